What follows belongs to an exercise in optimizing a design on an open flow for small area, a short achievable clock period and few clock cycles per item; a production flow would make more cautious choices.
Where RTL was checked, it was by simulation tests only, not by an equivalence proof against the original.
Order is by start time. A run may have started before the one above it ended, and the first run may already hold edits.
The series may have gaps, and a smaller design here may also do less where the tests do not look.
Only the layout flow was run in runs 1, 2, 4 and 6 to 9; the RTL was not checked for function there.

==> flow/design.v <==
module rs_gf_mul (
    input  wire [7:0] a,
    input  wire [7:0] b,
    output reg  [7:0] p
);
    reg [7:0] t;
    integer i;
    always @* begin
        p = 8'h00;
        t = a;
        for (i = 0; i < 8; i = i + 1) begin
            if (b[i])
                p = p ^ t;
            t = {t[6:0], 1'b0} ^ (t[7] ? 8'h1D : 8'h00);
        end
    end
endmodule
module rs_gf_sq (
    input  wire [7:0] a,
    output wire [7:0] p
);
    assign p = {a[6], a[6] ^ a[5] ^ a[3], a[5], a[7] ^ a[5] ^ a[4] ^ a[2],
                a[6] ^ a[4], a[6] ^ a[5] ^ a[4] ^ a[1], a[7], a[7] ^ a[6] ^ a[4] ^ a[0]};
endmodule
module rs_gf_inv (
    input  wire [7:0] a,
    output reg  [7:0] y
);
    always @* begin
        case (a)
            8'h00: y = 8'h00;
            8'h01: y = 8'h01;
            8'h02: y = 8'h8E;
            8'h03: y = 8'hF4;
            8'h04: y = 8'h47;
            8'h05: y = 8'hA7;
            8'h06: y = 8'h7A;
            8'h07: y = 8'hBA;
            8'h08: y = 8'hAD;
            8'h09: y = 8'h9D;
            8'h0A: y = 8'hDD;
            8'h0B: y = 8'h98;
            8'h0C: y = 8'h3D;
            8'h0D: y = 8'hAA;
            8'h0E: y = 8'h5D;
            8'h0F: y = 8'h96;
            8'h10: y = 8'hD8;
            8'h11: y = 8'h72;
            8'h12: y = 8'hC0;
            8'h13: y = 8'h58;
            8'h14: y = 8'hE0;
            8'h15: y = 8'h3E;
            8'h16: y = 8'h4C;
            8'h17: y = 8'h66;
            8'h18: y = 8'h90;
            8'h19: y = 8'hDE;
            8'h1A: y = 8'h55;
            8'h1B: y = 8'h80;
            8'h1C: y = 8'hA0;
            8'h1D: y = 8'h83;
            8'h1E: y = 8'h4B;
            8'h1F: y = 8'h2A;
            8'h20: y = 8'h6C;
            8'h21: y = 8'hED;
            8'h22: y = 8'h39;
            8'h23: y = 8'h51;
            8'h24: y = 8'h60;
            8'h25: y = 8'h56;
            8'h26: y = 8'h2C;
            8'h27: y = 8'h8A;
            8'h28: y = 8'h70;
            8'h29: y = 8'hD0;
            8'h2A: y = 8'h1F;
            8'h2B: y = 8'h4A;
            8'h2C: y = 8'h26;
            8'h2D: y = 8'h8B;
            8'h2E: y = 8'h33;
            8'h2F: y = 8'h6E;
            8'h30: y = 8'h48;
            8'h31: y = 8'h89;
            8'h32: y = 8'h6F;
            8'h33: y = 8'h2E;
            8'h34: y = 8'hA4;
            8'h35: y = 8'hC3;
            8'h36: y = 8'h40;
            8'h37: y = 8'h5E;
            8'h38: y = 8'h50;
            8'h39: y = 8'h22;
            8'h3A: y = 8'hCF;
            8'h3B: y = 8'hA9;
            8'h3C: y = 8'hAB;
            8'h3D: y = 8'h0C;
            8'h3E: y = 8'h15;
            8'h3F: y = 8'hE1;
            8'h40: y = 8'h36;
            8'h41: y = 8'h5F;
            8'h42: y = 8'hF8;
            8'h43: y = 8'hD5;
            8'h44: y = 8'h92;
            8'h45: y = 8'h4E;
            8'h46: y = 8'hA6;
            8'h47: y = 8'h04;
            8'h48: y = 8'h30;
            8'h49: y = 8'h88;
            8'h4A: y = 8'h2B;
            8'h4B: y = 8'h1E;
            8'h4C: y = 8'h16;
            8'h4D: y = 8'h67;
            8'h4E: y = 8'h45;
            8'h4F: y = 8'h93;
            8'h50: y = 8'h38;
            8'h51: y = 8'h23;
            8'h52: y = 8'h68;
            8'h53: y = 8'h8C;
            8'h54: y = 8'h81;
            8'h55: y = 8'h1A;
            8'h56: y = 8'h25;
            8'h57: y = 8'h61;
            8'h58: y = 8'h13;
            8'h59: y = 8'hC1;
            8'h5A: y = 8'hCB;
            8'h5B: y = 8'h63;
            8'h5C: y = 8'h97;
            8'h5D: y = 8'h0E;
            8'h5E: y = 8'h37;
            8'h5F: y = 8'h41;
            8'h60: y = 8'h24;
            8'h61: y = 8'h57;
            8'h62: y = 8'hCA;
            8'h63: y = 8'h5B;
            8'h64: y = 8'hB9;
            8'h65: y = 8'hC4;
            8'h66: y = 8'h17;
            8'h67: y = 8'h4D;
            8'h68: y = 8'h52;
            8'h69: y = 8'h8D;
            8'h6A: y = 8'hEF;
            8'h6B: y = 8'hB3;
            8'h6C: y = 8'h20;
            8'h6D: y = 8'hEC;
            8'h6E: y = 8'h2F;
            8'h6F: y = 8'h32;
            8'h70: y = 8'h28;
            8'h71: y = 8'hD1;
            8'h72: y = 8'h11;
            8'h73: y = 8'hD9;
            8'h74: y = 8'hE9;
            8'h75: y = 8'hFB;
            8'h76: y = 8'hDA;
            8'h77: y = 8'h79;
            8'h78: y = 8'hDB;
            8'h79: y = 8'h77;
            8'h7A: y = 8'h06;
            8'h7B: y = 8'hBB;
            8'h7C: y = 8'h84;
            8'h7D: y = 8'hCD;
            8'h7E: y = 8'hFE;
            8'h7F: y = 8'hFC;
            8'h80: y = 8'h1B;
            8'h81: y = 8'h54;
            8'h82: y = 8'hA1;
            8'h83: y = 8'h1D;
            8'h84: y = 8'h7C;
            8'h85: y = 8'hCC;
            8'h86: y = 8'hE4;
            8'h87: y = 8'hB0;
            8'h88: y = 8'h49;
            8'h89: y = 8'h31;
            8'h8A: y = 8'h27;
            8'h8B: y = 8'h2D;
            8'h8C: y = 8'h53;
            8'h8D: y = 8'h69;
            8'h8E: y = 8'h02;
            8'h8F: y = 8'hF5;
            8'h90: y = 8'h18;
            8'h91: y = 8'hDF;
            8'h92: y = 8'h44;
            8'h93: y = 8'h4F;
            8'h94: y = 8'h9B;
            8'h95: y = 8'hBC;
            8'h96: y = 8'h0F;
            8'h97: y = 8'h5C;
            8'h98: y = 8'h0B;
            8'h99: y = 8'hDC;
            8'h9A: y = 8'hBD;
            8'h9B: y = 8'h94;
            8'h9C: y = 8'hAC;
            8'h9D: y = 8'h09;
            8'h9E: y = 8'hC7;
            8'h9F: y = 8'hA2;
            8'hA0: y = 8'h1C;
            8'hA1: y = 8'h82;
            8'hA2: y = 8'h9F;
            8'hA3: y = 8'hC6;
            8'hA4: y = 8'h34;
            8'hA5: y = 8'hC2;
            8'hA6: y = 8'h46;
            8'hA7: y = 8'h05;
            8'hA8: y = 8'hCE;
            8'hA9: y = 8'h3B;
            8'hAA: y = 8'h0D;
            8'hAB: y = 8'h3C;
            8'hAC: y = 8'h9C;
            8'hAD: y = 8'h08;
            8'hAE: y = 8'hBE;
            8'hAF: y = 8'hB7;
            8'hB0: y = 8'h87;
            8'hB1: y = 8'hE5;
            8'hB2: y = 8'hEE;
            8'hB3: y = 8'h6B;
            8'hB4: y = 8'hEB;
            8'hB5: y = 8'hF2;
            8'hB6: y = 8'hBF;
            8'hB7: y = 8'hAF;
            8'hB8: y = 8'hC5;
            8'hB9: y = 8'h64;
            8'hBA: y = 8'h07;
            8'hBB: y = 8'h7B;
            8'hBC: y = 8'h95;
            8'hBD: y = 8'h9A;
            8'hBE: y = 8'hAE;
            8'hBF: y = 8'hB6;
            8'hC0: y = 8'h12;
            8'hC1: y = 8'h59;
            8'hC2: y = 8'hA5;
            8'hC3: y = 8'h35;
            8'hC4: y = 8'h65;
            8'hC5: y = 8'hB8;
            8'hC6: y = 8'hA3;
            8'hC7: y = 8'h9E;
            8'hC8: y = 8'hD2;
            8'hC9: y = 8'hF7;
            8'hCA: y = 8'h62;
            8'hCB: y = 8'h5A;
            8'hCC: y = 8'h85;
            8'hCD: y = 8'h7D;
            8'hCE: y = 8'hA8;
            8'hCF: y = 8'h3A;
            8'hD0: y = 8'h29;
            8'hD1: y = 8'h71;
            8'hD2: y = 8'hC8;
            8'hD3: y = 8'hF6;
            8'hD4: y = 8'hF9;
            8'hD5: y = 8'h43;
            8'hD6: y = 8'hD7;
            8'hD7: y = 8'hD6;
            8'hD8: y = 8'h10;
            8'hD9: y = 8'h73;
            8'hDA: y = 8'h76;
            8'hDB: y = 8'h78;
            8'hDC: y = 8'h99;
            8'hDD: y = 8'h0A;
            8'hDE: y = 8'h19;
            8'hDF: y = 8'h91;
            8'hE0: y = 8'h14;
            8'hE1: y = 8'h3F;
            8'hE2: y = 8'hE6;
            8'hE3: y = 8'hF0;
            8'hE4: y = 8'h86;
            8'hE5: y = 8'hB1;
            8'hE6: y = 8'hE2;
            8'hE7: y = 8'hF1;
            8'hE8: y = 8'hFA;
            8'hE9: y = 8'h74;
            8'hEA: y = 8'hF3;
            8'hEB: y = 8'hB4;
            8'hEC: y = 8'h6D;
            8'hED: y = 8'h21;
            8'hEE: y = 8'hB2;
            8'hEF: y = 8'h6A;
            8'hF0: y = 8'hE3;
            8'hF1: y = 8'hE7;
            8'hF2: y = 8'hB5;
            8'hF3: y = 8'hEA;
            8'hF4: y = 8'h03;
            8'hF5: y = 8'h8F;
            8'hF6: y = 8'hD3;
            8'hF7: y = 8'hC9;
            8'hF8: y = 8'h42;
            8'hF9: y = 8'hD4;
            8'hFA: y = 8'hE8;
            8'hFB: y = 8'h75;
            8'hFC: y = 8'h7F;
            8'hFD: y = 8'hFF;
            8'hFE: y = 8'h7E;
            8'hFF: y = 8'hFD;
            default: y = 8'h00;
        endcase
    end
endmodule
module rs_encoder (
    input  wire [127:0] x,       
    output wire [31:0]  t,
    output wire [31:0]  chk
);
    wire [385:0] e;
    assign e[127:0] = x;
    assign e[128] = e[109] ^ e[125];
    assign e[129] = e[22] ^ e[50];
    assign e[130] = e[84] ^ e[118];
    assign e[131] = e[119] ^ e[124];
    assign e[132] = e[4] ^ e[52];
    assign e[133] = e[11] ^ e[64];
    assign e[134] = e[15] ^ e[57];
    assign e[135] = e[27] ^ e[87];
    assign e[136] = e[56] ^ e[116];
    assign e[137] = e[79] ^ e[115];
    assign e[138] = e[111] ^ e[123];
    assign e[139] = e[10] ^ e[58];
    assign e[140] = e[20] ^ e[122];
    assign e[141] = e[37] ^ e[43];
    assign e[142] = e[38] ^ e[126];
    assign e[143] = e[46] ^ e[51];
    assign e[144] = e[71] ^ e[76];
    assign e[145] = e[77] ^ e[82];
    assign e[146] = e[93] ^ e[114];
    assign e[147] = e[99] ^ e[120];
    assign e[148] = e[0] ^ e[32];
    assign e[149] = e[5] ^ e[12];
    assign e[150] = e[6] ^ e[121];
    assign e[151] = e[7] ^ e[110];
    assign e[152] = e[13] ^ e[19];
    assign e[153] = e[14] ^ e[62];
    assign e[154] = e[21] ^ e[78];
    assign e[155] = e[23] ^ e[29];
    assign e[156] = e[25] ^ e[63];
    assign e[157] = e[26] ^ e[92];
    assign e[158] = e[30] ^ e[36];
    assign e[159] = e[34] ^ e[94];
    assign e[160] = e[35] ^ e[95];
    assign e[161] = e[41] ^ e[101];
    assign e[162] = e[42] ^ e[102];
    assign e[163] = e[45] ^ e[80];
    assign e[164] = e[48] ^ e[108];
    assign e[165] = e[49] ^ e[103];
    assign e[166] = e[70] ^ e[75];
    assign e[167] = e[85] ^ e[106];
    assign e[168] = e[86] ^ e[107];
    assign e[169] = e[89] ^ e[127];
    assign e[170] = e[91] ^ e[112];
    assign e[171] = e[69] ^ e[128];
    assign e[172] = e[1] ^ e[81];
    assign e[173] = e[16] ^ e[96];
    assign e[174] = e[17] ^ e[65];
    assign e[175] = e[18] ^ e[66];
    assign e[176] = e[24] ^ e[72];
    assign e[177] = e[28] ^ e[90];
    assign e[178] = e[39] ^ e[44];
    assign e[179] = e[40] ^ e[97];
    assign e[180] = e[55] ^ e[104];
    assign e[181] = e[98] ^ e[105];
    assign e[182] = e[54] ^ e[133];
    assign e[183] = e[68] ^ e[134];
    assign e[184] = e[100] ^ e[137];
    assign e[185] = e[117] ^ e[130];
    assign e[186] = e[136] ^ e[160];
    assign e[187] = e[53] ^ e[74];
    assign e[188] = e[8] ^ e[131];
    assign e[189] = e[31] ^ e[141];
    assign e[190] = e[33] ^ e[147];
    assign e[191] = e[47] ^ e[145];
    assign e[192] = e[61] ^ e[129];
    assign e[193] = e[67] ^ e[143];
    assign e[194] = e[73] ^ e[132];
    assign e[195] = e[113] ^ e[157];
    assign e[196] = e[135] ^ e[140];
    assign e[197] = e[146] ^ e[164];
    assign e[198] = e[161] ^ e[168];
    assign e[199] = e[159] ^ e[184];
    assign e[200] = e[3] ^ e[9];
    assign e[201] = e[59] ^ e[163];
    assign e[202] = e[83] ^ e[138];
    assign e[203] = e[88] ^ e[178];
    assign e[204] = e[110] ^ e[142];
    assign e[205] = e[125] ^ e[155];
    assign e[206] = e[144] ^ e[153];
    assign e[207] = e[156] ^ e[170];
    assign e[208] = e[162] ^ e[165];
    assign e[209] = e[167] ^ e[179];
    assign e[210] = e[177] ^ e[180];
    assign e[211] = e[166] ^ e[182];
    assign e[212] = e[183] ^ e[191];
    assign e[213] = e[60] ^ e[116];
    assign e[214] = e[2] ^ e[151];
    assign e[215] = e[18] ^ e[150];
    assign e[216] = e[31] ^ e[149];
    assign e[217] = e[79] ^ e[176];
    assign e[218] = e[122] ^ e[175];
    assign e[219] = e[129] ^ e[158];
    assign e[220] = e[139] ^ e[148];
    assign e[221] = e[32] ^ e[205];
    assign e[222] = e[152] ^ e[188];
    assign e[223] = e[154] ^ e[185];
    assign e[224] = e[158] ^ e[197];
    assign e[225] = e[181] ^ e[192];
    assign e[226] = e[186] ^ e[198];
    assign e[227] = e[96] ^ e[212];
    assign e[228] = e[193] ^ e[211];
    assign e[229] = e[199] ^ e[209];
    assign e[230] = e[0] ^ e[24];
    assign e[231] = e[2] ^ e[98];
    assign e[232] = e[6] ^ e[92];
    assign e[233] = e[7] ^ e[14];
    assign e[234] = e[19] ^ e[43];
    assign e[235] = e[22] ^ e[78];
    assign e[236] = e[25] ^ e[97];
    assign e[237] = e[36] ^ e[124];
    assign e[238] = e[41] ^ e[105];
    assign e[239] = e[44] ^ e[76];
    assign e[240] = e[45] ^ e[53];
    assign e[241] = e[46] ^ e[60];
    assign e[242] = e[58] ^ e[65];
    assign e[243] = e[67] ^ e[123];
    assign e[244] = e[75] ^ e[115];
    assign e[245] = e[9] ^ e[174];
    assign e[246] = e[16] ^ e[169];
    assign e[247] = e[20] ^ e[138];
    assign e[248] = e[33] ^ e[172];
    assign e[249] = e[50] ^ e[139];
    assign e[250] = e[56] ^ e[169];
    assign e[251] = e[64] ^ e[173];
    assign e[252] = e[72] ^ e[242];
    assign e[253] = e[81] ^ e[187];
    assign e[254] = e[117] ^ e[140];
    assign e[255] = e[120] ^ e[176];
    assign e[256] = e[130] ^ e[131];
    assign e[257] = e[132] ^ e[173];
    assign e[258] = e[13] ^ e[196];
    assign e[259] = e[29] ^ e[171];
    assign e[260] = e[70] ^ e[204];
    assign e[261] = e[90] ^ e[190];
    assign e[262] = e[111] ^ e[207];
    assign e[263] = e[121] ^ e[171];
    assign e[264] = e[144] ^ e[254];
    assign e[265] = e[146] ^ e[217];
    assign e[266] = e[148] ^ e[201];
    assign e[267] = e[186] ^ e[208];
    assign e[268] = e[194] ^ e[220];
    assign e[269] = e[195] ^ e[203];
    assign e[270] = e[189] ^ e[229];
    assign e[271] = e[206] ^ e[228];
    assign e[272] = e[3] ^ e[27];
    assign e[273] = e[3] ^ e[118];
    assign e[274] = e[5] ^ e[17];
    assign e[275] = e[8] ^ e[40];
    assign e[276] = e[11] ^ e[35];
    assign e[277] = e[12] ^ e[68];
    assign e[278] = e[15] ^ e[63];
    assign e[279] = e[19] ^ e[23];
    assign e[280] = e[21] ^ e[77];
    assign e[281] = e[26] ^ e[49];
    assign e[282] = e[28] ^ e[82];
    assign e[283] = e[28] ^ e[84];
    assign e[284] = e[30] ^ e[86];
    assign e[285] = e[34] ^ e[74];
    assign e[286] = e[37] ^ e[61];
    assign e[287] = e[38] ^ e[83];
    assign e[288] = e[39] ^ e[47];
    assign e[289] = e[42] ^ e[90];
    assign e[290] = e[47] ^ e[113];
    assign e[291] = e[48] ^ e[88];
    assign e[292] = e[49] ^ e[57];
    assign e[293] = e[50] ^ e[104];
    assign e[294] = e[52] ^ e[73];
    assign e[295] = e[55] ^ e[127];
    assign e[296] = e[58] ^ e[91];
    assign e[297] = e[71] ^ e[95];
    assign e[298] = e[73] ^ e[113];
    assign e[299] = e[87] ^ e[103];
    assign e[300] = e[88] ^ e[109];
    assign e[301] = e[89] ^ e[123];
    assign e[302] = e[101] ^ e[115];
    assign e[303] = e[102] ^ e[118];
    assign e[304] = e[106] ^ e[114];
    assign e[305] = e[1] ^ e[163];
    assign e[306] = e[15] ^ e[145];
    assign e[307] = e[21] ^ e[151];
    assign e[308] = e[26] ^ e[231];
    assign e[309] = e[45] ^ e[200];
    assign e[310] = e[51] ^ e[134];
    assign e[311] = e[59] ^ e[149];
    assign e[312] = e[66] ^ e[128];
    assign e[313] = e[69] ^ e[175];
    assign e[314] = e[74] ^ e[230];
    assign e[315] = e[77] ^ e[133];
    assign e[316] = e[84] ^ e[172];
    assign e[317] = e[85] ^ e[174];
    assign e[318] = e[91] ^ e[272];
    assign e[319] = e[100] ^ e[239];
    assign e[320] = e[107] ^ e[243];
    assign e[321] = e[119] ^ e[142];
    assign e[322] = e[128] ^ e[240];
    assign e[323] = e[135] ^ e[179];
    assign e[324] = e[137] ^ e[156];
    assign e[325] = e[139] ^ e[174];
    assign e[326] = e[141] ^ e[273];
    assign e[327] = e[147] ^ e[157];
    assign e[328] = e[150] ^ e[152];
    assign e[329] = e[153] ^ e[155];
    assign e[330] = e[164] ^ e[167];
    assign e[331] = e[165] ^ e[166];
    assign e[332] = e[170] ^ e[181];
    assign e[333] = e[232] ^ e[290];
    assign e[334] = e[233] ^ e[241];
    assign e[335] = e[2] ^ e[208];
    assign e[336] = e[4] ^ e[202];
    assign e[337] = e[40] ^ e[193];
    assign e[338] = e[44] ^ e[218];
    assign e[339] = e[57] ^ e[257];
    assign e[340] = e[78] ^ e[216];
    assign e[341] = e[80] ^ e[215];
    assign e[342] = e[86] ^ e[210];
    assign e[343] = e[94] ^ e[219];
    assign e[344] = e[112] ^ e[255];
    assign e[345] = e[124] ^ e[202];
    assign e[346] = e[131] ^ e[194];
    assign e[347] = e[143] ^ e[250];
    assign e[348] = e[150] ^ e[246];
    assign e[349] = e[154] ^ e[183];
    assign e[350] = e[159] ^ e[214];
    assign e[351] = e[162] ^ e[249];
    assign e[352] = e[169] ^ e[253];
    assign e[353] = e[171] ^ e[238];
    assign e[354] = e[177] ^ e[256];
    assign e[355] = e[190] ^ e[294];
    assign e[356] = e[192] ^ e[301];
    assign e[357] = e[195] ^ e[196];
    assign e[358] = e[197] ^ e[328];
    assign e[359] = e[201] ^ e[252];
    assign e[360] = e[210] ^ e[329];
    assign e[361] = e[213] ^ e[245];
    assign e[362] = e[247] ^ e[327];
    assign e[363] = e[248] ^ e[300];
    assign e[364] = e[332] ^ e[334];
    assign e[365] = e[12] ^ e[264];
    assign e[366] = e[60] ^ e[221];
    assign e[367] = e[62] ^ e[261];
    assign e[368] = e[117] ^ e[267];
    assign e[369] = e[135] ^ e[223];
    assign e[370] = e[136] ^ e[222];
    assign e[371] = e[168] ^ e[263];
    assign e[372] = e[189] ^ e[221];
    assign e[373] = e[200] ^ e[225];
    assign e[374] = e[203] ^ e[262];
    assign e[375] = e[224] ^ e[274];
    assign e[376] = e[226] ^ e[293];
    assign e[377] = e[251] ^ e[349];
    assign e[378] = e[258] ^ e[356];
    assign e[379] = e[265] ^ e[266];
    assign e[380] = e[268] ^ e[362];
    assign e[381] = e[225] ^ e[227];
    assign e[382] = e[227] ^ e[365];
    assign e[383] = e[260] ^ e[372];
    assign e[384] = e[235] ^ e[270];
    assign e[385] = e[271] ^ e[379];
    assign t[0] = e[56] ^ e[80] ^ e[104] ^ e[148] ^ e[251] ^ e[275] ^ e[291] ^ e[344];
    assign t[1] = e[89] ^ e[121] ^ e[236] ^ e[238] ^ e[245] ^ e[248] ^ e[292] ^ e[298];
    assign t[2] = e[82] ^ e[218] ^ e[249] ^ e[285] ^ e[289] ^ e[304] ^ e[308];
    assign t[3] = e[51] ^ e[59] ^ e[83] ^ e[99] ^ e[234] ^ e[244] ^ e[276] ^ e[318] ^ e[320];
    assign t[4] = e[20] ^ e[92] ^ e[108] ^ e[132] ^ e[213] ^ e[237] ^ e[277] ^ e[283] ^ e[319];
    assign t[5] = e[5] ^ e[13] ^ e[85] ^ e[93] ^ e[101] ^ e[117] ^ e[240] ^ e[259] ^ e[280] ^ e[286];
    assign t[6] = e[6] ^ e[46] ^ e[54] ^ e[94] ^ e[153] ^ e[235] ^ e[260] ^ e[284] ^ e[303];
    assign t[7] = e[7] ^ e[23] ^ e[31] ^ e[79] ^ e[111] ^ e[119] ^ e[278] ^ e[288] ^ e[295] ^ e[297] ^ e[299];
    assign t[8] = e[108] ^ e[181] ^ e[185] ^ e[262] ^ e[299] ^ e[302] ^ e[310] ^ e[315] ^ e[338] ^ e[343] ^ e[346] ^ e[359] ^ e[383];
    assign t[9] = e[30] ^ e[37] ^ e[127] ^ e[138] ^ e[167] ^ e[213] ^ e[253] ^ e[269] ^ e[279] ^ e[297] ^ e[303] ^ e[312] ^ e[321] ^ e[337] ^ e[340] ^ e[355] ^ e[359];
    assign t[10] = e[4] ^ e[130] ^ e[141] ^ e[198] ^ e[199] ^ e[215] ^ e[224] ^ e[228] ^ e[252] ^ e[258] ^ e[352] ^ e[366] ^ e[374] ^ e[381];
    assign t[11] = e[18] ^ e[32] ^ e[89] ^ e[149] ^ e[151] ^ e[190] ^ e[195] ^ e[206] ^ e[207] ^ e[209] ^ e[210] ^ e[211] ^ e[223] ^ e[234] ^ e[237] ^ e[259] ^ e[267] ^ e[336] ^ e[381];
    assign t[12] = e[11] ^ e[25] ^ e[144] ^ e[180] ^ e[194] ^ e[198] ^ e[229] ^ e[266] ^ e[287] ^ e[313] ^ e[340] ^ e[357] ^ e[358] ^ e[367];
    assign t[13] = e[39] ^ e[63] ^ e[70] ^ e[149] ^ e[162] ^ e[187] ^ e[196] ^ e[199] ^ e[226] ^ e[243] ^ e[275] ^ e[280] ^ e[281] ^ e[283] ^ e[358] ^ e[363] ^ e[364];
    assign t[14] = e[9] ^ e[14] ^ e[29] ^ e[43] ^ e[54] ^ e[71] ^ e[109] ^ e[147] ^ e[161] ^ e[237] ^ e[244] ^ e[282] ^ e[330] ^ e[333] ^ e[350] ^ e[368] ^ e[377] ^ e[378];
    assign t[15] = e[64] ^ e[97] ^ e[219] ^ e[265] ^ e[307] ^ e[310] ^ e[319] ^ e[325] ^ e[326] ^ e[345] ^ e[360] ^ e[368] ^ e[371];
    assign t[16] = e[127] ^ e[133] ^ e[143] ^ e[165] ^ e[170] ^ e[215] ^ e[230] ^ e[288] ^ e[311] ^ e[322] ^ e[325] ^ e[339] ^ e[354] ^ e[384];
    assign t[17] = e[1] ^ e[52] ^ e[53] ^ e[98] ^ e[151] ^ e[152] ^ e[182] ^ e[205] ^ e[217] ^ e[236] ^ e[241] ^ e[296] ^ e[311] ^ e[317] ^ e[321] ^ e[333] ^ e[338] ^ e[376];
    assign t[18] = e[25] ^ e[61] ^ e[67] ^ e[72] ^ e[87] ^ e[121] ^ e[126] ^ e[173] ^ e[182] ^ e[185] ^ e[222] ^ e[312] ^ e[335] ^ e[342] ^ e[364] ^ e[375] ^ e[380] ^ e[384];
    assign t[19] = e[33] ^ e[84] ^ e[93] ^ e[99] ^ e[178] ^ e[204] ^ e[226] ^ e[268] ^ e[285] ^ e[305] ^ e[337] ^ e[357] ^ e[360] ^ e[373] ^ e[377];
    assign t[20] = e[35] ^ e[96] ^ e[138] ^ e[155] ^ e[172] ^ e[188] ^ e[189] ^ e[224] ^ e[244] ^ e[277] ^ e[278] ^ e[314] ^ e[335] ^ e[341] ^ e[353] ^ e[367] ^ e[369];
    assign t[21] = e[42] ^ e[118] ^ e[122] ^ e[142] ^ e[172] ^ e[200] ^ e[207] ^ e[214] ^ e[219] ^ e[239] ^ e[263] ^ e[270] ^ e[282] ^ e[291] ^ e[331] ^ e[370];
    assign t[22] = e[8] ^ e[10] ^ e[14] ^ e[51] ^ e[119] ^ e[145] ^ e[231] ^ e[246] ^ e[264] ^ e[269] ^ e[292] ^ e[309] ^ e[336] ^ e[376] ^ e[383];
    assign t[23] = e[71] ^ e[105] ^ e[134] ^ e[142] ^ e[178] ^ e[257] ^ e[261] ^ e[309] ^ e[315] ^ e[345] ^ e[347] ^ e[351] ^ e[369] ^ e[375];
    assign t[24] = e[27] ^ e[85] ^ e[126] ^ e[129] ^ e[136] ^ e[154] ^ e[202] ^ e[279] ^ e[308] ^ e[348] ^ e[354] ^ e[363] ^ e[385];
    assign t[25] = e[22] ^ e[188] ^ e[316] ^ e[317] ^ e[318] ^ e[324] ^ e[342] ^ e[347] ^ e[350] ^ e[355] ^ e[366] ^ e[382];
    assign t[26] = e[34] ^ e[100] ^ e[160] ^ e[175] ^ e[187] ^ e[191] ^ e[222] ^ e[232] ^ e[250] ^ e[259] ^ e[284] ^ e[296] ^ e[316] ^ e[323] ^ e[339] ^ e[373] ^ e[385];
    assign t[27] = e[161] ^ e[180] ^ e[212] ^ e[216] ^ e[256] ^ e[276] ^ e[304] ^ e[307] ^ e[322] ^ e[323] ^ e[324] ^ e[343] ^ e[348] ^ e[361] ^ e[380];
    assign t[28] = e[17] ^ e[36] ^ e[95] ^ e[114] ^ e[152] ^ e[163] ^ e[166] ^ e[184] ^ e[185] ^ e[206] ^ e[214] ^ e[216] ^ e[218] ^ e[286] ^ e[320] ^ e[344] ^ e[351] ^ e[352] ^ e[353];
    assign t[29] = e[16] ^ e[59] ^ e[68] ^ e[81] ^ e[103] ^ e[156] ^ e[204] ^ e[247] ^ e[255] ^ e[271] ^ e[289] ^ e[298] ^ e[302] ^ e[306] ^ e[326] ^ e[330] ^ e[341] ^ e[370];
    assign t[30] = e[48] ^ e[81] ^ e[102] ^ e[114] ^ e[154] ^ e[233] ^ e[234] ^ e[281] ^ e[287] ^ e[295] ^ e[314] ^ e[346] ^ e[361] ^ e[371] ^ e[374] ^ e[382];
    assign t[31] = e[5] ^ e[83] ^ e[108] ^ e[110] ^ e[120] ^ e[125] ^ e[126] ^ e[137] ^ e[187] ^ e[220] ^ e[223] ^ e[236] ^ e[269] ^ e[305] ^ e[306] ^ e[313] ^ e[331] ^ e[378];
    rs_vinv u_vinv (.x(t), .y(chk));
endmodule
module rs_vinv (
    input  wire [31:0] x,
    output wire [31:0] y
);
    wire [104:0] e;
    assign e[31:0] = x;
    assign e[32] = e[0] ^ e[29];
    assign e[33] = e[2] ^ e[27];
    assign e[34] = e[3] ^ e[30];
    assign e[35] = e[1] ^ e[28];
    assign e[36] = e[4] ^ e[32];
    assign e[37] = e[6] ^ e[31];
    assign e[38] = e[12] ^ e[22];
    assign e[39] = e[24] ^ e[26];
    assign e[40] = e[18] ^ e[25];
    assign e[41] = e[15] ^ e[34];
    assign e[42] = e[10] ^ e[14];
    assign e[43] = e[19] ^ e[23];
    assign e[44] = e[13] ^ e[35];
    assign e[45] = e[8] ^ e[17];
    assign e[46] = e[16] ^ e[33];
    assign e[47] = e[11] ^ e[21];
    assign e[48] = e[9] ^ e[39];
    assign e[49] = e[5] ^ e[36];
    assign e[50] = e[7] ^ e[20];
    assign e[51] = e[38] ^ e[40];
    assign e[52] = e[42] ^ e[43];
    assign e[53] = e[5] ^ e[41];
    assign e[54] = e[20] ^ e[44];
    assign e[55] = e[7] ^ e[22];
    assign e[56] = e[1] ^ e[37];
    assign e[57] = e[26] ^ e[33];
    assign e[58] = e[45] ^ e[47];
    assign e[59] = e[30] ^ e[49];
    assign e[60] = e[3] ^ e[31];
    assign e[61] = e[6] ^ e[18];
    assign e[62] = e[14] ^ e[17];
    assign e[63] = e[4] ^ e[37];
    assign e[64] = e[9] ^ e[37];
    assign e[65] = e[39] ^ e[55];
    assign e[66] = e[11] ^ e[41];
    assign e[67] = e[13] ^ e[46];
    assign e[68] = e[29] ^ e[56];
    assign e[69] = e[41] ^ e[50];
    assign e[70] = e[52] ^ e[54];
    assign e[71] = e[2] ^ e[16];
    assign e[72] = e[4] ^ e[15];
    assign e[73] = e[5] ^ e[9];
    assign e[74] = e[7] ^ e[21];
    assign e[75] = e[8] ^ e[25];
    assign e[76] = e[8] ^ e[30];
    assign e[77] = e[12] ^ e[31];
    assign e[78] = e[14] ^ e[21];
    assign e[79] = e[17] ^ e[27];
    assign e[80] = e[26] ^ e[28];
    assign e[81] = e[0] ^ e[43];
    assign e[82] = e[6] ^ e[40];
    assign e[83] = e[13] ^ e[38];
    assign e[84] = e[22] ^ e[61];
    assign e[85] = e[23] ^ e[34];
    assign e[86] = e[23] ^ e[62];
    assign e[87] = e[25] ^ e[47];
    assign e[88] = e[28] ^ e[37];
    assign e[89] = e[32] ^ e[73];
    assign e[90] = e[38] ^ e[39];
    assign e[91] = e[50] ^ e[60];
    assign e[92] = e[11] ^ e[36];
    assign e[93] = e[15] ^ e[48];
    assign e[94] = e[29] ^ e[58];
    assign e[95] = e[32] ^ e[48];
    assign e[96] = e[35] ^ e[36];
    assign e[97] = e[42] ^ e[46];
    assign e[98] = e[44] ^ e[45];
    assign e[99] = e[51] ^ e[64];
    assign e[100] = e[10] ^ e[67];
    assign e[101] = e[19] ^ e[68];
    assign e[102] = e[35] ^ e[49];
    assign e[103] = e[52] ^ e[98];
    assign e[104] = e[53] ^ e[54];
    assign y[0] = e[18] ^ e[27] ^ e[28] ^ e[43] ^ e[53] ^ e[58] ^ e[83] ^ e[95];
    assign y[1] = e[27] ^ e[36] ^ e[70] ^ e[76] ^ e[99];
    assign y[2] = e[1] ^ e[18] ^ e[38] ^ e[45] ^ e[91] ^ e[97];
    assign y[3] = e[33] ^ e[59] ^ e[90];
    assign y[4] = e[51] ^ e[58] ^ e[93] ^ e[101];
    assign y[5] = e[48] ^ e[50] ^ e[51] ^ e[76] ^ e[81] ^ e[100];
    assign y[6] = e[16] ^ e[48] ^ e[60] ^ e[70] ^ e[79] ^ e[87];
    assign y[7] = e[20] ^ e[51] ^ e[72] ^ e[80] ^ e[94] ^ e[97];
    assign y[8] = e[55] ^ e[66] ^ e[75] ^ e[102];
    assign y[9] = e[2] ^ e[12] ^ e[23] ^ e[48] ^ e[56] ^ e[59];
    assign y[10] = e[15] ^ e[22] ^ e[88] ^ e[92] ^ e[100];
    assign y[11] = e[25] ^ e[38] ^ e[72] ^ e[86];
    assign y[12] = e[40] ^ e[44] ^ e[65] ^ e[85] ^ e[92];
    assign y[13] = e[1] ^ e[14] ^ e[43] ^ e[57] ^ e[59] ^ e[75] ^ e[77];
    assign y[14] = e[57] ^ e[64] ^ e[104];
    assign y[15] = e[3] ^ e[24] ^ e[33] ^ e[36] ^ e[42] ^ e[74] ^ e[88];
    assign y[16] = e[5] ^ e[34] ^ e[62] ^ e[65] ^ e[71] ^ e[101];
    assign y[17] = e[17] ^ e[23] ^ e[33] ^ e[40] ^ e[63] ^ e[69];
    assign y[18] = e[2] ^ e[30] ^ e[45] ^ e[78] ^ e[84] ^ e[96];
    assign y[19] = e[16] ^ e[61] ^ e[86] ^ e[93];
    assign y[20] = e[22] ^ e[40] ^ e[42] ^ e[53] ^ e[57] ^ e[68];
    assign y[21] = e[7] ^ e[46] ^ e[63] ^ e[66] ^ e[80] ^ e[81];
    assign y[22] = e[12] ^ e[24] ^ e[79] ^ e[91] ^ e[102];
    assign y[23] = e[21] ^ e[44] ^ e[59] ^ e[71] ^ e[82];
    assign y[24] = e[49] ^ e[67] ^ e[78] ^ e[85] ^ e[99];
    assign y[25] = e[53] ^ e[63] ^ e[65] ^ e[103];
    assign y[26] = e[47] ^ e[69] ^ e[83];
    assign y[27] = e[34] ^ e[46] ^ e[82] ^ e[89];
    assign y[28] = e[51] ^ e[57] ^ e[74] ^ e[89] ^ e[103];
    assign y[29] = e[33] ^ e[66] ^ e[70] ^ e[84] ^ e[95];
    assign y[30] = e[46] ^ e[52] ^ e[69] ^ e[77] ^ e[87] ^ e[96];
    assign y[31] = e[2] ^ e[4] ^ e[31] ^ e[90] ^ e[94] ^ e[104];
endmodule
module rs_syndrome (
    input  wire [31:0] t,
    input  wire [31:0] x,        
    output wire [31:0] s         
);
    wire [31:0] v;
    wire [63:0] e;
    assign e[31:0] = x;
    assign e[32] = e[23] ^ e[30];
    assign e[33] = e[15] ^ e[22];
    assign e[34] = e[21] ^ e[27];
    assign e[35] = e[14] ^ e[20];
    assign e[36] = e[29] ^ e[32];
    assign e[37] = e[26] ^ e[31];
    assign e[38] = e[13] ^ e[18];
    assign e[39] = e[19] ^ e[24];
    assign e[40] = e[22] ^ e[28];
    assign e[41] = e[10] ^ e[26];
    assign e[42] = e[25] ^ e[31];
    assign e[43] = e[11] ^ e[33];
    assign e[44] = e[15] ^ e[35];
    assign e[45] = e[0] ^ e[29];
    assign e[46] = e[4] ^ e[28];
    assign e[47] = e[5] ^ e[21];
    assign e[48] = e[6] ^ e[20];
    assign e[49] = e[7] ^ e[23];
    assign e[50] = e[9] ^ e[25];
    assign e[51] = e[14] ^ e[22];
    assign e[52] = e[14] ^ e[28];
    assign e[53] = e[15] ^ e[31];
    assign e[54] = e[2] ^ e[33];
    assign e[55] = e[3] ^ e[34];
    assign e[56] = e[8] ^ e[37];
    assign e[57] = e[12] ^ e[40];
    assign e[58] = e[16] ^ e[34];
    assign e[59] = e[17] ^ e[34];
    assign e[60] = e[27] ^ e[38];
    assign e[61] = e[30] ^ e[35];
    assign e[62] = e[38] ^ e[39];
    assign e[63] = e[18] ^ e[36];
    assign v[0] = e[0] ^ e[8] ^ e[16] ^ e[24];
    assign v[1] = e[1] ^ e[17] ^ e[50];
    assign v[2] = e[2] ^ e[18] ^ e[41];
    assign v[3] = e[3] ^ e[11] ^ e[19] ^ e[27];
    assign v[4] = e[12] ^ e[20] ^ e[46];
    assign v[5] = e[13] ^ e[29] ^ e[47];
    assign v[6] = e[6] ^ e[30] ^ e[51];
    assign v[7] = e[49] ^ e[53];
    assign v[8] = e[33] ^ e[45];
    assign v[9] = e[1] ^ e[8] ^ e[32];
    assign v[10] = e[9] ^ e[16] ^ e[29] ^ e[31] ^ e[54];
    assign v[11] = e[3] ^ e[10] ^ e[17] ^ e[24] ^ e[33] ^ e[36];
    assign v[12] = e[4] ^ e[42] ^ e[43] ^ e[63];
    assign v[13] = e[5] ^ e[12] ^ e[19] ^ e[32] ^ e[37];
    assign v[14] = e[13] ^ e[27] ^ e[31] ^ e[48];
    assign v[15] = e[7] ^ e[21] ^ e[52];
    assign v[16] = e[0] ^ e[37] ^ e[61];
    assign v[17] = e[1] ^ e[34] ^ e[53];
    assign v[18] = e[2] ^ e[40] ^ e[56] ^ e[61];
    assign v[19] = e[9] ^ e[26] ^ e[36] ^ e[44] ^ e[55];
    assign v[20] = e[33] ^ e[35] ^ e[41] ^ e[46] ^ e[58];
    assign v[21] = e[5] ^ e[23] ^ e[28] ^ e[29] ^ e[43] ^ e[59];
    assign v[22] = e[6] ^ e[24] ^ e[57] ^ e[63];
    assign v[23] = e[7] ^ e[13] ^ e[19] ^ e[36] ^ e[42];
    assign v[24] = e[23] ^ e[40] ^ e[45] ^ e[60];
    assign v[25] = e[1] ^ e[36] ^ e[39] ^ e[52];
    assign v[26] = e[20] ^ e[28] ^ e[32] ^ e[42] ^ e[54] ^ e[60];
    assign v[27] = e[51] ^ e[55] ^ e[56] ^ e[62];
    assign v[28] = e[4] ^ e[29] ^ e[44] ^ e[50] ^ e[62];
    assign v[29] = e[25] ^ e[30] ^ e[39] ^ e[41] ^ e[44] ^ e[47];
    assign v[30] = e[25] ^ e[37] ^ e[43] ^ e[48] ^ e[58];
    assign v[31] = e[26] ^ e[49] ^ e[57] ^ e[59];
    assign s = t ^ v;
endmodule
module rs_keyeq (
    input  wire [31:0] s,        
    output wire [7:0]  d,
    output wire [7:0]  n1,
    output wire [7:0]  n2
);
    wire [7:0] s0 = s[7:0];
    wire [7:0] s1 = s[15:8];
    wire [7:0] s2 = s[23:16];
    wire [7:0] s3 = s[31:24];
    wire [7:0] s0s2, s0s3, s1s2, s1s3, s1s1, s2s2;
    rs_gf_mul u_s0s2 (.a(s0), .b(s2), .p(s0s2));
    rs_gf_mul u_s0s3 (.a(s0), .b(s3), .p(s0s3));
    rs_gf_mul u_s1s2 (.a(s1), .b(s2), .p(s1s2));
    rs_gf_mul u_s1s3 (.a(s1), .b(s3), .p(s1s3));
    rs_gf_sq  u_s1s1 (.a(s1), .p(s1s1));
    rs_gf_sq  u_s2s2 (.a(s2), .p(s2s2));
    assign d  = s0s2 ^ s1s1;
    assign n1 = s0s3 ^ s1s2;
    assign n2 = s1s3 ^ s2s2;
endmodule
module rs_locate (
    input  wire [7:0]  d,
    input  wire [7:0]  n1,
    input  wire [7:0]  n2,
    input  wire [7:0]  s0,
    input  wire [7:0]  s1,
    output wire [19:0] first,
    output wire [19:0] second,
    output wire [7:0]  x1,
    output wire [7:0]  w,
    output wire        single_ok,
    output wire        double_ok
);
    localparam [159:0] ALPHA_POS  = 160'h5A2D984C261387CDE8743A1D8040201008040201;
    localparam [159:0] ALPHA_POS2 = 160'h94254E9D6018068FEAB42D4C13CD741D40100401;
    wire dz = (d == 8'h00);
    wire [7:0] l0 = dz ? 8'h00 : d;
    wire [7:0] l1 = dz ? s0 : n1;
    wire [7:0] l2 = dz ? s1 : n2;
    wire [19:0] hit;
    genvar i;
    generate
        for (i = 0; i < 20; i = i + 1) begin : pos
            wire [7:0] t0, t1;
            rs_gf_mul u_t0 (.a(l0), .b(ALPHA_POS2[8*i +: 8]), .p(t0));
            rs_gf_mul u_t1 (.a(l1), .b(ALPHA_POS[8*i +: 8]),  .p(t1));
            assign hit[i] = ((t0 ^ t1) == l2);
        end
    endgenerate
    wire [19:0] below;
    assign below[0] = 1'b0;
    generate
        for (i = 1; i < 20; i = i + 1) begin : pre
            assign below[i] = below[i-1] | hit[i-1];
        end
    endgenerate
    assign first  = hit & ~below;
    assign second = hit & below;
    reg [7:0] x;
    integer n;
    always @* begin
        x = 8'h00;
        for (n = 0; n < 20; n = n + 1)
            x = x | (first[n] ? ALPHA_POS[8*n +: 8] : 8'h00);
    end
    assign x1 = x;
    wire [7:0] n1_inv;
    rs_gf_inv u_inv (.a(n1), .y(n1_inv));
    rs_gf_mul u_w (.a(d), .b(n1_inv), .p(w));
    assign single_ok = dz && (n1 == 8'h00) && (s0 != 8'h00) && (hit != 20'h0);
    assign double_ok = !dz && (second != 20'h0);
endmodule
module rs_correct (
    input  wire [159:0] cw,
    input  wire [19:0]  first,
    input  wire [19:0]  second,
    input  wire         ok,
    input  wire [7:0]   x1,
    input  wire [7:0]   w,
    input  wire [7:0]   s0,
    input  wire [7:0]   s1,
    output wire [159:0] corrected
);
    wire [7:0] s0x1, y1w;
    rs_gf_mul u_s0x1 (.a(s0), .b(x1), .p(s0x1));
    rs_gf_mul u_y1w  (.a(s1 ^ s0x1), .b(w), .p(y1w));
    wire [7:0] y1 = ok ? (s0 ^ y1w) : 8'h00;
    wire [7:0] y2 = ok ? y1w : 8'h00;
    genvar i;
    generate
        for (i = 0; i < 20; i = i + 1) begin : fix
            assign corrected[8*i +: 8] = cw[8*i +: 8] ^ ({8{first[i]}} & y1) ^ ({8{second[i]}} & y2);
        end
    endgenerate
endmodule
module rs_codec (
    input  wire         clk,
    input  wire         rst,         
    input  wire         req_valid,
    output wire         req_ready,
    input  wire         req_write,   
    input  wire [159:0] req_word,    
    output reg          rsp_valid,
    output reg  [159:0] rsp_word,
    output reg  [1:0]   rsp_nerr,
    output reg          rsp_uncorr
);
    assign req_ready = 1'b1;
    reg         v0, wr0;
    reg [159:0] w0;
    always @(posedge clk) begin
        v0  <= req_valid && !rst;
        wr0 <= req_write;
        w0  <= req_word;
    end
    wire [31:0] t, chk, s;
    rs_encoder  u_enc (.x(w0[159:32]), .t(t), .chk(chk));
    rs_syndrome u_syn (.t(t), .x(w0[31:0]), .s(s));
    wire [7:0] d, n1, n2;
    rs_keyeq u_key (.s(s), .d(d), .n1(n1), .n2(n2));
    reg         v1, rd1, nz1;
    reg [159:0] w1;
    reg [7:0]   d1, n11, n21, s01, s11;
    always @(posedge clk) begin
        v1  <= v0 && !rst;
        rd1 <= !wr0;
        nz1 <= (s != 32'h0);
        w1  <= {w0[159:32], wr0 ? chk : w0[31:0]};
        d1  <= d;
        n11 <= n1;
        n21 <= n2;
        s01 <= s[7:0];
        s11 <= s[15:8];
    end
    wire [19:0] first, second;
    wire [7:0]  x1, w;
    wire        single_ok, double_ok;
    rs_locate u_loc (.d(d1), .n1(n11), .n2(n21), .s0(s01), .s1(s11),
                     .first(first), .second(second), .x1(x1), .w(w),
                     .single_ok(single_ok), .double_ok(double_ok));
    reg         v2, ok2, unc2;
    reg [1:0]   nerr2;
    reg [159:0] w2;
    reg [19:0]  f2, sc2;
    reg [7:0]   x12, wq2, s02, s12;
    always @(posedge clk) begin
        v2    <= v1 && !rst;
        ok2   <= rd1 && (single_ok || double_ok);
        unc2  <= rd1 && nz1 && !single_ok && !double_ok;
        nerr2 <= !rd1 ? 2'd0 : single_ok ? 2'd1 : double_ok ? 2'd2 : 2'd0;
        w2    <= w1;
        f2    <= first;
        sc2   <= second;
        x12   <= x1;
        wq2   <= w;
        s02   <= s01;
        s12   <= s11;
    end
    wire [159:0] corrected;
    rs_correct u_cor (.cw(w2), .first(f2), .second(sc2), .ok(ok2), .x1(x12), .w(wq2),
                      .s0(s02), .s1(s12), .corrected(corrected));
    always @(posedge clk) begin
        rsp_valid  <= v2 && !rst;
        rsp_word   <= corrected;
        rsp_nerr   <= nerr2;
        rsp_uncorr <= unc2;
    end
endmodule
==> flow/run.sh <==
#!/bin/bash
# synth_recipe.tcl (not shown) runs the flow's synth.tcl, then flattens the netlist and writes it again
# the make line also repeats each setting of config.mk as NAME=value (left out here)
make -C /OpenROAD-flow-scripts/flow DESIGN_CONFIG=/design/flow/config.mk WORK_HOME=/design/flow/orfs CLKGATE_MAP_FILE= SYNTH_SCRIPT=/design/flow/synth_recipe.tcl finish
==> flow/config.mk <==
export PLATFORM = sky130hd
export DESIGN_NAME = rs_codec
export DESIGN_NICKNAME = rs_codec
export VERILOG_FILES = /design/flow/design.v
export SDC_FILE = /design/flow/constraint.sdc
export NUM_CORES = 4
export LEC_CHECK = 0
export CAP_MARGIN = 20
export CORE_MARGIN = 2
export CORE_UTILIZATION = 40
export SLEW_MARGIN = 20
==> flow/constraint.sdc <==
create_clock -name core_clock -period 18.0 [get_ports {clk}]
set_input_delay 3.6000 -clock core_clock [delete_from_list [all_inputs] [get_ports {clk}]]
set_output_delay 3.6000 -clock core_clock [all_outputs]
set_load 0.01 [all_outputs]
==> metrics.csv, run 1 <==
metric,value,unit
met1_length,92200,µm
maxCapViolCount,0,
synth-seq-cells,773,
wl_met2,93900,µm
crit_top_cell,xnor2_1,
synth-async-reset-ratio,0,
viasPerCell,5.37,
drt_iter0_drc,4733,
outcome,finished clean,
io_buffers,327,
hold-path-endpoint,w2[46],
seq_area_frac_synth,0.301,
place_congestion,1.05,
slowest_delay,0.91,ns
fin_crit,8.29,ns
pin_count,329,
reg2reg_from,w0[143],
initial_utilization,0.403,
r2r_setup_slack,9.71,ns
cts_tree,done,
clkLatencyLatePin,0.71,ns
worst_setup_path_end_kind,flop,
dieArea,131000,µm²
root_buffer,clkbuf_16,
fmax,121,MHz
maxSlewViolCount,0,
path_delay_family,XOR/XNOR gates,
final_nets,5856,
crit_fanout,28,
synth_area_leaders,"dfxtp_1, xnor2_1, xor2_1",
whs_path_depth,0,
wl_per_cell,28.3,µm
dr.pass1.iters,5,
routed-via-count,39800,
row_count,131,
setup_slack,9.71,ns
layout_common_cells,"xnor2_1, dfxtp_1, nand2_1, xor2_1, nor2_1",
synth_area,51300,µm²
antenna_left,0,
synthCells,5532,
route.met3.wl,16500,µm
ys_types,89,
clkSlewWorstSetupHoldPaths,0.07,ns
drive_above_1_share,0.0663,
holdCritStartpoint,w1[46],
final_common_cell,xnor2_1,
cp_num_buf_inv,4,
die_h,362,µm
slowest_stage,xnor2_2,
place_worst_setup_slack,9.94,ns
grt_setup_unrepaired,no,
rr_endpoint,u_loc.n1_inv[5],
grt_pass1_vias,38100,
finalSetupViolations,0,
hold_viol_final,0,
ctsHoldBuffers,0,
synth_top_area_cell,dfxtp_1,
synth_edf_count,0,
cts_buffer_depth,3,
relSlewSlack,0.150,
grt_pass1_wl,293000,µm
worstSetupPathType,flop to flop,
finalClockSkew,0.0326,ns
grt_max_degree,71,
required,18.61,ns
wl,210000,µm
coreArea,128000,µm²
synth_ff_type,dfxtp_1,
synth_nets,5712,
yosys_warnings,4,
synth_top_area_frac,0.301,
clkSinkCount,773,
synth_area_per_cell,9.28,µm²
dpl.hpwl,161000,µm
cts_buffers,82,
crit_chain,"xnor2_1, xnor2_1, xnor2_1, xnor2_2, xor2_2, inv_1, xnor3_1, nor2_1, xnor2_1, xnor2_1, xnor3_1, xnor2_2, buf_4, inv_2, ha_1, inv_1, mux2i_1, o21ai_0, a31oi_1, a221oi_1, o31ai_1",
die_x,362,µm
highest_layer,met5,
syn2layout_area_growth,14.9,%
drc_errors,0,
post-cts-setup-buffer-count,0,
worst_slew_pin_slew,1.24,ns
antenna_found_initial,7,
hp-class,flop to flop,
gr-total-overflow,0,
htreeDepth,3,
crit_arrival,8.91,ns
setup_tns,0,ns
reg2regPathDepth,21,
final.period_utilization,0.461,
grt_use_total,0.311,
startpoint_type,flop,
cts_resized,0,
[synth_stat cells, drive strengths merged, types with 14 or more instances]
cell type  count
ha            16
and2          33
buf          128
xor2         492
or3           15
mux2          29
nor3          59
nand2        615
nand4         17
o21ai        104
o211ai        19
nand2b        18
dfxtp        773
nor2         394
inv           55
a211oi        24
nor2b         25
clkbuf       270
nor4          25
nand3         46
xnor2       1767
a221oi        14
a31oi         20
o311ai        15
mux2i         42
o22ai         17
xnor3        177
a21oi        145
[worst max path at each step]
stage                       start              end  cells after the start
after CTS                 w0[151]  u_loc.n1_inv[7]                     20
after global placement    w0[119]  u_loc.n1_inv[7]                     20
after floorplan            w0[57]  u_loc.n1_inv[5]                     23
final                     w0[143]  u_loc.n1_inv[5]                     21
after global routing       w0[39]  u_loc.n1_inv[7]                     20
after detailed placement  w0[119]  u_loc.n1_inv[7]                     20
[state kept, by name, indices dropped and copies added, names as in the netlist, 19 cells and up]
name      cells
rsp_word    160
sc2          19
w2          160
w0          160
f2           20
w1          160
[per-layer routing]
| layer | global-route usage | up-vias |
|---|---|---|
| met3 | 0.0477 | 332 |
| met4 | 0.0925 | 4 |
| met5 | 0 | - |
| met2 | 0.490 | 2009 |
| li1 | - | 17900 |
| met1 | 0.437 | 19500 |
[cell type report]
class | instances | area, µm²
fill | 12200 | 68500
antenna | 3 | 7.51
clock buffer | 111 | 2260
timing repair buffer | 458 | 4260
inverter | 56 | 210
multi-input combinational | 4305 | 34200
sequential | 773 | 15500
tap | 1662 | 2080
clock inverter | 41 | 519
[worst register-to-register path, cell delays in order, from the launching register on]
cell and delay, ns:
dfxtp_1 0.73, xnor2_1 0.16, xnor2_1 0.32, xnor2_1 0.18
xnor2_2 0.91, xor2_2 0.64, inv_1 0.51, xnor3_1 0.80
nor2_1 0.13, xnor2_1 0.17, xnor2_1 0.22, xnor3_1 0.43
xnor2_2 0.16, buf_4 0.26, inv_2 0.50, ha_1 0.56
inv_1 0.39, mux2i_1 0.29, o21ai_0 0.13, a31oi_1 0.31
a221oi_1 0.16, o31ai_1 0.25
[kinds of logic after synthesis]
group	count (synthesis)	share of synthesized area
muxes	73	0.0154
AOI/OAI and AO/OA	486	0.0619
adders and majority gates	18	0.00429
DFF	773	0.301
other	1	0.0000730
and+or+nand+nor	1278	0.105
xor gates and xnor gates	2449	0.475
buffers and inverters	454	0.0367
[stage by stage]
step | hold slack [ns] | area (µm²) | utilization | cells
floorplan | 0.310 | 51300 | - | 5532
finish | 0.307 | 59000 | 0.462 | 7409
global placement | 0.310 | 56200 | 0.440 | 7254
detailed placement | 0.312 | 56200 | 0.441 | 7254
CTS | 0.300 | 59000 | 0.462 | 7406
global route | 0.306 | 59000 | 0.462 | 7406
Power of run 1 is not shown: default switching activity piles up to over one toggle a cycle in this logic, so the estimate is an artifact.
==> run 2: changes to the inputs <==
==> flow/design.v (replaced) <==
module rs_gf_mul (
    input  wire [7:0] a,
    input  wire [7:0] b,
    output reg  [7:0] p
);
    reg [7:0] t;
    integer i;
    always @* begin
        p = 8'h00;
        t = a;
        for (i = 0; i < 8; i = i + 1) begin
            if (b[i])
                p = p ^ t;
            t = {t[6:0], 1'b0} ^ (t[7] ? 8'h1D : 8'h00);
        end
    end
endmodule
module rs_gf_sq (
    input  wire [7:0] a,
    output wire [7:0] p
);
    assign p = {a[6], a[6] ^ a[5] ^ a[3], a[5], a[7] ^ a[5] ^ a[4] ^ a[2],
                a[6] ^ a[4], a[6] ^ a[5] ^ a[4] ^ a[1], a[7], a[7] ^ a[6] ^ a[4] ^ a[0]};
endmodule
module rs_gf_inv (
    input  wire [7:0] a,
    output wire [7:0] y
);
    function [3:0] m16;
        input [3:0] x;
        input [3:0] z;
        reg [3:0] p, t;
        integer i;
        begin
            p = 4'h0;
            t = x;
            for (i = 0; i < 4; i = i + 1) begin
                if (z[i])
                    p = p ^ t;
                t = {t[2:0], 1'b0} ^ (t[3] ? 4'h3 : 4'h0);
            end
            m16 = p;
        end
    endfunction
    wire [7:0] t = {a[5], a[2] ^ a[5] ^ a[6], a[1] ^ a[3] ^ a[4], a[4] ^ a[7],
                    a[3] ^ a[4] ^ a[5] ^ a[6], a[2] ^ a[4] ^ a[6], a[2] ^ a[3] ^ a[6] ^ a[7],
                    a[0] ^ a[1] ^ a[2] ^ a[3] ^ a[4] ^ a[6] ^ a[7]};
    wire [3:0] h = t[7:4];
    wire [3:0] l = t[3:0];
    wire [3:0] h2l = {h[0] ^ h[2] ^ h[3], h[1], h[1] ^ h[2] ^ h[3], h[2]};
    wire [3:0] dl = h2l ^ m16(h, l) ^ m16(l, l);
    localparam [15:0] INV0 = 16'h4976;
    localparam [15:0] INV1 = 16'h53E8;
    localparam [15:0] INV2 = 16'h2DD8;
    localparam [15:0] INV3 = 16'h953C;
    wire [3:0] di = {INV3[dl], INV2[dl], INV1[dl], INV0[dl]};
    wire [7:0] u = {m16(h, di), m16(h ^ l, di)};
    assign y = {u[2] ^ u[4] ^ u[6] ^ u[7], u[1] ^ u[3] ^ u[4] ^ u[6], u[7], u[2] ^ u[6] ^ u[7],
                u[1] ^ u[2] ^ u[4], u[1] ^ u[3] ^ u[4] ^ u[7], u[1] ^ u[4] ^ u[5] ^ u[6] ^ u[7],
                u[0] ^ u[2] ^ u[4] ^ u[5]};
endmodule
module rs_encoder (
    input  wire [127:0] x,       
    output wire [31:0]  t,
    output wire [31:0]  chk
);
    wire [801:0] e;
    assign e[127:0] = x;
    assign e[128] = e[109] ^ e[125];
    assign e[129] = e[50] ^ e[58];
    assign e[130] = e[84] ^ e[124];
    assign e[131] = e[22] ^ e[118];
    assign e[132] = e[56] ^ e[64];
    assign e[133] = e[4] ^ e[52];
    assign e[134] = e[15] ^ e[111];
    assign e[135] = e[94] ^ e[115];
    assign e[136] = e[120] ^ e[123];
    assign e[137] = e[27] ^ e[87];
    assign e[138] = e[57] ^ e[89];
    assign e[139] = e[38] ^ e[126];
    assign e[140] = e[7] ^ e[79];
    assign e[141] = e[31] ^ e[119];
    assign e[142] = e[71] ^ e[127];
    assign e[143] = e[37] ^ e[43];
    assign e[144] = e[110] ^ e[122];
    assign e[145] = e[46] ^ e[51];
    assign e[146] = e[77] ^ e[82];
    assign e[147] = e[93] ^ e[114];
    assign e[148] = e[14] ^ e[116];
    assign e[149] = e[0] ^ e[32];
    assign e[150] = e[25] ^ e[73];
    assign e[151] = e[49] ^ e[121];
    assign e[152] = e[11] ^ e[19];
    assign e[153] = e[20] ^ e[68];
    assign e[154] = e[5] ^ e[45];
    assign e[155] = e[21] ^ e[117];
    assign e[156] = e[78] ^ e[102];
    assign e[157] = e[23] ^ e[29];
    assign e[158] = e[30] ^ e[36];
    assign e[159] = e[91] ^ e[112];
    assign e[160] = e[26] ^ e[92];
    assign e[161] = e[85] ^ e[106];
    assign e[162] = e[41] ^ e[101];
    assign e[163] = e[48] ^ e[108];
    assign e[164] = e[70] ^ e[75];
    assign e[165] = e[86] ^ e[107];
    assign e[166] = e[35] ^ e[95];
    assign e[167] = e[69] ^ e[128];
    assign e[168] = e[63] ^ e[134];
    assign e[169] = e[34] ^ e[135];
    assign e[170] = e[16] ^ e[96];
    assign e[171] = e[24] ^ e[72];
    assign e[172] = e[1] ^ e[81];
    assign e[173] = e[17] ^ e[65];
    assign e[174] = e[18] ^ e[66];
    assign e[175] = e[42] ^ e[90];
    assign e[176] = e[12] ^ e[60];
    assign e[177] = e[13] ^ e[53];
    assign e[178] = e[6] ^ e[54];
    assign e[179] = e[98] ^ e[105];
    assign e[180] = e[33] ^ e[99];
    assign e[181] = e[39] ^ e[44];
    assign e[182] = e[40] ^ e[97];
    assign e[183] = e[55] ^ e[104];
    assign e[184] = e[62] ^ e[76];
    assign e[185] = e[10] ^ e[129];
    assign e[186] = e[103] ^ e[131];
    assign e[187] = e[130] ^ e[133];
    assign e[188] = e[28] ^ e[100];
    assign e[189] = e[59] ^ e[80];
    assign e[190] = e[67] ^ e[74];
    assign e[191] = e[9] ^ e[138];
    assign e[192] = e[141] ^ e[143];
    assign e[193] = e[47] ^ e[146];
    assign e[194] = e[137] ^ e[147];
    assign e[195] = e[132] ^ e[148];
    assign e[196] = e[136] ^ e[156];
    assign e[197] = e[113] ^ e[160];
    assign e[198] = e[162] ^ e[165];
    assign e[199] = e[2] ^ e[8];
    assign e[200] = e[3] ^ e[139];
    assign e[201] = e[125] ^ e[144];
    assign e[202] = e[142] ^ e[145];
    assign e[203] = e[83] ^ e[155];
    assign e[204] = e[151] ^ e[159];
    assign e[205] = e[13] ^ e[161];
    assign e[206] = e[61] ^ e[164];
    assign e[207] = e[88] ^ e[181];
    assign e[208] = e[152] ^ e[184];
    assign e[209] = e[163] ^ e[169];
    assign e[210] = e[78] ^ e[90];
    assign e[211] = e[79] ^ e[149];
    assign e[212] = e[150] ^ e[153];
    assign e[213] = e[32] ^ e[157];
    assign e[214] = e[11] ^ e[158];
    assign e[215] = e[119] ^ e[171];
    assign e[216] = e[140] ^ e[173];
    assign e[217] = e[116] ^ e[176];
    assign e[218] = e[84] ^ e[177];
    assign e[219] = e[166] ^ e[179];
    assign e[220] = e[180] ^ e[183];
    assign e[221] = e[18] ^ e[168];
    assign e[222] = e[154] ^ e[185];
    assign e[223] = e[182] ^ e[186];
    assign e[224] = e[170] ^ e[187];
    assign e[225] = e[96] ^ e[193];
    assign e[226] = e[28] ^ e[195];
    assign e[227] = e[175] ^ e[196];
    assign e[228] = e[192] ^ e[199];
    assign e[229] = e[188] ^ e[204];
    assign e[230] = e[189] ^ e[208];
    assign e[231] = e[178] ^ e[215];
    assign e[232] = e[0] ^ e[24];
    assign e[233] = e[64] ^ e[72];
    assign e[234] = e[41] ^ e[105];
    assign e[235] = e[26] ^ e[122];
    assign e[236] = e[3] ^ e[91];
    assign e[237] = e[51] ^ e[123];
    assign e[238] = e[14] ^ e[86];
    assign e[239] = e[15] ^ e[22];
    assign e[240] = e[80] ^ e[115];
    assign e[241] = e[5] ^ e[46];
    assign e[242] = e[19] ^ e[81];
    assign e[243] = e[7] ^ e[43];
    assign e[244] = e[49] ^ e[50];
    assign e[245] = e[56] ^ e[63];
    assign e[246] = e[6] ^ e[12];
    assign e[247] = e[16] ^ e[121];
    assign e[248] = e[53] ^ e[128];
    assign e[249] = e[42] ^ e[140];
    assign e[250] = e[118] ^ e[163];
    assign e[251] = e[33] ^ e[172];
    assign e[252] = e[129] ^ e[174];
    assign e[253] = e[40] ^ e[190];
    assign e[254] = e[100] ^ e[190];
    assign e[255] = e[179] ^ e[233];
    assign e[256] = e[29] ^ e[167];
    assign e[257] = e[158] ^ e[167];
    assign e[258] = e[20] ^ e[197];
    assign e[259] = e[194] ^ e[198];
    assign e[260] = e[117] ^ e[201];
    assign e[261] = e[71] ^ e[205];
    assign e[262] = e[25] ^ e[206];
    assign e[263] = e[136] ^ e[222];
    assign e[264] = e[138] ^ e[225];
    assign e[265] = e[223] ^ e[229];
    assign e[266] = e[211] ^ e[230];
    assign e[267] = e[209] ^ e[259];
    assign e[268] = e[213] ^ e[260];
    assign e[269] = e[8] ^ e[88];
    assign e[270] = e[1] ^ e[97];
    assign e[271] = e[9] ^ e[57];
    assign e[272] = e[2] ^ e[82];
    assign e[273] = e[10] ^ e[58];
    assign e[274] = e[74] ^ e[114];
    assign e[275] = e[27] ^ e[67];
    assign e[276] = e[35] ^ e[75];
    assign e[277] = e[12] ^ e[36];
    assign e[278] = e[36] ^ e[92];
    assign e[279] = e[44] ^ e[76];
    assign e[280] = e[21] ^ e[45];
    assign e[281] = e[61] ^ e[93];
    assign e[282] = e[77] ^ e[101];
    assign e[283] = e[23] ^ e[95];
    assign e[284] = e[39] ^ e[47];
    assign e[285] = e[79] ^ e[127];
    assign e[286] = e[37] ^ e[118];
    assign e[287] = e[44] ^ e[57];
    assign e[288] = e[45] ^ e[70];
    assign e[289] = e[66] ^ e[111];
    assign e[290] = e[98] ^ e[111];
    assign e[291] = e[103] ^ e[124];
    assign e[292] = e[52] ^ e[85];
    assign e[293] = e[109] ^ e[123];
    assign e[294] = e[50] ^ e[88];
    assign e[295] = e[121] ^ e[122];
    assign e[296] = e[47] ^ e[113];
    assign e[297] = e[61] ^ e[99];
    assign e[298] = e[6] ^ e[21];
    assign e[299] = e[2] ^ e[89];
    assign e[300] = e[48] ^ e[124];
    assign e[301] = e[17] ^ e[117];
    assign e[302] = e[76] ^ e[119];
    assign e[303] = e[68] ^ e[130];
    assign e[304] = e[110] ^ e[131];
    assign e[305] = e[104] ^ e[132];
    assign e[306] = e[38] ^ e[133];
    assign e[307] = e[30] ^ e[139];
    assign e[308] = e[87] ^ e[140];
    assign e[309] = e[55] ^ e[142];
    assign e[310] = e[110] ^ e[143];
    assign e[311] = e[137] ^ e[144];
    assign e[312] = e[81] ^ e[145];
    assign e[313] = e[126] ^ e[147];
    assign e[314] = e[80] ^ e[149];
    assign e[315] = e[97] ^ e[151];
    assign e[316] = e[59] ^ e[152];
    assign e[317] = e[62] ^ e[157];
    assign e[318] = e[65] ^ e[159];
    assign e[319] = e[149] ^ e[160];
    assign e[320] = e[154] ^ e[161];
    assign e[321] = e[157] ^ e[166];
    assign e[322] = e[153] ^ e[170];
    assign e[323] = e[112] ^ e[171];
    assign e[324] = e[31] ^ e[174];
    assign e[325] = e[148] ^ e[176];
    assign e[326] = e[92] ^ e[177];
    assign e[327] = e[102] ^ e[184];
    assign e[328] = e[83] ^ e[210];
    assign e[329] = e[145] ^ e[210];
    assign e[330] = e[173] ^ e[232];
    assign e[331] = e[172] ^ e[236];
    assign e[332] = e[83] ^ e[237];
    assign e[333] = e[74] ^ e[240];
    assign e[334] = e[20] ^ e[241];
    assign e[335] = e[4] ^ e[244];
    assign e[336] = e[19] ^ e[245];
    assign e[337] = e[164] ^ e[247];
    assign e[338] = e[235] ^ e[274];
    assign e[339] = e[141] ^ e[283];
    assign e[340] = e[242] ^ e[286];
    assign e[341] = e[135] ^ e[168];
    assign e[342] = e[34] ^ e[185];
    assign e[343] = e[108] ^ e[186];
    assign e[344] = e[132] ^ e[191];
    assign e[345] = e[162] ^ e[191];
    assign e[346] = e[182] ^ e[193];
    assign e[347] = e[180] ^ e[194];
    assign e[348] = e[175] ^ e[195];
    assign e[349] = e[73] ^ e[197];
    assign e[350] = e[181] ^ e[200];
    assign e[351] = e[146] ^ e[200];
    assign e[352] = e[130] ^ e[202];
    assign e[353] = e[134] ^ e[203];
    assign e[354] = e[203] ^ e[207];
    assign e[355] = e[187] ^ e[214];
    assign e[356] = e[183] ^ e[216];
    assign e[357] = e[219] ^ e[220];
    assign e[358] = e[120] ^ e[220];
    assign e[359] = e[217] ^ e[248];
    assign e[360] = e[218] ^ e[249];
    assign e[361] = e[139] ^ e[252];
    assign e[362] = e[206] ^ e[254];
    assign e[363] = e[150] ^ e[255];
    assign e[364] = e[201] ^ e[270];
    assign e[365] = e[216] ^ e[292];
    assign e[366] = e[251] ^ e[293];
    assign e[367] = e[212] ^ e[302];
    assign e[368] = e[168] ^ e[309];
    assign e[369] = e[239] ^ e[311];
    assign e[370] = e[202] ^ e[224];
    assign e[371] = e[54] ^ e[227];
    assign e[372] = e[205] ^ e[228];
    assign e[373] = e[8] ^ e[231];
    assign e[374] = e[226] ^ e[243];
    assign e[375] = e[221] ^ e[250];
    assign e[376] = e[172] ^ e[257];
    assign e[377] = e[69] ^ e[258];
    assign e[378] = e[218] ^ e[262];
    assign e[379] = e[224] ^ e[273];
    assign e[380] = e[226] ^ e[280];
    assign e[381] = e[261] ^ e[291];
    assign e[382] = e[209] ^ e[297];
    assign e[383] = e[227] ^ e[347];
    assign e[384] = e[310] ^ e[348];
    assign e[385] = e[253] ^ e[349];
    assign e[386] = e[341] ^ e[355];
    assign e[387] = e[322] ^ e[369];
    assign e[388] = e[114] ^ e[263];
    assign e[389] = e[221] ^ e[264];
    assign e[390] = e[169] ^ e[265];
    assign e[391] = e[268] ^ e[288];
    assign e[392] = e[267] ^ e[295];
    assign e[393] = e[266] ^ e[328];
    assign e[394] = e[344] ^ e[370];
    assign e[395] = e[40] ^ e[48];
    assign e[396] = e[120] ^ e[170];
    assign e[397] = e[269] ^ e[395];
    assign e[398] = e[305] ^ e[314];
    assign e[399] = e[323] ^ e[396];
    assign e[400] = e[397] ^ e[398];
    assign e[401] = e[399] ^ e[400];
    assign e[402] = e[113] ^ e[150];
    assign e[403] = e[173] ^ e[234];
    assign e[404] = e[191] ^ e[251];
    assign e[405] = e[315] ^ e[402];
    assign e[406] = e[403] ^ e[404];
    assign e[407] = e[405] ^ e[406];
    assign e[408] = e[98] ^ e[106];
    assign e[409] = e[174] ^ e[175];
    assign e[410] = e[272] ^ e[408];
    assign e[411] = e[338] ^ e[409];
    assign e[412] = e[410] ^ e[342];
    assign e[413] = e[411] ^ e[412];
    assign e[414] = e[43] ^ e[99];
    assign e[415] = e[107] ^ e[115];
    assign e[416] = e[236] ^ e[275];
    assign e[417] = e[276] ^ e[414];
    assign e[418] = e[415] ^ e[316];
    assign e[419] = e[332] ^ e[416];
    assign e[420] = e[417] ^ e[418];
    assign e[421] = e[419] ^ e[420];
    assign e[422] = e[108] ^ e[153];
    assign e[423] = e[188] ^ e[278];
    assign e[424] = e[279] ^ e[187];
    assign e[425] = e[217] ^ e[422];
    assign e[426] = e[423] ^ e[424];
    assign e[427] = e[425] ^ e[426];
    assign e[428] = e[37] ^ e[85];
    assign e[429] = e[154] ^ e[155];
    assign e[430] = e[177] ^ e[281];
    assign e[431] = e[282] ^ e[428];
    assign e[432] = e[429] ^ e[430];
    assign e[433] = e[431] ^ e[256];
    assign e[434] = e[432] ^ e[433];
    assign e[435] = e[46] ^ e[62];
    assign e[436] = e[70] ^ e[94];
    assign e[437] = e[156] ^ e[178];
    assign e[438] = e[238] ^ e[435];
    assign e[439] = e[436] ^ e[304];
    assign e[440] = e[307] ^ e[437];
    assign e[441] = e[438] ^ e[439];
    assign e[442] = e[440] ^ e[441];
    assign e[443] = e[103] ^ e[284];
    assign e[444] = e[308] ^ e[339];
    assign e[445] = e[443] ^ e[368];
    assign e[446] = e[444] ^ e[445];
    assign e[447] = e[51] ^ e[87];
    assign e[448] = e[189] ^ e[282];
    assign e[449] = e[287] ^ e[447];
    assign e[450] = e[192] ^ e[318];
    assign e[451] = e[448] ^ e[449];
    assign e[452] = e[343] ^ e[361];
    assign e[453] = e[363] ^ e[450];
    assign e[454] = e[451] ^ e[386];
    assign e[455] = e[452] ^ e[453];
    assign e[456] = e[391] ^ e[454];
    assign e[457] = e[455] ^ e[456];
    assign e[458] = e[52] ^ e[58];
    assign e[459] = e[65] ^ e[72];
    assign e[460] = e[180] ^ e[189];
    assign e[461] = e[289] ^ e[458];
    assign e[462] = e[459] ^ e[196];
    assign e[463] = e[202] ^ e[207];
    assign e[464] = e[307] ^ e[320];
    assign e[465] = e[339] ^ e[340];
    assign e[466] = e[460] ^ e[461];
    assign e[467] = e[359] ^ e[462];
    assign e[468] = e[463] ^ e[464];
    assign e[469] = e[465] ^ e[466];
    assign e[470] = e[385] ^ e[467];
    assign e[471] = e[468] ^ e[469];
    assign e[472] = e[470] ^ e[471];
    assign e[473] = e[4] ^ e[60];
    assign e[474] = e[125] ^ e[129];
    assign e[475] = e[131] ^ e[143];
    assign e[476] = e[153] ^ e[178];
    assign e[477] = e[285] ^ e[473];
    assign e[478] = e[207] ^ e[213];
    assign e[479] = e[214] ^ e[254];
    assign e[480] = e[255] ^ e[312];
    assign e[481] = e[318] ^ e[474];
    assign e[482] = e[475] ^ e[476];
    assign e[483] = e[477] ^ e[478];
    assign e[484] = e[479] ^ e[480];
    assign e[485] = e[481] ^ e[482];
    assign e[486] = e[378] ^ e[483];
    assign e[487] = e[484] ^ e[485];
    assign e[488] = e[389] ^ e[392];
    assign e[489] = e[486] ^ e[487];
    assign e[490] = e[488] ^ e[489];
    assign e[491] = e[5] ^ e[32];
    assign e[492] = e[71] ^ e[110];
    assign e[493] = e[159] ^ e[161];
    assign e[494] = e[277] ^ e[491];
    assign e[495] = e[492] ^ e[197];
    assign e[496] = e[203] ^ e[208];
    assign e[497] = e[303] ^ e[335];
    assign e[498] = e[493] ^ e[494];
    assign e[499] = e[223] ^ e[256];
    assign e[500] = e[262] ^ e[357];
    assign e[501] = e[495] ^ e[496];
    assign e[502] = e[497] ^ e[498];
    assign e[503] = e[371] ^ e[374];
    assign e[504] = e[499] ^ e[500];
    assign e[505] = e[501] ^ e[502];
    assign e[506] = e[389] ^ e[503];
    assign e[507] = e[504] ^ e[505];
    assign e[508] = e[506] ^ e[507];
    assign e[509] = e[100] ^ e[150];
    assign e[510] = e[154] ^ e[182];
    assign e[511] = e[246] ^ e[306];
    assign e[512] = e[324] ^ e[509];
    assign e[513] = e[510] ^ e[261];
    assign e[514] = e[358] ^ e[511];
    assign e[515] = e[512] ^ e[377];
    assign e[516] = e[513] ^ e[514];
    assign e[517] = e[392] ^ e[393];
    assign e[518] = e[515] ^ e[516];
    assign e[519] = e[517] ^ e[518];
    assign e[520] = e[39] ^ e[70];
    assign e[521] = e[77] ^ e[102];
    assign e[522] = e[235] ^ e[269];
    assign e[523] = e[298] ^ e[520];
    assign e[524] = e[521] ^ e[219];
    assign e[525] = e[253] ^ e[325];
    assign e[526] = e[334] ^ e[336];
    assign e[527] = e[522] ^ e[523];
    assign e[528] = e[229] ^ e[360];
    assign e[529] = e[366] ^ e[524];
    assign e[530] = e[525] ^ e[526];
    assign e[531] = e[527] ^ e[267];
    assign e[532] = e[528] ^ e[529];
    assign e[533] = e[530] ^ e[531];
    assign e[534] = e[532] ^ e[533];
    assign e[535] = e[29] ^ e[42];
    assign e[536] = e[75] ^ e[109];
    assign e[537] = e[155] ^ e[166];
    assign e[538] = e[178] ^ e[244];
    assign e[539] = e[272] ^ e[278];
    assign e[540] = e[296] ^ e[535];
    assign e[541] = e[536] ^ e[196];
    assign e[542] = e[537] ^ e[538];
    assign e[543] = e[539] ^ e[540];
    assign e[544] = e[345] ^ e[541];
    assign e[545] = e[542] ^ e[543];
    assign e[546] = e[374] ^ e[381];
    assign e[547] = e[382] ^ e[387];
    assign e[548] = e[544] ^ e[545];
    assign e[549] = e[546] ^ e[547];
    assign e[550] = e[548] ^ e[549];
    assign e[551] = e[3] ^ e[124];
    assign e[552] = e[147] ^ e[165];
    assign e[553] = e[171] ^ e[188];
    assign e[554] = e[237] ^ e[287];
    assign e[555] = e[551] ^ e[185];
    assign e[556] = e[186] ^ e[315];
    assign e[557] = e[321] ^ e[327];
    assign e[558] = e[552] ^ e[553];
    assign e[559] = e[554] ^ e[257];
    assign e[560] = e[353] ^ e[356];
    assign e[561] = e[555] ^ e[556];
    assign e[562] = e[557] ^ e[558];
    assign e[563] = e[384] ^ e[559];
    assign e[564] = e[560] ^ e[561];
    assign e[565] = e[562] ^ e[563];
    assign e[566] = e[564] ^ e[565];
    assign e[567] = e[11] ^ e[18];
    assign e[568] = e[57] ^ e[59];
    assign e[569] = e[64] ^ e[246];
    assign e[570] = e[284] ^ e[285];
    assign e[571] = e[567] ^ e[568];
    assign e[572] = e[192] ^ e[248];
    assign e[573] = e[320] ^ e[329];
    assign e[574] = e[330] ^ e[569];
    assign e[575] = e[570] ^ e[571];
    assign e[576] = e[572] ^ e[573];
    assign e[577] = e[574] ^ e[575];
    assign e[578] = e[379] ^ e[576];
    assign e[579] = e[577] ^ e[390];
    assign e[580] = e[578] ^ e[579];
    assign e[581] = e[25] ^ e[44];
    assign e[582] = e[91] ^ e[98];
    assign e[583] = e[241] ^ e[296];
    assign e[584] = e[581] ^ e[582];
    assign e[585] = e[198] ^ e[217];
    assign e[586] = e[305] ^ e[316];
    assign e[587] = e[321] ^ e[326];
    assign e[588] = e[583] ^ e[584];
    assign e[589] = e[231] ^ e[361];
    assign e[590] = e[364] ^ e[365];
    assign e[591] = e[585] ^ e[586];
    assign e[592] = e[587] ^ e[588];
    assign e[593] = e[589] ^ e[590];
    assign e[594] = e[591] ^ e[592];
    assign e[595] = e[593] ^ e[594];
    assign e[596] = e[60] ^ e[67];
    assign e[597] = e[128] ^ e[152];
    assign e[598] = e[158] ^ e[183];
    assign e[599] = e[238] ^ e[289];
    assign e[600] = e[301] ^ e[596];
    assign e[601] = e[308] ^ e[313];
    assign e[602] = e[319] ^ e[334];
    assign e[603] = e[597] ^ e[598];
    assign e[604] = e[599] ^ e[600];
    assign e[605] = e[363] ^ e[601];
    assign e[606] = e[602] ^ e[603];
    assign e[607] = e[604] ^ e[265];
    assign e[608] = e[371] ^ e[372];
    assign e[609] = e[379] ^ e[382];
    assign e[610] = e[605] ^ e[606];
    assign e[611] = e[607] ^ e[608];
    assign e[612] = e[609] ^ e[610];
    assign e[613] = e[611] ^ e[612];
    assign e[614] = e[1] ^ e[84];
    assign e[615] = e[133] ^ e[271];
    assign e[616] = e[281] ^ e[614];
    assign e[617] = e[198] ^ e[314];
    assign e[618] = e[317] ^ e[329];
    assign e[619] = e[615] ^ e[616];
    assign e[620] = e[342] ^ e[350];
    assign e[621] = e[357] ^ e[617];
    assign e[622] = e[618] ^ e[619];
    assign e[623] = e[380] ^ e[385];
    assign e[624] = e[387] ^ e[620];
    assign e[625] = e[621] ^ e[622];
    assign e[626] = e[623] ^ e[624];
    assign e[627] = e[625] ^ e[626];
    assign e[628] = e[96] ^ e[103];
    assign e[629] = e[151] ^ e[155];
    assign e[630] = e[232] ^ e[234];
    assign e[631] = e[246] ^ e[276];
    assign e[632] = e[628] ^ e[303];
    assign e[633] = e[317] ^ e[333];
    assign e[634] = e[629] ^ e[630];
    assign e[635] = e[631] ^ e[228];
    assign e[636] = e[632] ^ e[633];
    assign e[637] = e[634] ^ e[375];
    assign e[638] = e[376] ^ e[383];
    assign e[639] = e[635] ^ e[636];
    assign e[640] = e[637] ^ e[638];
    assign e[641] = e[639] ^ e[640];
    assign e[642] = e[9] ^ e[25];
    assign e[643] = e[82] ^ e[116];
    assign e[644] = e[144] ^ e[164];
    assign e[645] = e[279] ^ e[294];
    assign e[646] = e[300] ^ e[642];
    assign e[647] = e[643] ^ e[200];
    assign e[648] = e[249] ^ e[336];
    assign e[649] = e[644] ^ e[645];
    assign e[650] = e[646] ^ e[647];
    assign e[651] = e[648] ^ e[649];
    assign e[652] = e[372] ^ e[376];
    assign e[653] = e[650] ^ e[651];
    assign e[654] = e[390] ^ e[652];
    assign e[655] = e[653] ^ e[654];
    assign e[656] = e[10] ^ e[16];
    assign e[657] = e[56] ^ e[76];
    assign e[658] = e[104] ^ e[142];
    assign e[659] = e[148] ^ e[166];
    assign e[660] = e[290] ^ e[656];
    assign e[661] = e[657] ^ e[191];
    assign e[662] = e[198] ^ e[207];
    assign e[663] = e[332] ^ e[335];
    assign e[664] = e[658] ^ e[659];
    assign e[665] = e[660] ^ e[228];
    assign e[666] = e[258] ^ e[351];
    assign e[667] = e[661] ^ e[662];
    assign e[668] = e[663] ^ e[664];
    assign e[669] = e[665] ^ e[666];
    assign e[670] = e[667] ^ e[668];
    assign e[671] = e[391] ^ e[669];
    assign e[672] = e[670] ^ e[671];
    assign e[673] = e[17] ^ e[77];
    assign e[674] = e[105] ^ e[673];
    assign e[675] = e[214] ^ e[250];
    assign e[676] = e[674] ^ e[222];
    assign e[677] = e[350] ^ e[353];
    assign e[678] = e[675] ^ e[383];
    assign e[679] = e[676] ^ e[677];
    assign e[680] = e[394] ^ e[678];
    assign e[681] = e[679] ^ e[680];
    assign e[682] = e[23] ^ e[26];
    assign e[683] = e[85] ^ e[131];
    assign e[684] = e[275] ^ e[290];
    assign e[685] = e[294] ^ e[299];
    assign e[686] = e[682] ^ e[313];
    assign e[687] = e[337] ^ e[683];
    assign e[688] = e[684] ^ e[685];
    assign e[689] = e[231] ^ e[352];
    assign e[690] = e[366] ^ e[686];
    assign e[691] = e[687] ^ e[688];
    assign e[692] = e[380] ^ e[689];
    assign e[693] = e[690] ^ e[691];
    assign e[694] = e[393] ^ e[692];
    assign e[695] = e[693] ^ e[694];
    assign e[696] = e[27] ^ e[28];
    assign e[697] = e[86] ^ e[90];
    assign e[698] = e[176] ^ e[199];
    assign e[699] = e[239] ^ e[245];
    assign e[700] = e[696] ^ e[697];
    assign e[701] = e[169] ^ e[331];
    assign e[702] = e[698] ^ e[699];
    assign e[703] = e[700] ^ e[352];
    assign e[704] = e[358] ^ e[365];
    assign e[705] = e[367] ^ e[701];
    assign e[706] = e[702] ^ e[264];
    assign e[707] = e[268] ^ e[703];
    assign e[708] = e[704] ^ e[705];
    assign e[709] = e[706] ^ e[707];
    assign e[710] = e[708] ^ e[709];
    assign e[711] = e[22] ^ e[30];
    assign e[712] = e[34] ^ e[45];
    assign e[713] = e[238] ^ e[711];
    assign e[714] = e[712] ^ e[194];
    assign e[715] = e[219] ^ e[252];
    assign e[716] = e[326] ^ e[331];
    assign e[717] = e[713] ^ e[256];
    assign e[718] = e[346] ^ e[362];
    assign e[719] = e[714] ^ e[715];
    assign e[720] = e[716] ^ e[266];
    assign e[721] = e[373] ^ e[717];
    assign e[722] = e[718] ^ e[719];
    assign e[723] = e[394] ^ e[720];
    assign e[724] = e[721] ^ e[722];
    assign e[725] = e[723] ^ e[724];
    assign e[726] = e[35] ^ e[99];
    assign e[727] = e[106] ^ e[127];
    assign e[728] = e[137] ^ e[141];
    assign e[729] = e[247] ^ e[298];
    assign e[730] = e[726] ^ e[727];
    assign e[731] = e[212] ^ e[304];
    assign e[732] = e[319] ^ e[728];
    assign e[733] = e[729] ^ e[730];
    assign e[734] = e[345] ^ e[346];
    assign e[735] = e[356] ^ e[359];
    assign e[736] = e[731] ^ e[732];
    assign e[737] = e[733] ^ e[386];
    assign e[738] = e[734] ^ e[735];
    assign e[739] = e[736] ^ e[388];
    assign e[740] = e[737] ^ e[738];
    assign e[741] = e[739] ^ e[740];
    assign e[742] = e[14] ^ e[95];
    assign e[743] = e[107] ^ e[142];
    assign e[744] = e[144] ^ e[234];
    assign e[745] = e[240] ^ e[277];
    assign e[746] = e[299] ^ e[301];
    assign e[747] = e[742] ^ e[167];
    assign e[748] = e[323] ^ e[324];
    assign e[749] = e[327] ^ e[340];
    assign e[750] = e[743] ^ e[744];
    assign e[751] = e[745] ^ e[746];
    assign e[752] = e[360] ^ e[362];
    assign e[753] = e[747] ^ e[748];
    assign e[754] = e[749] ^ e[750];
    assign e[755] = e[751] ^ e[752];
    assign e[756] = e[753] ^ e[754];
    assign e[757] = e[388] ^ e[755];
    assign e[758] = e[756] ^ e[757];
    assign e[759] = e[67] ^ e[101];
    assign e[760] = e[113] ^ e[115];
    assign e[761] = e[136] ^ e[759];
    assign e[762] = e[760] ^ e[212];
    assign e[763] = e[312] ^ e[337];
    assign e[764] = e[761] ^ e[230];
    assign e[765] = e[351] ^ e[762];
    assign e[766] = e[763] ^ e[373];
    assign e[767] = e[375] ^ e[381];
    assign e[768] = e[384] ^ e[764];
    assign e[769] = e[765] ^ e[766];
    assign e[770] = e[767] ^ e[768];
    assign e[771] = e[769] ^ e[770];
    assign e[772] = e[156] ^ e[165];
    assign e[773] = e[242] ^ e[243];
    assign e[774] = e[271] ^ e[300];
    assign e[775] = e[167] ^ e[204];
    assign e[776] = e[306] ^ e[325];
    assign e[777] = e[330] ^ e[338];
    assign e[778] = e[772] ^ e[773];
    assign e[779] = e[774] ^ e[225];
    assign e[780] = e[354] ^ e[367];
    assign e[781] = e[368] ^ e[775];
    assign e[782] = e[776] ^ e[777];
    assign e[783] = e[778] ^ e[779];
    assign e[784] = e[780] ^ e[781];
    assign e[785] = e[782] ^ e[783];
    assign e[786] = e[784] ^ e[785];
    assign e[787] = e[15] ^ e[49];
    assign e[788] = e[78] ^ e[89];
    assign e[789] = e[126] ^ e[137];
    assign e[790] = e[146] ^ e[174];
    assign e[791] = e[787] ^ e[788];
    assign e[792] = e[211] ^ e[333];
    assign e[793] = e[789] ^ e[790];
    assign e[794] = e[791] ^ e[343];
    assign e[795] = e[354] ^ e[364];
    assign e[796] = e[792] ^ e[793];
    assign e[797] = e[263] ^ e[377];
    assign e[798] = e[378] ^ e[794];
    assign e[799] = e[795] ^ e[796];
    assign e[800] = e[797] ^ e[798];
    assign e[801] = e[799] ^ e[800];
    assign t[0] = e[401];
    assign t[1] = e[407];
    assign t[2] = e[413];
    assign t[3] = e[421];
    assign t[4] = e[427];
    assign t[5] = e[434];
    assign t[6] = e[442];
    assign t[7] = e[446];
    assign t[8] = e[457];
    assign t[9] = e[472];
    assign t[10] = e[490];
    assign t[11] = e[508];
    assign t[12] = e[519];
    assign t[13] = e[534];
    assign t[14] = e[550];
    assign t[15] = e[566];
    assign t[16] = e[580];
    assign t[17] = e[595];
    assign t[18] = e[613];
    assign t[19] = e[627];
    assign t[20] = e[641];
    assign t[21] = e[655];
    assign t[22] = e[672];
    assign t[23] = e[681];
    assign t[24] = e[695];
    assign t[25] = e[710];
    assign t[26] = e[725];
    assign t[27] = e[741];
    assign t[28] = e[758];
    assign t[29] = e[771];
    assign t[30] = e[786];
    assign t[31] = e[801];
    rs_vinv u_vinv (.x(t), .y(chk));
endmodule
module rs_vinv (
    input  wire [31:0] x,
    output wire [31:0] y
);
    wire [240:0] e;
    assign e[31:0] = x;
    assign e[32] = e[0] ^ e[29];
    assign e[33] = e[2] ^ e[27];
    assign e[34] = e[3] ^ e[30];
    assign e[35] = e[1] ^ e[28];
    assign e[36] = e[4] ^ e[32];
    assign e[37] = e[12] ^ e[22];
    assign e[38] = e[24] ^ e[26];
    assign e[39] = e[6] ^ e[31];
    assign e[40] = e[18] ^ e[25];
    assign e[41] = e[15] ^ e[34];
    assign e[42] = e[19] ^ e[23];
    assign e[43] = e[10] ^ e[14];
    assign e[44] = e[13] ^ e[35];
    assign e[45] = e[8] ^ e[17];
    assign e[46] = e[16] ^ e[33];
    assign e[47] = e[11] ^ e[21];
    assign e[48] = e[9] ^ e[38];
    assign e[49] = e[5] ^ e[36];
    assign e[50] = e[7] ^ e[20];
    assign e[51] = e[37] ^ e[40];
    assign e[52] = e[42] ^ e[43];
    assign e[53] = e[5] ^ e[41];
    assign e[54] = e[20] ^ e[44];
    assign e[55] = e[11] ^ e[22];
    assign e[56] = e[26] ^ e[33];
    assign e[57] = e[1] ^ e[39];
    assign e[58] = e[45] ^ e[47];
    assign e[59] = e[30] ^ e[49];
    assign e[60] = e[17] ^ e[23];
    assign e[61] = e[6] ^ e[18];
    assign e[62] = e[12] ^ e[31];
    assign e[63] = e[7] ^ e[38];
    assign e[64] = e[9] ^ e[39];
    assign e[65] = e[28] ^ e[39];
    assign e[66] = e[13] ^ e[46];
    assign e[67] = e[41] ^ e[50];
    assign e[68] = e[29] ^ e[57];
    assign e[69] = e[52] ^ e[54];
    assign e[70] = e[3] ^ e[17];
    assign e[71] = e[5] ^ e[9];
    assign e[72] = e[8] ^ e[30];
    assign e[73] = e[4] ^ e[29];
    assign e[74] = e[8] ^ e[25];
    assign e[75] = e[14] ^ e[22];
    assign e[76] = e[2] ^ e[16];
    assign e[77] = e[14] ^ e[15];
    assign e[78] = e[7] ^ e[21];
    assign e[79] = e[23] ^ e[34];
    assign e[80] = e[13] ^ e[37];
    assign e[81] = e[31] ^ e[37];
    assign e[82] = e[4] ^ e[39];
    assign e[83] = e[6] ^ e[40];
    assign e[84] = e[0] ^ e[42];
    assign e[85] = e[3] ^ e[43];
    assign e[86] = e[25] ^ e[47];
    assign e[87] = e[35] ^ e[62];
    assign e[88] = e[27] ^ e[70];
    assign e[89] = e[32] ^ e[71];
    assign e[90] = e[60] ^ e[77];
    assign e[91] = e[7] ^ e[41];
    assign e[92] = e[44] ^ e[45];
    assign e[93] = e[26] ^ e[46];
    assign e[94] = e[32] ^ e[48];
    assign e[95] = e[16] ^ e[48];
    assign e[96] = e[15] ^ e[51];
    assign e[97] = e[36] ^ e[55];
    assign e[98] = e[28] ^ e[58];
    assign e[99] = e[51] ^ e[64];
    assign e[100] = e[22] ^ e[53];
    assign e[101] = e[53] ^ e[54];
    assign e[102] = e[10] ^ e[66];
    assign e[103] = e[19] ^ e[68];
    assign e[104] = e[52] ^ e[92];
    assign e[105] = e[18] ^ e[27];
    assign e[106] = e[42] ^ e[105];
    assign e[107] = e[80] ^ e[106];
    assign e[108] = e[53] ^ e[94];
    assign e[109] = e[98] ^ e[107];
    assign e[110] = e[108] ^ e[109];
    assign e[111] = e[27] ^ e[72];
    assign e[112] = e[36] ^ e[111];
    assign e[113] = e[99] ^ e[112];
    assign e[114] = e[69] ^ e[113];
    assign e[115] = e[1] ^ e[18];
    assign e[116] = e[45] ^ e[50];
    assign e[117] = e[115] ^ e[46];
    assign e[118] = e[81] ^ e[85];
    assign e[119] = e[116] ^ e[117];
    assign e[120] = e[118] ^ e[119];
    assign e[121] = e[33] ^ e[37];
    assign e[122] = e[38] ^ e[121];
    assign e[123] = e[122] ^ e[59];
    assign e[124] = e[48] ^ e[58];
    assign e[125] = e[96] ^ e[124];
    assign e[126] = e[103] ^ e[125];
    assign e[127] = e[50] ^ e[72];
    assign e[128] = e[48] ^ e[51];
    assign e[129] = e[84] ^ e[127];
    assign e[130] = e[128] ^ e[129];
    assign e[131] = e[102] ^ e[130];
    assign e[132] = e[31] ^ e[86];
    assign e[133] = e[88] ^ e[95];
    assign e[134] = e[132] ^ e[69];
    assign e[135] = e[133] ^ e[134];
    assign e[136] = e[20] ^ e[43];
    assign e[137] = e[73] ^ e[136];
    assign e[138] = e[93] ^ e[96];
    assign e[139] = e[98] ^ e[137];
    assign e[140] = e[138] ^ e[139];
    assign e[141] = e[35] ^ e[55];
    assign e[142] = e[74] ^ e[141];
    assign e[143] = e[49] ^ e[91];
    assign e[144] = e[142] ^ e[143];
    assign e[145] = e[2] ^ e[12];
    assign e[146] = e[23] ^ e[145];
    assign e[147] = e[48] ^ e[57];
    assign e[148] = e[146] ^ e[147];
    assign e[149] = e[59] ^ e[148];
    assign e[150] = e[15] ^ e[65];
    assign e[151] = e[97] ^ e[150];
    assign e[152] = e[102] ^ e[151];
    assign e[153] = e[4] ^ e[25];
    assign e[154] = e[37] ^ e[153];
    assign e[155] = e[90] ^ e[154];
    assign e[156] = e[40] ^ e[44];
    assign e[157] = e[63] ^ e[79];
    assign e[158] = e[97] ^ e[156];
    assign e[159] = e[157] ^ e[158];
    assign e[160] = e[1] ^ e[14];
    assign e[161] = e[42] ^ e[62];
    assign e[162] = e[74] ^ e[160];
    assign e[163] = e[56] ^ e[161];
    assign e[164] = e[162] ^ e[163];
    assign e[165] = e[59] ^ e[164];
    assign e[166] = e[56] ^ e[64];
    assign e[167] = e[166] ^ e[101];
    assign e[168] = e[24] ^ e[33];
    assign e[169] = e[78] ^ e[36];
    assign e[170] = e[65] ^ e[85];
    assign e[171] = e[168] ^ e[169];
    assign e[172] = e[170] ^ e[171];
    assign e[173] = e[5] ^ e[17];
    assign e[174] = e[34] ^ e[75];
    assign e[175] = e[76] ^ e[173];
    assign e[176] = e[63] ^ e[174];
    assign e[177] = e[175] ^ e[176];
    assign e[178] = e[103] ^ e[177];
    assign e[179] = e[33] ^ e[40];
    assign e[180] = e[60] ^ e[82];
    assign e[181] = e[179] ^ e[67];
    assign e[182] = e[180] ^ e[181];
    assign e[183] = e[2] ^ e[21];
    assign e[184] = e[30] ^ e[35];
    assign e[185] = e[45] ^ e[61];
    assign e[186] = e[75] ^ e[183];
    assign e[187] = e[36] ^ e[184];
    assign e[188] = e[185] ^ e[186];
    assign e[189] = e[187] ^ e[188];
    assign e[190] = e[61] ^ e[90];
    assign e[191] = e[95] ^ e[190];
    assign e[192] = e[40] ^ e[43];
    assign e[193] = e[56] ^ e[192];
    assign e[194] = e[68] ^ e[193];
    assign e[195] = e[100] ^ e[194];
    assign e[196] = e[4] ^ e[11];
    assign e[197] = e[196] ^ e[65];
    assign e[198] = e[84] ^ e[91];
    assign e[199] = e[93] ^ e[197];
    assign e[200] = e[198] ^ e[199];
    assign e[201] = e[24] ^ e[50];
    assign e[202] = e[87] ^ e[88];
    assign e[203] = e[201] ^ e[49];
    assign e[204] = e[202] ^ e[203];
    assign e[205] = e[21] ^ e[76];
    assign e[206] = e[44] ^ e[83];
    assign e[207] = e[205] ^ e[206];
    assign e[208] = e[59] ^ e[207];
    assign e[209] = e[14] ^ e[21];
    assign e[210] = e[209] ^ e[79];
    assign e[211] = e[49] ^ e[66];
    assign e[212] = e[99] ^ e[210];
    assign e[213] = e[211] ^ e[212];
    assign e[214] = e[63] ^ e[82];
    assign e[215] = e[214] ^ e[100];
    assign e[216] = e[104] ^ e[215];
    assign e[217] = e[47] ^ e[80];
    assign e[218] = e[67] ^ e[217];
    assign e[219] = e[34] ^ e[46];
    assign e[220] = e[83] ^ e[89];
    assign e[221] = e[219] ^ e[220];
    assign e[222] = e[78] ^ e[51];
    assign e[223] = e[56] ^ e[89];
    assign e[224] = e[222] ^ e[223];
    assign e[225] = e[104] ^ e[224];
    assign e[226] = e[33] ^ e[55];
    assign e[227] = e[61] ^ e[41];
    assign e[228] = e[226] ^ e[94];
    assign e[229] = e[227] ^ e[69];
    assign e[230] = e[228] ^ e[229];
    assign e[231] = e[36] ^ e[46];
    assign e[232] = e[52] ^ e[86];
    assign e[233] = e[87] ^ e[67];
    assign e[234] = e[231] ^ e[232];
    assign e[235] = e[233] ^ e[234];
    assign e[236] = e[2] ^ e[38];
    assign e[237] = e[73] ^ e[58];
    assign e[238] = e[81] ^ e[236];
    assign e[239] = e[237] ^ e[238];
    assign e[240] = e[101] ^ e[239];
    assign y[0] = e[110];
    assign y[1] = e[114];
    assign y[2] = e[120];
    assign y[3] = e[123];
    assign y[4] = e[126];
    assign y[5] = e[131];
    assign y[6] = e[135];
    assign y[7] = e[140];
    assign y[8] = e[144];
    assign y[9] = e[149];
    assign y[10] = e[152];
    assign y[11] = e[155];
    assign y[12] = e[159];
    assign y[13] = e[165];
    assign y[14] = e[167];
    assign y[15] = e[172];
    assign y[16] = e[178];
    assign y[17] = e[182];
    assign y[18] = e[189];
    assign y[19] = e[191];
    assign y[20] = e[195];
    assign y[21] = e[200];
    assign y[22] = e[204];
    assign y[23] = e[208];
    assign y[24] = e[213];
    assign y[25] = e[216];
    assign y[26] = e[218];
    assign y[27] = e[221];
    assign y[28] = e[225];
    assign y[29] = e[230];
    assign y[30] = e[235];
    assign y[31] = e[240];
endmodule
module rs_syndrome (
    input  wire [31:0] t,
    input  wire [31:0] x,        
    output wire [31:0] s         
);
    wire [31:0] v;
    wire [162:0] e;
    assign e[31:0] = x;
    assign e[32] = e[23] ^ e[30];
    assign e[33] = e[15] ^ e[22];
    assign e[34] = e[21] ^ e[27];
    assign e[35] = e[14] ^ e[20];
    assign e[36] = e[29] ^ e[32];
    assign e[37] = e[26] ^ e[31];
    assign e[38] = e[22] ^ e[28];
    assign e[39] = e[13] ^ e[18];
    assign e[40] = e[19] ^ e[24];
    assign e[41] = e[10] ^ e[26];
    assign e[42] = e[25] ^ e[31];
    assign e[43] = e[29] ^ e[33];
    assign e[44] = e[30] ^ e[35];
    assign e[45] = e[9] ^ e[25];
    assign e[46] = e[4] ^ e[28];
    assign e[47] = e[5] ^ e[21];
    assign e[48] = e[14] ^ e[22];
    assign e[49] = e[7] ^ e[23];
    assign e[50] = e[15] ^ e[31];
    assign e[51] = e[6] ^ e[20];
    assign e[52] = e[14] ^ e[28];
    assign e[53] = e[16] ^ e[33];
    assign e[54] = e[3] ^ e[34];
    assign e[55] = e[11] ^ e[34];
    assign e[56] = e[15] ^ e[35];
    assign e[57] = e[8] ^ e[37];
    assign e[58] = e[12] ^ e[38];
    assign e[59] = e[27] ^ e[39];
    assign e[60] = e[39] ^ e[40];
    assign e[61] = e[33] ^ e[42];
    assign e[62] = e[24] ^ e[36];
    assign e[63] = e[0] ^ e[8];
    assign e[64] = e[16] ^ e[24];
    assign e[65] = e[63] ^ e[64];
    assign e[66] = e[1] ^ e[17];
    assign e[67] = e[45] ^ e[66];
    assign e[68] = e[2] ^ e[18];
    assign e[69] = e[41] ^ e[68];
    assign e[70] = e[3] ^ e[11];
    assign e[71] = e[19] ^ e[27];
    assign e[72] = e[70] ^ e[71];
    assign e[73] = e[12] ^ e[20];
    assign e[74] = e[46] ^ e[73];
    assign e[75] = e[13] ^ e[29];
    assign e[76] = e[47] ^ e[75];
    assign e[77] = e[6] ^ e[30];
    assign e[78] = e[48] ^ e[77];
    assign e[79] = e[49] ^ e[50];
    assign e[80] = e[0] ^ e[43];
    assign e[81] = e[1] ^ e[8];
    assign e[82] = e[32] ^ e[81];
    assign e[83] = e[2] ^ e[9];
    assign e[84] = e[16] ^ e[31];
    assign e[85] = e[83] ^ e[84];
    assign e[86] = e[43] ^ e[85];
    assign e[87] = e[3] ^ e[10];
    assign e[88] = e[17] ^ e[33];
    assign e[89] = e[87] ^ e[88];
    assign e[90] = e[62] ^ e[89];
    assign e[91] = e[4] ^ e[11];
    assign e[92] = e[18] ^ e[91];
    assign e[93] = e[36] ^ e[61];
    assign e[94] = e[92] ^ e[93];
    assign e[95] = e[5] ^ e[12];
    assign e[96] = e[19] ^ e[32];
    assign e[97] = e[37] ^ e[95];
    assign e[98] = e[96] ^ e[97];
    assign e[99] = e[13] ^ e[27];
    assign e[100] = e[31] ^ e[51];
    assign e[101] = e[99] ^ e[100];
    assign e[102] = e[7] ^ e[21];
    assign e[103] = e[52] ^ e[102];
    assign e[104] = e[0] ^ e[37];
    assign e[105] = e[44] ^ e[104];
    assign e[106] = e[1] ^ e[34];
    assign e[107] = e[50] ^ e[106];
    assign e[108] = e[2] ^ e[38];
    assign e[109] = e[44] ^ e[57];
    assign e[110] = e[108] ^ e[109];
    assign e[111] = e[9] ^ e[26];
    assign e[112] = e[111] ^ e[36];
    assign e[113] = e[54] ^ e[56];
    assign e[114] = e[112] ^ e[113];
    assign e[115] = e[34] ^ e[35];
    assign e[116] = e[41] ^ e[46];
    assign e[117] = e[53] ^ e[115];
    assign e[118] = e[116] ^ e[117];
    assign e[119] = e[5] ^ e[17];
    assign e[120] = e[23] ^ e[28];
    assign e[121] = e[119] ^ e[120];
    assign e[122] = e[43] ^ e[55];
    assign e[123] = e[121] ^ e[122];
    assign e[124] = e[6] ^ e[18];
    assign e[125] = e[124] ^ e[58];
    assign e[126] = e[62] ^ e[125];
    assign e[127] = e[7] ^ e[13];
    assign e[128] = e[19] ^ e[42];
    assign e[129] = e[127] ^ e[36];
    assign e[130] = e[128] ^ e[129];
    assign e[131] = e[0] ^ e[23];
    assign e[132] = e[29] ^ e[38];
    assign e[133] = e[131] ^ e[59];
    assign e[134] = e[132] ^ e[133];
    assign e[135] = e[1] ^ e[40];
    assign e[136] = e[52] ^ e[36];
    assign e[137] = e[135] ^ e[136];
    assign e[138] = e[2] ^ e[20];
    assign e[139] = e[28] ^ e[32];
    assign e[140] = e[138] ^ e[59];
    assign e[141] = e[61] ^ e[139];
    assign e[142] = e[140] ^ e[141];
    assign e[143] = e[48] ^ e[54];
    assign e[144] = e[57] ^ e[60];
    assign e[145] = e[143] ^ e[144];
    assign e[146] = e[4] ^ e[29];
    assign e[147] = e[45] ^ e[146];
    assign e[148] = e[56] ^ e[60];
    assign e[149] = e[147] ^ e[148];
    assign e[150] = e[15] ^ e[25];
    assign e[151] = e[40] ^ e[41];
    assign e[152] = e[47] ^ e[150];
    assign e[153] = e[44] ^ e[151];
    assign e[154] = e[152] ^ e[153];
    assign e[155] = e[25] ^ e[37];
    assign e[156] = e[51] ^ e[53];
    assign e[157] = e[55] ^ e[155];
    assign e[158] = e[156] ^ e[157];
    assign e[159] = e[17] ^ e[26];
    assign e[160] = e[34] ^ e[49];
    assign e[161] = e[159] ^ e[58];
    assign e[162] = e[160] ^ e[161];
    assign v[0] = e[65];
    assign v[1] = e[67];
    assign v[2] = e[69];
    assign v[3] = e[72];
    assign v[4] = e[74];
    assign v[5] = e[76];
    assign v[6] = e[78];
    assign v[7] = e[79];
    assign v[8] = e[80];
    assign v[9] = e[82];
    assign v[10] = e[86];
    assign v[11] = e[90];
    assign v[12] = e[94];
    assign v[13] = e[98];
    assign v[14] = e[101];
    assign v[15] = e[103];
    assign v[16] = e[105];
    assign v[17] = e[107];
    assign v[18] = e[110];
    assign v[19] = e[114];
    assign v[20] = e[118];
    assign v[21] = e[123];
    assign v[22] = e[126];
    assign v[23] = e[130];
    assign v[24] = e[134];
    assign v[25] = e[137];
    assign v[26] = e[142];
    assign v[27] = e[145];
    assign v[28] = e[149];
    assign v[29] = e[154];
    assign v[30] = e[158];
    assign v[31] = e[162];
    assign s = t ^ v;
endmodule
module rs_keyeq (
    input  wire [31:0] s,        
    output wire [7:0]  d,
    output wire [7:0]  n1,
    output wire [7:0]  n2
);
    wire [7:0] s0 = s[7:0];
    wire [7:0] s1 = s[15:8];
    wire [7:0] s2 = s[23:16];
    wire [7:0] s3 = s[31:24];
    wire [7:0] s0s2, s0s3, s1s2, s1s3, s1s1, s2s2;
    rs_gf_mul u_s0s2 (.a(s0), .b(s2), .p(s0s2));
    rs_gf_mul u_s0s3 (.a(s0), .b(s3), .p(s0s3));
    rs_gf_mul u_s1s2 (.a(s1), .b(s2), .p(s1s2));
    rs_gf_mul u_s1s3 (.a(s1), .b(s3), .p(s1s3));
    rs_gf_sq  u_s1s1 (.a(s1), .p(s1s1));
    rs_gf_sq  u_s2s2 (.a(s2), .p(s2s2));
    assign d  = s0s2 ^ s1s1;
    assign n1 = s0s3 ^ s1s2;
    assign n2 = s1s3 ^ s2s2;
endmodule
module rs_chien (
    input  wire [7:0]  d,
    input  wire [7:0]  n1,
    input  wire [7:0]  n2,
    input  wire [7:0]  s0,
    input  wire [7:0]  s1,
    output wire [19:0] hit
);
    localparam [159:0] ALPHA_POS  = 160'h5A2D984C261387CDE8743A1D8040201008040201;
    localparam [159:0] ALPHA_POS2 = 160'h94254E9D6018068FEAB42D4C13CD741D40100401;
    wire dz = (d == 8'h00);
    wire [7:0] l0 = dz ? 8'h00 : d;
    wire [7:0] l1 = dz ? s0 : n1;
    wire [7:0] l2 = dz ? s1 : n2;
    genvar i;
    generate
        for (i = 0; i < 20; i = i + 1) begin : pos
            wire [7:0] t0, t1;
            rs_gf_mul u_t0 (.a(l0), .b(ALPHA_POS2[8*i +: 8]), .p(t0));
            rs_gf_mul u_t1 (.a(l1), .b(ALPHA_POS[8*i +: 8]),  .p(t1));
            assign hit[i] = ((t0 ^ t1) == l2);
        end
    endgenerate
endmodule
module rs_locate (
    input  wire [19:0] hit,
    input  wire [7:0]  d,
    input  wire [7:0]  n1,
    input  wire [7:0]  s0,
    input  wire [7:0]  s1,
    output wire [19:0] first,
    output wire [19:0] second,
    output wire        any,
    output wire        two,
    output wire [7:0]  p,        
    output wire [7:0]  w         
);
    localparam [159:0] ALPHA_POS  = 160'h5A2D984C261387CDE8743A1D8040201008040201;
    wire [19:0] below;
    assign below[0] = 1'b0;
    genvar i;
    generate
        for (i = 1; i < 20; i = i + 1) begin : pre
            assign below[i] = below[i-1] | hit[i-1];
        end
    endgenerate
    assign first  = hit & ~below;
    assign second = hit & below;
    assign any    = (hit != 20'h0);
    assign two    = (second != 20'h0);
    reg [7:0] x;
    integer n;
    always @* begin
        x = 8'h00;
        for (n = 0; n < 20; n = n + 1)
            x = x | (first[n] ? ALPHA_POS[8*n +: 8] : 8'h00);
    end
    wire [7:0] s0x1;
    rs_gf_mul u_s0x1 (.a(s0), .b(x), .p(s0x1));
    assign p = s1 ^ s0x1;
    wire [7:0] n1_inv;
    rs_gf_inv u_inv (.a(n1), .y(n1_inv));
    rs_gf_mul u_w (.a(d), .b(n1_inv), .p(w));
endmodule
module rs_correct (
    input  wire [159:0] cw,
    input  wire [19:0]  first,
    input  wire [19:0]  second,
    input  wire         ok,
    input  wire [7:0]   p,
    input  wire [7:0]   w,
    input  wire [7:0]   s0,
    output wire [159:0] corrected
);
    wire [7:0] q;
    rs_gf_mul u_q (.a(p), .b(w), .p(q));
    wire [7:0] y1 = ok ? (s0 ^ q) : 8'h00;
    wire [7:0] y2 = ok ? q : 8'h00;
    genvar i;
    generate
        for (i = 0; i < 20; i = i + 1) begin : fix
            assign corrected[8*i +: 8] = cw[8*i +: 8] ^ ({8{first[i]}} & y1) ^ ({8{second[i]}} & y2);
        end
    endgenerate
endmodule
module rs_codec (
    input  wire         clk,
    input  wire         rst,         
    input  wire         req_valid,
    output wire         req_ready,
    input  wire         req_write,   
    input  wire [159:0] req_word,    
    output reg          rsp_valid,
    output reg  [159:0] rsp_word,
    output reg  [1:0]   rsp_nerr,
    output reg          rsp_uncorr
);
    assign req_ready = 1'b1;
    reg         v0, wr0;
    reg [159:0] w0;
    always @(posedge clk) begin
        v0  <= req_valid && !rst;
        wr0 <= req_write;
        w0  <= req_word;
    end
    wire [31:0] t, chk, s;
    rs_encoder  u_enc (.x(w0[159:32]), .t(t), .chk(chk));
    rs_syndrome u_syn (.t(t), .x(w0[31:0]), .s(s));
    reg         v1, rd1;
    reg [159:0] w1;
    reg [31:0]  s1r;
    always @(posedge clk) begin
        v1  <= v0 && !rst;
        rd1 <= !wr0;
        w1  <= {w0[159:32], wr0 ? chk : w0[31:0]};
        s1r <= s;
    end
    wire [7:0] d, n1, n2;
    rs_keyeq u_key (.s(s1r), .d(d), .n1(n1), .n2(n2));
    wire [19:0] hit;
    rs_chien u_chien (.d(d), .n1(n1), .n2(n2), .s0(s1r[7:0]), .s1(s1r[15:8]), .hit(hit));
    reg         v2, rd2, nz2, dz2, n1z2, s0nz2;
    reg [159:0] w2;
    reg [19:0]  hit2;
    reg [7:0]   d2, n12, s02, s12;
    always @(posedge clk) begin
        v2    <= v1 && !rst;
        rd2   <= rd1;
        nz2   <= (s1r != 32'h0);
        dz2   <= (d == 8'h00);
        n1z2  <= (n1 == 8'h00);
        s0nz2 <= (s1r[7:0] != 8'h00);
        w2    <= w1;
        hit2  <= hit;
        d2    <= d;
        n12   <= n1;
        s02   <= s1r[7:0];
        s12   <= s1r[15:8];
    end
    wire [19:0] first, second;
    wire        any, two;
    wire [7:0]  p, w;
    rs_locate u_loc (.hit(hit2), .d(d2), .n1(n12), .s0(s02), .s1(s12),
                     .first(first), .second(second), .any(any), .two(two), .p(p), .w(w));
    wire single_ok = dz2 && n1z2 && s0nz2 && any;
    wire double_ok = !dz2 && two;
    reg         v3, ok3, unc3;
    reg [1:0]   nerr3;
    reg [159:0] w3;
    reg [19:0]  f3, sc3;
    reg [7:0]   p3, wq3, s03;
    always @(posedge clk) begin
        v3    <= v2 && !rst;
        ok3   <= rd2 && (single_ok || double_ok);
        unc3  <= rd2 && nz2 && !single_ok && !double_ok;
        nerr3 <= !rd2 ? 2'd0 : single_ok ? 2'd1 : double_ok ? 2'd2 : 2'd0;
        w3    <= w2;
        f3    <= first;
        sc3   <= second;
        p3    <= p;
        wq3   <= w;
        s03   <= s02;
    end
    wire [159:0] corrected;
    rs_correct u_cor (.cw(w3), .first(f3), .second(sc3), .ok(ok3), .p(p3), .w(wq3),
                      .s0(s03), .corrected(corrected));
    always @(posedge clk) begin
        rsp_valid  <= v3 && !rst;
        rsp_word   <= corrected;
        rsp_nerr   <= nerr3;
        rsp_uncorr <= unc3;
    end
endmodule
--- a/flow/config.mk
+++ b/flow/config.mk
@@ -7,5 +7,5 @@
 export LEC_CHECK = 0
 export CAP_MARGIN = 20
 export CORE_MARGIN = 2
-export CORE_UTILIZATION = 40
-export SLEW_MARGIN = 20
+export CORE_UTILIZATION = 55
+export SLEW_MARGIN = 80
==> metrics.csv, run 2 <==
metric,value,unit,change
outcome,finished clean,,unchanged
setup_slack,10.57,ns,was 9.71 ns
initial_utilization,0.552,,was 0.403
startpoint_type,flop,,unchanged
synth-seq-cells,966,,was 773
synth_area_per_cell,9.62,µm²,was 9.28 µm²
slowest_delay,0.57,ns,was 0.91 ns
htreeDepth,3,,unchanged
cts_resized,0,,unchanged
crit_top_cell,xnor2_1,,unchanged
row_count,110,,was 131
required,18.60,ns,was 18.61 ns
worstSetupPathType,flop to flop,,unchanged
maxCapViolCount,0,,unchanged
wl_per_cell,26.3,µm,was 28.3 µm
yosys_warnings,4,,unchanged
gr-total-overflow,0,,unchanged
r2r_setup_slack,10.57,ns,was 9.71 ns
final.period_utilization,0.413,,was 0.461
place_congestion,1.02,,was 1.05
root_buffer,clkbuf_16,,unchanged
fin_crit,7.43,ns,was 8.29 ns
ctsHoldBuffers,0,,unchanged
die_x,304,µm,was 362 µm
synthCells,5154,,"was 5,532"
coreArea,89700,µm²,"was 128,000 µm²"
layout_common_cells,"xnor2_1, dfxtp_1, nand2_1, xnor2_2, clkdlybuf4s50_1",,"was xnor2_1, dfxtp_1, nand2_1, xor2_1, nor2_1"
die_h,304,µm,was 362 µm
drc_errors,0,,unchanged
cts_buffers,92,,was 82
synth_nets,5332,,"was 5,712"
yosysMostFrequentCell,xnor2_1,,unchanged
reg2regPathDepth,30,,was 21
crit_arrival,8.03,ns,was 8.91 ns
clkLatencyLatePin,0.72,ns,was 0.71 ns
grt_use_total,0.395,,was 0.311
finalSetupViolations,0,,unchanged
viasPerCell,5.50,,was 5.37
place_worst_setup_slack,10.76,ns,was 9.94 ns
clkSinkCount,966,,was 773
cts_buffer_depth,3,,unchanged
fmax,135,MHz,was 121 MHz
wl,189000,µm,"was 210,000 µm"
slowest_stage,clkdlybuf4s50_1,,was xnor2_2
setup_tns,0,ns,unchanged
dieArea,92600,µm²,"was 131,000 µm²"
synth_edf_count,0,,unchanged
synth_ff_type,dfxtp_1,,unchanged
synth_top_area_cell,dfxtp_1,,unchanged
finalClockSkew,0.0818,ns,was 0.0326 ns
drt_iter0_drc,4477,,"was 4,733"
finish.utilization,0.775,,was 0.462
crit_fanout,13,,was 28
routed-via-count,39600,,"was 39,800"
antenna_found_initial,22,,was 7
post-cts-setup-buffer-count,0,,unchanged
final_nets,6108,,"was 5,856"
drive_above_1_share,0.296,,was 0.0663
dpl.hpwl,145000,µm,"was 161,000 µm"
dr.pass1.iters,6,,was 5
synth_common_cells,"xnor2_1, dfxtp_1, nand2_1, xor2_1, clkbuf_1",,"was xnor2_1, dfxtp_1, nand2_1, xor2_1, nor2_1"
grt_max_degree,28,,was 71
worst_setup_path_end_kind,flop,,unchanged
final_common_cell,xnor2_1,,unchanged
hp-class,flop to flop,,unchanged
synth_area_leaders,"dfxtp_1, xnor2_1, xor2_1",,unchanged
holdWs,0.247,ns,was 0.307 ns
io_buffers,327,,unchanged
ys_types,94,,was 89
hold-path-endpoint,w3[100],,was w2[46]
seq_area_frac_synth,0.390,,was 0.301
synth_area,49600,µm²,"was 51,300 µm²"
hold_viol_final,0,,unchanged
holdCritStartpoint,w2[100],,was w1[46]
synth-async-reset-ratio,0,,unchanged
cts_tree,done,,unchanged
antenna_left,0,,unchanged
reg2reg_from,n12[4],,was w0[143]
rr_endpoint,wq3[4],,was u_loc.n1_inv[5]
grt_pass1_vias,38300,,"was 38,100"
maxSlewViolCount,0,,unchanged
pin_count,329,,unchanged
grt_pass1_wl,265000,µm,"was 293,000 µm"
synth_top_area_frac,0.390,,was 0.301
num-fill-cells,5850,,"was 12,200"
syn2layout_area_growth,40.3,%,was 14.9%
clkSlewWorstSetupHoldPaths,0.06,ns,was 0.07 ns
grt_setup_unrepaired,no,,unchanged
whs_path_depth,0,,unchanged
==> run 2: area by class of cell <==
cell class / instances / area (µm²) / share of cell area
well taps: 1176 / 1470 / 0.0212
inverters: 66 / 259 / 0.00372
clock inverters: 41 / 622 / 0.00894
multi-input cells: 3858 / 37400 / 0.537
flip-flops and latches: 966 / 19900 / 0.287
repair buffers: 946 / 7130 / 0.103
diodes: 5 / 12.5 / 0.000180
clock buffers: 132 / 2730 / 0.0392
==> run 2: worst max-delay path by stage <==
stage	startpoint	endpoint	slack, ns
2_1_floorplan	n12[4]	wq3[4]	12.00
3_3_place_gp	s1r[7]	hit2[15]	10.51
3_5_place_dp	n12[3]	wq3[3]	10.76
4_1_cts	n12[3]	wq3[4]	10.72
5_1_grt	n12[3]	wq3[3]	10.24
6_report	n12[4]	wq3[4]	10.57
==> run 2: metal layers <==
layer | vias up | routed length (µm) | part of all wire | track usage
met3 | 493 | 22600 | 0.12 | 0.0970
met2 | 2310 | 81200 | 0.43 | 0.589
met5 | - | 48 | 0.00025 | 0
met1 | 19200 | 76100 | 0.40 | 0.552
met4 | 8 | 9110 | 0.048 | 0.155
li1 | 17600 | - | - | -
==> run 2: logic make-up after synthesis <==
kind of cell	Yosys count	synth area share
other cells	1	0.0000756
xor+xnor	2407	0.435
fa+ha+maj	15	0.00374
mux	48	0.0111
buf+inv	330	0.0276
compound gates	272	0.0358
simple gates	1115	0.0964
flops	966	0.390
==> run 2: critical path, delay by kind of cell, from the launching register on <==
family	cells	cell delay, ns
xor+xnor	10	2.10
buf+inv	10	2.50
simple gates	5	1.56
flops	1	0.40
fa+ha+maj	2	0.52
compound gates	3	0.25
==> run 2: stage by stage <==
step,area (µm²),std cells
floorplan,49600,5154
global placement,54000,6500
detailed placement,63300,6970
CTS,66600,7143
global route,69500,7185
finish,69500,7190
Power of run 2 is left out for the same reason.
==> run 3: changes to the inputs <==
--- a/flow/design.v
+++ b/flow/design.v
@@ -26,38 +26,15 @@
     input  wire [7:0] a,
     output wire [7:0] y
 );
-    function [3:0] m16;
-        input [3:0] x;
-        input [3:0] z;
-        reg [3:0] p, t;
-        integer i;
-        begin
-            p = 4'h0;
-            t = x;
-            for (i = 0; i < 4; i = i + 1) begin
-                if (z[i])
-                    p = p ^ t;
-                t = {t[2:0], 1'b0} ^ (t[3] ? 4'h3 : 4'h0);
-            end
-            m16 = p;
-        end
-    endfunction
-    wire [7:0] t = {a[5], a[2] ^ a[5] ^ a[6], a[1] ^ a[3] ^ a[4], a[4] ^ a[7],
-                    a[3] ^ a[4] ^ a[5] ^ a[6], a[2] ^ a[4] ^ a[6], a[2] ^ a[3] ^ a[6] ^ a[7],
-                    a[0] ^ a[1] ^ a[2] ^ a[3] ^ a[4] ^ a[6] ^ a[7]};
-    wire [3:0] h = t[7:4];
-    wire [3:0] l = t[3:0];
-    wire [3:0] h2l = {h[0] ^ h[2] ^ h[3], h[1], h[1] ^ h[2] ^ h[3], h[2]};
-    wire [3:0] dl = h2l ^ m16(h, l) ^ m16(l, l);
-    localparam [15:0] INV0 = 16'h4976;
-    localparam [15:0] INV1 = 16'h53E8;
-    localparam [15:0] INV2 = 16'h2DD8;
-    localparam [15:0] INV3 = 16'h953C;
-    wire [3:0] di = {INV3[dl], INV2[dl], INV1[dl], INV0[dl]};
-    wire [7:0] u = {m16(h, di), m16(h ^ l, di)};
-    assign y = {u[2] ^ u[4] ^ u[6] ^ u[7], u[1] ^ u[3] ^ u[4] ^ u[6], u[7], u[2] ^ u[6] ^ u[7],
-                u[1] ^ u[2] ^ u[4], u[1] ^ u[3] ^ u[4] ^ u[7], u[1] ^ u[4] ^ u[5] ^ u[6] ^ u[7],
-                u[0] ^ u[2] ^ u[4] ^ u[5]};
+    localparam [255:0] INV0 = 256'hB8F734A2D273325E1DDB8684655ABF0D2BBE4EDADFD2E40ADC26640E64005732;
+    localparam [255:0] INV1 = 256'h717BC55626E88FC1ECFDC36EC15A54014F60CD4E7D22BC7316ACFCA0E2A2A0F4;
+    localparam [255:0] INV2 = 256'hFA261A1704C8329CD7C7DDDD5EEE8C7AF60066E3704878EB649C946306E0D73C;
+    localparam [255:0] INV3 = 256'hF4A891027815E8A268DC7F0537FB2939E9F9669C242D0E263C8FACC7C2697FC4;
+    localparam [255:0] INV4 = 256'hFA444FABDFDAABABB860DA150EB3929BCBEE895A5121991F4180472C072BDEC8;
+    localparam [255:0] INV5 = 256'hFC0FFFEE0E1BE67CCAFECA109420AED4CAB1FC1148C725459A1CD15790B231E8;
+    localparam [255:0] INV6 = 256'hFFCB97CC0EFE2F120B3E0168428EB172E3FA25AE8E84602E85E58B3B46DF4458;
+    localparam [255:0] INV7 = 256'hA6EF4DFC90DC53E4F1F7D12EDE3280E4F97A2E341618825C9C3222823B15AFAC;
+    assign y = {INV7[a], INV6[a], INV5[a], INV4[a], INV3[a], INV2[a], INV1[a], INV0[a]};
 endmodule
 module rs_encoder (
     input  wire [127:0] x,       
@@ -1199,7 +1176,8 @@
     input  wire [31:0] s,        
     output wire [7:0]  d,
     output wire [7:0]  n1,
-    output wire [7:0]  n2
+    output wire [7:0]  l1,
+    output wire [7:0]  l2
 );
     wire [7:0] s0 = s[7:0];
     wire [7:0] s1 = s[15:8];
@@ -1212,24 +1190,21 @@
     rs_gf_mul u_s1s3 (.a(s1), .b(s3), .p(s1s3));
     rs_gf_sq  u_s1s1 (.a(s1), .p(s1s1));
     rs_gf_sq  u_s2s2 (.a(s2), .p(s2s2));
+    wire [7:0] n2 = s1s3 ^ s2s2;
     assign d  = s0s2 ^ s1s1;
     assign n1 = s0s3 ^ s1s2;
-    assign n2 = s1s3 ^ s2s2;
+    wire dz = (d == 8'h00);
+    assign l1 = dz ? s0 : n1;
+    assign l2 = dz ? s1 : n2;
 endmodule
 module rs_chien (
-    input  wire [7:0]  d,
-    input  wire [7:0]  n1,
-    input  wire [7:0]  n2,
-    input  wire [7:0]  s0,
-    input  wire [7:0]  s1,
+    input  wire [7:0]  l0,
+    input  wire [7:0]  l1,
+    input  wire [7:0]  l2,
     output wire [19:0] hit
 );
     localparam [159:0] ALPHA_POS  = 160'h5A2D984C261387CDE8743A1D8040201008040201;
     localparam [159:0] ALPHA_POS2 = 160'h94254E9D6018068FEAB42D4C13CD741D40100401;
-    wire dz = (d == 8'h00);
-    wire [7:0] l0 = dz ? 8'h00 : d;
-    wire [7:0] l1 = dz ? s0 : n1;
-    wire [7:0] l2 = dz ? s1 : n2;
     genvar i;
     generate
         for (i = 0; i < 20; i = i + 1) begin : pos
@@ -1240,20 +1215,11 @@
         end
     endgenerate
 endmodule
-module rs_locate (
+module rs_count (
     input  wire [19:0] hit,
-    input  wire [7:0]  d,
-    input  wire [7:0]  n1,
-    input  wire [7:0]  s0,
-    input  wire [7:0]  s1,
-    output wire [19:0] first,
-    output wire [19:0] second,
     output wire        any,
-    output wire        two,
-    output wire [7:0]  p,        
-    output wire [7:0]  w         
+    output wire        two
 );
-    localparam [159:0] ALPHA_POS  = 160'h5A2D984C261387CDE8743A1D8040201008040201;
     wire [19:0] below;
     assign below[0] = 1'b0;
     genvar i;
@@ -1262,42 +1228,36 @@
             assign below[i] = below[i-1] | hit[i-1];
         end
     endgenerate
-    assign first  = hit & ~below;
-    assign second = hit & below;
-    assign any    = (hit != 20'h0);
-    assign two    = (second != 20'h0);
-    reg [7:0] x;
-    integer n;
-    always @* begin
-        x = 8'h00;
-        for (n = 0; n < 20; n = n + 1)
-            x = x | (first[n] ? ALPHA_POS[8*n +: 8] : 8'h00);
-    end
-    wire [7:0] s0x1;
-    rs_gf_mul u_s0x1 (.a(s0), .b(x), .p(s0x1));
-    assign p = s1 ^ s0x1;
-    wire [7:0] n1_inv;
-    rs_gf_inv u_inv (.a(n1), .y(n1_inv));
-    rs_gf_mul u_w (.a(d), .b(n1_inv), .p(w));
+    assign any = (hit != 20'h0);
+    assign two = ((hit & below) != 20'h0);
+endmodule
+module rs_values (
+    input  wire [7:0]  s0d,      
+    input  wire [7:0]  s1d,      
+    input  wire [7:0]  n1_inv,   
+    input  wire [7:0]  s0,
+    output wire [7:0]  a,
+    output wire [7:0]  b
+);
+    wire [7:0] m;
+    rs_gf_mul u_a (.a(s1d), .b(n1_inv), .p(m));
+    rs_gf_mul u_b (.a(s0d), .b(n1_inv), .p(b));
+    assign a = s0 ^ m;
 endmodule
 module rs_correct (
     input  wire [159:0] cw,
-    input  wire [19:0]  first,
-    input  wire [19:0]  second,
-    input  wire         ok,
-    input  wire [7:0]   p,
-    input  wire [7:0]   w,
-    input  wire [7:0]   s0,
+    input  wire [19:0]  fix,     
+    input  wire [7:0]   a,
+    input  wire [7:0]   b,
     output wire [159:0] corrected
 );
-    wire [7:0] q;
-    rs_gf_mul u_q (.a(p), .b(w), .p(q));
-    wire [7:0] y1 = ok ? (s0 ^ q) : 8'h00;
-    wire [7:0] y2 = ok ? q : 8'h00;
+    localparam [159:0] ALPHA_POS  = 160'h5A2D984C261387CDE8743A1D8040201008040201;
     genvar i;
     generate
-        for (i = 0; i < 20; i = i + 1) begin : fix
-            assign corrected[8*i +: 8] = cw[8*i +: 8] ^ ({8{first[i]}} & y1) ^ ({8{second[i]}} & y2);
+        for (i = 0; i < 20; i = i + 1) begin : pos
+            wire [7:0] bx;
+            rs_gf_mul u_bx (.a(b), .b(ALPHA_POS[8*i +: 8]), .p(bx));
+            assign corrected[8*i +: 8] = cw[8*i +: 8] ^ ({8{fix[i]}} & (a ^ bx));
         end
     endgenerate
 endmodule
@@ -1333,55 +1293,56 @@
         w1  <= {w0[159:32], wr0 ? chk : w0[31:0]};
         s1r <= s;
     end
-    wire [7:0] d, n1, n2;
-    rs_keyeq u_key (.s(s1r), .d(d), .n1(n1), .n2(n2));
-    wire [19:0] hit;
-    rs_chien u_chien (.d(d), .n1(n1), .n2(n2), .s0(s1r[7:0]), .s1(s1r[15:8]), .hit(hit));
-    reg         v2, rd2, nz2, dz2, n1z2, s0nz2;
+    wire [7:0] d, n1, l1, l2;
+    rs_keyeq u_key (.s(s1r), .d(d), .n1(n1), .l1(l1), .l2(l2));
+    reg         v2, rd2, nz2, s0nz2;
     reg [159:0] w2;
-    reg [19:0]  hit2;
-    reg [7:0]   d2, n12, s02, s12;
+    reg [7:0]   d2, n12, l12, l22, s02, s12;
     always @(posedge clk) begin
         v2    <= v1 && !rst;
         rd2   <= rd1;
         nz2   <= (s1r != 32'h0);
-        dz2   <= (d == 8'h00);
-        n1z2  <= (n1 == 8'h00);
         s0nz2 <= (s1r[7:0] != 8'h00);
         w2    <= w1;
-        hit2  <= hit;
         d2    <= d;
         n12   <= n1;
+        l12   <= l1;
+        l22   <= l2;
         s02   <= s1r[7:0];
         s12   <= s1r[15:8];
     end
-    wire [19:0] first, second;
-    wire        any, two;
-    wire [7:0]  p, w;
-    rs_locate u_loc (.hit(hit2), .d(d2), .n1(n12), .s0(s02), .s1(s12),
-                     .first(first), .second(second), .any(any), .two(two), .p(p), .w(w));
-    wire single_ok = dz2 && n1z2 && s0nz2 && any;
-    wire double_ok = !dz2 && two;
-    reg         v3, ok3, unc3;
+    wire [19:0] hit;
+    rs_chien u_chien (.l0(d2), .l1(l12), .l2(l22), .hit(hit));
+    wire any, two;
+    rs_count u_cnt (.hit(hit), .any(any), .two(two));
+    wire dz = (d2 == 8'h00);
+    wire single_ok = dz && (n12 == 8'h00) && s0nz2 && any;
+    wire double_ok = !dz && two;
+    wire ok = rd2 && (single_ok || double_ok);
+    wire [7:0] n1_inv, s0d, s1d;
+    rs_gf_inv u_inv (.a(n12), .y(n1_inv));
+    rs_gf_mul u_s0d (.a(s02), .b(d2), .p(s0d));
+    rs_gf_mul u_s1d (.a(s12), .b(d2), .p(s1d));
+    reg         v3, unc3;
     reg [1:0]   nerr3;
     reg [159:0] w3;
-    reg [19:0]  f3, sc3;
-    reg [7:0]   p3, wq3, s03;
+    reg [19:0]  fix3;
+    reg [7:0]   s0d3, s1d3, ninv3, s03;
     always @(posedge clk) begin
         v3    <= v2 && !rst;
-        ok3   <= rd2 && (single_ok || double_ok);
         unc3  <= rd2 && nz2 && !single_ok && !double_ok;
         nerr3 <= !rd2 ? 2'd0 : single_ok ? 2'd1 : double_ok ? 2'd2 : 2'd0;
         w3    <= w2;
-        f3    <= first;
-        sc3   <= second;
-        p3    <= p;
-        wq3   <= w;
+        fix3  <= hit & {20{ok}};
+        s0d3  <= s0d;
+        s1d3  <= s1d;
+        ninv3 <= n1_inv;
         s03   <= s02;
     end
+    wire [7:0] a, b;
+    rs_values u_val (.s0d(s0d3), .s1d(s1d3), .n1_inv(ninv3), .s0(s03), .a(a), .b(b));
     wire [159:0] corrected;
-    rs_correct u_cor (.cw(w3), .first(f3), .second(sc3), .ok(ok3), .p(p3), .w(wq3),
-                      .s0(s03), .corrected(corrected));
+    rs_correct u_cor (.cw(w3), .fix(fix3), .a(a), .b(b), .corrected(corrected));
     always @(posedge clk) begin
         rsp_valid  <= v3 && !rst;
         rsp_word   <= corrected;
--- a/flow/config.mk
+++ b/flow/config.mk
@@ -8,4 +8,4 @@
 export CAP_MARGIN = 20
 export CORE_MARGIN = 2
 export CORE_UTILIZATION = 55
-export SLEW_MARGIN = 80
+export SLEW_MARGIN = 20
==> metrics.csv, run 3 <==
metric,value,unit,change
outcome,finished clean,,unchanged
final_common_cell,xnor2_1,,unchanged
required,14.40,ns,was 18.60 ns
synth_area_leaders,"dfxtp_1, xnor2_1, xnor3_1",,"was dfxtp_1, xnor2_1, xor2_1"
clkLatencyLatePin,0.73,ns,was 0.72 ns
crit_arrival,1.74,ns,was 8.03 ns
wl_met2,78900,µm,"was 81,200 µm"
synth_comb_area_leader,XOR/XNOR gates,,unchanged
synth-async-reset-ratio,0,,unchanged
coreArea,95200,µm²,"was 89,700 µm²"
antenna_found_initial,14,,was 22
seq_area_frac_synth,0.359,,was 0.390
synth_top_area_cell,dfxtp_1,,unchanged
grt_pass1_vias,35400,,"was 38,300"
holdWs,0.280,ns,was 0.247 ns
die_x,314,µm,was 304 µm
synth_top_area_frac,0.359,,was 0.390
fmax,187,MHz,was 135 MHz
hold_viol_final,0,,unchanged
wl_per_cell,27.8,µm,was 26.3 µm
routed-via-count,37300,,"was 39,600"
synth_edf_count,0,,unchanged
cts_buffers,91,,was 92
crit_fanout,1,,was 13
drc_errors,0,,unchanged
synth_nets,5301,,"was 5,332"
wl,186000,µm,"was 189,000 µm"
drive_above_1_share,0.0783,,was 0.296
clkSlewWorstSetupHoldPaths,0.06,ns,about the same
antenna_left,0,,unchanged
worstSetupPathType,flop to output pin,,was flop to flop
root_buffer,clkbuf_16,,unchanged
met1_length,78500,µm,"was 76,100 µm"
place_congestion,1.01,,was 1.02
dr.pass1.iters,6,,unchanged
worst_slew_pin_slew,1.18,ns,
final.period_utilization,0.297,,was 0.413
dieArea,98500,µm²,"was 92,600 µm²"
place_worst_setup_slack,12.53,ns,was 10.76 ns
synthCells,5123,,"was 5,154"
initial_utilization,0.555,,was 0.552
grt_max_degree,74,,was 28
layout_common_cells,"xnor2_1, dfxtp_1, nand2_1, xor2_1, clkdlybuf4s50_1",,"was xnor2_1, dfxtp_1, nand2_1, xnor2_2, clkdlybuf4s50_1"
synthMuxAreaShare,0.0125,,was 0.0111
dpl.hpwl,141000,µm,"was 145,000 µm"
htreeDepth,3,,unchanged
synthAdderAreaFrac,0.00351,,was 0.00374
grt_setup_unrepaired,no,,unchanged
worst_setup_path_end_kind,output pin,,was flop
hp-class,flop to flop,,unchanged
grt_use_total,0.371,,was 0.395
drt_iter0_drc,4516,,"was 4,477"
synth_common_cells,"xnor2_1, dfxtp_1, nand2_1, xor2_1, clkbuf_1",,unchanged
crit_chain,clkdlybuf4s50_1,,
gr-total-overflow,0,,unchanged
synth_compound_area_frac,0.0492,,was 0.0358
relSlewSlack,0.204,,
row_count,113,,was 110
setup_tns,0,ns,unchanged
io_buffers,327,,unchanged
path_delay_family,buffers and inverters,,unchanged
synth-seq-cells,948,,was 966
startpoint_type,flop,,unchanged
syn2layout_area_growth,14.5,%,was 40.3%
slowest_delay,0.58,ns,was 0.57 ns
pin_count,329,,unchanged
yosys_warnings,2,,was 4
finalClockSkew,0.0736,ns,was 0.0818 ns
synth_area_per_cell,10.3,µm²,was 9.62 µm²
clkSinkCount,948,,was 966
synth_area,52800,µm²,"was 49,600 µm²"
synth_ff_type,dfxtp_1,,unchanged
maxCapViolCount,0,,unchanged
cts_buffer_depth,3,,unchanged
post-cts-setup-buffer-count,0,,unchanged
setup_slack,12.66,ns,was 10.57 ns
ctsHoldBuffers,0,,unchanged
ys_types,83,,was 94
die_h,314,µm,was 304 µm
yosysMostFrequentCell,xnor2_1,,unchanged
viasPerCell,5.60,,was 5.50
final_nets,5503,,"was 6,108"
route.met3.wl,21700,µm,"was 22,600 µm"
cts_resized,0,,unchanged
grt_pass1_wl,261000,µm,"was 265,000 µm"
finalSetupViolations,0,,unchanged
slowest_stage,clkdlybuf4s50_1,,unchanged
fin_crit,5.34,ns,was 7.43 ns
cts_tree,done,,unchanged
highest_layer,met4,,was met5
synth_xor_xnor_area_share,0.468,,was 0.435
cp_num_buf_inv,1,,was 10
maxSlewViolCount,0,,unchanged
yosys.area_share.simple,0.0798,,was 0.0964
run 3: path summary, 6_finish.rpt:
kind	startpoint	to	slack, ns	depth (start not counted)
hold / removal	w2[85]	w3[85]	0.28	0
hold reg to reg	w2[85]	w3[85]	0.28	0
setup / recovery	rsp_word[103]	rsp_word[103]	12.66	1
setup reg to reg	l12[4]	fix3[5]	12.81	12
run 3: cell families (layout without fill, tap and decap cells):
kind of cell / Yosys count / count (layout)
other: 1 / 4
adder cells (fa/ha/maj): 15 / 15
multiplexers: 57 / 57
XOR/XNOR: 2338 / 2338
buffers and inverters: 357 / 636
flip-flops: 948 / 948
AND/OR/NAND/NOR: 998 / 998
AO/OA/AOI/OAI: 409 / 409
run 3: metal layers:
| metal | GRT usage | up-vias |
|---|---|---|
| met5 | 0 | - |
| met4 | 0.116 | 0 |
| met3 | 0.0910 | 343 |
| met2 | 0.551 | 2228 |
| met1 | 0.532 | 18000 |
| li1 | - | 16800 |
run 3: final cells by class:
cell class | instances | area [µm²]
inverter | 42 | 158
fill | 7814 | 34700
clock inverter | 45 | 686
timing repair buffer | 424 | 4000
sequential | 948 | 19000
tap | 1265 | 1580
multi-input combinational | 3818 | 32500
antenna | 3 | 7.51
clock buffer | 125 | 2550
run 3: per-stage QoR:
stage | instance area (µm²) | utilization | instances
after floorplan | 52800 | - | 5123
after global placement | 57200 | 0.601 | 6497
after detailed placement | 57200 | 0.601 | 6497
after CTS | 60400 | 0.635 | 6667
after global routing | 60500 | 0.635 | 6667
final | 60500 | 0.635 | 6670
Testbench counts for the RTL of run 3, summed over its fixed seeds: cycles 6,440, items 6,400.
Power of run 3 is left out for the same reason.
==> run 4: changes to the inputs <==
--- a/flow/design.v
+++ b/flow/design.v
@@ -1,6 +1,53 @@
+module rs_gf16_mul (
+    input  wire [3:0] x,
+    input  wire [3:0] z,
+    output wire [3:0] p
+);
+    assign p[0] = (x[0] & z[0]) ^ (x[1] & z[3]) ^ (x[2] & z[2]) ^ (x[3] & z[1]);
+    assign p[1] = (x[0] & z[1]) ^ (x[1] & z[0]) ^ (x[1] & z[3]) ^ (x[2] & z[2]) ^ (x[2] & z[3]) ^
+                  (x[3] & z[1]) ^ (x[3] & z[2]);
+    assign p[2] = (x[0] & z[2]) ^ (x[1] & z[1]) ^ (x[2] & z[0]) ^ (x[2] & z[3]) ^ (x[3] & z[2]) ^
+                  (x[3] & z[3]);
+    assign p[3] = (x[0] & z[3]) ^ (x[1] & z[2]) ^ (x[2] & z[1]) ^ (x[3] & z[0]) ^ (x[3] & z[3]);
+endmodule
 module rs_gf_mul (
     input  wire [7:0] a,
     input  wire [7:0] b,
+    output wire [7:0] p
+);
+    wire [3:0] m1, m0, m2;
+    rs_gf16_mul u_m1 (.x(a[7:4]), .z(b[7:4]), .p(m1));
+    rs_gf16_mul u_m0 (.x(a[3:0]), .z(b[3:0]), .p(m0));
+    rs_gf16_mul u_m2 (.x(a[7:4] ^ a[3:0]), .z(b[7:4] ^ b[3:0]), .p(m2));
+    wire [3:0] m1x8 = {m1[0] ^ m1[3], m1[2] ^ m1[3], m1[1] ^ m1[2], m1[1]};    
+    assign p = {m2 ^ m0, m1x8 ^ m0};
+endmodule
+module rs_gf_sq (
+    input  wire [7:0] a,
+    output wire [7:0] p
+);
+    assign p = {a[7], a[5] ^ a[7], a[6], a[4] ^ a[6], a[3] ^ a[4] ^ a[6] ^ a[7],
+                a[1] ^ a[3] ^ a[5], a[2] ^ a[5] ^ a[6] ^ a[7], a[0] ^ a[2] ^ a[6]};
+endmodule
+module rs_gf_to_tower (
+    input  wire [7:0] a,
+    output wire [7:0] t
+);
+    assign t = {a[5], a[2] ^ a[5] ^ a[6], a[1] ^ a[3] ^ a[4], a[4] ^ a[7],
+                a[3] ^ a[4] ^ a[5] ^ a[6], a[2] ^ a[4] ^ a[6], a[2] ^ a[3] ^ a[6] ^ a[7],
+                a[0] ^ a[1] ^ a[2] ^ a[3] ^ a[4] ^ a[6] ^ a[7]};
+endmodule
+module rs_gf_from_tower (
+    input  wire [7:0] t,
+    output wire [7:0] a
+);
+    assign a = {t[2] ^ t[4] ^ t[6] ^ t[7], t[1] ^ t[3] ^ t[4] ^ t[6], t[7], t[2] ^ t[6] ^ t[7],
+                t[1] ^ t[2] ^ t[4], t[1] ^ t[3] ^ t[4] ^ t[7], t[1] ^ t[4] ^ t[5] ^ t[6] ^ t[7],
+                t[0] ^ t[2] ^ t[4] ^ t[5]};
+endmodule
+module rs_gf_mulp (
+    input  wire [7:0] a,
+    input  wire [7:0] b,
     output reg  [7:0] p
 );
     reg [7:0] t;
@@ -15,26 +62,24 @@
         end
     end
 endmodule
-module rs_gf_sq (
-    input  wire [7:0] a,
-    output wire [7:0] p
-);
-    assign p = {a[6], a[6] ^ a[5] ^ a[3], a[5], a[7] ^ a[5] ^ a[4] ^ a[2],
-                a[6] ^ a[4], a[6] ^ a[5] ^ a[4] ^ a[1], a[7], a[7] ^ a[6] ^ a[4] ^ a[0]};
-endmodule
 module rs_gf_inv (
     input  wire [7:0] a,
     output wire [7:0] y
 );
-    localparam [255:0] INV0 = 256'hB8F734A2D273325E1DDB8684655ABF0D2BBE4EDADFD2E40ADC26640E64005732;
-    localparam [255:0] INV1 = 256'h717BC55626E88FC1ECFDC36EC15A54014F60CD4E7D22BC7316ACFCA0E2A2A0F4;
-    localparam [255:0] INV2 = 256'hFA261A1704C8329CD7C7DDDD5EEE8C7AF60066E3704878EB649C946306E0D73C;
-    localparam [255:0] INV3 = 256'hF4A891027815E8A268DC7F0537FB2939E9F9669C242D0E263C8FACC7C2697FC4;
-    localparam [255:0] INV4 = 256'hFA444FABDFDAABABB860DA150EB3929BCBEE895A5121991F4180472C072BDEC8;
-    localparam [255:0] INV5 = 256'hFC0FFFEE0E1BE67CCAFECA109420AED4CAB1FC1148C725459A1CD15790B231E8;
-    localparam [255:0] INV6 = 256'hFFCB97CC0EFE2F120B3E0168428EB172E3FA25AE8E84602E85E58B3B46DF4458;
-    localparam [255:0] INV7 = 256'hA6EF4DFC90DC53E4F1F7D12EDE3280E4F97A2E341618825C9C3222823B15AFAC;
-    assign y = {INV7[a], INV6[a], INV5[a], INV4[a], INV3[a], INV2[a], INV1[a], INV0[a]};
+    wire [3:0] h = a[7:4];
+    wire [3:0] l = a[3:0];
+    wire [3:0] h2x8 = {h[0] ^ h[2] ^ h[3], h[1], h[1] ^ h[2] ^ h[3], h[2]};    
+    wire [3:0] l2   = {l[3], l[1] ^ l[3], l[2], l[0] ^ l[2]};                   
+    wire [3:0] hl;
+    rs_gf16_mul u_hl (.x(h), .z(l), .p(hl));
+    wire [3:0] dl = h2x8 ^ hl ^ l2;
+    localparam [15:0] INV0 = 16'h4976;
+    localparam [15:0] INV1 = 16'h53E8;
+    localparam [15:0] INV2 = 16'h2DD8;
+    localparam [15:0] INV3 = 16'h953C;
+    wire [3:0] di = {INV3[dl], INV2[dl], INV1[dl], INV0[dl]};
+    rs_gf16_mul u_yh (.x(h), .z(di), .p(y[7:4]));
+    rs_gf16_mul u_yl (.x(h ^ l), .z(di), .p(y[3:0]));
 endmodule
 module rs_encoder (
     input  wire [127:0] x,       
@@ -1203,8 +1248,8 @@
     input  wire [7:0]  l2,
     output wire [19:0] hit
 );
-    localparam [159:0] ALPHA_POS  = 160'h5A2D984C261387CDE8743A1D8040201008040201;
-    localparam [159:0] ALPHA_POS2 = 160'h94254E9D6018068FEAB42D4C13CD741D40100401;
+    localparam [159:0] ALPHA_POS  = 160'h78A50523AE1D7431BFFDFF50134FC83D2B472101;
+    localparam [159:0] ALPHA_POS2 = 160'h698E02438716665F9EA1A5231D31FD504F3D4701;
     genvar i;
     generate
         for (i = 0; i < 20; i = i + 1) begin : pos
@@ -1236,13 +1281,14 @@
     input  wire [7:0]  s1d,      
     input  wire [7:0]  n1_inv,   
     input  wire [7:0]  s0,
-    output wire [7:0]  a,
-    output wire [7:0]  b
+    output wire [7:0]  a,        
+    output wire [7:0]  b         
 );
-    wire [7:0] m;
+    wire [7:0] m, bt;
     rs_gf_mul u_a (.a(s1d), .b(n1_inv), .p(m));
-    rs_gf_mul u_b (.a(s0d), .b(n1_inv), .p(b));
-    assign a = s0 ^ m;
+    rs_gf_mul u_b (.a(s0d), .b(n1_inv), .p(bt));
+    rs_gf_from_tower u_ap (.t(s0 ^ m), .a(a));
+    rs_gf_from_tower u_bp (.t(bt), .a(b));
 endmodule
 module rs_correct (
     input  wire [159:0] cw,
@@ -1256,7 +1302,7 @@
     generate
         for (i = 0; i < 20; i = i + 1) begin : pos
             wire [7:0] bx;
-            rs_gf_mul u_bx (.a(b), .b(ALPHA_POS[8*i +: 8]), .p(bx));
+            rs_gf_mulp u_bx (.a(b), .b(ALPHA_POS[8*i +: 8]), .p(bx));
             assign corrected[8*i +: 8] = cw[8*i +: 8] ^ ({8{fix[i]}} & (a ^ bx));
         end
     endgenerate
@@ -1281,9 +1327,15 @@
         wr0 <= req_write;
         w0  <= req_word;
     end
-    wire [31:0] t, chk, s;
+    wire [31:0] t, chk, sp, s;
     rs_encoder  u_enc (.x(w0[159:32]), .t(t), .chk(chk));
-    rs_syndrome u_syn (.t(t), .x(w0[31:0]), .s(s));
+    rs_syndrome u_syn (.t(t), .x(w0[31:0]), .s(sp));
+    genvar j;
+    generate
+        for (j = 0; j < 4; j = j + 1) begin : tw
+            rs_gf_to_tower u_tw (.a(sp[8*j +: 8]), .t(s[8*j +: 8]));
+        end
+    endgenerate
     reg         v1, rd1;
     reg [159:0] w1;
     reg [31:0]  s1r;
@@ -1313,40 +1365,41 @@
     end
     wire [19:0] hit;
     rs_chien u_chien (.l0(d2), .l1(l12), .l2(l22), .hit(hit));
-    wire any, two;
-    rs_count u_cnt (.hit(hit), .any(any), .two(two));
-    wire dz = (d2 == 8'h00);
-    wire single_ok = dz && (n12 == 8'h00) && s0nz2 && any;
-    wire double_ok = !dz && two;
-    wire ok = rd2 && (single_ok || double_ok);
     wire [7:0] n1_inv, s0d, s1d;
     rs_gf_inv u_inv (.a(n12), .y(n1_inv));
     rs_gf_mul u_s0d (.a(s02), .b(d2), .p(s0d));
     rs_gf_mul u_s1d (.a(s12), .b(d2), .p(s1d));
-    reg         v3, unc3;
-    reg [1:0]   nerr3;
+    reg         v3, rd3, nz3, dz3, n1z3, s0nz3;
     reg [159:0] w3;
-    reg [19:0]  fix3;
+    reg [19:0]  hit3;
     reg [7:0]   s0d3, s1d3, ninv3, s03;
     always @(posedge clk) begin
         v3    <= v2 && !rst;
-        unc3  <= rd2 && nz2 && !single_ok && !double_ok;
-        nerr3 <= !rd2 ? 2'd0 : single_ok ? 2'd1 : double_ok ? 2'd2 : 2'd0;
+        rd3   <= rd2;
+        nz3   <= nz2;
+        dz3   <= (d2 == 8'h00);
+        n1z3  <= (n12 == 8'h00);
+        s0nz3 <= s0nz2;
         w3    <= w2;
-        fix3  <= hit & {20{ok}};
+        hit3  <= hit;
         s0d3  <= s0d;
         s1d3  <= s1d;
         ninv3 <= n1_inv;
         s03   <= s02;
     end
+    wire any, two;
+    rs_count u_cnt (.hit(hit3), .any(any), .two(two));
+    wire single_ok = dz3 && n1z3 && s0nz3 && any;
+    wire double_ok = !dz3 && two;
+    wire ok = rd3 && (single_ok || double_ok);
     wire [7:0] a, b;
     rs_values u_val (.s0d(s0d3), .s1d(s1d3), .n1_inv(ninv3), .s0(s03), .a(a), .b(b));
     wire [159:0] corrected;
-    rs_correct u_cor (.cw(w3), .fix(fix3), .a(a), .b(b), .corrected(corrected));
+    rs_correct u_cor (.cw(w3), .fix(hit3 & {20{ok}}), .a(a), .b(b), .corrected(corrected));
     always @(posedge clk) begin
         rsp_valid  <= v3 && !rst;
         rsp_word   <= corrected;
-        rsp_nerr   <= nerr3;
-        rsp_uncorr <= unc3;
+        rsp_nerr   <= !rd3 ? 2'd0 : single_ok ? 2'd1 : double_ok ? 2'd2 : 2'd0;
+        rsp_uncorr <= rd3 && nz3 && !single_ok && !double_ok;
     end
 endmodule
==> metrics.csv, run 4 <==
metric,value,unit,change
slowest_delay,0.61,ns,was 0.58 ns
synth_compound_area_frac,0.0223,,was 0.0492
slowest_stage,clkdlybuf4s50_1,,unchanged
seq_area_frac_synth,0.378,,was 0.359
syn2layout_area_growth,15.7,%,was 14.5%
dr.pass1.iters,5,,was 6
viasPerCell,5.50,,was 5.60
synth_area_leaders,"dfxtp_1, xnor2_1, xnor3_1",,unchanged
place_congestion,1.10,,was 1.01
yosys_warnings,2,,unchanged
final_common_cell,xnor2_1,,unchanged
reg2reg_from,w0[51],,was l12[4]
whs_path_depth,0,,unchanged
synth_common_cells,"xnor2_1, dfxtp_1, xor2_1, nand2_1, xnor3_1",,"was xnor2_1, dfxtp_1, nand2_1, xor2_1, clkbuf_1"
cts_buffers,95,,was 91
setup_tns,0,ns,unchanged
synth_area_per_cell,11.1,µm²,was 10.3 µm²
grt_most_used_layer,met1,,was met2
outcome,finished clean,,unchanged
maxSlewViolCount,0,,unchanged
die_h,306,µm,was 314 µm
synth-seq-cells,950,,was 948
use_met2,0.514,,was 0.551
drt_iter0_drc,4238,,"was 4,516"
cts_tree,done,,unchanged
io_buffers,327,,unchanged
maxCapViolCount,0,,unchanged
layout_common_cells,"xnor2_1, dfxtp_1, xor2_1, clkdlybuf4s50_1, nand2_1",,"was xnor2_1, dfxtp_1, nand2_1, xor2_1, clkdlybuf4s50_1"
fin_crit,5.37,ns,was 5.34 ns
routed-via-count,33400,,"was 37,300"
grtUsageMet3,0.118,,was 0.0910
synth-async-reset-ratio,0,,unchanged
wl_per_cell,28.7,µm,was 27.8 µm
post-cts-setup-buffer-count,0,,unchanged
dieArea,93800,µm²,"was 98,500 µm²"
final_nets,4995,,"was 5,503"
wl,174000,µm,"was 186,000 µm"
coreArea,90300,µm²,"was 95,200 µm²"
dpl.hpwl,137000,µm,"was 141,000 µm"
ctsHoldBuffers,0,,unchanged
antenna_found_initial,10,,was 14
antenna_left,0,,unchanged
fmax,186,MHz,was 187 MHz
synth_area,50300,µm²,"was 52,800 µm²"
cts_resized,0,,unchanged
pin_count,329,,unchanged
rr_endpoint,w1[29],,was fix3[5]
regArea,19000,µm²,about the same
finalSetupViolations,0,,unchanged
num-fill-cells,7255,,"was 7,814"
drive_above_1_share,0.0789,,was 0.0783
clkSinkCount,950,,was 948
crit_chain,clkdlybuf4s50_1,,unchanged
synth_nets,4720,,"was 5,301"
cts_buffer_depth,3,,unchanged
hold-path-endpoint,w2[148],,was w3[85]
r2r_setup_slack,12.80,ns,was 12.81 ns
row_count,110,,was 113
relSlewSlack,0.139,,was 0.204
required,14.40,ns,about the same
initial_utilization,0.557,,was 0.555
hp-class,flop to flop,,unchanged
gr-total-overflow,0,,unchanged
ys_types,69,,was 83
grt_setup_unrepaired,no,,unchanged
path_delay_family,buffers and inverters,,unchanged
met1_usage,0.528,,was 0.532
synthAdderAreaFrac,0.00423,,was 0.00351
synth_comb_area_leader,XOR/XNOR gates,,unchanged
crit_fanout,1,,unchanged
synthMuxAreaShare,0.0160,,was 0.0125
synth_ff_type,dfxtp_1,,unchanged
final.period_utilization,0.298,,was 0.297
die_x,306,µm,was 314 µm
grt_pass1_vias,32000,,"was 35,400"
clkSlewWorstSetupHoldPaths,0.07,ns,was 0.06 ns
finalClockSkew,0.0638,ns,was 0.0736 ns
root_buffer,clkbuf_16,,unchanged
grt_max_degree,99,,was 74
clkLatencyLatePin,0.70,ns,was 0.73 ns
synthCells,4543,,"was 5,123"
grt_pass1_wl,241000,µm,"was 261,000 µm"
drc_errors,0,,unchanged
synth_top_area_frac,0.378,,was 0.359
synth_top_area_cell,dfxtp_1,,unchanged
crit_arrival,1.77,ns,was 1.74 ns
holdCritStartpoint,w1[148],,was w2[85]
reg2regPathDepth,10,,was 12
worst_setup_path_end_kind,output pin,,unchanged
yosysMostFrequentCell,xnor2_1,,unchanged
cp_num_buf_inv,1,,unchanged
synth_edf_count,0,,unchanged
htreeDepth,3,,unchanged
worst_slew_pin_slew,1.28,ns,was 1.18 ns
worstSetupPathType,flop to output pin,,unchanged
startpoint_type,flop,,unchanged
grt_use_total,0.365,,was 0.371
synth_xor_xnor_area_share,0.490,,was 0.468
multi_input_area,30400,µm²,"was 32,500 µm²"
yosys.area_share.simple,0.0691,,was 0.0798
hold_viol_final,0,,unchanged
run 4: routing by layer:
metal	routed length (µm)	up-vias	share of wire
li1	-	15100	-
met1	75500	16200	0.43
met2	71300	1852	0.41
met3	21600	304	0.12
met4	5840	4	0.034
met5	29	-	0.00017
run 4: area by class of cell:
class                   count  area share
multi-input cells        3348       0.523
flip-flops and latches    950       0.327
diodes                      4    0.000172
well taps                1176      0.0253
repair buffers            402      0.0660
clock buffers             125      0.0459
inverters                  21     0.00136
clock inverters            49      0.0113
run 4: worst max path at each step:
stage	endpoint	cells after the start	startpoint	slack (ns)
2_1_floorplan	rsp_nerr[0]	0	rsp_nerr[0]	14.07
3_3_place_gp	rsp_word[71]	10	ninv3[7]	12.77
3_5_place_dp	rsp_word[71]	10	ninv3[7]	12.78
4_1_cts	rsp_word[12]	1	rsp_word[12]	12.64
5_1_grt	rsp_word[12]	1	rsp_word[12]	12.58
6_report	rsp_word[19]	1	rsp_word[19]	12.63
run 4: cell families (layout without fill, tap and decap cells):
| family | Yosys count | after routing |
|---|---|---|
| buffers and inverters | 245 | 597 |
| muxes | 73 | 73 |
| AOI/OAI and AO/OA | 187 | 187 |
| and+or+nand+nor | 757 | 757 |
| adders and majority gates | 18 | 18 |
| other | 1 | 5 |
| DFF | 950 | 950 |
| xor gates and xnor gates | 2312 | 2312 |
run 4: through the flow:
| stage | utilization | std cells | setup WS (ns) | hold slack (ns) | area, µm² |
|---|---|---|---|---|---|
| final | 0.644 | 6075 | 12.63 | 0.271 | 58100 |
| after CTS | 0.644 | 6071 | 12.64 | 0.271 | 58100 |
| after global routing | 0.644 | 6071 | 12.58 | 0.288 | 58100 |
| after detailed placement | 0.607 | 5897 | 12.78 | 0.312 | 54800 |
| after global placement | 0.607 | 5897 | 12.77 | 0.310 | 54800 |
| after floorplan | - | 4543 | 14.07 | 0.310 | 50300 |
Power of run 4 is left out for the same reason.
==> run 5: changes to the inputs <==
==> flow/design.v: back to that of run 3 <==
==> flow/flow/run.sh (new file) <==
#!/bin/bash
# The standard layout (standard.sh: ORFS synthesis to finish, unchanged), with the
# setup repair of floorplan, CTS and global routing asked to leave 13 ns of slack on the
# 18 ns clock, so that it shortens the paths to about 5 ns. The SDC is the design's.
set -uo pipefail
bash standard.sh SETUP_SLACK_MARGIN=13 finish > standard.log 2>&1
==> flow/standard.sh (new file) <==
#!/bin/bash
# synth_recipe.tcl (not shown) runs the flow's synth.tcl, then flattens the netlist and writes it again
# the make line also repeats each setting of config.mk as NAME=value (left out here)
make -C /OpenROAD-flow-scripts/flow DESIGN_CONFIG=/design/flow/config.mk WORK_HOME=/design/flow/orfs CLKGATE_MAP_FILE= SYNTH_SCRIPT=/design/flow/synth_recipe.tcl "${@:-finish}"
removed: flow/run.sh
==> metrics.csv, run 5 <==
metric,value,unit,change
grt_setup_unrepaired,no,,unchanged
wl,186000,µm,"was 174,000 µm"
grt_use_total,0.372,,was 0.365
dpl.hpwl,141000,µm,"was 137,000 µm"
outcome,finished clean,,unchanged
worst_slew_pin_slew,1.16,ns,was 1.28 ns
ctsHoldBuffers,0,,unchanged
final.period_utilization,0.276,,was 0.298
syn2layout_area_growth,14.2,%,was 15.7%
required,14.40,ns,about the same
post-cts-setup-buffer-count,0,,unchanged
crit_fanout,1,,unchanged
synthCells,5123,,"was 4,543"
synth_area_per_cell,10.3,µm²,was 11.1 µm²
relSlewSlack,0.220,,was 0.139
initial_utilization,0.555,,was 0.557
reg2regPathDepth,12,,was 10
fmax,201,MHz,was 186 MHz
synth_common_cells,"xnor2_1, dfxtp_1, nand2_1, xor2_1, clkbuf_1",,"was xnor2_1, dfxtp_1, xor2_1, nand2_1, xnor3_1"
die_h,314,µm,was 306 µm
die_x,314,µm,was 306 µm
clkSlewWorstSetupHoldPaths,0.07,ns,about the same
maxCapViolCount,0,,unchanged
worstSetupPathType,flop to output pin,,unchanged
drc_errors,0,,unchanged
crit_chain,dlygate4sd2_1,,was clkdlybuf4s50_1
setup_tns,0,ns,unchanged
cts_tree,done,,unchanged
root_buffer,clkbuf_16,,unchanged
finalClockSkew,0.0747,ns,was 0.0638 ns
synth_nets,5301,,"was 4,720"
htreeDepth,3,,unchanged
synth_edf_count,0,,unchanged
synth_top_area_cell,dfxtp_1,,unchanged
grt_pass1_wl,262000,µm,"was 241,000 µm"
cp_num_buf_inv,1,,unchanged
synth_area,52800,µm²,"was 50,300 µm²"
routed-via-count,37200,,"was 33,400"
drt_iter0_drc,4524,,"was 4,238"
layout_common_cells,"xnor2_1, dfxtp_1, nand2_1, xor2_1, xnor3_1",,"was xnor2_1, dfxtp_1, xor2_1, clkdlybuf4s50_1, nand2_1"
holdCritStartpoint,w2[85],,was w1[148]
clkLatencyLatePin,0.72,ns,was 0.70 ns
slowest_delay,0.37,ns,was 0.61 ns
startpoint_type,flop,,unchanged
cp.depth,1,,unchanged
dieArea,98500,µm²,"was 93,800 µm²"
wl_per_cell,27.8,µm,was 28.7 µm
cts_buffer_depth,3,,unchanged
viasPerCell,5.58,,was 5.50
drive_above_1_share,0.0824,,was 0.0789
hp-class,flop to flop,,unchanged
ys_types,83,,was 69
place_congestion,1.01,,was 1.10
synth-async-reset-ratio,0,,unchanged
gr-total-overflow,0,,unchanged
io_buffers,327,,unchanged
maxSlewViolCount,0,,unchanged
whs_path_depth,0,,unchanged
dr.pass1.iters,6,,was 5
grt_pass1_vias,35400,,"was 32,000"
synth-seq-cells,948,,was 950
finalSetupViolations,0,,unchanged
crit_start,rsp_word[82],,was rsp_word[19]
fin_crit,4.97,ns,was 5.37 ns
yosysMostFrequentCell,xnor2_1,,unchanged
worst_setup_path_end_kind,output pin,,unchanged
crit_arrival,1.37,ns,was 1.77 ns
synth_area_leaders,"dfxtp_1, xnor2_1, xnor3_1",,unchanged
seq_area_frac_synth,0.359,,was 0.378
antenna_found_initial,14,,was 10
synth_ff_type,dfxtp_1,,unchanged
antenna_left,0,,unchanged
pin_count,329,,unchanged
path_delay_family,flip-flops,,was buffers and inverters
slowest_stage,dfxtp_2,,was clkdlybuf4s50_1
num-fill-cells,7904,,"was 7,255"
cts_resized,200,,was 0
hold_viol_final,0,,unchanged
row_count,113,,was 110
cts_buffers,91,,was 95
synth_top_area_frac,0.359,,was 0.378
final_common_cell,xnor2_1,,unchanged
yosys_warnings,2,,unchanged
coreArea,95200,µm²,"was 90,300 µm²"
final_nets,5503,,"was 4,995"
grt_max_degree,74,,was 99
reg2reg_from,d2[5],,was w0[51]
clkSinkCount,948,,was 950
-- run 5: cell count changes in the layout (fill, tap and decap cells not counted), moves of 23 or more --
cell	previous run	this run
nand2_1	258	676
xnor2_1	1370	1570
dfxtp_1	950	927
xor2_1	594	427
clkdlybuf4s50_1	327	163
o211ai_1	4	34
o21ai_0	60	97
xnor3_1	237	190
nor2_1	163	127
nor3_1	177	35
a21oi_1	53	115
dlygate4sd2_1	0	149
-- run 5: cells by family (layout without fill, tap and decap cells) --
| kind of cell | after synthesis | after routing | share of synthesized area |
|---|---|---|---|
| XOR/XNOR | 2338 | 2338 | 0.468 |
| flip-flops | 948 | 948 | 0.359 |
| adder cells (fa/ha/maj) | 15 | 15 | 0.00351 |
| other | 1 | 7 | 0.0000710 |
| multiplexers | 57 | 57 | 0.0125 |
| AO/OA/AOI/OAI | 409 | 409 | 0.0492 |
| buffers and inverters | 357 | 636 | 0.0274 |
| AND/OR/NAND/NOR | 998 | 998 | 0.0798 |
-- run 5: worst paths after layout --
path | to | slack [ns]
worst max-delay path | rsp_word[82] | 13.03
worst min-delay path | w3[85] | 0.27
worst max register to register | fix3[5] | 13.16
worst min register to register | w3[85] | 0.27
-- run 5: metrics by stage --
step | instance area [µm²] | std cells | hold WS (ns) | worst slack, ns | utilization
2_1_floorplan | 52800 | 5123 | 0.310 | 14.07 | -
3_3_place_gp | 57200 | 6497 | 0.310 | 12.60 | 0.601
3_5_place_dp | 57200 | 6497 | 0.312 | 12.53 | 0.601
4_1_cts | 60300 | 6667 | 0.274 | 13.00 | 0.634
5_1_grt | 60300 | 6667 | 0.297 | 13.00 | 0.634
6_report | 60300 | 6673 | 0.273 | 13.03 | 0.634
-- run 5: per-layer routing --
| metal | global-route usage | wire length (µm) | vias to the layer above |
|---|---|---|---|
| li1 | - | - | 16800 |
| met4 | 0.115 | 6350 | 0 |
| met5 | 0 | 0 | - |
| met3 | 0.0913 | 21700 | 317 |
| met1 | 0.532 | 78500 | 18000 |
| met2 | 0.552 | 79300 | 2149 |
-- run 5: layout make-up --
cell class                 count  area, µm²  share of cell area
multi-input combinational   3818      32500               0.539
sequential                   948      19000               0.315
timing repair buffer         424       3820              0.0633
clock buffer                 125       2550              0.0422
tap                         1265       1580              0.0262
clock inverter                45        686              0.0114
inverter                      42        158             0.00261
antenna                        6       15.0            0.000249
-- run 5: worst reg2reg max path: cells and delay by family (launching register included) --
family | cells | cell delay (ns)
and+or+nand+nor | 3 | 1.44
DFF | 1 | 0.31
xor gates and xnor gates | 4 | 1.57
buffers and inverters | 1 | 0.44
AOI/OAI and AO/OA | 4 | 0.99
Testbench counts for the RTL of run 5, summed over its fixed seeds: cycles 6,440, items 6,400.
Power of run 5 is left out for the same reason.
==> run 6: changes to the inputs <==
==> flow/design.v: back to that of run 4 <==
==> flow/flow/run.sh (replaced) <==
#!/bin/bash
# The standard layout (standard.sh: ORFS synthesis to finish, unchanged), with the
# setup repair of floorplan, CTS and global routing asked to leave 13.5 ns of slack on the
# 18 ns clock, so that it shortens the paths to about 4.5 ns. The SDC is the design's.
set -uo pipefail
bash standard.sh SETUP_SLACK_MARGIN=13.5 finish > standard.log 2>&1
--- a/flow/config.mk
+++ b/flow/config.mk
@@ -7,5 +7,5 @@
 export LEC_CHECK = 0
 export CAP_MARGIN = 20
 export CORE_MARGIN = 2
-export CORE_UTILIZATION = 55
+export CORE_UTILIZATION = 60
 export SLEW_MARGIN = 20
==> metrics.csv, run 6 <==
metric,value,unit,change
viasPerCell,5.66,,was 5.58
cp_num_buf_inv,1,,unchanged
drt_iter0_drc,4387,,"was 4,524"
die_x,293,µm,was 314 µm
fin_area,58900,µm²,"was 60,300 µm²"
setup_tns,0,ns,unchanged
synth_nets,4720,,"was 5,301"
whs_path_depth,0,,unchanged
yosysMostFrequentCell,xnor2_1,,unchanged
die_h,293,µm,was 314 µm
relSlewSlack,0.186,,was 0.220
dpl.hpwl,130000,µm,"was 141,000 µm"
grt_setup_unrepaired,yes,,was no
antenna_left,0,,unchanged
hold_viol_final,0,,unchanged
grt_use_total,0.385,,was 0.372
maxCapViolCount,0,,unchanged
clkSlewWorstSetupHoldPaths,0.06,ns,was 0.07 ns
post_dp_cell_area,54600,µm²,"was 57,200 µm²"
finalSetupViolations,0,,unchanged
startpoint_type,flop,,unchanged
finish.utilization,0.707,,was 0.634
synth_area_leaders,"dfxtp_1, xnor2_1, xnor3_1",,unchanged
required,14.40,ns,about the same
r2r_setup_slack,13.49,ns,was 13.16 ns
wl_per_cell,28.3,µm,was 27.8 µm
ctsHoldBuffers,0,,unchanged
path_delay_family,flip-flops,,unchanged
row_count,106,,was 113
reg2regPathDepth,10,,was 12
synth_common_cells,"xnor2_1, dfxtp_1, xor2_1, nand2_1, xnor3_1",,"was xnor2_1, dfxtp_1, nand2_1, xor2_1, clkbuf_1"
rr_endpoint,w1[7],,was fix3[5]
fin_crit,4.79,ns,was 4.97 ns
root_buffer,clkbuf_16,,unchanged
worstSetupPathType,flop to output pin,,unchanged
initial_utilization,0.603,,was 0.555
cts_tree,done,,unchanged
outcome,finished clean,,unchanged
synth_area_per_cell,11.1,µm²,was 10.3 µm²
synth-async-reset-ratio,0,,unchanged
maxSlewViolCount,0,,unchanged
routed-via-count,34000,,"was 37,200"
drive_above_1_share,0.159,,was 0.0824
yosys_warnings,2,,unchanged
synth-seq-cells,950,,was 948
worst_slew_pin_slew,1.21,ns,was 1.16 ns
synth_edf_count,0,,unchanged
crit_chain,buf_6,,was dlygate4sd2_1
synth_top_area_frac,0.378,,was 0.359
clkSinkCount,950,,was 948
grt_pass1_vias,31800,,"was 35,400"
slowest_stage,dfxtp_4,,was dfxtp_2
dieArea,86100,µm²,"was 98,500 µm²"
crit_arrival,1.19,ns,was 1.37 ns
coreArea,83300,µm²,"was 95,200 µm²"
antenna_found_initial,9,,was 14
hold-path-endpoint,w3[87],,was w3[85]
synth_top_area_cell,dfxtp_1,,unchanged
cts_buffers,90,,was 91
synth_ff_type,dfxtp_1,,unchanged
place_congestion,1.06,,was 1.01
cts_buffer_depth,3,,unchanged
clkLatencyLatePin,0.70,ns,was 0.72 ns
instances_no_fill,6004,,"was 6,673"
drc_errors,0,,unchanged
synthCells,4543,,"was 5,123"
final_nets,5021,,"was 5,503"
crit_fanout,1,,unchanged
dr.pass1.iters,5,,was 6
pin_count,329,,unchanged
slowest_delay,0.40,ns,was 0.37 ns
final_common_cell,xnor2_1,,unchanged
placedCellCount,5802,,"was 6,497"
layout_common_cells,"xnor2_1, dfxtp_1, xor2_1, nand2_1, xnor3_1",,"was xnor2_1, dfxtp_1, nand2_1, xor2_1, xnor3_1"
reg2reg_from,w0[115],,was d2[5]
holdCritStartpoint,w2[87],,was w2[85]
htreeDepth,3,,unchanged
grt_max_degree,87,,was 74
fmax,209,MHz,was 201 MHz
hp-class,flop to flop,,unchanged
syn2layout_area_growth,17.2,%,was 14.2%
seq_area_frac_synth,0.378,,was 0.359
io_buffers,327,,unchanged
worst_setup_path_end_kind,output pin,,unchanged
num-fill-cells,6082,,"was 7,904"
synth_area,50300,µm²,"was 52,800 µm²"
final.period_utilization,0.266,,was 0.276
ys_types,69,,was 83
finalClockSkew,0.0562,ns,was 0.0747 ns
wl,170000,µm,"was 186,000 µm"
gr-total-overflow,0,,unchanged
grt_pass1_wl,235000,µm,"was 262,000 µm"
[run 6: routing by layer]
layer,global-route usage,vias to the layer above,share of wire
met5,0,-,0.00018
met2,0.554,2166,0.42
met1,0.558,16300,0.42
met4,0.135,4,0.038
li1,-,15100,-
met3,0.101,366,0.12
[run 6: how the worst max path moves through the flow]
stage,start,to,cells past startpoint
final,rsp_word[58],rsp_word[58],1
after global placement,ninv3[2],rsp_word[98],10
after CTS,rsp_word[135],rsp_word[135],1
after global routing,rsp_word[58],rsp_word[58],1
after detailed placement,ninv3[2],rsp_word[98],10
after floorplan,rsp_nerr[0],rsp_nerr[0],0
[run 6: metrics by stage]
stage,worst slack (ns),hold WS [ns]
final,13.21,0.297
after global routing,13.20,0.308
after CTS,13.21,0.299
after detailed placement,13.02,0.312
after global placement,13.02,0.310
after floorplan,14.07,0.310
[run 6: timing repair]
action | 4_1_cts | 5_1_grt
resized for setup | 904 | 136
gates cloned | 0 | 2
pin swaps | 2 | 11
setup buffers | 1 | 27
endpoints found under the setup margin | 246 | 229
endpoints found under the hold margin | 0 | 0
[run 6: logic make-up (layout without fill, tap and decap cells)]
| group | after synthesis | count (layout) | share of synthesized area |
|---|---|---|---|
| AOI/OAI and AO/OA | 187 | 187 | 0.0223 |
| other | 1 | 6 | 0.0000746 |
| xor gates and xnor gates | 2312 | 2314 | 0.490 |
| buffers and inverters | 245 | 619 | 0.0199 |
| adders and majority gates | 18 | 18 | 0.00423 |
| and+or+nand+nor | 757 | 757 | 0.0691 |
| muxes | 73 | 73 | 0.0160 |
| DFF | 950 | 950 | 0.378 |
[run 6: cell type report]
cell class | count | area, µm² | share of cell area
Multi-Input combinational cell | 3350 | 31000 | 0.526
Sequential cell | 950 | 19300 | 0.327
Timing Repair Buffer | 431 | 3930 | 0.0666
Clock buffer | 117 | 2500 | 0.0425
Tap cell | 1080 | 1350 | 0.0229
Clock inverter | 50 | 747 | 0.0127
Inverter | 21 | 78.8 | 0.00134
Antenna cell | 5 | 12.5 | 0.000212
Power of run 6 is left out for the same reason.
==> run 7: changes to the inputs <==
==> flow/flow/run.sh (replaced) <==
#!/bin/bash
set -uo pipefail
bash standard.sh SETUP_SLACK_MARGIN=13.3 "BUFFER_PORTS_ARGS=-buffer_cell sky130_fd_sc_hd__buf_1" finish > standard.log 2>&1
--- a/flow/config.mk
+++ b/flow/config.mk
@@ -7,5 +7,5 @@
 export LEC_CHECK = 0
 export CAP_MARGIN = 20
 export CORE_MARGIN = 2
-export CORE_UTILIZATION = 60
+export CORE_UTILIZATION = 65
 export SLEW_MARGIN = 20
==> metrics.csv, run 7 <==
metric,value,unit,change
crit_top_cell,xnor3_1,,
cts_buffers,90,,unchanged
hp-class,flop to flop,,unchanged
relSlewSlack,0.204,,was 0.186
synth_top_area_frac,0.378,,unchanged
outcome,finished clean,,unchanged
crit_chain,"xor2_2, nand2_1, xnor3_1, xnor3_1, xnor3_1, xnor3_2, xnor2_4, buf_6, xnor3_1, nor3_1, xor2_1",,was buf_6
required,18.59,ns,was 14.40 ns
dieArea,79600,µm²,"was 86,100 µm²"
htreeDepth,3,,unchanged
final_nets,5012,,"was 5,021"
fmax,198,MHz,was 209 MHz
ys_types,69,,unchanged
dr.pass1.iters,7,,was 5
synth_area_per_cell,11.1,µm²,unchanged
crit_fanout,17,,was 1
worst_slew_pin_slew,1.19,ns,was 1.21 ns
grt_pass1_wl,258000,µm,"was 235,000 µm"
cts_buffer_depth,3,,unchanged
setup_slack,12.96,ns,was 13.21 ns
finalClockSkew,0.105,ns,was 0.0562 ns
synth-seq-cells,950,,unchanged
slowest_stage,dfxtp_1,,was dfxtp_4
yosys_warnings,2,,unchanged
synth-async-reset-ratio,0,,unchanged
coreArea,76200,µm²,"was 83,300 µm²"
gr-total-overflow,0,,unchanged
die_h,282,µm,was 293 µm
pin_count,329,,unchanged
layout_common_cells,"xnor2_1, dfxtp_1, xor2_1, nand2_1, xnor3_1",,unchanged
ctsHoldBuffers,0,,unchanged
slowest_delay,0.55,ns,was 0.40 ns
fin_crit,5.04,ns,was 4.79 ns
finalSetupViolations,0,,unchanged
die_x,282,µm,was 293 µm
fin_area,57500,µm²,"was 58,900 µm²"
place_congestion,1.06,,unchanged
maxSlewViolCount,0,,unchanged
root_buffer,clkbuf_16,,unchanged
setup_tns,0,ns,unchanged
wl,194000,µm,"was 170,000 µm"
drt_iter0_drc,5984,,"was 4,387"
synth_area,50300,µm²,unchanged
synth_edf_count,0,,unchanged
final.period_utilization,0.280,,was 0.266
place_worst_setup_slack,12.98,ns,was 13.02 ns
worstSetupPathType,flop to flop,,was flop to output pin
grt_max_degree,102,,was 87
clkLatencyLatePin,0.71,ns,was 0.70 ns
synth_nets,4720,,unchanged
wl_per_cell,32.6,µm,was 28.3 µm
crit_arrival,5.63,ns,was 1.19 ns
dpl.hpwl,135000,µm,"was 130,000 µm"
synth_top_area_cell,dfxtp_1,,unchanged
synth_ff_type,dfxtp_1,,unchanged
seq_area_frac_synth,0.378,,unchanged
routed-via-count,37100,,"was 34,000"
startpoint_type,flop,,unchanged
clkSinkCount,950,,unchanged
yosysMostFrequentCell,xnor2_1,,unchanged
synth_area_leaders,"dfxtp_1, xnor2_1, xnor3_1",,unchanged
syn2layout_area_growth,14.5,%,was 17.2%
worst_setup_path_end_kind,flop,,was output pin
clkSlewWorstSetupHoldPaths,0.07,ns,was 0.06 ns
synthCells,4543,,unchanged
synth_common_cells,"xnor2_1, dfxtp_1, xor2_1, nand2_1, xnor3_1",,unchanged
hold_viol_final,0,,unchanged
initial_utilization,0.660,,was 0.603
antenna_found_initial,25,,was 9
viasPerCell,6.24,,was 5.66
io_buffers,327,,unchanged
final_common_cell,xnor2_1,,unchanged
post_dp_cell_area,52500,µm²,"was 54,600 µm²"
row_count,101,,was 106
grt_use_total,0.462,,was 0.385
maxCapViolCount,0,,unchanged
grt_setup_unrepaired,yes,,unchanged
cts_tree,done,,unchanged
drive_above_1_share,0.150,,was 0.159
antenna_left,0,,unchanged
drc_errors,0,,unchanged
grt_pass1_vias,34700,,"was 31,800"
[run 7: changes by cell type in the layout (fill, tap and decap cells not counted), moves of 12 or more]
cell,before,now
buf_6,109,138
xnor2_2,63,44
xor2_2,30,15
buf_2,56,21
buf_1,0,164
xnor2_1,1341,1364
xor2_1,578,594
dfxtp_1,809,794
dfxtp_2,109,121
clkdlybuf4s50_1,163,0
[run 7: repair_timing]
action                                 4_1_cts  5_1_grt
endpoints found under the hold margin        0        0
gates cloned                                 0        1
gates resized for setup                    427      119
setup buffers                                0       19
setup endpoints to repair                  198      209
pin swaps                                    1        3
[run 7: final timing paths]
kind | startpoint | endpoint | slack [ns] | cells after the start
max | s1d3[2] | rsp_word[134] | 12.96 | 11
min | w2[47] | w3[47] | 0.30 | 0
max reg2reg | s1d3[2] | rsp_word[134] | 12.96 | 11
min reg2reg | w2[47] | w3[47] | 0.30 | 0
[run 7: cells by family (layout without fill, tap and decap cells)]
| group | Yosys count | count (layout) | share of synthesized area |
|---|---|---|---|
| muxes | 73 | 73 | 0.0160 |
| DFF | 950 | 950 | 0.378 |
| adders and majority gates | 18 | 18 | 0.00423 |
| and+or+nand+nor | 757 | 757 | 0.0691 |
| AOI/OAI and AO/OA | 187 | 187 | 0.0223 |
| buffers and inverters | 245 | 609 | 0.0199 |
| xor gates and xnor gates | 2312 | 2313 | 0.490 |
| other | 1 | 13 | 0.0000746 |
[run 7: metrics by stage]
| stage | util | std cells | hold WS (ns) |
|---|---|---|---|
| after floorplan | - | 4543 | 0.310 |
| after global placement | 0.689 | 5752 | 0.310 |
| after detailed placement | 0.689 | 5752 | 0.312 |
| after CTS | 0.746 | 5917 | 0.293 |
| after global routing | 0.755 | 5939 | 0.311 |
| final | 0.755 | 5950 | 0.296 |
[run 7: area by class of cell]
cell class,count,area [µm²]
Antenna cell,12,30.0
Multi-Input combinational cell,3349,30600
Tap cell,1030,1290
Inverter,21,78.8
Clock inverter,52,751
Clock buffer,113,2450
Sequential cell,950,19300
Timing Repair Buffer,423,3030
Fill cell,4781,18700
[run 7: per-layer routing]
metal,global-route usage,part of all wire,vias up
met5,0,0.00087,-
met4,0.225,0.066,14
met3,0.184,0.16,923
met2,0.653,0.41,3409
met1,0.615,0.36,17700
li1,-,-,15100
[run 7: worst max-delay path, delay by kind of cell, from the launching register on]
kind / cells / cell delay (ns)
xor gates and xnor gates: 8 / 3.63
DFF: 1 / 0.55
and+or+nand+nor: 2 / 0.45
buffers and inverters: 1 / 0.33
Power of run 7 is left out for the same reason.
==> run 8: changes to the inputs <==
--- a/flow/design.v
+++ b/flow/design.v
@@ -1221,35 +1221,36 @@
     input  wire [31:0] s,        
     output wire [7:0]  d,
     output wire [7:0]  n1,
-    output wire [7:0]  l1,
-    output wire [7:0]  l2
+    output wire [7:0]  n2
 );
     wire [7:0] s0 = s[7:0];
     wire [7:0] s1 = s[15:8];
     wire [7:0] s2 = s[23:16];
     wire [7:0] s3 = s[31:24];
-    wire [7:0] s0s2, s0s3, s1s2, s1s3, s1s1, s2s2;
+    wire [7:0] s0s2, s1s3, sx, s1s1, s2s2;
     rs_gf_mul u_s0s2 (.a(s0), .b(s2), .p(s0s2));
-    rs_gf_mul u_s0s3 (.a(s0), .b(s3), .p(s0s3));
-    rs_gf_mul u_s1s2 (.a(s1), .b(s2), .p(s1s2));
     rs_gf_mul u_s1s3 (.a(s1), .b(s3), .p(s1s3));
+    rs_gf_mul u_sx   (.a(s0 ^ s1), .b(s2 ^ s3), .p(sx));
     rs_gf_sq  u_s1s1 (.a(s1), .p(s1s1));
     rs_gf_sq  u_s2s2 (.a(s2), .p(s2s2));
-    wire [7:0] n2 = s1s3 ^ s2s2;
     assign d  = s0s2 ^ s1s1;
-    assign n1 = s0s3 ^ s1s2;
-    wire dz = (d == 8'h00);
-    assign l1 = dz ? s0 : n1;
-    assign l2 = dz ? s1 : n2;
+    assign n1 = sx ^ s0s2 ^ s1s3;
+    assign n2 = s1s3 ^ s2s2;
 endmodule
 module rs_chien (
-    input  wire [7:0]  l0,
-    input  wire [7:0]  l1,
-    input  wire [7:0]  l2,
+    input  wire        dz,       
+    input  wire [7:0]  d,
+    input  wire [7:0]  n1,
+    input  wire [7:0]  n2,
+    input  wire [7:0]  s0,
+    input  wire [7:0]  s1,
     output wire [19:0] hit
 );
     localparam [159:0] ALPHA_POS  = 160'h78A50523AE1D7431BFFDFF50134FC83D2B472101;
     localparam [159:0] ALPHA_POS2 = 160'h698E02438716665F9EA1A5231D31FD504F3D4701;
+    wire [7:0] l0 = d;
+    wire [7:0] l1 = dz ? s0 : n1;
+    wire [7:0] l2 = dz ? s1 : n2;
     genvar i;
     generate
         for (i = 0; i < 20; i = i + 1) begin : pos
@@ -1345,26 +1346,26 @@
         w1  <= {w0[159:32], wr0 ? chk : w0[31:0]};
         s1r <= s;
     end
-    wire [7:0] d, n1, l1, l2;
-    rs_keyeq u_key (.s(s1r), .d(d), .n1(n1), .l1(l1), .l2(l2));
-    reg         v2, rd2, nz2, s0nz2;
+    wire [7:0] d, n1, n2;
+    rs_keyeq u_key (.s(s1r), .d(d), .n1(n1), .n2(n2));
+    reg         v2, rd2, nz2, s0nz2, dz2;
     reg [159:0] w2;
-    reg [7:0]   d2, n12, l12, l22, s02, s12;
+    reg [7:0]   d2, n12, n22, s02, s12;
     always @(posedge clk) begin
         v2    <= v1 && !rst;
         rd2   <= rd1;
         nz2   <= (s1r != 32'h0);
         s0nz2 <= (s1r[7:0] != 8'h00);
+        dz2   <= (d == 8'h00);
         w2    <= w1;
         d2    <= d;
         n12   <= n1;
-        l12   <= l1;
-        l22   <= l2;
+        n22   <= n2;
         s02   <= s1r[7:0];
         s12   <= s1r[15:8];
     end
     wire [19:0] hit;
-    rs_chien u_chien (.l0(d2), .l1(l12), .l2(l22), .hit(hit));
+    rs_chien u_chien (.dz(dz2), .d(d2), .n1(n12), .n2(n22), .s0(s02), .s1(s12), .hit(hit));
     wire [7:0] n1_inv, s0d, s1d;
     rs_gf_inv u_inv (.a(n12), .y(n1_inv));
     rs_gf_mul u_s0d (.a(s02), .b(d2), .p(s0d));
@@ -1377,7 +1378,7 @@
         v3    <= v2 && !rst;
         rd3   <= rd2;
         nz3   <= nz2;
-        dz3   <= (d2 == 8'h00);
+        dz3   <= dz2;
         n1z3  <= (n12 == 8'h00);
         s0nz3 <= s0nz2;
         w3    <= w2;
==> flow/flow/run.sh (replaced) <==
#!/bin/bash
set -uo pipefail
bash standard.sh SETUP_SLACK_MARGIN=13.5 "BUFFER_PORTS_ARGS=-buffer_cell sky130_fd_sc_hd__buf_1" finish > standard.log 2>&1
--- a/flow/config.mk
+++ b/flow/config.mk
@@ -7,5 +7,6 @@
 export LEC_CHECK = 0
 export CAP_MARGIN = 20
 export CORE_MARGIN = 2
-export CORE_UTILIZATION = 65
+export CORE_UTILIZATION = 60
+export CTS_BUF_LIST = sky130_fd_sc_hd__clkbuf_4 sky130_fd_sc_hd__clkbuf_8
 export SLEW_MARGIN = 20
==> metrics.csv, run 8 <==
metric,value,unit,change
io_buffers,327,,unchanged
crit_end,rsp_word[132],,was rsp_word[134]
drc_errors,0,,unchanged
hold_viol_final,0,,unchanged
antenna_left,0,,unchanged
synth_nets,4650,,"was 4,720"
wl,174000,µm,"was 194,000 µm"
place_congestion,1.07,,was 1.06
fmax,203,MHz,was 198 MHz
seq_area_frac_synth,0.382,,was 0.378
worst_slew_pin_slew,1.10,ns,was 1.19 ns
startpoint_type,flop,,unchanged
finalSetupViolations,0,,unchanged
synth-async-reset-ratio,0,,unchanged
htreeDepth,4,,was 3
relSlewSlack,0.269,,was 0.204
clkSlewWorstSetupHoldPaths,0.07,ns,about the same
r2r_setup_slack,13.46,ns,was 12.96 ns
cts_buffer_depth,3,,unchanged
die_h,291,µm,was 282 µm
cp.depth,1,,was 11
yosys_warnings,2,,unchanged
synth_top_area_frac,0.382,,was 0.378
grt_pass1_wl,242000,µm,"was 258,000 µm"
synth-seq-cells,943,,was 950
regArea,19100,µm²,"was 19,300 µm²"
worstSetupPathType,flop to output pin,,was flop to flop
synth_ff_type,dfxtp_1,,unchanged
row_count,105,,was 101
crit_start,rsp_word[132],,was s1d3[2]
coreArea,81800,µm²,"was 76,200 µm²"
syn2layout_area_growth,15.3,%,was 14.5%
grt_pass1_vias,33100,,"was 34,700"
initial_utilization,0.604,,was 0.660
crit_chain,buf_6,,"was xor2_2, nand2_1, xnor3_1, xnor3_1, xnor3_1, xnor3_2, xnor2_4, buf_6, xnor3_1, nor3_1, xor2_1"
setup_tns,0,ns,unchanged
grt_use_total,0.405,,was 0.462
grt_max_degree,71,,was 102
synth_area_leaders,"dfxtp_1, xnor2_1, xnor3_1",,unchanged
final.period_utilization,0.274,,was 0.280
fin_crit,4.93,ns,was 5.04 ns
synth_area_per_cell,11.0,µm²,was 11.1 µm²
ys_types,68,,was 69
worst_setup_path_end_kind,output pin,,was flop
outcome,finished clean,,unchanged
reg2regPathDepth,10,,was 11
required,14.40,ns,was 18.59 ns
hp-class,flop to flop,,unchanged
synth_edf_count,0,,unchanged
grt_setup_unrepaired,yes,,unchanged
wl_per_cell,28.9,µm,was 32.6 µm
dr.pass1.iters,6,,was 7
layout_common_cells,"xnor2_1, dfxtp_1, xor2_1, nor2_1, xnor3_1",,"was xnor2_1, dfxtp_1, xor2_1, nand2_1, xnor3_1"
drt_iter0_drc,3783,,"was 5,984"
finalClockSkew,0.0534,ns,was 0.105 ns
maxSlewViolCount,0,,unchanged
synth_top_area_cell,dfxtp_1,,unchanged
cp_num_buf_inv,1,,unchanged
crit_fanout,1,,was 17
synthCells,4477,,"was 4,543"
multi_input_area,30400,µm²,"was 30,600 µm²"
clkLatencyLatePin,0.84,ns,was 0.71 ns
maxCapViolCount,0,,unchanged
rr_endpoint,w1[1],,was rsp_word[134]
dieArea,84700,µm²,"was 79,600 µm²"
drive_above_1_share,0.168,,was 0.150
yosysMostFrequentCell,xnor2_1,,unchanged
synth_area,49500,µm²,"was 50,300 µm²"
slowest_stage,dfxtp_4,,was dfxtp_1
reg2reg_from,w0[149],,was s1d3[2]
synth_common_cells,"xnor2_1, dfxtp_1, xor2_1, nor2_1, xnor3_1",,"was xnor2_1, dfxtp_1, xor2_1, nand2_1, xnor3_1"
root_buffer,clkbuf_8,,was clkbuf_16
pin_count,329,,unchanged
dpl.hpwl,134000,µm,"was 135,000 µm"
final_nets,5020,,"was 5,012"
gr-total-overflow,0,,unchanged
cts_tree,done,,unchanged
clkSinkCount,943,,was 950
ctsHoldBuffers,0,,unchanged
die_x,291,µm,was 282 µm
num-fill-cells,6088,,"was 4,781"
final_common_cell,xnor2_1,,unchanged
routed-via-count,33800,,"was 37,100"
viasPerCell,5.60,,was 6.24
cts_buffers,148,,was 90
crit_arrival,1.33,ns,was 5.63 ns
antenna_found_initial,18,,was 25
path_delay_family,flip-flops,,was XOR/XNOR gates
slowest_delay,0.41,ns,was 0.55 ns
## run 8: cell types whose count changed after synthesis, moves of 22 or more
cell      delta
xnor2_1     +90
nor2_1     +135
nor3_1     -146
nand2_1     -41
clkbuf_1    -22
xor2_1      -27
o21ai_0     -32
nand3_1     +46
## run 8: final cells by class
type                            instances  area share
Multi-Input combinational cell       3313       0.533
Sequential cell                       943       0.335
Timing Repair Buffer                  427      0.0501
Clock buffer                          212      0.0470
Tap cell                             1070      0.0235
Clock inverter                         51      0.0102
Inverter                               14    0.000922
Antenna cell                            5    0.000219
## run 8: logic make-up after synthesis
family          synth area share
simple gates              0.0639
compound gates            0.0193
fa+ha+maj                0.00268
flops                      0.382
other cells            0.0000758
buf+inv                   0.0179
mux                       0.0153
xor+xnor                   0.499
## run 8: metal layers
layer,GRT usage,routed length (µm)
met1,0.550,70100
met2,0.591,73700
met3,0.131,22800
met4,0.173,7730
met5,0,38
## run 8: worst min path at each step
stage             from  endpoint  slack (ns)  cells past startpoint
6_report       w2[143]   w3[143]        0.29                      0
5_1_grt          w2[5]     w3[5]        0.30                      0
4_1_cts        w2[140]   w3[140]        0.28                      0
3_5_place_dp   w1[108]   w2[108]        0.31                      0
3_3_place_gp   w1[106]   w2[106]        0.31                      0
2_1_floorplan      nz2       nz3        0.31                      0
## run 8: per-stage QoR
stage	utilization	instances	worst slack (ns)	area [µm²]	hold slack, ns
after floorplan	-	4477	13.98	49500	0.310
after global placement	0.635	5755	12.92	52000	0.310
after detailed placement	0.635	5756	12.92	52000	0.312
after CTS	0.690	6020	13.04	56400	0.279
after global routing	0.697	6034	13.05	57000	0.295
final	0.697	6035	13.07	57000	0.288
## run 8: repair_timing
action | in CTS | in global routing
setup buffers | 1 | 10
pin swaps | 2 | 4
endpoints found under the setup margin | 282 | 225
resized for setup | 415 | 101
Power of run 8 is left out for the same reason.
==> run 9: changes to the inputs <==
--- a/flow/config.mk
+++ b/flow/config.mk
@@ -8,5 +8,4 @@
 export CAP_MARGIN = 20
 export CORE_MARGIN = 2
 export CORE_UTILIZATION = 60
-export CTS_BUF_LIST = sky130_fd_sc_hd__clkbuf_4 sky130_fd_sc_hd__clkbuf_8
 export SLEW_MARGIN = 20
==> metrics.csv, run 9 <==
metric,value,unit,change
holdWs,0.272,ns,was 0.288 ns
synthCells,4477,,unchanged
clkLatencyLatePin,0.71,ns,was 0.84 ns
num-fill-cells,6087,,"was 6,088"
ys_types,68,,unchanged
wl,175000,µm,"was 174,000 µm"
worst_slew_pin_slew,1.10,ns,about the same
relSlewSlack,0.263,,was 0.269
synth_top_area_cell,dfxtp_1,,unchanged
maxSlewViolCount,0,,unchanged
seq_area_frac_synth,0.382,,unchanged
yosysMostFrequentCell,xnor2_1,,unchanged
synth_area,49500,µm²,unchanged
setup_tns,0,ns,unchanged
cp_num_buf_inv,1,,unchanged
antenna_left,0,,unchanged
worst_setup_path_end_kind,output pin,,unchanged
slowest_delay,0.37,ns,was 0.41 ns
die_h,291,µm,unchanged
synth_nets,4650,,unchanged
finalSetupViolations,0,,unchanged
worstSetupPathType,flop to output pin,,unchanged
drive_above_1_share,0.148,,was 0.168
synth_common_cells,"xnor2_1, dfxtp_1, xor2_1, nor2_1, xnor3_1",,unchanged
synth-async-reset-ratio,0,,unchanged
synth_area_per_cell,11.0,µm²,unchanged
synth-seq-cells,943,,unchanged
cts_buffer_depth,3,,unchanged
synth_area_leaders,"dfxtp_1, xnor2_1, xnor3_1",,unchanged
startpoint_type,flop,,unchanged
holdCritStartpoint,w1[79],,was w2[143]
htreeDepth,3,,was 4
synth_top_area_frac,0.382,,unchanged
crit_start,rsp_word[97],,was rsp_word[132]
final_nets,4960,,"was 5,020"
setup_slack,13.22,ns,was 13.07 ns
cts_tree,done,,unchanged
crit_chain,buf_6,,unchanged
viasPerCell,5.63,,was 5.60
outcome,finished clean,,unchanged
gr-total-overflow,0,,unchanged
path_delay_family,flip-flops,,unchanged
dieArea,84700,µm²,unchanged
drc_errors,0,,unchanged
grt_pass1_wl,242000,µm,about the same
synth_edf_count,0,,unchanged
clkSlewWorstSetupHoldPaths,0.06,ns,was 0.07 ns
hp-class,flop to flop,,unchanged
clkSinkCount,943,,unchanged
grt_max_degree,71,,unchanged
synth_ff_type,dfxtp_1,,unchanged
coreArea,81800,µm²,unchanged
final_common_cell,xnor2_1,,unchanged
place_congestion,1.07,,unchanged
initial_utilization,0.604,,unchanged
placedCellCount,5756,,unchanged
grt_use_total,0.404,,was 0.405
grt_setup_unrepaired,yes,,unchanged
fmax,209,MHz,was 203 MHz
grt_pass1_vias,32500,,"was 33,100"
routed-via-count,33400,,"was 33,800"
root_buffer,clkbuf_16,,was clkbuf_8
die_x,291,µm,unchanged
dpl.hpwl,134000,µm,unchanged
reg2reg_from,w0[74],,was w0[149]
pin_count,329,,unchanged
place_worst_setup_slack,12.92,ns,unchanged
wl_per_cell,29.4,µm,was 28.9 µm
row_count,105,,unchanged
crit_fanout,1,,unchanged
required,14.40,ns,about the same
maxCapViolCount,0,,unchanged
drt_iter0_drc,3992,,"was 3,783"
dr.pass1.iters,5,,was 6
io_buffers,327,,unchanged
slowest_stage,dfxtp_4,,unchanged
finalClockSkew,0.0812,ns,was 0.0534 ns
instances_no_fill,5936,,"was 6,035"
cts_buffers,92,,was 148
syn2layout_area_growth,15.0,%,was 15.3%
fin_crit,4.78,ns,was 4.93 ns
hold_viol_final,0,,unchanged
crit_arrival,1.18,ns,was 1.33 ns
layout_common_cells,"xnor2_1, dfxtp_1, xor2_1, nor2_1, xnor3_1",,unchanged
yosys_warnings,2,,unchanged
antenna_found_initial,17,,was 18
final.period_utilization,0.266,,was 0.274
==> run 9: repair_timing <==
action / 4_1_cts / 5_1_grt
gates resized for setup: 416 / 97
setup buffers: 3 / 4
hold buffers: 0 / 0
setup endpoints to repair: 283 / 240
pin swaps: 3 / 3
==> run 9: per-layer routing <==
layer	up-vias	global-route usage	wire length, µm
li1	14800	-	-
met1	16200	0.559	70400
met4	8	0.160	7840
met2	2075	0.595	74100
met5	-	0	56
met3	378	0.115	22200
==> run 9: final timing paths <==
check	endpoint	slack, ns	cells after the start
max reg2reg	w1[1]	13.49	10
min reg2reg	w2[79]	0.27	0
max	rsp_word[97]	13.22	1
min	w2[79]	0.27	0
==> run 9: cells by family (layout without fill, tap and decap cells) <==
kind of cell,count (synthesis),in the layout,share of synthesized area
AOI/OAI and AO/OA,155,155,0.0193
xor gates and xnor gates,2350,2350,0.499
adders and majority gates,11,11,0.00268
buffers and inverters,221,608,0.0179
DFF,943,943,0.382
muxes,69,69,0.0153
other,1,3,0.0000758
and+or+nand+nor,727,727,0.0639
==> run 9: cell type report <==
type	count	area, µm²	share of cell area
repair buffers	423	2830	0.0497
clock buffers	124	2620	0.0461
clock inverters	47	524	0.00922
well taps	1070	1340	0.0235
multi-input cells	3313	30400	0.534
flip-flops and latches	943	19100	0.336
inverters	14	52.6	0.000924
diodes	2	5.00	0.0000880
==> run 9: per-stage QoR <==
| step | cell area (µm²) | util |
|---|---|---|
| 2_1_floorplan | 49500 | - |
| 3_3_place_gp | 52000 | 0.635 |
| 3_5_place_dp | 52000 | 0.635 |
| 4_1_cts | 56400 | 0.689 |
| 5_1_grt | 56900 | 0.695 |
| 6_report | 56900 | 0.695 |
Power of run 9 is left out for the same reason.
==> run 10: changes to the inputs <==
--- a/flow/design.v
+++ b/flow/design.v
@@ -62,9 +62,9 @@
         end
     end
 endmodule
-module rs_gf_inv (
+module rs_gf_inv_den (
     input  wire [7:0] a,
-    output wire [7:0] y
+    output wire [3:0] dl
 );
     wire [3:0] h = a[7:4];
     wire [3:0] l = a[3:0];
@@ -72,7 +72,15 @@
     wire [3:0] l2   = {l[3], l[1] ^ l[3], l[2], l[0] ^ l[2]};                   
     wire [3:0] hl;
     rs_gf16_mul u_hl (.x(h), .z(l), .p(hl));
-    wire [3:0] dl = h2x8 ^ hl ^ l2;
+    assign dl = h2x8 ^ hl ^ l2;
+endmodule
+module rs_gf_inv_fin (
+    input  wire [7:0] a,
+    input  wire [3:0] dl,
+    output wire [7:0] y
+);
+    wire [3:0] h = a[7:4];
+    wire [3:0] l = a[3:0];
     localparam [15:0] INV0 = 16'h4976;
     localparam [15:0] INV1 = 16'h53E8;
     localparam [15:0] INV2 = 16'h2DD8;
@@ -1278,16 +1286,15 @@
     assign two = ((hit & below) != 20'h0);
 endmodule
 module rs_values (
-    input  wire [7:0]  s0d,      
-    input  wire [7:0]  s1d,      
-    input  wire [7:0]  n1_inv,   
+    input  wire [7:0]  w,        
     input  wire [7:0]  s0,
+    input  wire [7:0]  s1,
     output wire [7:0]  a,        
     output wire [7:0]  b         
 );
     wire [7:0] m, bt;
-    rs_gf_mul u_a (.a(s1d), .b(n1_inv), .p(m));
-    rs_gf_mul u_b (.a(s0d), .b(n1_inv), .p(bt));
+    rs_gf_mul u_a (.a(s1), .b(w), .p(m));
+    rs_gf_mul u_b (.a(s0), .b(w), .p(bt));
     rs_gf_from_tower u_ap (.t(s0 ^ m), .a(a));
     rs_gf_from_tower u_bp (.t(bt), .a(b));
 endmodule
@@ -1348,9 +1355,12 @@
     end
     wire [7:0] d, n1, n2;
     rs_keyeq u_key (.s(s1r), .d(d), .n1(n1), .n2(n2));
+    wire [3:0] n1_den;
+    rs_gf_inv_den u_inv_den (.a(n1), .dl(n1_den));
     reg         v2, rd2, nz2, s0nz2, dz2;
     reg [159:0] w2;
     reg [7:0]   d2, n12, n22, s02, s12;
+    reg [3:0]   nden2;
     always @(posedge clk) begin
         v2    <= v1 && !rst;
         rd2   <= rd1;
@@ -1363,17 +1373,17 @@
         n22   <= n2;
         s02   <= s1r[7:0];
         s12   <= s1r[15:8];
+        nden2 <= n1_den;
     end
     wire [19:0] hit;
     rs_chien u_chien (.dz(dz2), .d(d2), .n1(n12), .n2(n22), .s0(s02), .s1(s12), .hit(hit));
-    wire [7:0] n1_inv, s0d, s1d;
-    rs_gf_inv u_inv (.a(n12), .y(n1_inv));
-    rs_gf_mul u_s0d (.a(s02), .b(d2), .p(s0d));
-    rs_gf_mul u_s1d (.a(s12), .b(d2), .p(s1d));
+    wire [7:0] n1_inv, w;
+    rs_gf_inv_fin u_inv_fin (.a(n12), .dl(nden2), .y(n1_inv));
+    rs_gf_mul u_w (.a(d2), .b(n1_inv), .p(w));
     reg         v3, rd3, nz3, dz3, n1z3, s0nz3;
     reg [159:0] w3;
     reg [19:0]  hit3;
-    reg [7:0]   s0d3, s1d3, ninv3, s03;
+    reg [7:0]   wq3, s03, s13;
     always @(posedge clk) begin
         v3    <= v2 && !rst;
         rd3   <= rd2;
@@ -1383,10 +1393,9 @@
         s0nz3 <= s0nz2;
         w3    <= w2;
         hit3  <= hit;
-        s0d3  <= s0d;
-        s1d3  <= s1d;
-        ninv3 <= n1_inv;
+        wq3   <= w;
         s03   <= s02;
+        s13   <= s12;
     end
     wire any, two;
     rs_count u_cnt (.hit(hit3), .any(any), .two(two));
@@ -1394,7 +1403,7 @@
     wire double_ok = !dz3 && two;
     wire ok = rd3 && (single_ok || double_ok);
     wire [7:0] a, b;
-    rs_values u_val (.s0d(s0d3), .s1d(s1d3), .n1_inv(ninv3), .s0(s03), .a(a), .b(b));
+    rs_values u_val (.w(wq3), .s0(s03), .s1(s13), .a(a), .b(b));
     wire [159:0] corrected;
     rs_correct u_cor (.cw(w3), .fix(hit3 & {20{ok}}), .a(a), .b(b), .corrected(corrected));
     always @(posedge clk) begin
==> metrics.csv, run 10 <==
metric,value,unit,change
viasPerCell,5.55,,was 5.63
crit_chain,buf_6,,unchanged
grt_pass1_vias,30800,,"was 32,500"
synth_top_area_cell,dfxtp_1,,unchanged
die_h,285,µm,was 291 µm
drive_above_1_share,0.161,,was 0.148
final_nets,4811,,"was 4,960"
hp-class,flop to flop,,unchanged
synth_area,47500,µm²,"was 49,500 µm²"
dieArea,81400,µm²,"was 84,700 µm²"
antenna_found_initial,17,,unchanged
required,14.40,ns,about the same
worst_slew_pin_slew,1.15,ns,was 1.10 ns
synth_top_area_frac,0.396,,was 0.382
synth_ff_type,dfxtp_1,,unchanged
crit_fanout,1,,unchanged
coreArea,78600,µm²,"was 81,800 µm²"
ys_types,70,,was 68
htreeDepth,3,,unchanged
synth_comb_area_leader,XOR/XNOR gates,,unchanged
outcome,finished clean,,unchanged
drc_errors,0,,unchanged
maxCapViolCount,0,,unchanged
synth_xor_xnor_area_share,0.491,,was 0.499
drt_iter0_drc,3511,,"was 3,992"
synth_area_per_cell,11.1,µm²,was 11.0 µm²
synth_compound_area_frac,0.0196,,was 0.0193
synth_common_cells,"xnor2_1, dfxtp_1, xor2_1, nor2_1, xnor3_1",,unchanged
yosys.area_share.simple,0.0600,,was 0.0639
pin_count,329,,unchanged
slowest_stage,dfxtp_4,,unchanged
synthCells,4297,,"was 4,477"
final_common_cell,xnor2_1,,unchanged
routed-via-count,32100,,"was 33,400"
wl_per_cell,28.2,µm,was 29.4 µm
finalSetupViolations,0,,unchanged
clkSinkCount,939,,was 943
worstSetupPathType,flop to output pin,,unchanged
fmax,209,MHz,about the same
crit_start,rsp_word[63],,was rsp_word[97]
finalClockSkew,0.0390,ns,was 0.0812 ns
startpoint_type,flop,,unchanged
antenna_left,0,,unchanged
cp_num_buf_inv,1,,unchanged
initial_utilization,0.604,,about the same
dpl.hpwl,125000,µm,"was 134,000 µm"
synth_nets,4465,,"was 4,650"
grt_max_degree,37,,was 71
reg2reg_from,w0[53],,was w0[74]
holdCritStartpoint,w2[120],,was w1[79]
grt_pass1_wl,226000,µm,"was 242,000 µm"
cts_tree,done,,unchanged
synth_area_leaders,"dfxtp_1, xnor2_1, xor2_1",,"was dfxtp_1, xnor2_1, xnor3_1"
layout_common_cells,"xnor2_1, dfxtp_1, xor2_1, nor2_1, nand2_1",,"was xnor2_1, dfxtp_1, xor2_1, nor2_1, xnor3_1"
root_buffer,clkbuf_16,,unchanged
synth-async-reset-ratio,0,,unchanged
yosysMostFrequentCell,xnor2_1,,unchanged
final.period_utilization,0.266,,about the same
yosys_warnings,2,,unchanged
row_count,103,,was 105
wl,163000,µm,"was 175,000 µm"
cts_buffers,90,,was 92
dr.pass1.iters,6,,was 5
fin_crit,4.78,ns,about the same
grt_use_total,0.390,,was 0.404
die_x,285,µm,was 291 µm
cts_buffer_depth,3,,unchanged
clkLatencyLatePin,0.68,ns,was 0.71 ns
gr-total-overflow,0,,unchanged
slowest_delay,0.41,ns,was 0.37 ns
crit_arrival,1.18,ns,about the same
hold_viol_final,0,,unchanged
worst_setup_path_end_kind,output pin,,unchanged
setup_tns,0,ns,unchanged
synth_edf_count,0,,unchanged
path_delay_family,flip-flops,,unchanged
maxSlewViolCount,0,,unchanged
syn2layout_area_growth,17.1,%,was 15.0%
synthMuxAreaShare,0.0168,,was 0.0153
synthAdderAreaFrac,0.00148,,was 0.00268
synth-seq-cells,939,,was 943
grt_setup_unrepaired,yes,,unchanged
io_buffers,327,,unchanged
relSlewSlack,0.225,,was 0.263
clkSlewWorstSetupHoldPaths,0.07,ns,was 0.06 ns
place_congestion,1.08,,was 1.07
seq_area_frac_synth,0.396,,was 0.382
-- run 10: timing repair --
action | in CTS | in global routing
setup endpoints to repair | 257 | 229
hold buffers | 0 | 0
setup buffers | 5 | 9
resized for setup | 431 | 143
pin swaps | 4 | 7
-- run 10: stage by stage --
stage | std cells | hold WS (ns) | setup slack (ns) | area [µm²] | util
final | 5777 | 0.306 | 13.22 | 55600 | 0.707
after floorplan | 4297 | 0.310 | 13.76 | 47500 | -
after global placement | 5587 | 0.310 | 12.70 | 50100 | 0.637
after detailed placement | 5587 | 0.312 | 12.71 | 50100 | 0.637
after CTS | 5762 | 0.305 | 13.21 | 54800 | 0.697
after global routing | 5772 | 0.318 | 13.19 | 55600 | 0.707
-- run 10: kinds of logic after synthesis --
logic type,after synthesis
adder cells (fa/ha/maj),6
other,1
XOR/XNOR,2308
flip-flops,939
AO/OA/AOI/OAI,141
multiplexers,72
AND/OR/NAND/NOR,650
buffers and inverters,180
-- run 10: final cells by class --
type                       count  area, µm²
inverter                      17       63.8
clock buffer                 122       2540
multi-input combinational   3178      28900
fill                        5714      23000
clock inverter                48        806
timing repair buffer         417       2870
antenna                        6       15.0
tap                         1050       1310
sequential                   939      19000
-- run 10: worst paths after layout --
kind,end,slack [ns],cells past startpoint
hold reg to reg,w3[120],0.31,0
setup / recovery,rsp_word[63],13.22,1
hold / removal,w3[120],0.31,0
setup reg to reg,w1[1],13.43,11
-- run 10: routing by layer --
metal,global-route usage,vias to the layer above,share of wire
met5,0,-,0.00052
met4,0.162,14,0.047
met1,0.545,15400,0.41
met2,0.559,1990,0.42
met3,0.120,432,0.12
li1,-,14300,-
Testbench counts for the RTL of run 10, summed over its fixed seeds: cycles 6,440, items 6,400.
Power of run 10 is left out for the same reason.
==> run 11: changes to the inputs <==
==> flow/flow/run.sh (replaced) <==
#!/bin/bash
set -uo pipefail
bash standard.sh SETUP_SLACK_MARGIN=13.2 "BUFFER_PORTS_ARGS=-buffer_cell sky130_fd_sc_hd__buf_1" finish > standard.log 2>&1
==> metrics.csv, run 11 <==
metric,value,unit,change
grt_use_total,0.386,,was 0.390
cts_tree,done,,unchanged
synth_nets,4465,,unchanged
worst_setup_path_end_kind,output pin,,unchanged
synth_area,47500,µm²,unchanged
place_congestion,1.08,,unchanged
dr.pass1.iters,5,,was 6
met1_usage,0.547,,was 0.545
yosys_warnings,2,,unchanged
fmax,208,MHz,was 209 MHz
antenna_found_initial,10,,was 17
seq_area_frac_synth,0.396,,unchanged
synth_top_area_frac,0.396,,unchanged
maxSlewViolCount,0,,unchanged
r2r_setup_slack,13.21,ns,was 13.43 ns
grt_setup_unrepaired,no,,was yes
cts_buffers,90,,unchanged
final_nets,4800,,"was 4,811"
drive_above_1_share,0.101,,was 0.161
slowest_stage,dfxtp_2,,was dfxtp_4
ys_types,70,,unchanged
htreeDepth,3,,unchanged
viasPerCell,5.56,,was 5.55
dpl.hpwl,125000,µm,unchanged
worst_slew_pin_slew,1.17,ns,was 1.15 ns
clkSinkCount,939,,unchanged
synth_ff_type,dfxtp_1,,unchanged
grt_most_used_layer,met2,,unchanged
crit_fanout,1,,unchanged
startpoint_type,flop,,unchanged
pin_count,329,,unchanged
maxCapViolCount,0,,unchanged
required,14.40,ns,about the same
grtUsageMet3,0.111,,was 0.120
antenna_left,0,,unchanged
ctsHoldBuffers,0,,unchanged
use_met2,0.554,,was 0.559
grt_pass1_wl,223000,µm,"was 226,000 µm"
fin_crit,4.80,ns,was 4.78 ns
routed-via-count,32000,,"was 32,100"
finalClockSkew,0.0367,ns,was 0.0390 ns
final.period_utilization,0.267,,was 0.266
drt_iter0_drc,3613,,"was 3,511"
hp-class,flop to flop,,unchanged
synth_area_leaders,"dfxtp_1, xnor2_1, xor2_1",,unchanged
final_common_cell,xnor2_1,,unchanged
crit_chain,buf_2,,was buf_6
synth-seq-cells,939,,unchanged
dieArea,81400,µm²,unchanged
die_h,285,µm,unchanged
row_count,103,,unchanged
io_buffers,327,,unchanged
clkLatencyLatePin,0.67,ns,was 0.68 ns
coreArea,78600,µm²,unchanged
synth_common_cells,"xnor2_1, dfxtp_1, xor2_1, nor2_1, xnor3_1",,unchanged
drc_errors,0,,unchanged
layout_common_cells,"xnor2_1, dfxtp_1, xor2_1, nor2_1, buf_1",,"was xnor2_1, dfxtp_1, xor2_1, nor2_1, nand2_1"
wl,160000,µm,"was 163,000 µm"
initial_utilization,0.604,,unchanged
finalSetupViolations,0,,unchanged
hold_viol_final,0,,unchanged
relSlewSlack,0.218,,was 0.225
synth_edf_count,0,,unchanged
worstSetupPathType,flop to output pin,,unchanged
cp_num_buf_inv,1,,unchanged
wl_per_cell,27.8,µm,was 28.2 µm
root_buffer,clkbuf_16,,unchanged
slowest_delay,0.39,ns,was 0.41 ns
synth_top_area_cell,dfxtp_1,,unchanged
grt_max_degree,37,,unchanged
path_delay_family,flip-flops,,unchanged
grt_pass1_vias,30400,,"was 30,800"
yosysMostFrequentCell,xnor2_1,,unchanged
setup_tns,0,ns,unchanged
cts_buffer_depth,3,,unchanged
gr-total-overflow,0,,unchanged
synth_area_per_cell,11.1,µm²,unchanged
clkSlewWorstSetupHoldPaths,0.06,ns,was 0.07 ns
die_x,285,µm,unchanged
outcome,finished clean,,unchanged
synthCells,4297,,unchanged
crit_arrival,1.20,ns,was 1.18 ns
synth-async-reset-ratio,0,,unchanged
syn2layout_area_growth,13.6,%,was 17.1%
==> run 11: cell type report <==
| cell class | instances | area (µm²) |
|---|---|---|
| Antenna cell | 4 | 10.0 |
| Clock buffer | 122 | 2540 |
| Clock inverter | 48 | 806 |
| Fill cell | 6021 | 24700 |
| Inverter | 17 | 63.8 |
| Multi-Input combinational cell | 3178 | 28400 |
| Sequential cell | 939 | 18900 |
| Tap cell | 1050 | 1310 |
| Timing Repair Buffer | 406 | 1910 |
==> run 11: worst paths after layout <==
path / cells past startpoint / to / start
worst min register to register: 0 / w3[120] / w2[120]
worst max register to register: 11 / w1[1] / w0[58]
worst max-delay path: 1 / rsp_word[147] / rsp_word[147]
worst min-delay path: 0 / w3[120] / w2[120]
==> run 11: repair_timing <==
item / CTS / global route
resized for setup: 111 / 42
setup buffers: 0 / 3
pin swaps: 0 / 2
setup endpoints to repair: 80 / 45
==> run 11: through the flow <==
step / hold WS, ns / setup slack, ns / cell area (µm²) / utilization / instances
2_1_floorplan: 0.310 / 13.76 / 47500 / - / 4297
3_3_place_gp: 0.310 / 12.70 / 50100 / 0.637 / 5587
3_5_place_dp: 0.312 / 12.71 / 50100 / 0.637 / 5587
4_1_cts: 0.305 / 13.12 / 53700 / 0.683 / 5757
5_1_grt: 0.318 / 13.19 / 53900 / 0.686 / 5760
6_report: 0.305 / 13.20 / 53900 / 0.686 / 5764
==> run 11: logic make-up (layout without fill, tap and decap cells) <==
family	after synthesis	count (layout)	synth area share
DFF	939	939	0.396
adders and majority gates	6	6	0.00148
and+or+nand+nor	650	650	0.0600
buffers and inverters	180	593	0.0151
AOI/OAI and AO/OA	141	141	0.0196
other	1	5	0.0000790
muxes	72	72	0.0168
xor gates and xnor gates	2308	2308	0.491
==> run 11: routing by layer <==
layer | routed length, µm | share of wire
met5 | 35 | 0.00022
met1 | 67400 | 0.42
met2 | 66400 | 0.41
met4 | 7240 | 0.045
met3 | 19100 | 0.12
Power of run 11 is left out for the same reason.
==> run 12: changes to the inputs <==
--- a/flow/design.v
+++ b/flow/design.v
@@ -1225,6 +1225,652 @@
     assign v[31] = e[162];
     assign s = t ^ v;
 endmodule
+module rs_chien_net (
+    input  wire [23:0]  x,       
+    output wire [159:0] e        
+);
+    wire [502:0] c;
+    assign c[23:0] = x;
+    assign c[24] = c[7] ^ c[12];
+    assign c[25] = c[4] ^ c[6];
+    assign c[26] = c[5] ^ c[13];
+    assign c[27] = c[2] ^ c[8];
+    assign c[28] = c[3] ^ c[10];
+    assign c[29] = c[1] ^ c[9];
+    assign c[30] = c[11] ^ c[15];
+    assign c[31] = c[0] ^ c[14];
+    assign c[32] = c[11] ^ c[25];
+    assign c[33] = c[0] ^ c[24];
+    assign c[34] = c[26] ^ c[28];
+    assign c[35] = c[27] ^ c[29];
+    assign c[36] = c[6] ^ c[15];
+    assign c[37] = c[5] ^ c[9];
+    assign c[38] = c[4] ^ c[30];
+    assign c[39] = c[7] ^ c[31];
+    assign c[40] = c[1] ^ c[10];
+    assign c[41] = c[2] ^ c[14];
+    assign c[42] = c[13] ^ c[25];
+    assign c[43] = c[6] ^ c[30];
+    assign c[44] = c[0] ^ c[12];
+    assign c[45] = c[3] ^ c[26];
+    assign c[46] = c[7] ^ c[23];
+    assign c[47] = c[4] ^ c[11];
+    assign c[48] = c[2] ^ c[24];
+    assign c[49] = c[14] ^ c[24];
+    assign c[50] = c[21] ^ c[27];
+    assign c[51] = c[8] ^ c[28];
+    assign c[52] = c[12] ^ c[14];
+    assign c[53] = c[15] ^ c[25];
+    assign c[54] = c[18] ^ c[26];
+    assign c[55] = c[16] ^ c[27];
+    assign c[56] = c[4] ^ c[15];
+    assign c[57] = c[1] ^ c[3];
+    assign c[58] = c[8] ^ c[10];
+    assign c[59] = c[5] ^ c[20];
+    assign c[60] = c[19] ^ c[31];
+    assign c[61] = c[3] ^ c[37];
+    assign c[62] = c[9] ^ c[34];
+    assign c[63] = c[6] ^ c[11];
+    assign c[64] = c[10] ^ c[29];
+    assign c[65] = c[27] ^ c[30];
+    assign c[66] = c[1] ^ c[17];
+    assign c[67] = c[2] ^ c[10];
+    assign c[68] = c[0] ^ c[7];
+    assign c[69] = c[5] ^ c[22];
+    assign c[70] = c[12] ^ c[23];
+    assign c[71] = c[5] ^ c[17];
+    assign c[72] = c[21] ^ c[24];
+    assign c[73] = c[13] ^ c[31];
+    assign c[74] = c[14] ^ c[32];
+    assign c[75] = c[1] ^ c[34];
+    assign c[76] = c[16] ^ c[43];
+    assign c[77] = c[42] ^ c[44];
+    assign c[78] = c[25] ^ c[49];
+    assign c[79] = c[29] ^ c[51];
+    assign c[80] = c[0] ^ c[8];
+    assign c[81] = c[9] ^ c[17];
+    assign c[82] = c[11] ^ c[19];
+    assign c[83] = c[6] ^ c[22];
+    assign c[84] = c[4] ^ c[18];
+    assign c[85] = c[5] ^ c[14];
+    assign c[86] = c[5] ^ c[19];
+    assign c[87] = c[9] ^ c[10];
+    assign c[88] = c[8] ^ c[18];
+    assign c[89] = c[1] ^ c[26];
+    assign c[90] = c[20] ^ c[28];
+    assign c[91] = c[17] ^ c[29];
+    assign c[92] = c[25] ^ c[30];
+    assign c[93] = c[28] ^ c[31];
+    assign c[94] = c[12] ^ c[31];
+    assign c[95] = c[36] ^ c[40];
+    assign c[96] = c[29] ^ c[47];
+    assign c[97] = c[13] ^ c[56];
+    assign c[98] = c[16] ^ c[58];
+    assign c[99] = c[7] ^ c[59];
+    assign c[100] = c[3] ^ c[33];
+    assign c[101] = c[21] ^ c[38];
+    assign c[102] = c[20] ^ c[48];
+    assign c[103] = c[36] ^ c[55];
+    assign c[104] = c[22] ^ c[61];
+    assign c[105] = c[41] ^ c[64];
+    assign c[106] = c[4] ^ c[20];
+    assign c[107] = c[2] ^ c[9];
+    assign c[108] = c[13] ^ c[15];
+    assign c[109] = c[0] ^ c[11];
+    assign c[110] = c[8] ^ c[22];
+    assign c[111] = c[8] ^ c[19];
+    assign c[112] = c[8] ^ c[20];
+    assign c[113] = c[13] ^ c[23];
+    assign c[114] = c[8] ^ c[24];
+    assign c[115] = c[9] ^ c[24];
+    assign c[116] = c[18] ^ c[24];
+    assign c[117] = c[19] ^ c[24];
+    assign c[118] = c[23] ^ c[25];
+    assign c[119] = c[21] ^ c[26];
+    assign c[120] = c[13] ^ c[27];
+    assign c[121] = c[12] ^ c[28];
+    assign c[122] = c[2] ^ c[29];
+    assign c[123] = c[23] ^ c[30];
+    assign c[124] = c[17] ^ c[37];
+    assign c[125] = c[3] ^ c[41];
+    assign c[126] = c[40] ^ c[44];
+    assign c[127] = c[15] ^ c[52];
+    assign c[128] = c[4] ^ c[57];
+    assign c[129] = c[30] ^ c[58];
+    assign c[130] = c[36] ^ c[59];
+    assign c[131] = c[8] ^ c[63];
+    assign c[132] = c[27] ^ c[84];
+    assign c[133] = c[41] ^ c[86];
+    assign c[134] = c[44] ^ c[87];
+    assign c[135] = c[57] ^ c[88];
+    assign c[136] = c[10] ^ c[32];
+    assign c[137] = c[3] ^ c[35];
+    assign c[138] = c[28] ^ c[35];
+    assign c[139] = c[34] ^ c[35];
+    assign c[140] = c[33] ^ c[37];
+    assign c[141] = c[37] ^ c[38];
+    assign c[142] = c[36] ^ c[39];
+    assign c[143] = c[38] ^ c[40];
+    assign c[144] = c[9] ^ c[42];
+    assign c[145] = c[16] ^ c[42];
+    assign c[146] = c[24] ^ c[45];
+    assign c[147] = c[35] ^ c[45];
+    assign c[148] = c[33] ^ c[45];
+    assign c[149] = c[22] ^ c[48];
+    assign c[150] = c[20] ^ c[49];
+    assign c[151] = c[53] ^ c[54];
+    assign c[152] = c[35] ^ c[56];
+    assign c[153] = c[32] ^ c[60];
+    assign c[154] = c[53] ^ c[61];
+    assign c[155] = c[20] ^ c[65];
+    assign c[156] = c[33] ^ c[71];
+    assign c[157] = c[5] ^ c[72];
+    assign c[158] = c[22] ^ c[89];
+    assign c[159] = c[46] ^ c[95];
+    assign c[160] = c[16] ^ c[97];
+    assign c[161] = c[39] ^ c[112];
+    assign c[162] = c[27] ^ c[118];
+    assign c[163] = c[43] ^ c[133];
+    assign c[164] = c[50] ^ c[134];
+    assign c[165] = c[2] ^ c[62];
+    assign c[166] = c[77] ^ c[91];
+    assign c[167] = c[79] ^ c[99];
+    assign c[168] = c[76] ^ c[100];
+    assign c[169] = c[16] ^ c[80];
+    assign c[170] = c[18] ^ c[67];
+    assign c[171] = c[3] ^ c[82];
+    assign c[172] = c[12] ^ c[106];
+    assign c[173] = c[14] ^ c[83];
+    assign c[174] = c[15] ^ c[46];
+    assign c[175] = c[100] ^ c[103];
+    assign c[176] = c[2] ^ c[15];
+    assign c[177] = c[176] ^ c[166];
+    assign c[178] = c[2] ^ c[84];
+    assign c[179] = c[39] ^ c[178];
+    assign c[180] = c[75] ^ c[179];
+    assign c[181] = c[57] ^ c[163];
+    assign c[182] = c[38] ^ c[102];
+    assign c[183] = c[38] ^ c[50];
+    assign c[184] = c[146] ^ c[183];
+    assign c[185] = c[9] ^ c[31];
+    assign c[186] = c[83] ^ c[45];
+    assign c[187] = c[185] ^ c[186];
+    assign c[188] = c[14] ^ c[159];
+    assign c[189] = c[5] ^ c[39];
+    assign c[190] = c[55] ^ c[143];
+    assign c[191] = c[189] ^ c[190];
+    assign c[192] = c[81] ^ c[51];
+    assign c[193] = c[78] ^ c[192];
+    assign c[194] = c[9] ^ c[33];
+    assign c[195] = c[54] ^ c[129];
+    assign c[196] = c[194] ^ c[195];
+    assign c[197] = c[13] ^ c[64];
+    assign c[198] = c[153] ^ c[197];
+    assign c[199] = c[28] ^ c[33];
+    assign c[200] = c[130] ^ c[199];
+    assign c[201] = c[44] ^ c[75];
+    assign c[202] = c[101] ^ c[201];
+    assign c[203] = c[27] ^ c[74];
+    assign c[204] = c[158] ^ c[203];
+    assign c[205] = c[41] ^ c[46];
+    assign c[206] = c[205] ^ c[154];
+    assign c[207] = c[35] ^ c[168];
+    assign c[208] = c[17] ^ c[129];
+    assign c[209] = c[77] ^ c[208];
+    assign c[210] = c[39] ^ c[54];
+    assign c[211] = c[96] ^ c[210];
+    assign c[212] = c[5] ^ c[27];
+    assign c[213] = c[60] ^ c[95];
+    assign c[214] = c[212] ^ c[213];
+    assign c[215] = c[26] ^ c[47];
+    assign c[216] = c[215] ^ c[102];
+    assign c[217] = c[3] ^ c[7];
+    assign c[218] = c[217] ^ c[50];
+    assign c[219] = c[74] ^ c[218];
+    assign c[220] = c[15] ^ c[68];
+    assign c[221] = c[220] ^ c[104];
+    assign c[222] = c[25] ^ c[40];
+    assign c[223] = c[70] ^ c[222];
+    assign c[224] = c[26] ^ c[36];
+    assign c[225] = c[98] ^ c[115];
+    assign c[226] = c[224] ^ c[225];
+    assign c[227] = c[52] ^ c[71];
+    assign c[228] = c[38] ^ c[227];
+    assign c[229] = c[8] ^ c[151];
+    assign c[230] = c[37] ^ c[111];
+    assign c[231] = c[230] ^ c[78];
+    assign c[232] = c[31] ^ c[42];
+    assign c[233] = c[155] ^ c[232];
+    assign c[234] = c[63] ^ c[72];
+    assign c[235] = c[147] ^ c[234];
+    assign c[236] = c[93] ^ c[144];
+    assign c[237] = c[149] ^ c[236];
+    assign c[238] = c[49] ^ c[123];
+    assign c[239] = c[75] ^ c[238];
+    assign c[240] = c[0] ^ c[122];
+    assign c[241] = c[160] ^ c[240];
+    assign c[242] = c[17] ^ c[127];
+    assign c[243] = c[62] ^ c[242];
+    assign c[244] = c[10] ^ c[18];
+    assign c[245] = c[244] ^ c[43];
+    assign c[246] = c[73] ^ c[245];
+    assign c[247] = c[1] ^ c[30];
+    assign c[248] = c[60] ^ c[114];
+    assign c[249] = c[247] ^ c[248];
+    assign c[250] = c[39] ^ c[90];
+    assign c[251] = c[122] ^ c[250];
+    assign c[252] = c[9] ^ c[39];
+    assign c[253] = c[101] ^ c[252];
+    assign c[254] = c[8] ^ c[15];
+    assign c[255] = c[69] ^ c[254];
+    assign c[256] = c[126] ^ c[255];
+    assign c[257] = c[0] ^ c[63];
+    assign c[258] = c[113] ^ c[35];
+    assign c[259] = c[257] ^ c[258];
+    assign c[260] = c[39] ^ c[98];
+    assign c[261] = c[141] ^ c[260];
+    assign c[262] = c[8] ^ c[66];
+    assign c[263] = c[262] ^ c[78];
+    assign c[264] = c[15] ^ c[27];
+    assign c[265] = c[54] ^ c[115];
+    assign c[266] = c[264] ^ c[265];
+    assign c[267] = c[14] ^ c[19];
+    assign c[268] = c[267] ^ c[51];
+    assign c[269] = c[144] ^ c[268];
+    assign c[270] = c[108] ^ c[33];
+    assign c[271] = c[90] ^ c[270];
+    assign c[272] = c[1] ^ c[38];
+    assign c[273] = c[72] ^ c[93];
+    assign c[274] = c[272] ^ c[273];
+    assign c[275] = c[65] ^ c[158];
+    assign c[276] = c[6] ^ c[9];
+    assign c[277] = c[70] ^ c[276];
+    assign c[278] = c[125] ^ c[277];
+    assign c[279] = c[109] ^ c[55];
+    assign c[280] = c[89] ^ c[279];
+    assign c[281] = c[14] ^ c[81];
+    assign c[282] = c[45] ^ c[131];
+    assign c[283] = c[281] ^ c[282];
+    assign c[284] = c[18] ^ c[87];
+    assign c[285] = c[284] ^ c[142];
+    assign c[286] = c[19] ^ c[33];
+    assign c[287] = c[143] ^ c[286];
+    assign c[288] = c[80] ^ c[130];
+    assign c[289] = c[15] ^ c[29];
+    assign c[290] = c[289] ^ c[157];
+    assign c[291] = c[22] ^ c[67];
+    assign c[292] = c[42] ^ c[291];
+    assign c[293] = c[3] ^ c[46];
+    assign c[294] = c[47] ^ c[85];
+    assign c[295] = c[293] ^ c[294];
+    assign c[296] = c[3] ^ c[39];
+    assign c[297] = c[160] ^ c[296];
+    assign c[298] = c[4] ^ c[66];
+    assign c[299] = c[298] ^ c[148];
+    assign c[300] = c[1] ^ c[6];
+    assign c[301] = c[12] ^ c[41];
+    assign c[302] = c[300] ^ c[54];
+    assign c[303] = c[301] ^ c[302];
+    assign c[304] = c[13] ^ c[36];
+    assign c[305] = c[117] ^ c[125];
+    assign c[306] = c[304] ^ c[305];
+    assign c[307] = c[52] ^ c[106];
+    assign c[308] = c[51] ^ c[307];
+    assign c[309] = c[21] ^ c[30];
+    assign c[310] = c[31] ^ c[309];
+    assign c[311] = c[62] ^ c[310];
+    assign c[312] = c[40] ^ c[52];
+    assign c[313] = c[110] ^ c[43];
+    assign c[314] = c[312] ^ c[313];
+    assign c[315] = c[13] ^ c[30];
+    assign c[316] = c[46] ^ c[107];
+    assign c[317] = c[315] ^ c[316];
+    assign c[318] = c[55] ^ c[136];
+    assign c[319] = c[140] ^ c[318];
+    assign c[320] = c[17] ^ c[120];
+    assign c[321] = c[128] ^ c[320];
+    assign c[322] = c[31] ^ c[61];
+    assign c[323] = c[132] ^ c[322];
+    assign c[324] = c[86] ^ c[53];
+    assign c[325] = c[79] ^ c[324];
+    assign c[326] = c[32] ^ c[167];
+    assign c[327] = c[0] ^ c[50];
+    assign c[328] = c[128] ^ c[327];
+    assign c[329] = c[4] ^ c[69];
+    assign c[330] = c[329] ^ c[137];
+    assign c[331] = c[0] ^ c[28];
+    assign c[332] = c[37] ^ c[331];
+    assign c[333] = c[162] ^ c[332];
+    assign c[334] = c[25] ^ c[98];
+    assign c[335] = c[140] ^ c[334];
+    assign c[336] = c[13] ^ c[47];
+    assign c[337] = c[66] ^ c[336];
+    assign c[338] = c[85] ^ c[132];
+    assign c[339] = c[111] ^ c[154];
+    assign c[340] = c[38] ^ c[167];
+    assign c[341] = c[57] ^ c[33];
+    assign c[342] = c[50] ^ c[53];
+    assign c[343] = c[341] ^ c[342];
+    assign c[344] = c[7] ^ c[22];
+    assign c[345] = c[344] ^ c[147];
+    assign c[346] = c[9] ^ c[93];
+    assign c[347] = c[162] ^ c[346];
+    assign c[348] = c[52] ^ c[76];
+    assign c[349] = c[138] ^ c[348];
+    assign c[350] = c[6] ^ c[66];
+    assign c[351] = c[73] ^ c[114];
+    assign c[352] = c[350] ^ c[351];
+    assign c[353] = c[73] ^ c[116];
+    assign c[354] = c[152] ^ c[353];
+    assign c[355] = c[15] ^ c[60];
+    assign c[356] = c[139] ^ c[355];
+    assign c[357] = c[29] ^ c[32];
+    assign c[358] = c[161] ^ c[357];
+    assign c[359] = c[10] ^ c[85];
+    assign c[360] = c[50] ^ c[92];
+    assign c[361] = c[359] ^ c[360];
+    assign c[362] = c[24] ^ c[92];
+    assign c[363] = c[104] ^ c[362];
+    assign c[364] = c[0] ^ c[6];
+    assign c[365] = c[26] ^ c[46];
+    assign c[366] = c[58] ^ c[364];
+    assign c[367] = c[365] ^ c[366];
+    assign c[368] = c[1] ^ c[103];
+    assign c[369] = c[148] ^ c[368];
+    assign c[370] = c[56] ^ c[94];
+    assign c[371] = c[124] ^ c[370];
+    assign c[372] = c[0] ^ c[40];
+    assign c[373] = c[372] ^ c[151];
+    assign c[374] = c[1] ^ c[5];
+    assign c[375] = c[374] ^ c[48];
+    assign c[376] = c[153] ^ c[375];
+    assign c[377] = c[59] ^ c[68];
+    assign c[378] = c[65] ^ c[377];
+    assign c[379] = c[92] ^ c[137];
+    assign c[380] = c[157] ^ c[379];
+    assign c[381] = c[68] ^ c[83];
+    assign c[382] = c[381] ^ c[165];
+    assign c[383] = c[1] ^ c[28];
+    assign c[384] = c[46] ^ c[383];
+    assign c[385] = c[74] ^ c[384];
+    assign c[386] = c[41] ^ c[121];
+    assign c[387] = c[145] ^ c[386];
+    assign c[388] = c[67] ^ c[68];
+    assign c[389] = c[71] ^ c[43];
+    assign c[390] = c[388] ^ c[389];
+    assign c[391] = c[32] ^ c[33];
+    assign c[392] = c[135] ^ c[391];
+    assign c[393] = c[19] ^ c[26];
+    assign c[394] = c[29] ^ c[48];
+    assign c[395] = c[393] ^ c[394];
+    assign c[396] = c[12] ^ c[65];
+    assign c[397] = c[90] ^ c[396];
+    assign c[398] = c[108] ^ c[164];
+    assign c[399] = c[11] ^ c[22];
+    assign c[400] = c[399] ^ c[73];
+    assign c[401] = c[79] ^ c[400];
+    assign c[402] = c[123] ^ c[105];
+    assign c[403] = c[55] ^ c[62];
+    assign c[404] = c[2] ^ c[17];
+    assign c[405] = c[26] ^ c[31];
+    assign c[406] = c[63] ^ c[404];
+    assign c[407] = c[405] ^ c[406];
+    assign c[408] = c[135] ^ c[142];
+    assign c[409] = c[117] ^ c[152];
+    assign c[410] = c[42] ^ c[161];
+    assign c[411] = c[29] ^ c[53];
+    assign c[412] = c[119] ^ c[411];
+    assign c[413] = c[10] ^ c[24];
+    assign c[414] = c[25] ^ c[41];
+    assign c[415] = c[69] ^ c[413];
+    assign c[416] = c[414] ^ c[415];
+    assign c[417] = c[23] ^ c[43];
+    assign c[418] = c[146] ^ c[417];
+    assign c[419] = c[94] ^ c[76];
+    assign c[420] = c[165] ^ c[419];
+    assign c[421] = c[35] ^ c[156];
+    assign c[422] = c[18] ^ c[77];
+    assign c[423] = c[138] ^ c[422];
+    assign c[424] = c[19] ^ c[47];
+    assign c[425] = c[49] ^ c[424];
+    assign c[426] = c[139] ^ c[425];
+    assign c[427] = c[29] ^ c[99];
+    assign c[428] = c[74] ^ c[427];
+    assign c[429] = c[10] ^ c[14];
+    assign c[430] = c[429] ^ c[35];
+    assign c[431] = c[101] ^ c[430];
+    assign c[432] = c[2] ^ c[22];
+    assign c[433] = c[432] ^ c[121];
+    assign c[434] = c[141] ^ c[433];
+    assign c[435] = c[23] ^ c[80];
+    assign c[436] = c[32] ^ c[34];
+    assign c[437] = c[435] ^ c[436];
+    assign c[438] = c[8] ^ c[168];
+    assign c[439] = c[3] ^ c[8];
+    assign c[440] = c[30] ^ c[439];
+    assign c[441] = c[440] ^ c[166];
+    assign c[442] = c[4] ^ c[7];
+    assign c[443] = c[442] ^ c[54];
+    assign c[444] = c[105] ^ c[443];
+    assign c[445] = c[28] ^ c[163];
+    assign c[446] = c[32] ^ c[102];
+    assign c[447] = c[32] ^ c[45];
+    assign c[448] = c[50] ^ c[447];
+    assign c[449] = c[25] ^ c[39];
+    assign c[450] = c[104] ^ c[449];
+    assign c[451] = c[5] ^ c[159];
+    assign c[452] = c[16] ^ c[51];
+    assign c[453] = c[28] ^ c[81];
+    assign c[454] = c[109] ^ c[453];
+    assign c[455] = c[11] ^ c[40];
+    assign c[456] = c[88] ^ c[455];
+    assign c[457] = c[82] ^ c[107];
+    assign c[458] = c[7] ^ c[14];
+    assign c[459] = c[21] ^ c[458];
+    assign c[460] = c[97] ^ c[459];
+    assign c[461] = c[69] ^ c[127];
+    assign c[462] = c[36] ^ c[113];
+    assign c[463] = c[52] ^ c[75];
+    assign c[464] = c[103] ^ c[463];
+    assign c[465] = c[11] ^ c[64];
+    assign c[466] = c[156] ^ c[465];
+    assign c[467] = c[18] ^ c[32];
+    assign c[468] = c[120] ^ c[126];
+    assign c[469] = c[467] ^ c[468];
+    assign c[470] = c[45] ^ c[48];
+    assign c[471] = c[60] ^ c[96];
+    assign c[472] = c[470] ^ c[471];
+    assign c[473] = c[13] ^ c[29];
+    assign c[474] = c[43] ^ c[473];
+    assign c[475] = c[150] ^ c[474];
+    assign c[476] = c[12] ^ c[21];
+    assign c[477] = c[476] ^ c[35];
+    assign c[478] = c[136] ^ c[477];
+    assign c[479] = c[47] ^ c[62];
+    assign c[480] = c[149] ^ c[479];
+    assign c[481] = c[31] ^ c[70];
+    assign c[482] = c[34] ^ c[131];
+    assign c[483] = c[481] ^ c[482];
+    assign c[484] = c[29] ^ c[94];
+    assign c[485] = c[145] ^ c[484];
+    assign c[486] = c[7] ^ c[36];
+    assign c[487] = c[67] ^ c[124];
+    assign c[488] = c[486] ^ c[487];
+    assign c[489] = c[28] ^ c[32];
+    assign c[490] = c[116] ^ c[489];
+    assign c[491] = c[8] ^ c[26];
+    assign c[492] = c[82] ^ c[33];
+    assign c[493] = c[491] ^ c[492];
+    assign c[494] = c[34] ^ c[78];
+    assign c[495] = c[155] ^ c[494];
+    assign c[496] = c[4] ^ c[164];
+    assign c[497] = c[44] ^ c[110];
+    assign c[498] = c[34] ^ c[96];
+    assign c[499] = c[497] ^ c[498];
+    assign c[500] = c[26] ^ c[70];
+    assign c[501] = c[32] ^ c[500];
+    assign c[502] = c[105] ^ c[501];
+    assign e[0] = c[169];
+    assign e[1] = c[91];
+    assign e[2] = c[170];
+    assign e[3] = c[171];
+    assign e[4] = c[172];
+    assign e[5] = c[119];
+    assign e[6] = c[173];
+    assign e[7] = c[174];
+    assign e[8] = c[175];
+    assign e[9] = c[177];
+    assign e[10] = c[180];
+    assign e[11] = c[181];
+    assign e[12] = c[182];
+    assign e[13] = c[184];
+    assign e[14] = c[187];
+    assign e[15] = c[188];
+    assign e[16] = c[191];
+    assign e[17] = c[193];
+    assign e[18] = c[196];
+    assign e[19] = c[198];
+    assign e[20] = c[200];
+    assign e[21] = c[202];
+    assign e[22] = c[204];
+    assign e[23] = c[206];
+    assign e[24] = c[207];
+    assign e[25] = c[209];
+    assign e[26] = c[211];
+    assign e[27] = c[214];
+    assign e[28] = c[216];
+    assign e[29] = c[219];
+    assign e[30] = c[221];
+    assign e[31] = c[223];
+    assign e[32] = c[226];
+    assign e[33] = c[228];
+    assign e[34] = c[229];
+    assign e[35] = c[231];
+    assign e[36] = c[233];
+    assign e[37] = c[235];
+    assign e[38] = c[237];
+    assign e[39] = c[239];
+    assign e[40] = c[241];
+    assign e[41] = c[243];
+    assign e[42] = c[246];
+    assign e[43] = c[249];
+    assign e[44] = c[251];
+    assign e[45] = c[253];
+    assign e[46] = c[256];
+    assign e[47] = c[259];
+    assign e[48] = c[261];
+    assign e[49] = c[263];
+    assign e[50] = c[266];
+    assign e[51] = c[269];
+    assign e[52] = c[271];
+    assign e[53] = c[274];
+    assign e[54] = c[275];
+    assign e[55] = c[278];
+    assign e[56] = c[280];
+    assign e[57] = c[283];
+    assign e[58] = c[285];
+    assign e[59] = c[287];
+    assign e[60] = c[288];
+    assign e[61] = c[290];
+    assign e[62] = c[292];
+    assign e[63] = c[295];
+    assign e[64] = c[297];
+    assign e[65] = c[299];
+    assign e[66] = c[303];
+    assign e[67] = c[306];
+    assign e[68] = c[308];
+    assign e[69] = c[311];
+    assign e[70] = c[314];
+    assign e[71] = c[317];
+    assign e[72] = c[319];
+    assign e[73] = c[321];
+    assign e[74] = c[323];
+    assign e[75] = c[325];
+    assign e[76] = c[326];
+    assign e[77] = c[328];
+    assign e[78] = c[330];
+    assign e[79] = c[333];
+    assign e[80] = c[335];
+    assign e[81] = c[337];
+    assign e[82] = c[338];
+    assign e[83] = c[339];
+    assign e[84] = c[340];
+    assign e[85] = c[343];
+    assign e[86] = c[345];
+    assign e[87] = c[347];
+    assign e[88] = c[349];
+    assign e[89] = c[352];
+    assign e[90] = c[354];
+    assign e[91] = c[356];
+    assign e[92] = c[358];
+    assign e[93] = c[361];
+    assign e[94] = c[363];
+    assign e[95] = c[367];
+    assign e[96] = c[369];
+    assign e[97] = c[371];
+    assign e[98] = c[373];
+    assign e[99] = c[376];
+    assign e[100] = c[378];
+    assign e[101] = c[380];
+    assign e[102] = c[382];
+    assign e[103] = c[385];
+    assign e[104] = c[387];
+    assign e[105] = c[390];
+    assign e[106] = c[392];
+    assign e[107] = c[395];
+    assign e[108] = c[397];
+    assign e[109] = c[398];
+    assign e[110] = c[401];
+    assign e[111] = c[402];
+    assign e[112] = c[403];
+    assign e[113] = c[407];
+    assign e[114] = c[408];
+    assign e[115] = c[409];
+    assign e[116] = c[410];
+    assign e[117] = c[412];
+    assign e[118] = c[416];
+    assign e[119] = c[418];
+    assign e[120] = c[420];
+    assign e[121] = c[421];
+    assign e[122] = c[423];
+    assign e[123] = c[426];
+    assign e[124] = c[428];
+    assign e[125] = c[431];
+    assign e[126] = c[434];
+    assign e[127] = c[437];
+    assign e[128] = c[438];
+    assign e[129] = c[441];
+    assign e[130] = c[444];
+    assign e[131] = c[445];
+    assign e[132] = c[446];
+    assign e[133] = c[448];
+    assign e[134] = c[450];
+    assign e[135] = c[451];
+    assign e[136] = c[452];
+    assign e[137] = c[454];
+    assign e[138] = c[456];
+    assign e[139] = c[457];
+    assign e[140] = c[150];
+    assign e[141] = c[460];
+    assign e[142] = c[461];
+    assign e[143] = c[462];
+    assign e[144] = c[464];
+    assign e[145] = c[466];
+    assign e[146] = c[469];
+    assign e[147] = c[472];
+    assign e[148] = c[475];
+    assign e[149] = c[478];
+    assign e[150] = c[480];
+    assign e[151] = c[483];
+    assign e[152] = c[485];
+    assign e[153] = c[488];
+    assign e[154] = c[490];
+    assign e[155] = c[493];
+    assign e[156] = c[495];
+    assign e[157] = c[496];
+    assign e[158] = c[499];
+    assign e[159] = c[502];
+endmodule
 module rs_keyeq (
     input  wire [31:0] s,        
     output wire [7:0]  d,
@@ -1254,18 +1900,14 @@
     input  wire [7:0]  s1,
     output wire [19:0] hit
 );
-    localparam [159:0] ALPHA_POS  = 160'h78A50523AE1D7431BFFDFF50134FC83D2B472101;
-    localparam [159:0] ALPHA_POS2 = 160'h698E02438716665F9EA1A5231D31FD504F3D4701;
-    wire [7:0] l0 = d;
     wire [7:0] l1 = dz ? s0 : n1;
     wire [7:0] l2 = dz ? s1 : n2;
+    wire [159:0] e;
+    rs_chien_net u_net (.x({l2, l1, d}), .e(e));
     genvar i;
     generate
         for (i = 0; i < 20; i = i + 1) begin : pos
-            wire [7:0] t0, t1;
-            rs_gf_mul u_t0 (.a(l0), .b(ALPHA_POS2[8*i +: 8]), .p(t0));
-            rs_gf_mul u_t1 (.a(l1), .b(ALPHA_POS[8*i +: 8]),  .p(t1));
-            assign hit[i] = ((t0 ^ t1) == l2);
+            assign hit[i] = (e[8*i +: 8] == 8'h00);
         end
     endgenerate
 endmodule
==> flow/flow/run.sh (replaced) <==
#!/bin/bash
set -uo pipefail
bash standard.sh SETUP_SLACK_MARGIN=13.5 "BUFFER_PORTS_ARGS=-buffer_cell sky130_fd_sc_hd__buf_1" finish > standard.log 2>&1
--- a/flow/config.mk
+++ b/flow/config.mk
@@ -8,4 +8,6 @@
 export CAP_MARGIN = 20
 export CORE_MARGIN = 2
 export CORE_UTILIZATION = 60
+export CTS_CLUSTER_DIAMETER = 100
+export CTS_CLUSTER_SIZE = 25
 export SLEW_MARGIN = 20
==> metrics.csv, run 12 <==
metric,value,unit,change
synth_ff_type,dfxtp_1,,unchanged
crit_chain,buf_6,,was buf_2
place_worst_setup_slack,12.98,ns,was 12.71 ns
maxCapViolCount,0,,unchanged
synthCells,4288,,"was 4,297"
grt_max_degree,47,,was 37
r2r_setup_slack,13.38,ns,was 13.21 ns
slowest_delay,0.38,ns,was 0.39 ns
dr.pass1.iters,5,,unchanged
root_buffer,clkbuf_16,,unchanged
synth_area,47500,µm²,about the same
antenna_found_initial,13,,was 10
initial_utilization,0.604,,about the same
finish.utilization,0.674,,was 0.686
die_x,285,µm,about the same
worstSetupPathType,flop to output pin,,unchanged
crit_arrival,1.17,ns,was 1.20 ns
crit_fanout,1,,unchanged
dieArea,81400,µm²,about the same
wl,158000,µm,"was 160,000 µm"
rr_endpoint,w1[1],,unchanged
hold_viol_final,0,,unchanged
setup_tns,0,ns,unchanged
drt_iter0_drc,3430,,"was 3,613"
drive_above_1_share,0.133,,was 0.101
place_congestion,1.06,,was 1.08
required,14.40,ns,about the same
holdCritStartpoint,w2[156],,was w2[120]
reg2reg_from,w0[106],,was w0[58]
layout_common_cells,"xnor2_1, dfxtp_1, xor2_1, nor2_1, nand2_1",,"was xnor2_1, dfxtp_1, xor2_1, nor2_1, buf_1"
slowest_stage,dfxtp_2,,unchanged
seq_area_frac_synth,0.396,,about the same
io_buffers,327,,unchanged
ctsHoldBuffers,0,,unchanged
placedCellCount,5569,,"was 5,587"
finalSetupViolations,0,,unchanged
whs_path_depth,0,,unchanged
yosysMostFrequentCell,xnor2_1,,unchanged
final_common_cell,xnor2_1,,unchanged
fin_crit,4.77,ns,was 4.80 ns
grt_setup_unrepaired,yes,,was no
synth_area_leaders,"dfxtp_1, xnor2_1, xor2_1",,unchanged
cts_buffers,48,,was 90
clkLatencyLatePin,0.67,ns,about the same
clkSinkCount,939,,unchanged
htreeDepth,2,,was 3
synth_edf_count,0,,unchanged
finalClockSkew,0.0615,ns,was 0.0367 ns
worst_slew_pin_slew,1.18,ns,was 1.17 ns
fmax,210,MHz,was 208 MHz
worst_setup_path_end_kind,output pin,,unchanged
synth_top_area_frac,0.396,,about the same
hp-class,flop to flop,,unchanged
relSlewSlack,0.208,,was 0.218
syn2layout_area_growth,11.7,%,was 13.6%
clkSlewWorstSetupHoldPaths,0.10,ns,was 0.06 ns
antenna_left,0,,unchanged
synth-async-reset-ratio,0,,unchanged
startpoint_type,flop,,unchanged
yosys_warnings,2,,unchanged
cts_buffer_depth,3,,unchanged
dpl.hpwl,125000,µm,about the same
reg2regPathDepth,11,,unchanged
grt_pass1_wl,220000,µm,"was 223,000 µm"
wl_per_cell,28.0,µm,was 27.8 µm
grt_pass1_vias,29600,,"was 30,400"
pin_count,329,,unchanged
row_count,103,,unchanged
final.period_utilization,0.265,,was 0.267
cts_tree,done,,unchanged
hold-path-endpoint,w3[156],,was w3[120]
synth-seq-cells,939,,unchanged
path_delay_family,flip-flops,,unchanged
synth_area_per_cell,11.1,µm²,about the same
cp_num_buf_inv,1,,unchanged
routed-via-count,31200,,"was 32,000"
maxSlewViolCount,0,,unchanged
synth_nets,4456,,"was 4,465"
viasPerCell,5.52,,was 5.56
grt_use_total,0.381,,was 0.386
final_nets,4751,,"was 4,800"
drc_errors,0,,unchanged
outcome,finished clean,,unchanged
die_h,285,µm,about the same
synth_top_area_cell,dfxtp_1,,unchanged
ys_types,63,,was 70
synth_common_cells,"xnor2_1, dfxtp_1, xor2_1, nor2_1, nand2_1",,"was xnor2_1, dfxtp_1, xor2_1, nor2_1, xnor3_1"
coreArea,78600,µm²,unchanged
gr-total-overflow,0,,unchanged
setup_slack,13.23,ns,was 13.20 ns
instances_no_fill,5646,,"was 5,764"
run 12: what timing repair did:
| item | CTS | global route |
|---|---|---|
| gates resized for setup | 353 | 111 |
| setup buffers | 6 | 8 |
| pin swaps | 3 | 3 |
| endpoints found under the setup margin | 248 | 226 |
run 12: cell families (layout without fill, tap and decap cells):
logic type / Yosys count / in the layout / share of synthesized area
and+or+nand+nor: 685 / 685 / 0.0631
buffers and inverters: 196 / 502 / 0.0167
DFF: 939 / 939 / 0.396
adders and majority gates: 4 / 4 / 0.00105
AOI/OAI and AO/OA: 169 / 169 / 0.0216
xor gates and xnor gates: 2246 / 2246 / 0.490
muxes: 48 / 48 / 0.0109
other: 1 / 3 / 0.0000790
run 12: layer usage:
| metal | global-route usage | wire length (µm) | vias to the layer above |
|---|---|---|---|
| met2 | 0.562 | 67600 | 1730 |
| met4 | 0.129 | 5930 | 6 |
| met3 | 0.0930 | 18200 | 307 |
| li1 | - | - | 14100 |
| met1 | 0.546 | 66400 | 15100 |
| met5 | 0 | 37 | - |
run 12: worst max-delay path by stage:
stage,cells after the start,start,slack (ns),end
5_1_grt,1,rsp_word[103],13.20,rsp_word[103]
3_3_place_gp,10,wq3[7],12.73,rsp_word[109]
3_5_place_dp,11,wq3[7],12.98,rsp_word[125]
4_1_cts,1,rsp_word[39],13.22,rsp_word[39]
2_1_floorplan,0,rsp_nerr[0],14.07,rsp_nerr[0]
6_report,1,rsp_word[7],13.23,rsp_word[7]
run 12: metrics by stage:
| step | hold WS, ns | cell area (µm²) |
|---|---|---|
| 3_3_place_gp | 0.310 | 50000 |
| 5_1_grt | 0.316 | 53000 |
| 2_1_floorplan | 0.310 | 47500 |
| 3_5_place_dp | 0.312 | 50000 |
| 4_1_cts | 0.303 | 52500 |
| 6_report | 0.293 | 53000 |
run 12: worst register-to-register path: cells and delay by family (launching register included):
family	cells	cell delay [ns]
AO/OA/AOI/OAI	1	0.12
XOR/XNOR	10	3.66
flip-flops	1	0.78
run 12: area by class of cell:
| type | count | area (µm²) |
|---|---|---|
| multi-input combinational | 3153 | 28400 |
| fill | 6055 | 25600 |
| sequential | 939 | 19000 |
| timing repair buffer | 413 | 2720 |
| tap | 1050 | 1310 |
| clock buffer | 48 | 1200 |
| clock inverter | 13 | 262 |
| inverter | 28 | 105 |
| antenna | 2 | 5.00 |
Testbench counts for the RTL of run 12, summed over its fixed seeds: cycles 6,440, items 6,400.
Power of run 12 is left out for the same reason.
==> run 13: changes to the inputs <==
==> flow/flow/run.sh (replaced) <==
#!/bin/bash
set -uo pipefail
bash standard.sh SETUP_SLACK_MARGIN=13.3 "BUFFER_PORTS_ARGS=-buffer_cell sky130_fd_sc_hd__buf_1" finish > standard.log 2>&1
==> metrics.csv, run 13 <==
metric,value,unit,change
ys_types,63,,unchanged
row_count,103,,unchanged
final_nets,4742,,"was 4,751"
synth_edf_count,0,,unchanged
worst_slew_pin_slew,1.17,ns,was 1.18 ns
synth_area_per_cell,11.1,µm²,unchanged
cp_num_buf_inv,1,,unchanged
crit_chain,buf_6,,unchanged
die_h,285,µm,unchanged
finalSetupViolations,0,,unchanged
routed-via-count,31100,,"was 31,200"
grt_max_degree,47,,unchanged
synth_comb_area_leader,XOR/XNOR gates,,unchanged
synthAdderAreaFrac,0.00105,,unchanged
antenna_found_initial,13,,unchanged
drc_errors,0,,unchanged
die_x,285,µm,unchanged
io_buffers,327,,unchanged
synth_xor_xnor_area_share,0.490,,unchanged
yosysMostFrequentCell,xnor2_1,,unchanged
finalClockSkew,0.0617,ns,was 0.0615 ns
crit_fanout,1,,unchanged
grt_use_total,0.380,,was 0.381
wl,158000,µm,about the same
fmax,209,MHz,was 210 MHz
slowest_delay,0.38,ns,about the same
dpl.hpwl,125000,µm,unchanged
synthCells,4288,,unchanged
path_delay_family,flip-flops,,unchanged
grt_pass1_vias,29500,,"was 29,600"
ctsHoldBuffers,0,,unchanged
holdCritStartpoint,w2[156],,unchanged
synth_ff_type,dfxtp_1,,unchanged
gr-total-overflow,0,,unchanged
synth_top_area_frac,0.396,,unchanged
wl_per_cell,28.1,µm,was 28.0 µm
synth_nets,4456,,unchanged
crit_start,rsp_word[7],,unchanged
fin_area,52700,µm²,"was 53,000 µm²"
synth-async-reset-ratio,0,,unchanged
rr_endpoint,w1[1],,unchanged
htreeDepth,2,,unchanged
synth_compound_area_frac,0.0216,,unchanged
synth-seq-cells,939,,unchanged
viasPerCell,5.52,,about the same
seq_area_frac_synth,0.396,,unchanged
outcome,finished clean,,unchanged
maxCapViolCount,0,,unchanged
drt_iter0_drc,3228,,"was 3,430"
drive_above_1_share,0.123,,was 0.133
slowest_stage,dfxtp_2,,unchanged
antenna_left,0,,unchanged
post_dp_cell_area,50000,µm²,unchanged
layout_common_cells,"xnor2_1, dfxtp_1, xor2_1, nor2_1, nand2_1",,unchanged
pin_count,329,,unchanged
clkLatencyLatePin,0.67,ns,about the same
whs_path_depth,0,,unchanged
synth_top_area_cell,dfxtp_1,,unchanged
dr.pass1.iters,5,,unchanged
reg2reg_from,w0[99],,was w0[106]
grt_pass1_wl,220000,µm,about the same
yosys.area_share.simple,0.0631,,unchanged
startpoint_type,flop,,unchanged
grt_setup_unrepaired,yes,,unchanged
coreArea,78600,µm²,unchanged
fin_crit,4.77,ns,about the same
initial_utilization,0.604,,unchanged
synth_area_leaders,"dfxtp_1, xnor2_1, xor2_1",,unchanged
r2r_setup_slack,13.29,ns,was 13.38 ns
cts_tree,done,,unchanged
synthMuxAreaShare,0.0109,,unchanged
crit_arrival,1.17,ns,about the same
final_common_cell,xnor2_1,,unchanged
hold-path-endpoint,w3[156],,unchanged
required,14.40,ns,about the same
worstSetupPathType,flop to output pin,,unchanged
synth_area,47500,µm²,unchanged
hp-class,flop to flop,,unchanged
synth_common_cells,"xnor2_1, dfxtp_1, xor2_1, nor2_1, nand2_1",,unchanged
final.period_utilization,0.265,,about the same
dieArea,81400,µm²,unchanged
cts_buffers,48,,unchanged
clkSlewWorstSetupHoldPaths,0.10,ns,about the same
num-fill-cells,6111,,"was 6,055"
hold_viol_final,0,,unchanged
maxSlewViolCount,0,,unchanged
root_buffer,clkbuf_16,,unchanged
reg2regPathDepth,11,,unchanged
worst_setup_path_end_kind,output pin,,unchanged
syn2layout_area_growth,11.0,%,was 11.7%
relSlewSlack,0.219,,was 0.208
cts_buffer_depth,3,,unchanged
setup_tns,0,ns,unchanged
clkSinkCount,939,,unchanged
yosys_warnings,2,,unchanged
place_congestion,1.06,,unchanged
==> run 13: cell counts after synthesis <==
Identical to the previous run, type by type.
==> run 13: area by class of cell <==
cell class	count	area, µm²	share of cell area
well taps	1050	1310	0.0249
multi-input cells	3153	28200	0.535
clock buffers	48	1200	0.0228
repair buffers	404	2640	0.0500
diodes	1	2.50	0.0000475
clock inverters	13	262	0.00496
flip-flops and latches	939	19000	0.360
inverters	28	105	0.00199
==> run 13: how the worst max path moves through the flow <==
stage | depth (start not counted) | slack [ns] | endpoint
floorplan | 0 | 14.07 | rsp_nerr[0]
global placement | 10 | 12.73 | rsp_word[109]
detailed placement | 11 | 12.98 | rsp_word[125]
CTS | 11 | 13.18 | w1[1]
global route | 1 | 13.21 | rsp_word[103]
finish | 1 | 13.23 | rsp_word[7]
==> run 13: timing repair <==
item	4_1_cts	5_1_grt
setup buffers	2	3
hold endpoints to repair	0	0
endpoints found under the setup margin	204	195
gates resized for setup	327	87
pin swaps	1	2
==> run 13: kinds of logic (layout without fill, tap and decap cells) <==
| logic type | count (synthesis) | count (layout) |
|---|---|---|
| xor+xnor | 2246 | 2246 |
| compound gates | 169 | 169 |
| fa+ha+maj | 4 | 4 |
| other cells | 1 | 2 |
| mux | 48 | 48 |
| flops | 939 | 939 |
| simple gates | 685 | 685 |
| buf+inv | 196 | 493 |
==> run 13: through the flow <==
stage	std cells	utilization	worst slack [ns]	hold slack, ns
4_1_cts	5632	0.666	13.18	0.303
3_3_place_gp	5569	0.636	12.73	0.310
2_1_floorplan	4288	-	14.07	0.310
6_report	5636	0.670	13.23	0.296
5_1_grt	5635	0.670	13.21	0.316
3_5_place_dp	5569	0.636	12.98	0.312
==> run 13: routing by layer <==
metal / GRT usage / wire length (µm) / up-vias
li1: - / - / 14000
met1: 0.544 / 66800 / 15000
met2: 0.560 / 67200 / 1770
met3: 0.0972 / 17900 / 325
met4: 0.130 / 6230 / 8
met5: 0 / 51 / -
Power of run 13 is left out for the same reason.
==> run 14: changes to the inputs <==
--- a/flow/config.mk
+++ b/flow/config.mk
@@ -7,7 +7,7 @@
 export LEC_CHECK = 0
 export CAP_MARGIN = 20
 export CORE_MARGIN = 2
-export CORE_UTILIZATION = 60
+export CORE_UTILIZATION = 55
 export CTS_CLUSTER_DIAMETER = 100
 export CTS_CLUSTER_SIZE = 25
 export SLEW_MARGIN = 20
==> metrics.csv, run 14 <==
metric,value,unit,change
outcome,finished clean,,unchanged
cts_buffers,47,,was 48
hold_viol_final,0,,unchanged
worst_setup_path_end_kind,output pin,,unchanged
yosys_warnings,2,,unchanged
synth_nets,4456,,unchanged
cp_num_buf_inv,1,,unchanged
maxCapViolCount,0,,unchanged
setup_tns,0,ns,unchanged
drt_iter0_drc,3582,,"was 3,228"
fin_area,52700,µm²,about the same
io_buffers,327,,unchanged
antenna_found_initial,10,,was 13
grt_setup_unrepaired,yes,,unchanged
met1_usage,0.519,,was 0.544
cts_tree,done,,unchanged
holdWs,0.306,ns,was 0.296 ns
root_buffer,clkbuf_16,,unchanged
ys_types,63,,unchanged
routed-via-count,30600,,"was 31,100"
crit_arrival,1.17,ns,about the same
drc_errors,0,,unchanged
place_congestion,1.04,,was 1.06
grt_use_total,0.354,,was 0.380
fin_crit,4.77,ns,about the same
grt_most_used_layer,met2,,unchanged
post_dp_cell_area,50100,µm²,"was 50,000 µm²"
grt_max_degree,47,,unchanged
cts_buffer_depth,3,,unchanged
synth-seq-cells,939,,unchanged
instances_no_fill,5729,,"was 5,636"
dr.pass1.iters,5,,unchanged
synthCells,4288,,unchanged
synth-async-reset-ratio,0,,unchanged
synth_area,47500,µm²,unchanged
die_h,298,µm,was 285 µm
slowest_delay,0.41,ns,was 0.38 ns
seq_area_frac_synth,0.396,,unchanged
crit_chain,buf_6,,unchanged
antenna_left,0,,unchanged
worst_slew_pin_slew,1.17,ns,about the same
wl,160000,µm,"was 158,000 µm"
worstSetupPathType,flop to output pin,,unchanged
synth_top_area_cell,dfxtp_1,,unchanged
gr-total-overflow,0,,unchanged
use_met2,0.523,,was 0.560
finalSetupViolations,0,,unchanged
hp-class,flop to flop,,unchanged
row_count,107,,was 103
die_x,298,µm,was 285 µm
maxSlewViolCount,0,,unchanged
dieArea,88700,µm²,"was 81,400 µm²"
relSlewSlack,0.213,,was 0.219
dpl.hpwl,128000,µm,"was 125,000 µm"
yosysMostFrequentCell,xnor2_1,,unchanged
coreArea,85300,µm²,"was 78,600 µm²"
grtUsageMet3,0.0699,,was 0.0972
final.period_utilization,0.265,,about the same
path_delay_family,flip-flops,,unchanged
final_common_cell,xnor2_1,,unchanged
syn2layout_area_growth,11.1,%,was 11.0%
clkSlewWorstSetupHoldPaths,0.10,ns,about the same
synth_ff_type,dfxtp_1,,unchanged
clkLatencyLatePin,0.66,ns,was 0.67 ns
final_nets,4740,,"was 4,742"
fmax,210,MHz,was 209 MHz
synth_area_leaders,"dfxtp_1, xnor2_1, xor2_1",,unchanged
viasPerCell,5.34,,was 5.52
startpoint_type,flop,,unchanged
synth_edf_count,0,,unchanged
slowest_stage,dfxtp_4,,was dfxtp_2
grt_pass1_vias,29300,,"was 29,500"
clkSinkCount,939,,unchanged
wl_per_cell,28.0,µm,was 28.1 µm
finalClockSkew,0.0587,ns,was 0.0617 ns
initial_utilization,0.557,,was 0.604
num-fill-cells,7094,,"was 6,111"
placedCellCount,5661,,"was 5,569"
crit_fanout,1,,unchanged
required,14.40,ns,about the same
pin_count,329,,unchanged
synth_common_cells,"xnor2_1, dfxtp_1, xor2_1, nor2_1, nand2_1",,unchanged
drive_above_1_share,0.121,,was 0.123
layout_common_cells,"xnor2_1, dfxtp_1, xor2_1, nor2_1, nand2_1",,unchanged
synth_area_per_cell,11.1,µm²,unchanged
htreeDepth,2,,unchanged
synth_top_area_frac,0.396,,unchanged
grt_pass1_wl,222000,µm,"was 220,000 µm"
==> run 14: cell count changes in the layout (fill, tap and decap cells not counted), sizes merged <==
cell | before | now
clkinv | 9 | 7
inv | 32 | 34
buf | 404 | 403
clkbuf | 48 | 47
diode | 1 | 2
==> run 14: routing by layer <==
metal,vias to the layer above,wire (µm)
li1,14000,-
met5,-,0
met3,256,16400
met2,1604,68200
met4,0,5490
met1,14700,70100
==> run 14: area by class of cell <==
| type | instances | area [µm²] | share of cell area |
|---|---|---|---|
| diodes | 2 | 5.00 | 0.0000950 |
| clock buffers | 47 | 1180 | 0.0223 |
| clock inverters | 13 | 226 | 0.00430 |
| inverters | 28 | 105 | 0.00199 |
| multi-input cells | 3153 | 28200 | 0.535 |
| flip-flops and latches | 939 | 19000 | 0.360 |
| well taps | 1144 | 1430 | 0.0272 |
| repair buffers | 403 | 2610 | 0.0495 |
==> run 14: timing repair <==
item,CTS,global route
setup buffers,0,6
setup endpoints to repair,186,180
hold buffers,0,0
pin swaps,0,2
cloned,0,0
gates resized for setup,317,88
==> run 14: kinds of logic (layout without fill, tap and decap cells) <==
logic type | count (synthesis) | count (layout) | share of synthesized area
xor+xnor | 2246 | 2246 | 0.490
flops | 939 | 939 | 0.396
simple gates | 685 | 685 | 0.0631
buf+inv | 196 | 491 | 0.0167
compound gates | 169 | 169 | 0.0216
mux | 48 | 48 | 0.0109
fa+ha+maj | 4 | 4 | 0.00105
other cells | 1 | 3 | 0.0000790
==> run 14: metrics by stage <==
stage	util	setup WS [ns]
4_1_cts	0.613	13.20
6_report	0.618	13.23
2_1_floorplan	-	14.07
5_1_grt	0.618	13.21
3_5_place_dp	0.588	13.00
3_3_place_gp	0.588	12.91
==> run 14: path summary, 6_finish.rpt <==
path / cells past startpoint / from / to / slack [ns]
worst max register to register: 11 / w0[123] / w1[1] / 13.31
worst min register to register: 0 / w1[148] / w2[148] / 0.31
worst min-delay path: 0 / w1[148] / w2[148] / 0.31
worst max-delay path: 1 / rsp_word[103] / rsp_word[103] / 13.23
Power of run 14 is left out for the same reason.
==> run 15: changes to the inputs <==
--- a/flow/design.v
+++ b/flow/design.v
@@ -94,714 +94,655 @@
     output wire [31:0]  t,
     output wire [31:0]  chk
 );
-    wire [801:0] e;
+    wire [742:0] e;
     assign e[127:0] = x;
-    assign e[128] = e[109] ^ e[125];
-    assign e[129] = e[50] ^ e[58];
-    assign e[130] = e[84] ^ e[124];
-    assign e[131] = e[22] ^ e[118];
-    assign e[132] = e[56] ^ e[64];
-    assign e[133] = e[4] ^ e[52];
-    assign e[134] = e[15] ^ e[111];
-    assign e[135] = e[94] ^ e[115];
-    assign e[136] = e[120] ^ e[123];
-    assign e[137] = e[27] ^ e[87];
-    assign e[138] = e[57] ^ e[89];
-    assign e[139] = e[38] ^ e[126];
-    assign e[140] = e[7] ^ e[79];
-    assign e[141] = e[31] ^ e[119];
-    assign e[142] = e[71] ^ e[127];
-    assign e[143] = e[37] ^ e[43];
-    assign e[144] = e[110] ^ e[122];
-    assign e[145] = e[46] ^ e[51];
-    assign e[146] = e[77] ^ e[82];
-    assign e[147] = e[93] ^ e[114];
-    assign e[148] = e[14] ^ e[116];
-    assign e[149] = e[0] ^ e[32];
-    assign e[150] = e[25] ^ e[73];
-    assign e[151] = e[49] ^ e[121];
-    assign e[152] = e[11] ^ e[19];
-    assign e[153] = e[20] ^ e[68];
-    assign e[154] = e[5] ^ e[45];
-    assign e[155] = e[21] ^ e[117];
-    assign e[156] = e[78] ^ e[102];
-    assign e[157] = e[23] ^ e[29];
-    assign e[158] = e[30] ^ e[36];
-    assign e[159] = e[91] ^ e[112];
-    assign e[160] = e[26] ^ e[92];
-    assign e[161] = e[85] ^ e[106];
-    assign e[162] = e[41] ^ e[101];
-    assign e[163] = e[48] ^ e[108];
-    assign e[164] = e[70] ^ e[75];
-    assign e[165] = e[86] ^ e[107];
-    assign e[166] = e[35] ^ e[95];
-    assign e[167] = e[69] ^ e[128];
-    assign e[168] = e[63] ^ e[134];
-    assign e[169] = e[34] ^ e[135];
-    assign e[170] = e[16] ^ e[96];
-    assign e[171] = e[24] ^ e[72];
-    assign e[172] = e[1] ^ e[81];
-    assign e[173] = e[17] ^ e[65];
-    assign e[174] = e[18] ^ e[66];
-    assign e[175] = e[42] ^ e[90];
-    assign e[176] = e[12] ^ e[60];
-    assign e[177] = e[13] ^ e[53];
-    assign e[178] = e[6] ^ e[54];
-    assign e[179] = e[98] ^ e[105];
-    assign e[180] = e[33] ^ e[99];
-    assign e[181] = e[39] ^ e[44];
-    assign e[182] = e[40] ^ e[97];
-    assign e[183] = e[55] ^ e[104];
-    assign e[184] = e[62] ^ e[76];
-    assign e[185] = e[10] ^ e[129];
-    assign e[186] = e[103] ^ e[131];
-    assign e[187] = e[130] ^ e[133];
-    assign e[188] = e[28] ^ e[100];
-    assign e[189] = e[59] ^ e[80];
-    assign e[190] = e[67] ^ e[74];
-    assign e[191] = e[9] ^ e[138];
-    assign e[192] = e[141] ^ e[143];
-    assign e[193] = e[47] ^ e[146];
-    assign e[194] = e[137] ^ e[147];
-    assign e[195] = e[132] ^ e[148];
-    assign e[196] = e[136] ^ e[156];
-    assign e[197] = e[113] ^ e[160];
-    assign e[198] = e[162] ^ e[165];
-    assign e[199] = e[2] ^ e[8];
-    assign e[200] = e[3] ^ e[139];
-    assign e[201] = e[125] ^ e[144];
-    assign e[202] = e[142] ^ e[145];
-    assign e[203] = e[83] ^ e[155];
-    assign e[204] = e[151] ^ e[159];
-    assign e[205] = e[13] ^ e[161];
-    assign e[206] = e[61] ^ e[164];
-    assign e[207] = e[88] ^ e[181];
-    assign e[208] = e[152] ^ e[184];
-    assign e[209] = e[163] ^ e[169];
-    assign e[210] = e[78] ^ e[90];
-    assign e[211] = e[79] ^ e[149];
-    assign e[212] = e[150] ^ e[153];
-    assign e[213] = e[32] ^ e[157];
-    assign e[214] = e[11] ^ e[158];
-    assign e[215] = e[119] ^ e[171];
-    assign e[216] = e[140] ^ e[173];
-    assign e[217] = e[116] ^ e[176];
-    assign e[218] = e[84] ^ e[177];
-    assign e[219] = e[166] ^ e[179];
-    assign e[220] = e[180] ^ e[183];
-    assign e[221] = e[18] ^ e[168];
-    assign e[222] = e[154] ^ e[185];
-    assign e[223] = e[182] ^ e[186];
-    assign e[224] = e[170] ^ e[187];
-    assign e[225] = e[96] ^ e[193];
-    assign e[226] = e[28] ^ e[195];
-    assign e[227] = e[175] ^ e[196];
-    assign e[228] = e[192] ^ e[199];
-    assign e[229] = e[188] ^ e[204];
-    assign e[230] = e[189] ^ e[208];
-    assign e[231] = e[178] ^ e[215];
-    assign e[232] = e[0] ^ e[24];
-    assign e[233] = e[64] ^ e[72];
-    assign e[234] = e[41] ^ e[105];
-    assign e[235] = e[26] ^ e[122];
-    assign e[236] = e[3] ^ e[91];
-    assign e[237] = e[51] ^ e[123];
-    assign e[238] = e[14] ^ e[86];
-    assign e[239] = e[15] ^ e[22];
-    assign e[240] = e[80] ^ e[115];
-    assign e[241] = e[5] ^ e[46];
-    assign e[242] = e[19] ^ e[81];
-    assign e[243] = e[7] ^ e[43];
-    assign e[244] = e[49] ^ e[50];
-    assign e[245] = e[56] ^ e[63];
-    assign e[246] = e[6] ^ e[12];
-    assign e[247] = e[16] ^ e[121];
-    assign e[248] = e[53] ^ e[128];
-    assign e[249] = e[42] ^ e[140];
-    assign e[250] = e[118] ^ e[163];
-    assign e[251] = e[33] ^ e[172];
-    assign e[252] = e[129] ^ e[174];
-    assign e[253] = e[40] ^ e[190];
-    assign e[254] = e[100] ^ e[190];
-    assign e[255] = e[179] ^ e[233];
-    assign e[256] = e[29] ^ e[167];
-    assign e[257] = e[158] ^ e[167];
-    assign e[258] = e[20] ^ e[197];
-    assign e[259] = e[194] ^ e[198];
-    assign e[260] = e[117] ^ e[201];
-    assign e[261] = e[71] ^ e[205];
-    assign e[262] = e[25] ^ e[206];
-    assign e[263] = e[136] ^ e[222];
-    assign e[264] = e[138] ^ e[225];
-    assign e[265] = e[223] ^ e[229];
-    assign e[266] = e[211] ^ e[230];
-    assign e[267] = e[209] ^ e[259];
-    assign e[268] = e[213] ^ e[260];
-    assign e[269] = e[8] ^ e[88];
-    assign e[270] = e[1] ^ e[97];
-    assign e[271] = e[9] ^ e[57];
-    assign e[272] = e[2] ^ e[82];
-    assign e[273] = e[10] ^ e[58];
-    assign e[274] = e[74] ^ e[114];
-    assign e[275] = e[27] ^ e[67];
-    assign e[276] = e[35] ^ e[75];
-    assign e[277] = e[12] ^ e[36];
-    assign e[278] = e[36] ^ e[92];
-    assign e[279] = e[44] ^ e[76];
-    assign e[280] = e[21] ^ e[45];
-    assign e[281] = e[61] ^ e[93];
-    assign e[282] = e[77] ^ e[101];
-    assign e[283] = e[23] ^ e[95];
-    assign e[284] = e[39] ^ e[47];
-    assign e[285] = e[79] ^ e[127];
-    assign e[286] = e[37] ^ e[118];
-    assign e[287] = e[44] ^ e[57];
-    assign e[288] = e[45] ^ e[70];
-    assign e[289] = e[66] ^ e[111];
-    assign e[290] = e[98] ^ e[111];
-    assign e[291] = e[103] ^ e[124];
-    assign e[292] = e[52] ^ e[85];
-    assign e[293] = e[109] ^ e[123];
-    assign e[294] = e[50] ^ e[88];
-    assign e[295] = e[121] ^ e[122];
-    assign e[296] = e[47] ^ e[113];
-    assign e[297] = e[61] ^ e[99];
-    assign e[298] = e[6] ^ e[21];
-    assign e[299] = e[2] ^ e[89];
-    assign e[300] = e[48] ^ e[124];
-    assign e[301] = e[17] ^ e[117];
-    assign e[302] = e[76] ^ e[119];
-    assign e[303] = e[68] ^ e[130];
-    assign e[304] = e[110] ^ e[131];
-    assign e[305] = e[104] ^ e[132];
-    assign e[306] = e[38] ^ e[133];
-    assign e[307] = e[30] ^ e[139];
-    assign e[308] = e[87] ^ e[140];
-    assign e[309] = e[55] ^ e[142];
-    assign e[310] = e[110] ^ e[143];
-    assign e[311] = e[137] ^ e[144];
-    assign e[312] = e[81] ^ e[145];
-    assign e[313] = e[126] ^ e[147];
-    assign e[314] = e[80] ^ e[149];
-    assign e[315] = e[97] ^ e[151];
-    assign e[316] = e[59] ^ e[152];
-    assign e[317] = e[62] ^ e[157];
-    assign e[318] = e[65] ^ e[159];
-    assign e[319] = e[149] ^ e[160];
-    assign e[320] = e[154] ^ e[161];
-    assign e[321] = e[157] ^ e[166];
-    assign e[322] = e[153] ^ e[170];
-    assign e[323] = e[112] ^ e[171];
-    assign e[324] = e[31] ^ e[174];
-    assign e[325] = e[148] ^ e[176];
-    assign e[326] = e[92] ^ e[177];
-    assign e[327] = e[102] ^ e[184];
-    assign e[328] = e[83] ^ e[210];
-    assign e[329] = e[145] ^ e[210];
-    assign e[330] = e[173] ^ e[232];
-    assign e[331] = e[172] ^ e[236];
-    assign e[332] = e[83] ^ e[237];
-    assign e[333] = e[74] ^ e[240];
-    assign e[334] = e[20] ^ e[241];
-    assign e[335] = e[4] ^ e[244];
-    assign e[336] = e[19] ^ e[245];
-    assign e[337] = e[164] ^ e[247];
-    assign e[338] = e[235] ^ e[274];
-    assign e[339] = e[141] ^ e[283];
-    assign e[340] = e[242] ^ e[286];
-    assign e[341] = e[135] ^ e[168];
-    assign e[342] = e[34] ^ e[185];
-    assign e[343] = e[108] ^ e[186];
-    assign e[344] = e[132] ^ e[191];
-    assign e[345] = e[162] ^ e[191];
-    assign e[346] = e[182] ^ e[193];
-    assign e[347] = e[180] ^ e[194];
-    assign e[348] = e[175] ^ e[195];
-    assign e[349] = e[73] ^ e[197];
-    assign e[350] = e[181] ^ e[200];
-    assign e[351] = e[146] ^ e[200];
-    assign e[352] = e[130] ^ e[202];
-    assign e[353] = e[134] ^ e[203];
-    assign e[354] = e[203] ^ e[207];
-    assign e[355] = e[187] ^ e[214];
-    assign e[356] = e[183] ^ e[216];
-    assign e[357] = e[219] ^ e[220];
-    assign e[358] = e[120] ^ e[220];
-    assign e[359] = e[217] ^ e[248];
-    assign e[360] = e[218] ^ e[249];
-    assign e[361] = e[139] ^ e[252];
-    assign e[362] = e[206] ^ e[254];
-    assign e[363] = e[150] ^ e[255];
-    assign e[364] = e[201] ^ e[270];
-    assign e[365] = e[216] ^ e[292];
-    assign e[366] = e[251] ^ e[293];
-    assign e[367] = e[212] ^ e[302];
-    assign e[368] = e[168] ^ e[309];
-    assign e[369] = e[239] ^ e[311];
-    assign e[370] = e[202] ^ e[224];
-    assign e[371] = e[54] ^ e[227];
-    assign e[372] = e[205] ^ e[228];
-    assign e[373] = e[8] ^ e[231];
-    assign e[374] = e[226] ^ e[243];
-    assign e[375] = e[221] ^ e[250];
-    assign e[376] = e[172] ^ e[257];
-    assign e[377] = e[69] ^ e[258];
-    assign e[378] = e[218] ^ e[262];
-    assign e[379] = e[224] ^ e[273];
-    assign e[380] = e[226] ^ e[280];
-    assign e[381] = e[261] ^ e[291];
-    assign e[382] = e[209] ^ e[297];
-    assign e[383] = e[227] ^ e[347];
-    assign e[384] = e[310] ^ e[348];
-    assign e[385] = e[253] ^ e[349];
-    assign e[386] = e[341] ^ e[355];
-    assign e[387] = e[322] ^ e[369];
-    assign e[388] = e[114] ^ e[263];
-    assign e[389] = e[221] ^ e[264];
-    assign e[390] = e[169] ^ e[265];
-    assign e[391] = e[268] ^ e[288];
-    assign e[392] = e[267] ^ e[295];
-    assign e[393] = e[266] ^ e[328];
-    assign e[394] = e[344] ^ e[370];
-    assign e[395] = e[40] ^ e[48];
-    assign e[396] = e[120] ^ e[170];
-    assign e[397] = e[269] ^ e[395];
-    assign e[398] = e[305] ^ e[314];
-    assign e[399] = e[323] ^ e[396];
-    assign e[400] = e[397] ^ e[398];
-    assign e[401] = e[399] ^ e[400];
-    assign e[402] = e[113] ^ e[150];
-    assign e[403] = e[173] ^ e[234];
-    assign e[404] = e[191] ^ e[251];
-    assign e[405] = e[315] ^ e[402];
-    assign e[406] = e[403] ^ e[404];
+    assign e[128] = e[0] ^ e[8];
+    assign e[129] = e[16] ^ e[24];
+    assign e[130] = e[32] ^ e[40];
+    assign e[131] = e[48] ^ e[56];
+    assign e[132] = e[64] ^ e[72];
+    assign e[133] = e[80] ^ e[88];
+    assign e[134] = e[96] ^ e[104];
+    assign e[135] = e[112] ^ e[120];
+    assign e[136] = e[128] ^ e[129];
+    assign e[137] = e[130] ^ e[131];
+    assign e[138] = e[132] ^ e[133];
+    assign e[139] = e[134] ^ e[135];
+    assign e[140] = e[136] ^ e[137];
+    assign e[141] = e[138] ^ e[139];
+    assign e[142] = e[140] ^ e[141];
+    assign e[143] = e[1] ^ e[9];
+    assign e[144] = e[17] ^ e[25];
+    assign e[145] = e[33] ^ e[41];
+    assign e[146] = e[49] ^ e[57];
+    assign e[147] = e[65] ^ e[73];
+    assign e[148] = e[81] ^ e[89];
+    assign e[149] = e[97] ^ e[105];
+    assign e[150] = e[113] ^ e[121];
+    assign e[151] = e[143] ^ e[144];
+    assign e[152] = e[145] ^ e[146];
+    assign e[153] = e[147] ^ e[148];
+    assign e[154] = e[149] ^ e[150];
+    assign e[155] = e[151] ^ e[152];
+    assign e[156] = e[153] ^ e[154];
+    assign e[157] = e[155] ^ e[156];
+    assign e[158] = e[2] ^ e[10];
+    assign e[159] = e[18] ^ e[26];
+    assign e[160] = e[34] ^ e[42];
+    assign e[161] = e[50] ^ e[58];
+    assign e[162] = e[66] ^ e[74];
+    assign e[163] = e[82] ^ e[90];
+    assign e[164] = e[98] ^ e[106];
+    assign e[165] = e[114] ^ e[122];
+    assign e[166] = e[158] ^ e[159];
+    assign e[167] = e[160] ^ e[161];
+    assign e[168] = e[162] ^ e[163];
+    assign e[169] = e[164] ^ e[165];
+    assign e[170] = e[166] ^ e[167];
+    assign e[171] = e[168] ^ e[169];
+    assign e[172] = e[170] ^ e[171];
+    assign e[173] = e[3] ^ e[11];
+    assign e[174] = e[19] ^ e[27];
+    assign e[175] = e[35] ^ e[43];
+    assign e[176] = e[51] ^ e[59];
+    assign e[177] = e[67] ^ e[75];
+    assign e[178] = e[83] ^ e[91];
+    assign e[179] = e[99] ^ e[107];
+    assign e[180] = e[115] ^ e[123];
+    assign e[181] = e[173] ^ e[174];
+    assign e[182] = e[175] ^ e[176];
+    assign e[183] = e[177] ^ e[178];
+    assign e[184] = e[179] ^ e[180];
+    assign e[185] = e[181] ^ e[182];
+    assign e[186] = e[183] ^ e[184];
+    assign e[187] = e[185] ^ e[186];
+    assign e[188] = e[4] ^ e[12];
+    assign e[189] = e[20] ^ e[28];
+    assign e[190] = e[36] ^ e[44];
+    assign e[191] = e[52] ^ e[60];
+    assign e[192] = e[68] ^ e[76];
+    assign e[193] = e[84] ^ e[92];
+    assign e[194] = e[100] ^ e[108];
+    assign e[195] = e[116] ^ e[124];
+    assign e[196] = e[188] ^ e[189];
+    assign e[197] = e[190] ^ e[191];
+    assign e[198] = e[192] ^ e[193];
+    assign e[199] = e[194] ^ e[195];
+    assign e[200] = e[196] ^ e[197];
+    assign e[201] = e[198] ^ e[199];
+    assign e[202] = e[200] ^ e[201];
+    assign e[203] = e[5] ^ e[13];
+    assign e[204] = e[21] ^ e[29];
+    assign e[205] = e[37] ^ e[45];
+    assign e[206] = e[53] ^ e[61];
+    assign e[207] = e[69] ^ e[77];
+    assign e[208] = e[85] ^ e[93];
+    assign e[209] = e[101] ^ e[109];
+    assign e[210] = e[117] ^ e[125];
+    assign e[211] = e[203] ^ e[204];
+    assign e[212] = e[205] ^ e[206];
+    assign e[213] = e[207] ^ e[208];
+    assign e[214] = e[209] ^ e[210];
+    assign e[215] = e[211] ^ e[212];
+    assign e[216] = e[213] ^ e[214];
+    assign e[217] = e[215] ^ e[216];
+    assign e[218] = e[6] ^ e[14];
+    assign e[219] = e[22] ^ e[30];
+    assign e[220] = e[38] ^ e[46];
+    assign e[221] = e[54] ^ e[62];
+    assign e[222] = e[70] ^ e[78];
+    assign e[223] = e[86] ^ e[94];
+    assign e[224] = e[102] ^ e[110];
+    assign e[225] = e[118] ^ e[126];
+    assign e[226] = e[218] ^ e[219];
+    assign e[227] = e[220] ^ e[221];
+    assign e[228] = e[222] ^ e[223];
+    assign e[229] = e[224] ^ e[225];
+    assign e[230] = e[226] ^ e[227];
+    assign e[231] = e[228] ^ e[229];
+    assign e[232] = e[230] ^ e[231];
+    assign e[233] = e[7] ^ e[15];
+    assign e[234] = e[23] ^ e[31];
+    assign e[235] = e[39] ^ e[47];
+    assign e[236] = e[55] ^ e[63];
+    assign e[237] = e[71] ^ e[79];
+    assign e[238] = e[87] ^ e[95];
+    assign e[239] = e[103] ^ e[111];
+    assign e[240] = e[119] ^ e[127];
+    assign e[241] = e[233] ^ e[234];
+    assign e[242] = e[235] ^ e[236];
+    assign e[243] = e[237] ^ e[238];
+    assign e[244] = e[239] ^ e[240];
+    assign e[245] = e[241] ^ e[242];
+    assign e[246] = e[243] ^ e[244];
+    assign e[247] = e[245] ^ e[246];
+    assign e[248] = e[1] ^ e[8];
+    assign e[249] = e[2] ^ e[9];
+    assign e[250] = e[249] ^ e[16];
+    assign e[251] = e[3] ^ e[10];
+    assign e[252] = e[17] ^ e[24];
+    assign e[253] = e[251] ^ e[252];
+    assign e[254] = e[4] ^ e[11];
+    assign e[255] = e[18] ^ e[25];
+    assign e[256] = e[254] ^ e[255];
+    assign e[257] = e[256] ^ e[32];
+    assign e[258] = e[5] ^ e[12];
+    assign e[259] = e[19] ^ e[26];
+    assign e[260] = e[33] ^ e[40];
+    assign e[261] = e[258] ^ e[259];
+    assign e[262] = e[261] ^ e[260];
+    assign e[263] = e[6] ^ e[13];
+    assign e[264] = e[20] ^ e[27];
+    assign e[265] = e[34] ^ e[41];
+    assign e[266] = e[263] ^ e[264];
+    assign e[267] = e[265] ^ e[48];
+    assign e[268] = e[266] ^ e[267];
+    assign e[269] = e[7] ^ e[14];
+    assign e[270] = e[21] ^ e[28];
+    assign e[271] = e[35] ^ e[42];
+    assign e[272] = e[49] ^ e[56];
+    assign e[273] = e[269] ^ e[270];
+    assign e[274] = e[271] ^ e[272];
+    assign e[275] = e[273] ^ e[274];
+    assign e[276] = e[15] ^ e[22];
+    assign e[277] = e[29] ^ e[36];
+    assign e[278] = e[43] ^ e[50];
+    assign e[279] = e[57] ^ e[64];
+    assign e[280] = e[276] ^ e[277];
+    assign e[281] = e[278] ^ e[279];
+    assign e[282] = e[280] ^ e[281];
+    assign e[283] = e[23] ^ e[30];
+    assign e[284] = e[37] ^ e[44];
+    assign e[285] = e[51] ^ e[58];
+    assign e[286] = e[65] ^ e[72];
+    assign e[287] = e[283] ^ e[284];
+    assign e[288] = e[285] ^ e[286];
+    assign e[289] = e[287] ^ e[288];
+    assign e[290] = e[31] ^ e[38];
+    assign e[291] = e[45] ^ e[52];
+    assign e[292] = e[59] ^ e[66];
+    assign e[293] = e[73] ^ e[80];
+    assign e[294] = e[290] ^ e[291];
+    assign e[295] = e[292] ^ e[293];
+    assign e[296] = e[294] ^ e[295];
+    assign e[297] = e[39] ^ e[46];
+    assign e[298] = e[53] ^ e[60];
+    assign e[299] = e[67] ^ e[74];
+    assign e[300] = e[81] ^ e[88];
+    assign e[301] = e[297] ^ e[298];
+    assign e[302] = e[299] ^ e[300];
+    assign e[303] = e[301] ^ e[302];
+    assign e[304] = e[47] ^ e[54];
+    assign e[305] = e[61] ^ e[68];
+    assign e[306] = e[75] ^ e[82];
+    assign e[307] = e[89] ^ e[96];
+    assign e[308] = e[304] ^ e[305];
+    assign e[309] = e[306] ^ e[307];
+    assign e[310] = e[308] ^ e[309];
+    assign e[311] = e[55] ^ e[62];
+    assign e[312] = e[69] ^ e[76];
+    assign e[313] = e[83] ^ e[90];
+    assign e[314] = e[97] ^ e[104];
+    assign e[315] = e[311] ^ e[312];
+    assign e[316] = e[313] ^ e[314];
+    assign e[317] = e[315] ^ e[316];
+    assign e[318] = e[63] ^ e[70];
+    assign e[319] = e[77] ^ e[84];
+    assign e[320] = e[91] ^ e[98];
+    assign e[321] = e[105] ^ e[112];
+    assign e[322] = e[318] ^ e[319];
+    assign e[323] = e[320] ^ e[321];
+    assign e[324] = e[322] ^ e[323];
+    assign e[325] = e[71] ^ e[78];
+    assign e[326] = e[85] ^ e[92];
+    assign e[327] = e[99] ^ e[106];
+    assign e[328] = e[113] ^ e[120];
+    assign e[329] = e[325] ^ e[326];
+    assign e[330] = e[327] ^ e[328];
+    assign e[331] = e[329] ^ e[330];
+    assign e[332] = e[79] ^ e[86];
+    assign e[333] = e[93] ^ e[100];
+    assign e[334] = e[107] ^ e[114];
+    assign e[335] = e[332] ^ e[333];
+    assign e[336] = e[334] ^ e[121];
+    assign e[337] = e[335] ^ e[336];
+    assign e[338] = e[87] ^ e[94];
+    assign e[339] = e[101] ^ e[108];
+    assign e[340] = e[115] ^ e[122];
+    assign e[341] = e[338] ^ e[339];
+    assign e[342] = e[341] ^ e[340];
+    assign e[343] = e[95] ^ e[102];
+    assign e[344] = e[109] ^ e[116];
+    assign e[345] = e[343] ^ e[344];
+    assign e[346] = e[345] ^ e[123];
+    assign e[347] = e[103] ^ e[110];
+    assign e[348] = e[117] ^ e[124];
+    assign e[349] = e[347] ^ e[348];
+    assign e[350] = e[111] ^ e[118];
+    assign e[351] = e[350] ^ e[125];
+    assign e[352] = e[119] ^ e[126];
+    assign e[353] = e[282] ^ e[349];
+    assign e[354] = e[289] ^ e[351];
+    assign e[355] = e[268] ^ e[342];
+    assign e[356] = e[275] ^ e[346];
+    assign e[357] = e[257] ^ e[324];
+    assign e[358] = e[262] ^ e[331];
+    assign e[359] = e[337] ^ e[355];
+    assign e[360] = e[353] ^ e[356];
+    assign e[361] = e[296] ^ e[352];
+    assign e[362] = e[303] ^ e[127];
+    assign e[363] = e[354] ^ e[357];
+    assign e[364] = e[317] ^ e[358];
+    assign e[365] = e[310] ^ e[360];
+    assign e[366] = e[342] ^ e[353];
+    assign e[367] = e[361] ^ e[363];
+    assign e[368] = e[366] ^ e[367];
+    assign e[369] = e[346] ^ e[354];
+    assign e[370] = e[358] ^ e[361];
+    assign e[371] = e[362] ^ e[369];
+    assign e[372] = e[370] ^ e[371];
+    assign e[373] = e[282] ^ e[310];
+    assign e[374] = e[362] ^ e[373];
+    assign e[375] = e[359] ^ e[363];
+    assign e[376] = e[374] ^ e[375];
+    assign e[377] = e[351] ^ e[357];
+    assign e[378] = e[364] ^ e[377];
+    assign e[379] = e[365] ^ e[378];
+    assign e[380] = e[0] ^ e[257];
+    assign e[381] = e[296] ^ e[380];
+    assign e[382] = e[359] ^ e[364];
+    assign e[383] = e[381] ^ e[382];
+    assign e[384] = e[248] ^ e[262];
+    assign e[385] = e[303] ^ e[324];
+    assign e[386] = e[356] ^ e[384];
+    assign e[387] = e[385] ^ e[359];
+    assign e[388] = e[386] ^ e[387];
+    assign e[389] = e[250] ^ e[331];
+    assign e[390] = e[355] ^ e[389];
+    assign e[391] = e[390] ^ e[365];
+    assign e[392] = e[253] ^ e[317];
+    assign e[393] = e[337] ^ e[354];
+    assign e[394] = e[392] ^ e[360];
+    assign e[395] = e[393] ^ e[394];
+    assign e[396] = e[2] ^ e[8];
+    assign e[397] = e[3] ^ e[9];
+    assign e[398] = e[4] ^ e[10];
+    assign e[399] = e[398] ^ e[16];
+    assign e[400] = e[5] ^ e[11];
+    assign e[401] = e[400] ^ e[17];
+    assign e[402] = e[6] ^ e[12];
+    assign e[403] = e[18] ^ e[24];
+    assign e[404] = e[402] ^ e[403];
+    assign e[405] = e[7] ^ e[13];
+    assign e[406] = e[19] ^ e[25];
     assign e[407] = e[405] ^ e[406];
-    assign e[408] = e[98] ^ e[106];
-    assign e[409] = e[174] ^ e[175];
-    assign e[410] = e[272] ^ e[408];
-    assign e[411] = e[338] ^ e[409];
-    assign e[412] = e[410] ^ e[342];
+    assign e[408] = e[14] ^ e[20];
+    assign e[409] = e[26] ^ e[32];
+    assign e[410] = e[408] ^ e[409];
+    assign e[411] = e[15] ^ e[21];
+    assign e[412] = e[27] ^ e[33];
     assign e[413] = e[411] ^ e[412];
-    assign e[414] = e[43] ^ e[99];
-    assign e[415] = e[107] ^ e[115];
-    assign e[416] = e[236] ^ e[275];
-    assign e[417] = e[276] ^ e[414];
-    assign e[418] = e[415] ^ e[316];
-    assign e[419] = e[332] ^ e[416];
-    assign e[420] = e[417] ^ e[418];
-    assign e[421] = e[419] ^ e[420];
-    assign e[422] = e[108] ^ e[153];
-    assign e[423] = e[188] ^ e[278];
-    assign e[424] = e[279] ^ e[187];
-    assign e[425] = e[217] ^ e[422];
-    assign e[426] = e[423] ^ e[424];
-    assign e[427] = e[425] ^ e[426];
-    assign e[428] = e[37] ^ e[85];
-    assign e[429] = e[154] ^ e[155];
-    assign e[430] = e[177] ^ e[281];
-    assign e[431] = e[282] ^ e[428];
-    assign e[432] = e[429] ^ e[430];
-    assign e[433] = e[431] ^ e[256];
+    assign e[414] = e[22] ^ e[28];
+    assign e[415] = e[34] ^ e[40];
+    assign e[416] = e[414] ^ e[415];
+    assign e[417] = e[23] ^ e[29];
+    assign e[418] = e[35] ^ e[41];
+    assign e[419] = e[417] ^ e[418];
+    assign e[420] = e[30] ^ e[36];
+    assign e[421] = e[42] ^ e[48];
+    assign e[422] = e[420] ^ e[421];
+    assign e[423] = e[31] ^ e[37];
+    assign e[424] = e[43] ^ e[49];
+    assign e[425] = e[423] ^ e[424];
+    assign e[426] = e[38] ^ e[44];
+    assign e[427] = e[50] ^ e[56];
+    assign e[428] = e[426] ^ e[427];
+    assign e[429] = e[39] ^ e[45];
+    assign e[430] = e[51] ^ e[57];
+    assign e[431] = e[429] ^ e[430];
+    assign e[432] = e[46] ^ e[52];
+    assign e[433] = e[58] ^ e[64];
     assign e[434] = e[432] ^ e[433];
-    assign e[435] = e[46] ^ e[62];
-    assign e[436] = e[70] ^ e[94];
-    assign e[437] = e[156] ^ e[178];
-    assign e[438] = e[238] ^ e[435];
-    assign e[439] = e[436] ^ e[304];
-    assign e[440] = e[307] ^ e[437];
-    assign e[441] = e[438] ^ e[439];
-    assign e[442] = e[440] ^ e[441];
-    assign e[443] = e[103] ^ e[284];
-    assign e[444] = e[308] ^ e[339];
-    assign e[445] = e[443] ^ e[368];
+    assign e[435] = e[47] ^ e[53];
+    assign e[436] = e[59] ^ e[65];
+    assign e[437] = e[435] ^ e[436];
+    assign e[438] = e[54] ^ e[60];
+    assign e[439] = e[66] ^ e[72];
+    assign e[440] = e[438] ^ e[439];
+    assign e[441] = e[55] ^ e[61];
+    assign e[442] = e[67] ^ e[73];
+    assign e[443] = e[441] ^ e[442];
+    assign e[444] = e[62] ^ e[68];
+    assign e[445] = e[74] ^ e[80];
     assign e[446] = e[444] ^ e[445];
-    assign e[447] = e[51] ^ e[87];
-    assign e[448] = e[189] ^ e[282];
-    assign e[449] = e[287] ^ e[447];
-    assign e[450] = e[192] ^ e[318];
-    assign e[451] = e[448] ^ e[449];
-    assign e[452] = e[343] ^ e[361];
-    assign e[453] = e[363] ^ e[450];
-    assign e[454] = e[451] ^ e[386];
-    assign e[455] = e[452] ^ e[453];
-    assign e[456] = e[391] ^ e[454];
-    assign e[457] = e[455] ^ e[456];
-    assign e[458] = e[52] ^ e[58];
-    assign e[459] = e[65] ^ e[72];
-    assign e[460] = e[180] ^ e[189];
-    assign e[461] = e[289] ^ e[458];
-    assign e[462] = e[459] ^ e[196];
-    assign e[463] = e[202] ^ e[207];
-    assign e[464] = e[307] ^ e[320];
-    assign e[465] = e[339] ^ e[340];
-    assign e[466] = e[460] ^ e[461];
-    assign e[467] = e[359] ^ e[462];
-    assign e[468] = e[463] ^ e[464];
-    assign e[469] = e[465] ^ e[466];
-    assign e[470] = e[385] ^ e[467];
-    assign e[471] = e[468] ^ e[469];
-    assign e[472] = e[470] ^ e[471];
-    assign e[473] = e[4] ^ e[60];
-    assign e[474] = e[125] ^ e[129];
-    assign e[475] = e[131] ^ e[143];
-    assign e[476] = e[153] ^ e[178];
-    assign e[477] = e[285] ^ e[473];
-    assign e[478] = e[207] ^ e[213];
-    assign e[479] = e[214] ^ e[254];
-    assign e[480] = e[255] ^ e[312];
-    assign e[481] = e[318] ^ e[474];
-    assign e[482] = e[475] ^ e[476];
-    assign e[483] = e[477] ^ e[478];
-    assign e[484] = e[479] ^ e[480];
-    assign e[485] = e[481] ^ e[482];
-    assign e[486] = e[378] ^ e[483];
-    assign e[487] = e[484] ^ e[485];
-    assign e[488] = e[389] ^ e[392];
-    assign e[489] = e[486] ^ e[487];
-    assign e[490] = e[488] ^ e[489];
-    assign e[491] = e[5] ^ e[32];
-    assign e[492] = e[71] ^ e[110];
-    assign e[493] = e[159] ^ e[161];
-    assign e[494] = e[277] ^ e[491];
-    assign e[495] = e[492] ^ e[197];
-    assign e[496] = e[203] ^ e[208];
-    assign e[497] = e[303] ^ e[335];
-    assign e[498] = e[493] ^ e[494];
-    assign e[499] = e[223] ^ e[256];
-    assign e[500] = e[262] ^ e[357];
-    assign e[501] = e[495] ^ e[496];
-    assign e[502] = e[497] ^ e[498];
-    assign e[503] = e[371] ^ e[374];
-    assign e[504] = e[499] ^ e[500];
-    assign e[505] = e[501] ^ e[502];
-    assign e[506] = e[389] ^ e[503];
-    assign e[507] = e[504] ^ e[505];
-    assign e[508] = e[506] ^ e[507];
-    assign e[509] = e[100] ^ e[150];
-    assign e[510] = e[154] ^ e[182];
-    assign e[511] = e[246] ^ e[306];
-    assign e[512] = e[324] ^ e[509];
-    assign e[513] = e[510] ^ e[261];
-    assign e[514] = e[358] ^ e[511];
-    assign e[515] = e[512] ^ e[377];
-    assign e[516] = e[513] ^ e[514];
-    assign e[517] = e[392] ^ e[393];
-    assign e[518] = e[515] ^ e[516];
-    assign e[519] = e[517] ^ e[518];
-    assign e[520] = e[39] ^ e[70];
-    assign e[521] = e[77] ^ e[102];
-    assign e[522] = e[235] ^ e[269];
-    assign e[523] = e[298] ^ e[520];
-    assign e[524] = e[521] ^ e[219];
-    assign e[525] = e[253] ^ e[325];
-    assign e[526] = e[334] ^ e[336];
-    assign e[527] = e[522] ^ e[523];
-    assign e[528] = e[229] ^ e[360];
-    assign e[529] = e[366] ^ e[524];
-    assign e[530] = e[525] ^ e[526];
-    assign e[531] = e[527] ^ e[267];
-    assign e[532] = e[528] ^ e[529];
-    assign e[533] = e[530] ^ e[531];
-    assign e[534] = e[532] ^ e[533];
-    assign e[535] = e[29] ^ e[42];
-    assign e[536] = e[75] ^ e[109];
-    assign e[537] = e[155] ^ e[166];
-    assign e[538] = e[178] ^ e[244];
-    assign e[539] = e[272] ^ e[278];
-    assign e[540] = e[296] ^ e[535];
-    assign e[541] = e[536] ^ e[196];
-    assign e[542] = e[537] ^ e[538];
-    assign e[543] = e[539] ^ e[540];
-    assign e[544] = e[345] ^ e[541];
-    assign e[545] = e[542] ^ e[543];
-    assign e[546] = e[374] ^ e[381];
-    assign e[547] = e[382] ^ e[387];
-    assign e[548] = e[544] ^ e[545];
-    assign e[549] = e[546] ^ e[547];
+    assign e[447] = e[63] ^ e[69];
+    assign e[448] = e[75] ^ e[81];
+    assign e[449] = e[447] ^ e[448];
+    assign e[450] = e[70] ^ e[76];
+    assign e[451] = e[82] ^ e[88];
+    assign e[452] = e[450] ^ e[451];
+    assign e[453] = e[71] ^ e[77];
+    assign e[454] = e[83] ^ e[89];
+    assign e[455] = e[453] ^ e[454];
+    assign e[456] = e[78] ^ e[84];
+    assign e[457] = e[90] ^ e[96];
+    assign e[458] = e[456] ^ e[457];
+    assign e[459] = e[79] ^ e[85];
+    assign e[460] = e[91] ^ e[97];
+    assign e[461] = e[459] ^ e[460];
+    assign e[462] = e[86] ^ e[92];
+    assign e[463] = e[98] ^ e[104];
+    assign e[464] = e[462] ^ e[463];
+    assign e[465] = e[87] ^ e[93];
+    assign e[466] = e[99] ^ e[105];
+    assign e[467] = e[465] ^ e[466];
+    assign e[468] = e[94] ^ e[100];
+    assign e[469] = e[106] ^ e[112];
+    assign e[470] = e[468] ^ e[469];
+    assign e[471] = e[95] ^ e[101];
+    assign e[472] = e[107] ^ e[113];
+    assign e[473] = e[471] ^ e[472];
+    assign e[474] = e[102] ^ e[108];
+    assign e[475] = e[114] ^ e[120];
+    assign e[476] = e[474] ^ e[475];
+    assign e[477] = e[103] ^ e[109];
+    assign e[478] = e[115] ^ e[121];
+    assign e[479] = e[477] ^ e[478];
+    assign e[480] = e[110] ^ e[116];
+    assign e[481] = e[480] ^ e[122];
+    assign e[482] = e[111] ^ e[117];
+    assign e[483] = e[482] ^ e[123];
+    assign e[484] = e[118] ^ e[124];
+    assign e[485] = e[119] ^ e[125];
+    assign e[486] = e[425] ^ e[485];
+    assign e[487] = e[428] ^ e[126];
+    assign e[488] = e[0] ^ e[458];
+    assign e[489] = e[399] ^ e[431];
+    assign e[490] = e[401] ^ e[434];
+    assign e[491] = e[479] ^ e[484];
+    assign e[492] = e[396] ^ e[486];
+    assign e[493] = e[481] ^ e[487];
+    assign e[494] = e[416] ^ e[461];
+    assign e[495] = e[1] ^ e[419];
+    assign e[496] = e[464] ^ e[473];
+    assign e[497] = e[422] ^ e[467];
+    assign e[498] = e[476] ^ e[483];
+    assign e[499] = e[127] ^ e[489];
+    assign e[500] = e[470] ^ e[491];
+    assign e[501] = e[497] ^ e[498];
+    assign e[502] = e[397] ^ e[493];
+    assign e[503] = e[494] ^ e[500];
+    assign e[504] = e[404] ^ e[437];
+    assign e[505] = e[407] ^ e[440];
+    assign e[506] = e[410] ^ e[443];
+    assign e[507] = e[413] ^ e[446];
+    assign e[508] = e[488] ^ e[490];
+    assign e[509] = e[488] ^ e[495];
+    assign e[510] = e[449] ^ e[492];
+    assign e[511] = e[455] ^ e[499];
+    assign e[512] = e[507] ^ e[509];
+    assign e[513] = e[496] ^ e[502];
+    assign e[514] = e[503] ^ e[508];
+    assign e[515] = e[486] ^ e[504];
+    assign e[516] = e[499] ^ e[515];
+    assign e[517] = e[516] ^ e[514];
+    assign e[518] = e[461] ^ e[485];
+    assign e[519] = e[490] ^ e[495];
+    assign e[520] = e[496] ^ e[504];
+    assign e[521] = e[505] ^ e[518];
+    assign e[522] = e[493] ^ e[519];
+    assign e[523] = e[520] ^ e[521];
+    assign e[524] = e[522] ^ e[523];
+    assign e[525] = e[399] ^ e[464];
+    assign e[526] = e[126] ^ e[505];
+    assign e[527] = e[506] ^ e[525];
+    assign e[528] = e[492] ^ e[501];
+    assign e[529] = e[526] ^ e[527];
+    assign e[530] = e[528] ^ e[529];
+    assign e[531] = e[514] ^ e[530];
+    assign e[532] = e[416] ^ e[434];
+    assign e[533] = e[467] ^ e[489];
+    assign e[534] = e[506] ^ e[532];
+    assign e[535] = e[533] ^ e[534];
+    assign e[536] = e[512] ^ e[535];
+    assign e[537] = e[513] ^ e[536];
+    assign e[538] = e[404] ^ e[491];
+    assign e[539] = e[501] ^ e[538];
+    assign e[540] = e[510] ^ e[512];
+    assign e[541] = e[539] ^ e[540];
+    assign e[542] = e[1] ^ e[407];
+    assign e[543] = e[422] ^ e[452];
+    assign e[544] = e[542] ^ e[543];
+    assign e[545] = e[544] ^ e[502];
+    assign e[546] = e[503] ^ e[510];
+    assign e[547] = e[545] ^ e[546];
+    assign e[548] = e[410] ^ e[419];
+    assign e[549] = e[452] ^ e[483];
     assign e[550] = e[548] ^ e[549];
-    assign e[551] = e[3] ^ e[124];
-    assign e[552] = e[147] ^ e[165];
-    assign e[553] = e[171] ^ e[188];
-    assign e[554] = e[237] ^ e[287];
-    assign e[555] = e[551] ^ e[185];
-    assign e[556] = e[186] ^ e[315];
-    assign e[557] = e[321] ^ e[327];
-    assign e[558] = e[552] ^ e[553];
-    assign e[559] = e[554] ^ e[257];
-    assign e[560] = e[353] ^ e[356];
-    assign e[561] = e[555] ^ e[556];
-    assign e[562] = e[557] ^ e[558];
-    assign e[563] = e[384] ^ e[559];
-    assign e[564] = e[560] ^ e[561];
-    assign e[565] = e[562] ^ e[563];
-    assign e[566] = e[564] ^ e[565];
-    assign e[567] = e[11] ^ e[18];
-    assign e[568] = e[57] ^ e[59];
-    assign e[569] = e[64] ^ e[246];
-    assign e[570] = e[284] ^ e[285];
-    assign e[571] = e[567] ^ e[568];
-    assign e[572] = e[192] ^ e[248];
-    assign e[573] = e[320] ^ e[329];
-    assign e[574] = e[330] ^ e[569];
-    assign e[575] = e[570] ^ e[571];
-    assign e[576] = e[572] ^ e[573];
-    assign e[577] = e[574] ^ e[575];
-    assign e[578] = e[379] ^ e[576];
-    assign e[579] = e[577] ^ e[390];
-    assign e[580] = e[578] ^ e[579];
-    assign e[581] = e[25] ^ e[44];
-    assign e[582] = e[91] ^ e[98];
-    assign e[583] = e[241] ^ e[296];
-    assign e[584] = e[581] ^ e[582];
-    assign e[585] = e[198] ^ e[217];
-    assign e[586] = e[305] ^ e[316];
-    assign e[587] = e[321] ^ e[326];
-    assign e[588] = e[583] ^ e[584];
-    assign e[589] = e[231] ^ e[361];
-    assign e[590] = e[364] ^ e[365];
-    assign e[591] = e[585] ^ e[586];
-    assign e[592] = e[587] ^ e[588];
-    assign e[593] = e[589] ^ e[590];
-    assign e[594] = e[591] ^ e[592];
-    assign e[595] = e[593] ^ e[594];
-    assign e[596] = e[60] ^ e[67];
-    assign e[597] = e[128] ^ e[152];
-    assign e[598] = e[158] ^ e[183];
-    assign e[599] = e[238] ^ e[289];
-    assign e[600] = e[301] ^ e[596];
-    assign e[601] = e[308] ^ e[313];
-    assign e[602] = e[319] ^ e[334];
-    assign e[603] = e[597] ^ e[598];
-    assign e[604] = e[599] ^ e[600];
-    assign e[605] = e[363] ^ e[601];
-    assign e[606] = e[602] ^ e[603];
-    assign e[607] = e[604] ^ e[265];
-    assign e[608] = e[371] ^ e[372];
-    assign e[609] = e[379] ^ e[382];
-    assign e[610] = e[605] ^ e[606];
-    assign e[611] = e[607] ^ e[608];
-    assign e[612] = e[609] ^ e[610];
-    assign e[613] = e[611] ^ e[612];
-    assign e[614] = e[1] ^ e[84];
-    assign e[615] = e[133] ^ e[271];
-    assign e[616] = e[281] ^ e[614];
-    assign e[617] = e[198] ^ e[314];
-    assign e[618] = e[317] ^ e[329];
-    assign e[619] = e[615] ^ e[616];
-    assign e[620] = e[342] ^ e[350];
-    assign e[621] = e[357] ^ e[617];
-    assign e[622] = e[618] ^ e[619];
-    assign e[623] = e[380] ^ e[385];
-    assign e[624] = e[387] ^ e[620];
-    assign e[625] = e[621] ^ e[622];
-    assign e[626] = e[623] ^ e[624];
-    assign e[627] = e[625] ^ e[626];
-    assign e[628] = e[96] ^ e[103];
-    assign e[629] = e[151] ^ e[155];
-    assign e[630] = e[232] ^ e[234];
-    assign e[631] = e[246] ^ e[276];
-    assign e[632] = e[628] ^ e[303];
-    assign e[633] = e[317] ^ e[333];
-    assign e[634] = e[629] ^ e[630];
-    assign e[635] = e[631] ^ e[228];
-    assign e[636] = e[632] ^ e[633];
-    assign e[637] = e[634] ^ e[375];
-    assign e[638] = e[376] ^ e[383];
-    assign e[639] = e[635] ^ e[636];
-    assign e[640] = e[637] ^ e[638];
-    assign e[641] = e[639] ^ e[640];
-    assign e[642] = e[9] ^ e[25];
-    assign e[643] = e[82] ^ e[116];
-    assign e[644] = e[144] ^ e[164];
-    assign e[645] = e[279] ^ e[294];
-    assign e[646] = e[300] ^ e[642];
-    assign e[647] = e[643] ^ e[200];
-    assign e[648] = e[249] ^ e[336];
-    assign e[649] = e[644] ^ e[645];
-    assign e[650] = e[646] ^ e[647];
-    assign e[651] = e[648] ^ e[649];
-    assign e[652] = e[372] ^ e[376];
-    assign e[653] = e[650] ^ e[651];
-    assign e[654] = e[390] ^ e[652];
-    assign e[655] = e[653] ^ e[654];
-    assign e[656] = e[10] ^ e[16];
-    assign e[657] = e[56] ^ e[76];
-    assign e[658] = e[104] ^ e[142];
-    assign e[659] = e[148] ^ e[166];
-    assign e[660] = e[290] ^ e[656];
-    assign e[661] = e[657] ^ e[191];
-    assign e[662] = e[198] ^ e[207];
-    assign e[663] = e[332] ^ e[335];
-    assign e[664] = e[658] ^ e[659];
-    assign e[665] = e[660] ^ e[228];
-    assign e[666] = e[258] ^ e[351];
-    assign e[667] = e[661] ^ e[662];
-    assign e[668] = e[663] ^ e[664];
-    assign e[669] = e[665] ^ e[666];
-    assign e[670] = e[667] ^ e[668];
-    assign e[671] = e[391] ^ e[669];
-    assign e[672] = e[670] ^ e[671];
-    assign e[673] = e[17] ^ e[77];
-    assign e[674] = e[105] ^ e[673];
-    assign e[675] = e[214] ^ e[250];
-    assign e[676] = e[674] ^ e[222];
-    assign e[677] = e[350] ^ e[353];
-    assign e[678] = e[675] ^ e[383];
-    assign e[679] = e[676] ^ e[677];
-    assign e[680] = e[394] ^ e[678];
-    assign e[681] = e[679] ^ e[680];
-    assign e[682] = e[23] ^ e[26];
-    assign e[683] = e[85] ^ e[131];
-    assign e[684] = e[275] ^ e[290];
-    assign e[685] = e[294] ^ e[299];
-    assign e[686] = e[682] ^ e[313];
-    assign e[687] = e[337] ^ e[683];
-    assign e[688] = e[684] ^ e[685];
-    assign e[689] = e[231] ^ e[352];
-    assign e[690] = e[366] ^ e[686];
-    assign e[691] = e[687] ^ e[688];
-    assign e[692] = e[380] ^ e[689];
+    assign e[551] = e[492] ^ e[550];
+    assign e[552] = e[511] ^ e[551];
+    assign e[553] = e[513] ^ e[552];
+    assign e[554] = e[397] ^ e[413];
+    assign e[555] = e[458] ^ e[484];
+    assign e[556] = e[487] ^ e[490];
+    assign e[557] = e[554] ^ e[555];
+    assign e[558] = e[501] ^ e[556];
+    assign e[559] = e[557] ^ e[511];
+    assign e[560] = e[558] ^ e[559];
+    assign e[561] = e[3] ^ e[8];
+    assign e[562] = e[4] ^ e[9];
+    assign e[563] = e[5] ^ e[10];
+    assign e[564] = e[6] ^ e[11];
+    assign e[565] = e[564] ^ e[16];
+    assign e[566] = e[7] ^ e[12];
+    assign e[567] = e[566] ^ e[17];
+    assign e[568] = e[13] ^ e[18];
+    assign e[569] = e[14] ^ e[19];
+    assign e[570] = e[569] ^ e[24];
+    assign e[571] = e[15] ^ e[20];
+    assign e[572] = e[571] ^ e[25];
+    assign e[573] = e[21] ^ e[26];
+    assign e[574] = e[22] ^ e[27];
+    assign e[575] = e[574] ^ e[32];
+    assign e[576] = e[23] ^ e[28];
+    assign e[577] = e[576] ^ e[33];
+    assign e[578] = e[29] ^ e[34];
+    assign e[579] = e[30] ^ e[35];
+    assign e[580] = e[579] ^ e[40];
+    assign e[581] = e[31] ^ e[36];
+    assign e[582] = e[581] ^ e[41];
+    assign e[583] = e[37] ^ e[42];
+    assign e[584] = e[38] ^ e[43];
+    assign e[585] = e[584] ^ e[48];
+    assign e[586] = e[39] ^ e[44];
+    assign e[587] = e[586] ^ e[49];
+    assign e[588] = e[45] ^ e[50];
+    assign e[589] = e[46] ^ e[51];
+    assign e[590] = e[589] ^ e[56];
+    assign e[591] = e[47] ^ e[52];
+    assign e[592] = e[591] ^ e[57];
+    assign e[593] = e[53] ^ e[58];
+    assign e[594] = e[54] ^ e[59];
+    assign e[595] = e[594] ^ e[64];
+    assign e[596] = e[55] ^ e[60];
+    assign e[597] = e[596] ^ e[65];
+    assign e[598] = e[61] ^ e[66];
+    assign e[599] = e[62] ^ e[67];
+    assign e[600] = e[599] ^ e[72];
+    assign e[601] = e[63] ^ e[68];
+    assign e[602] = e[601] ^ e[73];
+    assign e[603] = e[69] ^ e[74];
+    assign e[604] = e[70] ^ e[75];
+    assign e[605] = e[604] ^ e[80];
+    assign e[606] = e[71] ^ e[76];
+    assign e[607] = e[606] ^ e[81];
+    assign e[608] = e[77] ^ e[82];
+    assign e[609] = e[78] ^ e[83];
+    assign e[610] = e[609] ^ e[88];
+    assign e[611] = e[79] ^ e[84];
+    assign e[612] = e[611] ^ e[89];
+    assign e[613] = e[85] ^ e[90];
+    assign e[614] = e[86] ^ e[91];
+    assign e[615] = e[614] ^ e[96];
+    assign e[616] = e[87] ^ e[92];
+    assign e[617] = e[616] ^ e[97];
+    assign e[618] = e[93] ^ e[98];
+    assign e[619] = e[94] ^ e[99];
+    assign e[620] = e[619] ^ e[104];
+    assign e[621] = e[95] ^ e[100];
+    assign e[622] = e[621] ^ e[105];
+    assign e[623] = e[101] ^ e[106];
+    assign e[624] = e[102] ^ e[107];
+    assign e[625] = e[624] ^ e[112];
+    assign e[626] = e[103] ^ e[108];
+    assign e[627] = e[626] ^ e[113];
+    assign e[628] = e[109] ^ e[114];
+    assign e[629] = e[110] ^ e[115];
+    assign e[630] = e[629] ^ e[120];
+    assign e[631] = e[111] ^ e[116];
+    assign e[632] = e[631] ^ e[121];
+    assign e[633] = e[117] ^ e[122];
+    assign e[634] = e[118] ^ e[123];
+    assign e[635] = e[119] ^ e[124];
+    assign e[636] = e[570] ^ e[607];
+    assign e[637] = e[575] ^ e[612];
+    assign e[638] = e[628] ^ e[127];
+    assign e[639] = e[572] ^ e[608];
+    assign e[640] = e[0] ^ e[573];
+    assign e[641] = e[565] ^ e[635];
+    assign e[642] = e[588] ^ e[605];
+    assign e[643] = e[567] ^ e[125];
+    assign e[644] = e[630] ^ e[634];
+    assign e[645] = e[600] ^ e[636];
+    assign e[646] = e[1] ^ e[637];
+    assign e[647] = e[602] ^ e[639];
+    assign e[648] = e[590] ^ e[595];
+    assign e[649] = e[592] ^ e[597];
+    assign e[650] = e[568] ^ e[593];
+    assign e[651] = e[598] ^ e[603];
+    assign e[652] = e[632] ^ e[638];
+    assign e[653] = e[610] ^ e[640];
+    assign e[654] = e[633] ^ e[643];
+    assign e[655] = e[563] ^ e[644];
+    assign e[656] = e[641] ^ e[648];
+    assign e[657] = e[642] ^ e[650];
+    assign e[658] = e[647] ^ e[649];
+    assign e[659] = e[645] ^ e[656];
+    assign e[660] = e[651] ^ e[657];
+    assign e[661] = e[2] ^ e[577];
+    assign e[662] = e[613] ^ e[126];
+    assign e[663] = e[561] ^ e[578];
+    assign e[664] = e[615] ^ e[635];
+    assign e[665] = e[562] ^ e[580];
+    assign e[666] = e[617] ^ e[125];
+    assign e[667] = e[622] ^ e[638];
+    assign e[668] = e[618] ^ e[646];
+    assign e[669] = e[652] ^ e[653];
+    assign e[670] = e[625] ^ e[654];
+    assign e[671] = e[582] ^ e[655];
+    assign e[672] = e[620] ^ e[658];
+    assign e[673] = e[659] ^ e[662];
+    assign e[674] = e[660] ^ e[666];
+    assign e[675] = e[634] ^ e[642];
+    assign e[676] = e[661] ^ e[675];
+    assign e[677] = e[668] ^ e[669];
+    assign e[678] = e[676] ^ e[673];
+    assign e[679] = e[677] ^ e[678];
+    assign e[680] = e[590] ^ e[607];
+    assign e[681] = e[613] ^ e[630];
+    assign e[682] = e[127] ^ e[661];
+    assign e[683] = e[663] ^ e[664];
+    assign e[684] = e[680] ^ e[681];
+    assign e[685] = e[646] ^ e[654];
+    assign e[686] = e[682] ^ e[683];
+    assign e[687] = e[684] ^ e[685];
+    assign e[688] = e[686] ^ e[672];
+    assign e[689] = e[687] ^ e[688];
+    assign e[690] = e[0] ^ e[592];
+    assign e[691] = e[608] ^ e[615];
+    assign e[692] = e[663] ^ e[665];
     assign e[693] = e[690] ^ e[691];
-    assign e[694] = e[393] ^ e[692];
-    assign e[695] = e[693] ^ e[694];
-    assign e[696] = e[27] ^ e[28];
-    assign e[697] = e[86] ^ e[90];
-    assign e[698] = e[176] ^ e[199];
-    assign e[699] = e[239] ^ e[245];
-    assign e[700] = e[696] ^ e[697];
-    assign e[701] = e[169] ^ e[331];
-    assign e[702] = e[698] ^ e[699];
-    assign e[703] = e[700] ^ e[352];
-    assign e[704] = e[358] ^ e[365];
-    assign e[705] = e[367] ^ e[701];
-    assign e[706] = e[702] ^ e[264];
-    assign e[707] = e[268] ^ e[703];
-    assign e[708] = e[704] ^ e[705];
-    assign e[709] = e[706] ^ e[707];
-    assign e[710] = e[708] ^ e[709];
-    assign e[711] = e[22] ^ e[30];
-    assign e[712] = e[34] ^ e[45];
-    assign e[713] = e[238] ^ e[711];
-    assign e[714] = e[712] ^ e[194];
-    assign e[715] = e[219] ^ e[252];
-    assign e[716] = e[326] ^ e[331];
-    assign e[717] = e[713] ^ e[256];
-    assign e[718] = e[346] ^ e[362];
-    assign e[719] = e[714] ^ e[715];
-    assign e[720] = e[716] ^ e[266];
-    assign e[721] = e[373] ^ e[717];
+    assign e[694] = e[667] ^ e[692];
+    assign e[695] = e[693] ^ e[659];
+    assign e[696] = e[668] ^ e[694];
+    assign e[697] = e[674] ^ e[695];
+    assign e[698] = e[696] ^ e[697];
+    assign e[699] = e[588] ^ e[593];
+    assign e[700] = e[617] ^ e[623];
+    assign e[701] = e[637] ^ e[640];
+    assign e[702] = e[641] ^ e[643];
+    assign e[703] = e[665] ^ e[699];
+    assign e[704] = e[700] ^ e[652];
+    assign e[705] = e[701] ^ e[702];
+    assign e[706] = e[703] ^ e[671];
+    assign e[707] = e[704] ^ e[705];
+    assign e[708] = e[672] ^ e[706];
+    assign e[709] = e[707] ^ e[708];
+    assign e[710] = e[2] ^ e[583];
+    assign e[711] = e[612] ^ e[710];
+    assign e[712] = e[645] ^ e[667];
+    assign e[713] = e[711] ^ e[660];
+    assign e[714] = e[670] ^ e[671];
+    assign e[715] = e[712] ^ e[713];
+    assign e[716] = e[714] ^ e[715];
+    assign e[717] = e[561] ^ e[568];
+    assign e[718] = e[583] ^ e[585];
+    assign e[719] = e[605] ^ e[623];
+    assign e[720] = e[627] ^ e[632];
+    assign e[721] = e[644] ^ e[717];
     assign e[722] = e[718] ^ e[719];
-    assign e[723] = e[394] ^ e[720];
+    assign e[723] = e[720] ^ e[647];
     assign e[724] = e[721] ^ e[722];
     assign e[725] = e[723] ^ e[724];
-    assign e[726] = e[35] ^ e[99];
-    assign e[727] = e[106] ^ e[127];
-    assign e[728] = e[137] ^ e[141];
-    assign e[729] = e[247] ^ e[298];
-    assign e[730] = e[726] ^ e[727];
-    assign e[731] = e[212] ^ e[304];
-    assign e[732] = e[319] ^ e[728];
-    assign e[733] = e[729] ^ e[730];
-    assign e[734] = e[345] ^ e[346];
-    assign e[735] = e[356] ^ e[359];
-    assign e[736] = e[731] ^ e[732];
-    assign e[737] = e[733] ^ e[386];
-    assign e[738] = e[734] ^ e[735];
-    assign e[739] = e[736] ^ e[388];
+    assign e[726] = e[673] ^ e[725];
+    assign e[727] = e[562] ^ e[585];
+    assign e[728] = e[587] ^ e[603];
+    assign e[729] = e[636] ^ e[664];
+    assign e[730] = e[727] ^ e[728];
+    assign e[731] = e[729] ^ e[730];
+    assign e[732] = e[658] ^ e[669];
+    assign e[733] = e[670] ^ e[731];
+    assign e[734] = e[732] ^ e[733];
+    assign e[735] = e[587] ^ e[627];
+    assign e[736] = e[633] ^ e[126];
+    assign e[737] = e[639] ^ e[735];
+    assign e[738] = e[736] ^ e[646];
+    assign e[739] = e[653] ^ e[655];
     assign e[740] = e[737] ^ e[738];
-    assign e[741] = e[739] ^ e[740];
-    assign e[742] = e[14] ^ e[95];
-    assign e[743] = e[107] ^ e[142];
-    assign e[744] = e[144] ^ e[234];
-    assign e[745] = e[240] ^ e[277];
-    assign e[746] = e[299] ^ e[301];
-    assign e[747] = e[742] ^ e[167];
-    assign e[748] = e[323] ^ e[324];
-    assign e[749] = e[327] ^ e[340];
-    assign e[750] = e[743] ^ e[744];
-    assign e[751] = e[745] ^ e[746];
-    assign e[752] = e[360] ^ e[362];
-    assign e[753] = e[747] ^ e[748];
-    assign e[754] = e[749] ^ e[750];
-    assign e[755] = e[751] ^ e[752];
-    assign e[756] = e[753] ^ e[754];
-    assign e[757] = e[388] ^ e[755];
-    assign e[758] = e[756] ^ e[757];
-    assign e[759] = e[67] ^ e[101];
-    assign e[760] = e[113] ^ e[115];
-    assign e[761] = e[136] ^ e[759];
-    assign e[762] = e[760] ^ e[212];
-    assign e[763] = e[312] ^ e[337];
-    assign e[764] = e[761] ^ e[230];
-    assign e[765] = e[351] ^ e[762];
-    assign e[766] = e[763] ^ e[373];
-    assign e[767] = e[375] ^ e[381];
-    assign e[768] = e[384] ^ e[764];
-    assign e[769] = e[765] ^ e[766];
-    assign e[770] = e[767] ^ e[768];
-    assign e[771] = e[769] ^ e[770];
-    assign e[772] = e[156] ^ e[165];
-    assign e[773] = e[242] ^ e[243];
-    assign e[774] = e[271] ^ e[300];
-    assign e[775] = e[167] ^ e[204];
-    assign e[776] = e[306] ^ e[325];
-    assign e[777] = e[330] ^ e[338];
-    assign e[778] = e[772] ^ e[773];
-    assign e[779] = e[774] ^ e[225];
-    assign e[780] = e[354] ^ e[367];
-    assign e[781] = e[368] ^ e[775];
-    assign e[782] = e[776] ^ e[777];
-    assign e[783] = e[778] ^ e[779];
-    assign e[784] = e[780] ^ e[781];
-    assign e[785] = e[782] ^ e[783];
-    assign e[786] = e[784] ^ e[785];
-    assign e[787] = e[15] ^ e[49];
-    assign e[788] = e[78] ^ e[89];
-    assign e[789] = e[126] ^ e[137];
-    assign e[790] = e[146] ^ e[174];
-    assign e[791] = e[787] ^ e[788];
-    assign e[792] = e[211] ^ e[333];
-    assign e[793] = e[789] ^ e[790];
-    assign e[794] = e[791] ^ e[343];
-    assign e[795] = e[354] ^ e[364];
-    assign e[796] = e[792] ^ e[793];
-    assign e[797] = e[263] ^ e[377];
-    assign e[798] = e[378] ^ e[794];
-    assign e[799] = e[795] ^ e[796];
-    assign e[800] = e[797] ^ e[798];
-    assign e[801] = e[799] ^ e[800];
-    assign t[0] = e[401];
-    assign t[1] = e[407];
-    assign t[2] = e[413];
-    assign t[3] = e[421];
-    assign t[4] = e[427];
-    assign t[5] = e[434];
-    assign t[6] = e[442];
-    assign t[7] = e[446];
-    assign t[8] = e[457];
-    assign t[9] = e[472];
-    assign t[10] = e[490];
-    assign t[11] = e[508];
-    assign t[12] = e[519];
-    assign t[13] = e[534];
-    assign t[14] = e[550];
-    assign t[15] = e[566];
-    assign t[16] = e[580];
-    assign t[17] = e[595];
-    assign t[18] = e[613];
-    assign t[19] = e[627];
-    assign t[20] = e[641];
-    assign t[21] = e[655];
-    assign t[22] = e[672];
-    assign t[23] = e[681];
-    assign t[24] = e[695];
-    assign t[25] = e[710];
-    assign t[26] = e[725];
-    assign t[27] = e[741];
-    assign t[28] = e[758];
-    assign t[29] = e[771];
-    assign t[30] = e[786];
-    assign t[31] = e[801];
+    assign e[741] = e[739] ^ e[674];
+    assign e[742] = e[740] ^ e[741];
+    assign t[0] = e[142];
+    assign t[1] = e[157];
+    assign t[2] = e[172];
+    assign t[3] = e[187];
+    assign t[4] = e[202];
+    assign t[5] = e[217];
+    assign t[6] = e[232];
+    assign t[7] = e[247];
+    assign t[8] = e[368];
+    assign t[9] = e[372];
+    assign t[10] = e[376];
+    assign t[11] = e[379];
+    assign t[12] = e[383];
+    assign t[13] = e[388];
+    assign t[14] = e[391];
+    assign t[15] = e[395];
+    assign t[16] = e[517];
+    assign t[17] = e[524];
+    assign t[18] = e[531];
+    assign t[19] = e[537];
+    assign t[20] = e[541];
+    assign t[21] = e[547];
+    assign t[22] = e[553];
+    assign t[23] = e[560];
+    assign t[24] = e[679];
+    assign t[25] = e[689];
+    assign t[26] = e[698];
+    assign t[27] = e[709];
+    assign t[28] = e[716];
+    assign t[29] = e[726];
+    assign t[30] = e[734];
+    assign t[31] = e[742];
     rs_vinv u_vinv (.x(t), .y(chk));
 endmodule
 module rs_vinv (
==> metrics.csv, run 15 <==
metric,value,unit,change
grt_use_total,0.349,,was 0.354
synth_top_area_frac,0.406,,was 0.396
maxSlewViolCount,0,,unchanged
finalClockSkew,0.0547,ns,was 0.0587 ns
crit_arrival,1.25,ns,was 1.17 ns
synth_top_area_cell,dfxtp_1,,unchanged
drive_above_1_share,0.120,,was 0.121
num-fill-cells,6964,,"was 7,094"
coreArea,83600,µm²,"was 85,300 µm²"
setup_slack,13.15,ns,was 13.23 ns
cts_buffers,48,,was 47
htreeDepth,2,,unchanged
wl_per_cell,27.5,µm,was 28.0 µm
hold_viol_final,0,,unchanged
path_delay_family,flip-flops,,unchanged
worst_slew_pin_slew,1.16,ns,was 1.17 ns
crit_chain,buf_6,,unchanged
gr-total-overflow,0,,unchanged
crit_end,rsp_word[0],,was rsp_word[103]
dieArea,86500,µm²,"was 88,700 µm²"
layout_common_cells,"xnor2_1, dfxtp_1, xor2_1, nor2_1, nand2_1",,unchanged
worst_setup_path_end_kind,output pin,,unchanged
synth_edf_count,0,,unchanged
finish.utilization,0.617,,was 0.618
wl,154000,µm,"was 160,000 µm"
final_common_cell,xnor2_1,,unchanged
die_h,294,µm,was 298 µm
fmax,206,MHz,was 210 MHz
dr.pass1.iters,6,,was 5
drc_errors,0,,unchanged
cts_buffer_depth,3,,unchanged
viasPerCell,5.37,,was 5.34
fin_crit,4.85,ns,was 4.77 ns
antenna_found_initial,10,,unchanged
place_worst_setup_slack,12.85,ns,was 13.00 ns
synth_area_leaders,"dfxtp_1, xnor2_1, xor2_1",,unchanged
io_buffers,327,,unchanged
pin_count,329,,unchanged
antenna_left,0,,unchanged
synth_common_cells,"xnor2_1, dfxtp_1, xor2_1, nor2_1, nand2_1",,unchanged
ys_types,69,,was 63
syn2layout_area_growth,11.4,%,was 11.1%
setup_tns,0,ns,unchanged
synth-seq-cells,939,,unchanged
rr_endpoint,rsp_word[106],,was w1[1]
cp_num_buf_inv,1,,unchanged
slowest_stage,dfxtp_4,,unchanged
cts_tree,done,,unchanged
reg2reg_from,s03[0],,was w0[123]
relSlewSlack,0.219,,was 0.213
slowest_delay,0.44,ns,was 0.41 ns
root_buffer,clkbuf_16,,unchanged
grt_pass1_wl,214000,µm,"was 222,000 µm"
synthCells,4257,,"was 4,288"
clkSlewWorstSetupHoldPaths,0.10,ns,about the same
yosysMostFrequentCell,xnor2_1,,unchanged
place_congestion,1.01,,was 1.04
clkSinkCount,939,,unchanged
required,14.40,ns,about the same
synth_nets,4425,,"was 4,456"
dpl.hpwl,121000,µm,"was 128,000 µm"
reg2regPathDepth,12,,was 11
r2r_setup_slack,13.27,ns,was 13.31 ns
yosys_warnings,2,,unchanged
seq_area_frac_synth,0.406,,was 0.396
synth_area,46300,µm²,"was 47,500 µm²"
crit_fanout,1,,unchanged
finalSetupViolations,0,,unchanged
die_x,294,µm,was 298 µm
grt_setup_unrepaired,yes,,unchanged
synth_ff_type,dfxtp_1,,unchanged
outcome,finished clean,,unchanged
startpoint_type,flop,,unchanged
grt_max_degree,53,,was 47
synth-async-reset-ratio,0,,unchanged
clkLatencyLatePin,0.67,ns,was 0.66 ns
routed-via-count,30200,,"was 30,600"
synth_area_per_cell,10.9,µm²,was 11.1 µm²
crit_start,rsp_word[0],,was rsp_word[103]
final_nets,4689,,"was 4,740"
cp.depth,1,,unchanged
post-cts-setup-buffer-count,0,,unchanged
row_count,106,,was 107
final.period_utilization,0.269,,was 0.265
initial_utilization,0.554,,was 0.557
grt_pass1_vias,28700,,"was 29,300"
worstSetupPathType,flop to output pin,,unchanged
drt_iter0_drc,3546,,"was 3,582"
maxCapViolCount,0,,unchanged
hp-class,flop to flop,,unchanged
run 15: cell types whose count changed after synthesis, moves of 14 or more:
cell,before,now
clkbuf_1,120,137
nand2_1,192,174
nor2_1,292,309
xnor2_1,1322,1400
xor2_1,644,590
xnor3_1,168,141
nand3_1,54,68
xnor2_2,49,21
run 15: stage by stage:
step,std cells,hold slack (ns),cell area [µm²]
detailed placement,5551,0.312,48800
floorplan,4257,0.310,46300
finish,5617,0.313,51600
global route,5614,0.319,51600
global placement,5551,0.310,48800
CTS,5614,0.307,51300
run 15: cell type report:
class                           instances  area [µm²]  share of cell area
Inverter                               22        82.6             0.00160
Multi-Input combinational cell       3107       27000               0.523
Tap cell                             1080        1350              0.0262
Timing Repair Buffer                  403        2700              0.0523
Clock inverter                         14         270             0.00524
Clock buffer                           49        1210              0.0235
Sequential cell                       939       19000               0.368
Antenna cell                            3        7.51            0.000146
run 15: cell families (layout without fill, tap and decap cells):
group           count (synthesis)  count (layout)  share of synthesized area
other cells                     1               4                  0.0000810
fa+ha+maj                       5               5                    0.00130
xor+xnor                     2197            2197                      0.475
mux                            54              54                     0.0127
flops                         939             939                      0.406
buf+inv                       211             488                     0.0186
simple gates                  696             696                     0.0657
compound gates                154             154                     0.0211
run 15: worst min path at each step:
stage               slack, ns     from  endpoint  cells past startpoint
global placement         0.31   w2[54]    w3[54]                      0
finish                   0.31  w2[139]   w3[139]                      0
global route             0.32   w2[27]    w3[27]                      0
floorplan                0.31      nz2       nz3                      0
CTS                      0.31   w1[18]    w2[18]                      0
detailed placement       0.31    s0nz2     s0nz3                      0
run 15: timing repair:
| action | 4_1_cts | 5_1_grt |
|---|---|---|
| hold buffers | 0 | 0 |
| setup endpoints to repair | 235 | 217 |
| pin swaps | 0 | 1 |
| gates resized for setup | 392 | 67 |
| endpoints found under the hold margin | 0 | 0 |
run 15: per-layer routing:
metal  GRT usage  vias to the layer above  routed length [µm]
met5           0                        -                  13
met4      0.0959                        2                4740
met3      0.0649                      259               15100
met2       0.522                     1459               66400
met1       0.515                    14600               67900
li1            -                    13800                   -
Testbench counts for the RTL of run 15, summed over its fixed seeds: cycles 6,440, items 6,400.
Power of run 15 is left out for the same reason.
==> run 16: changes to the inputs <==
--- a/flow/config.mk
+++ b/flow/config.mk
@@ -7,7 +7,7 @@
 export LEC_CHECK = 0
 export CAP_MARGIN = 20
 export CORE_MARGIN = 2
-export CORE_UTILIZATION = 55
+export CORE_UTILIZATION = 60
 export CTS_CLUSTER_DIAMETER = 100
 export CTS_CLUSTER_SIZE = 25
 export SLEW_MARGIN = 20
==> metrics.csv, run 16 <==
metric,value,unit,change
io_buffers,327,,unchanged
drt_iter0_drc,3413,,"was 3,546"
maxSlewViolCount,0,,unchanged
num-fill-cells,5932,,"was 6,964"
die_h,282,µm,was 294 µm
finalClockSkew,0.0432,ns,was 0.0547 ns
hold_viol_final,0,,unchanged
drc_errors,0,,unchanged
layout_common_cells,"xnor2_1, dfxtp_1, xor2_1, nor2_1, nand2_1",,unchanged
finish.utilization,0.677,,was 0.617
cts_buffer_depth,3,,unchanged
crit_arrival,1.21,ns,was 1.25 ns
antennaDiodeCount,0,,was 3
coreArea,76200,µm²,"was 83,600 µm²"
placedCellCount,5489,,"was 5,551"
hp-class,flop to flop,,unchanged
grt_use_total,0.366,,was 0.349
dieArea,79400,µm²,"was 86,500 µm²"
crit_fanout,1,,unchanged
gr-total-overflow,0,,unchanged
wl_per_cell,26.6,µm,was 27.5 µm
final.period_utilization,0.267,,was 0.269
pin_count,329,,unchanged
synth_nets,4425,,unchanged
worstSetupPathType,flop to output pin,,unchanged
maxCapViolCount,0,,unchanged
synth_common_cells,"xnor2_1, dfxtp_1, xor2_1, nor2_1, nand2_1",,unchanged
synth_top_area_cell,dfxtp_1,,unchanged
synth_top_area_frac,0.406,,unchanged
startpoint_type,flop,,unchanged
routed-via-count,30300,,"was 30,200"
antenna_found_initial,10,,unchanged
slowest_stage,dfxtp_4,,unchanged
clkSinkCount,939,,unchanged
synth_area_per_cell,10.9,µm²,unchanged
grt_pass1_wl,206000,µm,"was 214,000 µm"
final_common_cell,xnor2_1,,unchanged
fmax,208,MHz,was 206 MHz
final_nets,4687,,"was 4,689"
yosys_warnings,2,,unchanged
synth_area_leaders,"dfxtp_1, xnor2_1, xor2_1",,unchanged
synth-seq-cells,939,,unchanged
wl,148000,µm,"was 154,000 µm"
instances_no_fill,5562,,"was 5,617"
root_buffer,clkbuf_16,,unchanged
ys_types,69,,unchanged
grt_setup_unrepaired,yes,,unchanged
clkLatencyLatePin,0.65,ns,was 0.67 ns
outcome,finished clean,,unchanged
slowest_delay,0.43,ns,was 0.44 ns
initial_utilization,0.608,,was 0.554
path_delay_family,flip-flops,,unchanged
required,14.40,ns,about the same
relSlewSlack,0.188,,was 0.219
clkSlewWorstSetupHoldPaths,0.10,ns,about the same
synth_edf_count,0,,unchanged
grt_max_degree,53,,unchanged
syn2layout_area_growth,11.4,%,about the same
setup_slack,13.19,ns,was 13.15 ns
dpl.hpwl,115000,µm,"was 121,000 µm"
drive_above_1_share,0.121,,was 0.120
cts_tree,done,,unchanged
crit_chain,buf_6,,unchanged
cts_buffers,48,,unchanged
antenna_left,0,,unchanged
synth-async-reset-ratio,0,,unchanged
place_worst_setup_slack,12.57,ns,was 12.85 ns
ctsHoldBuffers,0,,unchanged
cp_num_buf_inv,1,,unchanged
finalSetupViolations,0,,unchanged
place_congestion,1.02,,was 1.01
synth_area,46300,µm²,unchanged
die_x,282,µm,was 294 µm
row_count,101,,was 106
worst_setup_path_end_kind,output pin,,unchanged
worst_slew_pin_slew,1.21,ns,was 1.16 ns
setup_tns,0,ns,unchanged
seq_area_frac_synth,0.406,,unchanged
synthCells,4257,,unchanged
fin_crit,4.81,ns,was 4.85 ns
grt_pass1_vias,28800,,"was 28,700"
viasPerCell,5.45,,was 5.37
htreeDepth,2,,unchanged
yosysMostFrequentCell,xnor2_1,,unchanged
synth_ff_type,dfxtp_1,,unchanged
dr.pass1.iters,6,,unchanged
## run 16: cell families after synthesis
group           share of synthesized area
flops                               0.406
compound gates                     0.0211
xor+xnor                            0.475
buf+inv                            0.0186
mux                                0.0127
fa+ha+maj                         0.00130
other cells                     0.0000810
simple gates                       0.0657
## run 16: metrics by stage
stage | instance area, µm² | hold WS, ns
after floorplan | 46300 | 0.310
after global placement | 48600 | 0.310
after detailed placement | 48600 | 0.312
after CTS | 51200 | 0.309
after global routing | 51600 | 0.324
final | 51600 | 0.317
## run 16: timing repair
item	in CTS	in global routing
pin swaps	2	3
setup buffers	4	6
gates resized for setup	407	75
endpoints found under the setup margin	268	234
## run 16: worst register-to-register path, delay by kind of cell, from the launching register on
family	cells	cell delay, ns
DFF	1	0.70
muxes	1	0.27
xor gates and xnor gates	10	3.60
## run 16: layer usage
layer,GRT usage,vias to the layer above,share of wire
met5,0,-,0.00014
met3,0.0784,248,0.11
li1,-,13900,-
met1,0.531,14700,0.43
met2,0.548,1556,0.43
met4,0.104,4,0.031
## run 16: path summary, 6_finish.rpt
path,from,end,slack (ns),cells past startpoint
max,rsp_word[0],rsp_word[0],13.19,1
min,w2[62],w3[62],0.32,0
max reg2reg,w0[43],w1[7],13.32,11
min reg2reg,w2[62],w3[62],0.32,0
## run 16: area by class of cell
type,count,area [µm²],share of cell area
clock inverters,14,249,0.00483
flip-flops and latches,939,19000,0.369
multi-input cells,3107,27000,0.524
repair buffers,401,2710,0.0525
well taps,1030,1290,0.0250
clock buffers,49,1200,0.0234
inverters,22,82.6,0.00160
Power of run 16 is left out for the same reason.
==> run 17: changes to the inputs <==
==> flow/run.sh (new file) <==
#!/bin/bash
# synth_recipe.tcl (not shown) runs the flow's synth.tcl, then flattens the netlist and writes it again
# the make line also repeats each setting of config.mk as NAME=value (left out here)
make -C /OpenROAD-flow-scripts/flow DESIGN_CONFIG=/design/flow/config.mk WORK_HOME=/design/flow/orfs CLKGATE_MAP_FILE= SYNTH_SCRIPT=/design/flow/synth_recipe.tcl finish
--- a/flow/config.mk
+++ b/flow/config.mk
@@ -7,7 +7,7 @@
 export LEC_CHECK = 0
 export CAP_MARGIN = 20
 export CORE_MARGIN = 2
-export CORE_UTILIZATION = 60
+export CORE_UTILIZATION = 55
 export CTS_CLUSTER_DIAMETER = 100
 export CTS_CLUSTER_SIZE = 25
 export SLEW_MARGIN = 20
removed: flow/flow/run.sh
removed: flow/standard.sh
==> metrics.csv, run 17 <==
metric,value,unit,change
grt_pass1_vias,28700,,"was 28,800"
synth_area_leaders,"dfxtp_1, xnor2_1, xor2_1",,unchanged
fmax,182,MHz,was 208 MHz
maxSlewViolCount,0,,unchanged
synth_area,46300,µm²,unchanged
finalClockSkew,0.0481,ns,was 0.0432 ns
die_h,294,µm,was 282 µm
wl_per_cell,27.5,µm,was 26.6 µm
wl,154000,µm,"was 148,000 µm"
worst_slew_pin_slew,1.20,ns,was 1.21 ns
grt_use_total,0.350,,was 0.366
antennaDiodeCount,0,,unchanged
synth-seq-cells,939,,unchanged
crit_arrival,1.90,ns,was 1.21 ns
row_count,106,,was 101
dpl.hpwl,121000,µm,"was 115,000 µm"
place_congestion,0.999,,was 1.02
coreArea,83600,µm²,"was 76,200 µm²"
fin_crit,5.50,ns,was 4.81 ns
grt_setup_unrepaired,no,,was yes
htreeDepth,2,,unchanged
synth_nets,4425,,unchanged
root_buffer,clkbuf_16,,unchanged
finalSetupViolations,0,,unchanged
drc_errors,0,,unchanged
hold_viol_final,0,,unchanged
dr.pass1.iters,5,,was 6
clkSlewWorstSetupHoldPaths,0.10,ns,about the same
cts_buffer_depth,3,,unchanged
crit_chain,clkdlybuf4s50_1,,was buf_6
ctsHoldBuffers,0,,unchanged
routed-via-count,30300,,unchanged
wl_met2,66700,µm,"was 64,200 µm"
cts_resized,0,,was 407
clkLatencyLatePin,0.67,ns,was 0.65 ns
viasPerCell,5.41,,was 5.45
antenna_left,0,,unchanged
grt_max_degree,53,,unchanged
final_common_cell,xnor2_1,,unchanged
worst_setup_path_end_kind,output pin,,unchanged
synth_edf_count,0,,unchanged
met1_length,67000,µm,"was 63,400 µm"
maxCapViolCount,0,,unchanged
antenna_found_initial,12,,was 10
synth_area_per_cell,10.9,µm²,unchanged
layout_common_cells,"xnor2_1, dfxtp_1, xor2_1, clkdlybuf4s50_1, nor2_1",,"was xnor2_1, dfxtp_1, xor2_1, nor2_1, nand2_1"
reg2regPathDepth,10,,was 11
cts_buffers,48,,unchanged
yosysMostFrequentCell,xnor2_1,,unchanged
io_buffers,327,,unchanged
post-cts-setup-buffer-count,0,,was 4
final.period_utilization,0.305,,was 0.267
dieArea,86500,µm²,"was 79,400 µm²"
synth_top_area_cell,dfxtp_1,,unchanged
gr-total-overflow,0,,unchanged
synth_common_cells,"xnor2_1, dfxtp_1, xor2_1, nor2_1, nand2_1",,unchanged
drive_above_1_share,0.0517,,was 0.121
synth-async-reset-ratio,0,,unchanged
ys_types,69,,unchanged
setup_slack,12.50,ns,was 13.19 ns
synth_ff_type,dfxtp_1,,unchanged
required,14.40,ns,about the same
synthCells,4257,,unchanged
cts_tree,done,,unchanged
slowest_stage,clkdlybuf4s50_1,,was dfxtp_4
worstSetupPathType,flop to output pin,,unchanged
relSlewSlack,0.196,,was 0.188
setup_tns,0,ns,unchanged
hp-class,flop to flop,,unchanged
drt_iter0_drc,3627,,"was 3,413"
initial_utilization,0.554,,was 0.608
crit_fanout,1,,unchanged
slowest_delay,0.62,ns,was 0.43 ns
pin_count,329,,unchanged
clkSinkCount,939,,unchanged
outcome,finished clean,,unchanged
synth_top_area_frac,0.406,,unchanged
die_x,294,µm,was 282 µm
syn2layout_area_growth,12.9,%,was 11.4%
seq_area_frac_synth,0.406,,unchanged
startpoint_type,flop,,unchanged
route.met3.wl,16100,µm,"was 15,600 µm"
highest_layer,met5,,unchanged
place_worst_setup_slack,12.88,ns,was 12.57 ns
cp.depth,1,,unchanged
cp_num_buf_inv,1,,unchanged
path_delay_family,buffers and inverters,,was flip-flops
final_nets,4686,,"was 4,687"
yosys_warnings,2,,unchanged
grt_pass1_wl,215000,µm,"was 206,000 µm"
whs_path_depth,0,,unchanged
run 17: cell type report:
class / instances / area [µm²]
fillers: 6964 / 31300
flip-flops and latches: 939 / 18800
repair buffers: 400 / 3820
inverters: 22 / 82.6
multi-input cells: 3107 / 26800
well taps: 1080 / 1350
clock inverters: 13 / 251
clock buffers: 48 / 1200
run 17: logic make-up after synthesis:
| group | Yosys count | synth area share |
|---|---|---|
| DFF | 939 | 0.406 |
| muxes | 54 | 0.0127 |
| xor gates and xnor gates | 2197 | 0.475 |
| AOI/OAI and AO/OA | 154 | 0.0211 |
| adders and majority gates | 5 | 0.00130 |
| and+or+nand+nor | 696 | 0.0657 |
| buffers and inverters | 211 | 0.0186 |
| other | 1 | 0.0000810 |
run 17: worst paths after layout:
kind	startpoint	to	slack, ns
min reg2reg	w1[145]	w2[145]	0.28
min	w1[145]	w2[145]	0.28
max	rsp_word[0]	rsp_word[0]	12.50
max reg2reg	wq3[2]	rsp_word[147]	12.76
run 17: per-layer routing:
metal	vias up	global-route usage
met5	-	0
met4	4	0.0953
met3	214	0.0671
met2	1565	0.525
met1	14700	0.514
li1	13800	-
run 17: per-stage QoR:
step                       util  hold WS (ns)  area [µm²]  std cells
after floorplan               -         0.310       46300       4257
after global placement    0.608         0.310       50800       5548
after detailed placement  0.608         0.312       50800       5548
after CTS                 0.626         0.299       52300       5609
after global routing      0.626         0.301       52300       5609
final                     0.626         0.285       52300       5609
Power of run 17 is left out for the same reason.
==> run 18: changes to the inputs <==
==> flow/flow/run.sh (new file) <==
#!/bin/bash
set -uo pipefail
bash standard.sh SETUP_SLACK_MARGIN=13.45 "BUFFER_PORTS_ARGS=-buffer_cell sky130_fd_sc_hd__buf_1" finish > standard.log 2>&1
==> flow/standard.sh (new file) <==
#!/bin/bash
# synth_recipe.tcl (not shown) runs the flow's synth.tcl, then flattens the netlist and writes it again
# the make line also repeats each setting of config.mk as NAME=value (left out here)
make -C /OpenROAD-flow-scripts/flow DESIGN_CONFIG=/design/flow/config.mk WORK_HOME=/design/flow/orfs CLKGATE_MAP_FILE= SYNTH_SCRIPT=/design/flow/synth_recipe.tcl "${@:-finish}"
--- a/flow/config.mk
+++ b/flow/config.mk
@@ -7,7 +7,7 @@
 export LEC_CHECK = 0
 export CAP_MARGIN = 20
 export CORE_MARGIN = 2
-export CORE_UTILIZATION = 55
+export CORE_UTILIZATION = 60
 export CTS_CLUSTER_DIAMETER = 100
 export CTS_CLUSTER_SIZE = 25
 export SLEW_MARGIN = 20
removed: flow/run.sh
==> metrics.csv, run 18 <==
metric,value,unit,change
synth-async-reset-ratio,0,,unchanged
worst_setup_path_end_kind,output pin,,unchanged
synth_nets,4425,,unchanged
dr.pass1.iters,5,,unchanged
viasPerCell,5.46,,was 5.41
fmax,208,MHz,was 182 MHz
wl,148000,µm,"was 154,000 µm"
root_buffer,clkbuf_16,,unchanged
setup_tns,0,ns,unchanged
cts_buffer_depth,3,,unchanged
io_buffers,327,,unchanged
synth_top_area_cell,dfxtp_1,,unchanged
synth_edf_count,0,,unchanged
synth_ff_type,dfxtp_1,,unchanged
maxSlewViolCount,0,,unchanged
cp_num_buf_inv,1,,unchanged
clkSinkCount,939,,unchanged
final.period_utilization,0.268,,was 0.305
worst_slew_pin_slew,1.20,ns,about the same
cp.depth,1,,unchanged
synth_area_leaders,"dfxtp_1, xnor2_1, xor2_1",,unchanged
crit_arrival,1.22,ns,was 1.90 ns
drt_iter0_drc,3655,,"was 3,627"
crit_chain,buf_6,,was clkdlybuf4s50_1
dpl.hpwl,115000,µm,"was 121,000 µm"
place_congestion,1.02,,was 0.999
syn2layout_area_growth,12.0,%,was 12.9%
row_count,101,,was 106
startpoint_type,flop,,unchanged
relSlewSlack,0.194,,was 0.196
antenna_left,0,,unchanged
hold_viol_final,0,,unchanged
ctsHoldBuffers,0,,unchanged
seq_area_frac_synth,0.406,,unchanged
final_common_cell,xnor2_1,,unchanged
whs_path_depth,0,,unchanged
reg2regPathDepth,10,,unchanged
gr-total-overflow,0,,unchanged
yosys_warnings,2,,unchanged
slowest_stage,dfxtp_4,,was clkdlybuf4s50_1
path_delay_family,flip-flops,,was buffers and inverters
slowest_delay,0.44,ns,was 0.62 ns
dieArea,79400,µm²,"was 86,500 µm²"
finalSetupViolations,0,,unchanged
clkSlewWorstSetupHoldPaths,0.10,ns,about the same
ys_types,69,,unchanged
synth_area,46300,µm²,unchanged
clkLatencyLatePin,0.65,ns,was 0.67 ns
fin_crit,4.82,ns,was 5.50 ns
drive_above_1_share,0.132,,was 0.0517
synth_common_cells,"xnor2_1, dfxtp_1, xor2_1, nor2_1, nand2_1",,unchanged
layout_common_cells,"xnor2_1, dfxtp_1, xor2_1, nor2_1, nand2_1",,"was xnor2_1, dfxtp_1, xor2_1, clkdlybuf4s50_1, nor2_1"
wl_per_cell,26.6,µm,was 27.5 µm
required,14.40,ns,about the same
initial_utilization,0.608,,was 0.554
synth_top_area_frac,0.406,,unchanged
die_x,282,µm,was 294 µm
synthCells,4257,,unchanged
pin_count,329,,unchanged
grt_pass1_wl,207000,µm,"was 215,000 µm"
synth_area_per_cell,10.9,µm²,unchanged
finalClockSkew,0.0442,ns,was 0.0481 ns
yosysMostFrequentCell,xnor2_1,,unchanged
grt_setup_unrepaired,yes,,was no
grt_use_total,0.366,,was 0.350
htreeDepth,2,,unchanged
antenna_found_initial,7,,was 12
grt_max_degree,53,,unchanged
drc_errors,0,,unchanged
grt_pass1_vias,28800,,"was 28,700"
hp-class,flop to flop,,unchanged
cts_tree,done,,unchanged
maxCapViolCount,0,,unchanged
cts_buffers,48,,unchanged
coreArea,76200,µm²,"was 83,600 µm²"
synth-seq-cells,939,,unchanged
crit_fanout,1,,unchanged
worstSetupPathType,flop to output pin,,unchanged
outcome,finished clean,,unchanged
die_h,282,µm,was 294 µm
final_nets,4695,,"was 4,686"
routed-via-count,30400,,"was 30,300"
run 18: cell counts after synthesis:
Identical to the previous run, type by type.
run 18: kinds of logic after synthesis:
group | after synthesis | synth area share
other | 1 | 0.0000810
muxes | 54 | 0.0127
AOI/OAI and AO/OA | 154 | 0.0211
DFF | 939 | 0.406
xor gates and xnor gates | 2197 | 0.475
and+or+nand+nor | 696 | 0.0657
adders and majority gates | 5 | 0.00130
buffers and inverters | 211 | 0.0186
run 18: final timing paths:
kind | from | end | slack [ns]
min | w2[62] | w3[62] | 0.31
max | rsp_word[0] | rsp_word[0] | 13.18
min reg2reg | w2[62] | w3[62] | 0.31
max reg2reg | w0[90] | w1[19] | 13.43
run 18: per-stage QoR:
step | setup WS, ns | instance area (µm²) | util | instances | hold WS [ns]
floorplan | 14.03 | 46300 | - | 4257 | 0.310
global placement | 12.66 | 48600 | 0.638 | 5489 | 0.310
detailed placement | 12.57 | 48600 | 0.638 | 5489 | 0.312
CTS | 13.18 | 51300 | 0.674 | 5562 | 0.309
global route | 13.17 | 51900 | 0.681 | 5570 | 0.329
finish | 13.18 | 51900 | 0.681 | 5573 | 0.312
run 18: what timing repair did:
item,4_1_cts,5_1_grt
setup buffers,10,8
gates resized for setup,422,112
pin swaps,3,4
endpoints found under the setup margin,298,240
run 18: final cells by class:
cell class / instances / area, µm²
multi-input combinational: 3107 / 27200
antenna: 3 / 7.51
clock buffer: 49 / 1200
fill: 5892 / 24300
sequential: 939 / 19100
timing repair buffer: 409 / 2790
tap: 1030 / 1290
inverter: 22 / 82.6
clock inverter: 14 / 249
run 18: metal layers:
metal	up-vias	track usage	share of wire
li1	13900	-	-
met2	1620	0.549	0.43
met5	-	0	0.000081
met1	14700	0.536	0.43
met3	261	0.0710	0.10
met4	2	0.103	0.032
Power of run 18 is left out for the same reason.
==> run 19: changes to the inputs <==
==> flow/flow/run.sh (replaced) <==
#!/bin/bash
# The standard layout (standard.sh, with the design's SDC), with three changes to how
# the layout is made:
# - synthesis is the standard flow's script unchanged but for ABC's mapping script (flow/synth_wrap.tcl,
#   flow/abc_map.script);
# - the setup repair of floorplan, CTS and global routing is asked to leave 13.3 ns of slack
#   on the 18 ns clock, so that it shortens the paths to about 4.7 ns;
# - every input and output port still gets a buffer, of the small sky130_fd_sc_hd__buf_1
#   (repair resizes it where timing needs) instead of the default clkdlybuf4s50_1.
set -uo pipefail
here=$(pwd)
orig=$(grep -o 'SYNTH_SCRIPT=[^ ]*' standard.sh | head -1 | cut -d= -f2-)
FLOW_ORIG_SYNTH="$orig" FLOW_ABC_SCRIPT="$here/flow/abc_map.script" \
  bash standard.sh "SYNTH_SCRIPT=$here/flow/synth_wrap.tcl" SETUP_SLACK_MARGIN=13.3 \
  "BUFFER_PORTS_ARGS=-buffer_cell sky130_fd_sc_hd__buf_1" finish > standard.log 2>&1
==> flow/flow/abc_map.script (new file) <==
&get -n
&st
&dch -f
&nf -p
&put
buffer -c
topo
stime -c
upsize -c
dnsize -c
==> flow/flow/synth_wrap.tcl (new file) <==
# The standard flow's synthesis script (the one standard.sh names, in FLOW_ORIG_SYNTH), unchanged, except
# that ABC maps the logic with flow/abc_map.script (one choice-based mapping with area recovery,
# then buffering and sizing for the ABC_CLOCK_PERIOD_IN_PS target) in place of ORFS's
# abc_speed.script. Registers are mapped before ABC, as in the standard synthesis.
proc abc {args} {
  set i [lsearch -exact $args -script]
  if {$i >= 0} { lset args [expr {$i + 1}] $::env(FLOW_ABC_SCRIPT) }
  yosys abc {*}$args
}
source $::env(FLOW_ORIG_SYNTH)
--- a/flow/config.mk
+++ b/flow/config.mk
@@ -5,6 +5,7 @@
 export SDC_FILE = /design/flow/constraint.sdc
 export NUM_CORES = 4
 export LEC_CHECK = 0
+export ABC_CLOCK_PERIOD_IN_PS = 4500
 export CAP_MARGIN = 20
 export CORE_MARGIN = 2
 export CORE_UTILIZATION = 60
==> metrics.csv, run 19 <==
metric,value,unit,change
wl_per_cell,25.2,µm,was 26.6 µm
worstSetupPathType,flop to output pin,,unchanged
crit_arrival,1.19,ns,was 1.22 ns
wl,140000,µm,"was 148,000 µm"
synthMuxAreaShare,0.00490,,was 0.0127
setup_tns,0,ns,unchanged
num-fill-cells,6019,,"was 5,892"
clkSinkCount,939,,unchanged
slowest_delay,0.42,ns,was 0.44 ns
grt_max_degree,61,,was 53
holdCritStartpoint,w2[132],,was w2[62]
cts_buffer_depth,3,,unchanged
worst_slew_pin_slew,1.10,ns,was 1.20 ns
hold_viol_final,0,,unchanged
htreeDepth,2,,unchanged
synth_comb_area_leader,XOR/XNOR gates,,unchanged
synth-seq-cells,939,,unchanged
rr_endpoint,w1[29],,was w1[19]
die_x,281,µm,was 282 µm
antenna_left,0,,unchanged
layout_common_cells,"xnor2_1, dfxtp_1, xor2_1, nor2_1, nand2_1",,unchanged
cts_tree,done,,unchanged
final_common_cell,xnor2_1,,unchanged
fmax,209,MHz,was 208 MHz
reg2regPathDepth,12,,was 10
finalSetupViolations,0,,unchanged
whs_path_depth,0,,unchanged
antennaDiodeCount,0,,was 3
row_count,101,,unchanged
synth_area_leaders,"dfxtp_1, xnor2_1, xor2_1",,unchanged
hold-path-endpoint,w3[132],,was w3[62]
gr-total-overflow,0,,unchanged
drc_errors,0,,unchanged
synth_top_area_frac,0.409,,was 0.406
maxSlewViolCount,0,,unchanged
yosysMostFrequentCell,xnor2_1,,unchanged
startpoint_type,flop,,unchanged
drt_iter0_drc,3202,,"was 3,655"
crit_chain,buf_6,,unchanged
maxCapViolCount,0,,unchanged
finalClockSkew,0.0688,ns,was 0.0442 ns
yosys_warnings,2,,unchanged
grt_setup_unrepaired,yes,,unchanged
drive_above_1_share,0.117,,was 0.132
slowest_stage,dfxtp_4,,unchanged
grt_pass1_vias,28300,,"was 28,800"
synth_ff_type,dfxtp_1,,unchanged
path_delay_family,flip-flops,,unchanged
holdWs,0.285,ns,was 0.312 ns
relSlewSlack,0.262,,was 0.194
initial_utilization,0.605,,was 0.608
synthAdderAreaFrac,0.00131,,was 0.00130
synth_common_cells,"xnor2_1, dfxtp_1, xor2_1, nor2_1, nand2_1",,unchanged
regArea,19000,µm²,"was 19,100 µm²"
ctsHoldBuffers,0,,unchanged
r2r_setup_slack,13.30,ns,was 13.43 ns
dr.pass1.iters,5,,unchanged
root_buffer,clkbuf_16,,unchanged
routed-via-count,29600,,"was 30,400"
clkSlewWorstSetupHoldPaths,0.10,ns,about the same
outcome,finished clean,,unchanged
grt_use_total,0.350,,was 0.366
final_nets,4703,,"was 4,695"
clkLatencyLatePin,0.66,ns,was 0.65 ns
synth_nets,4403,,"was 4,425"
cp_num_buf_inv,1,,unchanged
fin_crit,4.79,ns,was 4.82 ns
synth_top_area_cell,dfxtp_1,,unchanged
dieArea,78800,µm²,"was 79,400 µm²"
synth-async-reset-ratio,0,,unchanged
place_congestion,1.01,,was 1.02
synth_compound_area_frac,0.0177,,was 0.0211
required,14.40,ns,about the same
grt_pass1_wl,198000,µm,"was 207,000 µm"
ys_types,63,,was 69
yosys.area_share.simple,0.0577,,was 0.0657
syn2layout_area_growth,11.2,%,was 12.0%
crit_fanout,1,,unchanged
synth_xor_xnor_area_share,0.494,,was 0.475
coreArea,75900,µm²,"was 76,200 µm²"
synthCells,4235,,"was 4,257"
io_buffers,327,,unchanged
final.period_utilization,0.266,,was 0.268
reg2reg_from,w0[66],,was w0[90]
viasPerCell,5.31,,was 5.46
synth_edf_count,0,,unchanged
die_h,281,µm,was 282 µm
hp-class,flop to flop,,unchanged
seq_area_frac_synth,0.409,,was 0.406
synth_area_per_cell,10.9,µm²,about the same
synth_area,46000,µm²,"was 46,300 µm²"
dpl.hpwl,111000,µm,"was 115,000 µm"
cts_buffers,46,,was 48
worst_setup_path_end_kind,output pin,,unchanged
pin_count,329,,unchanged
antenna_found_initial,7,,unchanged
multi_input_area,26800,µm²,"was 27,200 µm²"
[run 19: cell types whose count changed in the layout (fill, tap and decap cells not counted), sizes merged, moves of 10 or more]
cell	previous run	this run
xnor2	1428	1468
inv	28	12
xnor3	148	114
mux2	19	4
nand2b	19	7
or3	13	3
nor3	31	6
a21oi	56	43
nand2	174	238
mux2i	33	18
xor2	603	743
xor3	18	6
a22oi	20	4
nand3	68	23
[run 19: area by class of cell]
type	count	area share
sequential	939	0.371
multi-input combinational	3127	0.524
tap	1030	0.0252
clock inverter	9	0.00330
timing repair buffer	414	0.0531
clock buffer	46	0.0225
inverter	7	0.000514
[run 19: cells by family (layout without fill, tap and decap cells)]
| group | Yosys count | after routing |
|---|---|---|
| xor+xnor | 2331 | 2331 |
| flops | 939 | 939 |
| simple gates | 643 | 643 |
| buf+inv | 169 | 476 |
| compound gates | 125 | 125 |
| mux | 22 | 22 |
| fa+ha+maj | 5 | 5 |
| other cells | 1 | 1 |
[run 19: what timing repair did]
action,in CTS,in global routing
endpoints found under the setup margin,182,211
setup buffers,0,15
gates resized for setup,325,81
pin swaps,0,4
[run 19: through the flow]
stage | utilization | setup slack, ns | instance area, µm² | instances
CTS | 0.668 | 13.21 | 50700 | 5557
global placement | 0.639 | 12.90 | 48500 | 5502
global route | 0.673 | 13.20 | 51100 | 5572
finish | 0.673 | 13.21 | 51100 | 5572
detailed placement | 0.639 | 13.01 | 48600 | 5502
floorplan | - | 14.06 | 46000 | 4235
[run 19: routing by layer]
metal  part of all wire  GRT usage  up-vias
met5            0.00016          0        -
met4              0.030     0.0987        4
met3              0.099     0.0638      225
met2               0.42      0.516     1403
met1               0.45      0.523    14300
li1                   -          -    13700
[run 19: worst max path at each step]
| stage | start | end | cells past startpoint |
|---|---|---|---|
| 2_1_floorplan | w0[148] | w1[28] | 12 |
| 3_3_place_gp | wq3[3] | rsp_word[98] | 12 |
| 3_5_place_dp | wq3[3] | rsp_word[131] | 12 |
| 4_1_cts | rsp_word[141] | rsp_word[141] | 1 |
| 5_1_grt | rsp_word[28] | rsp_word[28] | 1 |
| 6_report | rsp_word[141] | rsp_word[141] | 1 |
Power of run 19 is left out for the same reason.
==> run 20: changes to the inputs <==
==> flow/flow/abc_map.script (replaced) <==
&get -n
&st
&dch
&nf
&put
buffer -c
topo
stime -c
upsize -c
dnsize -c
==> flow/flow/synth_wrap.tcl (replaced) <==
# The standard flow's synthesis script (the one standard.sh names, in FLOW_ORIG_SYNTH), unchanged, except
# that ABC maps the logic with flow/abc_map.script (one choice-based mapping,
# then buffering and sizing for the ABC_CLOCK_PERIOD_IN_PS target) in place of ORFS's
# abc_speed.script. Registers are mapped before ABC, as in the standard synthesis.
proc abc {args} {
  set i [lsearch -exact $args -script]
  if {$i >= 0} { lset args [expr {$i + 1}] $::env(FLOW_ABC_SCRIPT) }
  yosys abc {*}$args
}
source $::env(FLOW_ORIG_SYNTH)
==> metrics.csv, run 20 <==
metric,value,unit,change
outcome,finished clean,,unchanged
row_count,100,,was 101
r2r_setup_slack,13.38,ns,was 13.30 ns
drive_above_1_share,0.123,,was 0.117
coreArea,74400,µm²,"was 75,900 µm²"
pin_count,329,,unchanged
synth_top_area_frac,0.417,,was 0.409
synth_edf_count,0,,unchanged
worst_setup_path_end_kind,output pin,,unchanged
synth_ff_type,dfxtp_1,,unchanged
synth_common_cells,"xnor2_1, dfxtp_1, xor2_1, nor2_1, nand2_1",,unchanged
rr_endpoint,w1[7],,was w1[29]
startpoint_type,flop,,unchanged
maxSlewViolCount,0,,unchanged
finalClockSkew,0.0494,ns,was 0.0688 ns
initial_utilization,0.606,,was 0.605
dr.pass1.iters,5,,unchanged
routed-via-count,30000,,"was 29,600"
relSlewSlack,0.134,,was 0.262
synthCells,4271,,"was 4,235"
grt_pass1_wl,200000,µm,"was 198,000 µm"
grt_use_total,0.357,,was 0.350
crit_chain,buf_6,,unchanged
htreeDepth,2,,unchanged
io_buffers,327,,unchanged
viasPerCell,5.38,,was 5.31
maxCapViolCount,0,,unchanged
clkSlewWorstSetupHoldPaths,0.10,ns,about the same
final.period_utilization,0.264,,was 0.266
slowest_delay,0.38,ns,was 0.42 ns
dpl.hpwl,112000,µm,"was 111,000 µm"
synth_top_area_cell,dfxtp_1,,unchanged
drc_errors,0,,unchanged
hold_viol_final,0,,unchanged
fin_crit,4.76,ns,was 4.79 ns
fmax,210,MHz,was 209 MHz
holdCritStartpoint,w1[96],,was w2[132]
wl,142000,µm,"was 140,000 µm"
final_nets,4769,,"was 4,703"
worst_slew_pin_slew,1.29,ns,was 1.10 ns
crit_fanout,1,,unchanged
antenna_left,0,,unchanged
root_buffer,clkbuf_16,,unchanged
cts_buffers,47,,was 46
dieArea,77400,µm²,"was 78,800 µm²"
worstSetupPathType,flop to output pin,,unchanged
ctsHoldBuffers,0,,unchanged
syn2layout_area_growth,12.8,%,was 11.2%
required,14.40,ns,about the same
synth_area_leaders,"dfxtp_1, xnor2_1, xor2_1",,unchanged
layout_common_cells,"xnor2_1, dfxtp_1, xor2_1, nor2_1, nand2_1",,unchanged
synth_nets,4439,,"was 4,403"
grt_pass1_vias,28700,,"was 28,300"
yosysMostFrequentCell,xnor2_1,,unchanged
yosys_warnings,2,,unchanged
wl_per_cell,25.4,µm,was 25.2 µm
clkLatencyLatePin,0.67,ns,was 0.66 ns
synth-seq-cells,939,,unchanged
finalSetupViolations,0,,unchanged
antenna_found_initial,9,,was 7
slowest_stage,dfxtp_4,,unchanged
setup_tns,0,ns,unchanged
cp_num_buf_inv,1,,unchanged
cts_tree,done,,unchanged
synth_area_per_cell,10.6,µm²,was 10.9 µm²
final_common_cell,xnor2_1,,unchanged
cts_buffer_depth,3,,unchanged
seq_area_frac_synth,0.417,,was 0.409
whs_path_depth,0,,unchanged
synth-async-reset-ratio,0,,unchanged
reg2regPathDepth,13,,was 12
grt_setup_unrepaired,yes,,unchanged
place_congestion,1.03,,was 1.01
die_x,278,µm,was 281 µm
synth_area,45100,µm²,"was 46,000 µm²"
path_delay_family,flip-flops,,unchanged
die_h,278,µm,was 281 µm
antennaDiodeCount,0,,unchanged
finish.utilization,0.683,,was 0.673
grt_max_degree,66,,was 61
clkSinkCount,939,,unchanged
gr-total-overflow,0,,unchanged
reg2reg_from,w0[36],,was w0[66]
ys_types,62,,was 63
crit_arrival,1.16,ns,was 1.19 ns
hold-path-endpoint,w2[96],,was w3[132]
drt_iter0_drc,3424,,"was 3,202"
hp-class,flop to flop,,unchanged
## run 20: cell types whose count changed in the layout (fill, tap and decap cells not counted), sizes merged, moves of 8 or more
cell / delta
xnor3: -64
inv: +8
o2111ai: +10
a211oi: +11
o21ai: -10
a21oi: +15
nor2: +15
xnor2: +101
buf: +21
nand3: -9
## run 20: cells by family (layout without fill, tap and decap cells)
logic type               Yosys count  in the layout  synth area share
AO/OA/AOI/OAI                    128            128            0.0185
XOR/XNOR                        2365           2365             0.484
adder cells (fa/ha/maj)            4              4           0.00111
buffers and inverters            159            499            0.0147
flip-flops                       939            939             0.417
multiplexers                      18             18           0.00427
other                              1              1         0.0000832
AND/OR/NAND/NOR                  657            657            0.0602
## run 20: worst reg2reg max path: cells and delay by family (launching register included)
kind,cells,cell delay [ns]
flip-flops,1,0.77
AO/OA/AOI/OAI,1,0.08
XOR/XNOR,12,3.62
## run 20: per-stage QoR
step           instances  cell area (µm²)  hold WS, ns  worst slack, ns
5_1_grt             5580            50900        0.314            13.22
3_5_place_dp        5495            47700        0.312            12.71
2_1_floorplan       4271            45100        0.310            13.65
3_3_place_gp        5495            47600        0.310            12.76
4_1_cts             5567            50300        0.303            13.22
6_report            5580            50900        0.303            13.24
## run 20: layout make-up
class | count | area (µm²)
multi-input combinational | 3173 | 26300
fill | 5775 | 23600
sequential | 939 | 19000
timing repair buffer | 426 | 2900
tap | 969 | 1210
clock buffer | 48 | 1180
clock inverter | 11 | 204
inverter | 14 | 52.6
## run 20: layer usage
metal  up-vias  global-route usage  share of wire  routed length, µm
met1     14400               0.524           0.44              62500
met4         4               0.117          0.037               5190
met3       274              0.0549          0.094              13300
li1      13800                   -              -                  -
met5         -                   0        0.00019                 27
met2      1495               0.535           0.43              60900
## run 20: worst max-delay path by stage
stage	startpoint	end	slack [ns]	cells after the start
after detailed placement	wq3[3]	rsp_word[75]	12.71	14
after floorplan	wq3[7]	rsp_word[67]	13.65	14
after global routing	rsp_word[143]	rsp_word[143]	13.22	1
after global placement	wq3[7]	rsp_word[98]	12.76	12
final	rsp_word[143]	rsp_word[143]	13.24	1
after CTS	rsp_word[143]	rsp_word[143]	13.22	1
## run 20: what timing repair did
action,4_1_cts,5_1_grt
resized for setup,409,94
gates cloned,0,0
pin swaps,6,7
setup buffers,13,13
setup endpoints to repair,240,242
Power of run 20 is left out for the same reason.
==> run 21: changes to the inputs <==
==> flow/flow/abc_map.script (replaced) <==
&get -n
&st
&dch
&nf -R 1000
&put
buffer -c
topo
stime -c
upsize -c
dnsize -c
==> flow/flow/synth_wrap.tcl (replaced) <==
# The standard flow's synthesis script (the one standard.sh names, in FLOW_ORIG_SYNTH), unchanged, except
# that ABC maps the logic with flow/abc_map.script (one choice-based mapping with extra area-recovery rounds,
# then buffering and sizing for the ABC_CLOCK_PERIOD_IN_PS target) in place of ORFS's
# abc_speed.script. Registers are mapped before ABC, as in the standard synthesis.
proc abc {args} {
  set i [lsearch -exact $args -script]
  if {$i >= 0} { lset args [expr {$i + 1}] $::env(FLOW_ABC_SCRIPT) }
  yosys abc {*}$args
}
source $::env(FLOW_ORIG_SYNTH)
==> metrics.csv, run 21 <==
metric,value,unit,change
outcome,finished clean,,unchanged
crit_chain,buf_6,,unchanged
hold_viol_final,0,,unchanged
synth_area,44600,µm²,"was 45,100 µm²"
synth_nets,4455,,"was 4,439"
worst_slew_pin_slew,1.21,ns,was 1.29 ns
row_count,99,,was 100
drt_iter0_drc,3273,,"was 3,424"
worstSetupPathType,flop to output pin,,unchanged
slowest_stage,dfxtp_4,,unchanged
grt_setup_unrepaired,yes,,unchanged
clkLatencyLatePin,0.65,ns,was 0.67 ns
seq_area_frac_synth,0.422,,was 0.417
grt_use_total,0.352,,was 0.357
yosysMostFrequentCell,xnor2_1,,unchanged
root_buffer,clkbuf_16,,unchanged
synth-seq-cells,939,,unchanged
syn2layout_area_growth,13.1,%,was 12.8%
dr.pass1.iters,5,,unchanged
coreArea,73200,µm²,"was 74,400 µm²"
final_nets,4805,,"was 4,769"
grt_max_degree,40,,was 66
initial_utilization,0.609,,was 0.606
clkSinkCount,939,,unchanged
routed-via-count,29800,,"was 30,000"
synth_top_area_frac,0.422,,was 0.417
io_buffers,327,,unchanged
cts_buffer_depth,3,,unchanged
synth_common_cells,"xnor2_1, dfxtp_1, xor2_1, nor2_1, nand2_1",,unchanged
setup_tns,0,ns,unchanged
place_congestion,1.02,,was 1.03
hp-class,flop to flop,,unchanged
final.period_utilization,0.265,,was 0.264
antenna_found_initial,7,,was 9
antenna_left,0,,unchanged
viasPerCell,5.32,,was 5.38
dpl.hpwl,108000,µm,"was 112,000 µm"
cts_tree,done,,unchanged
pin_count,329,,unchanged
fmax,210,MHz,about the same
ctsHoldBuffers,0,,unchanged
grt_pass1_wl,197000,µm,"was 200,000 µm"
grt_pass1_vias,28500,,"was 28,700"
synth_edf_count,0,,unchanged
startpoint_type,flop,,unchanged
ys_types,59,,was 62
gr-total-overflow,0,,unchanged
maxCapViolCount,0,,unchanged
dieArea,76500,µm²,"was 77,400 µm²"
synthCells,4287,,"was 4,271"
yosys_warnings,2,,unchanged
slowest_delay,0.41,ns,was 0.38 ns
layout_common_cells,"xnor2_1, dfxtp_1, xor2_1, nor2_1, nand2_1",,unchanged
synth_ff_type,dfxtp_1,,unchanged
die_x,277,µm,was 278 µm
synth_area_per_cell,10.4,µm²,was 10.6 µm²
clkSlewWorstSetupHoldPaths,0.09,ns,was 0.10 ns
synth_top_area_cell,dfxtp_1,,unchanged
die_h,277,µm,was 278 µm
drc_errors,0,,unchanged
wl_per_cell,24.7,µm,was 25.4 µm
relSlewSlack,0.187,,was 0.134
maxSlewViolCount,0,,unchanged
wl,138000,µm,"was 142,000 µm"
instances_no_fill,5607,,"was 5,580"
crit_arrival,1.16,ns,about the same
synth_area_leaders,"dfxtp_1, xnor2_1, xor2_1",,unchanged
final_common_cell,xnor2_1,,unchanged
finalSetupViolations,0,,unchanged
finalClockSkew,0.0330,ns,was 0.0494 ns
required,14.40,ns,about the same
worst_setup_path_end_kind,output pin,,unchanged
crit_fanout,1,,unchanged
path_delay_family,flip-flops,,unchanged
cp_num_buf_inv,1,,unchanged
fin_crit,4.76,ns,about the same
synth-async-reset-ratio,0,,unchanged
drive_above_1_share,0.124,,was 0.123
placedCellCount,5516,,"was 5,495"
htreeDepth,2,,unchanged
cts_buffers,46,,was 47
## run 21: repair_timing
action                     in CTS  in global routing
setup buffers                  10                 21
cloned                          0                  0
setup endpoints to repair     245                302
pin swaps                       3                 10
resized for setup             378                101
## run 21: through the flow
stage / hold WS [ns] / util / setup WS [ns] / cell area [µm²]
after global placement: 0.310 / 0.645 / 12.75 / 47200
after CTS: 0.322 / 0.679 / 13.21 / 49700
final: 0.320 / 0.689 / 13.24 / 50400
after detailed placement: 0.312 / 0.645 / 12.74 / 47200
after floorplan: 0.310 / - / 13.77 / 44600
after global routing: 0.321 / 0.689 / 13.21 / 50400
## run 21: layer usage
metal / vias to the layer above / wire [µm] / part of all wire / track usage
met5: - / 23 / 0.00017 / 0
met4: 4 / 4740 / 0.034 / 0.105
met3: 249 / 12500 / 0.091 / 0.0501
met2: 1483 / 58800 / 0.42 / 0.525
met1: 14200 / 62300 / 0.45 / 0.525
li1: 13900 / - / - / -
## run 21: kinds of logic after synthesis
kind of cell | count (synthesis) | share of synthesized area
other | 1 | 0.0000841
muxes | 18 | 0.00407
AOI/OAI and AO/OA | 128 | 0.0182
xor gates and xnor gates | 2399 | 0.482
and+or+nand+nor | 654 | 0.0593
buffers and inverters | 144 | 0.0138
adders and majority gates | 4 | 0.00112
DFF | 939 | 0.422
## run 21: area by class of cell
type	instances	area, µm²
Tap cell	959	1200
Clock inverter	10	159
Clock buffer	46	1150
Inverter	11	41.3
Multi-Input combinational cell	3204	26000
Sequential cell	939	19000
Antenna cell	3	7.51
Timing Repair Buffer	435	2930
Fill cell	5698	22800
## run 21: worst paths after layout
kind / to / depth (start not counted) / slack (ns) / startpoint
max: rsp_word[140] / 1 / 13.24 / rsp_word[140]
min: w3[123] / 0 / 0.32 / w2[123]
max reg2reg: w1[6] / 13 / 13.38 / w0[122]
min reg2reg: w3[123] / 0 / 0.32 / w2[123]
Power of run 21 is left out for the same reason.
==> run 22: changes to the inputs <==
==> flow/flow/run.sh (replaced) <==
#!/bin/bash
# The standard layout (standard.sh, with the design's SDC), with three changes to how
# the layout is made:
# - synthesis is the standard flow's script unchanged but for ABC's mapping script (flow/synth_wrap.tcl,
#   flow/abc_map.script);
# - the setup repair of floorplan, CTS and global routing is asked to leave 13.45 ns of slack
#   on the 18 ns clock, so that it shortens the paths to about 4.55 ns;
# - every input and output port still gets a buffer, of the small sky130_fd_sc_hd__buf_1
#   (repair resizes it where timing needs) instead of the default clkdlybuf4s50_1.
set -uo pipefail
here=$(pwd)
orig=$(grep -o 'SYNTH_SCRIPT=[^ ]*' standard.sh | head -1 | cut -d= -f2-)
FLOW_ORIG_SYNTH="$orig" FLOW_ABC_SCRIPT="$here/flow/abc_map.script" \
  bash standard.sh "SYNTH_SCRIPT=$here/flow/synth_wrap.tcl" SETUP_SLACK_MARGIN=13.45 \
  "BUFFER_PORTS_ARGS=-buffer_cell sky130_fd_sc_hd__buf_1" finish > standard.log 2>&1
==> metrics.csv, run 22 <==
metric,value,unit,change
die_x,277,µm,unchanged
cts_buffers,46,,unchanged
ys_types,59,,unchanged
grt_max_degree,40,,unchanged
clkSlewWorstSetupHoldPaths,0.09,ns,about the same
synthAdderAreaFrac,0.00112,,unchanged
final_nets,4808,,"was 4,805"
gr-total-overflow,0,,unchanged
yosysMostFrequentCell,xnor2_1,,unchanged
io_buffers,327,,unchanged
pin_count,329,,unchanged
synth-async-reset-ratio,0,,unchanged
synth_area,44600,µm²,unchanged
synth_area_per_cell,10.4,µm²,unchanged
crit_chain,buf_6,,unchanged
drt_iter0_drc,3632,,"was 3,273"
fin_crit,4.76,ns,about the same
worst_setup_path_end_kind,output pin,,unchanged
synth_ff_type,dfxtp_1,,unchanged
layout_common_cells,"xnor2_1, dfxtp_1, xor2_1, nor2_1, nand2_1",,unchanged
synth_common_cells,"xnor2_1, dfxtp_1, xor2_1, nor2_1, nand2_1",,unchanged
grt_pass1_wl,198000,µm,"was 197,000 µm"
worstSetupPathType,flop to output pin,,unchanged
coreArea,73200,µm²,unchanged
root_buffer,clkbuf_16,,unchanged
required,14.40,ns,about the same
maxSlewViolCount,0,,unchanged
final.period_utilization,0.264,,was 0.265
initial_utilization,0.609,,unchanged
hp-class,flop to flop,,unchanged
relSlewSlack,0.195,,was 0.187
synth_top_area_cell,dfxtp_1,,unchanged
reg2reg_from,hit3[0],,was w0[122]
clkLatencyLatePin,0.65,ns,about the same
drc_errors,0,,unchanged
reg2regPathDepth,16,,was 13
synth_nets,4455,,unchanged
synth-seq-cells,939,,unchanged
synth_area_leaders,"dfxtp_1, xnor2_1, xor2_1",,unchanged
worst_slew_pin_slew,1.20,ns,was 1.21 ns
holdCritStartpoint,w2[150],,was w2[123]
seq_area_frac_synth,0.422,,unchanged
crit_arrival,1.16,ns,about the same
grt_pass1_vias,28600,,"was 28,500"
maxCapViolCount,0,,unchanged
antenna_found_initial,7,,unchanged
finalSetupViolations,0,,unchanged
row_count,99,,unchanged
yosys.area_share.simple,0.0593,,unchanged
synthCells,4287,,unchanged
startpoint_type,flop,,unchanged
synth_compound_area_frac,0.0182,,unchanged
die_h,277,µm,unchanged
outcome,finished clean,,unchanged
syn2layout_area_growth,13.7,%,was 13.1%
dr.pass1.iters,7,,was 5
finalClockSkew,0.0358,ns,was 0.0330 ns
cts_tree,done,,unchanged
synth_edf_count,0,,unchanged
clkSinkCount,939,,unchanged
fmax,210,MHz,about the same
antenna_left,0,,unchanged
synth_comb_area_leader,XOR/XNOR gates,,unchanged
cts_buffer_depth,3,,unchanged
cp_num_buf_inv,1,,unchanged
crit_fanout,1,,unchanged
dieArea,76500,µm²,unchanged
synth_top_area_frac,0.422,,unchanged
place_congestion,1.02,,unchanged
crit_start,rsp_word[125],,was rsp_word[140]
grt_setup_unrepaired,yes,,unchanged
path_delay_family,flip-flops,,unchanged
drive_above_1_share,0.132,,was 0.124
viasPerCell,5.30,,was 5.32
wl_per_cell,24.7,µm,about the same
final_common_cell,xnor2_1,,unchanged
cp.depth,1,,unchanged
wl,138000,µm,about the same
grt_use_total,0.352,,about the same
synth_xor_xnor_area_share,0.482,,unchanged
dpl.hpwl,108000,µm,unchanged
routed-via-count,29700,,"was 29,800"
hold_viol_final,0,,unchanged
slowest_delay,0.41,ns,about the same
synthMuxAreaShare,0.00407,,unchanged
slowest_stage,dfxtp_4,,unchanged
yosys_warnings,2,,unchanged
whs_path_depth,0,,unchanged
htreeDepth,2,,unchanged
setup_tns,0,ns,unchanged
-- run 22: cell types whose count changed in the layout (fill, tap and decap cells not counted), sizes merged --
cell   change
buf        +3
diode      -1
-- run 22: metal layers --
layer / global-route usage / vias up / part of all wire
met5: 0 / - / 0.000072
li1: - / 13800 / -
met1: 0.525 / 14200 / 0.45
met4: 0.109 / 2 / 0.034
met3: 0.0502 / 229 / 0.091
met2: 0.524 / 1437 / 0.42
-- run 22: final timing paths --
| kind | end | slack, ns |
|---|---|---|
| min reg2reg | w3[150] | 0.32 |
| min | w3[150] | 0.32 |
| max | rsp_word[125] | 13.24 |
| max reg2reg | rsp_word[19] | 13.53 |
-- run 22: stage by stage --
step / hold slack [ns] / util / setup WS (ns) / instances / cell area [µm²]
6_report: 0.319 / 0.692 / 13.24 / 5609 / 50700
5_1_grt: 0.316 / 0.692 / 13.21 / 5607 / 50700
4_1_cts: 0.322 / 0.682 / 13.21 / 5590 / 49900
3_5_place_dp: 0.312 / 0.645 / 12.74 / 5516 / 47200
3_3_place_gp: 0.310 / 0.645 / 12.75 / 5515 / 47200
2_1_floorplan: 0.310 / - / 13.77 / 4287 / 44600
-- run 22: cell families (layout without fill, tap and decap cells) --
kind of cell	Yosys count	count (layout)
xor gates and xnor gates	2399	2399
DFF	939	939
and+or+nand+nor	654	654
buffers and inverters	144	505
AOI/OAI and AO/OA	128	128
muxes	18	18
adders and majority gates	4	4
other	1	3
-- run 22: final cells by class --
| class | count | area [µm²] |
|---|---|---|
| Multi-Input combinational cell | 3204 | 26200 |
| Clock inverter | 10 | 159 |
| Clock buffer | 46 | 1150 |
| Tap cell | 959 | 1200 |
| Timing Repair Buffer | 438 | 2950 |
| Sequential cell | 939 | 19000 |
| Inverter | 11 | 41.3 |
| Antenna cell | 2 | 5.00 |
| Fill cell | 5671 | 22500 |
-- run 22: what timing repair did --
item / in CTS / in global routing
hold buffers: 0 / 0
setup buffers: 18 / 16
gates resized for setup: 408 / 121
endpoints found under the setup margin: 271 / 340
pin swaps: 9 / 10
hold endpoints to repair: 0 / 0
Power of run 22 is left out for the same reason.

## port drivers added, routing unchanged
The flow's constraints put no driver on any port. The routed layouts listed below were extracted and timed again, unchanged, in two steps.
Step 1 sets driving cells, clkbuf_16 on the clock port and buf_2 on the other inputs (assumed; they add their load-dependent delay and slew).
Step 2 times the ports against the registers' clock, not the clock port: input delays grow and output delays shrink by t, the midpoint of the rising clock arrivals with the driver on.
a / b / c = ideal / step 1 / step 2; a / b = the first two.
run | shift t [ns] | setup slack, ns | worst setup path at the end
run 1 | 0.774 | 9.706 / 9.706 / 9.706 | register to register
run 2 | 0.756 | 10.569 / 10.569 / 10.569 | register to register
run 3 | 0.766 | 12.662 / 12.588 / 12.808 | register to register
run 4 | 0.741 | 12.628 / 12.557 / 12.803 | register to register
run 5 | 0.760 | 13.029 / 12.956 / 13.162 | register to register
run 6 | 0.738 | 13.212 / 13.140 / 13.494 | register to register
run 7 | 0.735 | 12.959 / 12.959 / 12.959 | register to register
run 8 | 0.883 | 13.072 / 13.001 / 13.465 | register to register
run 9 | 0.740 | 13.219 / 13.143 / 13.487 | register to register
run 10 | 0.728 | 13.220 / 13.150 / 13.433 | register to register
run 11 | 0.725 | 13.202 / 13.132 / 13.214 | register to register
run 12 | 0.710 | 13.231 / 13.160 / 13.385 | register to register
run 13 | 0.712 | 13.225 / 13.155 / 13.293 | register to register
run 14 | 0.708 | 13.231 / 13.160 / 13.307 | register to register
run 15 | 0.719 | 13.155 / 13.083 / 13.269 | register to register
run 16 | 0.705 | 13.188 / 13.118 / 13.324 | register to register
run 17 | 0.716 | 12.502 / 12.429 / 12.759 | register to register
run 18 | 0.704 | 13.183 / 13.114 / 13.430 | register to register
run 19 | 0.690 | 13.212 / 13.143 / 13.303 | register to register
run 20 | 0.711 | 13.240 / 13.173 / 13.384 | register to register
run 21 | 0.704 | 13.239 / 13.170 / 13.381 | register to register
run 22 | 0.704 | 13.243 / 13.175 / 13.531 | register to register
After both steps setup and hold are still met in every run listed.
